What follows belongs to an exercise in optimizing a design on an open flow for small area, a short achievable clock period and few clock cycles per item; a production flow would make more cautious choices. At most, simulation tests tie the RTL to the original design; equivalence was not proved. The runs stand in the order in which they began. Some may have run side by side, so a run need not build on the results above it, and the first need not be the original design. Some runs may be left out. An edit can pass the tests and still lose a function that they never use. Function not checked in runs 2, 5, 11, 12, 15 to 17, 19 to 22 and 24: the RTL went through the layout flow alone.

<file path="design.v">
module ecc79_codec (
    input  wire        clk,
    input  wire        rst,
    input  wire        in_valid,
    input  wire        in_mode,
    input  wire [78:0] in_word,
    output reg         out_valid,
    output reg  [78:0] out_word,
    output reg  [1:0]  out_status
);
    localparam [14:0] GEN = 15'h4377;   
    function [6:0] gf_mul;
        input [6:0] a;
        input [6:0] b;
        integer i;
        reg [6:0] acc;
        reg [6:0] sh;
        begin
            acc = 7'd0;
            sh  = a;
            for (i = 0; i < 7; i = i + 1) begin
                if (b[i]) acc = acc ^ sh;
                sh = {sh[5:0], 1'b0} ^ (sh[6] ? 7'h09 : 7'h00);
            end
            gf_mul = acc;
        end
    endfunction
    function [6:0] gf_pow;    
        input integer e;
        integer i;
        reg [6:0] r;
        begin
            r = 7'd1;
            for (i = 0; i < (e % 127); i = i + 1)
                r = {r[5:0], 1'b0} ^ (r[6] ? 7'h09 : 7'h00);
            gf_pow = r;
        end
    endfunction
    function integer pos_exp;    
        input integer k;
        begin
            pos_exp = (k < 64) ? (14 + k) : (k - 64);
        end
    endfunction
    reg        v1;
    reg        mode1;
    reg [78:0] word1;
    always @(posedge clk) begin
        if (rst) v1 <= 1'b0;
        else     v1 <= in_valid;
        mode1 <= in_mode;
        word1 <= in_word;
    end
    reg [13:0] enc_check;
    reg [78:0] enc_word;
    integer    ei;
    reg        fb;
    always @* begin
        enc_check = 14'd0;
        for (ei = 63; ei >= 0; ei = ei - 1) begin
            fb        = enc_check[13] ^ word1[ei];
            enc_check = {enc_check[12:0], 1'b0} ^ (fb ? GEN[13:0] : 14'd0);
        end
        enc_word = {^{enc_check, word1[63:0]}, enc_check, word1[63:0]};
    end
    reg [6:0]  s1, s3;          
    reg        par;             
    reg [6:0]  s1_sq, s1_cube;
    reg [77:0] single_hit;      
    reg [77:0] root_hit;        
    reg        any_single;
    integer    nroots;
    reg [78:0] flip;
    reg [78:0] dec_word;
    reg [1:0]  dec_status;
    integer    di;
    always @* begin
        s1  = 7'd0;
        s3  = 7'd0;
        for (di = 0; di < 78; di = di + 1) begin
            if (word1[di]) begin
                s1 = s1 ^ gf_pow(pos_exp(di));
                s3 = s3 ^ gf_pow(3 * pos_exp(di));
            end
        end
        par = ^word1;
        s1_sq   = gf_mul(s1, s1);
        s1_cube = gf_mul(s1_sq, s1);
        nroots     = 0;
        any_single = 1'b0;
        for (di = 0; di < 78; di = di + 1) begin
            single_hit[di] = (s1 == gf_pow(pos_exp(di))) &&
                             (s3 == gf_pow(3 * pos_exp(di)));
            root_hit[di]   = (gf_mul(s1, gf_pow(2 * pos_exp(di))) ^
                              gf_mul(s1_sq, gf_pow(pos_exp(di))) ^
                              s3 ^ s1_cube) == 7'd0;
            any_single     = any_single | single_hit[di];
            nroots         = nroots + (root_hit[di] ? 1 : 0);
        end
        flip       = 79'd0;
        dec_status = 2'd3;
        if (par) begin
            if (s1 == 7'd0 && s3 == 7'd0) begin
                flip       = {1'b1, 78'd0};           
                dec_status = 2'd1;
            end else if (any_single) begin
                flip       = {1'b0, single_hit};
                dec_status = 2'd1;
            end
        end else begin
            if (s1 == 7'd0 && s3 == 7'd0) begin
                dec_status = 2'd0;
            end else if (any_single) begin
                flip       = {1'b1, single_hit};      
                dec_status = 2'd2;
            end else if (s1 != 7'd0 && nroots == 2) begin
                flip       = {1'b0, root_hit};
                dec_status = 2'd2;
            end
        end
        dec_word = word1 ^ flip;
    end
    always @(posedge clk) begin
        if (rst) out_valid <= 1'b0;
        else     out_valid <= v1;
        out_word   <= mode1 ? dec_word   : enc_word;
        out_status <= mode1 ? dec_status : 2'd0;
    end
endmodule
</file>
<file path="run.sh">
#!/bin/bash
# synth_recipe.tcl (not shown) runs the flow's synth.tcl, then flattens the netlist and writes it again
# the make line also repeats each setting of config.mk as NAME=value (left out here)
make -C /OpenROAD-flow-scripts/flow DESIGN_CONFIG=/design/flow/config.mk WORK_HOME=/design/flow/orfs CLKGATE_MAP_FILE= SYNTH_SCRIPT=/design/flow/synth_recipe.tcl finish
</file>
<file path="config.mk">
export PLATFORM = sky130hd
export DESIGN_NAME = ecc79_codec
export DESIGN_NICKNAME = ecc79_codec
export VERILOG_FILES = /design/flow/design.v
export SDC_FILE = /design/flow/constraint.sdc
export NUM_CORES = 4
export LEC_CHECK = 0
export CAP_MARGIN = 20
export CORE_MARGIN = 2
export CORE_UTILIZATION = 40
export SETUP_SLACK_MARGIN = 0.5
export SLEW_MARGIN = 20
</file>
<file path="constraint.sdc">
create_clock -name core_clock -period 17.0 [get_ports {clk}]
set_input_delay 3.4000 -clock core_clock [delete_from_list [all_inputs] [get_ports {clk}]]
set_output_delay 3.4000 -clock core_clock [all_outputs]
set_load 0.01 [all_outputs]
</file>
==> summary.md, run 1 <==
| Metric | Value |
|---|---|
| Main synth FF type | dfxtp_1 |
| Synth async-reset ratio | 0% |
| WL/cell | 40.88 um |
| Leading cell type in the layout, fill and taps excluded | xnor2_1 |
| Type of the worst setup path | register to register |
| Highest-count cells in the layout ignoring fill and taps | 1263 x xnor2_1, 368 x xor2_1, 231 x buf_4 |
| Mean number of vias per cell | around 6.0 |
| Critical Path Source Type | register |
| Longest Clk Path Bufs | 2 |
| # setup viols final | 0 |
| Final Critical Period | about 16 ns |
| Initial antenna violation count | 3 |
| Residual DRC | 0 |
| Area delta synth->final | 15.71% |
| Max_cap viols | 0 |
| Worst Tran Pin Value | around 1.2 ns |
| Fill count | between 7000 and 8000 |
| Largest net degree at the start of global routing | 57 |
| Slew Viols, Final | 0 |
| Synthesized instance count | between 3000 and 4000 |
| Antenna-violating nets left | 0 |
| Peak Freq | between 60 and 70 MHz |
| Die X | between 200 and 300 um |
| Clock transition at path regs | 0.07 ns |
| CORE AREA | around 76000 um^2 |
| Vias in the first global route | 26884 |
| Cell count along the critical path | 40 |
| Worst-skew pair later-pin latency | between 0.4 and 0.5 ns |
| DRT Pass-1 Iters | 5 |
| Synthesized area per cell | ~9.3 um^2 |
| Layout Nets | around 3700 |
| Worst path buffer plus inverter count | 5 |
| Fin crit share | 94.80% |
| Slowest stage cell on the critical path | dfxtp_1 |
| Routed WL | approximately 190000 um |
| CTS H-tree depth | 4 |
| Root buffer cell | clkbuf_16 |
| Top delay family on crit path | adder cells |
| Status | no timing/DRC/antenna violations |
| Skew final | 0.02116 ns |
| Hold WS | 0.4513 ns |
| IO buf count | 164 |
| Most common cell on crit path | fa_1 |
| Crit path largest cell delay | approximately 0.90 ns |
| Setup TNS | 0 ns |
| Worst-case reg-to-reg path depth | 40 |
| Worst Hold Class | register to register |
| Die span in y | ~280 um |
| Seq/Total Area, Yosys | a little over a tenth |
| Crit end category | register |
| Ys Warns | 1 |
| Total Routing Usage GR | ~47% |
| Normalized max-slew margin | approximately 17% |
| CTS Buf Count | 17 |
| Initial core utilization | a little over 40% |
| First-pass GRT wire length | ~250000 um |
| RSZ-0062 raised after global routing | false |
| CTS sink cnt | 163 |
| Register bit count reported by yosys | approximately 160 |
| First DRT Iteration DRCs | between 3000 and 4000 |
| Routability Congestion | 1.129 |
| Critical Path RT | roughly 17 ns |
| Share of cells above drive strength 1 | a little over a tenth |
| Area of the die | between 70000 and 80000 um^2 |
| CTS tree | done |
| WHS Path Cells | 1 |
| Mapped Area | ~31000 um^2 |
| Post-synth EDFFs | 0 |
| Hold Fails Final Rpt | 0 |
| Max FO, Critical Path | between 50 and 60 |
| DPL Wire Length | approximately 150000 um |
| Synth cell types | 76 |
| Std-Cell Rows | between 100 and 150 |
| Hold Buf Count CTS | 0 |
| Via count | approximately 27000 |
| Grt ovf | 0 |
| CP Data Arrival Time | 16.44 ns |
| Postcts setup bufs | 0 |
| Ports | between 150 and 200 |
## cells by family after synthesis
logic type,share of synthesized area (%)
xor+xnor,64.57
flops,10.55
mux,0.8814
simple gates,10.69
compound gates,3.789
fa+ha+maj,5.669
buf+inv,3.853
## sequential cells by signal (all words and copies together) (netlist names)
| name | cells |
|---|---|
| out_status | 2 |
| out_word | 79 |
| word1 | 79 |
| v1 | 1 |
| mode1 | 1 |
| out_valid | 1 |
## cell usage after synthesis, types with 19 or more instances
master	n	area, um^2
clkbuf_1	129	484.2
dfxtp_1	163	3263
xor2_1	373	3267
xnor2_2	19	309.1
ha_1	33	412.9
xnor2_1	1298	11370
mux2i_1	25	250.2
xnor3_1	173	3896
nand4_1	52	325.3
nor3_1	103	515.5
nor4_1	58	362.9
buf_1	29	108.9
or3_1	24	150.1
nor2_1	119	446.7
xor3_1	26	618.1
nand2_1	129	484.2
buf_2	37	185.2
inv_1	89	334.1
o21ai_0	68	340.3
nand3_1	67	335.3
fa_1	67	1341
a21oi_1	22	110.1
## final timing paths
check | start | endpoint | slack [ns]
worst max-delay path | word1[57] | out_word[42] | 0.88
worst min register to register | v1 | out_valid | 0.45
worst min-delay path | v1 | out_valid | 0.45
worst max register to register | word1[57] | out_word[42] | 0.88
## layer usage
| metal | up-vias | part of all wire, % | wire, um | GRT usage [%] |
|---|---|---|---|---|
| met5 | - | 0.013 | 24 | 0 |
| met4 | 4 | 12 | 23070 | 44.78 |
| met3 | 774 | 9.6 | 17980 | 11.29 |
| met2 | 2105 | 43 | 80080 | 72.24 |
| met1 | 13255 | 35 | 66460 | 53.24 |
| li1 | 11262 | - | - | - |
## timing repair
item | 4_1_cts | 5_1_grt
setup endpoints to repair | 0 | 2
resized for setup | 0 | 2
endpoints found under the hold margin | 0 | 0
## through the flow
| stage | setup slack, ns | area (um^2) | cells | util (%) |
|---|---|---|---|---|
| global placement | 1.290 | 35100 | 4555 | 45.99 |
| finish | 0.8835 | 35810 | 4589 | 46.91 |
| CTS | 1.139 | 35750 | 4587 | 46.83 |
| global route | 0.5965 | 35800 | 4587 | 46.90 |
| detailed placement | 1.248 | 35130 | 4555 | 46.03 |
| floorplan | 2.960 | 30940 | 3331 | - |
## final cells by class
cell class	instances	area [um^2]	area share [%]
Clock inverter	15	187.7	0.5242
Timing Repair Buffer	397	3416	9.540
Multi-Input combinational cell	2871	26870	75.03
Tap cell	1030	1289	3.599
Clock buffer	17	425.4	1.188
Sequential cell	163	3264	9.117
Antenna cell	2	5.005	0.01398
Inverter	94	352.8	0.9854
Testbench counts, summed over its fixed seeds: cycles 9,600, items 4,800.
Power of run 1 is not shown: default switching activity piles up to over one toggle a cycle in this logic, so the estimate is an artifact.
==> run 2, diff against run 1 <==
==> design.v (replaced) <==
module ecc79_codec (
    input  wire        clk,
    input  wire        rst,
    input  wire        in_valid,
    input  wire        in_mode,
    input  wire [78:0] in_word,
    output reg         out_valid,
    output reg  [78:0] out_word,
    output reg  [1:0]  out_status
);
    function [6:0] gf_mul;
        input [6:0] a;
        input [6:0] b;
        integer i;
        reg [6:0] acc;
        reg [6:0] sh;
        begin
            acc = 7'd0;
            sh  = a;
            for (i = 0; i < 7; i = i + 1) begin
                if (b[i]) acc = acc ^ sh;
                sh = {sh[5:0], 1'b0} ^ (sh[6] ? 7'h09 : 7'h00);
            end
            gf_mul = acc;
        end
    endfunction
    function [6:0] inv_cube;    
        input [6:0] a;
        begin
            case (a)
            7'd0: inv_cube = 7'd0;
            7'd1: inv_cube = 7'd1;
            7'd2: inv_cube = 7'd17;
            7'd3: inv_cube = 7'd24;
            7'd4: inv_cube = 7'd19;
            7'd5: inv_cube = 7'd82;
            7'd6: inv_cube = 7'd3;
            7'd7: inv_cube = 7'd122;
            7'd8: inv_cube = 7'd49;
            7'd9: inv_cube = 7'd56;
            7'd10: inv_cube = 7'd40;
            7'd11: inv_cube = 7'd33;
            7'd12: inv_cube = 7'd51;
            7'd13: inv_cube = 7'd4;
            7'd14: inv_cube = 7'd45;
            7'd15: inv_cube = 7'd71;
            7'd16: inv_cube = 7'd23;
            7'd17: inv_cube = 7'd36;
            7'd18: inv_cube = 7'd7;
            7'd19: inv_cube = 7'd88;
            7'd20: inv_cube = 7'd5;
            7'd21: inv_cube = 7'd44;
            7'd22: inv_cube = 7'd21;
            7'd23: inv_cube = 7'd96;
            7'd24: inv_cube = 7'd53;
            7'd25: inv_cube = 7'd30;
            7'd26: inv_cube = 7'd68;
            7'd27: inv_cube = 7'd100;
            7'd28: inv_cube = 7'd80;
            7'd29: inv_cube = 7'd46;
            7'd30: inv_cube = 7'd127;
            7'd31: inv_cube = 7'd103;
            7'd32: inv_cube = 7'd117;
            7'd33: inv_cube = 7'd18;
            7'd34: inv_cube = 7'd64;
            7'd35: inv_cube = 7'd115;
            7'd36: inv_cube = 7'd119;
            7'd37: inv_cube = 7'd38;
            7'd38: inv_cube = 7'd11;
            7'd39: inv_cube = 7'd47;
            7'd40: inv_cube = 7'd85;
            7'd41: inv_cube = 7'd124;
            7'd42: inv_cube = 7'd65;
            7'd43: inv_cube = 7'd2;
            7'd44: inv_cube = 7'd87;
            7'd45: inv_cube = 7'd58;
            7'd46: inv_cube = 7'd12;
            7'd47: inv_cube = 7'd110;
            7'd48: inv_cube = 7'd83;
            7'd49: inv_cube = 7'd93;
            7'd50: inv_cube = 7'd101;
            7'd51: inv_cube = 7'd86;
            7'd52: inv_cube = 7'd76;
            7'd53: inv_cube = 7'd62;
            7'd54: inv_cube = 7'd72;
            7'd55: inv_cube = 7'd66;
            7'd56: inv_cube = 7'd10;
            7'd57: inv_cube = 7'd90;
            7'd58: inv_cube = 7'd99;
            7'd59: inv_cube = 7'd79;
            7'd60: inv_cube = 7'd120;
            7'd61: inv_cube = 7'd81;
            7'd62: inv_cube = 7'd123;
            7'd63: inv_cube = 7'd31;
            7'd64: inv_cube = 7'd91;
            7'd65: inv_cube = 7'd26;
            7'd66: inv_cube = 7'd32;
            7'd67: inv_cube = 7'd28;
            7'd68: inv_cube = 7'd8;
            7'd69: inv_cube = 7'd73;
            7'd70: inv_cube = 7'd61;
            7'd71: inv_cube = 7'd111;
            7'd72: inv_cube = 7'd121;
            7'd73: inv_cube = 7'd22;
            7'd74: inv_cube = 7'd98;
            7'd75: inv_cube = 7'd14;
            7'd76: inv_cube = 7'd50;
            7'd77: inv_cube = 7'd109;
            7'd78: inv_cube = 7'd114;
            7'd79: inv_cube = 7'd54;
            7'd80: inv_cube = 7'd95;
            7'd81: inv_cube = 7'd16;
            7'd82: inv_cube = 7'd75;
            7'd83: inv_cube = 7'd70;
            7'd84: inv_cube = 7'd25;
            7'd85: inv_cube = 7'd39;
            7'd86: inv_cube = 7'd34;
            7'd87: inv_cube = 7'd106;
            7'd88: inv_cube = 7'd125;
            7'd89: inv_cube = 7'd92;
            7'd90: inv_cube = 7'd37;
            7'd91: inv_cube = 7'd113;
            7'd92: inv_cube = 7'd69;
            7'd93: inv_cube = 7'd29;
            7'd94: inv_cube = 7'd107;
            7'd95: inv_cube = 7'd52;
            7'd96: inv_cube = 7'd57;
            7'd97: inv_cube = 7'd112;
            7'd98: inv_cube = 7'd94;
            7'd99: inv_cube = 7'd43;
            7'd100: inv_cube = 7'd89;
            7'd101: inv_cube = 7'd105;
            7'd102: inv_cube = 7'd108;
            7'd103: inv_cube = 7'd78;
            7'd104: inv_cube = 7'd77;
            7'd105: inv_cube = 7'd55;
            7'd106: inv_cube = 7'd97;
            7'd107: inv_cube = 7'd59;
            7'd108: inv_cube = 7'd9;
            7'd109: inv_cube = 7'd20;
            7'd110: inv_cube = 7'd42;
            7'd111: inv_cube = 7'd102;
            7'd112: inv_cube = 7'd35;
            7'd113: inv_cube = 7'd67;
            7'd114: inv_cube = 7'd41;
            7'd115: inv_cube = 7'd6;
            7'd116: inv_cube = 7'd63;
            7'd117: inv_cube = 7'd74;
            7'd118: inv_cube = 7'd126;
            7'd119: inv_cube = 7'd84;
            7'd120: inv_cube = 7'd15;
            7'd121: inv_cube = 7'd118;
            7'd122: inv_cube = 7'd27;
            7'd123: inv_cube = 7'd104;
            7'd124: inv_cube = 7'd60;
            7'd125: inv_cube = 7'd48;
            7'd126: inv_cube = 7'd116;
            7'd127: inv_cube = 7'd13;
            default: inv_cube = 7'd0;
            endcase
        end
    endfunction
    function [6:0] m_solve;    
        input [6:0] c;
        begin
            m_solve[0] = 1'b0;
            m_solve[1] = c[2] ^ c[3] ^ c[4] ^ c[6];
            m_solve[2] = c[3] ^ c[4] ^ c[6];
            m_solve[3] = c[5] ^ c[6];
            m_solve[4] = c[1] ^ c[2] ^ c[4];
            m_solve[5] = c[3] ^ c[5] ^ c[6];
            m_solve[6] = c[3] ^ c[6];
        end
    endfunction
    function [6:0] gf_trace;    
        input [6:0] c;
        begin
            gf_trace = {6'd0, c[0]};
        end
    endfunction
    function valid_loc;    
        input [6:0] a;
        begin
            case (a)
            7'd1, 7'd2, 7'd3, 7'd4, 7'd5, 7'd6, 7'd8, 7'd9,
            7'd10, 7'd11, 7'd12, 7'd16, 7'd18, 7'd20, 7'd22, 7'd24,
            7'd25, 7'd27, 7'd29, 7'd31, 7'd32, 7'd35, 7'd36, 7'd37,
            7'd39, 7'd40, 7'd41, 7'd43, 7'd44, 7'd45, 7'd47, 7'd48,
            7'd50, 7'd51, 7'd53, 7'd54, 7'd55, 7'd57, 7'd58, 7'd61,
            7'd62, 7'd64, 7'd65, 7'd69, 7'd70, 7'd72, 7'd73, 7'd74,
            7'd75, 7'd80, 7'd81, 7'd82, 7'd83, 7'd85, 7'd86, 7'd87,
            7'd88, 7'd90, 7'd93, 7'd94, 7'd95, 7'd96, 7'd97, 7'd100,
            7'd102, 7'd106, 7'd107, 7'd108, 7'd109, 7'd110, 7'd111, 7'd113,
            7'd114, 7'd115, 7'd116, 7'd122, 7'd124, 7'd125:
                valid_loc = 1'b1;
            default: valid_loc = 1'b0;
            endcase
        end
    endfunction
    wire [63:0] d = in_word[63:0];
    wire [13:0] ec;    
    assign ec[0] = ^(d & 64'h2a2d78a6784ee361);
    assign ec[1] = ^(d & 64'h7e7789ea88d325a3);
    assign ec[2] = ^(d & 64'hd6c26b7369e8a827);
    assign ec[3] = ^(d & 64'had84d6e6d3d1504e);
    assign ec[4] = ^(d & 64'h7124d56bdfec43fd);
    assign ec[5] = ^(d & 64'hc864d271c796649b);
    assign ec[6] = ^(d & 64'hbae4dc45f7622a57);
    assign ec[7] = ^(d & 64'h75c9b88beec454ae);
    assign ec[8] = ^(d & 64'hc1be09b1a5c64a3d);
    assign ec[9] = ^(d & 64'ha9516bc533c2771b);
    assign ec[10] = ^(d & 64'h52a2d78a6784ee36);
    assign ec[11] = ^(d & 64'ha545af14cf09dc6c);
    assign ec[12] = ^(d & 64'h4a8b5e299e13b8d8);
    assign ec[13] = ^(d & 64'h9516bc533c2771b0);
    wire [13:0] rem = ec ^ in_word[77:64];
    wire [6:0] s1, s3;
    assign s1[0] = ^(rem & 14'h0881);
    assign s1[1] = ^(rem & 14'h1102);
    assign s1[2] = ^(rem & 14'h2204);
    assign s1[3] = ^(rem & 14'h0c88);
    assign s1[4] = ^(rem & 14'h1910);
    assign s1[5] = ^(rem & 14'h3220);
    assign s1[6] = ^(rem & 14'h2440);
    assign s3[0] = ^(rem & 14'h06a1);
    assign s3[1] = ^(rem & 14'h2130);
    assign s3[2] = ^(rem & 14'h2f88);
    assign s3[3] = ^(rem & 14'h0be2);
    assign s3[4] = ^(rem & 14'h2350);
    assign s3[5] = ^(rem & 14'h3098);
    assign s3[6] = ^(rem & 14'h17c4);
    wire dpar = ^d;
    wire par_in  = dpar ^ (^in_word[78:64]);    
    wire par_enc = dpar ^ (^ec);
    reg        v1, mode1, par1;
    reg [63:0] d1;
    reg [14:0] hi1;    
    reg [6:0]  s1r, s3r;
    always @(posedge clk) begin
        if (rst) v1 <= 1'b0;
        else     v1 <= in_valid;
        mode1 <= in_mode;
        d1    <= d;
        hi1   <= in_mode ? in_word[78:64] : {par_enc, ec};
        par1  <= par_in;
        s1r   <= s1;
        s3r   <= s3;
    end
    wire [6:0] cp = gf_mul(s3r, inv_cube(s1r));
    wire       z  = (s1r == 7'd0) && (s3r == 7'd0);
    wire [6:0] y0 = m_solve(cp);
    wire       one = (cp == 7'd1);
    wire       trc = gf_trace(cp) != 7'd0;
    wire [6:0] x1 = gf_mul(s1r, y0);
    wire [6:0] x2 = x1 ^ s1r;
    wire       ok1 = valid_loc(x1) || (x1 == 7'd0);
    wire       ok2 = valid_loc(x2);
    wire       single = one & ok2;             
    wire       fixable = trc & ok1 & ok2;      
    wire       fix = mode1 & (par1 ? single : fixable);
    wire       fixp = mode1 & (par1 ? z : single);
    wire [77:0] hit;
    assign hit[0] = (x1 == 7'd65) | (x2 == 7'd65);
    assign hit[1] = (x1 == 7'd11) | (x2 == 7'd11);
    assign hit[2] = (x1 == 7'd22) | (x2 == 7'd22);
    assign hit[3] = (x1 == 7'd44) | (x2 == 7'd44);
    assign hit[4] = (x1 == 7'd88) | (x2 == 7'd88);
    assign hit[5] = (x1 == 7'd57) | (x2 == 7'd57);
    assign hit[6] = (x1 == 7'd114) | (x2 == 7'd114);
    assign hit[7] = (x1 == 7'd109) | (x2 == 7'd109);
    assign hit[8] = (x1 == 7'd83) | (x2 == 7'd83);
    assign hit[9] = (x1 == 7'd47) | (x2 == 7'd47);
    assign hit[10] = (x1 == 7'd94) | (x2 == 7'd94);
    assign hit[11] = (x1 == 7'd53) | (x2 == 7'd53);
    assign hit[12] = (x1 == 7'd106) | (x2 == 7'd106);
    assign hit[13] = (x1 == 7'd93) | (x2 == 7'd93);
    assign hit[14] = (x1 == 7'd51) | (x2 == 7'd51);
    assign hit[15] = (x1 == 7'd102) | (x2 == 7'd102);
    assign hit[16] = (x1 == 7'd69) | (x2 == 7'd69);
    assign hit[17] = (x1 == 7'd3) | (x2 == 7'd3);
    assign hit[18] = (x1 == 7'd6) | (x2 == 7'd6);
    assign hit[19] = (x1 == 7'd12) | (x2 == 7'd12);
    assign hit[20] = (x1 == 7'd24) | (x2 == 7'd24);
    assign hit[21] = (x1 == 7'd48) | (x2 == 7'd48);
    assign hit[22] = (x1 == 7'd96) | (x2 == 7'd96);
    assign hit[23] = (x1 == 7'd73) | (x2 == 7'd73);
    assign hit[24] = (x1 == 7'd27) | (x2 == 7'd27);
    assign hit[25] = (x1 == 7'd54) | (x2 == 7'd54);
    assign hit[26] = (x1 == 7'd108) | (x2 == 7'd108);
    assign hit[27] = (x1 == 7'd81) | (x2 == 7'd81);
    assign hit[28] = (x1 == 7'd43) | (x2 == 7'd43);
    assign hit[29] = (x1 == 7'd86) | (x2 == 7'd86);
    assign hit[30] = (x1 == 7'd37) | (x2 == 7'd37);
    assign hit[31] = (x1 == 7'd74) | (x2 == 7'd74);
    assign hit[32] = (x1 == 7'd29) | (x2 == 7'd29);
    assign hit[33] = (x1 == 7'd58) | (x2 == 7'd58);
    assign hit[34] = (x1 == 7'd116) | (x2 == 7'd116);
    assign hit[35] = (x1 == 7'd97) | (x2 == 7'd97);
    assign hit[36] = (x1 == 7'd75) | (x2 == 7'd75);
    assign hit[37] = (x1 == 7'd31) | (x2 == 7'd31);
    assign hit[38] = (x1 == 7'd62) | (x2 == 7'd62);
    assign hit[39] = (x1 == 7'd124) | (x2 == 7'd124);
    assign hit[40] = (x1 == 7'd113) | (x2 == 7'd113);
    assign hit[41] = (x1 == 7'd107) | (x2 == 7'd107);
    assign hit[42] = (x1 == 7'd95) | (x2 == 7'd95);
    assign hit[43] = (x1 == 7'd55) | (x2 == 7'd55);
    assign hit[44] = (x1 == 7'd110) | (x2 == 7'd110);
    assign hit[45] = (x1 == 7'd85) | (x2 == 7'd85);
    assign hit[46] = (x1 == 7'd35) | (x2 == 7'd35);
    assign hit[47] = (x1 == 7'd70) | (x2 == 7'd70);
    assign hit[48] = (x1 == 7'd5) | (x2 == 7'd5);
    assign hit[49] = (x1 == 7'd10) | (x2 == 7'd10);
    assign hit[50] = (x1 == 7'd20) | (x2 == 7'd20);
    assign hit[51] = (x1 == 7'd40) | (x2 == 7'd40);
    assign hit[52] = (x1 == 7'd80) | (x2 == 7'd80);
    assign hit[53] = (x1 == 7'd41) | (x2 == 7'd41);
    assign hit[54] = (x1 == 7'd82) | (x2 == 7'd82);
    assign hit[55] = (x1 == 7'd45) | (x2 == 7'd45);
    assign hit[56] = (x1 == 7'd90) | (x2 == 7'd90);
    assign hit[57] = (x1 == 7'd61) | (x2 == 7'd61);
    assign hit[58] = (x1 == 7'd122) | (x2 == 7'd122);
    assign hit[59] = (x1 == 7'd125) | (x2 == 7'd125);
    assign hit[60] = (x1 == 7'd115) | (x2 == 7'd115);
    assign hit[61] = (x1 == 7'd111) | (x2 == 7'd111);
    assign hit[62] = (x1 == 7'd87) | (x2 == 7'd87);
    assign hit[63] = (x1 == 7'd39) | (x2 == 7'd39);
    assign hit[64] = (x1 == 7'd1) | (x2 == 7'd1);
    assign hit[65] = (x1 == 7'd2) | (x2 == 7'd2);
    assign hit[66] = (x1 == 7'd4) | (x2 == 7'd4);
    assign hit[67] = (x1 == 7'd8) | (x2 == 7'd8);
    assign hit[68] = (x1 == 7'd16) | (x2 == 7'd16);
    assign hit[69] = (x1 == 7'd32) | (x2 == 7'd32);
    assign hit[70] = (x1 == 7'd64) | (x2 == 7'd64);
    assign hit[71] = (x1 == 7'd9) | (x2 == 7'd9);
    assign hit[72] = (x1 == 7'd18) | (x2 == 7'd18);
    assign hit[73] = (x1 == 7'd36) | (x2 == 7'd36);
    assign hit[74] = (x1 == 7'd72) | (x2 == 7'd72);
    assign hit[75] = (x1 == 7'd25) | (x2 == 7'd25);
    assign hit[76] = (x1 == 7'd50) | (x2 == 7'd50);
    assign hit[77] = (x1 == 7'd100) | (x2 == 7'd100);
    wire [78:0] word1 = {hi1, d1};
    always @* begin
        out_valid = v1;
        out_word  = word1 ^ {fixp, hit & {78{fix}}};
        if (!mode1)      out_status = 2'd0;
        else if (z)      out_status = {1'b0, par1};
        else if (par1)   out_status = single ? 2'd1 : 2'd3;
        else             out_status = fixable ? 2'd2 : 2'd3;
    end
endmodule
==> run 2 against run 1 <==
Net effect:
- setup slack better by 4.2 ns
- critical path depth shrank 15
- via count fell by 58%
- non-clock buffer count shrank 220
- critical endpoint is now out_word[71]
==> summary.md, run 2 <==
| Metric | Value |
|---|---|
| Status | no timing/DRC/antenna violations |
| Share of cells above drive strength 1 | a little over a tenth |
| # setup viols final | 0 |
| Max FO, Critical Path | between 60 and 70 |
| Most frequent cell after synthesis | xnor2_1 |
| Synthesized instance count | roughly 1500 |
| Total Routing Usage GR | a little over a quarter |
| Slew Viols, Final | 0 |
| Longest Clk Path Bufs | 2 |
| Mapped Area | 12510 um^2 |
| CP Data Arrival Time | about 8.5 ns |
| Initial antenna violation count | 1 |
| Critical Path Source Type | register |
| Worst Hold Class | input port to register |
| Max_cap viols | 0 |
| Register bit count reported by yosys | a little over 100 |
| Crit end category | output port |
| Routed WL | approximately 45000 um |
| Top post-synthesis cells by area | xnor2_1 27%, dfxtp_1 16%, nand4_2 7.4%, xor2_1 6.0%, nand2_1 4.6% |
| Root buffer cell | clkbuf_16 |
| N_diodes | 0 |
| CTS tree | done |
| Highest-count cells in the layout ignoring fill and taps | 388 x xnor2_1, 164 x clkdlybuf4s50_1, 153 x nand2_1 |
| Top reg by flops | d1 |
| Synthesized area per cell | 8.453 um^2 |
| Area of the die | between 30000 and 40000 um^2 |
| Biggest regs | d1: 64 flops, hi1: 15 flops |
| Hold Fails Final Rpt | 0 |
| Residual DRC | 0 |
| Setup TNS | 0 ns |
| Post-synth top cells | 391 x xnor2_1, 153 x nand2_1, 103 x dfxtp_1 |
| Via count | 11631 |
| Seq/Total Area, Yosys | between 10% and 20% |
| WL/cell | 22.71 um |
| Post-synth EDFFs | 0 |
| Synth cell types | 86 |
| Final Critical Period | 11.88 ns |
| Area delta synth->final | 15.20% |
| Main synth FF type | dfxtp_1 |
| Mean number of vias per cell | approximately 5.9 |
| Critical Path RT | between 10 and 15 ns |
| Post-synth top area share | a little over a quarter |
| Synth async-reset ratio | 0% |
| Die X | approximately 180 um |
| DPL Wire Length | roughly 35000 um |
| Hold WS | around 3.6 ns |
| Die span in y | ~180 um |
| DRT Pass-1 Iters | 6 |
| Most area-hungry cell type in the Yosys netlist | xnor2_1 |
| Antenna-violating nets left | 0 |
| Normalized max-slew margin | approximately 28% |
| CTS Buf Count | 9 |
| Largest net degree at the start of global routing | 67 |
| Leading cell type in the layout, fill and taps excluded | xnor2_1 |
| Grt ovf | 0 |
| Vias in the first global route | ~11000 |
| Layout Nets | between 1500 and 2000 |
| Std-Cell Rows | 64 |
| Post-cts resize count | 0 |
| Type of the worst setup path | register to output port |
| First-pass GRT wire length | 66870 um |
| Fin crit share | 69.90% |
| RSZ-0062 raised after global routing | false |
| First DRT Iteration DRCs | about 1800 |
| Ys Warns | 1 |
| Routability Congestion | 0.9861 |
| Utilization after layout | roughly 47% |
| IO buf count | between 150 and 200 |
| Initial core utilization | about two fifths |
| Worst Tran Pin Value | 1.076 ns |
| Peak Freq | about 84 MHz |
| Ports | approximately 170 |
| Largest register FFs | 64 |
| Hold Buf Count CTS | 0 |
| CORE AREA | roughly 30000 um^2 |
| Postcts setup bufs | 0 |
| CTS H-tree depth | 3 |
| CTS sink cnt | between 100 and 150 |
| Clock transition at path regs | around 0.080 ns |
## run 2: logic make-up after synthesis
family                     share of synthesized area (%)
AOI/OAI and AO/OA                                  15.70
xor gates and xnor gates                           37.66
adders and majority gates                          2.200
buffers and inverters                              6.711
DFF                                                16.48
muxes                                              1.890
and+or+nand+nor                                    19.35
## run 2: path summary, 6_finish.rpt
kind | from | endpoint | slack [ns] | cells past startpoint
max | s3r[4] | out_word[71] | 5.12 | 25
min | rst | v1 | 3.56 | 2
## run 2: per-layer routing
| layer | vias to the layer above | routed length [um] | global-route usage (%) |
|---|---|---|---|
| met5 | - | 13 | 0 |
| met4 | 2 | 950 | 5.903 |
| met3 | 73 | 4258 | 5.362 |
| met2 | 697 | 18980 | 39.06 |
| met1 | 5529 | 20520 | 39.05 |
| li1 | 5330 | - | - |
## run 2: through the flow
| step | worst slack (ns) | cell area, um^2 | cells |
|---|---|---|---|
| CTS | 4.880 | 14390 | 1968 |
| detailed placement | 5.306 | 14070 | 1952 |
| global placement | 5.483 | 14070 | 1952 |
| global route | 4.612 | 14410 | 1969 |
| finish | 5.117 | 14410 | 1969 |
| floorplan | 7.813 | 12510 | 1480 |
## run 2: area by class of cell
cell class                 instances  area, um^2
fill                            2957       16260
multi-input combinational       1250        9688
sequential                       103        2062
timing repair buffer             177        1743
tap                              396       495.5
clock buffer                      11       252.7
inverter                          27       106.4
clock inverter                     5       65.06
## run 2: critical path: stages, from the launching register on
cell and delay (ns):
dfxtp_1 0.53, xor2_1 0.33, nand2_1 0.15, xor2_2 0.20
xnor3_1 0.40, xor2_2 0.38, inv_2 0.16, ha_1 0.46
xor2_4 0.33, xnor2_2 0.21, a21oi_1 0.11, o21ai_0 0.22
xnor2_1 0.15, xnor2_2 0.35, inv_1 0.24, nor2_1 0.38
inv_1 0.09, ha_1 0.28, o21ai_0 0.07, o21ai_0 0.26
o2111ai_1 0.29, nand4_4 0.38, buf_4 0.87, nand4_2 0.20
xnor2_1 0.42, clkdlybuf4s50_1 0.63
Power of run 2 is left out for the same reason.
==> run 3, diff against run 2 <==
--- a/design.v
+++ b/design.v
@@ -237,3 +237,4 @@
     reg [14:0] hi1;    
-    reg [6:0]  s1r, s3r;
+    reg [6:0]  s1r, cpr;
+    reg        zr;
     always @(posedge clk) begin
@@ -246,6 +247,7 @@
         s1r   <= s1;
-        s3r   <= s3;
+        zr    <= (s1 == 7'd0) && (s3 == 7'd0);
+        cpr   <= gf_mul(s3, inv_cube(s1));
     end
-    wire [6:0] cp = gf_mul(s3r, inv_cube(s1r));
-    wire       z  = (s1r == 7'd0) && (s3r == 7'd0);
+    wire [6:0] cp = cpr;
+    wire       z  = zr;
     wire [6:0] y0 = m_solve(cp);
==> run 3 against run 2 <==
Net effect:
- sequential share of layout area fell by 0.63 points
- global-route usage rose by 0.17 points
- final area fell by 1.5%
- critical path type unchanged
- first-iteration DRC count fell by 23%
- cell count fell by 3.9%
- largest cell class unchanged
==> summary.md, run 3 <==
| Metric | Value |
|---|---|
| Area fraction in compound gates after synthesis | 16.71% |
| Post-cts resize count | 0 |
| DRT Pass-1 Iters | 5 |
| CTS tree | done |
| Initial antenna violation count | 2 |
| Hold Fails Final Rpt | 0 |
| WL/cell | 22.57 um |
| # setup viols final | 0 |
| Routed WL | 42720 um |
| Top reg by flops | d1 |
| Ys Warns | 1 |
| Post-synth top area share | between 20% and 30% |
| Fill count | between 2000 and 3000 |
| CTS sink cnt | 97 |
| Grt ovf | 0 |
| Cell Area, Placed | roughly 14000 um^2 |
| Mean number of vias per cell | just under 6 |
| Biggest regs | d1: 64 flops, hi1: 15 flops |
| First-pass GRT wire length | 63160 um |
| Post-route cell area | about 14000 um^2 |
| Setup TNS | 0 ns |
| Ports | approximately 170 |
| Adder-cell share of the synthesized area | under 10% |
| CORE AREA | 29720 um^2 |
| Die X | between 150 and 200 um |
| Residual DRC | 0 |
| Seq/Total Area, Yosys | between 10% and 20% |
| Mapped Area | roughly 12000 um^2 |
| Register area | around 1900 um^2 |
| Initial core utilization | about 41% |
| Fin crit share | 63.17% |
| Register bit count reported by yosys | between 90 and 100 |
| N_diodes | 0 |
| Synthesized instance count | between 1000 and 1500 |
| Highest-count cells in the layout ignoring fill and taps | 293 x xnor2_1, 207 x nand2_1, 164 x clkdlybuf4s50_1 |
| Type of the worst setup path | register to output port |
| Final Critical Period | between 10 and 15 ns |
| Max FO, Critical Path | slightly below 80 |
| Layout Nets | 1599 |
| CTS H-tree depth | 3 |
| Leading cell type in the layout, fill and taps excluded | xnor2_1 |
| Postcts setup bufs | 0 |
| Normalized max-slew margin | approximately a quarter |
| Total Routing Usage GR | around a quarter |
| Peak Freq | between 90 and 100 MHz |
| Synth async-reset ratio | 0% |
| Synth cell types | between 80 and 90 |
| Largest register FFs | between 60 and 70 |
| Critical Path RT | 13.60 ns |
| Largest net degree at the start of global routing | a little under 80 |
| Slew Viols, Final | 0 |
| Post-synth EDFFs | 0 |
| Die span in y | 177.8 um |
| Area taken by multi-input logic gates | ~9600 um^2 |
| Clock transition at path regs | about 0.090 ns |
| Std-Cell Rows | 63 |
| XOR/XNOR share of the synthesized area | between 40% and 50% |
| Via count | 10911 |
| IO buf count | about 160 |
| Area of the die | approximately 32000 um^2 |
| Most area-hungry cell type in the Yosys netlist | xnor2_1 |
| First DRT Iteration DRCs | 1350 |
| Post-synthesis simple-gate area fraction | about an eighth |
| CP Data Arrival Time | between 7 and 8 ns |
| Routability Congestion | roughly 0.98 |
| Max_cap viols | 0 |
| Critical Path Source Type | register |
| Synthesized area per cell | between 8 and 9 um^2 |
| Share of cells above drive strength 1 | ~5.3% |
| Antenna-violating nets left | 0 |
| Utilization after layout | a little under half |
| Hold Buf Count CTS | 0 |
| Most frequent cell after synthesis | xnor2_1 |
| Crit end category | output port |
| DPL Wire Length | about 33000 um |
| Largest family of logic cells by synthesized area | XOR/XNOR gates |
| CTS Buf Count | 9 |
| Longest Clk Path Bufs | 2 |
| Status | no timing/DRC/antenna violations |
| Vias in the first global route | ~10000 |
| Post-synth top cells | 293 x xnor2_1, 207 x nand2_1, 97 x dfxtp_1 |
| RSZ-0062 raised after global routing | false |
| Worst Hold Class | input port to register |
| Area delta synth->final | 17.56% |
| Top post-synthesis cells by area | xnor2_1 21%, dfxtp_1 16%, xnor3_1 13%, nand2_1 6.4%, xor2_1 5.1% |
| Worst Tran Pin Value | approximately 1.1 ns |
| Root buffer cell | clkbuf_16 |
| Mux cell area share after synthesis | 4.578% |
| Main synth FF type | dfxtp_1 |
run 3: cell families after synthesis:
logic type      count (synthesis)
compound gates                291
flops                          97
fa+ha+maj                      18
xor+xnor                      459
simple gates                  360
mux                            46
buf+inv                       123
run 3: area by class of cell:
type	count	share of cell area, %
clock buffers	9	1.586
clock inverters	7	0.5903
inverters	42	1.128
multi-input cells	1174	67.50
flip-flops and latches	97	13.67
well taps	390	3.436
repair buffers	174	12.09
run 3: worst paths after layout:
check / startpoint / endpoint / slack, ns / cells past startpoint
hold / removal: rst / v1 / 3.55 / 2
setup / recovery: cpr[3] / out_word[68] / 6.26 / 21
run 3: metal layers:
| metal | GRT usage (%) | wire length [um] | part of all wire [%] | up-vias |
|---|---|---|---|---|
| li1 | - | - | - | 5064 |
| met1 | 39.06 | 19210 | 45 | 5201 |
| met2 | 40.79 | 19200 | 45 | 566 |
| met3 | 3.513 | 3253 | 7.6 | 78 |
| met4 | 6.728 | 1049 | 2.5 | 2 |
| met5 | 0 | 12 | 0.028 | - |
run 3: critical path, stage by stage, from the launching register on:
cell and delay (ns):
dfxtp_1 0.59, inv_1 0.24, ha_1 0.43, inv_1 0.09, xnor2_1 0.17, a21oi_1 0.10, xor2_1 0.20, xnor2_1 0.65
xor2_1 0.52, ha_1 0.46, inv_1 0.11, ha_1 0.29, nand2_1 0.04, o21ai_0 0.11, a21oi_1 0.09, a221o_1 0.33
a21boi_0 0.52, o211a_2 0.29, buf_4 0.53, nand2_1 0.20, xnor2_1 0.38, clkdlybuf4s50_1 0.61
run 3: metrics by stage:
step | hold WS, ns | std cells | worst slack [ns]
4_1_cts | 3.549 | 1893 | 6.375
3_3_place_gp | 3.926 | 1877 | 6.730
2_1_floorplan | 3.428 | 1394 | 8.475
5_1_grt | 3.564 | 1893 | 5.709
6_report | 3.549 | 1893 | 6.260
3_5_place_dp | 3.940 | 1877 | 6.676
Testbench counts for the RTL of run 3, summed over its fixed seeds: cycles 4,800, items 4,800.
Power of run 3 is left out for the same reason.
==> run 4, diff against run 3 <==
==> flow/run.sh (new file) <==
#!/bin/bash
# Standard synthesis and layout; the port buffers use buf_1 instead of the
# buffer_ports default (a delay buffer, clkdlybuf4s50_1).
set -euo pipefail
bash standard.sh 'BUFFER_PORTS_ARGS=-buffer_cell sky130_fd_sc_hd__buf_1' finish > standard.log 2>&1
==> standard.sh (new file) <==
#!/bin/bash
# synth_recipe.tcl (not shown) runs the flow's synth.tcl, then flattens the netlist and writes it again
# the make line also repeats each setting of config.mk as NAME=value (left out here)
make -C /OpenROAD-flow-scripts/flow DESIGN_CONFIG=/design/flow/config.mk WORK_HOME=/design/flow/orfs CLKGATE_MAP_FILE= SYNTH_SCRIPT=/design/flow/synth_recipe.tcl "${@:-finish}"
removed: run.sh
==> run 4 against run 3 <==
Net effect:
- critical path depth is the same
- fmax grew 7.1%
- flip-flop and latch count is the same
- core utilization shrank 3.4 points
- setup slack gained 0.71 ns
- via count grew 0.98%
- critical path type unchanged
- highest routed layer is now met4
==> summary.md, run 4 <==
| Metric | Value |
|---|---|
| Status | no timing/DRC/antenna violations |
| IO buf count | 164 |
| Fill count | just under 3000 |
| Main synth FF type | dfxtp_1 |
| Residual DRC | 0 |
| Critical Path RT | ~14 ns |
| CTS Buf Count | 9 |
| Vias in the first global route | 10134 |
| # setup viols final | 0 |
| Setup TNS | 0 ns |
| Met2 usage | 40.75% |
| Most used routing layer | met2 |
| Grt ovf | 0 |
| Initial core utilization | 40.65% |
| Area of the die | approximately 32000 um^2 |
| Post-synth top area share | 21.24% |
| Hold Fails Final Rpt | 0 |
| Seq/Total Area, Yosys | between 15 and 20% |
| Worst Hold Class | input port to register |
| Top post-synthesis cells by area | xnor2_1 21%, dfxtp_1 16%, xnor3_1 13%, nand2_1 6.4%, xor2_1 5.1% |
| Mapped Area | 12080 um^2 |
| Ports | about 170 |
| Post-cts resize count | 0 |
| Post-synth top cells | 293 x xnor2_1, 207 x nand2_1, 97 x dfxtp_1 |
| Routed WL | between 40000 and 50000 um |
| Most area-hungry cell type in the Yosys netlist | xnor2_1 |
| Synthesized instance count | 1394 |
| Synthesized area per cell | 8.666 um^2 |
| Highest-count cells in the layout ignoring fill and taps | 293 x xnor2_1, 207 x nand2_1, 164 x buf_1 |
| Postcts setup bufs | 0 |
| Initial antenna violation count | 3 |
| CTS sink cnt | between 90 and 100 |
| Routability Congestion | 0.9707 |
| Register bit count reported by yosys | just under 100 |
| DPL Wire Length | about 33000 um |
| Biggest regs | d1: 64 flops, hi1: 15 flops |
| Most frequent cell after synthesis | xnor2_1 |
| Synth cell types | 83 |
| Largest net degree at the start of global routing | 79 |
| Mean number of vias per cell | approximately 5.8 |
| Top reg by flops | d1 |
| GR Util met3 | under 10% |
| Die X | 177.8 um |
| Hold Buf Count CTS | 0 |
| Total Routing Usage GR | around a quarter |
| Met1 usage | a little under two fifths |
| Share of cells above drive strength 1 | approximately 5.5% |
| Largest register FFs | 64 |
| Final Critical Period | between 10 and 15 ns |
| Die span in y | around 180 um |
| CORE AREA | a little under 30000 um^2 |
| Root buffer cell | clkbuf_16 |
| Via count | ~11000 |
| CTS H-tree depth | 3 |
| Post-synth EDFFs | 0 |
| Clock transition at path regs | about 0.09 ns |
| Critical Path Source Type | register |
| DRT Pass-1 Iters | 8 |
| Crit end category | output port |
| Leading cell type in the layout, fill and taps excluded | xnor2_1 |
| RSZ-0062 raised after global routing | false |
| Worst Tran Pin Value | ~1.1 ns |
| Ys Warns | 1 |
| Normalized max-slew margin | a little over a quarter |
| Max_cap viols | 0 |
| Type of the worst setup path | register to output port |
| WL/cell | about 22 um |
| CP Data Arrival Time | 6.62 ns |
| Area delta synth->final | 9.270% |
| CTS tree | done |
| Longest Clk Path Bufs | 2 |
| Layout Nets | between 1500 and 2000 |
| First-pass GRT wire length | about 62000 um |
| Slew Viols, Final | 0 |
| Synth async-reset ratio | 0% |
| Std-Cell Rows | 63 |
| First DRT Iteration DRCs | ~1600 |
| Fin crit share | 58.97% |
| Peak Freq | 99.75 MHz |
| Antenna-violating nets left | 0 |
| Max FO, Critical Path | 78 |
[run 4: changes by cell type in the layout (fill, tap and decap cells not counted)]
cell / previous run / this run
clkdlybuf4s50_1: 164 / 0
inv_8: 0 / 1
diode_2: 0 / 3
clkinv_8: 3 / 2
clkinv_4: 2 / 1
inv_6: 2 / 3
buf_4: 10 / 13
buf_1: 0 / 164
[run 4: cell families (layout without fill, tap and decap cells)]
family | Yosys count | in the layout | share of synthesized area (%)
xor+xnor | 459 | 459 | 43.47
simple gates | 360 | 360 | 12.73
compound gates | 291 | 291 | 16.71
buf+inv | 123 | 235 | 4.578
flops | 97 | 97 | 16.07
mux | 46 | 46 | 4.578
fa+ha+maj | 18 | 18 | 1.864
other cells | 0 | 3 | 0
[run 4: per-layer routing]
metal / share of wire [%] / vias up
met5: 0 / -
met1: 44 / 5293
met3: 8.3 / 80
met2: 45 / 580
met4: 2.5 / 0
li1: - / 5065
[run 4: final timing paths]
check	from	to	depth (start not counted)
setup / recovery	cpr[3]	out_word[63]	21
hold / removal	rst	v1	2
[run 4: stage by stage]
step                      setup WS [ns]  area [um^2]  util [%]  instances  hold slack, ns
after floorplan                   8.475        12080         -       1394           3.428
after global placement            7.293        12890     43.37       1880           3.553
after detailed placement          7.279        12890     43.37       1880           3.556
after CTS                         7.072        13190     44.39       1896           3.164
after global routing              6.486        13200     44.41       1898           3.168
final                             6.975        13200     44.42       1899           3.174
[run 4: cell type report]
cell class                 instances  area, um^2  share of cell area (%)
inverter                          42       160.2                   1.213
clock buffer                       9       225.2                   1.706
multi-input combinational       1174        9585                   72.62
tap                              390       488.0                   3.697
clock inverter                     7       78.83                  0.5972
timing repair buffer             177       713.2                   5.403
antenna                            3       7.507                 0.05687
sequential                        97        1942                   14.71
[run 4: critical path, stage by stage, from the launching register on]
cell and delay, ns:
dfxtp_1 0.58, inv_1 0.21, ha_1 0.41, inv_1 0.09, xnor2_1 0.15, a21oi_1 0.10
xor2_1 0.21, xnor2_1 0.55, xor2_1 0.51, ha_1 0.43, inv_1 0.10, ha_1 0.28
nand2_1 0.04, o21ai_0 0.11, a21oi_1 0.09, a221o_1 0.34, a21boi_0 0.41, o211a_2 0.27
buf_4 0.57, nand2_1 0.20, xnor2_1 0.38, buf_1 0.20
Power of run 4 is left out for the same reason.
==> run 5, diff against run 4 <==
--- a/design.v
+++ b/design.v
@@ -174,8 +174,2 @@
     endfunction
-    function [6:0] gf_trace;    
-        input [6:0] c;
-        begin
-            gf_trace = {6'd0, c[0]};
-        end
-    endfunction
     function valid_loc;    
@@ -200,36 +194,639 @@
     wire [63:0] d = in_word[63:0];
-    wire [13:0] ec;    
-    assign ec[0] = ^(d & 64'h2a2d78a6784ee361);
-    assign ec[1] = ^(d & 64'h7e7789ea88d325a3);
-    assign ec[2] = ^(d & 64'hd6c26b7369e8a827);
-    assign ec[3] = ^(d & 64'had84d6e6d3d1504e);
-    assign ec[4] = ^(d & 64'h7124d56bdfec43fd);
-    assign ec[5] = ^(d & 64'hc864d271c796649b);
-    assign ec[6] = ^(d & 64'hbae4dc45f7622a57);
-    assign ec[7] = ^(d & 64'h75c9b88beec454ae);
-    assign ec[8] = ^(d & 64'hc1be09b1a5c64a3d);
-    assign ec[9] = ^(d & 64'ha9516bc533c2771b);
-    assign ec[10] = ^(d & 64'h52a2d78a6784ee36);
-    assign ec[11] = ^(d & 64'ha545af14cf09dc6c);
-    assign ec[12] = ^(d & 64'h4a8b5e299e13b8d8);
-    assign ec[13] = ^(d & 64'h9516bc533c2771b0);
-    wire [13:0] rem = ec ^ in_word[77:64];
-    wire [6:0] s1, s3;
-    assign s1[0] = ^(rem & 14'h0881);
-    assign s1[1] = ^(rem & 14'h1102);
-    assign s1[2] = ^(rem & 14'h2204);
-    assign s1[3] = ^(rem & 14'h0c88);
-    assign s1[4] = ^(rem & 14'h1910);
-    assign s1[5] = ^(rem & 14'h3220);
-    assign s1[6] = ^(rem & 14'h2440);
-    assign s3[0] = ^(rem & 14'h06a1);
-    assign s3[1] = ^(rem & 14'h2130);
-    assign s3[2] = ^(rem & 14'h2f88);
-    assign s3[3] = ^(rem & 14'h0be2);
-    assign s3[4] = ^(rem & 14'h2350);
-    assign s3[5] = ^(rem & 14'h3098);
-    assign s3[6] = ^(rem & 14'h17c4);
-    wire dpar = ^d;
-    wire par_in  = dpar ^ (^in_word[78:64]);    
-    wire par_enc = dpar ^ (^ec);
+    wire [13:0] ec;     
+    wire        dpar;   
+    wire        epar;   
+    wire e0;
+    ecc_xor2 u_e0 (.a(d[17]), .b(d[43]), .y(e0));
+    wire e1;
+    ecc_xor2 u_e1 (.a(d[3]), .b(d[14]), .y(e1));
+    wire e2;
+    ecc_xor2 u_e2 (.a(d[0]), .b(d[22]), .y(e2));
+    wire e3;
+    ecc_xor2 u_e3 (.a(d[5]), .b(d[27]), .y(e3));
+    wire e4;
+    ecc_xor2 u_e4 (.a(d[13]), .b(d[46]), .y(e4));
+    wire e5;
+    ecc_xor2 u_e5 (.a(d[30]), .b(d[44]), .y(e5));
+    wire e6;
+    ecc_xor2 u_e6 (.a(d[1]), .b(d[23]), .y(e6));
+    wire e7;
+    ecc_xor2 u_e7 (.a(d[31]), .b(d[47]), .y(e7));
+    wire e8;
+    ecc_xor2 u_e8 (.a(d[37]), .b(d[62]), .y(e8));
+    wire e9;
+    ecc_xor2 u_e9 (.a(d[2]), .b(d[24]), .y(e9));
+    wire e10;
+    ecc_xor2 u_e10 (.a(d[38]), .b(d[63]), .y(e10));
+    wire e11;
+    ecc_xor2 u_e11 (.a(d[4]), .b(d[26]), .y(e11));
+    wire e12;
+    ecc_xor2 u_e12 (.a(d[6]), .b(d[61]), .y(e12));
+    wire e13;
+    ecc_xor2 u_e13 (.a(d[9]), .b(d[29]), .y(e13));
+    wire e14;
+    ecc_xor2 u_e14 (.a(d[50]), .b(d[53]), .y(e14));
+    wire e15;
+    ecc_xor2 u_e15 (.a(d[33]), .b(d[58]), .y(e15));
+    wire e16;
+    ecc_xor2 u_e16 (.a(d[25]), .b(d[41]), .y(e16));
+    wire e17;
+    ecc_xor2 u_e17 (.a(d[56]), .b(e1), .y(e17));
+    wire e18;
+    ecc_xor2 u_e18 (.a(d[32]), .b(e11), .y(e18));
+    wire e19;
+    ecc_xor2 u_e19 (.a(d[28]), .b(d[59]), .y(e19));
+    wire e20;
+    ecc_xor2 u_e20 (.a(d[45]), .b(d[48]), .y(e20));
+    wire e21;
+    ecc_xor2 u_e21 (.a(d[10]), .b(d[54]), .y(e21));
+    wire e22;
+    ecc_xor2 u_e22 (.a(d[49]), .b(d[57]), .y(e22));
+    wire e23;
+    ecc_xor2 u_e23 (.a(d[11]), .b(d[55]), .y(e23));
+    wire e24;
+    ecc_xor2 u_e24 (.a(d[18]), .b(e5), .y(e24));
+    wire e25;
+    ecc_xor2 u_e25 (.a(e0), .b(e2), .y(e25));
+    wire e26;
+    ecc_xor2 u_e26 (.a(d[7]), .b(e8), .y(e26));
+    wire e27;
+    ecc_xor2 u_e27 (.a(d[39]), .b(e6), .y(e27));
+    wire e28;
+    ecc_xor2 u_e28 (.a(d[60]), .b(e3), .y(e28));
+    wire e29;
+    ecc_xor2 u_e29 (.a(d[40]), .b(e9), .y(e29));
+    wire e30;
+    ecc_xor2 u_e30 (.a(d[12]), .b(d[16]), .y(e30));
+    wire e31;
+    ecc_xor2 u_e31 (.a(d[15]), .b(e4), .y(e31));
+    wire e32;
+    ecc_xor2 u_e32 (.a(d[19]), .b(e12), .y(e32));
+    wire e33;
+    ecc_xor2 u_e33 (.a(d[34]), .b(e19), .y(e33));
+    wire e34;
+    ecc_xor2 u_e34 (.a(e7), .b(e14), .y(e34));
+    wire e35;
+    ecc_xor2 u_e35 (.a(d[21]), .b(e10), .y(e35));
+    wire e36;
+    ecc_xor2 u_e36 (.a(d[42]), .b(e16), .y(e36));
+    wire e37;
+    ecc_xor2 u_e37 (.a(e13), .b(e25), .y(e37));
+    wire e38;
+    ecc_xor2 u_e38 (.a(d[20]), .b(e26), .y(e38));
+    wire e39;
+    ecc_xor2 u_e39 (.a(e15), .b(e28), .y(e39));
+    wire e40;
+    ecc_xor2 u_e40 (.a(d[8]), .b(d[52]), .y(e40));
+    wire e41;
+    ecc_xor2 u_e41 (.a(d[51]), .b(e20), .y(e41));
+    wire e42;
+    ecc_xor2 u_e42 (.a(d[35]), .b(e22), .y(e42));
+    wire e43;
+    ecc_xor2 u_e43 (.a(e21), .b(e27), .y(e43));
+    wire e44;
+    ecc_xor2 u_e44 (.a(d[36]), .b(e29), .y(e44));
+    wire e45;
+    ecc_xor2 u_e45 (.a(e23), .b(e31), .y(e45));
+    wire e46;
+    ecc_xor2 u_e46 (.a(e30), .b(e36), .y(e46));
+    wire e47;
+    ecc_xor2 u_e47 (.a(e18), .b(e34), .y(e47));
+    wire e48;
+    ecc_xor2 u_e48 (.a(e33), .b(e37), .y(e48));
+    wire e49;
+    ecc_xor2 u_e49 (.a(d[33]), .b(e24), .y(e49));
+    wire e50;
+    ecc_xor2 u_e50 (.a(e32), .b(e41), .y(e50));
+    wire e51;
+    ecc_xor2 u_e51 (.a(e7), .b(e17), .y(e51));
+    wire e52;
+    ecc_xor2 u_e52 (.a(d[61]), .b(e43), .y(e52));
+    wire e53;
+    ecc_xor2 u_e53 (.a(e38), .b(e42), .y(e53));
+    wire e54;
+    ecc_xor2 u_e54 (.a(e39), .b(e40), .y(e54));
+    wire e55;
+    ecc_xor2 u_e55 (.a(d[29]), .b(d[32]), .y(e55));
+    wire e56;
+    ecc_xor2 u_e56 (.a(d[30]), .b(d[43]), .y(e56));
+    wire e57;
+    ecc_xor2 u_e57 (.a(d[22]), .b(d[55]), .y(e57));
+    wire e58;
+    ecc_xor2 u_e58 (.a(d[25]), .b(d[35]), .y(e58));
+    wire e59;
+    ecc_xor2 u_e59 (.a(d[28]), .b(d[42]), .y(e59));
+    wire e60;
+    ecc_xor2 u_e60 (.a(d[2]), .b(d[12]), .y(e60));
+    wire e61;
+    ecc_xor2 u_e61 (.a(d[18]), .b(d[49]), .y(e61));
+    wire e62;
+    ecc_xor2 u_e62 (.a(d[31]), .b(d[51]), .y(e62));
+    wire e63;
+    ecc_xor2 u_e63 (.a(d[14]), .b(d[47]), .y(e63));
+    wire e64;
+    ecc_xor2 u_e64 (.a(d[39]), .b(e14), .y(e64));
+    wire e65;
+    ecc_xor2 u_e65 (.a(e5), .b(e9), .y(e65));
+    wire e66;
+    ecc_xor2 u_e66 (.a(d[0]), .b(e1), .y(e66));
+    wire e67;
+    ecc_xor2 u_e67 (.a(d[24]), .b(e4), .y(e67));
+    wire e68;
+    ecc_xor2 u_e68 (.a(e10), .b(e16), .y(e68));
+    wire e69;
+    ecc_xor2 u_e69 (.a(d[10]), .b(e13), .y(e69));
+    wire e70;
+    ecc_xor2 u_e70 (.a(d[27]), .b(e0), .y(e70));
+    wire e71;
+    ecc_xor2 u_e71 (.a(d[45]), .b(e35), .y(e71));
+    wire e72;
+    ecc_xor2 u_e72 (.a(e12), .b(e65), .y(e72));
+    wire e73;
+    ecc_xor2 u_e73 (.a(d[23]), .b(e17), .y(e73));
+    wire e74;
+    ecc_xor2 u_e74 (.a(e67), .b(e68), .y(e74));
+    wire e75;
+    ecc_xor2 u_e75 (.a(d[1]), .b(e35), .y(e75));
+    wire e76;
+    ecc_xor2 u_e76 (.a(e18), .b(e61), .y(e76));
+    wire e77;
+    ecc_xor2 u_e77 (.a(d[8]), .b(e49), .y(e77));
+    wire e78;
+    ecc_xor2 u_e78 (.a(e8), .b(e44), .y(e78));
+    wire e79;
+    ecc_xor2 u_e79 (.a(e39), .b(e55), .y(e79));
+    wire e80;
+    ecc_xor2 u_e80 (.a(d[50]), .b(e46), .y(e80));
+    wire e81;
+    ecc_xor2 u_e81 (.a(e51), .b(e57), .y(e81));
+    wire e82;
+    ecc_xor2 u_e82 (.a(e24), .b(e47), .y(e82));
+    wire e83;
+    ecc_xor2 u_e83 (.a(e38), .b(e66), .y(e83));
+    wire e84;
+    ecc_xor2 u_e84 (.a(e45), .b(e46), .y(e84));
+    wire e85;
+    ecc_xor2 u_e85 (.a(d[57]), .b(e48), .y(e85));
+    wire e86;
+    ecc_xor2 u_e86 (.a(d[13]), .b(e54), .y(e86));
+    wire e87;
+    ecc_xor2 u_e87 (.a(d[40]), .b(e52), .y(e87));
+    wire e88;
+    ecc_xor2 u_e88 (.a(d[48]), .b(e53), .y(e88));
+    wire e89;
+    ecc_xor2 u_e89 (.a(e17), .b(e48), .y(e89));
+    wire e90;
+    ecc_xor2 u_e90 (.a(d[14]), .b(d[37]), .y(e90));
+    wire e91;
+    ecc_xor2 u_e91 (.a(e3), .b(e90), .y(e91));
+    wire e92;
+    ecc_xor2 u_e92 (.a(e64), .b(e31), .y(e92));
+    wire e93;
+    ecc_xor2 u_e93 (.a(e91), .b(e50), .y(e93));
+    wire e94;
+    ecc_xor2 u_e94 (.a(e92), .b(e77), .y(e94));
+    wire e95;
+    ecc_xor2 u_e95 (.a(e93), .b(e85), .y(e95));
+    wire e96;
+    ecc_xor2 u_e96 (.a(e94), .b(e95), .y(e96));
+    assign ec[0] = e96;
+    wire e97;
+    ecc_xor2 u_e97 (.a(d[16]), .b(d[38]), .y(e97));
+    wire e98;
+    ecc_xor2 u_e98 (.a(d[59]), .b(e97), .y(e98));
+    wire e99;
+    ecc_xor2 u_e99 (.a(e25), .b(e34), .y(e99));
+    wire e100;
+    ecc_xor2 u_e100 (.a(e98), .b(e99), .y(e100));
+    wire e101;
+    ecc_xor2 u_e101 (.a(e100), .b(e86), .y(e101));
+    wire e102;
+    ecc_xor2 u_e102 (.a(e87), .b(e88), .y(e102));
+    wire e103;
+    ecc_xor2 u_e103 (.a(e101), .b(e102), .y(e103));
+    assign ec[1] = e103;
+    wire e104;
+    ecc_xor2 u_e104 (.a(d[19]), .b(d[41]), .y(e104));
+    wire e105;
+    ecc_xor2 u_e105 (.a(d[54]), .b(e2), .y(e105));
+    wire e106;
+    ecc_xor2 u_e106 (.a(e6), .b(e22), .y(e106));
+    wire e107;
+    ecc_xor2 u_e107 (.a(e56), .b(e104), .y(e107));
+    wire e108;
+    ecc_xor2 u_e108 (.a(e105), .b(e106), .y(e108));
+    wire e109;
+    ecc_xor2 u_e109 (.a(e107), .b(e71), .y(e109));
+    wire e110;
+    ecc_xor2 u_e110 (.a(e45), .b(e108), .y(e110));
+    wire e111;
+    ecc_xor2 u_e111 (.a(e78), .b(e79), .y(e111));
+    wire e112;
+    ecc_xor2 u_e112 (.a(e109), .b(e110), .y(e112));
+    wire e113;
+    ecc_xor2 u_e113 (.a(e111), .b(e112), .y(e113));
+    assign ec[2] = e113;
+    wire e114;
+    ecc_xor2 u_e114 (.a(d[20]), .b(d[37]), .y(e114));
+    wire e115;
+    ecc_xor2 u_e115 (.a(d[46]), .b(e10), .y(e115));
+    wire e116;
+    ecc_xor2 u_e116 (.a(e15), .b(e114), .y(e116));
+    wire e117;
+    ecc_xor2 u_e117 (.a(e27), .b(e33), .y(e117));
+    wire e118;
+    ecc_xor2 u_e118 (.a(e115), .b(e116), .y(e118));
+    wire e119;
+    ecc_xor2 u_e119 (.a(e72), .b(e117), .y(e119));
+    wire e120;
+    ecc_xor2 u_e120 (.a(e118), .b(e80), .y(e120));
+    wire e121;
+    ecc_xor2 u_e121 (.a(e81), .b(e119), .y(e121));
+    wire e122;
+    ecc_xor2 u_e122 (.a(e120), .b(e121), .y(e122));
+    assign ec[3] = e122;
+    wire e123;
+    ecc_xor2 u_e123 (.a(d[9]), .b(d[21]), .y(e123));
+    wire e124;
+    ecc_xor2 u_e124 (.a(d[38]), .b(d[46]), .y(e124));
+    wire e125;
+    ecc_xor2 u_e125 (.a(e2), .b(e58), .y(e125));
+    wire e126;
+    ecc_xor2 u_e126 (.a(e59), .b(e123), .y(e126));
+    wire e127;
+    ecc_xor2 u_e127 (.a(e124), .b(e26), .y(e127));
+    wire e128;
+    ecc_xor2 u_e128 (.a(e28), .b(e29), .y(e128));
+    wire e129;
+    ecc_xor2 u_e129 (.a(e32), .b(e125), .y(e129));
+    wire e130;
+    ecc_xor2 u_e130 (.a(e126), .b(e73), .y(e130));
+    wire e131;
+    ecc_xor2 u_e131 (.a(e47), .b(e127), .y(e131));
+    wire e132;
+    ecc_xor2 u_e132 (.a(e128), .b(e129), .y(e132));
+    wire e133;
+    ecc_xor2 u_e133 (.a(e77), .b(e130), .y(e133));
+    wire e134;
+    ecc_xor2 u_e134 (.a(e131), .b(e132), .y(e134));
+    wire e135;
+    ecc_xor2 u_e135 (.a(e133), .b(e134), .y(e135));
+    assign ec[4] = e135;
+    wire e136;
+    ecc_xor2 u_e136 (.a(d[17]), .b(d[36]), .y(e136));
+    wire e137;
+    ecc_xor2 u_e137 (.a(d[59]), .b(e6), .y(e137));
+    wire e138;
+    ecc_xor2 u_e138 (.a(e21), .b(e136), .y(e138));
+    wire e139;
+    ecc_xor2 u_e139 (.a(e137), .b(e138), .y(e139));
+    wire e140;
+    ecc_xor2 u_e140 (.a(e74), .b(e139), .y(e140));
+    wire e141;
+    ecc_xor2 u_e141 (.a(e82), .b(e83), .y(e141));
+    wire e142;
+    ecc_xor2 u_e142 (.a(e140), .b(e141), .y(e142));
+    assign ec[5] = e142;
+    wire e143;
+    ecc_xor2 u_e143 (.a(d[25]), .b(d[42]), .y(e143));
+    wire e144;
+    ecc_xor2 u_e144 (.a(d[54]), .b(d[60]), .y(e144));
+    wire e145;
+    ecc_xor2 u_e145 (.a(e4), .b(e23), .y(e145));
+    wire e146;
+    ecc_xor2 u_e146 (.a(e143), .b(e144), .y(e146));
+    wire e147;
+    ecc_xor2 u_e147 (.a(e145), .b(e146), .y(e147));
+    wire e148;
+    ecc_xor2 u_e148 (.a(e72), .b(e75), .y(e148));
+    wire e149;
+    ecc_xor2 u_e149 (.a(e47), .b(e147), .y(e149));
+    wire e150;
+    ecc_xor2 u_e150 (.a(e148), .b(e149), .y(e150));
+    wire e151;
+    ecc_xor2 u_e151 (.a(e85), .b(e150), .y(e151));
+    assign ec[6] = e151;
+    wire e152;
+    ecc_xor2 u_e152 (.a(d[7]), .b(d[26]), .y(e152));
+    wire e153;
+    ecc_xor2 u_e153 (.a(d[43]), .b(d[62]), .y(e153));
+    wire e154;
+    ecc_xor2 u_e154 (.a(e58), .b(e60), .y(e154));
+    wire e155;
+    ecc_xor2 u_e155 (.a(e152), .b(e153), .y(e155));
+    wire e156;
+    ecc_xor2 u_e156 (.a(e24), .b(e41), .y(e156));
+    wire e157;
+    ecc_xor2 u_e157 (.a(e154), .b(e155), .y(e157));
+    wire e158;
+    ecc_xor2 u_e158 (.a(e156), .b(e157), .y(e158));
+    wire e159;
+    ecc_xor2 u_e159 (.a(e79), .b(e81), .y(e159));
+    wire e160;
+    ecc_xor2 u_e160 (.a(e52), .b(e158), .y(e160));
+    wire e161;
+    ecc_xor2 u_e161 (.a(e159), .b(e160), .y(e161));
+    assign ec[7] = e161;
+    wire e162;
+    ecc_xor2 u_e162 (.a(d[5]), .b(d[52]), .y(e162));
+    wire e163;
+    ecc_xor2 u_e163 (.a(d[63]), .b(e23), .y(e163));
+    wire e164;
+    ecc_xor2 u_e164 (.a(e62), .b(e162), .y(e164));
+    wire e165;
+    ecc_xor2 u_e165 (.a(e64), .b(e163), .y(e165));
+    wire e166;
+    ecc_xor2 u_e166 (.a(e164), .b(e73), .y(e166));
+    wire e167;
+    ecc_xor2 u_e167 (.a(e76), .b(e37), .y(e167));
+    wire e168;
+    ecc_xor2 u_e168 (.a(e165), .b(e78), .y(e168));
+    wire e169;
+    ecc_xor2 u_e169 (.a(e166), .b(e167), .y(e169));
+    wire e170;
+    ecc_xor2 u_e170 (.a(e168), .b(e169), .y(e170));
+    assign ec[8] = e170;
+    wire e171;
+    ecc_xor2 u_e171 (.a(d[4]), .b(d[12]), .y(e171));
+    wire e172;
+    ecc_xor2 u_e172 (.a(d[32]), .b(e20), .y(e172));
+    wire e173;
+    ecc_xor2 u_e173 (.a(e40), .b(e171), .y(e173));
+    wire e174;
+    ecc_xor2 u_e174 (.a(e172), .b(e173), .y(e174));
+    wire e175;
+    ecc_xor2 u_e175 (.a(e74), .b(e174), .y(e175));
+    wire e176;
+    ecc_xor2 u_e176 (.a(e175), .b(e87), .y(e176));
+    wire e177;
+    ecc_xor2 u_e177 (.a(e89), .b(e176), .y(e177));
+    assign ec[9] = e177;
+    wire e178;
+    ecc_xor2 u_e178 (.a(d[5]), .b(d[53]), .y(e178));
+    wire e179;
+    ecc_xor2 u_e179 (.a(d[60]), .b(d[62]), .y(e179));
+    wire e180;
+    ecc_xor2 u_e180 (.a(e11), .b(e63), .y(e180));
+    wire e181;
+    ecc_xor2 u_e181 (.a(e178), .b(e179), .y(e181));
+    wire e182;
+    ecc_xor2 u_e182 (.a(e69), .b(e27), .y(e182));
+    wire e183;
+    ecc_xor2 u_e183 (.a(e29), .b(e36), .y(e183));
+    wire e184;
+    ecc_xor2 u_e184 (.a(e42), .b(e180), .y(e184));
+    wire e185;
+    ecc_xor2 u_e185 (.a(e181), .b(e45), .y(e185));
+    wire e186;
+    ecc_xor2 u_e186 (.a(e49), .b(e182), .y(e186));
+    wire e187;
+    ecc_xor2 u_e187 (.a(e183), .b(e184), .y(e187));
+    wire e188;
+    ecc_xor2 u_e188 (.a(e185), .b(e186), .y(e188));
+    wire e189;
+    ecc_xor2 u_e189 (.a(e187), .b(e188), .y(e189));
+    assign ec[10] = e189;
+    wire e190;
+    ecc_xor2 u_e190 (.a(d[11]), .b(d[15]), .y(e190));
+    wire e191;
+    ecc_xor2 u_e191 (.a(d[26]), .b(d[34]), .y(e191));
+    wire e192;
+    ecc_xor2 u_e192 (.a(d[58]), .b(d[63]), .y(e192));
+    wire e193;
+    ecc_xor2 u_e193 (.a(e3), .b(e20), .y(e193));
+    wire e194;
+    ecc_xor2 u_e194 (.a(e21), .b(e56), .y(e194));
+    wire e195;
+    ecc_xor2 u_e195 (.a(e190), .b(e191), .y(e195));
+    wire e196;
+    ecc_xor2 u_e196 (.a(e192), .b(e32), .y(e196));
+    wire e197;
+    ecc_xor2 u_e197 (.a(e193), .b(e194), .y(e197));
+    wire e198;
+    ecc_xor2 u_e198 (.a(e195), .b(e44), .y(e198));
+    wire e199;
+    ecc_xor2 u_e199 (.a(e51), .b(e196), .y(e199));
+    wire e200;
+    ecc_xor2 u_e200 (.a(e197), .b(e80), .y(e200));
+    wire e201;
+    ecc_xor2 u_e201 (.a(e198), .b(e199), .y(e201));
+    wire e202;
+    ecc_xor2 u_e202 (.a(e200), .b(e201), .y(e202));
+    assign ec[11] = e202;
+    wire e203;
+    ecc_xor2 u_e203 (.a(d[3]), .b(d[6]), .y(e203));
+    wire e204;
+    ecc_xor2 u_e204 (.a(d[44]), .b(e19), .y(e204));
+    wire e205;
+    ecc_xor2 u_e205 (.a(e62), .b(e203), .y(e205));
+    wire e206;
+    ecc_xor2 u_e206 (.a(e70), .b(e18), .y(e206));
+    wire e207;
+    ecc_xor2 u_e207 (.a(e204), .b(e205), .y(e207));
+    wire e208;
+    ecc_xor2 u_e208 (.a(e206), .b(e207), .y(e208));
+    wire e209;
+    ecc_xor2 u_e209 (.a(e84), .b(e208), .y(e209));
+    wire e210;
+    ecc_xor2 u_e210 (.a(e88), .b(e209), .y(e210));
+    assign ec[12] = e210;
+    wire e211;
+    ecc_xor2 u_e211 (.a(d[7]), .b(d[29]), .y(e211));
+    wire e212;
+    ecc_xor2 u_e212 (.a(d[36]), .b(d[44]), .y(e212));
+    wire e213;
+    ecc_xor2 u_e213 (.a(d[50]), .b(d[56]), .y(e213));
+    wire e214;
+    ecc_xor2 u_e214 (.a(e0), .b(e30), .y(e214));
+    wire e215;
+    ecc_xor2 u_e215 (.a(e59), .b(e63), .y(e215));
+    wire e216;
+    ecc_xor2 u_e216 (.a(e211), .b(e212), .y(e216));
+    wire e217;
+    ecc_xor2 u_e217 (.a(e213), .b(e214), .y(e217));
+    wire e218;
+    ecc_xor2 u_e218 (.a(e215), .b(e216), .y(e218));
+    wire e219;
+    ecc_xor2 u_e219 (.a(e71), .b(e76), .y(e219));
+    wire e220;
+    ecc_xor2 u_e220 (.a(e217), .b(e218), .y(e220));
+    wire e221;
+    ecc_xor2 u_e221 (.a(e219), .b(e220), .y(e221));
+    wire e222;
+    ecc_xor2 u_e222 (.a(e86), .b(e221), .y(e222));
+    assign ec[13] = e222;
+    wire e223;
+    ecc_xor2 u_e223 (.a(e35), .b(e43), .y(e223));
+    wire e224;
+    ecc_xor2 u_e224 (.a(e44), .b(e50), .y(e224));
+    wire e225;
+    ecc_xor2 u_e225 (.a(e53), .b(e54), .y(e225));
+    wire e226;
+    ecc_xor2 u_e226 (.a(e82), .b(e84), .y(e226));
+    wire e227;
+    ecc_xor2 u_e227 (.a(e223), .b(e224), .y(e227));
+    wire e228;
+    ecc_xor2 u_e228 (.a(e89), .b(e225), .y(e228));
+    wire e229;
+    ecc_xor2 u_e229 (.a(e226), .b(e227), .y(e229));
+    wire e230;
+    ecc_xor2 u_e230 (.a(e228), .b(e229), .y(e230));
+    assign dpar = e230;
+    wire e231;
+    ecc_xor2 u_e231 (.a(d[4]), .b(d[11]), .y(e231));
+    wire e232;
+    ecc_xor2 u_e232 (.a(d[52]), .b(e15), .y(e232));
+    wire e233;
+    ecc_xor2 u_e233 (.a(e22), .b(e60), .y(e233));
+    wire e234;
+    ecc_xor2 u_e234 (.a(e231), .b(e69), .y(e234));
+    wire e235;
+    ecc_xor2 u_e235 (.a(e70), .b(e232), .y(e235));
+    wire e236;
+    ecc_xor2 u_e236 (.a(e233), .b(e75), .y(e236));
+    wire e237;
+    ecc_xor2 u_e237 (.a(e50), .b(e234), .y(e237));
+    wire e238;
+    ecc_xor2 u_e238 (.a(e235), .b(e83), .y(e238));
+    wire e239;
+    ecc_xor2 u_e239 (.a(e236), .b(e237), .y(e239));
+    wire e240;
+    ecc_xor2 u_e240 (.a(e238), .b(e239), .y(e240));
+    assign epar = e240;
+    wire [13:0] rem;    
+    ecc_xor2 u_rem0 (.a(ec[0]), .b(in_word[64]), .y(rem[0]));
+    ecc_xor2 u_rem1 (.a(ec[1]), .b(in_word[65]), .y(rem[1]));
+    ecc_xor2 u_rem2 (.a(ec[2]), .b(in_word[66]), .y(rem[2]));
+    ecc_xor2 u_rem3 (.a(ec[3]), .b(in_word[67]), .y(rem[3]));
+    ecc_xor2 u_rem4 (.a(ec[4]), .b(in_word[68]), .y(rem[4]));
+    ecc_xor2 u_rem5 (.a(ec[5]), .b(in_word[69]), .y(rem[5]));
+    ecc_xor2 u_rem6 (.a(ec[6]), .b(in_word[70]), .y(rem[6]));
+    ecc_xor2 u_rem7 (.a(ec[7]), .b(in_word[71]), .y(rem[7]));
+    ecc_xor2 u_rem8 (.a(ec[8]), .b(in_word[72]), .y(rem[8]));
+    ecc_xor2 u_rem9 (.a(ec[9]), .b(in_word[73]), .y(rem[9]));
+    ecc_xor2 u_rem10 (.a(ec[10]), .b(in_word[74]), .y(rem[10]));
+    ecc_xor2 u_rem11 (.a(ec[11]), .b(in_word[75]), .y(rem[11]));
+    ecc_xor2 u_rem12 (.a(ec[12]), .b(in_word[76]), .y(rem[12]));
+    ecc_xor2 u_rem13 (.a(ec[13]), .b(in_word[77]), .y(rem[13]));
+    wire [6:0]  s1, s3;
+    wire q0;
+    ecc_xor2 u_q0 (.a(rem[7]), .b(rem[11]), .y(q0));
+    wire q1;
+    ecc_xor2 u_q1 (.a(rem[9]), .b(rem[13]), .y(q1));
+    wire q2;
+    ecc_xor2 u_q2 (.a(rem[8]), .b(rem[12]), .y(q2));
+    wire q3;
+    ecc_xor2 u_q3 (.a(rem[3]), .b(rem[10]), .y(q3));
+    wire q4;
+    ecc_xor2 u_q4 (.a(rem[6]), .b(rem[10]), .y(q4));
+    wire q5;
+    ecc_xor2 u_q5 (.a(rem[5]), .b(rem[9]), .y(q5));
+    wire q6;
+    ecc_xor2 u_q6 (.a(rem[4]), .b(rem[8]), .y(q6));
+    wire q7;
+    ecc_xor2 u_q7 (.a(q0), .b(q3), .y(q7));
+    wire q8;
+    ecc_xor2 u_q8 (.a(rem[0]), .b(q0), .y(q8));
+    assign s1[0] = q8;
+    wire q9;
+    ecc_xor2 u_q9 (.a(rem[1]), .b(q2), .y(q9));
+    assign s1[1] = q9;
+    wire q10;
+    ecc_xor2 u_q10 (.a(rem[2]), .b(q1), .y(q10));
+    assign s1[2] = q10;
+    assign s1[3] = q7;
+    wire q11;
+    ecc_xor2 u_q11 (.a(rem[11]), .b(rem[4]), .y(q11));
+    wire q12;
+    ecc_xor2 u_q12 (.a(q2), .b(q11), .y(q12));
+    assign s1[4] = q12;
+    wire q13;
+    ecc_xor2 u_q13 (.a(rem[5]), .b(rem[12]), .y(q13));
+    wire q14;
+    ecc_xor2 u_q14 (.a(q1), .b(q13), .y(q14));
+    assign s1[5] = q14;
+    wire q15;
+    ecc_xor2 u_q15 (.a(rem[13]), .b(q4), .y(q15));
+    assign s1[6] = q15;
+    wire q16;
+    ecc_xor2 u_q16 (.a(rem[0]), .b(rem[7]), .y(q16));
+    wire q17;
+    ecc_xor2 u_q17 (.a(rem[10]), .b(q5), .y(q17));
+    wire q18;
+    ecc_xor2 u_q18 (.a(q16), .b(q17), .y(q18));
+    assign s3[0] = q18;
+    wire q19;
+    ecc_xor2 u_q19 (.a(rem[13]), .b(rem[5]), .y(q19));
+    wire q20;
+    ecc_xor2 u_q20 (.a(q6), .b(q19), .y(q20));
+    assign s3[1] = q20;
+    wire q21;
+    ecc_xor2 u_q21 (.a(rem[8]), .b(q1), .y(q21));
+    wire q22;
+    ecc_xor2 u_q22 (.a(q7), .b(q21), .y(q22));
+    assign s3[2] = q22;
+    wire q23;
+    ecc_xor2 u_q23 (.a(rem[1]), .b(rem[6]), .y(q23));
+    wire q24;
+    ecc_xor2 u_q24 (.a(rem[8]), .b(q0), .y(q24));
+    wire q25;
+    ecc_xor2 u_q25 (.a(q5), .b(q23), .y(q25));
+    wire q26;
+    ecc_xor2 u_q26 (.a(q24), .b(q25), .y(q26));
+    assign s3[3] = q26;
+    wire q27;
+    ecc_xor2 u_q27 (.a(rem[6]), .b(q6), .y(q27));
+    wire q28;
+    ecc_xor2 u_q28 (.a(q1), .b(q27), .y(q28));
+    assign s3[4] = q28;
+    wire q29;
+    ecc_xor2 u_q29 (.a(rem[3]), .b(rem[4]), .y(q29));
+    wire q30;
+    ecc_xor2 u_q30 (.a(rem[7]), .b(rem[12]), .y(q30));
+    wire q31;
+    ecc_xor2 u_q31 (.a(rem[13]), .b(q29), .y(q31));
+    wire q32;
+    ecc_xor2 u_q32 (.a(q30), .b(q31), .y(q32));
+    assign s3[5] = q32;
+    wire q33;
+    ecc_xor2 u_q33 (.a(rem[2]), .b(rem[7]), .y(q33));
+    wire q34;
+    ecc_xor2 u_q34 (.a(rem[9]), .b(q2), .y(q34));
+    wire q35;
+    ecc_xor2 u_q35 (.a(q4), .b(q33), .y(q35));
+    wire q36;
+    ecc_xor2 u_q36 (.a(q34), .b(q35), .y(q36));
+    assign s3[6] = q36;
+    wire par_in;   
+    wire p0;
+    ecc_xor2 u_p0 (.a(dpar), .b(in_word[64]), .y(p0));
+    wire p1;
+    ecc_xor2 u_p1 (.a(in_word[65]), .b(in_word[66]), .y(p1));
+    wire p2;
+    ecc_xor2 u_p2 (.a(in_word[67]), .b(in_word[68]), .y(p2));
+    wire p3;
+    ecc_xor2 u_p3 (.a(in_word[69]), .b(in_word[70]), .y(p3));
+    wire p4;
+    ecc_xor2 u_p4 (.a(in_word[71]), .b(in_word[72]), .y(p4));
+    wire p5;
+    ecc_xor2 u_p5 (.a(in_word[73]), .b(in_word[74]), .y(p5));
+    wire p6;
+    ecc_xor2 u_p6 (.a(in_word[75]), .b(in_word[76]), .y(p6));
+    wire p7;
+    ecc_xor2 u_p7 (.a(in_word[77]), .b(in_word[78]), .y(p7));
+    wire p8;
+    ecc_xor2 u_p8 (.a(p0), .b(p1), .y(p8));
+    wire p9;
+    ecc_xor2 u_p9 (.a(p2), .b(p3), .y(p9));
+    wire p10;
+    ecc_xor2 u_p10 (.a(p4), .b(p5), .y(p10));
+    wire p11;
+    ecc_xor2 u_p11 (.a(p6), .b(p7), .y(p11));
+    wire p12;
+    ecc_xor2 u_p12 (.a(p8), .b(p9), .y(p12));
+    wire p13;
+    ecc_xor2 u_p13 (.a(p10), .b(p11), .y(p13));
+    wire p14;
+    ecc_xor2 u_p14 (.a(p12), .b(p13), .y(p14));
+    assign par_in = p14;
     reg        v1, mode1, par1;
@@ -244,3 +841,3 @@
         d1    <= d;
-        hi1   <= in_mode ? in_word[78:64] : {par_enc, ec};
+        hi1   <= in_mode ? in_word[78:64] : {epar, ec};
         par1  <= par_in;
@@ -254,3 +851,3 @@
     wire       one = (cp == 7'd1);
-    wire       trc = gf_trace(cp) != 7'd0;
+    wire       trc = cp[0];    
     wire [6:0] x1 = gf_mul(s1r, y0);
@@ -263,85 +860,98 @@
     wire       fixp = mode1 & (par1 ? z : single);
-    wire [77:0] hit;
-    assign hit[0] = (x1 == 7'd65) | (x2 == 7'd65);
-    assign hit[1] = (x1 == 7'd11) | (x2 == 7'd11);
-    assign hit[2] = (x1 == 7'd22) | (x2 == 7'd22);
-    assign hit[3] = (x1 == 7'd44) | (x2 == 7'd44);
-    assign hit[4] = (x1 == 7'd88) | (x2 == 7'd88);
-    assign hit[5] = (x1 == 7'd57) | (x2 == 7'd57);
-    assign hit[6] = (x1 == 7'd114) | (x2 == 7'd114);
-    assign hit[7] = (x1 == 7'd109) | (x2 == 7'd109);
-    assign hit[8] = (x1 == 7'd83) | (x2 == 7'd83);
-    assign hit[9] = (x1 == 7'd47) | (x2 == 7'd47);
-    assign hit[10] = (x1 == 7'd94) | (x2 == 7'd94);
-    assign hit[11] = (x1 == 7'd53) | (x2 == 7'd53);
-    assign hit[12] = (x1 == 7'd106) | (x2 == 7'd106);
-    assign hit[13] = (x1 == 7'd93) | (x2 == 7'd93);
-    assign hit[14] = (x1 == 7'd51) | (x2 == 7'd51);
-    assign hit[15] = (x1 == 7'd102) | (x2 == 7'd102);
-    assign hit[16] = (x1 == 7'd69) | (x2 == 7'd69);
-    assign hit[17] = (x1 == 7'd3) | (x2 == 7'd3);
-    assign hit[18] = (x1 == 7'd6) | (x2 == 7'd6);
-    assign hit[19] = (x1 == 7'd12) | (x2 == 7'd12);
-    assign hit[20] = (x1 == 7'd24) | (x2 == 7'd24);
-    assign hit[21] = (x1 == 7'd48) | (x2 == 7'd48);
-    assign hit[22] = (x1 == 7'd96) | (x2 == 7'd96);
-    assign hit[23] = (x1 == 7'd73) | (x2 == 7'd73);
-    assign hit[24] = (x1 == 7'd27) | (x2 == 7'd27);
-    assign hit[25] = (x1 == 7'd54) | (x2 == 7'd54);
-    assign hit[26] = (x1 == 7'd108) | (x2 == 7'd108);
-    assign hit[27] = (x1 == 7'd81) | (x2 == 7'd81);
-    assign hit[28] = (x1 == 7'd43) | (x2 == 7'd43);
-    assign hit[29] = (x1 == 7'd86) | (x2 == 7'd86);
-    assign hit[30] = (x1 == 7'd37) | (x2 == 7'd37);
-    assign hit[31] = (x1 == 7'd74) | (x2 == 7'd74);
-    assign hit[32] = (x1 == 7'd29) | (x2 == 7'd29);
-    assign hit[33] = (x1 == 7'd58) | (x2 == 7'd58);
-    assign hit[34] = (x1 == 7'd116) | (x2 == 7'd116);
-    assign hit[35] = (x1 == 7'd97) | (x2 == 7'd97);
-    assign hit[36] = (x1 == 7'd75) | (x2 == 7'd75);
-    assign hit[37] = (x1 == 7'd31) | (x2 == 7'd31);
-    assign hit[38] = (x1 == 7'd62) | (x2 == 7'd62);
-    assign hit[39] = (x1 == 7'd124) | (x2 == 7'd124);
-    assign hit[40] = (x1 == 7'd113) | (x2 == 7'd113);
-    assign hit[41] = (x1 == 7'd107) | (x2 == 7'd107);
-    assign hit[42] = (x1 == 7'd95) | (x2 == 7'd95);
-    assign hit[43] = (x1 == 7'd55) | (x2 == 7'd55);
-    assign hit[44] = (x1 == 7'd110) | (x2 == 7'd110);
-    assign hit[45] = (x1 == 7'd85) | (x2 == 7'd85);
-    assign hit[46] = (x1 == 7'd35) | (x2 == 7'd35);
-    assign hit[47] = (x1 == 7'd70) | (x2 == 7'd70);
-    assign hit[48] = (x1 == 7'd5) | (x2 == 7'd5);
-    assign hit[49] = (x1 == 7'd10) | (x2 == 7'd10);
-    assign hit[50] = (x1 == 7'd20) | (x2 == 7'd20);
-    assign hit[51] = (x1 == 7'd40) | (x2 == 7'd40);
-    assign hit[52] = (x1 == 7'd80) | (x2 == 7'd80);
-    assign hit[53] = (x1 == 7'd41) | (x2 == 7'd41);
-    assign hit[54] = (x1 == 7'd82) | (x2 == 7'd82);
-    assign hit[55] = (x1 == 7'd45) | (x2 == 7'd45);
-    assign hit[56] = (x1 == 7'd90) | (x2 == 7'd90);
-    assign hit[57] = (x1 == 7'd61) | (x2 == 7'd61);
-    assign hit[58] = (x1 == 7'd122) | (x2 == 7'd122);
-    assign hit[59] = (x1 == 7'd125) | (x2 == 7'd125);
-    assign hit[60] = (x1 == 7'd115) | (x2 == 7'd115);
-    assign hit[61] = (x1 == 7'd111) | (x2 == 7'd111);
-    assign hit[62] = (x1 == 7'd87) | (x2 == 7'd87);
-    assign hit[63] = (x1 == 7'd39) | (x2 == 7'd39);
-    assign hit[64] = (x1 == 7'd1) | (x2 == 7'd1);
-    assign hit[65] = (x1 == 7'd2) | (x2 == 7'd2);
-    assign hit[66] = (x1 == 7'd4) | (x2 == 7'd4);
-    assign hit[67] = (x1 == 7'd8) | (x2 == 7'd8);
-    assign hit[68] = (x1 == 7'd16) | (x2 == 7'd16);
-    assign hit[69] = (x1 == 7'd32) | (x2 == 7'd32);
-    assign hit[70] = (x1 == 7'd64) | (x2 == 7'd64);
-    assign hit[71] = (x1 == 7'd9) | (x2 == 7'd9);
-    assign hit[72] = (x1 == 7'd18) | (x2 == 7'd18);
-    assign hit[73] = (x1 == 7'd36) | (x2 == 7'd36);
-    assign hit[74] = (x1 == 7'd72) | (x2 == 7'd72);
-    assign hit[75] = (x1 == 7'd25) | (x2 == 7'd25);
-    assign hit[76] = (x1 == 7'd50) | (x2 == 7'd50);
-    assign hit[77] = (x1 == 7'd100) | (x2 == 7'd100);
     wire [78:0] word1 = {hi1, d1};
+    wire [7:0]  l1, l2;
+    wire [15:0] h1, h2;
+    genvar gi;
+    generate
+        for (gi = 0; gi < 8; gi = gi + 1) begin : g_lo
+            assign l1[gi] = fix & (x1[2:0] == gi);
+            assign l2[gi] = fix & (x2[2:0] == gi);
+        end
+        for (gi = 0; gi < 16; gi = gi + 1) begin : g_hi
+            assign h1[gi] = (x1[6:3] == gi);
+            assign h2[gi] = (x2[6:3] == gi);
+        end
+    endgenerate
+    wire [77:0] fixed;
+    ecc_fixbit u_fix0 (.w(word1[0]), .l1(l1[1]), .h1(h1[8]), .l2(l2[1]), .h2(h2[8]), .y(fixed[0]));
+    ecc_fixbit u_fix1 (.w(word1[1]), .l1(l1[3]), .h1(h1[1]), .l2(l2[3]), .h2(h2[1]), .y(fixed[1]));
+    ecc_fixbit u_fix2 (.w(word1[2]), .l1(l1[6]), .h1(h1[2]), .l2(l2[6]), .h2(h2[2]), .y(fixed[2]));
+    ecc_fixbit u_fix3 (.w(word1[3]), .l1(l1[4]), .h1(h1[5]), .l2(l2[4]), .h2(h2[5]), .y(fixed[3]));
+    ecc_fixbit u_fix4 (.w(word1[4]), .l1(l1[0]), .h1(h1[11]), .l2(l2[0]), .h2(h2[11]), .y(fixed[4]));
+    ecc_fixbit u_fix5 (.w(word1[5]), .l1(l1[1]), .h1(h1[7]), .l2(l2[1]), .h2(h2[7]), .y(fixed[5]));
+    ecc_fixbit u_fix6 (.w(word1[6]), .l1(l1[2]), .h1(h1[14]), .l2(l2[2]), .h2(h2[14]), .y(fixed[6]));
+    ecc_fixbit u_fix7 (.w(word1[7]), .l1(l1[5]), .h1(h1[13]), .l2(l2[5]), .h2(h2[13]), .y(fixed[7]));
+    ecc_fixbit u_fix8 (.w(word1[8]), .l1(l1[3]), .h1(h1[10]), .l2(l2[3]), .h2(h2[10]), .y(fixed[8]));
+    ecc_fixbit u_fix9 (.w(word1[9]), .l1(l1[7]), .h1(h1[5]), .l2(l2[7]), .h2(h2[5]), .y(fixed[9]));
+    ecc_fixbit u_fix10 (.w(word1[10]), .l1(l1[6]), .h1(h1[11]), .l2(l2[6]), .h2(h2[11]), .y(fixed[10]));
+    ecc_fixbit u_fix11 (.w(word1[11]), .l1(l1[5]), .h1(h1[6]), .l2(l2[5]), .h2(h2[6]), .y(fixed[11]));
+    ecc_fixbit u_fix12 (.w(word1[12]), .l1(l1[2]), .h1(h1[13]), .l2(l2[2]), .h2(h2[13]), .y(fixed[12]));
+    ecc_fixbit u_fix13 (.w(word1[13]), .l1(l1[5]), .h1(h1[11]), .l2(l2[5]), .h2(h2[11]), .y(fixed[13]));
+    ecc_fixbit u_fix14 (.w(word1[14]), .l1(l1[3]), .h1(h1[6]), .l2(l2[3]), .h2(h2[6]), .y(fixed[14]));
+    ecc_fixbit u_fix15 (.w(word1[15]), .l1(l1[6]), .h1(h1[12]), .l2(l2[6]), .h2(h2[12]), .y(fixed[15]));
+    ecc_fixbit u_fix16 (.w(word1[16]), .l1(l1[5]), .h1(h1[8]), .l2(l2[5]), .h2(h2[8]), .y(fixed[16]));
+    ecc_fixbit u_fix17 (.w(word1[17]), .l1(l1[3]), .h1(h1[0]), .l2(l2[3]), .h2(h2[0]), .y(fixed[17]));
+    ecc_fixbit u_fix18 (.w(word1[18]), .l1(l1[6]), .h1(h1[0]), .l2(l2[6]), .h2(h2[0]), .y(fixed[18]));
+    ecc_fixbit u_fix19 (.w(word1[19]), .l1(l1[4]), .h1(h1[1]), .l2(l2[4]), .h2(h2[1]), .y(fixed[19]));
+    ecc_fixbit u_fix20 (.w(word1[20]), .l1(l1[0]), .h1(h1[3]), .l2(l2[0]), .h2(h2[3]), .y(fixed[20]));
+    ecc_fixbit u_fix21 (.w(word1[21]), .l1(l1[0]), .h1(h1[6]), .l2(l2[0]), .h2(h2[6]), .y(fixed[21]));
+    ecc_fixbit u_fix22 (.w(word1[22]), .l1(l1[0]), .h1(h1[12]), .l2(l2[0]), .h2(h2[12]), .y(fixed[22]));
+    ecc_fixbit u_fix23 (.w(word1[23]), .l1(l1[1]), .h1(h1[9]), .l2(l2[1]), .h2(h2[9]), .y(fixed[23]));
+    ecc_fixbit u_fix24 (.w(word1[24]), .l1(l1[3]), .h1(h1[3]), .l2(l2[3]), .h2(h2[3]), .y(fixed[24]));
+    ecc_fixbit u_fix25 (.w(word1[25]), .l1(l1[6]), .h1(h1[6]), .l2(l2[6]), .h2(h2[6]), .y(fixed[25]));
+    ecc_fixbit u_fix26 (.w(word1[26]), .l1(l1[4]), .h1(h1[13]), .l2(l2[4]), .h2(h2[13]), .y(fixed[26]));
+    ecc_fixbit u_fix27 (.w(word1[27]), .l1(l1[1]), .h1(h1[10]), .l2(l2[1]), .h2(h2[10]), .y(fixed[27]));
+    ecc_fixbit u_fix28 (.w(word1[28]), .l1(l1[3]), .h1(h1[5]), .l2(l2[3]), .h2(h2[5]), .y(fixed[28]));
+    ecc_fixbit u_fix29 (.w(word1[29]), .l1(l1[6]), .h1(h1[10]), .l2(l2[6]), .h2(h2[10]), .y(fixed[29]));
+    ecc_fixbit u_fix30 (.w(word1[30]), .l1(l1[5]), .h1(h1[4]), .l2(l2[5]), .h2(h2[4]), .y(fixed[30]));
+    ecc_fixbit u_fix31 (.w(word1[31]), .l1(l1[2]), .h1(h1[9]), .l2(l2[2]), .h2(h2[9]), .y(fixed[31]));
+    ecc_fixbit u_fix32 (.w(word1[32]), .l1(l1[5]), .h1(h1[3]), .l2(l2[5]), .h2(h2[3]), .y(fixed[32]));
+    ecc_fixbit u_fix33 (.w(word1[33]), .l1(l1[2]), .h1(h1[7]), .l2(l2[2]), .h2(h2[7]), .y(fixed[33]));
+    ecc_fixbit u_fix34 (.w(word1[34]), .l1(l1[4]), .h1(h1[14]), .l2(l2[4]), .h2(h2[14]), .y(fixed[34]));
+    ecc_fixbit u_fix35 (.w(word1[35]), .l1(l1[1]), .h1(h1[12]), .l2(l2[1]), .h2(h2[12]), .y(fixed[35]));
+    ecc_fixbit u_fix36 (.w(word1[36]), .l1(l1[3]), .h1(h1[9]), .l2(l2[3]), .h2(h2[9]), .y(fixed[36]));
+    ecc_fixbit u_fix37 (.w(word1[37]), .l1(l1[7]), .h1(h1[3]), .l2(l2[7]), .h2(h2[3]), .y(fixed[37]));
+    ecc_fixbit u_fix38 (.w(word1[38]), .l1(l1[6]), .h1(h1[7]), .l2(l2[6]), .h2(h2[7]), .y(fixed[38]));
+    ecc_fixbit u_fix39 (.w(word1[39]), .l1(l1[4]), .h1(h1[15]), .l2(l2[4]), .h2(h2[15]), .y(fixed[39]));
+    ecc_fixbit u_fix40 (.w(word1[40]), .l1(l1[1]), .h1(h1[14]), .l2(l2[1]), .h2(h2[14]), .y(fixed[40]));
+    ecc_fixbit u_fix41 (.w(word1[41]), .l1(l1[3]), .h1(h1[13]), .l2(l2[3]), .h2(h2[13]), .y(fixed[41]));
+    ecc_fixbit u_fix42 (.w(word1[42]), .l1(l1[7]), .h1(h1[11]), .l2(l2[7]), .h2(h2[11]), .y(fixed[42]));
+    ecc_fixbit u_fix43 (.w(word1[43]), .l1(l1[7]), .h1(h1[6]), .l2(l2[7]), .h2(h2[6]), .y(fixed[43]));
+    ecc_fixbit u_fix44 (.w(word1[44]), .l1(l1[6]), .h1(h1[13]), .l2(l2[6]), .h2(h2[13]), .y(fixed[44]));
+    ecc_fixbit u_fix45 (.w(word1[45]), .l1(l1[5]), .h1(h1[10]), .l2(l2[5]), .h2(h2[10]), .y(fixed[45]));
+    ecc_fixbit u_fix46 (.w(word1[46]), .l1(l1[3]), .h1(h1[4]), .l2(l2[3]), .h2(h2[4]), .y(fixed[46]));
+    ecc_fixbit u_fix47 (.w(word1[47]), .l1(l1[6]), .h1(h1[8]), .l2(l2[6]), .h2(h2[8]), .y(fixed[47]));
+    ecc_fixbit u_fix48 (.w(word1[48]), .l1(l1[5]), .h1(h1[0]), .l2(l2[5]), .h2(h2[0]), .y(fixed[48]));
+    ecc_fixbit u_fix49 (.w(word1[49]), .l1(l1[2]), .h1(h1[1]), .l2(l2[2]), .h2(h2[1]), .y(fixed[49]));
+    ecc_fixbit u_fix50 (.w(word1[50]), .l1(l1[4]), .h1(h1[2]), .l2(l2[4]), .h2(h2[2]), .y(fixed[50]));
+    ecc_fixbit u_fix51 (.w(word1[51]), .l1(l1[0]), .h1(h1[5]), .l2(l2[0]), .h2(h2[5]), .y(fixed[51]));
+    ecc_fixbit u_fix52 (.w(word1[52]), .l1(l1[0]), .h1(h1[10]), .l2(l2[0]), .h2(h2[10]), .y(fixed[52]));
+    ecc_fixbit u_fix53 (.w(word1[53]), .l1(l1[1]), .h1(h1[5]), .l2(l2[1]), .h2(h2[5]), .y(fixed[53]));
+    ecc_fixbit u_fix54 (.w(word1[54]), .l1(l1[2]), .h1(h1[10]), .l2(l2[2]), .h2(h2[10]), .y(fixed[54]));
+    ecc_fixbit u_fix55 (.w(word1[55]), .l1(l1[5]), .h1(h1[5]), .l2(l2[5]), .h2(h2[5]), .y(fixed[55]));
+    ecc_fixbit u_fix56 (.w(word1[56]), .l1(l1[2]), .h1(h1[11]), .l2(l2[2]), .h2(h2[11]), .y(fixed[56]));
+    ecc_fixbit u_fix57 (.w(word1[57]), .l1(l1[5]), .h1(h1[7]), .l2(l2[5]), .h2(h2[7]), .y(fixed[57]));
+    ecc_fixbit u_fix58 (.w(word1[58]), .l1(l1[2]), .h1(h1[15]), .l2(l2[2]), .h2(h2[15]), .y(fixed[58]));
+    ecc_fixbit u_fix59 (.w(word1[59]), .l1(l1[5]), .h1(h1[15]), .l2(l2[5]), .h2(h2[15]), .y(fixed[59]));
+    ecc_fixbit u_fix60 (.w(word1[60]), .l1(l1[3]), .h1(h1[14]), .l2(l2[3]), .h2(h2[14]), .y(fixed[60]));
+    ecc_fixbit u_fix61 (.w(word1[61]), .l1(l1[7]), .h1(h1[13]), .l2(l2[7]), .h2(h2[13]), .y(fixed[61]));
+    ecc_fixbit u_fix62 (.w(word1[62]), .l1(l1[7]), .h1(h1[10]), .l2(l2[7]), .h2(h2[10]), .y(fixed[62]));
+    ecc_fixbit u_fix63 (.w(word1[63]), .l1(l1[7]), .h1(h1[4]), .l2(l2[7]), .h2(h2[4]), .y(fixed[63]));
+    ecc_fixbit u_fix64 (.w(word1[64]), .l1(l1[1]), .h1(h1[0]), .l2(l2[1]), .h2(h2[0]), .y(fixed[64]));
+    ecc_fixbit u_fix65 (.w(word1[65]), .l1(l1[2]), .h1(h1[0]), .l2(l2[2]), .h2(h2[0]), .y(fixed[65]));
+    ecc_fixbit u_fix66 (.w(word1[66]), .l1(l1[4]), .h1(h1[0]), .l2(l2[4]), .h2(h2[0]), .y(fixed[66]));
+    ecc_fixbit u_fix67 (.w(word1[67]), .l1(l1[0]), .h1(h1[1]), .l2(l2[0]), .h2(h2[1]), .y(fixed[67]));
+    ecc_fixbit u_fix68 (.w(word1[68]), .l1(l1[0]), .h1(h1[2]), .l2(l2[0]), .h2(h2[2]), .y(fixed[68]));
+    ecc_fixbit u_fix69 (.w(word1[69]), .l1(l1[0]), .h1(h1[4]), .l2(l2[0]), .h2(h2[4]), .y(fixed[69]));
+    ecc_fixbit u_fix70 (.w(word1[70]), .l1(l1[0]), .h1(h1[8]), .l2(l2[0]), .h2(h2[8]), .y(fixed[70]));
+    ecc_fixbit u_fix71 (.w(word1[71]), .l1(l1[1]), .h1(h1[1]), .l2(l2[1]), .h2(h2[1]), .y(fixed[71]));
+    ecc_fixbit u_fix72 (.w(word1[72]), .l1(l1[2]), .h1(h1[2]), .l2(l2[2]), .h2(h2[2]), .y(fixed[72]));
+    ecc_fixbit u_fix73 (.w(word1[73]), .l1(l1[4]), .h1(h1[4]), .l2(l2[4]), .h2(h2[4]), .y(fixed[73]));
+    ecc_fixbit u_fix74 (.w(word1[74]), .l1(l1[0]), .h1(h1[9]), .l2(l2[0]), .h2(h2[9]), .y(fixed[74]));
+    ecc_fixbit u_fix75 (.w(word1[75]), .l1(l1[1]), .h1(h1[3]), .l2(l2[1]), .h2(h2[3]), .y(fixed[75]));
+    ecc_fixbit u_fix76 (.w(word1[76]), .l1(l1[2]), .h1(h1[6]), .l2(l2[2]), .h2(h2[6]), .y(fixed[76]));
+    ecc_fixbit u_fix77 (.w(word1[77]), .l1(l1[4]), .h1(h1[12]), .l2(l2[4]), .h2(h2[12]), .y(fixed[77]));
     always @* begin
         out_valid = v1;
-        out_word  = word1 ^ {fixp, hit & {78{fix}}};
+        out_word  = {word1[78] ^ fixp, fixed};
         if (!mode1)      out_status = 2'd0;
@@ -352 +962,8 @@
 endmodule
+module ecc_xor2 (input wire a, input wire b, output wire y);
+    assign y = a ^ b;
+endmodule
+module ecc_fixbit (input wire w, input wire l1, input wire h1,
+                   input wire l2, input wire h2, output wire y);
+    assign y = w ^ ((l1 & h1) | (l2 & h2));
+endmodule
--- a/config.mk
+++ b/config.mk
@@ -12 +12,2 @@
 export SLEW_MARGIN = 20
+export SYNTH_HIERARCHICAL = 1
==> run 5 against run 4 <==
Net effect:
- setup slack got worse by 0.58 ns
- highest routed layer unchanged
- wire length fell by 1.8%
- critical endpoint is now out_word[75]
- sequential share of layout area rose by 0.053 points
- via count fell by 3.0%
- critical path type unchanged
- cell count fell by 1.6%
- first-iteration DRC count fell by 28%
==> summary.md, run 5 <==
| Metric | Value |
|---|---|
| Area of the die | ~30000 um^2 |
| Normalized max-slew margin | between 20% and 30% |
| Mean number of vias per cell | roughly 5.7 |
| CTS H-tree depth | 3 |
| Ys Warns | 7 |
| Postcts setup bufs | 0 |
| Register bit count reported by yosys | between 90 and 100 |
| First DRT Iteration DRCs | ~1200 |
| Area taken by multi-input logic gates | between 9000 and 10000 um^2 |
| Root buffer cell | clkbuf_16 |
| Post-route cell area | roughly 13000 um^2 |
| Ports | approximately 170 |
| IO buf count | 164 |
| Synthesized area per cell | 8.704 um^2 |
| Critical Path Source Type | register |
| Share of cells above drive strength 1 | roughly 14% |
| CTS Buf Count | 9 |
| Post-synth top area share | approximately a quarter |
| Hold Fails Final Rpt | 0 |
| Vias in the first global route | 10225 |
| Peak Freq | between 90 and 100 MHz |
| Fin crit share | 62.40% |
| Post-cts resize count | 0 |
| Critical Path RT | between 10 and 15 ns |
| Longest Clk Path Bufs | 2 |
| Residual DRC | 0 |
| # setup viols final | 0 |
| Die X | ~180 um |
| Fill count | approximately 2800 |
| Die span in y | approximately 180 um |
| Largest register FFs | 64 |
| Most area-hungry cell type in the Yosys netlist | xor2_1 |
| Grt ovf | 0 |
| Synth cell types | 93 |
| Worst Tran Pin Value | approximately 1.1 ns |
| Most frequent cell after synthesis | xor2_1 |
| WHS Path Cells | 2 |
| DRT Pass-1 Iters | 5 |
| Type of the worst setup path | register to output port |
| Std-Cell Rows | 62 |
| Routed WL | ~42000 um |
| Initial antenna violation count | 3 |
| Routability Congestion | around 1.1 |
| Seq/Total Area, Yosys | between 10% and 20% |
| Synthesized instance count | between 1000 and 1500 |
| Largest net degree at the start of global routing | 73 |
| WL/cell | 22.39 um |
| Top post-synthesis cells by area | xor2_1 24%, dfxtp_1 17%, xnor2_1 8.8%, a22oi_2 8.3%, nand2_1 2.9% |
| Hold Buf Count CTS | 0 |
| Post-synth EDFFs | 0 |
| Hold WS | 3.178 ns |
| Main synth FF type | dfxtp_1 |
| CORE AREA | 28780 um^2 |
| Mapped Area | between 10000 and 15000 um^2 |
| Synth async-reset ratio | 0% |
| Crit end category | output port |
| Clock transition at path regs | around 0.090 ns |
| Worst Hold Class | input port to register |
| Antenna-violating nets left | 0 |
| Area delta synth->final | 11.94% |
| Max FO, Critical Path | 17 |
| Setup TNS | 0 ns |
| Status | no timing/DRC/antenna violations |
| Max_cap viols | 0 |
| CTS sink cnt | 97 |
| RSZ-0062 raised after global routing | false |
| Leading cell type in the layout, fill and taps excluded | xor2_1 |
| Total Routing Usage GR | between 20% and 30% |
| Post-synth top cells | 324 x xor2_1, 118 x xnor2_1, 97 x dfxtp_1 |
| Cell Area, Placed | about 13000 um^2 |
| Top reg by flops | d1 |
| First-pass GRT wire length | about 63000 um |
| Layout Nets | 1576 |
| CP Data Arrival Time | slightly above 7 ns |
| DPL Wire Length | ~33000 um |
| Initial core utilization | between 40% and 50% |
| Biggest regs | d1: 64 flops, hi1: 15 flops |
| Register area | roughly 1900 um^2 |
| CTS tree | done |
| Slew Viols, Final | 0 |
| Highest-count cells in the layout ignoring fill and taps | 318 x xor2_1, 164 x buf_1, 118 x xnor2_1 |
| Final Critical Period | approximately 11 ns |
| Via count | ~11000 |
run 5: worst max-delay path, stage by stage (launching register included):
cell and delay, ns:
dfxtp_1 0.80, inv_1 0.31, ha_1 0.56, xor3_1 0.59, mux2_2 0.32, a211oi_2 0.49
a21oi_1 0.16, nor2_1 0.70, o31ai_1 0.13, o311ai_1 0.33, o221a_1 0.25, a31oi_1 0.16
o21a_4 0.34, nor3_2 0.90, a22oi_2 0.23, xnor2_1 0.37, buf_1 0.20
run 5: modules after synthesis, one instance, submodules excluded:
module | cells inside | flip-flops and latches | copies in the design
ecc79_codec | 887 | 97 | 1
ecc_fixbit | 2 | 0 | 78
ecc_xor2 | 1 | 0 | 307
run 5: cells by family (layout without fill, tap and decap cells):
group	after synthesis	after routing	synth area share [%]
xor+xnor	465	465	37.17
compound gates	318	318	23.15
simple gates	315	315	13.47
buf+inv	105	237	4.025
flops	97	97	16.53
mux	34	34	3.951
fa+ha+maj	16	16	1.704
other cells	0	2	0
run 5: layer usage:
| metal | track usage (%) | up-vias | part of all wire [%] |
|---|---|---|---|
| met1 | 38.12 | 5148 | 45 |
| met5 | 0 | - | 0 |
| met3 | 3.831 | 68 | 6.6 |
| li1 | - | 5008 | - |
| met4 | 8.924 | 0 | 3.2 |
| met2 | 41.34 | 462 | 45 |
run 5: path summary, 6_finish.rpt:
kind              startpoint           end  slack [ns]
setup / recovery      cpr[3]  out_word[75]        6.39
hold / removal           rst            v1        3.18
run 5: metrics by stage:
stage / worst slack (ns) / cells / utilization [%]
after detailed placement: 6.587 / 1850 / 44.47
after floorplan: 8.044 / 1350 / -
after CTS: 6.547 / 1866 / 45.59
after global routing: 6.040 / 1867 / 45.69
final: 6.391 / 1868 / 45.70
after global placement: 6.599 / 1850 / 44.44
run 5: layout make-up:
class | count | area share (%)
Timing Repair Buffer | 187 | 5.993
Multi-Input combinational cell | 1148 | 72.13
Sequential cell | 97 | 14.76
Tap cell | 384 | 3.653
Antenna cell | 2 | 0.03805
Inverter | 34 | 0.9798
Clock inverter | 7 | 0.7325
Clock buffer | 9 | 1.712
Power of run 5 is left out for the same reason.
==> run 6, diff against run 5 <==
==> design.v: back to that of run 3 <==
==> flow/run.sh (replaced) <==
#!/bin/bash
# Standard synthesis and layout, with two changes: the port buffers use buf_1
# instead of the buffer_ports default (a delay buffer, clkdlybuf4s50_1), and
# timing repair aims for more setup slack than the clock period needs.
set -euo pipefail
bash standard.sh 'BUFFER_PORTS_ARGS=-buffer_cell sky130_fd_sc_hd__buf_1' \
    SETUP_SLACK_MARGIN=9 finish > standard.log 2>&1
--- a/config.mk
+++ b/config.mk
@@ -12,2 +12 @@
 export SLEW_MARGIN = 20
-export SYNTH_HIERARCHICAL = 1
==> run 6 against run 5 <==
Net effect:
- fmax is 30% higher
- die area is 2.7% higher
- flip-flop and latch count stayed put
- non-clock buffer count is 148 higher
- largest cell class unchanged
- setup slack better by 2.5 ns
- synthesized cell count is 3.3% higher
- count of clock-buffer cells in the layout stayed put
- highest routed layer unchanged
==> summary.md, run 6 <==
| Metric | Value |
|---|---|
| Fin crit share | roughly 48% |
| Hold Buf Count CTS | 0 |
| Worst slack, placed | ~7.4 ns |
| Longest Clk Path Bufs | 2 |
| CTS H-tree depth | 3 |
| Vias in the first global route | 10916 |
| Hold WS | roughly 3.2 ns |
| # setup viols final | 0 |
| Synth cell types | between 80 and 90 |
| Status | no timing/DRC/antenna violations |
| Grt ovf | 0 |
| Post-synth EDFFs | 0 |
| Die X | about 180 um |
| Routed WL | ~50000 um |
| IO buf count | about 160 |
| Most frequent cell after synthesis | xnor2_1 |
| Synthesized area per cell | 8.666 um^2 |
| Via count | 12492 |
| Root buffer cell | clkbuf_16 |
| Normalized max-slew margin | roughly 44% |
| Cell Area, Placed | 13020 um^2 |
| Max_cap viols | 0 |
| CORE AREA | about 30000 um^2 |
| Initial antenna violation count | 2 |
| Routability Congestion | a little under 1 |
| Mean number of vias per cell | slightly above 6 |
| Hold Fails Final Rpt | 0 |
| Area of the die | between 30000 and 40000 um^2 |
| Post-synth top cells | 293 x xnor2_1, 207 x nand2_1, 97 x dfxtp_1 |
| Biggest regs | d1: 64 flops, hi1: 15 flops |
| DPL Wire Length | roughly 33000 um |
| Ys Warns | 1 |
| First DRT Iteration DRCs | ~1800 |
| Residual DRC | 0 |
| WL/cell | roughly 24 um |
| DRT Pass-1 Iters | 6 |
| CTS Buf Count | 9 |
| RSZ-0062 raised after global routing | true |
| Top reg by flops | d1 |
| Most area-hungry cell type in the Yosys netlist | xnor2_1 |
| Top post-synthesis cells by area | xnor2_1 21%, dfxtp_1 16%, xnor3_1 13%, nand2_1 6.4%, xor2_1 5.1% |
| Critical Path RT | 17.29 ns |
| Total Routing Usage GR | between 20% and 30% |
| Std-Cell Rows | 63 |
| Seq/Total Area, Yosys | about 16% |
| First-pass GRT wire length | approximately 67000 um |
| Share of cells above drive strength 1 | between 40% and 50% |
| Register bit count reported by yosys | 97 |
| Type of the worst setup path | input port to register |
| Largest register FFs | 64 |
| Synth async-reset ratio | 0% |
| Largest net degree at the start of global routing | 47 |
| Die span in y | 177.8 um |
| Highest-count cells in the layout ignoring fill and taps | 190 x xnor2_1, 143 x nand2_1, 139 x buf_4 |
| Peak Freq | ~120 MHz |
| CP Data Arrival Time | approximately 8.4 ns |
| Area delta synth->final | 43.80% |
| Max FO, Critical Path | 7 |
| Crit end category | register |
| CTS sink cnt | 97 |
| Initial core utilization | between 40% and 50% |
| Antenna-violating nets left | 0 |
| Clock transition at path regs | roughly 0.090 ns |
| Post-route cell area | around 17000 um^2 |
| Setup slack after layout | slightly below 9 ns |
| Slew Viols, Final | 0 |
| Ports | 165 |
| Leading cell type in the layout, fill and taps excluded | xnor2_1 |
| Worst Tran Pin Value | around 0.84 ns |
| Mapped Area | approximately 12000 um^2 |
| Post-synth top area share | a little over a fifth |
| Final Critical Period | ~8.2 ns |
| Worst Hold Class | input port to register |
| Critical Path Source Type | input port |
| CTS tree | done |
| Main synth FF type | dfxtp_1 |
| Setup TNS | 0 ns |
| Layout Nets | ~1800 |
| Synthesized instance count | roughly 1400 |
run 6: logic make-up after synthesis:
group | Yosys count | share of synthesized area, %
compound gates | 291 | 16.71
xor+xnor | 459 | 43.47
fa+ha+maj | 18 | 1.864
buf+inv | 123 | 4.578
flops | 97 | 16.07
mux | 46 | 4.578
simple gates | 360 | 12.73
run 6: final timing paths:
path	start	endpoint	depth (start not counted)
max	in_word[13]	cpr[3]	20
min	in_word[51]	d1[51]	1
run 6: repair_timing:
item                                    CTS  global route
setup buffers                            58            85
cloned                                    7            16
pin swaps                                27           123
endpoints found under the setup margin   88            86
resized for setup                       185           480
run 6: routing by layer:
layer	part of all wire [%]	global-route usage (%)
met2	44	43.15
met3	11	6.727
met1	39	39.23
met4	5.1	9.904
met5	0	0
run 6: per-stage QoR:
step / std cells / utilization, %
6_report: 2061 / 58.46
5_1_grt: 2061 / 58.46
4_1_cts: 1959 / 49.38
3_5_place_dp: 1878 / 43.81
3_3_place_gp: 1878 / 43.81
2_1_floorplan: 1394 / -
run 6: cell type report:
class                   instances  area [um^2]
clock buffers                   9        225.2
well taps                     390        488.0
repair buffers                335         2580
inverters                      42        244.0
repair inverters                1        11.26
multi-input cells            1179        11760
clock inverters                 7        81.33
diodes                          1        2.502
flip-flops and latches         97         1976
fillers                      2427        12350
run 6: worst max-delay path, cell delays in order:
cell and delay (ns):
clkbuf_4 0.18, xnor2_1 0.38, xor2_1 0.22, xnor2_1 0.16
xnor3_1 0.50, xnor3_2 0.31, xnor3_4 0.44, clkinvlp_4 0.17
ha_4 0.35, clkinvlp_4 0.17, mux2i_1 0.16, o22ai_1 0.10
mux2_4 0.26, a2111o_1 0.53, and2_4 0.23, buf_4 0.14
a2111oi_4 0.28, a221oi_2 0.08, o221ai_2 0.22, xnor2_1 0.13
Testbench counts for the RTL of run 6, summed over its fixed seeds: cycles 4,800, items 4,800.
Power of run 6 is left out for the same reason.
==> run 7, diff against run 6 <==
--- a/flow/run.sh
+++ b/flow/run.sh
@@ -6,2 +6,2 @@
 bash standard.sh 'BUFFER_PORTS_ARGS=-buffer_cell sky130_fd_sc_hd__buf_1' \
-    SETUP_SLACK_MARGIN=9 finish > standard.log 2>&1
+    SETUP_SLACK_MARGIN=7 finish > standard.log 2>&1
==> run 7 against run 6 <==
Net effect:
- non-clock buffer count fell by 158
- setup slack got worse by 1.3 ns
- fmax fell by 14%
- count of clock-buffer cells in the layout did not move
- worst hold slack improved by 0.0077 ns
- cell count fell by 7.8%
- first-iteration DRC count fell by 15%
- sequential share of layout area rose by 3.3 points
- synthesized area did not move
- final area fell by 24%
- via count fell by 12%
- die area did not move
- critical endpoint is now cpr[6]
==> summary.md, run 7 <==
| Metric | Value |
|---|---|
| Die X | 177.8 um |
| Critical Path RT | approximately 17 ns |
| Setup TNS | 0 ns |
| CP Launch Point | in_word[26] |
| Die span in y | approximately 180 um |
| Leading cell type in the layout, fill and taps excluded | xnor2_1 |
| Adder-cell share of the synthesized area | 1.864% |
| Max FO, Critical Path | 19 |
| Type of the worst setup path | input port to register |
| Register bit count reported by yosys | 97 |
| Normalized max-slew margin | a little over a quarter |
| Slew Viols, Final | 0 |
| RSZ-0062 raised after global routing | false |
| Via count | between 10000 and 15000 |
| Worst Hold Class | input port to register |
| Longest Clk Path Bufs | 2 |
| DRT Pass-1 Iters | 6 |
| Peak Freq | roughly 110 MHz |
| Synthesized instance count | about 1400 |
| Most frequent cell after synthesis | xnor2_1 |
| Status | no timing/DRC/antenna violations |
| Top post-synthesis cells by area | xnor2_1 21%, dfxtp_1 16%, xnor3_1 13%, nand2_1 6.4%, xor2_1 5.1% |
| Antenna-violating nets left | 0 |
| Largest family of logic cells by synthesized area | XOR/XNOR gates |
| Utilization after layout | around 45% |
| Vias in the first global route | around 10000 |
| WL/cell | approximately 22 um |
| Post-cts resize count | 0 |
| Synth async-reset ratio | 0% |
| Crit end category | register |
| Initial core utilization | between 40% and 50% |
| Ports | roughly 170 |
| Initial antenna violation count | 3 |
| Area delta synth->final | 9.570% |
| Max_cap viols | 0 |
| Layout Nets | 1602 |
| Share of cells above drive strength 1 | approximately 5.8% |
| Seq/Total Area, Yosys | 16.07% |
| Top reg by flops | d1 |
| Postcts setup bufs | 0 |
| CP Data Arrival Time | ~9.7 ns |
| Residual DRC | 0 |
| Grt ovf | 0 |
| DPL Wire Length | around 33000 um |
| CTS H-tree depth | 3 |
| # setup viols final | 0 |
| Dpl cells | ~1900 |
| Mux cell area share after synthesis | ~4.6% |
| Routed WL | about 42000 um |
| Worst Tran Pin Value | between 1 and 1.5 ns |
| Post-synthesis simple-gate area fraction | 12.73% |
| CORE AREA | ~30000 um^2 |
| Post-synth EDFFs | 0 |
| Fill count | 2937 |
| Clock transition at path regs | ~0.090 ns |
| Largest register FFs | 64 |
| Hold Buf Count CTS | 0 |
| Critical Path Source Type | input port |
| Mapped Area | between 10000 and 15000 um^2 |
| Routability Congestion | 0.9707 |
| IO buf count | approximately 160 |
| Area of the die | approximately 32000 um^2 |
| Ys Warns | 1 |
| Fin crit share | 55.90% |
| Synthesized area per cell | a little under 9 um^2 |
| CTS Buf Count | 9 |
| Most area-hungry cell type in the Yosys netlist | xnor2_1 |
| Biggest regs | d1: 64 flops, hi1: 15 flops |
| Mean number of vias per cell | 5.768 |
| Highest-count cells in the layout ignoring fill and taps | 290 x xnor2_1, 207 x nand2_1, 164 x buf_1 |
| Hold Fails Final Rpt | 0 |
| XOR/XNOR share of the synthesized area | between 40 and 50% |
| Post-synth top cells | 293 x xnor2_1, 207 x nand2_1, 97 x dfxtp_1 |
| Root buffer cell | clkbuf_16 |
| CTS sink cnt | between 90 and 100 |
| Worst setup path end | cpr[6] |
| Main synth FF type | dfxtp_1 |
| Final Critical Period | ~9.5 ns |
| Largest net degree at the start of global routing | 79 |
| First-pass GRT wire length | between 60000 and 70000 um |
| Post-synth top area share | 21.24% |
| CTS tree | done |
| Std-Cell Rows | 63 |
| First DRT Iteration DRCs | between 1500 and 2000 |
| Synth cell types | 83 |
| Total Routing Usage GR | 26.17% |
| Area fraction in compound gates after synthesis | roughly 17% |
| Hold WS | 3.173 ns |
| Non-Filler Instances | 1900 |
## run 7: logic make-up (layout without fill, tap and decap cells)
family                     count (synthesis)  after routing
muxes                                     46             46
buffers and inverters                    123            235
adders and majority gates                 18             18
xor gates and xnor gates                 459            459
AOI/OAI and AO/OA                        291            291
other                                      0              4
and+or+nand+nor                          360            360
DFF                                       97             97
## run 7: cell type report
type | count | area, um^2 | share of cell area, %
Clock inverter | 7 | 78.83 | 0.5955
Sequential cell | 97 | 1942 | 14.67
Antenna cell | 4 | 10.01 | 0.07562
Multi-Input combinational cell | 1174 | 9615 | 72.64
Clock buffer | 9 | 225.2 | 1.701
Inverter | 42 | 160.2 | 1.210
Timing Repair Buffer | 177 | 716.9 | 5.416
Tap cell | 390 | 488.0 | 3.687
## run 7: worst min-delay path by stage
stage | start | slack, ns | depth (start not counted) | endpoint
3_5_place_dp | rst | 3.56 | 2 | v1
2_1_floorplan | in_word[0] | 3.43 | 0 | d1[0]
5_1_grt | rst | 3.17 | 2 | v1
6_report | rst | 3.17 | 2 | v1
4_1_cts | rst | 3.16 | 2 | v1
3_3_place_gp | rst | 3.55 | 2 | v1
## run 7: per-stage QoR
step	setup WS, ns	cell area, um^2
after global placement	7.293	12890
after global routing	7.063	13230
after floorplan	8.475	12080
after detailed placement	7.279	12890
after CTS	7.072	13190
final	7.497	13240
## run 7: critical path: stages
cell,delay (ns)
buf_1,0.18
xnor2_1,0.38
xnor3_1,0.49
xor2_1,0.31
xnor3_1,0.59
xnor2_1,0.43
xnor3_1,0.68
inv_1,0.21
ha_1,0.59
inv_1,0.19
mux2i_1,0.17
o22ai_1,0.10
mux2_2,0.28
a2111o_1,0.49
nand2_1,0.38
and3_1,0.23
nor3_1,0.05
a31oi_1,0.24
xnor3_1,0.33
## run 7: metal layers
metal	wire length, um	global-route usage, %	share of wire [%]	up-vias
li1	-	-	-	5063
met1	18490	38.06	44	5259
met2	19310	40.75	45	571
met4	1053	7.036	2.5	0
met5	0	0	0	-
met3	3634	3.192	8.6	67
Power of run 7 is left out for the same reason.
==> run 8, diff against run 7 <==
--- a/flow/run.sh
+++ b/flow/run.sh
@@ -6,2 +6,2 @@
 bash standard.sh 'BUFFER_PORTS_ARGS=-buffer_cell sky130_fd_sc_hd__buf_1' \
-    SETUP_SLACK_MARGIN=7 finish > standard.log 2>&1
+    SETUP_SLACK_MARGIN=7.7 finish > standard.log 2>&1
==> run 8 against run 7 <==
Net effect:
- still clean
- fmax increased by 4.5%
- cell count increased by 0.26%
- worst hold slack improved by 0.00063 ns
- flip-flop and latch count unchanged
- critical path type unchanged
- critical endpoint is now cpr[5]
- largest cell class unchanged
- highest routed layer unchanged
==> summary.md, run 8 <==
| Metric | Value |
|---|---|
| Area fraction in compound gates after synthesis | between 10% and 20% |
| Max_cap viols | 0 |
| Routability Congestion | 0.9707 |
| Most common cell on crit path | xnor3_1 |
| Post-synth top cells | 293 x xnor2_1, 207 x nand2_1, 97 x dfxtp_1 |
| Worst Tran Pin Value | roughly 1.1 ns |
| Antenna-violating nets left | 0 |
| Largest net degree at the start of global routing | 79 |
| Hold Fails Final Rpt | 0 |
| Seq/Total Area, Yosys | approximately 16% |
| Mean number of vias per cell | ~5.8 |
| Crit-path cells | buf_1 > xnor3_1 > xnor2_1 > xnor2_1 > xnor3_1 > xnor2_2 > xnor3_1 > buf_4 > inv_1 > ha_1 > inv_1 > mux2i_1 > o22ai_1 > mux2_2 > a2111o_1 > and2_1 > nor4b_2 > o31ai_1 > o211ai_1 > xnor3_1 |
| Max FO, Critical Path | 31 |
| Setup TNS | 0 ns |
| Fin crit share | 53.50% |
| Largest family of logic cells by synthesized area | XOR/XNOR gates |
| Register bit count reported by yosys | 97 |
| Top post-synthesis cells by area | xnor2_1 21%, dfxtp_1 16%, xnor3_1 13%, nand2_1 6.4%, xor2_1 5.1% |
| Ports | about 170 |
| CP Launch Point | in_word[59] |
| Routed WL | about 43000 um |
| First-pass GRT wire length | slightly above 60000 um |
| Total Routing Usage GR | a little over a quarter |
| DRT Pass-1 Iters | 5 |
| Top reg by flops | d1 |
| Non-Filler Instances | roughly 1900 |
| First DRT Iteration DRCs | 1623 |
| Normalized max-slew margin | between 20% and 30% |
| Critical Path Source Type | input port |
| Leading cell type in the layout, fill and taps excluded | xnor2_1 |
| Crit path largest cell delay | between 0.5 and 0.6 ns |
| Biggest regs | d1: 64 flops, hi1: 15 flops |
| Area delta synth->final | 10.57% |
| Longest Clk Path Bufs | 2 |
| Die span in y | around 180 um |
| Grt ovf | 0 |
| Area of the die | roughly 32000 um^2 |
| DPL Wire Length | 33200 um |
| Synth cell types | 83 |
| Residual DRC | 0 |
| Most area-hungry cell type in the Yosys netlist | xnor2_1 |
| CORE AREA | between 20000 and 30000 um^2 |
| Slew Viols, Final | 0 |
| Post-route cell area | between 10000 and 15000 um^2 |
| # setup viols final | 0 |
| Worst Hold Class | input port to register |
| Layout Nets | around 1600 |
| Mux cell area share after synthesis | about 4.6% |
| Clock transition at path regs | 0.09 ns |
| CTS tree | done |
| Post-synth EDFFs | 0 |
| CTS Buf Count | 9 |
| CTS sink cnt | 97 |
| Post-synth top area share | between 20% and 30% |
| Crit end category | register |
| Synth async-reset ratio | 0% |
| Synthesized area per cell | ~8.7 um^2 |
| IO buf count | 164 |
| Post-synthesis simple-gate area fraction | roughly an eighth |
| Die X | between 150 and 200 um |
| Via count | about 11000 |
| Final Critical Period | around 9.1 ns |
| RSZ-0062 raised after global routing | false |
| Largest register FFs | between 60 and 70 |
| Mapped Area | roughly 12000 um^2 |
| Synthesized instance count | roughly 1400 |
| XOR/XNOR share of the synthesized area | between 40% and 50% |
| Initial core utilization | about two fifths |
| Vias in the first global route | between 10000 and 15000 |
| Utilization after layout | between 40% and 50% |
| Peak Freq | 109.9 MHz |
| Status | no timing/DRC/antenna violations |
| Root buffer cell | clkbuf_16 |
| Main synth FF type | dfxtp_1 |
| Ys Warns | 1 |
| Cell Area, Placed | 12890 um^2 |
| WL/cell | 22.35 um |
| Critical Path RT | 17.22 ns |
| Dpl cells | between 1500 and 2000 |
| Adder-cell share of the synthesized area | under 10% |
| Slowest stage cell on the critical path | xnor3_1 |
| CP Data Arrival Time | around 9.3 ns |
| CTS H-tree depth | 3 |
| Type of the worst setup path | input port to register |
| Most frequent cell after synthesis | xnor2_1 |
| Initial antenna violation count | 3 |
| Highest-count cells in the layout ignoring fill and taps | 287 x xnor2_1, 206 x nand2_1, 163 x buf_1 |
| Hold path startpoint | rst |
| Share of cells above drive strength 1 | 7.011% |
| Std-Cell Rows | 63 |
==> run 8: cell count changes in the layout (fill, tap and decap cells not counted), moves of 2 or more <==
cell / delta
buf_4: +6
xnor2_1: -3
dfxtp_2: +5
xnor2_2: +2
dfxtp_1: -5
==> run 8: worst max-delay path: cells and delay by family <==
kind / cells / cell delay (ns)
simple gates: 2 / 0.63
xor+xnor: 7 / 2.31
compound gates: 4 / 0.83
buf+inv: 4 / 1.08
mux: 2 / 0.44
fa+ha+maj: 1 / 0.58
==> run 8: routing by layer <==
| metal | global-route usage [%] | vias up | part of all wire, % |
|---|---|---|---|
| met1 | 38.17 | 5287 | 43 |
| li1 | - | 5077 | - |
| met4 | 6.933 | 0 | 2.7 |
| met2 | 40.79 | 638 | 45 |
| met3 | 3.149 | 72 | 9.1 |
| met5 | 0 | - | 0 |
==> run 8: timing repair <==
item / CTS / global route
pin swaps: 0 / 2
resized for setup: 8 / 18
setup endpoints to repair: 81 / 83
hold buffers: 0 / 0
gates cloned: 0 / 0
hold endpoints to repair: 0 / 0
setup buffers: 0 / 6
==> run 8: logic make-up (layout without fill, tap and decap cells) <==
family,after synthesis,count (layout)
XOR/XNOR,459,459
multiplexers,46,46
flip-flops,97,97
other,0,3
AO/OA/AOI/OAI,291,291
buffers and inverters,123,241
AND/OR/NAND/NOR,360,360
adder cells (fa/ha/maj),18,18
==> run 8: path summary, 6_finish.rpt <==
path | end | cells after the start
max | cpr[5] | 20
min | v1 | 2
==> run 8: final cells by class <==
| type | instances | area, um^2 |
|---|---|---|
| diodes | 3 | 7.507 |
| multi-input cells | 1174 | 9672 |
| well taps | 390 | 488.0 |
| flip-flops and latches | 97 | 1948 |
| fillers | 2937 | 16360 |
| clock inverters | 7 | 78.83 |
| repair buffers | 183 | 772.0 |
| inverters | 42 | 166.4 |
| clock buffers | 9 | 225.2 |
==> run 8: per-stage QoR <==
stage	setup WS, ns	hold slack, ns
finish	7.904	3.173
global route	7.703	3.168
CTS	7.787	3.164
detailed placement	7.279	3.556
global placement	7.293	3.553
floorplan	8.475	3.428
Power of run 8 is left out for the same reason.
==> run 9, diff against run 8 <==
--- a/flow/run.sh
+++ b/flow/run.sh
@@ -6,2 +6,2 @@
 bash standard.sh 'BUFFER_PORTS_ARGS=-buffer_cell sky130_fd_sc_hd__buf_1' \
-    SETUP_SLACK_MARGIN=7.7 finish > standard.log 2>&1
+    SETUP_SLACK_MARGIN=8.2 finish > standard.log 2>&1
==> run 9 against run 8 <==
Net effect:
- critical path type unchanged
- cell count is 0.89% higher
- count of clock-buffer cells in the layout stayed put
- still clean
- fmax is 5.0% higher
- synthesized area stayed put
- setup slack better by 0.43 ns
- worst hold slack hardly changed
- highest routed layer unchanged
- sequential share of layout area is 0.41 points lower
- final area is 2.9% higher
==> summary.md, run 9 <==
| Metric | Value |
|---|---|
| Normalized max-slew margin | ~29% |
| Critical Path Source Type | input port |
| Via count | 11237 |
| Type of the worst setup path | input port to register |
| Worst Hold Class | input port to register |
| Antenna-violating nets left | 0 |
| CTS sink cnt | 97 |
| Routed WL | roughly 44000 um |
| Max FO, Critical Path | between 40 and 50 |
| Synth async-reset ratio | 0% |
| # setup viols final | 0 |
| Worst Tran Pin Value | between 1 and 1.5 ns |
| Fill count | approximately 2900 |
| Mean number of vias per cell | ~5.8 |
| Initial antenna violation count | 3 |
| Register bit count reported by yosys | a little under 100 |
| CTS H-tree depth | 3 |
| Main synth FF type | dfxtp_1 |
| Layout Nets | 1625 |
| Total Routing Usage GR | 26.33% |
| WL/cell | approximately 23 um |
| Most common cell on crit path | xnor3_1 |
| XOR/XNOR share of the synthesized area | a little over two fifths |
| Grt ovf | 0 |
| CP Launch Point | in_word[41] |
| Critical Path RT | about 17 ns |
| Area of the die | approximately 32000 um^2 |
| DPL Wire Length | ~33000 um |
| Top delay family on crit path | XOR/XNOR gates |
| Die span in y | 177.8 um |
| DRT Pass-1 Iters | 6 |
| First-pass GRT wire length | 62690 um |
| Routability Congestion | just under 1 |
| Max_cap viols | 0 |
| Post-synthesis simple-gate area fraction | around 13% |
| Vias in the first global route | between 10000 and 15000 |
| Synthesized area per cell | 8.666 um^2 |
| Biggest regs | d1: 64 flops, hi1: 15 flops |
| Fin crit share | slightly above 50% |
| Residual DRC | 0 |
| Leading cell type in the layout, fill and taps excluded | xnor2_1 |
| Std-Cell Rows | 63 |
| Crit end category | register |
| Adder-cell share of the synthesized area | about 1.9% |
| Seq/Total Area, Yosys | 16.07% |
| Ys Warns | 1 |
| Crit path largest cell delay | between 0.5 and 0.6 ns |
| Post-synth top cells | 293 x xnor2_1, 207 x nand2_1, 97 x dfxtp_1 |
| Ports | between 150 and 200 |
| CTS tree | done |
| Most area-hungry cell type in the Yosys netlist | xnor2_1 |
| Status | no timing/DRC/antenna violations |
| Synth cell types | between 80 and 90 |
| Hold Fails Final Rpt | 0 |
| Top post-synthesis cells by area | xnor2_1 21%, dfxtp_1 16%, xnor3_1 13%, nand2_1 6.4%, xor2_1 5.1% |
| IO buf count | 164 |
| Root buffer cell | clkbuf_16 |
| Synthesized instance count | 1394 |
| Hold path startpoint | rst |
| Area delta synth->final | 13.80% |
| CTS Buf Count | 9 |
| RSZ-0062 raised after global routing | false |
| Largest register FFs | between 60 and 70 |
| Area fraction in compound gates after synthesis | between 10% and 20% |
| Die X | around 180 um |
| Most frequent cell after synthesis | xnor2_1 |
| Post-synth top area share | a little over a fifth |
| Peak Freq | 115.5 MHz |
| Largest net degree at the start of global routing | just under 80 |
| Clock transition at path regs | 0.09 ns |
| CP Data Arrival Time | slightly below 9 ns |
| Post-synth EDFFs | 0 |
| Initial core utilization | approximately two fifths |
| Top reg by flops | d1 |
| Slowest stage cell on the critical path | xnor3_1 |
| Mux cell area share after synthesis | roughly 4.6% |
| Mapped Area | around 12000 um^2 |
| Largest family of logic cells by synthesized area | XOR/XNOR gates |
| CORE AREA | about 30000 um^2 |
| Setup TNS | 0 ns |
| Final Critical Period | 8.661 ns |
| Highest-count cells in the layout ignoring fill and taps | 272 x xnor2_1, 206 x nand2_1, 153 x buf_1 |
| Share of cells above drive strength 1 | between 10% and 20% |
| Crit-path cells | buf_1 > xnor3_1 > xnor2_2 > xnor3_1 > xnor3_2 > xnor3_1 > xor2_2 > buf_6 > inv_8 > nor3_1 > o32ai_1 > mux2_2 > a2111o_1 > and2_2 > nor4b_2 > o31ai_1 > o211ai_1 > xnor3_1 |
| Worst path buffer plus inverter count | 3 |
| Longest Clk Path Bufs | 2 |
| First DRT Iteration DRCs | approximately 1700 |
| Slew Viols, Final | 0 |
run 9: what timing repair did:
item                                   in CTS  in global routing
setup buffers                               8                 12
cloned                                      0                  3
hold buffers                                0                  0
endpoints found under the hold margin       0                  0
setup endpoints to repair                  86                 85
pin swaps                                   3                  2
resized for setup                          29                 45
run 9: worst paths after layout:
| path | slack, ns | cells past startpoint | to |
|---|---|---|---|
| min | 3.17 | 2 | v1 |
| max | 8.34 | 18 | cpr[5] |
run 9: final cells by class:
type,instances,area [um^2],share of cell area [%]
Clock buffer,9,225.2,1.638
Inverter,42,176.4,1.283
Timing Repair inverter,1,7.507,0.05461
Antenna cell,3,7.507,0.05461
Sequential cell,97,1948,14.17
Clock inverter,7,78.83,0.5734
Timing Repair Buffer,198,925.9,6.735
Multi-Input combinational cell,1175,9889,71.94
Tap cell,390,488.0,3.550
run 9: cells by family (layout without fill, tap and decap cells):
family,count (synthesis),count (layout)
mux,46,46
compound gates,291,292
simple gates,360,360
other cells,0,3
fa+ha+maj,18,18
buf+inv,123,257
xor+xnor,459,459
flops,97,97
run 9: metal layers:
| metal | up-vias | part of all wire, % | track usage (%) |
|---|---|---|---|
| met5 | - | 0 | 0 |
| met4 | 0 | 2.9 | 6.796 |
| met3 | 85 | 8.2 | 3.149 |
| met2 | 619 | 45 | 41.25 |
| met1 | 5404 | 44 | 38.22 |
| li1 | 5129 | - | - |
run 9: through the flow:
| step | worst slack [ns] | utilization [%] | area (um^2) | std cells | hold WS [ns] |
|---|---|---|---|---|---|
| 6_report | 8.339 | 46.26 | 13750 | 1922 | 3.174 |
| 5_1_grt | 8.191 | 46.25 | 13740 | 1921 | 3.168 |
| 4_1_cts | 8.174 | 45.06 | 13390 | 1904 | 3.164 |
| 3_5_place_dp | 7.279 | 43.37 | 12890 | 1880 | 3.556 |
| 3_3_place_gp | 7.293 | 43.37 | 12890 | 1880 | 3.553 |
| 2_1_floorplan | 8.475 | - | 12080 | 1394 | 3.428 |
Power of run 9 is left out for the same reason.
==> run 10, diff against run 9 <==
--- a/flow/run.sh
+++ b/flow/run.sh
@@ -6,2 +6,2 @@
 bash standard.sh 'BUFFER_PORTS_ARGS=-buffer_cell sky130_fd_sc_hd__buf_1' \
-    SETUP_SLACK_MARGIN=8.2 finish > standard.log 2>&1
+    SETUP_SLACK_MARGIN=8.6 finish > standard.log 2>&1
==> run 10 against run 9 <==
Net effect:
- still clean
- setup slack better by 0.36 ns
- die area unchanged
- fmax up 4.3%
- sequential share of layout area down 0.48 points
- via count up 0.56%
- global-route usage up 0.24 points
- non-clock buffer count up 11
- count of clock-buffer cells in the layout unchanged
- cell count up 0.47%
- critical endpoint is now cpr[3]
- highest routed layer is now met5
==> summary.md, run 10 <==
| Metric | Value |
|---|---|
| Top post-synthesis cells by area | xnor2_1 21%, dfxtp_1 16%, xnor3_1 13%, nand2_1 6.4%, xor2_1 5.1% |
| Setup TNS | 0 ns |
| Leading cell type in the layout, fill and taps excluded | xnor2_1 |
| Post-synthesis simple-gate area fraction | about an eighth |
| Crit end category | register |
| Routability Congestion | 0.9669 |
| Die span in y | roughly 180 um |
| Largest family of logic cells by synthesized area | XOR/XNOR gates |
| Top reg by flops | d1 |
| Layout Nets | between 1500 and 2000 |
| First DRT Iteration DRCs | 1382 |
| CORE AREA | 29720 um^2 |
| CTS Buf Count | 9 |
| Normalized max-slew margin | about a third |
| Seq/Total Area, Yosys | 16.07% |
| Total Routing Usage GR | a little over a quarter |
| Std-Cell Rows | between 60 and 70 |
| Area of the die | roughly 32000 um^2 |
| Register bit count reported by yosys | 97 |
| Peak Freq | between 100 and 150 MHz |
| Hold Buf Count CTS | 0 |
| DPL Wire Length | roughly 33000 um |
| Critical Path Source Type | input port |
| Ports | 165 |
| Hold path startpoint | rst |
| Synth cell types | a little over 80 |
| Grt ovf | 0 |
| Synthesized instance count | 1394 |
| Fin crit share | 48.84% |
| Worst Tran Pin Value | just over 1 ns |
| Clock transition at path regs | roughly 0.090 ns |
| Share of cells above drive strength 1 | ~16% |
| Mapped Area | 12080 um^2 |
| WL/cell | ~22 um |
| Post-synth EDFFs | 0 |
| Critical Path RT | approximately 17 ns |
| Area delta synth->final | 18.39% |
| CTS H-tree depth | 3 |
| First-pass GRT wire length | around 63000 um |
| Main synth FF type | dfxtp_1 |
| Post-synth top cells | 293 x xnor2_1, 207 x nand2_1, 97 x dfxtp_1 |
| CTS tree | done |
| # setup viols final | 0 |
| Residual DRC | 0 |
| Final Critical Period | between 8 and 9 ns |
| Synth async-reset ratio | 0% |
| Largest net degree at the start of global routing | 50 |
| Initial antenna violation count | 3 |
| Most frequent cell after synthesis | xnor2_1 |
| Root buffer cell | clkbuf_16 |
| Biggest regs | d1: 64 flops, hi1: 15 flops |
| Die X | ~180 um |
| Antenna-violating nets left | 0 |
| Ys Warns | 1 |
| Worst Hold Class | input port to register |
| Synthesized area per cell | about 8.7 um^2 |
| CP Data Arrival Time | ~8.5 ns |
| Max_cap viols | 0 |
| Area fraction in compound gates after synthesis | between 10% and 20% |
| CTS sink cnt | 97 |
| Mux cell area share after synthesis | about 4.6% |
| XOR/XNOR share of the synthesized area | 43.47% |
| DRT Pass-1 Iters | 7 |
| Routed WL | 43160 um |
| Initial core utilization | about two fifths |
| Most area-hungry cell type in the Yosys netlist | xnor2_1 |
| Status | no timing/DRC/antenna violations |
| Adder-cell share of the synthesized area | 1.864% |
| Post-synth top area share | 21.24% |
| Slew Viols, Final | 0 |
| Longest Clk Path Bufs | 2 |
| Largest register FFs | 64 |
| Vias in the first global route | about 10000 |
| Highest-count cells in the layout ignoring fill and taps | 256 x xnor2_1, 205 x nand2_1, 131 x buf_1 |
| Max FO, Critical Path | 34 |
| Hold Fails Final Rpt | 0 |
| IO buf count | 164 |
| RSZ-0062 raised after global routing | true |
| Via count | approximately 11000 |
| Mean number of vias per cell | just under 6 |
| CP Launch Point | in_word[43] |
| Type of the worst setup path | input port to register |
## run 10: changes by cell type in the layout (fill, tap and decap cells not counted), sizes merged
cell / change
buf: +6
bufbuf: +1
clkbuf: +4
clkinv: +1
diode: -2
inv: -2
xnor3: +1
## run 10: per-layer routing
metal | up-vias | GRT usage, % | part of all wire [%] | wire length [um]
met5 | - | 0 | 0.060 | 26
met2 | 683 | 40.54 | 45 | 19220
li1 | 5148 | - | - | -
met1 | 5377 | 38.72 | 43 | 18660
met3 | 90 | 3.856 | 9.1 | 3907
met4 | 2 | 7.753 | 3.1 | 1346
## run 10: logic make-up after synthesis
kind of cell / after synthesis
flops: 97
mux: 46
simple gates: 360
buf+inv: 123
xor+xnor: 459
compound gates: 291
fa+ha+maj: 18
## run 10: path summary, 6_finish.rpt
check	endpoint	slack, ns	depth (start not counted)
setup / recovery	cpr[3]	8.70	19
hold / removal	v1	3.17	2
## run 10: area by class of cell
class	count	area, um^2
fillers	2838	15410
flip-flops and latches	97	1958
repair buffers	209	1094
multi-input cells	1176	10260
clock buffers	9	225.2
well taps	390	488.0
inverters	42	193.9
diodes	1	2.502
clock inverters	7	81.33
## run 10: timing repair
item | in CTS | in global routing
resized for setup | 102 | 68
hold endpoints to repair | 0 | 0
setup endpoints to repair | 88 | 86
pin swaps | 7 | 13
gates cloned | 3 | 0
setup buffers | 13 | 18
## run 10: metrics by stage
stage               utilization, %  instances  hold WS (ns)  setup slack [ns]  area, um^2
floorplan                        -       1394         3.428             8.600       12080
global placement             43.41       1880         3.552             7.176       12900
detailed placement           43.41       1880         3.559             7.083       12900
CTS                          46.55       1912         3.168             8.603       13830
global route                 48.13       1931         3.175             8.535       14300
finish                       48.13       1931         3.173             8.697       14300
## run 10: worst max-delay path: stages
cell	delay, ns
buf_2	0.22
xnor3_1	0.48
xnor2_2	0.31
xnor3_1	0.48
xnor3_2	0.33
xnor3_2	0.50
xnor3_1	0.43
buf_6	0.29
clkinvlp_4	0.27
buf_12	0.19
o211ai_1	0.09
a21oi_1	0.10
o32ai_2	0.21
buf_4	0.28
nor2_1	0.09
mux2_1	0.33
a221oi_2	0.26
o221ai_2	0.13
xnor2_1	0.13
Power of run 10 is left out for the same reason.
==> run 11, diff against run 10 <==
==> design.v (replaced) <==
module ecc79_codec (
    input  wire        clk,
    input  wire        rst,
    input  wire        in_valid,
    input  wire        in_mode,
    input  wire [78:0] in_word,
    output reg         out_valid,
    output reg  [78:0] out_word,
    output reg  [1:0]  out_status
);
    wire [13:0] ec;     
    wire        dpar;   
    wire        epar;   
    wire e_1;
    ecc_xor2 ue_1 (.a(in_word[17]), .b(in_word[43]), .y(e_1));
    wire e_2;
    ecc_xor2 ue_2 (.a(in_word[3]), .b(in_word[14]), .y(e_2));
    wire e_3;
    ecc_xor2 ue_3 (.a(in_word[0]), .b(in_word[22]), .y(e_3));
    wire e_4;
    ecc_xor2 ue_4 (.a(in_word[5]), .b(in_word[27]), .y(e_4));
    wire e_5;
    ecc_xor2 ue_5 (.a(in_word[13]), .b(in_word[46]), .y(e_5));
    wire e_6;
    ecc_xor2 ue_6 (.a(in_word[30]), .b(in_word[44]), .y(e_6));
    wire e_7;
    ecc_xor2 ue_7 (.a(in_word[1]), .b(in_word[23]), .y(e_7));
    wire e_8;
    ecc_xor2 ue_8 (.a(in_word[31]), .b(in_word[47]), .y(e_8));
    wire e_9;
    ecc_xor2 ue_9 (.a(in_word[37]), .b(in_word[62]), .y(e_9));
    wire e_10;
    ecc_xor2 ue_10 (.a(in_word[2]), .b(in_word[24]), .y(e_10));
    wire e_11;
    ecc_xor2 ue_11 (.a(in_word[38]), .b(in_word[63]), .y(e_11));
    wire e_12;
    ecc_xor2 ue_12 (.a(in_word[4]), .b(in_word[26]), .y(e_12));
    wire e_13;
    ecc_xor2 ue_13 (.a(in_word[6]), .b(in_word[61]), .y(e_13));
    wire e_14;
    ecc_xor2 ue_14 (.a(in_word[9]), .b(in_word[29]), .y(e_14));
    wire e_15;
    ecc_xor2 ue_15 (.a(in_word[50]), .b(in_word[53]), .y(e_15));
    wire e_16;
    ecc_xor2 ue_16 (.a(in_word[33]), .b(in_word[58]), .y(e_16));
    wire e_17;
    ecc_xor2 ue_17 (.a(in_word[25]), .b(in_word[41]), .y(e_17));
    wire e_18;
    ecc_xor2 ue_18 (.a(in_word[56]), .b(e_2), .y(e_18));
    wire e_19;
    ecc_xor2 ue_19 (.a(in_word[32]), .b(e_12), .y(e_19));
    wire e_20;
    ecc_xor2 ue_20 (.a(in_word[28]), .b(in_word[59]), .y(e_20));
    wire e_21;
    ecc_xor2 ue_21 (.a(in_word[45]), .b(in_word[48]), .y(e_21));
    wire e_22;
    ecc_xor2 ue_22 (.a(in_word[10]), .b(in_word[54]), .y(e_22));
    wire e_23;
    ecc_xor2 ue_23 (.a(in_word[49]), .b(in_word[57]), .y(e_23));
    wire e_24;
    ecc_xor2 ue_24 (.a(in_word[11]), .b(in_word[55]), .y(e_24));
    wire e_25;
    ecc_xor2 ue_25 (.a(in_word[18]), .b(e_6), .y(e_25));
    wire e_26;
    ecc_xor2 ue_26 (.a(e_1), .b(e_3), .y(e_26));
    wire e_27;
    ecc_xor2 ue_27 (.a(in_word[7]), .b(e_9), .y(e_27));
    wire e_28;
    ecc_xor2 ue_28 (.a(in_word[39]), .b(e_7), .y(e_28));
    wire e_29;
    ecc_xor2 ue_29 (.a(in_word[60]), .b(e_4), .y(e_29));
    wire e_30;
    ecc_xor2 ue_30 (.a(in_word[40]), .b(e_10), .y(e_30));
    wire e_31;
    ecc_xor2 ue_31 (.a(in_word[12]), .b(in_word[16]), .y(e_31));
    wire e_32;
    ecc_xor2 ue_32 (.a(in_word[15]), .b(e_5), .y(e_32));
    wire e_33;
    ecc_xor2 ue_33 (.a(in_word[19]), .b(e_13), .y(e_33));
    wire e_34;
    ecc_xor2 ue_34 (.a(in_word[34]), .b(e_20), .y(e_34));
    wire e_35;
    ecc_xor2 ue_35 (.a(e_8), .b(e_15), .y(e_35));
    wire e_36;
    ecc_xor2 ue_36 (.a(in_word[21]), .b(e_11), .y(e_36));
    wire e_37;
    ecc_xor2 ue_37 (.a(in_word[42]), .b(e_17), .y(e_37));
    wire e_38;
    ecc_xor2 ue_38 (.a(e_14), .b(e_26), .y(e_38));
    wire e_39;
    ecc_xor2 ue_39 (.a(in_word[20]), .b(e_27), .y(e_39));
    wire e_40;
    ecc_xor2 ue_40 (.a(e_16), .b(e_29), .y(e_40));
    wire e_41;
    ecc_xor2 ue_41 (.a(in_word[8]), .b(in_word[52]), .y(e_41));
    wire e_42;
    ecc_xor2 ue_42 (.a(in_word[51]), .b(e_21), .y(e_42));
    wire e_43;
    ecc_xor2 ue_43 (.a(in_word[35]), .b(e_23), .y(e_43));
    wire e_44;
    ecc_xor2 ue_44 (.a(e_22), .b(e_28), .y(e_44));
    wire e_45;
    ecc_xor2 ue_45 (.a(in_word[36]), .b(e_30), .y(e_45));
    wire e_46;
    ecc_xor2 ue_46 (.a(e_24), .b(e_32), .y(e_46));
    wire e_47;
    ecc_xor2 ue_47 (.a(e_31), .b(e_37), .y(e_47));
    wire e_48;
    ecc_xor2 ue_48 (.a(e_19), .b(e_35), .y(e_48));
    wire e_49;
    ecc_xor2 ue_49 (.a(e_34), .b(e_38), .y(e_49));
    wire e_50;
    ecc_xor2 ue_50 (.a(in_word[33]), .b(e_25), .y(e_50));
    wire e_51;
    ecc_xor2 ue_51 (.a(e_33), .b(e_42), .y(e_51));
    wire e_52;
    ecc_xor2 ue_52 (.a(e_8), .b(e_18), .y(e_52));
    wire e_53;
    ecc_xor2 ue_53 (.a(in_word[61]), .b(e_44), .y(e_53));
    wire e_54;
    ecc_xor2 ue_54 (.a(e_39), .b(e_43), .y(e_54));
    wire e_55;
    ecc_xor2 ue_55 (.a(e_40), .b(e_41), .y(e_55));
    wire e_56;
    ecc_xor2 ue_56 (.a(in_word[29]), .b(in_word[32]), .y(e_56));
    wire e_57;
    ecc_xor2 ue_57 (.a(in_word[30]), .b(in_word[43]), .y(e_57));
    wire e_58;
    ecc_xor2 ue_58 (.a(in_word[22]), .b(in_word[55]), .y(e_58));
    wire e_59;
    ecc_xor2 ue_59 (.a(in_word[25]), .b(in_word[35]), .y(e_59));
    wire e_60;
    ecc_xor2 ue_60 (.a(in_word[28]), .b(in_word[42]), .y(e_60));
    wire e_61;
    ecc_xor2 ue_61 (.a(in_word[2]), .b(in_word[12]), .y(e_61));
    wire e_62;
    ecc_xor2 ue_62 (.a(in_word[18]), .b(in_word[49]), .y(e_62));
    wire e_63;
    ecc_xor2 ue_63 (.a(in_word[31]), .b(in_word[51]), .y(e_63));
    wire e_64;
    ecc_xor2 ue_64 (.a(in_word[14]), .b(in_word[47]), .y(e_64));
    wire e_65;
    ecc_xor2 ue_65 (.a(in_word[39]), .b(e_15), .y(e_65));
    wire e_66;
    ecc_xor2 ue_66 (.a(e_6), .b(e_10), .y(e_66));
    wire e_67;
    ecc_xor2 ue_67 (.a(in_word[0]), .b(e_2), .y(e_67));
    wire e_68;
    ecc_xor2 ue_68 (.a(in_word[24]), .b(e_5), .y(e_68));
    wire e_69;
    ecc_xor2 ue_69 (.a(e_11), .b(e_17), .y(e_69));
    wire e_70;
    ecc_xor2 ue_70 (.a(in_word[10]), .b(e_14), .y(e_70));
    wire e_71;
    ecc_xor2 ue_71 (.a(in_word[27]), .b(e_1), .y(e_71));
    wire e_72;
    ecc_xor2 ue_72 (.a(in_word[45]), .b(e_36), .y(e_72));
    wire e_73;
    ecc_xor2 ue_73 (.a(e_13), .b(e_66), .y(e_73));
    wire e_74;
    ecc_xor2 ue_74 (.a(in_word[23]), .b(e_18), .y(e_74));
    wire e_75;
    ecc_xor2 ue_75 (.a(e_68), .b(e_69), .y(e_75));
    wire e_76;
    ecc_xor2 ue_76 (.a(in_word[1]), .b(e_36), .y(e_76));
    wire e_77;
    ecc_xor2 ue_77 (.a(e_19), .b(e_62), .y(e_77));
    wire e_78;
    ecc_xor2 ue_78 (.a(in_word[8]), .b(e_50), .y(e_78));
    wire e_79;
    ecc_xor2 ue_79 (.a(e_9), .b(e_45), .y(e_79));
    wire e_80;
    ecc_xor2 ue_80 (.a(e_40), .b(e_56), .y(e_80));
    wire e_81;
    ecc_xor2 ue_81 (.a(in_word[50]), .b(e_47), .y(e_81));
    wire e_82;
    ecc_xor2 ue_82 (.a(e_52), .b(e_58), .y(e_82));
    wire e_83;
    ecc_xor2 ue_83 (.a(e_25), .b(e_48), .y(e_83));
    wire e_84;
    ecc_xor2 ue_84 (.a(e_39), .b(e_67), .y(e_84));
    wire e_85;
    ecc_xor2 ue_85 (.a(e_46), .b(e_47), .y(e_85));
    wire e_86;
    ecc_xor2 ue_86 (.a(in_word[57]), .b(e_49), .y(e_86));
    wire e_87;
    ecc_xor2 ue_87 (.a(in_word[13]), .b(e_55), .y(e_87));
    wire e_88;
    ecc_xor2 ue_88 (.a(in_word[40]), .b(e_53), .y(e_88));
    wire e_89;
    ecc_xor2 ue_89 (.a(in_word[48]), .b(e_54), .y(e_89));
    wire e_90;
    ecc_xor2 ue_90 (.a(e_18), .b(e_49), .y(e_90));
    wire e_91;
    ecc_xor2 ue_91 (.a(in_word[14]), .b(in_word[37]), .y(e_91));
    wire e_92;
    ecc_xor2 ue_92 (.a(e_4), .b(e_65), .y(e_92));
    wire e_93;
    ecc_xor2 ue_93 (.a(e_32), .b(e_51), .y(e_93));
    wire e_94;
    ecc_xor2 ue_94 (.a(e_78), .b(e_86), .y(e_94));
    wire e_95;
    ecc_xor2 ue_95 (.a(e_91), .b(e_92), .y(e_95));
    wire e_96;
    ecc_xor2 ue_96 (.a(e_93), .b(e_94), .y(e_96));
    ecc_xor2 ue_97 (.a(e_95), .b(e_96), .y(ec[0]));
    wire e_98;
    ecc_xor2 ue_98 (.a(in_word[16]), .b(in_word[38]), .y(e_98));
    wire e_99;
    ecc_xor2 ue_99 (.a(in_word[59]), .b(e_26), .y(e_99));
    wire e_100;
    ecc_xor2 ue_100 (.a(e_35), .b(e_87), .y(e_100));
    wire e_101;
    ecc_xor2 ue_101 (.a(e_88), .b(e_89), .y(e_101));
    wire e_102;
    ecc_xor2 ue_102 (.a(e_98), .b(e_99), .y(e_102));
    wire e_103;
    ecc_xor2 ue_103 (.a(e_100), .b(e_101), .y(e_103));
    ecc_xor2 ue_104 (.a(e_102), .b(e_103), .y(ec[1]));
    wire e_105;
    ecc_xor2 ue_105 (.a(in_word[19]), .b(in_word[41]), .y(e_105));
    wire e_106;
    ecc_xor2 ue_106 (.a(in_word[54]), .b(e_3), .y(e_106));
    wire e_107;
    ecc_xor2 ue_107 (.a(e_7), .b(e_23), .y(e_107));
    wire e_108;
    ecc_xor2 ue_108 (.a(e_57), .b(e_72), .y(e_108));
    wire e_109;
    ecc_xor2 ue_109 (.a(e_46), .b(e_79), .y(e_109));
    wire e_110;
    ecc_xor2 ue_110 (.a(e_105), .b(e_106), .y(e_110));
    wire e_111;
    ecc_xor2 ue_111 (.a(e_107), .b(e_108), .y(e_111));
    wire e_112;
    ecc_xor2 ue_112 (.a(e_109), .b(e_80), .y(e_112));
    wire e_113;
    ecc_xor2 ue_113 (.a(e_110), .b(e_111), .y(e_113));
    ecc_xor2 ue_114 (.a(e_113), .b(e_112), .y(ec[2]));
    wire e_115;
    ecc_xor2 ue_115 (.a(in_word[20]), .b(in_word[37]), .y(e_115));
    wire e_116;
    ecc_xor2 ue_116 (.a(in_word[46]), .b(e_11), .y(e_116));
    wire e_117;
    ecc_xor2 ue_117 (.a(e_16), .b(e_28), .y(e_117));
    wire e_118;
    ecc_xor2 ue_118 (.a(e_34), .b(e_73), .y(e_118));
    wire e_119;
    ecc_xor2 ue_119 (.a(e_81), .b(e_82), .y(e_119));
    wire e_120;
    ecc_xor2 ue_120 (.a(e_115), .b(e_116), .y(e_120));
    wire e_121;
    ecc_xor2 ue_121 (.a(e_117), .b(e_118), .y(e_121));
    wire e_122;
    ecc_xor2 ue_122 (.a(e_120), .b(e_121), .y(e_122));
    ecc_xor2 ue_123 (.a(e_122), .b(e_119), .y(ec[3]));
    wire e_124;
    ecc_xor2 ue_124 (.a(in_word[9]), .b(in_word[21]), .y(e_124));
    wire e_125;
    ecc_xor2 ue_125 (.a(in_word[38]), .b(in_word[46]), .y(e_125));
    wire e_126;
    ecc_xor2 ue_126 (.a(e_3), .b(e_59), .y(e_126));
    wire e_127;
    ecc_xor2 ue_127 (.a(e_60), .b(e_27), .y(e_127));
    wire e_128;
    ecc_xor2 ue_128 (.a(e_29), .b(e_30), .y(e_128));
    wire e_129;
    ecc_xor2 ue_129 (.a(e_33), .b(e_74), .y(e_129));
    wire e_130;
    ecc_xor2 ue_130 (.a(e_48), .b(e_78), .y(e_130));
    wire e_131;
    ecc_xor2 ue_131 (.a(e_124), .b(e_125), .y(e_131));
    wire e_132;
    ecc_xor2 ue_132 (.a(e_126), .b(e_127), .y(e_132));
    wire e_133;
    ecc_xor2 ue_133 (.a(e_128), .b(e_129), .y(e_133));
    wire e_134;
    ecc_xor2 ue_134 (.a(e_131), .b(e_132), .y(e_134));
    wire e_135;
    ecc_xor2 ue_135 (.a(e_133), .b(e_130), .y(e_135));
    ecc_xor2 ue_136 (.a(e_134), .b(e_135), .y(ec[4]));
    wire e_137;
    ecc_xor2 ue_137 (.a(in_word[17]), .b(in_word[36]), .y(e_137));
    wire e_138;
    ecc_xor2 ue_138 (.a(in_word[59]), .b(e_7), .y(e_138));
    wire e_139;
    ecc_xor2 ue_139 (.a(e_22), .b(e_75), .y(e_139));
    wire e_140;
    ecc_xor2 ue_140 (.a(e_83), .b(e_84), .y(e_140));
    wire e_141;
    ecc_xor2 ue_141 (.a(e_137), .b(e_138), .y(e_141));
    wire e_142;
    ecc_xor2 ue_142 (.a(e_139), .b(e_140), .y(e_142));
    ecc_xor2 ue_143 (.a(e_141), .b(e_142), .y(ec[5]));
    wire e_144;
    ecc_xor2 ue_144 (.a(in_word[25]), .b(in_word[42]), .y(e_144));
    wire e_145;
    ecc_xor2 ue_145 (.a(in_word[54]), .b(in_word[60]), .y(e_145));
    wire e_146;
    ecc_xor2 ue_146 (.a(e_5), .b(e_24), .y(e_146));
    wire e_147;
    ecc_xor2 ue_147 (.a(e_73), .b(e_76), .y(e_147));
    wire e_148;
    ecc_xor2 ue_148 (.a(e_48), .b(e_86), .y(e_148));
    wire e_149;
    ecc_xor2 ue_149 (.a(e_144), .b(e_145), .y(e_149));
    wire e_150;
    ecc_xor2 ue_150 (.a(e_146), .b(e_147), .y(e_150));
    wire e_151;
    ecc_xor2 ue_151 (.a(e_149), .b(e_150), .y(e_151));
    ecc_xor2 ue_152 (.a(e_151), .b(e_148), .y(ec[6]));
    wire e_153;
    ecc_xor2 ue_153 (.a(in_word[7]), .b(in_word[26]), .y(e_153));
    wire e_154;
    ecc_xor2 ue_154 (.a(in_word[43]), .b(in_word[62]), .y(e_154));
    wire e_155;
    ecc_xor2 ue_155 (.a(e_59), .b(e_61), .y(e_155));
    wire e_156;
    ecc_xor2 ue_156 (.a(e_25), .b(e_42), .y(e_156));
    wire e_157;
    ecc_xor2 ue_157 (.a(e_80), .b(e_82), .y(e_157));
    wire e_158;
    ecc_xor2 ue_158 (.a(e_153), .b(e_154), .y(e_158));
    wire e_159;
    ecc_xor2 ue_159 (.a(e_155), .b(e_156), .y(e_159));
    wire e_160;
    ecc_xor2 ue_160 (.a(e_157), .b(e_53), .y(e_160));
    wire e_161;
    ecc_xor2 ue_161 (.a(e_158), .b(e_159), .y(e_161));
    ecc_xor2 ue_162 (.a(e_161), .b(e_160), .y(ec[7]));
    wire e_163;
    ecc_xor2 ue_163 (.a(in_word[5]), .b(in_word[52]), .y(e_163));
    wire e_164;
    ecc_xor2 ue_164 (.a(in_word[63]), .b(e_24), .y(e_164));
    wire e_165;
    ecc_xor2 ue_165 (.a(e_63), .b(e_65), .y(e_165));
    wire e_166;
    ecc_xor2 ue_166 (.a(e_74), .b(e_77), .y(e_166));
    wire e_167;
    ecc_xor2 ue_167 (.a(e_38), .b(e_79), .y(e_167));
    wire e_168;
    ecc_xor2 ue_168 (.a(e_163), .b(e_164), .y(e_168));
    wire e_169;
    ecc_xor2 ue_169 (.a(e_165), .b(e_166), .y(e_169));
    wire e_170;
    ecc_xor2 ue_170 (.a(e_168), .b(e_169), .y(e_170));
    ecc_xor2 ue_171 (.a(e_170), .b(e_167), .y(ec[8]));
    wire e_172;
    ecc_xor2 ue_172 (.a(in_word[4]), .b(in_word[12]), .y(e_172));
    wire e_173;
    ecc_xor2 ue_173 (.a(in_word[32]), .b(e_21), .y(e_173));
    wire e_174;
    ecc_xor2 ue_174 (.a(e_41), .b(e_75), .y(e_174));
    wire e_175;
    ecc_xor2 ue_175 (.a(e_88), .b(e_90), .y(e_175));
    wire e_176;
    ecc_xor2 ue_176 (.a(e_172), .b(e_173), .y(e_176));
    wire e_177;
    ecc_xor2 ue_177 (.a(e_174), .b(e_175), .y(e_177));
    ecc_xor2 ue_178 (.a(e_176), .b(e_177), .y(ec[9]));
    wire e_179;
    ecc_xor2 ue_179 (.a(in_word[5]), .b(in_word[53]), .y(e_179));
    wire e_180;
    ecc_xor2 ue_180 (.a(in_word[60]), .b(in_word[62]), .y(e_180));
    wire e_181;
    ecc_xor2 ue_181 (.a(e_12), .b(e_64), .y(e_181));
    wire e_182;
    ecc_xor2 ue_182 (.a(e_70), .b(e_28), .y(e_182));
    wire e_183;
    ecc_xor2 ue_183 (.a(e_30), .b(e_37), .y(e_183));
    wire e_184;
    ecc_xor2 ue_184 (.a(e_43), .b(e_46), .y(e_184));
    wire e_185;
    ecc_xor2 ue_185 (.a(e_179), .b(e_180), .y(e_185));
    wire e_186;
    ecc_xor2 ue_186 (.a(e_181), .b(e_182), .y(e_186));
    wire e_187;
    ecc_xor2 ue_187 (.a(e_183), .b(e_184), .y(e_187));
    wire e_188;
    ecc_xor2 ue_188 (.a(e_185), .b(e_186), .y(e_188));
    wire e_189;
    ecc_xor2 ue_189 (.a(e_187), .b(e_50), .y(e_189));
    ecc_xor2 ue_190 (.a(e_188), .b(e_189), .y(ec[10]));
    wire e_191;
    ecc_xor2 ue_191 (.a(in_word[11]), .b(in_word[15]), .y(e_191));
    wire e_192;
    ecc_xor2 ue_192 (.a(in_word[26]), .b(in_word[34]), .y(e_192));
    wire e_193;
    ecc_xor2 ue_193 (.a(in_word[58]), .b(in_word[63]), .y(e_193));
    wire e_194;
    ecc_xor2 ue_194 (.a(e_4), .b(e_21), .y(e_194));
    wire e_195;
    ecc_xor2 ue_195 (.a(e_22), .b(e_57), .y(e_195));
    wire e_196;
    ecc_xor2 ue_196 (.a(e_33), .b(e_45), .y(e_196));
    wire e_197;
    ecc_xor2 ue_197 (.a(e_52), .b(e_81), .y(e_197));
    wire e_198;
    ecc_xor2 ue_198 (.a(e_191), .b(e_192), .y(e_198));
    wire e_199;
    ecc_xor2 ue_199 (.a(e_193), .b(e_194), .y(e_199));
    wire e_200;
    ecc_xor2 ue_200 (.a(e_195), .b(e_196), .y(e_200));
    wire e_201;
    ecc_xor2 ue_201 (.a(e_198), .b(e_199), .y(e_201));
    wire e_202;
    ecc_xor2 ue_202 (.a(e_200), .b(e_197), .y(e_202));
    ecc_xor2 ue_203 (.a(e_201), .b(e_202), .y(ec[11]));
    wire e_204;
    ecc_xor2 ue_204 (.a(in_word[3]), .b(in_word[6]), .y(e_204));
    wire e_205;
    ecc_xor2 ue_205 (.a(in_word[44]), .b(e_20), .y(e_205));
    wire e_206;
    ecc_xor2 ue_206 (.a(e_63), .b(e_71), .y(e_206));
    wire e_207;
    ecc_xor2 ue_207 (.a(e_19), .b(e_85), .y(e_207));
    wire e_208;
    ecc_xor2 ue_208 (.a(e_204), .b(e_205), .y(e_208));
    wire e_209;
    ecc_xor2 ue_209 (.a(e_206), .b(e_207), .y(e_209));
    wire e_210;
    ecc_xor2 ue_210 (.a(e_208), .b(e_209), .y(e_210));
    ecc_xor2 ue_211 (.a(e_210), .b(e_89), .y(ec[12]));
    wire e_212;
    ecc_xor2 ue_212 (.a(in_word[7]), .b(in_word[29]), .y(e_212));
    wire e_213;
    ecc_xor2 ue_213 (.a(in_word[36]), .b(in_word[44]), .y(e_213));
    wire e_214;
    ecc_xor2 ue_214 (.a(in_word[50]), .b(in_word[56]), .y(e_214));
    wire e_215;
    ecc_xor2 ue_215 (.a(e_1), .b(e_31), .y(e_215));
    wire e_216;
    ecc_xor2 ue_216 (.a(e_60), .b(e_64), .y(e_216));
    wire e_217;
    ecc_xor2 ue_217 (.a(e_72), .b(e_77), .y(e_217));
    wire e_218;
    ecc_xor2 ue_218 (.a(e_212), .b(e_213), .y(e_218));
    wire e_219;
    ecc_xor2 ue_219 (.a(e_214), .b(e_215), .y(e_219));
    wire e_220;
    ecc_xor2 ue_220 (.a(e_216), .b(e_217), .y(e_220));
    wire e_221;
    ecc_xor2 ue_221 (.a(e_218), .b(e_219), .y(e_221));
    wire e_222;
    ecc_xor2 ue_222 (.a(e_220), .b(e_87), .y(e_222));
    ecc_xor2 ue_223 (.a(e_221), .b(e_222), .y(ec[13]));
    wire e_224;
    ecc_xor2 ue_224 (.a(e_36), .b(e_44), .y(e_224));
    wire e_225;
    ecc_xor2 ue_225 (.a(e_45), .b(e_51), .y(e_225));
    wire e_226;
    ecc_xor2 ue_226 (.a(e_54), .b(e_55), .y(e_226));
    wire e_227;
    ecc_xor2 ue_227 (.a(e_83), .b(e_85), .y(e_227));
    wire e_228;
    ecc_xor2 ue_228 (.a(e_224), .b(e_225), .y(e_228));
    wire e_229;
    ecc_xor2 ue_229 (.a(e_226), .b(e_227), .y(e_229));
    wire e_230;
    ecc_xor2 ue_230 (.a(e_228), .b(e_229), .y(e_230));
    ecc_xor2 ue_231 (.a(e_230), .b(e_90), .y(dpar));
    wire e_232;
    ecc_xor2 ue_232 (.a(in_word[4]), .b(in_word[11]), .y(e_232));
    wire e_233;
    ecc_xor2 ue_233 (.a(in_word[52]), .b(e_16), .y(e_233));
    wire e_234;
    ecc_xor2 ue_234 (.a(e_23), .b(e_61), .y(e_234));
    wire e_235;
    ecc_xor2 ue_235 (.a(e_70), .b(e_71), .y(e_235));
    wire e_236;
    ecc_xor2 ue_236 (.a(e_76), .b(e_51), .y(e_236));
    wire e_237;
    ecc_xor2 ue_237 (.a(e_232), .b(e_233), .y(e_237));
    wire e_238;
    ecc_xor2 ue_238 (.a(e_234), .b(e_235), .y(e_238));
    wire e_239;
    ecc_xor2 ue_239 (.a(e_236), .b(e_84), .y(e_239));
    wire e_240;
    ecc_xor2 ue_240 (.a(e_237), .b(e_238), .y(e_240));
    ecc_xor2 ue_241 (.a(e_240), .b(e_239), .y(epar));
    wire [13:0] rem;    
    ecc_xor2 urem0 (.a(ec[0]), .b(in_word[64]), .y(rem[0]));
    ecc_xor2 urem1 (.a(ec[1]), .b(in_word[65]), .y(rem[1]));
    ecc_xor2 urem2 (.a(ec[2]), .b(in_word[66]), .y(rem[2]));
    ecc_xor2 urem3 (.a(ec[3]), .b(in_word[67]), .y(rem[3]));
    ecc_xor2 urem4 (.a(ec[4]), .b(in_word[68]), .y(rem[4]));
    ecc_xor2 urem5 (.a(ec[5]), .b(in_word[69]), .y(rem[5]));
    ecc_xor2 urem6 (.a(ec[6]), .b(in_word[70]), .y(rem[6]));
    ecc_xor2 urem7 (.a(ec[7]), .b(in_word[71]), .y(rem[7]));
    ecc_xor2 urem8 (.a(ec[8]), .b(in_word[72]), .y(rem[8]));
    ecc_xor2 urem9 (.a(ec[9]), .b(in_word[73]), .y(rem[9]));
    ecc_xor2 urem10 (.a(ec[10]), .b(in_word[74]), .y(rem[10]));
    ecc_xor2 urem11 (.a(ec[11]), .b(in_word[75]), .y(rem[11]));
    ecc_xor2 urem12 (.a(ec[12]), .b(in_word[76]), .y(rem[12]));
    ecc_xor2 urem13 (.a(ec[13]), .b(in_word[77]), .y(rem[13]));
    wire [6:0]  s1, s3;
    wire s_242;
    ecc_xor2 us_242 (.a(rem[7]), .b(rem[11]), .y(s_242));
    wire s_243;
    ecc_xor2 us_243 (.a(rem[9]), .b(rem[13]), .y(s_243));
    wire s_244;
    ecc_xor2 us_244 (.a(rem[8]), .b(rem[12]), .y(s_244));
    wire s_245;
    ecc_xor2 us_245 (.a(rem[3]), .b(rem[10]), .y(s_245));
    wire s_246;
    ecc_xor2 us_246 (.a(rem[6]), .b(rem[10]), .y(s_246));
    wire s_247;
    ecc_xor2 us_247 (.a(rem[5]), .b(rem[9]), .y(s_247));
    wire s_248;
    ecc_xor2 us_248 (.a(rem[4]), .b(rem[8]), .y(s_248));
    wire s_249;
    ecc_xor2 us_249 (.a(s_242), .b(s_245), .y(s_249));
    ecc_xor2 us_250 (.a(rem[0]), .b(s_242), .y(s1[0]));
    ecc_xor2 us_251 (.a(rem[1]), .b(s_244), .y(s1[1]));
    ecc_xor2 us_252 (.a(rem[2]), .b(s_243), .y(s1[2]));
    assign s1[3] = s_249;
    wire s_253;
    ecc_xor2 us_253 (.a(rem[11]), .b(rem[4]), .y(s_253));
    ecc_xor2 us_254 (.a(s_253), .b(s_244), .y(s1[4]));
    wire s_255;
    ecc_xor2 us_255 (.a(rem[5]), .b(rem[12]), .y(s_255));
    ecc_xor2 us_256 (.a(s_255), .b(s_243), .y(s1[5]));
    ecc_xor2 us_257 (.a(rem[13]), .b(s_246), .y(s1[6]));
    wire s_258;
    ecc_xor2 us_258 (.a(rem[0]), .b(rem[7]), .y(s_258));
    wire s_259;
    ecc_xor2 us_259 (.a(rem[10]), .b(s_247), .y(s_259));
    ecc_xor2 us_260 (.a(s_258), .b(s_259), .y(s3[0]));
    wire s_261;
    ecc_xor2 us_261 (.a(rem[13]), .b(rem[5]), .y(s_261));
    ecc_xor2 us_262 (.a(s_261), .b(s_248), .y(s3[1]));
    wire s_263;
    ecc_xor2 us_263 (.a(rem[8]), .b(s_243), .y(s_263));
    ecc_xor2 us_264 (.a(s_263), .b(s_249), .y(s3[2]));
    wire s_265;
    ecc_xor2 us_265 (.a(rem[1]), .b(rem[6]), .y(s_265));
    wire s_266;
    ecc_xor2 us_266 (.a(rem[8]), .b(s_242), .y(s_266));
    wire s_267;
    ecc_xor2 us_267 (.a(s_265), .b(s_266), .y(s_267));
    ecc_xor2 us_268 (.a(s_267), .b(s_247), .y(s3[3]));
    wire s_269;
    ecc_xor2 us_269 (.a(rem[6]), .b(s_248), .y(s_269));
    ecc_xor2 us_270 (.a(s_269), .b(s_243), .y(s3[4]));
    wire s_271;
    ecc_xor2 us_271 (.a(rem[3]), .b(rem[4]), .y(s_271));
    wire s_272;
    ecc_xor2 us_272 (.a(rem[7]), .b(rem[12]), .y(s_272));
    wire s_273;
    ecc_xor2 us_273 (.a(s_271), .b(s_272), .y(s_273));
    ecc_xor2 us_274 (.a(s_273), .b(rem[13]), .y(s3[5]));
    wire s_275;
    ecc_xor2 us_275 (.a(rem[2]), .b(rem[7]), .y(s_275));
    wire s_276;
    ecc_xor2 us_276 (.a(rem[9]), .b(s_244), .y(s_276));
    wire s_277;
    ecc_xor2 us_277 (.a(s_275), .b(s_276), .y(s_277));
    ecc_xor2 us_278 (.a(s_277), .b(s_246), .y(s3[6]));
    wire        par_in;   
    wire p_279;
    ecc_xor2 up_279 (.a(dpar), .b(in_word[64]), .y(p_279));
    wire p_280;
    ecc_xor2 up_280 (.a(in_word[65]), .b(in_word[66]), .y(p_280));
    wire p_281;
    ecc_xor2 up_281 (.a(in_word[67]), .b(in_word[68]), .y(p_281));
    wire p_282;
    ecc_xor2 up_282 (.a(in_word[69]), .b(in_word[70]), .y(p_282));
    wire p_283;
    ecc_xor2 up_283 (.a(in_word[71]), .b(in_word[72]), .y(p_283));
    wire p_284;
    ecc_xor2 up_284 (.a(in_word[73]), .b(in_word[74]), .y(p_284));
    wire p_285;
    ecc_xor2 up_285 (.a(in_word[75]), .b(in_word[76]), .y(p_285));
    wire p_286;
    ecc_xor2 up_286 (.a(in_word[77]), .b(in_word[78]), .y(p_286));
    wire p_287;
    ecc_xor2 up_287 (.a(p_279), .b(p_280), .y(p_287));
    wire p_288;
    ecc_xor2 up_288 (.a(p_281), .b(p_282), .y(p_288));
    wire p_289;
    ecc_xor2 up_289 (.a(p_283), .b(p_284), .y(p_289));
    wire p_290;
    ecc_xor2 up_290 (.a(p_285), .b(p_286), .y(p_290));
    wire p_291;
    ecc_xor2 up_291 (.a(p_287), .b(p_288), .y(p_291));
    wire p_292;
    ecc_xor2 up_292 (.a(p_289), .b(p_290), .y(p_292));
    ecc_xor2 up_293 (.a(p_291), .b(p_292), .y(par_in));
    wire [6:0]  w3;       
    ecc_inv_cube ulut (.a(s1), .y(w3));
    wire [6:0]  cp;       
    wire m1p_294;
    ecc_nand2 um1p_294 (.a(w3[0]), .b(s3[0]), .y(m1p_294));
    wire m1p_295;
    ecc_nand2 um1p_295 (.a(w3[0]), .b(s3[1]), .y(m1p_295));
    wire m1p_296;
    ecc_nand2 um1p_296 (.a(w3[0]), .b(s3[2]), .y(m1p_296));
    wire m1p_297;
    ecc_nand2 um1p_297 (.a(w3[0]), .b(s3[3]), .y(m1p_297));
    wire m1p_298;
    ecc_nand2 um1p_298 (.a(w3[0]), .b(s3[4]), .y(m1p_298));
    wire m1p_299;
    ecc_nand2 um1p_299 (.a(w3[0]), .b(s3[5]), .y(m1p_299));
    wire m1p_300;
    ecc_nand2 um1p_300 (.a(w3[0]), .b(s3[6]), .y(m1p_300));
    wire m1p_301;
    ecc_nand2 um1p_301 (.a(w3[1]), .b(s3[0]), .y(m1p_301));
    wire m1p_302;
    ecc_nand2 um1p_302 (.a(w3[1]), .b(s3[1]), .y(m1p_302));
    wire m1p_303;
    ecc_nand2 um1p_303 (.a(w3[1]), .b(s3[2]), .y(m1p_303));
    wire m1p_304;
    ecc_nand2 um1p_304 (.a(w3[1]), .b(s3[3]), .y(m1p_304));
    wire m1p_305;
    ecc_nand2 um1p_305 (.a(w3[1]), .b(s3[4]), .y(m1p_305));
    wire m1p_306;
    ecc_nand2 um1p_306 (.a(w3[1]), .b(s3[5]), .y(m1p_306));
    wire m1p_307;
    ecc_nand2 um1p_307 (.a(w3[1]), .b(s3[6]), .y(m1p_307));
    wire m1p_308;
    ecc_nand2 um1p_308 (.a(w3[2]), .b(s3[0]), .y(m1p_308));
    wire m1p_309;
    ecc_nand2 um1p_309 (.a(w3[2]), .b(s3[1]), .y(m1p_309));
    wire m1p_310;
    ecc_nand2 um1p_310 (.a(w3[2]), .b(s3[2]), .y(m1p_310));
    wire m1p_311;
    ecc_nand2 um1p_311 (.a(w3[2]), .b(s3[3]), .y(m1p_311));
    wire m1p_312;
    ecc_nand2 um1p_312 (.a(w3[2]), .b(s3[4]), .y(m1p_312));
    wire m1p_313;
    ecc_nand2 um1p_313 (.a(w3[2]), .b(s3[5]), .y(m1p_313));
    wire m1p_314;
    ecc_nand2 um1p_314 (.a(w3[2]), .b(s3[6]), .y(m1p_314));
    wire m1p_315;
    ecc_nand2 um1p_315 (.a(w3[3]), .b(s3[0]), .y(m1p_315));
    wire m1p_316;
    ecc_nand2 um1p_316 (.a(w3[3]), .b(s3[1]), .y(m1p_316));
    wire m1p_317;
    ecc_nand2 um1p_317 (.a(w3[3]), .b(s3[2]), .y(m1p_317));
    wire m1p_318;
    ecc_nand2 um1p_318 (.a(w3[3]), .b(s3[3]), .y(m1p_318));
    wire m1p_319;
    ecc_nand2 um1p_319 (.a(w3[3]), .b(s3[4]), .y(m1p_319));
    wire m1p_320;
    ecc_nand2 um1p_320 (.a(w3[3]), .b(s3[5]), .y(m1p_320));
    wire m1p_321;
    ecc_nand2 um1p_321 (.a(w3[3]), .b(s3[6]), .y(m1p_321));
    wire m1p_322;
    ecc_nand2 um1p_322 (.a(w3[4]), .b(s3[0]), .y(m1p_322));
    wire m1p_323;
    ecc_nand2 um1p_323 (.a(w3[4]), .b(s3[1]), .y(m1p_323));
    wire m1p_324;
    ecc_nand2 um1p_324 (.a(w3[4]), .b(s3[2]), .y(m1p_324));
    wire m1p_325;
    ecc_nand2 um1p_325 (.a(w3[4]), .b(s3[3]), .y(m1p_325));
    wire m1p_326;
    ecc_nand2 um1p_326 (.a(w3[4]), .b(s3[4]), .y(m1p_326));
    wire m1p_327;
    ecc_nand2 um1p_327 (.a(w3[4]), .b(s3[5]), .y(m1p_327));
    wire m1p_328;
    ecc_nand2 um1p_328 (.a(w3[4]), .b(s3[6]), .y(m1p_328));
    wire m1p_329;
    ecc_nand2 um1p_329 (.a(w3[5]), .b(s3[0]), .y(m1p_329));
    wire m1p_330;
    ecc_nand2 um1p_330 (.a(w3[5]), .b(s3[1]), .y(m1p_330));
    wire m1p_331;
    ecc_nand2 um1p_331 (.a(w3[5]), .b(s3[2]), .y(m1p_331));
    wire m1p_332;
    ecc_nand2 um1p_332 (.a(w3[5]), .b(s3[3]), .y(m1p_332));
    wire m1p_333;
    ecc_nand2 um1p_333 (.a(w3[5]), .b(s3[4]), .y(m1p_333));
    wire m1p_334;
    ecc_nand2 um1p_334 (.a(w3[5]), .b(s3[5]), .y(m1p_334));
    wire m1p_335;
    ecc_nand2 um1p_335 (.a(w3[5]), .b(s3[6]), .y(m1p_335));
    wire m1p_336;
    ecc_nand2 um1p_336 (.a(w3[6]), .b(s3[0]), .y(m1p_336));
    wire m1p_337;
    ecc_nand2 um1p_337 (.a(w3[6]), .b(s3[1]), .y(m1p_337));
    wire m1p_338;
    ecc_nand2 um1p_338 (.a(w3[6]), .b(s3[2]), .y(m1p_338));
    wire m1p_339;
    ecc_nand2 um1p_339 (.a(w3[6]), .b(s3[3]), .y(m1p_339));
    wire m1p_340;
    ecc_nand2 um1p_340 (.a(w3[6]), .b(s3[4]), .y(m1p_340));
    wire m1p_341;
    ecc_nand2 um1p_341 (.a(w3[6]), .b(s3[5]), .y(m1p_341));
    wire m1p_342;
    ecc_nand2 um1p_342 (.a(w3[6]), .b(s3[6]), .y(m1p_342));
    wire m1_343;
    ecc_xor2 um1_343 (.a(m1p_294), .b(m1p_307), .y(m1_343));
    wire m1_344;
    ecc_xor2 um1_344 (.a(m1p_313), .b(m1p_319), .y(m1_344));
    wire m1_345;
    ecc_xor2 um1_345 (.a(m1p_325), .b(m1p_331), .y(m1_345));
    wire m1_346;
    ecc_xor2 um1_346 (.a(m1p_335), .b(m1p_337), .y(m1_346));
    wire m1_347;
    ecc_xor2 um1_347 (.a(m1_343), .b(m1_344), .y(m1_347));
    wire m1_348;
    ecc_xor2 um1_348 (.a(m1_345), .b(m1_346), .y(m1_348));
    wire m1_349;
    ecc_xor2 um1_349 (.a(m1_347), .b(m1_348), .y(m1_349));
    ecc_xnor2 um1_350 (.a(m1_349), .b(m1p_341), .y(cp[0]));
    wire m1_351;
    ecc_xor2 um1_351 (.a(m1p_295), .b(m1p_301), .y(m1_351));
    wire m1_352;
    ecc_xor2 um1_352 (.a(m1p_314), .b(m1p_320), .y(m1_352));
    wire m1_353;
    ecc_xor2 um1_353 (.a(m1p_326), .b(m1p_332), .y(m1_353));
    wire m1_354;
    ecc_xor2 um1_354 (.a(m1p_338), .b(m1p_342), .y(m1_354));
    wire m1_355;
    ecc_xor2 um1_355 (.a(m1_351), .b(m1_352), .y(m1_355));
    wire m1_356;
    ecc_xor2 um1_356 (.a(m1_353), .b(m1_354), .y(m1_356));
    ecc_xor2 um1_357 (.a(m1_355), .b(m1_356), .y(cp[1]));
    wire m1_358;
    ecc_xor2 um1_358 (.a(m1p_296), .b(m1p_302), .y(m1_358));
    wire m1_359;
    ecc_xor2 um1_359 (.a(m1p_308), .b(m1p_321), .y(m1_359));
    wire m1_360;
    ecc_xor2 um1_360 (.a(m1p_327), .b(m1p_333), .y(m1_360));
    wire m1_361;
    ecc_xor2 um1_361 (.a(m1_358), .b(m1_359), .y(m1_361));
    wire m1_362;
    ecc_xor2 um1_362 (.a(m1_360), .b(m1p_339), .y(m1_362));
    ecc_xnor2 um1_363 (.a(m1_361), .b(m1_362), .y(cp[2]));
    wire m1_364;
    ecc_xor2 um1_364 (.a(m1p_297), .b(m1p_303), .y(m1_364));
    wire m1_365;
    ecc_xor2 um1_365 (.a(m1p_307), .b(m1p_309), .y(m1_365));
    wire m1_366;
    ecc_xor2 um1_366 (.a(m1p_313), .b(m1p_315), .y(m1_366));
    wire m1_367;
    ecc_xor2 um1_367 (.a(m1p_319), .b(m1p_325), .y(m1_367));
    wire m1_368;
    ecc_xor2 um1_368 (.a(m1p_328), .b(m1p_331), .y(m1_368));
    wire m1_369;
    ecc_xor2 um1_369 (.a(m1p_334), .b(m1p_335), .y(m1_369));
    wire m1_370;
    ecc_xor2 um1_370 (.a(m1p_337), .b(m1p_340), .y(m1_370));
    wire m1_371;
    ecc_xor2 um1_371 (.a(m1_364), .b(m1_365), .y(m1_371));
    wire m1_372;
    ecc_xor2 um1_372 (.a(m1_366), .b(m1_367), .y(m1_372));
    wire m1_373;
    ecc_xor2 um1_373 (.a(m1_368), .b(m1_369), .y(m1_373));
    wire m1_374;
    ecc_xor2 um1_374 (.a(m1_370), .b(m1p_341), .y(m1_374));
    wire m1_375;
    ecc_xor2 um1_375 (.a(m1_371), .b(m1_372), .y(m1_375));
    wire m1_376;
    ecc_xor2 um1_376 (.a(m1_373), .b(m1_374), .y(m1_376));
    ecc_xnor2 um1_377 (.a(m1_375), .b(m1_376), .y(cp[3]));
    wire m1_378;
    ecc_xor2 um1_378 (.a(m1p_298), .b(m1p_304), .y(m1_378));
    wire m1_379;
    ecc_xor2 um1_379 (.a(m1p_310), .b(m1p_314), .y(m1_379));
    wire m1_380;
    ecc_xor2 um1_380 (.a(m1p_316), .b(m1p_320), .y(m1_380));
    wire m1_381;
    ecc_xor2 um1_381 (.a(m1p_322), .b(m1p_326), .y(m1_381));
    wire m1_382;
    ecc_xor2 um1_382 (.a(m1p_332), .b(m1p_335), .y(m1_382));
    wire m1_383;
    ecc_xor2 um1_383 (.a(m1p_338), .b(m1p_341), .y(m1_383));
    wire m1_384;
    ecc_xor2 um1_384 (.a(m1_378), .b(m1_379), .y(m1_384));
    wire m1_385;
    ecc_xor2 um1_385 (.a(m1_380), .b(m1_381), .y(m1_385));
    wire m1_386;
    ecc_xor2 um1_386 (.a(m1_382), .b(m1_383), .y(m1_386));
    wire m1_387;
    ecc_xor2 um1_387 (.a(m1_384), .b(m1_385), .y(m1_387));
    wire m1_388;
    ecc_xor2 um1_388 (.a(m1_386), .b(m1p_342), .y(m1_388));
    ecc_xnor2 um1_389 (.a(m1_387), .b(m1_388), .y(cp[4]));
    wire m1_390;
    ecc_xor2 um1_390 (.a(m1p_299), .b(m1p_305), .y(m1_390));
    wire m1_391;
    ecc_xor2 um1_391 (.a(m1p_311), .b(m1p_317), .y(m1_391));
    wire m1_392;
    ecc_xor2 um1_392 (.a(m1p_321), .b(m1p_323), .y(m1_392));
    wire m1_393;
    ecc_xor2 um1_393 (.a(m1p_327), .b(m1p_329), .y(m1_393));
    wire m1_394;
    ecc_xor2 um1_394 (.a(m1p_333), .b(m1p_339), .y(m1_394));
    wire m1_395;
    ecc_xor2 um1_395 (.a(m1_390), .b(m1_391), .y(m1_395));
    wire m1_396;
    ecc_xor2 um1_396 (.a(m1_392), .b(m1_393), .y(m1_396));
    wire m1_397;
    ecc_xor2 um1_397 (.a(m1_394), .b(m1p_342), .y(m1_397));
    wire m1_398;
    ecc_xor2 um1_398 (.a(m1_395), .b(m1_396), .y(m1_398));
    ecc_xnor2 um1_399 (.a(m1_398), .b(m1_397), .y(cp[5]));
    wire m1_400;
    ecc_xor2 um1_400 (.a(m1p_300), .b(m1p_306), .y(m1_400));
    wire m1_401;
    ecc_xor2 um1_401 (.a(m1p_312), .b(m1p_318), .y(m1_401));
    wire m1_402;
    ecc_xor2 um1_402 (.a(m1p_324), .b(m1p_328), .y(m1_402));
    wire m1_403;
    ecc_xor2 um1_403 (.a(m1p_330), .b(m1p_334), .y(m1_403));
    wire m1_404;
    ecc_xor2 um1_404 (.a(m1p_336), .b(m1p_340), .y(m1_404));
    wire m1_405;
    ecc_xor2 um1_405 (.a(m1_400), .b(m1_401), .y(m1_405));
    wire m1_406;
    ecc_xor2 um1_406 (.a(m1_402), .b(m1_403), .y(m1_406));
    wire m1_407;
    ecc_xor2 um1_407 (.a(m1_405), .b(m1_406), .y(m1_407));
    ecc_xor2 um1_408 (.a(m1_407), .b(m1_404), .y(cp[6]));
    reg        v1, mode1, par1, zr;
    reg [63:0] d1;
    reg [14:0] hi1;    
    reg [6:0]  s1r, cpr;
    always @(posedge clk) begin
        if (rst) v1 <= 1'b0;
        else     v1 <= in_valid;
        mode1 <= in_mode;
        d1    <= in_word[63:0];
        hi1   <= in_mode ? in_word[78:64] : {epar, ec};
        par1  <= par_in;
        s1r   <= s1;
        zr    <= (s1 == 7'd0) && (s3 == 7'd0);
        cpr   <= cp;
    end
    wire [6:0] y0;    
    wire y_409;
    ecc_xor2 uy_409 (.a(cpr[3]), .b(cpr[6]), .y(y_409));
    wire y_410;
    ecc_xor2 uy_410 (.a(cpr[2]), .b(cpr[4]), .y(y_410));
    assign y0[0] = 1'b0;
    ecc_xor2 uy_411 (.a(y_409), .b(y_410), .y(y0[1]));
    ecc_xor2 uy_412 (.a(cpr[4]), .b(y_409), .y(y0[2]));
    ecc_xor2 uy_413 (.a(cpr[5]), .b(cpr[6]), .y(y0[3]));
    ecc_xor2 uy_414 (.a(cpr[1]), .b(y_410), .y(y0[4]));
    ecc_xor2 uy_415 (.a(cpr[5]), .b(y_409), .y(y0[5]));
    assign y0[6] = y_409;
    wire       trc;   
    assign trc = cpr[0];
    wire [6:0] x1, x2;
    wire m2p_416;
    ecc_nand2 um2p_416 (.a(s1r[0]), .b(y0[0]), .y(m2p_416));
    wire m2p_417;
    ecc_nand2 um2p_417 (.a(s1r[0]), .b(y0[1]), .y(m2p_417));
    wire m2p_418;
    ecc_nand2 um2p_418 (.a(s1r[0]), .b(y0[2]), .y(m2p_418));
    wire m2p_419;
    ecc_nand2 um2p_419 (.a(s1r[0]), .b(y0[3]), .y(m2p_419));
    wire m2p_420;
    ecc_nand2 um2p_420 (.a(s1r[0]), .b(y0[4]), .y(m2p_420));
    wire m2p_421;
    ecc_nand2 um2p_421 (.a(s1r[0]), .b(y0[5]), .y(m2p_421));
    wire m2p_422;
    ecc_nand2 um2p_422 (.a(s1r[0]), .b(y0[6]), .y(m2p_422));
    wire m2p_423;
    ecc_nand2 um2p_423 (.a(s1r[1]), .b(y0[0]), .y(m2p_423));
    wire m2p_424;
    ecc_nand2 um2p_424 (.a(s1r[1]), .b(y0[1]), .y(m2p_424));
    wire m2p_425;
    ecc_nand2 um2p_425 (.a(s1r[1]), .b(y0[2]), .y(m2p_425));
    wire m2p_426;
    ecc_nand2 um2p_426 (.a(s1r[1]), .b(y0[3]), .y(m2p_426));
    wire m2p_427;
    ecc_nand2 um2p_427 (.a(s1r[1]), .b(y0[4]), .y(m2p_427));
    wire m2p_428;
    ecc_nand2 um2p_428 (.a(s1r[1]), .b(y0[5]), .y(m2p_428));
    wire m2p_429;
    ecc_nand2 um2p_429 (.a(s1r[1]), .b(y0[6]), .y(m2p_429));
    wire m2p_430;
    ecc_nand2 um2p_430 (.a(s1r[2]), .b(y0[0]), .y(m2p_430));
    wire m2p_431;
    ecc_nand2 um2p_431 (.a(s1r[2]), .b(y0[1]), .y(m2p_431));
    wire m2p_432;
    ecc_nand2 um2p_432 (.a(s1r[2]), .b(y0[2]), .y(m2p_432));
    wire m2p_433;
    ecc_nand2 um2p_433 (.a(s1r[2]), .b(y0[3]), .y(m2p_433));
    wire m2p_434;
    ecc_nand2 um2p_434 (.a(s1r[2]), .b(y0[4]), .y(m2p_434));
    wire m2p_435;
    ecc_nand2 um2p_435 (.a(s1r[2]), .b(y0[5]), .y(m2p_435));
    wire m2p_436;
    ecc_nand2 um2p_436 (.a(s1r[2]), .b(y0[6]), .y(m2p_436));
    wire m2p_437;
    ecc_nand2 um2p_437 (.a(s1r[3]), .b(y0[0]), .y(m2p_437));
    wire m2p_438;
    ecc_nand2 um2p_438 (.a(s1r[3]), .b(y0[1]), .y(m2p_438));
    wire m2p_439;
    ecc_nand2 um2p_439 (.a(s1r[3]), .b(y0[2]), .y(m2p_439));
    wire m2p_440;
    ecc_nand2 um2p_440 (.a(s1r[3]), .b(y0[3]), .y(m2p_440));
    wire m2p_441;
    ecc_nand2 um2p_441 (.a(s1r[3]), .b(y0[4]), .y(m2p_441));
    wire m2p_442;
    ecc_nand2 um2p_442 (.a(s1r[3]), .b(y0[5]), .y(m2p_442));
    wire m2p_443;
    ecc_nand2 um2p_443 (.a(s1r[3]), .b(y0[6]), .y(m2p_443));
    wire m2p_444;
    ecc_nand2 um2p_444 (.a(s1r[4]), .b(y0[0]), .y(m2p_444));
    wire m2p_445;
    ecc_nand2 um2p_445 (.a(s1r[4]), .b(y0[1]), .y(m2p_445));
    wire m2p_446;
    ecc_nand2 um2p_446 (.a(s1r[4]), .b(y0[2]), .y(m2p_446));
    wire m2p_447;
    ecc_nand2 um2p_447 (.a(s1r[4]), .b(y0[3]), .y(m2p_447));
    wire m2p_448;
    ecc_nand2 um2p_448 (.a(s1r[4]), .b(y0[4]), .y(m2p_448));
    wire m2p_449;
    ecc_nand2 um2p_449 (.a(s1r[4]), .b(y0[5]), .y(m2p_449));
    wire m2p_450;
    ecc_nand2 um2p_450 (.a(s1r[4]), .b(y0[6]), .y(m2p_450));
    wire m2p_451;
    ecc_nand2 um2p_451 (.a(s1r[5]), .b(y0[0]), .y(m2p_451));
    wire m2p_452;
    ecc_nand2 um2p_452 (.a(s1r[5]), .b(y0[1]), .y(m2p_452));
    wire m2p_453;
    ecc_nand2 um2p_453 (.a(s1r[5]), .b(y0[2]), .y(m2p_453));
    wire m2p_454;
    ecc_nand2 um2p_454 (.a(s1r[5]), .b(y0[3]), .y(m2p_454));
    wire m2p_455;
    ecc_nand2 um2p_455 (.a(s1r[5]), .b(y0[4]), .y(m2p_455));
    wire m2p_456;
    ecc_nand2 um2p_456 (.a(s1r[5]), .b(y0[5]), .y(m2p_456));
    wire m2p_457;
    ecc_nand2 um2p_457 (.a(s1r[5]), .b(y0[6]), .y(m2p_457));
    wire m2p_458;
    ecc_nand2 um2p_458 (.a(s1r[6]), .b(y0[0]), .y(m2p_458));
    wire m2p_459;
    ecc_nand2 um2p_459 (.a(s1r[6]), .b(y0[1]), .y(m2p_459));
    wire m2p_460;
    ecc_nand2 um2p_460 (.a(s1r[6]), .b(y0[2]), .y(m2p_460));
    wire m2p_461;
    ecc_nand2 um2p_461 (.a(s1r[6]), .b(y0[3]), .y(m2p_461));
    wire m2p_462;
    ecc_nand2 um2p_462 (.a(s1r[6]), .b(y0[4]), .y(m2p_462));
    wire m2p_463;
    ecc_nand2 um2p_463 (.a(s1r[6]), .b(y0[5]), .y(m2p_463));
    wire m2p_464;
    ecc_nand2 um2p_464 (.a(s1r[6]), .b(y0[6]), .y(m2p_464));
    wire m2_465;
    ecc_xor2 um2_465 (.a(m2p_416), .b(m2p_429), .y(m2_465));
    wire m2_466;
    ecc_xor2 um2_466 (.a(m2p_435), .b(m2p_441), .y(m2_466));
    wire m2_467;
    ecc_xor2 um2_467 (.a(m2p_447), .b(m2p_453), .y(m2_467));
    wire m2_468;
    ecc_xor2 um2_468 (.a(m2p_457), .b(m2p_459), .y(m2_468));
    wire m2_469;
    ecc_xor2 um2_469 (.a(m2_465), .b(m2_466), .y(m2_469));
    wire m2_470;
    ecc_xor2 um2_470 (.a(m2_467), .b(m2_468), .y(m2_470));
    wire m2_471;
    ecc_xor2 um2_471 (.a(m2_469), .b(m2_470), .y(m2_471));
    ecc_xnor2 um2_472 (.a(m2_471), .b(m2p_463), .y(x1[0]));
    wire m2_473;
    ecc_xor2 um2_473 (.a(m2p_417), .b(m2p_423), .y(m2_473));
    wire m2_474;
    ecc_xor2 um2_474 (.a(m2p_436), .b(m2p_442), .y(m2_474));
    wire m2_475;
    ecc_xor2 um2_475 (.a(m2p_448), .b(m2p_454), .y(m2_475));
    wire m2_476;
    ecc_xor2 um2_476 (.a(m2p_460), .b(m2p_464), .y(m2_476));
    wire m2_477;
    ecc_xor2 um2_477 (.a(m2_473), .b(m2_474), .y(m2_477));
    wire m2_478;
    ecc_xor2 um2_478 (.a(m2_475), .b(m2_476), .y(m2_478));
    ecc_xor2 um2_479 (.a(m2_477), .b(m2_478), .y(x1[1]));
    wire m2_480;
    ecc_xor2 um2_480 (.a(m2p_418), .b(m2p_424), .y(m2_480));
    wire m2_481;
    ecc_xor2 um2_481 (.a(m2p_430), .b(m2p_443), .y(m2_481));
    wire m2_482;
    ecc_xor2 um2_482 (.a(m2p_449), .b(m2p_455), .y(m2_482));
    wire m2_483;
    ecc_xor2 um2_483 (.a(m2_480), .b(m2_481), .y(m2_483));
    wire m2_484;
    ecc_xor2 um2_484 (.a(m2_482), .b(m2p_461), .y(m2_484));
    ecc_xnor2 um2_485 (.a(m2_483), .b(m2_484), .y(x1[2]));
    wire m2_486;
    ecc_xor2 um2_486 (.a(m2p_419), .b(m2p_425), .y(m2_486));
    wire m2_487;
    ecc_xor2 um2_487 (.a(m2p_429), .b(m2p_431), .y(m2_487));
    wire m2_488;
    ecc_xor2 um2_488 (.a(m2p_435), .b(m2p_437), .y(m2_488));
    wire m2_489;
    ecc_xor2 um2_489 (.a(m2p_441), .b(m2p_447), .y(m2_489));
    wire m2_490;
    ecc_xor2 um2_490 (.a(m2p_450), .b(m2p_453), .y(m2_490));
    wire m2_491;
    ecc_xor2 um2_491 (.a(m2p_456), .b(m2p_457), .y(m2_491));
    wire m2_492;
    ecc_xor2 um2_492 (.a(m2p_459), .b(m2p_462), .y(m2_492));
    wire m2_493;
    ecc_xor2 um2_493 (.a(m2_486), .b(m2_487), .y(m2_493));
    wire m2_494;
    ecc_xor2 um2_494 (.a(m2_488), .b(m2_489), .y(m2_494));
    wire m2_495;
    ecc_xor2 um2_495 (.a(m2_490), .b(m2_491), .y(m2_495));
    wire m2_496;
    ecc_xor2 um2_496 (.a(m2_492), .b(m2p_463), .y(m2_496));
    wire m2_497;
    ecc_xor2 um2_497 (.a(m2_493), .b(m2_494), .y(m2_497));
    wire m2_498;
    ecc_xor2 um2_498 (.a(m2_495), .b(m2_496), .y(m2_498));
    ecc_xnor2 um2_499 (.a(m2_497), .b(m2_498), .y(x1[3]));
    wire m2_500;
    ecc_xor2 um2_500 (.a(m2p_420), .b(m2p_426), .y(m2_500));
    wire m2_501;
    ecc_xor2 um2_501 (.a(m2p_432), .b(m2p_436), .y(m2_501));
    wire m2_502;
    ecc_xor2 um2_502 (.a(m2p_438), .b(m2p_442), .y(m2_502));
    wire m2_503;
    ecc_xor2 um2_503 (.a(m2p_444), .b(m2p_448), .y(m2_503));
    wire m2_504;
    ecc_xor2 um2_504 (.a(m2p_454), .b(m2p_457), .y(m2_504));
    wire m2_505;
    ecc_xor2 um2_505 (.a(m2p_460), .b(m2p_463), .y(m2_505));
    wire m2_506;
    ecc_xor2 um2_506 (.a(m2_500), .b(m2_501), .y(m2_506));
    wire m2_507;
    ecc_xor2 um2_507 (.a(m2_502), .b(m2_503), .y(m2_507));
    wire m2_508;
    ecc_xor2 um2_508 (.a(m2_504), .b(m2_505), .y(m2_508));
    wire m2_509;
    ecc_xor2 um2_509 (.a(m2_506), .b(m2_507), .y(m2_509));
    wire m2_510;
    ecc_xor2 um2_510 (.a(m2_508), .b(m2p_464), .y(m2_510));
    ecc_xnor2 um2_511 (.a(m2_509), .b(m2_510), .y(x1[4]));
    wire m2_512;
    ecc_xor2 um2_512 (.a(m2p_421), .b(m2p_427), .y(m2_512));
    wire m2_513;
    ecc_xor2 um2_513 (.a(m2p_433), .b(m2p_439), .y(m2_513));
    wire m2_514;
    ecc_xor2 um2_514 (.a(m2p_443), .b(m2p_445), .y(m2_514));
    wire m2_515;
    ecc_xor2 um2_515 (.a(m2p_449), .b(m2p_451), .y(m2_515));
    wire m2_516;
    ecc_xor2 um2_516 (.a(m2p_455), .b(m2p_461), .y(m2_516));
    wire m2_517;
    ecc_xor2 um2_517 (.a(m2_512), .b(m2_513), .y(m2_517));
    wire m2_518;
    ecc_xor2 um2_518 (.a(m2_514), .b(m2_515), .y(m2_518));
    wire m2_519;
    ecc_xor2 um2_519 (.a(m2_516), .b(m2p_464), .y(m2_519));
    wire m2_520;
    ecc_xor2 um2_520 (.a(m2_517), .b(m2_518), .y(m2_520));
    ecc_xnor2 um2_521 (.a(m2_520), .b(m2_519), .y(x1[5]));
    wire m2_522;
    ecc_xor2 um2_522 (.a(m2p_422), .b(m2p_428), .y(m2_522));
    wire m2_523;
    ecc_xor2 um2_523 (.a(m2p_434), .b(m2p_440), .y(m2_523));
    wire m2_524;
    ecc_xor2 um2_524 (.a(m2p_446), .b(m2p_450), .y(m2_524));
    wire m2_525;
    ecc_xor2 um2_525 (.a(m2p_452), .b(m2p_456), .y(m2_525));
    wire m2_526;
    ecc_xor2 um2_526 (.a(m2p_458), .b(m2p_462), .y(m2_526));
    wire m2_527;
    ecc_xor2 um2_527 (.a(m2_522), .b(m2_523), .y(m2_527));
    wire m2_528;
    ecc_xor2 um2_528 (.a(m2_524), .b(m2_525), .y(m2_528));
    wire m2_529;
    ecc_xor2 um2_529 (.a(m2_527), .b(m2_528), .y(m2_529));
    ecc_xor2 um2_530 (.a(m2_529), .b(m2_526), .y(x1[6]));
    ecc_xor2 ux2_0 (.a(x1[0]), .b(s1r[0]), .y(x2[0]));
    ecc_xor2 ux2_1 (.a(x1[1]), .b(s1r[1]), .y(x2[1]));
    ecc_xor2 ux2_2 (.a(x1[2]), .b(s1r[2]), .y(x2[2]));
    ecc_xor2 ux2_3 (.a(x1[3]), .b(s1r[3]), .y(x2[3]));
    ecc_xor2 ux2_4 (.a(x1[4]), .b(s1r[4]), .y(x2[4]));
    ecc_xor2 ux2_5 (.a(x1[5]), .b(s1r[5]), .y(x2[5]));
    ecc_xor2 ux2_6 (.a(x1[6]), .b(s1r[6]), .y(x2[6]));
    wire       ok1, ok2;
    ecc_loc_ok #(.ZERO_OK(1)) uok1 (.a(x1), .y(ok1));
    ecc_loc_ok #(.ZERO_OK(0)) uok2 (.a(x2), .y(ok2));
    wire       one = (cpr == 7'd1);
    wire       single = one & ok2;             
    wire       fixable = trc & ok1 & ok2;      
    wire       fix = mode1 & (par1 ? single : fixable);
    wire       fixp = mode1 & (par1 ? zr : single);
    wire [7:0]  l1, l2;
    wire [15:0] h1, h2;
    ecc_dec3 udl1 (.en(fix), .a(x1[2:0]), .y(l1));
    ecc_dec3 udl2 (.en(fix), .a(x2[2:0]), .y(l2));
    ecc_dec4 udh1 (.a(x1[6:3]), .y(h1));
    ecc_dec4 udh2 (.a(x2[6:3]), .y(h2));
    wire [78:0] word1 = {hi1, d1};
    wire [77:0] hit, fixed;
    ecc_ao22 uh0 (.a1(l1[1]), .b1(h1[8]), .a2(l2[1]), .b2(h2[8]), .y(hit[0]));
    ecc_xor2 uf0 (.a(word1[0]), .b(hit[0]), .y(fixed[0]));
    ecc_ao22 uh1 (.a1(l1[3]), .b1(h1[1]), .a2(l2[3]), .b2(h2[1]), .y(hit[1]));
    ecc_xor2 uf1 (.a(word1[1]), .b(hit[1]), .y(fixed[1]));
    ecc_ao22 uh2 (.a1(l1[6]), .b1(h1[2]), .a2(l2[6]), .b2(h2[2]), .y(hit[2]));
    ecc_xor2 uf2 (.a(word1[2]), .b(hit[2]), .y(fixed[2]));
    ecc_ao22 uh3 (.a1(l1[4]), .b1(h1[5]), .a2(l2[4]), .b2(h2[5]), .y(hit[3]));
    ecc_xor2 uf3 (.a(word1[3]), .b(hit[3]), .y(fixed[3]));
    ecc_ao22 uh4 (.a1(l1[0]), .b1(h1[11]), .a2(l2[0]), .b2(h2[11]), .y(hit[4]));
    ecc_xor2 uf4 (.a(word1[4]), .b(hit[4]), .y(fixed[4]));
    ecc_ao22 uh5 (.a1(l1[1]), .b1(h1[7]), .a2(l2[1]), .b2(h2[7]), .y(hit[5]));
    ecc_xor2 uf5 (.a(word1[5]), .b(hit[5]), .y(fixed[5]));
    ecc_ao22 uh6 (.a1(l1[2]), .b1(h1[14]), .a2(l2[2]), .b2(h2[14]), .y(hit[6]));
    ecc_xor2 uf6 (.a(word1[6]), .b(hit[6]), .y(fixed[6]));
    ecc_ao22 uh7 (.a1(l1[5]), .b1(h1[13]), .a2(l2[5]), .b2(h2[13]), .y(hit[7]));
    ecc_xor2 uf7 (.a(word1[7]), .b(hit[7]), .y(fixed[7]));
    ecc_ao22 uh8 (.a1(l1[3]), .b1(h1[10]), .a2(l2[3]), .b2(h2[10]), .y(hit[8]));
    ecc_xor2 uf8 (.a(word1[8]), .b(hit[8]), .y(fixed[8]));
    ecc_ao22 uh9 (.a1(l1[7]), .b1(h1[5]), .a2(l2[7]), .b2(h2[5]), .y(hit[9]));
    ecc_xor2 uf9 (.a(word1[9]), .b(hit[9]), .y(fixed[9]));
    ecc_ao22 uh10 (.a1(l1[6]), .b1(h1[11]), .a2(l2[6]), .b2(h2[11]), .y(hit[10]));
    ecc_xor2 uf10 (.a(word1[10]), .b(hit[10]), .y(fixed[10]));
    ecc_ao22 uh11 (.a1(l1[5]), .b1(h1[6]), .a2(l2[5]), .b2(h2[6]), .y(hit[11]));
    ecc_xor2 uf11 (.a(word1[11]), .b(hit[11]), .y(fixed[11]));
    ecc_ao22 uh12 (.a1(l1[2]), .b1(h1[13]), .a2(l2[2]), .b2(h2[13]), .y(hit[12]));
    ecc_xor2 uf12 (.a(word1[12]), .b(hit[12]), .y(fixed[12]));
    ecc_ao22 uh13 (.a1(l1[5]), .b1(h1[11]), .a2(l2[5]), .b2(h2[11]), .y(hit[13]));
    ecc_xor2 uf13 (.a(word1[13]), .b(hit[13]), .y(fixed[13]));
    ecc_ao22 uh14 (.a1(l1[3]), .b1(h1[6]), .a2(l2[3]), .b2(h2[6]), .y(hit[14]));
    ecc_xor2 uf14 (.a(word1[14]), .b(hit[14]), .y(fixed[14]));
    ecc_ao22 uh15 (.a1(l1[6]), .b1(h1[12]), .a2(l2[6]), .b2(h2[12]), .y(hit[15]));
    ecc_xor2 uf15 (.a(word1[15]), .b(hit[15]), .y(fixed[15]));
    ecc_ao22 uh16 (.a1(l1[5]), .b1(h1[8]), .a2(l2[5]), .b2(h2[8]), .y(hit[16]));
    ecc_xor2 uf16 (.a(word1[16]), .b(hit[16]), .y(fixed[16]));
    ecc_ao22 uh17 (.a1(l1[3]), .b1(h1[0]), .a2(l2[3]), .b2(h2[0]), .y(hit[17]));
    ecc_xor2 uf17 (.a(word1[17]), .b(hit[17]), .y(fixed[17]));
    ecc_ao22 uh18 (.a1(l1[6]), .b1(h1[0]), .a2(l2[6]), .b2(h2[0]), .y(hit[18]));
    ecc_xor2 uf18 (.a(word1[18]), .b(hit[18]), .y(fixed[18]));
    ecc_ao22 uh19 (.a1(l1[4]), .b1(h1[1]), .a2(l2[4]), .b2(h2[1]), .y(hit[19]));
    ecc_xor2 uf19 (.a(word1[19]), .b(hit[19]), .y(fixed[19]));
    ecc_ao22 uh20 (.a1(l1[0]), .b1(h1[3]), .a2(l2[0]), .b2(h2[3]), .y(hit[20]));
    ecc_xor2 uf20 (.a(word1[20]), .b(hit[20]), .y(fixed[20]));
    ecc_ao22 uh21 (.a1(l1[0]), .b1(h1[6]), .a2(l2[0]), .b2(h2[6]), .y(hit[21]));
    ecc_xor2 uf21 (.a(word1[21]), .b(hit[21]), .y(fixed[21]));
    ecc_ao22 uh22 (.a1(l1[0]), .b1(h1[12]), .a2(l2[0]), .b2(h2[12]), .y(hit[22]));
    ecc_xor2 uf22 (.a(word1[22]), .b(hit[22]), .y(fixed[22]));
    ecc_ao22 uh23 (.a1(l1[1]), .b1(h1[9]), .a2(l2[1]), .b2(h2[9]), .y(hit[23]));
    ecc_xor2 uf23 (.a(word1[23]), .b(hit[23]), .y(fixed[23]));
    ecc_ao22 uh24 (.a1(l1[3]), .b1(h1[3]), .a2(l2[3]), .b2(h2[3]), .y(hit[24]));
    ecc_xor2 uf24 (.a(word1[24]), .b(hit[24]), .y(fixed[24]));
    ecc_ao22 uh25 (.a1(l1[6]), .b1(h1[6]), .a2(l2[6]), .b2(h2[6]), .y(hit[25]));
    ecc_xor2 uf25 (.a(word1[25]), .b(hit[25]), .y(fixed[25]));
    ecc_ao22 uh26 (.a1(l1[4]), .b1(h1[13]), .a2(l2[4]), .b2(h2[13]), .y(hit[26]));
    ecc_xor2 uf26 (.a(word1[26]), .b(hit[26]), .y(fixed[26]));
    ecc_ao22 uh27 (.a1(l1[1]), .b1(h1[10]), .a2(l2[1]), .b2(h2[10]), .y(hit[27]));
    ecc_xor2 uf27 (.a(word1[27]), .b(hit[27]), .y(fixed[27]));
    ecc_ao22 uh28 (.a1(l1[3]), .b1(h1[5]), .a2(l2[3]), .b2(h2[5]), .y(hit[28]));
    ecc_xor2 uf28 (.a(word1[28]), .b(hit[28]), .y(fixed[28]));
    ecc_ao22 uh29 (.a1(l1[6]), .b1(h1[10]), .a2(l2[6]), .b2(h2[10]), .y(hit[29]));
    ecc_xor2 uf29 (.a(word1[29]), .b(hit[29]), .y(fixed[29]));
    ecc_ao22 uh30 (.a1(l1[5]), .b1(h1[4]), .a2(l2[5]), .b2(h2[4]), .y(hit[30]));
    ecc_xor2 uf30 (.a(word1[30]), .b(hit[30]), .y(fixed[30]));
    ecc_ao22 uh31 (.a1(l1[2]), .b1(h1[9]), .a2(l2[2]), .b2(h2[9]), .y(hit[31]));
    ecc_xor2 uf31 (.a(word1[31]), .b(hit[31]), .y(fixed[31]));
    ecc_ao22 uh32 (.a1(l1[5]), .b1(h1[3]), .a2(l2[5]), .b2(h2[3]), .y(hit[32]));
    ecc_xor2 uf32 (.a(word1[32]), .b(hit[32]), .y(fixed[32]));
    ecc_ao22 uh33 (.a1(l1[2]), .b1(h1[7]), .a2(l2[2]), .b2(h2[7]), .y(hit[33]));
    ecc_xor2 uf33 (.a(word1[33]), .b(hit[33]), .y(fixed[33]));
    ecc_ao22 uh34 (.a1(l1[4]), .b1(h1[14]), .a2(l2[4]), .b2(h2[14]), .y(hit[34]));
    ecc_xor2 uf34 (.a(word1[34]), .b(hit[34]), .y(fixed[34]));
    ecc_ao22 uh35 (.a1(l1[1]), .b1(h1[12]), .a2(l2[1]), .b2(h2[12]), .y(hit[35]));
    ecc_xor2 uf35 (.a(word1[35]), .b(hit[35]), .y(fixed[35]));
    ecc_ao22 uh36 (.a1(l1[3]), .b1(h1[9]), .a2(l2[3]), .b2(h2[9]), .y(hit[36]));
    ecc_xor2 uf36 (.a(word1[36]), .b(hit[36]), .y(fixed[36]));
    ecc_ao22 uh37 (.a1(l1[7]), .b1(h1[3]), .a2(l2[7]), .b2(h2[3]), .y(hit[37]));
    ecc_xor2 uf37 (.a(word1[37]), .b(hit[37]), .y(fixed[37]));
    ecc_ao22 uh38 (.a1(l1[6]), .b1(h1[7]), .a2(l2[6]), .b2(h2[7]), .y(hit[38]));
    ecc_xor2 uf38 (.a(word1[38]), .b(hit[38]), .y(fixed[38]));
    ecc_ao22 uh39 (.a1(l1[4]), .b1(h1[15]), .a2(l2[4]), .b2(h2[15]), .y(hit[39]));
    ecc_xor2 uf39 (.a(word1[39]), .b(hit[39]), .y(fixed[39]));
    ecc_ao22 uh40 (.a1(l1[1]), .b1(h1[14]), .a2(l2[1]), .b2(h2[14]), .y(hit[40]));
    ecc_xor2 uf40 (.a(word1[40]), .b(hit[40]), .y(fixed[40]));
    ecc_ao22 uh41 (.a1(l1[3]), .b1(h1[13]), .a2(l2[3]), .b2(h2[13]), .y(hit[41]));
    ecc_xor2 uf41 (.a(word1[41]), .b(hit[41]), .y(fixed[41]));
    ecc_ao22 uh42 (.a1(l1[7]), .b1(h1[11]), .a2(l2[7]), .b2(h2[11]), .y(hit[42]));
    ecc_xor2 uf42 (.a(word1[42]), .b(hit[42]), .y(fixed[42]));
    ecc_ao22 uh43 (.a1(l1[7]), .b1(h1[6]), .a2(l2[7]), .b2(h2[6]), .y(hit[43]));
    ecc_xor2 uf43 (.a(word1[43]), .b(hit[43]), .y(fixed[43]));
    ecc_ao22 uh44 (.a1(l1[6]), .b1(h1[13]), .a2(l2[6]), .b2(h2[13]), .y(hit[44]));
    ecc_xor2 uf44 (.a(word1[44]), .b(hit[44]), .y(fixed[44]));
    ecc_ao22 uh45 (.a1(l1[5]), .b1(h1[10]), .a2(l2[5]), .b2(h2[10]), .y(hit[45]));
    ecc_xor2 uf45 (.a(word1[45]), .b(hit[45]), .y(fixed[45]));
    ecc_ao22 uh46 (.a1(l1[3]), .b1(h1[4]), .a2(l2[3]), .b2(h2[4]), .y(hit[46]));
    ecc_xor2 uf46 (.a(word1[46]), .b(hit[46]), .y(fixed[46]));
    ecc_ao22 uh47 (.a1(l1[6]), .b1(h1[8]), .a2(l2[6]), .b2(h2[8]), .y(hit[47]));
    ecc_xor2 uf47 (.a(word1[47]), .b(hit[47]), .y(fixed[47]));
    ecc_ao22 uh48 (.a1(l1[5]), .b1(h1[0]), .a2(l2[5]), .b2(h2[0]), .y(hit[48]));
    ecc_xor2 uf48 (.a(word1[48]), .b(hit[48]), .y(fixed[48]));
    ecc_ao22 uh49 (.a1(l1[2]), .b1(h1[1]), .a2(l2[2]), .b2(h2[1]), .y(hit[49]));
    ecc_xor2 uf49 (.a(word1[49]), .b(hit[49]), .y(fixed[49]));
    ecc_ao22 uh50 (.a1(l1[4]), .b1(h1[2]), .a2(l2[4]), .b2(h2[2]), .y(hit[50]));
    ecc_xor2 uf50 (.a(word1[50]), .b(hit[50]), .y(fixed[50]));
    ecc_ao22 uh51 (.a1(l1[0]), .b1(h1[5]), .a2(l2[0]), .b2(h2[5]), .y(hit[51]));
    ecc_xor2 uf51 (.a(word1[51]), .b(hit[51]), .y(fixed[51]));
    ecc_ao22 uh52 (.a1(l1[0]), .b1(h1[10]), .a2(l2[0]), .b2(h2[10]), .y(hit[52]));
    ecc_xor2 uf52 (.a(word1[52]), .b(hit[52]), .y(fixed[52]));
    ecc_ao22 uh53 (.a1(l1[1]), .b1(h1[5]), .a2(l2[1]), .b2(h2[5]), .y(hit[53]));
    ecc_xor2 uf53 (.a(word1[53]), .b(hit[53]), .y(fixed[53]));
    ecc_ao22 uh54 (.a1(l1[2]), .b1(h1[10]), .a2(l2[2]), .b2(h2[10]), .y(hit[54]));
    ecc_xor2 uf54 (.a(word1[54]), .b(hit[54]), .y(fixed[54]));
    ecc_ao22 uh55 (.a1(l1[5]), .b1(h1[5]), .a2(l2[5]), .b2(h2[5]), .y(hit[55]));
    ecc_xor2 uf55 (.a(word1[55]), .b(hit[55]), .y(fixed[55]));
    ecc_ao22 uh56 (.a1(l1[2]), .b1(h1[11]), .a2(l2[2]), .b2(h2[11]), .y(hit[56]));
    ecc_xor2 uf56 (.a(word1[56]), .b(hit[56]), .y(fixed[56]));
    ecc_ao22 uh57 (.a1(l1[5]), .b1(h1[7]), .a2(l2[5]), .b2(h2[7]), .y(hit[57]));
    ecc_xor2 uf57 (.a(word1[57]), .b(hit[57]), .y(fixed[57]));
    ecc_ao22 uh58 (.a1(l1[2]), .b1(h1[15]), .a2(l2[2]), .b2(h2[15]), .y(hit[58]));
    ecc_xor2 uf58 (.a(word1[58]), .b(hit[58]), .y(fixed[58]));
    ecc_ao22 uh59 (.a1(l1[5]), .b1(h1[15]), .a2(l2[5]), .b2(h2[15]), .y(hit[59]));
    ecc_xor2 uf59 (.a(word1[59]), .b(hit[59]), .y(fixed[59]));
    ecc_ao22 uh60 (.a1(l1[3]), .b1(h1[14]), .a2(l2[3]), .b2(h2[14]), .y(hit[60]));
    ecc_xor2 uf60 (.a(word1[60]), .b(hit[60]), .y(fixed[60]));
    ecc_ao22 uh61 (.a1(l1[7]), .b1(h1[13]), .a2(l2[7]), .b2(h2[13]), .y(hit[61]));
    ecc_xor2 uf61 (.a(word1[61]), .b(hit[61]), .y(fixed[61]));
    ecc_ao22 uh62 (.a1(l1[7]), .b1(h1[10]), .a2(l2[7]), .b2(h2[10]), .y(hit[62]));
    ecc_xor2 uf62 (.a(word1[62]), .b(hit[62]), .y(fixed[62]));
    ecc_ao22 uh63 (.a1(l1[7]), .b1(h1[4]), .a2(l2[7]), .b2(h2[4]), .y(hit[63]));
    ecc_xor2 uf63 (.a(word1[63]), .b(hit[63]), .y(fixed[63]));
    ecc_ao22 uh64 (.a1(l1[1]), .b1(h1[0]), .a2(l2[1]), .b2(h2[0]), .y(hit[64]));
    ecc_xor2 uf64 (.a(word1[64]), .b(hit[64]), .y(fixed[64]));
    ecc_ao22 uh65 (.a1(l1[2]), .b1(h1[0]), .a2(l2[2]), .b2(h2[0]), .y(hit[65]));
    ecc_xor2 uf65 (.a(word1[65]), .b(hit[65]), .y(fixed[65]));
    ecc_ao22 uh66 (.a1(l1[4]), .b1(h1[0]), .a2(l2[4]), .b2(h2[0]), .y(hit[66]));
    ecc_xor2 uf66 (.a(word1[66]), .b(hit[66]), .y(fixed[66]));
    ecc_ao22 uh67 (.a1(l1[0]), .b1(h1[1]), .a2(l2[0]), .b2(h2[1]), .y(hit[67]));
    ecc_xor2 uf67 (.a(word1[67]), .b(hit[67]), .y(fixed[67]));
    ecc_ao22 uh68 (.a1(l1[0]), .b1(h1[2]), .a2(l2[0]), .b2(h2[2]), .y(hit[68]));
    ecc_xor2 uf68 (.a(word1[68]), .b(hit[68]), .y(fixed[68]));
    ecc_ao22 uh69 (.a1(l1[0]), .b1(h1[4]), .a2(l2[0]), .b2(h2[4]), .y(hit[69]));
    ecc_xor2 uf69 (.a(word1[69]), .b(hit[69]), .y(fixed[69]));
    ecc_ao22 uh70 (.a1(l1[0]), .b1(h1[8]), .a2(l2[0]), .b2(h2[8]), .y(hit[70]));
    ecc_xor2 uf70 (.a(word1[70]), .b(hit[70]), .y(fixed[70]));
    ecc_ao22 uh71 (.a1(l1[1]), .b1(h1[1]), .a2(l2[1]), .b2(h2[1]), .y(hit[71]));
    ecc_xor2 uf71 (.a(word1[71]), .b(hit[71]), .y(fixed[71]));
    ecc_ao22 uh72 (.a1(l1[2]), .b1(h1[2]), .a2(l2[2]), .b2(h2[2]), .y(hit[72]));
    ecc_xor2 uf72 (.a(word1[72]), .b(hit[72]), .y(fixed[72]));
    ecc_ao22 uh73 (.a1(l1[4]), .b1(h1[4]), .a2(l2[4]), .b2(h2[4]), .y(hit[73]));
    ecc_xor2 uf73 (.a(word1[73]), .b(hit[73]), .y(fixed[73]));
    ecc_ao22 uh74 (.a1(l1[0]), .b1(h1[9]), .a2(l2[0]), .b2(h2[9]), .y(hit[74]));
    ecc_xor2 uf74 (.a(word1[74]), .b(hit[74]), .y(fixed[74]));
    ecc_ao22 uh75 (.a1(l1[1]), .b1(h1[3]), .a2(l2[1]), .b2(h2[3]), .y(hit[75]));
    ecc_xor2 uf75 (.a(word1[75]), .b(hit[75]), .y(fixed[75]));
    ecc_ao22 uh76 (.a1(l1[2]), .b1(h1[6]), .a2(l2[2]), .b2(h2[6]), .y(hit[76]));
    ecc_xor2 uf76 (.a(word1[76]), .b(hit[76]), .y(fixed[76]));
    ecc_ao22 uh77 (.a1(l1[4]), .b1(h1[12]), .a2(l2[4]), .b2(h2[12]), .y(hit[77]));
    ecc_xor2 uf77 (.a(word1[77]), .b(hit[77]), .y(fixed[77]));
    always @* begin
        out_valid = v1;
        out_word  = {word1[78] ^ fixp, fixed};
        if (!mode1)      out_status = 2'd0;
        else if (zr)     out_status = {1'b0, par1};
        else if (par1)   out_status = single ? 2'd1 : 2'd3;
        else             out_status = fixable ? 2'd2 : 2'd3;
    end
endmodule
module ecc_xor2 (input wire a, input wire b, output wire y);
    assign y = a ^ b;
endmodule
module ecc_xnor2 (input wire a, input wire b, output wire y);
    assign y = ~(a ^ b);
endmodule
module ecc_nand2 (input wire a, input wire b, output wire y);
    assign y = ~(a & b);
endmodule
module ecc_ao22 (input wire a1, input wire b1, input wire a2, input wire b2,
                 output wire y);
    assign y = (a1 & b1) | (a2 & b2);
endmodule
module ecc_dec3 (input wire en, input wire [2:0] a, output wire [7:0] y);
    assign y = en ? (8'd1 << a) : 8'd0;
endmodule
module ecc_dec4 (input wire [3:0] a, output wire [15:0] y);
    assign y = 16'd1 << a;
endmodule
module ecc_loc_ok #(parameter ZERO_OK = 0) (input wire [6:0] a, output reg y);
    always @* begin
        case (a)
        7'd1, 7'd2, 7'd3, 7'd4, 7'd5, 7'd6, 7'd8, 7'd9,
        7'd10, 7'd11, 7'd12, 7'd16, 7'd18, 7'd20, 7'd22, 7'd24,
        7'd25, 7'd27, 7'd29, 7'd31, 7'd32, 7'd35, 7'd36, 7'd37,
        7'd39, 7'd40, 7'd41, 7'd43, 7'd44, 7'd45, 7'd47, 7'd48,
        7'd50, 7'd51, 7'd53, 7'd54, 7'd55, 7'd57, 7'd58, 7'd61,
        7'd62, 7'd64, 7'd65, 7'd69, 7'd70, 7'd72, 7'd73, 7'd74,
        7'd75, 7'd80, 7'd81, 7'd82, 7'd83, 7'd85, 7'd86, 7'd87,
        7'd88, 7'd90, 7'd93, 7'd94, 7'd95, 7'd96, 7'd97, 7'd100,
        7'd102, 7'd106, 7'd107, 7'd108, 7'd109, 7'd110, 7'd111, 7'd113,
        7'd114, 7'd115, 7'd116, 7'd122, 7'd124, 7'd125:
            y = 1'b1;
        7'd0: y = ZERO_OK;
        default: y = 1'b0;
        endcase
    end
endmodule
module ecc_inv_cube (input wire [6:0] a, output reg [6:0] y);
    always @* begin
        case (a)
        7'd0: y = 7'd0;
        7'd1: y = 7'd1;
        7'd2: y = 7'd17;
        7'd3: y = 7'd24;
        7'd4: y = 7'd19;
        7'd5: y = 7'd82;
        7'd6: y = 7'd3;
        7'd7: y = 7'd122;
        7'd8: y = 7'd49;
        7'd9: y = 7'd56;
        7'd10: y = 7'd40;
        7'd11: y = 7'd33;
        7'd12: y = 7'd51;
        7'd13: y = 7'd4;
        7'd14: y = 7'd45;
        7'd15: y = 7'd71;
        7'd16: y = 7'd23;
        7'd17: y = 7'd36;
        7'd18: y = 7'd7;
        7'd19: y = 7'd88;
        7'd20: y = 7'd5;
        7'd21: y = 7'd44;
        7'd22: y = 7'd21;
        7'd23: y = 7'd96;
        7'd24: y = 7'd53;
        7'd25: y = 7'd30;
        7'd26: y = 7'd68;
        7'd27: y = 7'd100;
        7'd28: y = 7'd80;
        7'd29: y = 7'd46;
        7'd30: y = 7'd127;
        7'd31: y = 7'd103;
        7'd32: y = 7'd117;
        7'd33: y = 7'd18;
        7'd34: y = 7'd64;
        7'd35: y = 7'd115;
        7'd36: y = 7'd119;
        7'd37: y = 7'd38;
        7'd38: y = 7'd11;
        7'd39: y = 7'd47;
        7'd40: y = 7'd85;
        7'd41: y = 7'd124;
        7'd42: y = 7'd65;
        7'd43: y = 7'd2;
        7'd44: y = 7'd87;
        7'd45: y = 7'd58;
        7'd46: y = 7'd12;
        7'd47: y = 7'd110;
        7'd48: y = 7'd83;
        7'd49: y = 7'd93;
        7'd50: y = 7'd101;
        7'd51: y = 7'd86;
        7'd52: y = 7'd76;
        7'd53: y = 7'd62;
        7'd54: y = 7'd72;
        7'd55: y = 7'd66;
        7'd56: y = 7'd10;
        7'd57: y = 7'd90;
        7'd58: y = 7'd99;
        7'd59: y = 7'd79;
        7'd60: y = 7'd120;
        7'd61: y = 7'd81;
        7'd62: y = 7'd123;
        7'd63: y = 7'd31;
        7'd64: y = 7'd91;
        7'd65: y = 7'd26;
        7'd66: y = 7'd32;
        7'd67: y = 7'd28;
        7'd68: y = 7'd8;
        7'd69: y = 7'd73;
        7'd70: y = 7'd61;
        7'd71: y = 7'd111;
        7'd72: y = 7'd121;
        7'd73: y = 7'd22;
        7'd74: y = 7'd98;
        7'd75: y = 7'd14;
        7'd76: y = 7'd50;
        7'd77: y = 7'd109;
        7'd78: y = 7'd114;
        7'd79: y = 7'd54;
        7'd80: y = 7'd95;
        7'd81: y = 7'd16;
        7'd82: y = 7'd75;
        7'd83: y = 7'd70;
        7'd84: y = 7'd25;
        7'd85: y = 7'd39;
        7'd86: y = 7'd34;
        7'd87: y = 7'd106;
        7'd88: y = 7'd125;
        7'd89: y = 7'd92;
        7'd90: y = 7'd37;
        7'd91: y = 7'd113;
        7'd92: y = 7'd69;
        7'd93: y = 7'd29;
        7'd94: y = 7'd107;
        7'd95: y = 7'd52;
        7'd96: y = 7'd57;
        7'd97: y = 7'd112;
        7'd98: y = 7'd94;
        7'd99: y = 7'd43;
        7'd100: y = 7'd89;
        7'd101: y = 7'd105;
        7'd102: y = 7'd108;
        7'd103: y = 7'd78;
        7'd104: y = 7'd77;
        7'd105: y = 7'd55;
        7'd106: y = 7'd97;
        7'd107: y = 7'd59;
        7'd108: y = 7'd9;
        7'd109: y = 7'd20;
        7'd110: y = 7'd42;
        7'd111: y = 7'd102;
        7'd112: y = 7'd35;
        7'd113: y = 7'd67;
        7'd114: y = 7'd41;
        7'd115: y = 7'd6;
        7'd116: y = 7'd63;
        7'd117: y = 7'd74;
        7'd118: y = 7'd126;
        7'd119: y = 7'd84;
        7'd120: y = 7'd15;
        7'd121: y = 7'd118;
        7'd122: y = 7'd27;
        7'd123: y = 7'd104;
        7'd124: y = 7'd60;
        7'd125: y = 7'd48;
        7'd126: y = 7'd116;
        7'd127: y = 7'd13;
        default: y = 7'd0;
        endcase
    end
endmodule
--- a/flow/run.sh
+++ b/flow/run.sh
@@ -6,2 +6,2 @@
 bash standard.sh 'BUFFER_PORTS_ARGS=-buffer_cell sky130_fd_sc_hd__buf_1' \
-    SETUP_SLACK_MARGIN=8.6 finish > standard.log 2>&1
+    SETUP_SLACK_MARGIN=8.4 finish > standard.log 2>&1
--- a/config.mk
+++ b/config.mk
@@ -12 +12,2 @@
 export SLEW_MARGIN = 20
+export SYNTH_HIERARCHICAL = 1
==> run 11 against run 10 <==
Net effect:
- count of clock-buffer cells in the layout unchanged
- core utilization up 12 points
- sequential share of layout area down 1.7 points
- critical path depth up 5
- wire length up 6.1%
- global-route usage up 2.0 points
- final area up 14%
- synthesized cell count down 11%
- cell count down 0.93%
- worst hold slack better by 0.016 ns
- die area down 8.6%
- synthesized area down 8.8%
- highest routed layer is now met4
==> summary.md, run 11 <==
| Metric | Value |
|---|---|
| Max_cap viols | 0 |
| Setup TNS | 0 ns |
| Seq/Total Area, Yosys | between 10% and 20% |
| Fill count | around 2200 |
| RSZ-0062 raised after global routing | true |
| Crit-path cells | xor2_4 > buf_12 > xor2_4 > nand2_2 > xor2_2 > xor2_1 > xor2_2 > xnor2_4 > xor2_4 > inv_4 > ha_4 > nor2b_1 > mux4_2 > o21ai_2 > o211ai_1 > and4bb_1 > nand3_2 > a21boi_4 > buf_12 > clkbuf_16 > and4bb_4 > a22o_1 > xor2_1 > buf_2 |
| Vias in the first global route | around 10000 |
| Longest Clk Path Bufs | 2 |
| First-pass GRT wire length | about 62000 um |
| IO buf count | between 150 and 200 |
| Worst setup path end | out_word[58] |
| Initial antenna violation count | 1 |
| Area of the die | approximately 29000 um^2 |
| DPL Wire Length | between 30000 and 40000 um |
| Synth cell types | 75 |
| Largest net degree at the start of global routing | 73 |
| WL/cell | about 24 um |
| Synthesized instance count | between 1000 and 1500 |
| Fin crit share | between 50 and 60% |
| Synth async-reset ratio | 0% |
| Routability Congestion | about 1.0 |
| Peak Freq | ~110 MHz |
| Most area-hungry cell type in the Yosys netlist | xor2_1 |
| CTS Buf Count | 9 |
| Routed WL | ~46000 um |
| Normalized max-slew margin | 31.60% |
| Post-synth top cells | 521 x xor2_1, 122 x nand2_1, 97 x dfxtp_1 |
| CP Launch Point | cpr[6] |
| Biggest regs | d1: 64 flops, hi1: 15 flops |
| Most frequent cell after synthesis | xor2_1 |
| Highest-count cells in the layout ignoring fill and taps | 395 x xor2_1, 143 x buf_4, 99 x nand2_1 |
| Hold Buf Count CTS | 0 |
| CP Data Arrival Time | 5.56 ns |
| First DRT Iteration DRCs | roughly 1300 |
| Antenna-violating nets left | 0 |
| Std-Cell Rows | 60 |
| Total Routing Usage GR | between 20% and 30% |
| Leading cell type in the layout, fill and taps excluded | xor2_1 |
| Mapped Area | roughly 11000 um^2 |
| Most common cell on crit path | xor2_4 |
| Residual DRC | 0 |
| Crit end category | output port |
| Die X | approximately 170 um |
| Critical Path RT | around 14 ns |
| Initial core utilization | 40.76% |
| Critical Path Source Type | register |
| Clock transition at path regs | approximately 0.08 ns |
| Synthesized area per cell | 8.898 um^2 |
| Register bit count reported by yosys | 97 |
| Final Critical Period | ~9.0 ns |
| Root buffer cell | clkbuf_16 |
| Crit path largest cell delay | 0.38 ns |
| Via count | roughly 11000 |
| Slowest stage cell on the critical path | dfxtp_4 |
| Largest register FFs | 64 |
| Grt ovf | 0 |
| Hold Fails Final Rpt | 0 |
| CTS tree | done |
| Status | no timing/DRC/antenna violations |
| Mean number of vias per cell | 5.771 |
| Top post-synthesis cells by area | xor2_1 41%, dfxtp_1 18%, a22o_1 6.2%, nand2_1 4.2%, ha_1 2.5% |
| Main synth FF type | dfxtp_1 |
| Worst Hold Class | input port to register |
| Ports | 165 |
| # setup viols final | 0 |
| CTS H-tree depth | 3 |
| Area delta synth->final | 47.88% |
| CTS sink cnt | between 90 and 100 |
| Max FO, Critical Path | 7 |
| Post-synth top area share | around 41% |
| Top reg by flops | d1 |
| Layout Nets | around 1700 |
| Slew Viols, Final | 0 |
| CORE AREA | roughly 27000 um^2 |
| Ys Warns | 10 |
| Type of the worst setup path | register to output port |
| DRT Pass-1 Iters | 6 |
| Worst Tran Pin Value | around 1 ns |
| Post-synth EDFFs | 0 |
| Share of cells above drive strength 1 | a little under two fifths |
| Die span in y | roughly 170 um |
-- run 11: layout make-up --
cell class / count / area [um^2] / share of cell area [%]
tap: 341 / 426.7 / 2.619
clock inverter: 7 / 72.57 / 0.4455
sequential: 97 / 1954 / 12.00
multi-input combinational: 1085 / 10850 / 66.59
inverter: 24 / 118.9 / 0.7297
timing repair buffer: 349 / 2643 / 16.22
clock buffer: 9 / 225.2 / 1.383
antenna: 1 / 2.502 / 0.01536
-- run 11: cell families after synthesis --
logic type                 Yosys count  synth area share, %
AOI/OAI and AO/OA                  208                14.65
xor gates and xnor gates           533                42.38
adders and majority gates           22                2.499
buffers and inverters               68                3.430
DFF                                 97                17.63
muxes                               29                3.283
other                                1              0.03404
and+or+nand+nor                    280                16.10
-- run 11: how the worst min path moves through the flow --
stage           startpoint     end  cells past startpoint
2_1_floorplan   in_word[0]   d1[0]                      0
3_3_place_gp           rst      v1                      2
3_5_place_dp           rst      v1                      2
4_1_cts                rst      v1                      2
5_1_grt        in_word[46]  d1[46]                      1
6_report       in_word[46]  d1[46]                      1
-- run 11: routing by layer --
layer	share of wire, %	wire length (um)	GRT usage [%]
met5	0	0	0
met4	4.4	2015	7.804
met3	8.9	4085	5.512
met2	46	21190	46.03
met1	40	18520	39.01
-- run 11: per-module statistics from Yosys (local to each module, per instance), a selection --
module	cells inside	area [um^2]	copies in the design	flops+latches
ecc79_codec	137	2291	1	97
ecc_inv_cube	253	1598	1	0
ecc_dec4	20	276.5	2	0
ecc_dec3	8	95.09	2	0
ecc_ao22	1	8.758	78	0
ecc_xnor2	1	8.758	10	0
ecc_xor2	1	8.758	521	0
ecc_nand2	1	3.754	98	0
-- run 11: repair_timing --
action,in CTS,in global routing
cloned,11,8
setup buffers,80,78
hold endpoints to repair,0,0
gates resized for setup,221,253
pin swaps,67,135
setup endpoints to repair,88,85
-- run 11: metrics by stage --
stage	utilization, %	instance area (um^2)	hold WS [ns]	worst slack [ns]	instances
after CTS	53.41	14440	3.181	8.205	1826
final	60.27	16290	3.189	8.036	1913
after floorplan	-	11320	3.428	8.411	1244
after detailed placement	45.41	12270	3.563	6.765	1719
after global routing	60.27	16290	3.177	7.863	1913
after global placement	45.41	12270	3.555	6.748	1719
-- run 11: worst max-delay path, delay by kind of cell (launching register included) --
family          cells  cell delay (ns)
buf+inv             5             0.69
xor+xnor            8             1.78
compound gates      4             0.80
mux                 1             0.28
flops               1             0.38
fa+ha+maj           1             0.26
simple gates        5             0.98
Power of run 11 is left out for the same reason.
==> run 12, diff against run 11 <==
--- a/flow/run.sh
+++ b/flow/run.sh
@@ -6,2 +6,2 @@
 bash standard.sh 'BUFFER_PORTS_ARGS=-buffer_cell sky130_fd_sc_hd__buf_1' \
-    SETUP_SLACK_MARGIN=8.4 finish > standard.log 2>&1
+    SETUP_SLACK_MARGIN=0.5 finish > standard.log 2>&1
==> run 12 against run 11 <==
Net effect:
- still clean
- worst hold slack gained 0.0066 ns
- wire length shrank 17%
- flip-flop and latch count did not move
- cell count is 8.9% lower
- highest routed layer is now met5
==> summary.md, run 12 <==
| Metric | Value |
|---|---|
| Largest register FFs | 64 |
| Die span in y | between 150 and 200 um |
| Post-synth EDFFs | 0 |
| Routability Congestion | 0.9649 |
| Layout Nets | 1500 |
| CTS H-tree depth | 3 |
| # setup viols final | 0 |
| Postcts setup bufs | 0 |
| Ys Warns | 10 |
| Share of cells above drive strength 1 | around 7.1% |
| CTS Buf Count | 9 |
| Vias in the first global route | roughly 9000 |
| Area of the die | between 20000 and 30000 um^2 |
| Hold Buf Count CTS | 0 |
| Post-synth top area share | about 41% |
| Worst Tran Pin Value | between 1 and 1.5 ns |
| Register bit count reported by yosys | 97 |
| Routed WL | 37900 um |
| Highest-count cells in the layout ignoring fill and taps | 513 x xor2_1, 164 x buf_1, 122 x nand2_1 |
| Ports | ~170 |
| Initial antenna violation count | 4 |
| Antenna-violating nets left | 0 |
| Post-synth top cells | 521 x xor2_1, 122 x nand2_1, 97 x dfxtp_1 |
| WL/cell | between 20 and 25 um |
| Synth cell types | 75 |
| Status | no timing/DRC/antenna violations |
| DPL Wire Length | 29600 um |
| Std-Cell Rows | 60 |
| Main synth FF type | dfxtp_1 |
| RSZ-0062 raised after global routing | false |
| Synth async-reset ratio | 0% |
| Biggest regs | d1: 64 flops, hi1: 15 flops |
| CP Data Arrival Time | between 8 and 9 ns |
| Longest Clk Path Bufs | 2 |
| Largest net degree at the start of global routing | 73 |
| Post-cts resize count | 0 |
| First-pass GRT wire length | ~56000 um |
| Clock transition at path regs | ~0.07 ns |
| Peak Freq | between 80 and 90 MHz |
| Synthesized instance count | around 1200 |
| Fin crit share | between 60% and 70% |
| CORE AREA | between 20000 and 30000 um^2 |
| Hold WS | 3.196 ns |
| DRT Pass-1 Iters | 5 |
| Normalized max-slew margin | a little over a quarter |
| Critical Path Source Type | register |
| Worst Hold Class | input port to register |
| Hold Path Sink | v1 |
| Initial core utilization | 40.76% |
| Seq/Total Area, Yosys | about 18% |
| Root buffer cell | clkbuf_16 |
| Hold Fails Final Rpt | 0 |
| Hold path startpoint | rst |
| Die X | roughly 170 um |
| Most area-hungry cell type in the Yosys netlist | xor2_1 |
| Mapped Area | ~11000 um^2 |
| Max_cap viols | 0 |
| First DRT Iteration DRCs | between 1000 and 1500 |
| Type of the worst setup path | register to output port |
| IO buf count | around 160 |
| Grt ovf | 0 |
| Worst slack, placed | around 6 ns |
| Leading cell type in the layout, fill and taps excluded | xor2_1 |
| Residual DRC | 0 |
| Critical Path RT | 13.60 ns |
| Most frequent cell after synthesis | xor2_1 |
| Total Routing Usage GR | 25.54% |
| CTS sink cnt | a little under 100 |
| Via count | slightly below 10000 |
| Max FO, Critical Path | 16 |
| Top reg by flops | d1 |
| Slew Viols, Final | 0 |
| Synthesized area per cell | roughly 9 um^2 |
| Crit end category | output port |
| CTS tree | done |
| Top post-synthesis cells by area | xor2_1 41%, dfxtp_1 18%, a22o_1 6.2%, nand2_1 4.2%, ha_1 2.5% |
| Final Critical Period | around 11 ns |
| Setup slack after layout | approximately 5.6 ns |
| Mean number of vias per cell | 5.605 |
| Area delta synth->final | 12.43% |
| WHS Path Cells | 2 |
| Setup TNS | 0 ns |
-- run 12: cell counts after synthesis --
No cell type changed its count.
-- run 12: logic make-up (layout without fill, tap and decap cells) --
| logic type | after synthesis | count (layout) | share of synthesized area (%) |
|---|---|---|---|
| compound gates | 208 | 208 | 14.65 |
| xor+xnor | 533 | 533 | 42.38 |
| fa+ha+maj | 22 | 22 | 2.499 |
| buf+inv | 68 | 224 | 3.430 |
| flops | 97 | 97 | 17.63 |
| mux | 29 | 29 | 3.283 |
| other cells | 1 | 8 | 0.03404 |
| simple gates | 280 | 280 | 16.10 |
-- run 12: through the flow --
stage                     cell area [um^2]  instances  utilization, %
after detailed placement             12050       1725           44.58
after global placement               12050       1725           44.58
after global routing                 12380       1742           45.82
final                                12380       1742           45.82
after CTS                            12370       1741           45.77
after floorplan                      11040       1244               -
-- run 12: per-layer routing --
| metal | global-route usage (%) | wire length (um) | vias up |
|---|---|---|---|
| li1 | - | - | 4580 |
| met1 | 36.34 | 16920 | 4693 |
| met2 | 39.08 | 17020 | 427 |
| met3 | 5.209 | 3024 | 62 |
| met4 | 6.912 | 924 | 2 |
| met5 | 0 | 13 | - |
-- run 12: area by class of cell --
cell class | instances | area (um^2)
Antenna cell | 1 | 2.502
Clock buffer | 12 | 246.5
Clock inverter | 4 | 76.32
Fill cell | 2702 | 14640
Inverter | 24 | 90.09
Multi-Input combinational cell | 1079 | 8835
Sequential cell | 97 | 1942
Tap cell | 341 | 426.7
Timing Repair Buffer | 184 | 765.7
-- run 12: per-module statistics from Yosys (local to each module, per instance), excerpt --
module	flip-flops and latches	area, um^2
ecc_inv_cube	0	1598
ecc_dec4	0	276.5
ecc_xor2	0	8.758
ecc_dec3	0	95.09
ecc_xnor2	0	8.758
ecc_ao22	0	8.758
ecc_nand2	0	3.754
ecc79_codec	97	2291
-- run 12: critical path: stages, from the launching register on --
cell and delay, ns:
dfxtp_1 0.38, xor2_1 0.73, xor2_1 0.58, nand2_1 0.20, xor2_1 0.22, xor2_1 0.19, xor2_1 0.18, xnor2_1 0.13
buf_4 0.22, xor2_1 0.82, inv_1 0.24, ha_1 0.31, mux2_2 0.27, o211ai_1 0.16, o2111ai_1 0.16, o211ai_1 0.23
and4bb_1 0.30, nand3_1 0.11, a21boi_1 0.71, and4bb_1 0.71, a22o_1 0.27, xor2_1 0.32, buf_1 0.21
-- run 12: worst max-delay path by stage --
stage,startpoint,slack (ns),to
3_5_place_dp,cpr[6],6.11,out_word[31]
5_1_grt,cpr[6],5.00,out_word[70]
3_3_place_gp,cpr[6],6.01,out_word[31]
2_1_floorplan,cpr[6],7.40,out_word[20]
4_1_cts,cpr[6],5.74,out_word[31]
6_report,cpr[6],5.59,out_word[31]
Power of run 12 is left out for the same reason.
==> run 13, diff against run 12 <==
==> design.v: back to that of run 3 <==
--- a/flow/run.sh
+++ b/flow/run.sh
@@ -6,2 +6,2 @@
 bash standard.sh 'BUFFER_PORTS_ARGS=-buffer_cell sky130_fd_sc_hd__buf_1' \
-    SETUP_SLACK_MARGIN=0.5 finish > standard.log 2>&1
+    SETUP_SLACK_MARGIN=8.4 finish > standard.log 2>&1
--- a/config.mk
+++ b/config.mk
@@ -9,5 +9,4 @@
 export CORE_MARGIN = 2
-export CORE_UTILIZATION = 40
+export CORE_UTILIZATION = 65
 export SETUP_SLACK_MARGIN = 0.5
 export SLEW_MARGIN = 20
-export SYNTH_HIERARCHICAL = 1
==> run 13 against run 12 <==
Net effect:
- still clean
- critical path depth decreased by 3
- die area decreased by 32%
- final area increased by 11%
- non-clock buffer count increased by 15
- synthesized area increased by 9.7%
- critical endpoint is now cpr[5]
==> summary.md, run 13 <==
| Metric | Value |
|---|---|
| WL/cell | approximately 24 um |
| DRT Pass-1 Iters | 9 |
| XOR/XNOR share of the synthesized area | 43.47% |
| Register bit count reported by yosys | 97 |
| CTS H-tree depth | 3 |
| CP Data Arrival Time | roughly 8.7 ns |
| Grt ovf | 0 |
| Final Critical Period | between 8 and 9 ns |
| Largest register FFs | 64 |
| Mean number of vias per cell | ~6.6 |
| Std-Cell Rows | 49 |
| Seq/Total Area, Yosys | between 10% and 20% |
| Area delta synth->final | 13.64% |
| Via count | between 10000 and 15000 |
| Die X | between 100 and 150 um |
| Area of the die | ~20000 um^2 |
| Antenna-violating nets left | 0 |
| Setup TNS | 0 ns |
| Initial core utilization | ~67% |
| Vias in the first global route | approximately 10000 |
| Top post-synthesis cells by area | xnor2_1 21%, dfxtp_1 16%, xnor3_1 13%, nand2_1 6.4%, xor2_1 5.1% |
| RSZ-0062 raised after global routing | false |
| Longest Clk Path Bufs | 2 |
| Mux cell area share after synthesis | under 10% |
| Root buffer cell | clkbuf_16 |
| Mapped Area | approximately 12000 um^2 |
| Critical Path Source Type | input port |
| # setup viols final | 0 |
| Leading cell type in the layout, fill and taps excluded | xnor2_1 |
| CTS sink cnt | 97 |
| Most frequent cell after synthesis | xnor2_1 |
| CTS Buf Count | 9 |
| Post-synthesis simple-gate area fraction | between 10% and 20% |
| Post-synth top cells | 293 x xnor2_1, 207 x nand2_1, 97 x dfxtp_1 |
| DPL Wire Length | 31050 um |
| Hold Path Sink | v1 |
| Max FO, Critical Path | 11 |
| First-pass GRT wire length | 61390 um |
| Post-synth EDFFs | 0 |
| Worst Hold Class | input port to register |
| Synth cell types | 83 |
| Highest-count cells in the layout ignoring fill and taps | 269 x xnor2_1, 205 x nand2_1, 136 x buf_1 |
| Ports | around 170 |
| Status | no timing/DRC/antenna violations |
| Ys Warns | 1 |
| Worst Tran Pin Value | around 1.1 ns |
| Most area-hungry cell type in the Yosys netlist | xnor2_1 |
| CORE AREA | 18090 um^2 |
| Critical Path RT | 17.22 ns |
| Main synth FF type | dfxtp_1 |
| Fin crit share | 49.92% |
| Routability Congestion | approximately 1.0 |
| Post-synth top area share | a little over a fifth |
| CTS tree | done |
| Share of cells above drive strength 1 | approximately 13% |
| Hold path startpoint | rst |
| Total Routing Usage GR | 40.64% |
| Crit end category | register |
| IO buf count | between 150 and 200 |
| Hold Buf Count CTS | 0 |
| Routed WL | 42170 um |
| Layout Nets | ~1600 |
| Hold Fails Final Rpt | 0 |
| Biggest regs | d1: 64 flops, hi1: 15 flops |
| Largest family of logic cells by synthesized area | XOR/XNOR gates |
| Type of the worst setup path | input port to register |
| Adder-cell share of the synthesized area | under 10% |
| Slew Viols, Final | 0 |
| Largest net degree at the start of global routing | around 80 |
| Synthesized instance count | 1394 |
| First DRT Iteration DRCs | ~1800 |
| Clock transition at path regs | about 0.080 ns |
| Top reg by flops | d1 |
| Area fraction in compound gates after synthesis | between 15 and 20% |
| Peak Freq | ~120 MHz |
| Synth async-reset ratio | 0% |
| WHS Path Cells | 2 |
| Residual DRC | 0 |
| Normalized max-slew margin | about 28% |
| Max_cap viols | 0 |
| Die span in y | ~140 um |
| Synthesized area per cell | about 8.7 um^2 |
| Initial antenna violation count | 0 |
## run 13: cell count changes after synthesis, sizes merged, moves of 72 or more
cell and change:
xor2 -446, xnor2 +293, nand2 +85, o22ai +85, a22o -77, xnor3 +72
## run 13: layout make-up
cell class                      count  area [um^2]
Clock buffer                        9        225.2
Inverter                           42        181.4
Antenna cell                        1        2.502
Timing Repair Buffer              199        967.2
Multi-Input combinational cell   1176        10030
Fill cell                        1340         4358
Sequential cell                    97         1956
Clock inverter                      7        73.82
Tap cell                          229        286.5
Timing Repair inverter              1        7.507
## run 13: layer usage
layer | wire, um | global-route usage (%)
met5 | 0 | 0
met3 | 5995 | 9.915
met2 | 18400 | 61.64
met4 | 1544 | 12.33
met1 | 16230 | 57.56
## run 13: critical path: stages
cell and delay (ns):
clkbuf_2 0.25, xnor3_2 0.60, xnor2_2 0.30, xnor3_1 0.37, xnor2_1 0.41, xnor2_2 0.21, xnor3_4 0.43, inv_1 0.19
ha_4 0.24, inv_1 0.13, mux2i_1 0.14, o22ai_1 0.11, mux2_2 0.28, a2111o_1 0.51, and2_2 0.31, nor4b_2 0.28
o31ai_1 0.10, o211ai_1 0.15, xnor3_1 0.27
## run 13: cell families after synthesis
logic type               after synthesis
AND/OR/NAND/NOR                      360
flip-flops                            97
multiplexers                          46
AO/OA/AOI/OAI                        291
adder cells (fa/ha/maj)               18
XOR/XNOR                             459
buffers and inverters                123
## run 13: how the worst max path moves through the flow
stage / from / to / slack, ns
2_1_floorplan: in_word[1] / cpr[5] / 8.47
3_3_place_gp: in_word[33] / cpr[6] / 7.09
3_5_place_dp: in_word[44] / cpr[6] / 7.03
4_1_cts: in_word[63] / cpr[5] / 8.41
5_1_grt: in_word[46] / cpr[5] / 8.39
6_report: in_word[13] / cpr[5] / 8.51
## run 13: through the flow
stage	std cells	instance area [um^2]	utilization, %	worst slack (ns)	hold slack, ns
global placement	1718	12680	70.11	7.085	3.554
finish	1761	13730	75.90	8.513	3.189
global route	1760	13730	75.89	8.390	3.185
floorplan	1394	12080	-	8.475	3.428
CTS	1751	13400	74.08	8.411	3.182
detailed placement	1718	12680	70.11	7.034	3.569
## run 13: what timing repair did
| action | in CTS | in global routing |
|---|---|---|
| gates cloned | 0 | 4 |
| pin swaps | 7 | 6 |
| endpoints found under the hold margin | 0 | 0 |
| setup endpoints to repair | 88 | 86 |
| setup buffers | 17 | 5 |
| resized for setup | 60 | 65 |
Testbench counts for the RTL of run 13, summed over its fixed seeds: cycles 4,800, items 4,800.
Power of run 13 is left out for the same reason.
==> run 14, diff against run 13 <==
--- a/config.mk
+++ b/config.mk
@@ -9,3 +9,3 @@
 export CORE_MARGIN = 2
-export CORE_UTILIZATION = 65
+export CORE_UTILIZATION = 40
 export SETUP_SLACK_MARGIN = 0.5
==> run 14 against run 13 <==
Net effect:
- die area grew 61%
- wire length increased by 3.8%
- synthesized cell count unchanged
- via count decreased by 3.7%
- sequential share of layout area fell by 0.30 points
- critical endpoint is now cpr[6]
- still clean
==> summary.md, run 14 <==
| Metric | Value |
|---|---|
| Crit-path cells | buf_1 > xnor2_1 > xnor2_1 > xnor2_1 > xnor3_2 > xnor2_4 > xnor3_1 > buf_12 > inv_1 > ha_1 > inv_1 > mux4_2 > nor3_1 > a311oi_2 > o311ai_4 > buf_12 > buf_4 > nor3_1 > a21oi_1 > o22ai_1 > xnor3_1 |
| Biggest regs | d1: 64 flops, hi1: 15 flops |
| XOR/XNOR share of the synthesized area | around 43% |
| # setup viols final | 0 |
| Worst Hold Class | input port to register |
| Top post-synthesis cells by area | xnor2_1 21%, dfxtp_1 16%, xnor3_1 13%, nand2_1 6.4%, xor2_1 5.1% |
| Share of cells above drive strength 1 | between 10 and 15% |
| Slew Viols, Final | 0 |
| Area taken by multi-input logic gates | between 10000 and 15000 um^2 |
| Area of the die | 31610 um^2 |
| Peak Freq | approximately 120 MHz |
| RSZ-0062 raised after global routing | false |
| Highest-count cells in the layout ignoring fill and taps | 257 x xnor2_1, 206 x nand2_1, 135 x buf_1 |
| Post-synth top cells | 293 x xnor2_1, 207 x nand2_1, 97 x dfxtp_1 |
| Slowest stage cell on the critical path | xnor3_1 |
| Crit end category | register |
| IO buf count | 164 |
| DRT Pass-1 Iters | 5 |
| Most area-hungry cell type in the Yosys netlist | xnor2_1 |
| Final Critical Period | 8.443 ns |
| Adder-cell share of the synthesized area | under 10% |
| CTS H-tree depth | 3 |
| Initial core utilization | between 40% and 50% |
| Largest net degree at the start of global routing | between 70 and 80 |
| Worst path buffer plus inverter count | 6 |
| Initial antenna violation count | 3 |
| Type of the worst setup path | input port to register |
| Layout Nets | 1629 |
| Die X | between 150 and 200 um |
| Mapped Area | between 10000 and 15000 um^2 |
| Synthesized area per cell | between 8 and 9 um^2 |
| Hold Fails Final Rpt | 0 |
| Ports | 165 |
| Routability Congestion | a little under 1 |
| Routed WL | ~44000 um |
| Fin crit share | roughly 50% |
| Area delta synth->final | 16.17% |
| Mean number of vias per cell | about 5.8 |
| Main synth FF type | dfxtp_1 |
| Residual DRC | 0 |
| CTS Buf Count | 9 |
| Post-synth top area share | between 20% and 30% |
| Mux cell area share after synthesis | around 4.6% |
| Top delay family on crit path | XOR/XNOR gates |
| Root buffer cell | clkbuf_16 |
| CTS sink cnt | 97 |
| Via count | 11192 |
| Grt ovf | 0 |
| Hold Path Sink | v1 |
| Hold path startpoint | rst |
| Normalized max-slew margin | a little over a quarter |
| Max_cap viols | 0 |
| Top reg by flops | d1 |
| Critical Path Source Type | input port |
| First-pass GRT wire length | roughly 63000 um |
| Antenna-violating nets left | 0 |
| CORE AREA | 29720 um^2 |
| Synth cell types | 83 |
| Area fraction in compound gates after synthesis | between 10% and 20% |
| Synthesized instance count | around 1400 |
| Setup TNS | 0 ns |
| Largest family of logic cells by synthesized area | XOR/XNOR gates |
| Status | no timing/DRC/antenna violations |
| Most common cell on crit path | xnor2_1 |
| Synth async-reset ratio | 0% |
| Leading cell type in the layout, fill and taps excluded | xnor2_1 |
| Max FO, Critical Path | 31 |
| Seq/Total Area, Yosys | between 10% and 20% |
| CTS tree | done |
| Std-Cell Rows | between 60 and 70 |
| Die span in y | around 180 um |
| Worst Tran Pin Value | 1.095 ns |
| DPL Wire Length | 33200 um |
| Vias in the first global route | about 10000 |
| Total Routing Usage GR | between 20% and 30% |
| Longest Clk Path Bufs | 2 |
| Critical Path RT | between 15 and 20 ns |
| Post-synth EDFFs | 0 |
| Register bit count reported by yosys | 97 |
| WL/cell | 22.73 um |
| Fill count | approximately 2900 |
| First DRT Iteration DRCs | 1522 |
| Ys Warns | 1 |
| Clock transition at path regs | roughly 0.090 ns |
| Most frequent cell after synthesis | xnor2_1 |
| Register area | just under 2000 um^2 |
| Largest register FFs | 64 |
| Post-synthesis simple-gate area fraction | approximately 13% |
| WHS Path Cells | 2 |
| CP Data Arrival Time | ~8.7 ns |
| Crit path largest cell delay | 0.49 ns |
[run 14: routing by layer]
metal / vias to the layer above / GRT usage, % / part of all wire [%]
met4: 0 / 7.753 / 2.7
met5: - / 0 / 0
met1: 5432 / 38.69 / 44
li1: 5131 / - / -
met2: 552 / 41.20 / 45
met3: 77 / 3.106 / 7.7
[run 14: how the worst max path moves through the flow]
stage,cells after the start,to,from
floorplan,20,cpr[5],in_word[1]
global placement,19,cpr[6],in_word[44]
detailed placement,19,cpr[6],in_word[44]
CTS,19,cpr[3],in_word[24]
global route,18,cpr[3],in_word[23]
finish,21,cpr[6],in_word[55]
[run 14: repair_timing]
action                     4_1_cts  5_1_grt
hold buffers                     0        0
setup endpoints to repair       88       85
gates resized for setup         55       83
pin swaps                        5        6
cloned                           2        1
setup buffers                   13       11
[run 14: final cells by class]
cell class | instances | share of cell area (%)
multi-input combinational | 1175 | 71.74
sequential | 97 | 13.94
timing repair buffer | 202 | 7.231
tap | 390 | 3.477
clock buffer | 9 | 1.605
inverter | 42 | 1.355
clock inverter | 7 | 0.5617
timing repair inverter | 1 | 0.05349
antenna | 2 | 0.03566
[run 14: kinds of logic (layout without fill, tap and decap cells)]
logic type      after synthesis  after routing
xor+xnor                    459            459
mux                          46             46
compound gates              291            292
fa+ha+maj                    18             18
flops                        97             97
buf+inv                     123            261
simple gates                360            360
other cells                   0              2
[run 14: through the flow]
stage                     cell area (um^2)  hold WS, ns  utilization [%]  std cells  worst slack [ns]
after floorplan                      12080        3.428                -       1394             8.475
after global placement               12890        3.553            43.37       1880             7.293
after detailed placement             12890        3.556            43.37       1880             7.279
after CTS                            13590        3.164            45.72       1911             8.404
after global routing                 14030        3.169            47.22       1925             8.379
final                                14030        3.174            47.22       1925             8.557
Power of run 14 is left out for the same reason.
==> run 15, diff against run 14 <==
==> design.v (replaced) <==
module ecc79_codec (
    input  wire        clk,
    input  wire        rst,
    input  wire        in_valid,
    input  wire        in_mode,
    input  wire [78:0] in_word,
    output reg         out_valid,
    output reg  [78:0] out_word,
    output reg  [1:0]  out_status
);
    wire [13:0] ec;     
    wire        dpar;   
    wire        epar;   
    wire e_1;
    ecc_xor2 ue_1 (.a(in_word[29]), .b(in_word[43]), .y(e_1));
    wire e_2;
    ecc_xor2 ue_2 (.a(in_word[3]), .b(in_word[14]), .y(e_2));
    wire e_3;
    ecc_xor2 ue_3 (.a(in_word[5]), .b(in_word[27]), .y(e_3));
    wire e_4;
    ecc_xor2 ue_4 (.a(in_word[24]), .b(in_word[25]), .y(e_4));
    wire e_5;
    ecc_xor2 ue_5 (.a(in_word[0]), .b(in_word[22]), .y(e_5));
    wire e_6;
    ecc_xor2 ue_6 (.a(in_word[1]), .b(in_word[23]), .y(e_6));
    wire e_7;
    ecc_xor2 ue_7 (.a(in_word[47]), .b(in_word[50]), .y(e_7));
    wire e_8;
    ecc_xor2 ue_8 (.a(in_word[37]), .b(in_word[62]), .y(e_8));
    wire e_9;
    ecc_xor2 ue_9 (.a(in_word[4]), .b(in_word[32]), .y(e_9));
    wire e_10;
    ecc_xor2 ue_10 (.a(in_word[13]), .b(in_word[46]), .y(e_10));
    wire e_11;
    ecc_xor2 ue_11 (.a(in_word[2]), .b(in_word[30]), .y(e_11));
    wire e_12;
    ecc_xor2 ue_12 (.a(in_word[26]), .b(in_word[44]), .y(e_12));
    wire e_13;
    ecc_xor2 ue_13 (.a(in_word[38]), .b(in_word[63]), .y(e_13));
    wire e_14;
    ecc_xor2 ue_14 (.a(in_word[48]), .b(in_word[61]), .y(e_14));
    wire e_15;
    ecc_xor2 ue_15 (.a(in_word[33]), .b(in_word[60]), .y(e_15));
    wire e_16;
    ecc_xor2 ue_16 (.a(in_word[17]), .b(in_word[59]), .y(e_16));
    wire e_17;
    ecc_xor2 ue_17 (.a(in_word[56]), .b(e_2), .y(e_17));
    wire e_18;
    ecc_xor2 ue_18 (.a(in_word[31]), .b(e_7), .y(e_18));
    wire e_19;
    ecc_xor2 ue_19 (.a(in_word[45]), .b(e_1), .y(e_19));
    wire e_20;
    ecc_xor2 ue_20 (.a(in_word[18]), .b(in_word[53]), .y(e_20));
    wire e_21;
    ecc_xor2 ue_21 (.a(in_word[11]), .b(in_word[55]), .y(e_21));
    wire e_22;
    ecc_xor2 ue_22 (.a(in_word[6]), .b(in_word[42]), .y(e_22));
    wire e_23;
    ecc_xor2 ue_23 (.a(in_word[49]), .b(in_word[57]), .y(e_23));
    wire e_24;
    ecc_xor2 ue_24 (.a(in_word[12]), .b(in_word[58]), .y(e_24));
    wire e_25;
    ecc_xor2 ue_25 (.a(in_word[10]), .b(in_word[54]), .y(e_25));
    wire e_26;
    ecc_xor2 ue_26 (.a(e_4), .b(e_11), .y(e_26));
    wire e_27;
    ecc_xor2 ue_27 (.a(in_word[41]), .b(e_10), .y(e_27));
    wire e_28;
    ecc_xor2 ue_28 (.a(e_9), .b(e_12), .y(e_28));
    wire e_29;
    ecc_xor2 ue_29 (.a(in_word[7]), .b(e_8), .y(e_29));
    wire e_30;
    ecc_xor2 ue_30 (.a(in_word[40]), .b(e_5), .y(e_30));
    wire e_31;
    ecc_xor2 ue_31 (.a(in_word[39]), .b(e_6), .y(e_31));
    wire e_32;
    ecc_xor2 ue_32 (.a(e_3), .b(e_15), .y(e_32));
    wire e_33;
    ecc_xor2 ue_33 (.a(in_word[8]), .b(in_word[28]), .y(e_33));
    wire e_34;
    ecc_xor2 ue_34 (.a(e_14), .b(e_25), .y(e_34));
    wire e_35;
    ecc_xor2 ue_35 (.a(in_word[21]), .b(e_13), .y(e_35));
    wire e_36;
    ecc_xor2 ue_36 (.a(in_word[9]), .b(e_20), .y(e_36));
    wire e_37;
    ecc_xor2 ue_37 (.a(e_18), .b(e_26), .y(e_37));
    wire e_38;
    ecc_xor2 ue_38 (.a(in_word[20]), .b(e_29), .y(e_38));
    wire e_39;
    ecc_xor2 ue_39 (.a(e_22), .b(e_37), .y(e_39));
    wire e_40;
    ecc_xor2 ue_40 (.a(in_word[15]), .b(in_word[19]), .y(e_40));
    wire e_41;
    ecc_xor2 ue_41 (.a(in_word[34]), .b(e_16), .y(e_41));
    wire e_42;
    ecc_xor2 ue_42 (.a(in_word[35]), .b(e_23), .y(e_42));
    wire e_43;
    ecc_xor2 ue_43 (.a(in_word[16]), .b(e_24), .y(e_43));
    wire e_44;
    ecc_xor2 ue_44 (.a(e_19), .b(e_35), .y(e_44));
    wire e_45;
    ecc_xor2 ue_45 (.a(e_17), .b(e_30), .y(e_45));
    wire e_46;
    ecc_xor2 ue_46 (.a(e_21), .b(e_27), .y(e_46));
    wire e_47;
    ecc_xor2 ue_47 (.a(e_31), .b(e_34), .y(e_47));
    wire e_48;
    ecc_xor2 ue_48 (.a(in_word[31]), .b(in_word[51]), .y(e_48));
    wire e_49;
    ecc_xor2 ue_49 (.a(in_word[17]), .b(in_word[52]), .y(e_49));
    wire e_50;
    ecc_xor2 ue_50 (.a(in_word[36]), .b(e_40), .y(e_50));
    wire e_51;
    ecc_xor2 ue_51 (.a(e_28), .b(e_32), .y(e_51));
    wire e_52;
    ecc_xor2 ue_52 (.a(e_33), .b(e_41), .y(e_52));
    wire e_53;
    ecc_xor2 ue_53 (.a(e_36), .b(e_45), .y(e_53));
    wire e_54;
    ecc_xor2 ue_54 (.a(e_16), .b(e_38), .y(e_54));
    wire e_55;
    ecc_xor2 ue_55 (.a(in_word[52]), .b(e_47), .y(e_55));
    wire e_56;
    ecc_xor2 ue_56 (.a(e_42), .b(e_46), .y(e_56));
    wire e_57;
    ecc_xor2 ue_57 (.a(in_word[61]), .b(e_39), .y(e_57));
    wire e_58;
    ecc_xor2 ue_58 (.a(in_word[47]), .b(in_word[62]), .y(e_58));
    wire e_59;
    ecc_xor2 ue_59 (.a(in_word[1]), .b(in_word[9]), .y(e_59));
    wire e_60;
    ecc_xor2 ue_60 (.a(in_word[34]), .b(in_word[41]), .y(e_60));
    wire e_61;
    ecc_xor2 ue_61 (.a(in_word[39]), .b(in_word[50]), .y(e_61));
    wire e_62;
    ecc_xor2 ue_62 (.a(in_word[33]), .b(in_word[44]), .y(e_62));
    wire e_63;
    ecc_xor2 ue_63 (.a(in_word[16]), .b(in_word[43]), .y(e_63));
    wire e_64;
    ecc_xor2 ue_64 (.a(in_word[22]), .b(in_word[55]), .y(e_64));
    wire e_65;
    ecc_xor2 ue_65 (.a(in_word[26]), .b(in_word[63]), .y(e_65));
    wire e_66;
    ecc_xor2 ue_66 (.a(in_word[36]), .b(in_word[49]), .y(e_66));
    wire e_67;
    ecc_xor2 ue_67 (.a(in_word[14]), .b(in_word[42]), .y(e_67));
    wire e_68;
    ecc_xor2 ue_68 (.a(in_word[7]), .b(in_word[18]), .y(e_68));
    wire e_69;
    ecc_xor2 ue_69 (.a(in_word[6]), .b(in_word[51]), .y(e_69));
    wire e_70;
    ecc_xor2 ue_70 (.a(in_word[4]), .b(in_word[10]), .y(e_70));
    wire e_71;
    ecc_xor2 ue_71 (.a(e_14), .b(e_69), .y(e_71));
    wire e_72;
    ecc_xor2 ue_72 (.a(in_word[2]), .b(e_49), .y(e_72));
    wire e_73;
    ecc_xor2 ue_73 (.a(in_word[32]), .b(e_11), .y(e_73));
    wire e_74;
    ecc_xor2 ue_74 (.a(e_4), .b(e_13), .y(e_74));
    wire e_75;
    ecc_xor2 ue_75 (.a(in_word[57]), .b(e_5), .y(e_75));
    wire e_76;
    ecc_xor2 ue_76 (.a(in_word[37]), .b(e_62), .y(e_76));
    wire e_77;
    ecc_xor2 ue_77 (.a(in_word[25]), .b(e_48), .y(e_77));
    wire e_78;
    ecc_xor2 ue_78 (.a(e_1), .b(e_21), .y(e_78));
    wire e_79;
    ecc_xor2 ue_79 (.a(in_word[24]), .b(e_8), .y(e_79));
    wire e_80;
    ecc_xor2 ue_80 (.a(in_word[0]), .b(e_2), .y(e_80));
    wire e_81;
    ecc_xor2 ue_81 (.a(e_12), .b(e_58), .y(e_81));
    wire e_82;
    ecc_xor2 ue_82 (.a(e_32), .b(e_73), .y(e_82));
    wire e_83;
    ecc_xor2 ue_83 (.a(in_word[58]), .b(e_30), .y(e_83));
    wire e_84;
    ecc_xor2 ue_84 (.a(e_10), .b(e_75), .y(e_84));
    wire e_85;
    ecc_xor2 ue_85 (.a(e_43), .b(e_50), .y(e_85));
    wire e_86;
    ecc_xor2 ue_86 (.a(in_word[28]), .b(e_28), .y(e_86));
    wire e_87;
    ecc_xor2 ue_87 (.a(e_17), .b(e_64), .y(e_87));
    wire e_88;
    ecc_xor2 ue_88 (.a(e_27), .b(e_74), .y(e_88));
    wire e_89;
    ecc_xor2 ue_89 (.a(e_23), .b(e_44), .y(e_89));
    wire e_90;
    ecc_xor2 ue_90 (.a(e_19), .b(e_52), .y(e_90));
    wire e_91;
    ecc_xor2 ue_91 (.a(e_33), .b(e_51), .y(e_91));
    wire e_92;
    ecc_xor2 ue_92 (.a(in_word[23]), .b(e_53), .y(e_92));
    wire e_93;
    ecc_xor2 ue_93 (.a(e_18), .b(e_54), .y(e_93));
    wire e_94;
    ecc_xor2 ue_94 (.a(in_word[15]), .b(e_56), .y(e_94));
    wire e_95;
    ecc_xor2 ue_95 (.a(e_39), .b(e_85), .y(e_95));
    wire e_96;
    ecc_xor2 ue_96 (.a(in_word[46]), .b(e_57), .y(e_96));
    wire e_97;
    ecc_xor2 ue_97 (.a(in_word[14]), .b(in_word[30]), .y(e_97));
    wire e_98;
    ecc_xor2 ue_98 (.a(e_3), .b(e_40), .y(e_98));
    wire e_99;
    ecc_xor2 ue_99 (.a(e_61), .b(e_71), .y(e_99));
    wire e_100;
    ecc_xor2 ue_100 (.a(e_76), .b(e_36), .y(e_100));
    wire e_101;
    ecc_xor2 ue_101 (.a(e_84), .b(e_90), .y(e_101));
    wire e_102;
    ecc_xor2 ue_102 (.a(e_97), .b(e_98), .y(e_102));
    wire e_103;
    ecc_xor2 ue_103 (.a(e_99), .b(e_100), .y(e_103));
    wire e_104;
    ecc_xor2 ue_104 (.a(e_102), .b(e_103), .y(e_104));
    ecc_xor2 ue_105 (.a(e_104), .b(e_101), .y(ec[0]));
    wire e_106;
    ecc_xor2 ue_106 (.a(in_word[8]), .b(in_word[13]), .y(e_106));
    wire e_107;
    ecc_xor2 ue_107 (.a(in_word[38]), .b(in_word[53]), .y(e_107));
    wire e_108;
    ecc_xor2 ue_108 (.a(e_63), .b(e_32), .y(e_108));
    wire e_109;
    ecc_xor2 ue_109 (.a(e_42), .b(e_83), .y(e_109));
    wire e_110;
    ecc_xor2 ue_110 (.a(e_55), .b(e_93), .y(e_110));
    wire e_111;
    ecc_xor2 ue_111 (.a(e_106), .b(e_107), .y(e_111));
    wire e_112;
    ecc_xor2 ue_112 (.a(e_108), .b(e_109), .y(e_112));
    wire e_113;
    ecc_xor2 ue_113 (.a(e_111), .b(e_112), .y(e_113));
    ecc_xor2 ue_114 (.a(e_113), .b(e_110), .y(ec[1]));
    wire e_115;
    ecc_xor2 ue_115 (.a(in_word[54]), .b(e_6), .y(e_115));
    wire e_116;
    ecc_xor2 ue_116 (.a(e_79), .b(e_50), .y(e_116));
    wire e_117;
    ecc_xor2 ue_117 (.a(e_82), .b(e_83), .y(e_117));
    wire e_118;
    ecc_xor2 ue_118 (.a(e_46), .b(e_89), .y(e_118));
    wire e_119;
    ecc_xor2 ue_119 (.a(e_115), .b(e_116), .y(e_119));
    wire e_120;
    ecc_xor2 ue_120 (.a(e_117), .b(e_118), .y(e_120));
    ecc_xor2 ue_121 (.a(e_119), .b(e_120), .y(ec[2]));
    wire e_122;
    ecc_xor2 ue_122 (.a(in_word[20]), .b(in_word[28]), .y(e_122));
    wire e_123;
    ecc_xor2 ue_123 (.a(in_word[59]), .b(e_13), .y(e_123));
    wire e_124;
    ecc_xor2 ue_124 (.a(e_60), .b(e_76), .y(e_124));
    wire e_125;
    ecc_xor2 ue_125 (.a(e_31), .b(e_43), .y(e_125));
    wire e_126;
    ecc_xor2 ue_126 (.a(e_87), .b(e_96), .y(e_126));
    wire e_127;
    ecc_xor2 ue_127 (.a(e_122), .b(e_123), .y(e_127));
    wire e_128;
    ecc_xor2 ue_128 (.a(e_124), .b(e_125), .y(e_128));
    wire e_129;
    ecc_xor2 ue_129 (.a(e_127), .b(e_128), .y(e_129));
    ecc_xor2 ue_130 (.a(e_129), .b(e_126), .y(ec[3]));
    wire e_131;
    ecc_xor2 ue_131 (.a(in_word[19]), .b(in_word[21]), .y(e_131));
    wire e_132;
    ecc_xor2 ue_132 (.a(in_word[35]), .b(in_word[38]), .y(e_132));
    wire e_133;
    ecc_xor2 ue_133 (.a(e_29), .b(e_91), .y(e_133));
    wire e_134;
    ecc_xor2 ue_134 (.a(e_92), .b(e_96), .y(e_134));
    wire e_135;
    ecc_xor2 ue_135 (.a(e_131), .b(e_132), .y(e_135));
    wire e_136;
    ecc_xor2 ue_136 (.a(e_133), .b(e_134), .y(e_136));
    ecc_xor2 ue_137 (.a(e_135), .b(e_136), .y(ec[4]));
    wire e_138;
    ecc_xor2 ue_138 (.a(in_word[30]), .b(in_word[36]), .y(e_138));
    wire e_139;
    ecc_xor2 ue_139 (.a(e_6), .b(e_20), .y(e_139));
    wire e_140;
    ecc_xor2 ue_140 (.a(e_25), .b(e_80), .y(e_140));
    wire e_141;
    ecc_xor2 ue_141 (.a(e_28), .b(e_88), .y(e_141));
    wire e_142;
    ecc_xor2 ue_142 (.a(e_138), .b(e_139), .y(e_142));
    wire e_143;
    ecc_xor2 ue_143 (.a(e_140), .b(e_141), .y(e_143));
    wire e_144;
    ecc_xor2 ue_144 (.a(e_142), .b(e_143), .y(e_144));
    ecc_xor2 ue_145 (.a(e_144), .b(e_93), .y(ec[5]));
    wire e_146;
    ecc_xor2 ue_146 (.a(in_word[53]), .b(in_word[54]), .y(e_146));
    wire e_147;
    ecc_xor2 ue_147 (.a(in_word[60]), .b(e_59), .y(e_147));
    wire e_148;
    ecc_xor2 ue_148 (.a(e_78), .b(e_35), .y(e_148));
    wire e_149;
    ecc_xor2 ue_149 (.a(e_41), .b(e_84), .y(e_149));
    wire e_150;
    ecc_xor2 ue_150 (.a(e_86), .b(e_57), .y(e_150));
    wire e_151;
    ecc_xor2 ue_151 (.a(e_146), .b(e_147), .y(e_151));
    wire e_152;
    ecc_xor2 ue_152 (.a(e_148), .b(e_149), .y(e_152));
    wire e_153;
    ecc_xor2 ue_153 (.a(e_151), .b(e_152), .y(e_153));
    ecc_xor2 ue_154 (.a(e_153), .b(e_150), .y(ec[6]));
    wire e_155;
    ecc_xor2 ue_155 (.a(in_word[35]), .b(e_68), .y(e_155));
    wire e_156;
    ecc_xor2 ue_156 (.a(e_24), .b(e_77), .y(e_156));
    wire e_157;
    ecc_xor2 ue_157 (.a(e_81), .b(e_19), .y(e_157));
    wire e_158;
    ecc_xor2 ue_158 (.a(e_82), .b(e_87), .y(e_158));
    wire e_159;
    ecc_xor2 ue_159 (.a(e_155), .b(e_156), .y(e_159));
    wire e_160;
    ecc_xor2 ue_160 (.a(e_157), .b(e_158), .y(e_160));
    wire e_161;
    ecc_xor2 ue_161 (.a(e_159), .b(e_160), .y(e_161));
    ecc_xor2 ue_162 (.a(e_161), .b(e_47), .y(ec[7]));
    wire e_163;
    ecc_xor2 ue_163 (.a(in_word[5]), .b(e_65), .y(e_163));
    wire e_164;
    ecc_xor2 ue_164 (.a(e_66), .b(e_9), .y(e_164));
    wire e_165;
    ecc_xor2 ue_165 (.a(e_48), .b(e_61), .y(e_165));
    wire e_166;
    ecc_xor2 ue_166 (.a(e_72), .b(e_78), .y(e_166));
    wire e_167;
    ecc_xor2 ue_167 (.a(e_79), .b(e_92), .y(e_167));
    wire e_168;
    ecc_xor2 ue_168 (.a(e_163), .b(e_164), .y(e_168));
    wire e_169;
    ecc_xor2 ue_169 (.a(e_165), .b(e_166), .y(e_169));
    wire e_170;
    ecc_xor2 ue_170 (.a(e_168), .b(e_169), .y(e_170));
    ecc_xor2 ue_171 (.a(e_170), .b(e_167), .y(ec[8]));
    wire e_172;
    ecc_xor2 ue_172 (.a(in_word[9]), .b(in_word[12]), .y(e_172));
    wire e_173;
    ecc_xor2 ue_173 (.a(e_9), .b(e_88), .y(e_173));
    wire e_174;
    ecc_xor2 ue_174 (.a(e_45), .b(e_90), .y(e_174));
    wire e_175;
    ecc_xor2 ue_175 (.a(e_172), .b(e_173), .y(e_175));
    wire e_176;
    ecc_xor2 ue_176 (.a(e_174), .b(e_55), .y(e_176));
    ecc_xor2 ue_177 (.a(e_175), .b(e_176), .y(ec[9]));
    wire e_178;
    ecc_xor2 ue_178 (.a(in_word[5]), .b(in_word[29]), .y(e_178));
    wire e_179;
    ecc_xor2 ue_179 (.a(in_word[40]), .b(e_67), .y(e_179));
    wire e_180;
    ecc_xor2 ue_180 (.a(e_70), .b(e_15), .y(e_180));
    wire e_181;
    ecc_xor2 ue_181 (.a(e_81), .b(e_26), .y(e_181));
    wire e_182;
    ecc_xor2 ue_182 (.a(e_31), .b(e_36), .y(e_182));
    wire e_183;
    ecc_xor2 ue_183 (.a(e_178), .b(e_179), .y(e_183));
    wire e_184;
    ecc_xor2 ue_184 (.a(e_180), .b(e_181), .y(e_184));
    wire e_185;
    ecc_xor2 ue_185 (.a(e_182), .b(e_94), .y(e_185));
    wire e_186;
    ecc_xor2 ue_186 (.a(e_183), .b(e_184), .y(e_186));
    ecc_xor2 ue_187 (.a(e_186), .b(e_185), .y(ec[10]));
    wire e_188;
    ecc_xor2 ue_188 (.a(in_word[11]), .b(in_word[40]), .y(e_188));
    wire e_189;
    ecc_xor2 ue_189 (.a(in_word[43]), .b(in_word[45]), .y(e_189));
    wire e_190;
    ecc_xor2 ue_190 (.a(e_65), .b(e_3), .y(e_190));
    wire e_191;
    ecc_xor2 ue_191 (.a(e_60), .b(e_17), .y(e_191));
    wire e_192;
    ecc_xor2 ue_192 (.a(e_34), .b(e_95), .y(e_192));
    wire e_193;
    ecc_xor2 ue_193 (.a(e_188), .b(e_189), .y(e_193));
    wire e_194;
    ecc_xor2 ue_194 (.a(e_190), .b(e_191), .y(e_194));
    wire e_195;
    ecc_xor2 ue_195 (.a(e_193), .b(e_194), .y(e_195));
    ecc_xor2 ue_196 (.a(e_195), .b(e_192), .y(ec[11]));
    wire e_197;
    ecc_xor2 ue_197 (.a(in_word[3]), .b(in_word[12]), .y(e_197));
    wire e_198;
    ecc_xor2 ue_198 (.a(in_word[27]), .b(in_word[48]), .y(e_198));
    wire e_199;
    ecc_xor2 ue_199 (.a(e_22), .b(e_63), .y(e_199));
    wire e_200;
    ecc_xor2 ue_200 (.a(e_77), .b(e_86), .y(e_200));
    wire e_201;
    ecc_xor2 ue_201 (.a(e_54), .b(e_94), .y(e_201));
    wire e_202;
    ecc_xor2 ue_202 (.a(e_197), .b(e_198), .y(e_202));
    wire e_203;
    ecc_xor2 ue_203 (.a(e_199), .b(e_200), .y(e_203));
    wire e_204;
    ecc_xor2 ue_204 (.a(e_202), .b(e_203), .y(e_204));
    ecc_xor2 ue_205 (.a(e_204), .b(e_201), .y(ec[12]));
    wire e_206;
    ecc_xor2 ue_206 (.a(in_word[13]), .b(in_word[56]), .y(e_206));
    wire e_207;
    ecc_xor2 ue_207 (.a(e_66), .b(e_67), .y(e_207));
    wire e_208;
    ecc_xor2 ue_208 (.a(e_68), .b(e_7), .y(e_208));
    wire e_209;
    ecc_xor2 ue_209 (.a(e_49), .b(e_43), .y(e_209));
    wire e_210;
    ecc_xor2 ue_210 (.a(e_44), .b(e_91), .y(e_210));
    wire e_211;
    ecc_xor2 ue_211 (.a(e_206), .b(e_207), .y(e_211));
    wire e_212;
    ecc_xor2 ue_212 (.a(e_208), .b(e_209), .y(e_212));
    wire e_213;
    ecc_xor2 ue_213 (.a(e_211), .b(e_212), .y(e_213));
    ecc_xor2 ue_214 (.a(e_213), .b(e_210), .y(ec[13]));
    wire e_215;
    ecc_xor2 ue_215 (.a(in_word[51]), .b(e_38), .y(e_215));
    wire e_216;
    ecc_xor2 ue_216 (.a(e_44), .b(e_51), .y(e_216));
    wire e_217;
    ecc_xor2 ue_217 (.a(e_52), .b(e_53), .y(e_217));
    wire e_218;
    ecc_xor2 ue_218 (.a(e_55), .b(e_56), .y(e_218));
    wire e_219;
    ecc_xor2 ue_219 (.a(e_215), .b(e_216), .y(e_219));
    wire e_220;
    ecc_xor2 ue_220 (.a(e_217), .b(e_218), .y(e_220));
    wire e_221;
    ecc_xor2 ue_221 (.a(e_219), .b(e_220), .y(e_221));
    ecc_xor2 ue_222 (.a(e_221), .b(e_95), .y(dpar));
    wire e_223;
    ecc_xor2 ue_223 (.a(in_word[11]), .b(in_word[19]), .y(e_223));
    wire e_224;
    ecc_xor2 ue_224 (.a(in_word[27]), .b(in_word[33]), .y(e_224));
    wire e_225;
    ecc_xor2 ue_225 (.a(e_70), .b(e_24), .y(e_225));
    wire e_226;
    ecc_xor2 ue_226 (.a(e_59), .b(e_71), .y(e_226));
    wire e_227;
    ecc_xor2 ue_227 (.a(e_72), .b(e_80), .y(e_227));
    wire e_228;
    ecc_xor2 ue_228 (.a(e_38), .b(e_89), .y(e_228));
    wire e_229;
    ecc_xor2 ue_229 (.a(e_223), .b(e_224), .y(e_229));
    wire e_230;
    ecc_xor2 ue_230 (.a(e_225), .b(e_226), .y(e_230));
    wire e_231;
    ecc_xor2 ue_231 (.a(e_227), .b(e_228), .y(e_231));
    wire e_232;
    ecc_xor2 ue_232 (.a(e_229), .b(e_230), .y(e_232));
    ecc_xor2 ue_233 (.a(e_232), .b(e_231), .y(epar));
    wire [13:0] rem;    
    ecc_xor2 urem0 (.a(ec[0]), .b(in_word[64]), .y(rem[0]));
    ecc_xor2 urem1 (.a(ec[1]), .b(in_word[65]), .y(rem[1]));
    ecc_xor2 urem2 (.a(ec[2]), .b(in_word[66]), .y(rem[2]));
    ecc_xor2 urem3 (.a(ec[3]), .b(in_word[67]), .y(rem[3]));
    ecc_xor2 urem4 (.a(ec[4]), .b(in_word[68]), .y(rem[4]));
    ecc_xor2 urem5 (.a(ec[5]), .b(in_word[69]), .y(rem[5]));
    ecc_xor2 urem6 (.a(ec[6]), .b(in_word[70]), .y(rem[6]));
    ecc_xor2 urem7 (.a(ec[7]), .b(in_word[71]), .y(rem[7]));
    ecc_xor2 urem8 (.a(ec[8]), .b(in_word[72]), .y(rem[8]));
    ecc_xor2 urem9 (.a(ec[9]), .b(in_word[73]), .y(rem[9]));
    ecc_xor2 urem10 (.a(ec[10]), .b(in_word[74]), .y(rem[10]));
    ecc_xor2 urem11 (.a(ec[11]), .b(in_word[75]), .y(rem[11]));
    ecc_xor2 urem12 (.a(ec[12]), .b(in_word[76]), .y(rem[12]));
    ecc_xor2 urem13 (.a(ec[13]), .b(in_word[77]), .y(rem[13]));
    wire [6:0]  s1, s3;
    wire s_234;
    ecc_xor2 us_234 (.a(rem[7]), .b(rem[11]), .y(s_234));
    wire s_235;
    ecc_xor2 us_235 (.a(rem[8]), .b(rem[12]), .y(s_235));
    wire s_236;
    ecc_xor2 us_236 (.a(rem[9]), .b(rem[13]), .y(s_236));
    ecc_xor2 us_237 (.a(rem[0]), .b(s_234), .y(s1[0]));
    ecc_xor2 us_238 (.a(rem[1]), .b(s_235), .y(s1[1]));
    ecc_xor2 us_239 (.a(rem[2]), .b(s_236), .y(s1[2]));
    wire s_240;
    ecc_xor2 us_240 (.a(rem[3]), .b(rem[10]), .y(s_240));
    ecc_xor2 us_241 (.a(s_240), .b(s_234), .y(s1[3]));
    wire s_242;
    ecc_xor2 us_242 (.a(rem[4]), .b(rem[11]), .y(s_242));
    ecc_xor2 us_243 (.a(s_242), .b(s_235), .y(s1[4]));
    wire s_244;
    ecc_xor2 us_244 (.a(rem[5]), .b(rem[12]), .y(s_244));
    ecc_xor2 us_245 (.a(s_244), .b(s_236), .y(s1[5]));
    wire s_246;
    ecc_xor2 us_246 (.a(rem[10]), .b(rem[13]), .y(s_246));
    ecc_xor2 us_247 (.a(s_246), .b(rem[6]), .y(s1[6]));
    wire q_248;
    ecc_xor2 uq_248 (.a(rem[7]), .b(rem[9]), .y(q_248));
    wire q_249;
    ecc_xor2 uq_249 (.a(rem[4]), .b(rem[13]), .y(q_249));
    wire q_250;
    ecc_xor2 uq_250 (.a(rem[6]), .b(rem[8]), .y(q_250));
    wire q_251;
    ecc_xor2 uq_251 (.a(rem[10]), .b(q_248), .y(q_251));
    wire q_252;
    ecc_xor2 uq_252 (.a(rem[0]), .b(rem[5]), .y(q_252));
    ecc_xor2 uq_253 (.a(q_252), .b(q_251), .y(s3[0]));
    wire q_254;
    ecc_xor2 uq_254 (.a(rem[5]), .b(rem[8]), .y(q_254));
    ecc_xor2 uq_255 (.a(q_254), .b(q_249), .y(s3[1]));
    wire q_256;
    ecc_xor2 uq_256 (.a(rem[3]), .b(rem[8]), .y(q_256));
    wire q_257;
    ecc_xor2 uq_257 (.a(rem[11]), .b(rem[13]), .y(q_257));
    wire q_258;
    ecc_xor2 uq_258 (.a(q_256), .b(q_257), .y(q_258));
    ecc_xor2 uq_259 (.a(q_258), .b(q_251), .y(s3[2]));
    wire q_260;
    ecc_xor2 uq_260 (.a(rem[1]), .b(rem[5]), .y(q_260));
    wire q_261;
    ecc_xor2 uq_261 (.a(rem[11]), .b(q_248), .y(q_261));
    wire q_262;
    ecc_xor2 uq_262 (.a(q_260), .b(q_261), .y(q_262));
    ecc_xor2 uq_263 (.a(q_262), .b(q_250), .y(s3[3]));
    wire q_264;
    ecc_xor2 uq_264 (.a(rem[9]), .b(q_250), .y(q_264));
    ecc_xor2 uq_265 (.a(q_264), .b(q_249), .y(s3[4]));
    wire q_266;
    ecc_xor2 uq_266 (.a(rem[3]), .b(rem[7]), .y(q_266));
    wire q_267;
    ecc_xor2 uq_267 (.a(rem[12]), .b(q_249), .y(q_267));
    ecc_xor2 uq_268 (.a(q_266), .b(q_267), .y(s3[5]));
    wire q_269;
    ecc_xor2 uq_269 (.a(rem[2]), .b(rem[12]), .y(q_269));
    wire q_270;
    ecc_xor2 uq_270 (.a(q_250), .b(q_251), .y(q_270));
    ecc_xor2 uq_271 (.a(q_269), .b(q_270), .y(s3[6]));
    wire        par_in;   
    wire p_272;
    ecc_xor2 up_272 (.a(dpar), .b(in_word[64]), .y(p_272));
    wire p_273;
    ecc_xor2 up_273 (.a(in_word[65]), .b(in_word[66]), .y(p_273));
    wire p_274;
    ecc_xor2 up_274 (.a(in_word[67]), .b(in_word[68]), .y(p_274));
    wire p_275;
    ecc_xor2 up_275 (.a(in_word[69]), .b(in_word[70]), .y(p_275));
    wire p_276;
    ecc_xor2 up_276 (.a(in_word[71]), .b(in_word[72]), .y(p_276));
    wire p_277;
    ecc_xor2 up_277 (.a(in_word[73]), .b(in_word[74]), .y(p_277));
    wire p_278;
    ecc_xor2 up_278 (.a(in_word[75]), .b(in_word[76]), .y(p_278));
    wire p_279;
    ecc_xor2 up_279 (.a(in_word[77]), .b(in_word[78]), .y(p_279));
    wire p_280;
    ecc_xor2 up_280 (.a(p_272), .b(p_273), .y(p_280));
    wire p_281;
    ecc_xor2 up_281 (.a(p_274), .b(p_275), .y(p_281));
    wire p_282;
    ecc_xor2 up_282 (.a(p_276), .b(p_277), .y(p_282));
    wire p_283;
    ecc_xor2 up_283 (.a(p_278), .b(p_279), .y(p_283));
    wire p_284;
    ecc_xor2 up_284 (.a(p_280), .b(p_281), .y(p_284));
    wire p_285;
    ecc_xor2 up_285 (.a(p_282), .b(p_283), .y(p_285));
    ecc_xor2 up_286 (.a(p_284), .b(p_285), .y(par_in));
    wire [6:0]  w3;       
    ecc_inv_cube ulut (.a(s1), .y(w3));
    wire [6:0]  cp;       
    wire m1p_287;
    ecc_nand2 um1p_287 (.a(w3[0]), .b(s3[0]), .y(m1p_287));
    wire m1p_288;
    ecc_nand2 um1p_288 (.a(w3[0]), .b(s3[1]), .y(m1p_288));
    wire m1p_289;
    ecc_nand2 um1p_289 (.a(w3[0]), .b(s3[2]), .y(m1p_289));
    wire m1p_290;
    ecc_nand2 um1p_290 (.a(w3[0]), .b(s3[3]), .y(m1p_290));
    wire m1p_291;
    ecc_nand2 um1p_291 (.a(w3[0]), .b(s3[4]), .y(m1p_291));
    wire m1p_292;
    ecc_nand2 um1p_292 (.a(w3[0]), .b(s3[5]), .y(m1p_292));
    wire m1p_293;
    ecc_nand2 um1p_293 (.a(w3[0]), .b(s3[6]), .y(m1p_293));
    wire m1p_294;
    ecc_nand2 um1p_294 (.a(w3[1]), .b(s3[0]), .y(m1p_294));
    wire m1p_295;
    ecc_nand2 um1p_295 (.a(w3[1]), .b(s3[1]), .y(m1p_295));
    wire m1p_296;
    ecc_nand2 um1p_296 (.a(w3[1]), .b(s3[2]), .y(m1p_296));
    wire m1p_297;
    ecc_nand2 um1p_297 (.a(w3[1]), .b(s3[3]), .y(m1p_297));
    wire m1p_298;
    ecc_nand2 um1p_298 (.a(w3[1]), .b(s3[4]), .y(m1p_298));
    wire m1p_299;
    ecc_nand2 um1p_299 (.a(w3[1]), .b(s3[5]), .y(m1p_299));
    wire m1p_300;
    ecc_nand2 um1p_300 (.a(w3[1]), .b(s3[6]), .y(m1p_300));
    wire m1p_301;
    ecc_nand2 um1p_301 (.a(w3[2]), .b(s3[0]), .y(m1p_301));
    wire m1p_302;
    ecc_nand2 um1p_302 (.a(w3[2]), .b(s3[1]), .y(m1p_302));
    wire m1p_303;
    ecc_nand2 um1p_303 (.a(w3[2]), .b(s3[2]), .y(m1p_303));
    wire m1p_304;
    ecc_nand2 um1p_304 (.a(w3[2]), .b(s3[3]), .y(m1p_304));
    wire m1p_305;
    ecc_nand2 um1p_305 (.a(w3[2]), .b(s3[4]), .y(m1p_305));
    wire m1p_306;
    ecc_nand2 um1p_306 (.a(w3[2]), .b(s3[5]), .y(m1p_306));
    wire m1p_307;
    ecc_nand2 um1p_307 (.a(w3[2]), .b(s3[6]), .y(m1p_307));
    wire m1p_308;
    ecc_nand2 um1p_308 (.a(w3[3]), .b(s3[0]), .y(m1p_308));
    wire m1p_309;
    ecc_nand2 um1p_309 (.a(w3[3]), .b(s3[1]), .y(m1p_309));
    wire m1p_310;
    ecc_nand2 um1p_310 (.a(w3[3]), .b(s3[2]), .y(m1p_310));
    wire m1p_311;
    ecc_nand2 um1p_311 (.a(w3[3]), .b(s3[3]), .y(m1p_311));
    wire m1p_312;
    ecc_nand2 um1p_312 (.a(w3[3]), .b(s3[4]), .y(m1p_312));
    wire m1p_313;
    ecc_nand2 um1p_313 (.a(w3[3]), .b(s3[5]), .y(m1p_313));
    wire m1p_314;
    ecc_nand2 um1p_314 (.a(w3[3]), .b(s3[6]), .y(m1p_314));
    wire m1p_315;
    ecc_nand2 um1p_315 (.a(w3[4]), .b(s3[0]), .y(m1p_315));
    wire m1p_316;
    ecc_nand2 um1p_316 (.a(w3[4]), .b(s3[1]), .y(m1p_316));
    wire m1p_317;
    ecc_nand2 um1p_317 (.a(w3[4]), .b(s3[2]), .y(m1p_317));
    wire m1p_318;
    ecc_nand2 um1p_318 (.a(w3[4]), .b(s3[3]), .y(m1p_318));
    wire m1p_319;
    ecc_nand2 um1p_319 (.a(w3[4]), .b(s3[4]), .y(m1p_319));
    wire m1p_320;
    ecc_nand2 um1p_320 (.a(w3[4]), .b(s3[5]), .y(m1p_320));
    wire m1p_321;
    ecc_nand2 um1p_321 (.a(w3[4]), .b(s3[6]), .y(m1p_321));
    wire m1p_322;
    ecc_nand2 um1p_322 (.a(w3[5]), .b(s3[0]), .y(m1p_322));
    wire m1p_323;
    ecc_nand2 um1p_323 (.a(w3[5]), .b(s3[1]), .y(m1p_323));
    wire m1p_324;
    ecc_nand2 um1p_324 (.a(w3[5]), .b(s3[2]), .y(m1p_324));
    wire m1p_325;
    ecc_nand2 um1p_325 (.a(w3[5]), .b(s3[3]), .y(m1p_325));
    wire m1p_326;
    ecc_nand2 um1p_326 (.a(w3[5]), .b(s3[4]), .y(m1p_326));
    wire m1p_327;
    ecc_nand2 um1p_327 (.a(w3[5]), .b(s3[5]), .y(m1p_327));
    wire m1p_328;
    ecc_nand2 um1p_328 (.a(w3[5]), .b(s3[6]), .y(m1p_328));
    wire m1p_329;
    ecc_nand2 um1p_329 (.a(w3[6]), .b(s3[0]), .y(m1p_329));
    wire m1p_330;
    ecc_nand2 um1p_330 (.a(w3[6]), .b(s3[1]), .y(m1p_330));
    wire m1p_331;
    ecc_nand2 um1p_331 (.a(w3[6]), .b(s3[2]), .y(m1p_331));
    wire m1p_332;
    ecc_nand2 um1p_332 (.a(w3[6]), .b(s3[3]), .y(m1p_332));
    wire m1p_333;
    ecc_nand2 um1p_333 (.a(w3[6]), .b(s3[4]), .y(m1p_333));
    wire m1p_334;
    ecc_nand2 um1p_334 (.a(w3[6]), .b(s3[5]), .y(m1p_334));
    wire m1p_335;
    ecc_nand2 um1p_335 (.a(w3[6]), .b(s3[6]), .y(m1p_335));
    wire m1_336;
    ecc_xor2 um1_336 (.a(m1p_328), .b(m1p_334), .y(m1_336));
    wire m1_337;
    ecc_xor2 um1_337 (.a(m1p_300), .b(m1p_306), .y(m1_337));
    wire m1_338;
    ecc_xor2 um1_338 (.a(m1p_312), .b(m1p_318), .y(m1_338));
    wire m1_339;
    ecc_xor2 um1_339 (.a(m1p_324), .b(m1p_330), .y(m1_339));
    wire m1_340;
    ecc_xor2 um1_340 (.a(m1p_307), .b(m1p_313), .y(m1_340));
    wire m1_341;
    ecc_xor2 um1_341 (.a(m1p_319), .b(m1p_325), .y(m1_341));
    wire m1_342;
    ecc_xor2 um1_342 (.a(m1p_331), .b(m1p_335), .y(m1_342));
    wire m1_343;
    ecc_xor2 um1_343 (.a(m1p_314), .b(m1p_320), .y(m1_343));
    wire m1_344;
    ecc_xor2 um1_344 (.a(m1p_326), .b(m1p_332), .y(m1_344));
    wire m1_345;
    ecc_xor2 um1_345 (.a(m1p_321), .b(m1p_327), .y(m1_345));
    wire m1_346;
    ecc_xor2 um1_346 (.a(m1_336), .b(m1_337), .y(m1_346));
    wire m1_347;
    ecc_xor2 um1_347 (.a(m1_338), .b(m1_339), .y(m1_347));
    wire m1_348;
    ecc_xor2 um1_348 (.a(m1_340), .b(m1_341), .y(m1_348));
    wire m1_349;
    ecc_xor2 um1_349 (.a(m1_343), .b(m1_344), .y(m1_349));
    wire m1_350;
    ecc_xor2 um1_350 (.a(m1p_333), .b(m1_345), .y(m1_350));
    wire m1_351;
    ecc_xor2 um1_351 (.a(m1_346), .b(m1_347), .y(m1_351));
    wire m1_352;
    ecc_xor2 um1_352 (.a(m1_342), .b(m1_348), .y(m1_352));
    ecc_xnor2 um1_353 (.a(m1p_287), .b(m1_351), .y(cp[0]));
    wire m1_354;
    ecc_xor2 um1_354 (.a(m1p_288), .b(m1p_294), .y(m1_354));
    ecc_xor2 um1_355 (.a(m1_354), .b(m1_352), .y(cp[1]));
    wire m1_356;
    ecc_xor2 um1_356 (.a(m1p_289), .b(m1p_295), .y(m1_356));
    wire m1_357;
    ecc_xor2 um1_357 (.a(m1p_301), .b(m1_349), .y(m1_357));
    ecc_xnor2 um1_358 (.a(m1_356), .b(m1_357), .y(cp[2]));
    wire m1_359;
    ecc_xor2 um1_359 (.a(m1p_290), .b(m1p_296), .y(m1_359));
    wire m1_360;
    ecc_xor2 um1_360 (.a(m1p_302), .b(m1p_308), .y(m1_360));
    wire m1_361;
    ecc_xor2 um1_361 (.a(m1_350), .b(m1_351), .y(m1_361));
    wire m1_362;
    ecc_xor2 um1_362 (.a(m1_359), .b(m1_360), .y(m1_362));
    ecc_xnor2 um1_363 (.a(m1_362), .b(m1_361), .y(cp[3]));
    wire m1_364;
    ecc_xor2 um1_364 (.a(m1p_291), .b(m1p_297), .y(m1_364));
    wire m1_365;
    ecc_xor2 um1_365 (.a(m1p_303), .b(m1p_309), .y(m1_365));
    wire m1_366;
    ecc_xor2 um1_366 (.a(m1p_315), .b(m1_336), .y(m1_366));
    wire m1_367;
    ecc_xor2 um1_367 (.a(m1_364), .b(m1_365), .y(m1_367));
    wire m1_368;
    ecc_xor2 um1_368 (.a(m1_366), .b(m1_352), .y(m1_368));
    ecc_xnor2 um1_369 (.a(m1_367), .b(m1_368), .y(cp[4]));
    wire m1_370;
    ecc_xor2 um1_370 (.a(m1p_322), .b(m1p_292), .y(m1_370));
    wire m1_371;
    ecc_xor2 um1_371 (.a(m1p_298), .b(m1p_335), .y(m1_371));
    wire m1_372;
    ecc_xor2 um1_372 (.a(m1p_304), .b(m1p_310), .y(m1_372));
    wire m1_373;
    ecc_xor2 um1_373 (.a(m1p_316), .b(m1_349), .y(m1_373));
    wire m1_374;
    ecc_xor2 um1_374 (.a(m1_370), .b(m1_371), .y(m1_374));
    wire m1_375;
    ecc_xor2 um1_375 (.a(m1_372), .b(m1_373), .y(m1_375));
    ecc_xnor2 um1_376 (.a(m1_374), .b(m1_375), .y(cp[5]));
    wire m1_377;
    ecc_xor2 um1_377 (.a(m1p_323), .b(m1p_293), .y(m1_377));
    wire m1_378;
    ecc_xor2 um1_378 (.a(m1p_329), .b(m1p_299), .y(m1_378));
    wire m1_379;
    ecc_xor2 um1_379 (.a(m1p_305), .b(m1p_311), .y(m1_379));
    wire m1_380;
    ecc_xor2 um1_380 (.a(m1p_317), .b(m1_350), .y(m1_380));
    wire m1_381;
    ecc_xor2 um1_381 (.a(m1_377), .b(m1_378), .y(m1_381));
    wire m1_382;
    ecc_xor2 um1_382 (.a(m1_379), .b(m1_380), .y(m1_382));
    ecc_xor2 um1_383 (.a(m1_381), .b(m1_382), .y(cp[6]));
    wire [6:0]  y0;       
    wire y_384;
    ecc_xor2 uy_384 (.a(cp[3]), .b(cp[6]), .y(y_384));
    wire y_385;
    ecc_xor2 uy_385 (.a(cp[2]), .b(cp[4]), .y(y_385));
    assign y0[0] = 1'b0;
    ecc_xor2 uy_386 (.a(y_384), .b(y_385), .y(y0[1]));
    ecc_xor2 uy_387 (.a(cp[4]), .b(y_384), .y(y0[2]));
    ecc_xor2 uy_388 (.a(cp[5]), .b(cp[6]), .y(y0[3]));
    ecc_xor2 uy_389 (.a(cp[1]), .b(y_385), .y(y0[4]));
    ecc_xor2 uy_390 (.a(cp[5]), .b(y_384), .y(y0[5]));
    assign y0[6] = y_384;
    wire        trc;      
    assign trc = cp[0];
    reg        v1, mode1, par1, zr;
    reg [63:0] d1;
    reg [14:0] hi1;    
    reg [6:0]  s1r, yr;
    reg        trr;
    always @(posedge clk) begin
        if (rst) v1 <= 1'b0;
        else     v1 <= in_valid;
        mode1 <= in_mode;
        d1    <= in_word[63:0];
        hi1   <= in_mode ? in_word[78:64] : {epar, ec};
        par1  <= par_in;
        s1r   <= s1;
        zr    <= (s1 == 7'd0) && (s3 == 7'd0);
        yr    <= y0;
        trr   <= trc;
    end
    wire [6:0] x1, x2;
    wire m2p_391;
    ecc_nand2 um2p_391 (.a(s1r[0]), .b(yr[0]), .y(m2p_391));
    wire m2p_392;
    ecc_nand2 um2p_392 (.a(s1r[0]), .b(yr[1]), .y(m2p_392));
    wire m2p_393;
    ecc_nand2 um2p_393 (.a(s1r[0]), .b(yr[2]), .y(m2p_393));
    wire m2p_394;
    ecc_nand2 um2p_394 (.a(s1r[0]), .b(yr[3]), .y(m2p_394));
    wire m2p_395;
    ecc_nand2 um2p_395 (.a(s1r[0]), .b(yr[4]), .y(m2p_395));
    wire m2p_396;
    ecc_nand2 um2p_396 (.a(s1r[0]), .b(yr[5]), .y(m2p_396));
    wire m2p_397;
    ecc_nand2 um2p_397 (.a(s1r[0]), .b(yr[6]), .y(m2p_397));
    wire m2p_398;
    ecc_nand2 um2p_398 (.a(s1r[1]), .b(yr[0]), .y(m2p_398));
    wire m2p_399;
    ecc_nand2 um2p_399 (.a(s1r[1]), .b(yr[1]), .y(m2p_399));
    wire m2p_400;
    ecc_nand2 um2p_400 (.a(s1r[1]), .b(yr[2]), .y(m2p_400));
    wire m2p_401;
    ecc_nand2 um2p_401 (.a(s1r[1]), .b(yr[3]), .y(m2p_401));
    wire m2p_402;
    ecc_nand2 um2p_402 (.a(s1r[1]), .b(yr[4]), .y(m2p_402));
    wire m2p_403;
    ecc_nand2 um2p_403 (.a(s1r[1]), .b(yr[5]), .y(m2p_403));
    wire m2p_404;
    ecc_nand2 um2p_404 (.a(s1r[1]), .b(yr[6]), .y(m2p_404));
    wire m2p_405;
    ecc_nand2 um2p_405 (.a(s1r[2]), .b(yr[0]), .y(m2p_405));
    wire m2p_406;
    ecc_nand2 um2p_406 (.a(s1r[2]), .b(yr[1]), .y(m2p_406));
    wire m2p_407;
    ecc_nand2 um2p_407 (.a(s1r[2]), .b(yr[2]), .y(m2p_407));
    wire m2p_408;
    ecc_nand2 um2p_408 (.a(s1r[2]), .b(yr[3]), .y(m2p_408));
    wire m2p_409;
    ecc_nand2 um2p_409 (.a(s1r[2]), .b(yr[4]), .y(m2p_409));
    wire m2p_410;
    ecc_nand2 um2p_410 (.a(s1r[2]), .b(yr[5]), .y(m2p_410));
    wire m2p_411;
    ecc_nand2 um2p_411 (.a(s1r[2]), .b(yr[6]), .y(m2p_411));
    wire m2p_412;
    ecc_nand2 um2p_412 (.a(s1r[3]), .b(yr[0]), .y(m2p_412));
    wire m2p_413;
    ecc_nand2 um2p_413 (.a(s1r[3]), .b(yr[1]), .y(m2p_413));
    wire m2p_414;
    ecc_nand2 um2p_414 (.a(s1r[3]), .b(yr[2]), .y(m2p_414));
    wire m2p_415;
    ecc_nand2 um2p_415 (.a(s1r[3]), .b(yr[3]), .y(m2p_415));
    wire m2p_416;
    ecc_nand2 um2p_416 (.a(s1r[3]), .b(yr[4]), .y(m2p_416));
    wire m2p_417;
    ecc_nand2 um2p_417 (.a(s1r[3]), .b(yr[5]), .y(m2p_417));
    wire m2p_418;
    ecc_nand2 um2p_418 (.a(s1r[3]), .b(yr[6]), .y(m2p_418));
    wire m2p_419;
    ecc_nand2 um2p_419 (.a(s1r[4]), .b(yr[0]), .y(m2p_419));
    wire m2p_420;
    ecc_nand2 um2p_420 (.a(s1r[4]), .b(yr[1]), .y(m2p_420));
    wire m2p_421;
    ecc_nand2 um2p_421 (.a(s1r[4]), .b(yr[2]), .y(m2p_421));
    wire m2p_422;
    ecc_nand2 um2p_422 (.a(s1r[4]), .b(yr[3]), .y(m2p_422));
    wire m2p_423;
    ecc_nand2 um2p_423 (.a(s1r[4]), .b(yr[4]), .y(m2p_423));
    wire m2p_424;
    ecc_nand2 um2p_424 (.a(s1r[4]), .b(yr[5]), .y(m2p_424));
    wire m2p_425;
    ecc_nand2 um2p_425 (.a(s1r[4]), .b(yr[6]), .y(m2p_425));
    wire m2p_426;
    ecc_nand2 um2p_426 (.a(s1r[5]), .b(yr[0]), .y(m2p_426));
    wire m2p_427;
    ecc_nand2 um2p_427 (.a(s1r[5]), .b(yr[1]), .y(m2p_427));
    wire m2p_428;
    ecc_nand2 um2p_428 (.a(s1r[5]), .b(yr[2]), .y(m2p_428));
    wire m2p_429;
    ecc_nand2 um2p_429 (.a(s1r[5]), .b(yr[3]), .y(m2p_429));
    wire m2p_430;
    ecc_nand2 um2p_430 (.a(s1r[5]), .b(yr[4]), .y(m2p_430));
    wire m2p_431;
    ecc_nand2 um2p_431 (.a(s1r[5]), .b(yr[5]), .y(m2p_431));
    wire m2p_432;
    ecc_nand2 um2p_432 (.a(s1r[5]), .b(yr[6]), .y(m2p_432));
    wire m2p_433;
    ecc_nand2 um2p_433 (.a(s1r[6]), .b(yr[0]), .y(m2p_433));
    wire m2p_434;
    ecc_nand2 um2p_434 (.a(s1r[6]), .b(yr[1]), .y(m2p_434));
    wire m2p_435;
    ecc_nand2 um2p_435 (.a(s1r[6]), .b(yr[2]), .y(m2p_435));
    wire m2p_436;
    ecc_nand2 um2p_436 (.a(s1r[6]), .b(yr[3]), .y(m2p_436));
    wire m2p_437;
    ecc_nand2 um2p_437 (.a(s1r[6]), .b(yr[4]), .y(m2p_437));
    wire m2p_438;
    ecc_nand2 um2p_438 (.a(s1r[6]), .b(yr[5]), .y(m2p_438));
    wire m2p_439;
    ecc_nand2 um2p_439 (.a(s1r[6]), .b(yr[6]), .y(m2p_439));
    wire m2_440;
    ecc_xor2 um2_440 (.a(m2p_432), .b(m2p_438), .y(m2_440));
    wire m2_441;
    ecc_xor2 um2_441 (.a(m2p_404), .b(m2p_410), .y(m2_441));
    wire m2_442;
    ecc_xor2 um2_442 (.a(m2p_416), .b(m2p_422), .y(m2_442));
    wire m2_443;
    ecc_xor2 um2_443 (.a(m2p_428), .b(m2p_434), .y(m2_443));
    wire m2_444;
    ecc_xor2 um2_444 (.a(m2p_411), .b(m2p_417), .y(m2_444));
    wire m2_445;
    ecc_xor2 um2_445 (.a(m2p_423), .b(m2p_429), .y(m2_445));
    wire m2_446;
    ecc_xor2 um2_446 (.a(m2p_435), .b(m2p_439), .y(m2_446));
    wire m2_447;
    ecc_xor2 um2_447 (.a(m2p_418), .b(m2p_424), .y(m2_447));
    wire m2_448;
    ecc_xor2 um2_448 (.a(m2p_430), .b(m2p_436), .y(m2_448));
    wire m2_449;
    ecc_xor2 um2_449 (.a(m2p_425), .b(m2p_431), .y(m2_449));
    wire m2_450;
    ecc_xor2 um2_450 (.a(m2_440), .b(m2_441), .y(m2_450));
    wire m2_451;
    ecc_xor2 um2_451 (.a(m2_442), .b(m2_443), .y(m2_451));
    wire m2_452;
    ecc_xor2 um2_452 (.a(m2_444), .b(m2_445), .y(m2_452));
    wire m2_453;
    ecc_xor2 um2_453 (.a(m2_447), .b(m2_448), .y(m2_453));
    wire m2_454;
    ecc_xor2 um2_454 (.a(m2p_437), .b(m2_449), .y(m2_454));
    wire m2_455;
    ecc_xor2 um2_455 (.a(m2_450), .b(m2_451), .y(m2_455));
    wire m2_456;
    ecc_xor2 um2_456 (.a(m2_446), .b(m2_452), .y(m2_456));
    ecc_xnor2 um2_457 (.a(m2p_391), .b(m2_455), .y(x1[0]));
    wire m2_458;
    ecc_xor2 um2_458 (.a(m2p_392), .b(m2p_398), .y(m2_458));
    ecc_xor2 um2_459 (.a(m2_458), .b(m2_456), .y(x1[1]));
    wire m2_460;
    ecc_xor2 um2_460 (.a(m2p_393), .b(m2p_399), .y(m2_460));
    wire m2_461;
    ecc_xor2 um2_461 (.a(m2p_405), .b(m2_453), .y(m2_461));
    ecc_xnor2 um2_462 (.a(m2_460), .b(m2_461), .y(x1[2]));
    wire m2_463;
    ecc_xor2 um2_463 (.a(m2p_394), .b(m2p_400), .y(m2_463));
    wire m2_464;
    ecc_xor2 um2_464 (.a(m2p_406), .b(m2p_412), .y(m2_464));
    wire m2_465;
    ecc_xor2 um2_465 (.a(m2_454), .b(m2_455), .y(m2_465));
    wire m2_466;
    ecc_xor2 um2_466 (.a(m2_463), .b(m2_464), .y(m2_466));
    ecc_xnor2 um2_467 (.a(m2_466), .b(m2_465), .y(x1[3]));
    wire m2_468;
    ecc_xor2 um2_468 (.a(m2p_395), .b(m2p_401), .y(m2_468));
    wire m2_469;
    ecc_xor2 um2_469 (.a(m2p_407), .b(m2p_413), .y(m2_469));
    wire m2_470;
    ecc_xor2 um2_470 (.a(m2p_419), .b(m2_440), .y(m2_470));
    wire m2_471;
    ecc_xor2 um2_471 (.a(m2_468), .b(m2_469), .y(m2_471));
    wire m2_472;
    ecc_xor2 um2_472 (.a(m2_470), .b(m2_456), .y(m2_472));
    ecc_xnor2 um2_473 (.a(m2_471), .b(m2_472), .y(x1[4]));
    wire m2_474;
    ecc_xor2 um2_474 (.a(m2p_426), .b(m2p_396), .y(m2_474));
    wire m2_475;
    ecc_xor2 um2_475 (.a(m2p_402), .b(m2p_439), .y(m2_475));
    wire m2_476;
    ecc_xor2 um2_476 (.a(m2p_408), .b(m2p_414), .y(m2_476));
    wire m2_477;
    ecc_xor2 um2_477 (.a(m2p_420), .b(m2_453), .y(m2_477));
    wire m2_478;
    ecc_xor2 um2_478 (.a(m2_474), .b(m2_475), .y(m2_478));
    wire m2_479;
    ecc_xor2 um2_479 (.a(m2_476), .b(m2_477), .y(m2_479));
    ecc_xnor2 um2_480 (.a(m2_478), .b(m2_479), .y(x1[5]));
    wire m2_481;
    ecc_xor2 um2_481 (.a(m2p_427), .b(m2p_397), .y(m2_481));
    wire m2_482;
    ecc_xor2 um2_482 (.a(m2p_433), .b(m2p_403), .y(m2_482));
    wire m2_483;
    ecc_xor2 um2_483 (.a(m2p_409), .b(m2p_415), .y(m2_483));
    wire m2_484;
    ecc_xor2 um2_484 (.a(m2p_421), .b(m2_454), .y(m2_484));
    wire m2_485;
    ecc_xor2 um2_485 (.a(m2_481), .b(m2_482), .y(m2_485));
    wire m2_486;
    ecc_xor2 um2_486 (.a(m2_483), .b(m2_484), .y(m2_486));
    ecc_xor2 um2_487 (.a(m2_485), .b(m2_486), .y(x1[6]));
    ecc_xor2 ux2_0 (.a(x1[0]), .b(s1r[0]), .y(x2[0]));
    ecc_xor2 ux2_1 (.a(x1[1]), .b(s1r[1]), .y(x2[1]));
    ecc_xor2 ux2_2 (.a(x1[2]), .b(s1r[2]), .y(x2[2]));
    ecc_xor2 ux2_3 (.a(x1[3]), .b(s1r[3]), .y(x2[3]));
    ecc_xor2 ux2_4 (.a(x1[4]), .b(s1r[4]), .y(x2[4]));
    ecc_xor2 ux2_5 (.a(x1[5]), .b(s1r[5]), .y(x2[5]));
    ecc_xor2 ux2_6 (.a(x1[6]), .b(s1r[6]), .y(x2[6]));
    wire       ok1, ok2;
    ecc_loc_ok #(.ZERO_OK(1)) uok1 (.a(x1), .y(ok1));
    ecc_loc_ok #(.ZERO_OK(0)) uok2 (.a(x2), .y(ok2));
    wire       one = (yr == 7'd0) & trr;       
    wire       single = one & ok2;             
    wire       fixable = trr & ok1 & ok2;      
    wire       fix = mode1 & (par1 ? single : fixable);
    wire       fixp = mode1 & (par1 ? zr : single);
    wire [7:0]  l1, l2;
    wire [15:0] h1, h2;
    wire [6:0] nx1, nx2;
    wire       nfix;
    ecc_inv uinvf (.a(fix), .y(nfix));
    ecc_inv uinv1_0 (.a(x1[0]), .y(nx1[0]));
    ecc_inv uinv2_0 (.a(x2[0]), .y(nx2[0]));
    ecc_inv uinv1_1 (.a(x1[1]), .y(nx1[1]));
    ecc_inv uinv2_1 (.a(x2[1]), .y(nx2[1]));
    ecc_inv uinv1_2 (.a(x1[2]), .y(nx1[2]));
    ecc_inv uinv2_2 (.a(x2[2]), .y(nx2[2]));
    ecc_inv uinv1_3 (.a(x1[3]), .y(nx1[3]));
    ecc_inv uinv2_3 (.a(x2[3]), .y(nx2[3]));
    ecc_inv uinv1_4 (.a(x1[4]), .y(nx1[4]));
    ecc_inv uinv2_4 (.a(x2[4]), .y(nx2[4]));
    ecc_inv uinv1_5 (.a(x1[5]), .y(nx1[5]));
    ecc_inv uinv2_5 (.a(x2[5]), .y(nx2[5]));
    ecc_inv uinv1_6 (.a(x1[6]), .y(nx1[6]));
    ecc_inv uinv2_6 (.a(x2[6]), .y(nx2[6]));
    ecc_nor4 udl1_0 (.a(nfix), .b(x1[0]), .c(x1[1]), .d(x1[2]), .y(l1[0]));
    ecc_nor4 udl1_1 (.a(nfix), .b(nx1[0]), .c(x1[1]), .d(x1[2]), .y(l1[1]));
    ecc_nor4 udl1_2 (.a(nfix), .b(x1[0]), .c(nx1[1]), .d(x1[2]), .y(l1[2]));
    ecc_nor4 udl1_3 (.a(nfix), .b(nx1[0]), .c(nx1[1]), .d(x1[2]), .y(l1[3]));
    ecc_nor4 udl1_4 (.a(nfix), .b(x1[0]), .c(x1[1]), .d(nx1[2]), .y(l1[4]));
    ecc_nor4 udl1_5 (.a(nfix), .b(nx1[0]), .c(x1[1]), .d(nx1[2]), .y(l1[5]));
    ecc_nor4 udl1_6 (.a(nfix), .b(x1[0]), .c(nx1[1]), .d(nx1[2]), .y(l1[6]));
    ecc_nor4 udl1_7 (.a(nfix), .b(nx1[0]), .c(nx1[1]), .d(nx1[2]), .y(l1[7]));
    ecc_nor4 udh1_0 (.a(x1[3]), .b(x1[4]), .c(x1[5]), .d(x1[6]), .y(h1[0]));
    ecc_nor4 udh1_1 (.a(nx1[3]), .b(x1[4]), .c(x1[5]), .d(x1[6]), .y(h1[1]));
    ecc_nor4 udh1_2 (.a(x1[3]), .b(nx1[4]), .c(x1[5]), .d(x1[6]), .y(h1[2]));
    ecc_nor4 udh1_3 (.a(nx1[3]), .b(nx1[4]), .c(x1[5]), .d(x1[6]), .y(h1[3]));
    ecc_nor4 udh1_4 (.a(x1[3]), .b(x1[4]), .c(nx1[5]), .d(x1[6]), .y(h1[4]));
    ecc_nor4 udh1_5 (.a(nx1[3]), .b(x1[4]), .c(nx1[5]), .d(x1[6]), .y(h1[5]));
    ecc_nor4 udh1_6 (.a(x1[3]), .b(nx1[4]), .c(nx1[5]), .d(x1[6]), .y(h1[6]));
    ecc_nor4 udh1_7 (.a(nx1[3]), .b(nx1[4]), .c(nx1[5]), .d(x1[6]), .y(h1[7]));
    ecc_nor4 udh1_8 (.a(x1[3]), .b(x1[4]), .c(x1[5]), .d(nx1[6]), .y(h1[8]));
    ecc_nor4 udh1_9 (.a(nx1[3]), .b(x1[4]), .c(x1[5]), .d(nx1[6]), .y(h1[9]));
    ecc_nor4 udh1_10 (.a(x1[3]), .b(nx1[4]), .c(x1[5]), .d(nx1[6]), .y(h1[10]));
    ecc_nor4 udh1_11 (.a(nx1[3]), .b(nx1[4]), .c(x1[5]), .d(nx1[6]), .y(h1[11]));
    ecc_nor4 udh1_12 (.a(x1[3]), .b(x1[4]), .c(nx1[5]), .d(nx1[6]), .y(h1[12]));
    ecc_nor4 udh1_13 (.a(nx1[3]), .b(x1[4]), .c(nx1[5]), .d(nx1[6]), .y(h1[13]));
    ecc_nor4 udh1_14 (.a(x1[3]), .b(nx1[4]), .c(nx1[5]), .d(nx1[6]), .y(h1[14]));
    ecc_nor4 udh1_15 (.a(nx1[3]), .b(nx1[4]), .c(nx1[5]), .d(nx1[6]), .y(h1[15]));
    ecc_nor4 udl2_0 (.a(nfix), .b(x2[0]), .c(x2[1]), .d(x2[2]), .y(l2[0]));
    ecc_nor4 udl2_1 (.a(nfix), .b(nx2[0]), .c(x2[1]), .d(x2[2]), .y(l2[1]));
    ecc_nor4 udl2_2 (.a(nfix), .b(x2[0]), .c(nx2[1]), .d(x2[2]), .y(l2[2]));
    ecc_nor4 udl2_3 (.a(nfix), .b(nx2[0]), .c(nx2[1]), .d(x2[2]), .y(l2[3]));
    ecc_nor4 udl2_4 (.a(nfix), .b(x2[0]), .c(x2[1]), .d(nx2[2]), .y(l2[4]));
    ecc_nor4 udl2_5 (.a(nfix), .b(nx2[0]), .c(x2[1]), .d(nx2[2]), .y(l2[5]));
    ecc_nor4 udl2_6 (.a(nfix), .b(x2[0]), .c(nx2[1]), .d(nx2[2]), .y(l2[6]));
    ecc_nor4 udl2_7 (.a(nfix), .b(nx2[0]), .c(nx2[1]), .d(nx2[2]), .y(l2[7]));
    ecc_nor4 udh2_0 (.a(x2[3]), .b(x2[4]), .c(x2[5]), .d(x2[6]), .y(h2[0]));
    ecc_nor4 udh2_1 (.a(nx2[3]), .b(x2[4]), .c(x2[5]), .d(x2[6]), .y(h2[1]));
    ecc_nor4 udh2_2 (.a(x2[3]), .b(nx2[4]), .c(x2[5]), .d(x2[6]), .y(h2[2]));
    ecc_nor4 udh2_3 (.a(nx2[3]), .b(nx2[4]), .c(x2[5]), .d(x2[6]), .y(h2[3]));
    ecc_nor4 udh2_4 (.a(x2[3]), .b(x2[4]), .c(nx2[5]), .d(x2[6]), .y(h2[4]));
    ecc_nor4 udh2_5 (.a(nx2[3]), .b(x2[4]), .c(nx2[5]), .d(x2[6]), .y(h2[5]));
    ecc_nor4 udh2_6 (.a(x2[3]), .b(nx2[4]), .c(nx2[5]), .d(x2[6]), .y(h2[6]));
    ecc_nor4 udh2_7 (.a(nx2[3]), .b(nx2[4]), .c(nx2[5]), .d(x2[6]), .y(h2[7]));
    ecc_nor4 udh2_8 (.a(x2[3]), .b(x2[4]), .c(x2[5]), .d(nx2[6]), .y(h2[8]));
    ecc_nor4 udh2_9 (.a(nx2[3]), .b(x2[4]), .c(x2[5]), .d(nx2[6]), .y(h2[9]));
    ecc_nor4 udh2_10 (.a(x2[3]), .b(nx2[4]), .c(x2[5]), .d(nx2[6]), .y(h2[10]));
    ecc_nor4 udh2_11 (.a(nx2[3]), .b(nx2[4]), .c(x2[5]), .d(nx2[6]), .y(h2[11]));
    ecc_nor4 udh2_12 (.a(x2[3]), .b(x2[4]), .c(nx2[5]), .d(nx2[6]), .y(h2[12]));
    ecc_nor4 udh2_13 (.a(nx2[3]), .b(x2[4]), .c(nx2[5]), .d(nx2[6]), .y(h2[13]));
    ecc_nor4 udh2_14 (.a(x2[3]), .b(nx2[4]), .c(nx2[5]), .d(nx2[6]), .y(h2[14]));
    ecc_nor4 udh2_15 (.a(nx2[3]), .b(nx2[4]), .c(nx2[5]), .d(nx2[6]), .y(h2[15]));
    wire [78:0] word1 = {hi1, d1};
    wire [77:0] hit, fixed;
    ecc_ao22 uh0 (.a1(l1[1]), .b1(h1[8]), .a2(l2[1]), .b2(h2[8]), .y(hit[0]));
    ecc_xor2 uf0 (.a(word1[0]), .b(hit[0]), .y(fixed[0]));
    ecc_ao22 uh1 (.a1(l1[3]), .b1(h1[1]), .a2(l2[3]), .b2(h2[1]), .y(hit[1]));
    ecc_xor2 uf1 (.a(word1[1]), .b(hit[1]), .y(fixed[1]));
    ecc_ao22 uh2 (.a1(l1[6]), .b1(h1[2]), .a2(l2[6]), .b2(h2[2]), .y(hit[2]));
    ecc_xor2 uf2 (.a(word1[2]), .b(hit[2]), .y(fixed[2]));
    ecc_ao22 uh3 (.a1(l1[4]), .b1(h1[5]), .a2(l2[4]), .b2(h2[5]), .y(hit[3]));
    ecc_xor2 uf3 (.a(word1[3]), .b(hit[3]), .y(fixed[3]));
    ecc_ao22 uh4 (.a1(l1[0]), .b1(h1[11]), .a2(l2[0]), .b2(h2[11]), .y(hit[4]));
    ecc_xor2 uf4 (.a(word1[4]), .b(hit[4]), .y(fixed[4]));
    ecc_ao22 uh5 (.a1(l1[1]), .b1(h1[7]), .a2(l2[1]), .b2(h2[7]), .y(hit[5]));
    ecc_xor2 uf5 (.a(word1[5]), .b(hit[5]), .y(fixed[5]));
    ecc_ao22 uh6 (.a1(l1[2]), .b1(h1[14]), .a2(l2[2]), .b2(h2[14]), .y(hit[6]));
    ecc_xor2 uf6 (.a(word1[6]), .b(hit[6]), .y(fixed[6]));
    ecc_ao22 uh7 (.a1(l1[5]), .b1(h1[13]), .a2(l2[5]), .b2(h2[13]), .y(hit[7]));
    ecc_xor2 uf7 (.a(word1[7]), .b(hit[7]), .y(fixed[7]));
    ecc_ao22 uh8 (.a1(l1[3]), .b1(h1[10]), .a2(l2[3]), .b2(h2[10]), .y(hit[8]));
    ecc_xor2 uf8 (.a(word1[8]), .b(hit[8]), .y(fixed[8]));
    ecc_ao22 uh9 (.a1(l1[7]), .b1(h1[5]), .a2(l2[7]), .b2(h2[5]), .y(hit[9]));
    ecc_xor2 uf9 (.a(word1[9]), .b(hit[9]), .y(fixed[9]));
    ecc_ao22 uh10 (.a1(l1[6]), .b1(h1[11]), .a2(l2[6]), .b2(h2[11]), .y(hit[10]));
    ecc_xor2 uf10 (.a(word1[10]), .b(hit[10]), .y(fixed[10]));
    ecc_ao22 uh11 (.a1(l1[5]), .b1(h1[6]), .a2(l2[5]), .b2(h2[6]), .y(hit[11]));
    ecc_xor2 uf11 (.a(word1[11]), .b(hit[11]), .y(fixed[11]));
    ecc_ao22 uh12 (.a1(l1[2]), .b1(h1[13]), .a2(l2[2]), .b2(h2[13]), .y(hit[12]));
    ecc_xor2 uf12 (.a(word1[12]), .b(hit[12]), .y(fixed[12]));
    ecc_ao22 uh13 (.a1(l1[5]), .b1(h1[11]), .a2(l2[5]), .b2(h2[11]), .y(hit[13]));
    ecc_xor2 uf13 (.a(word1[13]), .b(hit[13]), .y(fixed[13]));
    ecc_ao22 uh14 (.a1(l1[3]), .b1(h1[6]), .a2(l2[3]), .b2(h2[6]), .y(hit[14]));
    ecc_xor2 uf14 (.a(word1[14]), .b(hit[14]), .y(fixed[14]));
    ecc_ao22 uh15 (.a1(l1[6]), .b1(h1[12]), .a2(l2[6]), .b2(h2[12]), .y(hit[15]));
    ecc_xor2 uf15 (.a(word1[15]), .b(hit[15]), .y(fixed[15]));
    ecc_ao22 uh16 (.a1(l1[5]), .b1(h1[8]), .a2(l2[5]), .b2(h2[8]), .y(hit[16]));
    ecc_xor2 uf16 (.a(word1[16]), .b(hit[16]), .y(fixed[16]));
    ecc_ao22 uh17 (.a1(l1[3]), .b1(h1[0]), .a2(l2[3]), .b2(h2[0]), .y(hit[17]));
    ecc_xor2 uf17 (.a(word1[17]), .b(hit[17]), .y(fixed[17]));
    ecc_ao22 uh18 (.a1(l1[6]), .b1(h1[0]), .a2(l2[6]), .b2(h2[0]), .y(hit[18]));
    ecc_xor2 uf18 (.a(word1[18]), .b(hit[18]), .y(fixed[18]));
    ecc_ao22 uh19 (.a1(l1[4]), .b1(h1[1]), .a2(l2[4]), .b2(h2[1]), .y(hit[19]));
    ecc_xor2 uf19 (.a(word1[19]), .b(hit[19]), .y(fixed[19]));
    ecc_ao22 uh20 (.a1(l1[0]), .b1(h1[3]), .a2(l2[0]), .b2(h2[3]), .y(hit[20]));
    ecc_xor2 uf20 (.a(word1[20]), .b(hit[20]), .y(fixed[20]));
    ecc_ao22 uh21 (.a1(l1[0]), .b1(h1[6]), .a2(l2[0]), .b2(h2[6]), .y(hit[21]));
    ecc_xor2 uf21 (.a(word1[21]), .b(hit[21]), .y(fixed[21]));
    ecc_ao22 uh22 (.a1(l1[0]), .b1(h1[12]), .a2(l2[0]), .b2(h2[12]), .y(hit[22]));
    ecc_xor2 uf22 (.a(word1[22]), .b(hit[22]), .y(fixed[22]));
    ecc_ao22 uh23 (.a1(l1[1]), .b1(h1[9]), .a2(l2[1]), .b2(h2[9]), .y(hit[23]));
    ecc_xor2 uf23 (.a(word1[23]), .b(hit[23]), .y(fixed[23]));
    ecc_ao22 uh24 (.a1(l1[3]), .b1(h1[3]), .a2(l2[3]), .b2(h2[3]), .y(hit[24]));
    ecc_xor2 uf24 (.a(word1[24]), .b(hit[24]), .y(fixed[24]));
    ecc_ao22 uh25 (.a1(l1[6]), .b1(h1[6]), .a2(l2[6]), .b2(h2[6]), .y(hit[25]));
    ecc_xor2 uf25 (.a(word1[25]), .b(hit[25]), .y(fixed[25]));
    ecc_ao22 uh26 (.a1(l1[4]), .b1(h1[13]), .a2(l2[4]), .b2(h2[13]), .y(hit[26]));
    ecc_xor2 uf26 (.a(word1[26]), .b(hit[26]), .y(fixed[26]));
    ecc_ao22 uh27 (.a1(l1[1]), .b1(h1[10]), .a2(l2[1]), .b2(h2[10]), .y(hit[27]));
    ecc_xor2 uf27 (.a(word1[27]), .b(hit[27]), .y(fixed[27]));
    ecc_ao22 uh28 (.a1(l1[3]), .b1(h1[5]), .a2(l2[3]), .b2(h2[5]), .y(hit[28]));
    ecc_xor2 uf28 (.a(word1[28]), .b(hit[28]), .y(fixed[28]));
    ecc_ao22 uh29 (.a1(l1[6]), .b1(h1[10]), .a2(l2[6]), .b2(h2[10]), .y(hit[29]));
    ecc_xor2 uf29 (.a(word1[29]), .b(hit[29]), .y(fixed[29]));
    ecc_ao22 uh30 (.a1(l1[5]), .b1(h1[4]), .a2(l2[5]), .b2(h2[4]), .y(hit[30]));
    ecc_xor2 uf30 (.a(word1[30]), .b(hit[30]), .y(fixed[30]));
    ecc_ao22 uh31 (.a1(l1[2]), .b1(h1[9]), .a2(l2[2]), .b2(h2[9]), .y(hit[31]));
    ecc_xor2 uf31 (.a(word1[31]), .b(hit[31]), .y(fixed[31]));
    ecc_ao22 uh32 (.a1(l1[5]), .b1(h1[3]), .a2(l2[5]), .b2(h2[3]), .y(hit[32]));
    ecc_xor2 uf32 (.a(word1[32]), .b(hit[32]), .y(fixed[32]));
    ecc_ao22 uh33 (.a1(l1[2]), .b1(h1[7]), .a2(l2[2]), .b2(h2[7]), .y(hit[33]));
    ecc_xor2 uf33 (.a(word1[33]), .b(hit[33]), .y(fixed[33]));
    ecc_ao22 uh34 (.a1(l1[4]), .b1(h1[14]), .a2(l2[4]), .b2(h2[14]), .y(hit[34]));
    ecc_xor2 uf34 (.a(word1[34]), .b(hit[34]), .y(fixed[34]));
    ecc_ao22 uh35 (.a1(l1[1]), .b1(h1[12]), .a2(l2[1]), .b2(h2[12]), .y(hit[35]));
    ecc_xor2 uf35 (.a(word1[35]), .b(hit[35]), .y(fixed[35]));
    ecc_ao22 uh36 (.a1(l1[3]), .b1(h1[9]), .a2(l2[3]), .b2(h2[9]), .y(hit[36]));
    ecc_xor2 uf36 (.a(word1[36]), .b(hit[36]), .y(fixed[36]));
    ecc_ao22 uh37 (.a1(l1[7]), .b1(h1[3]), .a2(l2[7]), .b2(h2[3]), .y(hit[37]));
    ecc_xor2 uf37 (.a(word1[37]), .b(hit[37]), .y(fixed[37]));
    ecc_ao22 uh38 (.a1(l1[6]), .b1(h1[7]), .a2(l2[6]), .b2(h2[7]), .y(hit[38]));
    ecc_xor2 uf38 (.a(word1[38]), .b(hit[38]), .y(fixed[38]));
    ecc_ao22 uh39 (.a1(l1[4]), .b1(h1[15]), .a2(l2[4]), .b2(h2[15]), .y(hit[39]));
    ecc_xor2 uf39 (.a(word1[39]), .b(hit[39]), .y(fixed[39]));
    ecc_ao22 uh40 (.a1(l1[1]), .b1(h1[14]), .a2(l2[1]), .b2(h2[14]), .y(hit[40]));
    ecc_xor2 uf40 (.a(word1[40]), .b(hit[40]), .y(fixed[40]));
    ecc_ao22 uh41 (.a1(l1[3]), .b1(h1[13]), .a2(l2[3]), .b2(h2[13]), .y(hit[41]));
    ecc_xor2 uf41 (.a(word1[41]), .b(hit[41]), .y(fixed[41]));
    ecc_ao22 uh42 (.a1(l1[7]), .b1(h1[11]), .a2(l2[7]), .b2(h2[11]), .y(hit[42]));
    ecc_xor2 uf42 (.a(word1[42]), .b(hit[42]), .y(fixed[42]));
    ecc_ao22 uh43 (.a1(l1[7]), .b1(h1[6]), .a2(l2[7]), .b2(h2[6]), .y(hit[43]));
    ecc_xor2 uf43 (.a(word1[43]), .b(hit[43]), .y(fixed[43]));
    ecc_ao22 uh44 (.a1(l1[6]), .b1(h1[13]), .a2(l2[6]), .b2(h2[13]), .y(hit[44]));
    ecc_xor2 uf44 (.a(word1[44]), .b(hit[44]), .y(fixed[44]));
    ecc_ao22 uh45 (.a1(l1[5]), .b1(h1[10]), .a2(l2[5]), .b2(h2[10]), .y(hit[45]));
    ecc_xor2 uf45 (.a(word1[45]), .b(hit[45]), .y(fixed[45]));
    ecc_ao22 uh46 (.a1(l1[3]), .b1(h1[4]), .a2(l2[3]), .b2(h2[4]), .y(hit[46]));
    ecc_xor2 uf46 (.a(word1[46]), .b(hit[46]), .y(fixed[46]));
    ecc_ao22 uh47 (.a1(l1[6]), .b1(h1[8]), .a2(l2[6]), .b2(h2[8]), .y(hit[47]));
    ecc_xor2 uf47 (.a(word1[47]), .b(hit[47]), .y(fixed[47]));
    ecc_ao22 uh48 (.a1(l1[5]), .b1(h1[0]), .a2(l2[5]), .b2(h2[0]), .y(hit[48]));
    ecc_xor2 uf48 (.a(word1[48]), .b(hit[48]), .y(fixed[48]));
    ecc_ao22 uh49 (.a1(l1[2]), .b1(h1[1]), .a2(l2[2]), .b2(h2[1]), .y(hit[49]));
    ecc_xor2 uf49 (.a(word1[49]), .b(hit[49]), .y(fixed[49]));
    ecc_ao22 uh50 (.a1(l1[4]), .b1(h1[2]), .a2(l2[4]), .b2(h2[2]), .y(hit[50]));
    ecc_xor2 uf50 (.a(word1[50]), .b(hit[50]), .y(fixed[50]));
    ecc_ao22 uh51 (.a1(l1[0]), .b1(h1[5]), .a2(l2[0]), .b2(h2[5]), .y(hit[51]));
    ecc_xor2 uf51 (.a(word1[51]), .b(hit[51]), .y(fixed[51]));
    ecc_ao22 uh52 (.a1(l1[0]), .b1(h1[10]), .a2(l2[0]), .b2(h2[10]), .y(hit[52]));
    ecc_xor2 uf52 (.a(word1[52]), .b(hit[52]), .y(fixed[52]));
    ecc_ao22 uh53 (.a1(l1[1]), .b1(h1[5]), .a2(l2[1]), .b2(h2[5]), .y(hit[53]));
    ecc_xor2 uf53 (.a(word1[53]), .b(hit[53]), .y(fixed[53]));
    ecc_ao22 uh54 (.a1(l1[2]), .b1(h1[10]), .a2(l2[2]), .b2(h2[10]), .y(hit[54]));
    ecc_xor2 uf54 (.a(word1[54]), .b(hit[54]), .y(fixed[54]));
    ecc_ao22 uh55 (.a1(l1[5]), .b1(h1[5]), .a2(l2[5]), .b2(h2[5]), .y(hit[55]));
    ecc_xor2 uf55 (.a(word1[55]), .b(hit[55]), .y(fixed[55]));
    ecc_ao22 uh56 (.a1(l1[2]), .b1(h1[11]), .a2(l2[2]), .b2(h2[11]), .y(hit[56]));
    ecc_xor2 uf56 (.a(word1[56]), .b(hit[56]), .y(fixed[56]));
    ecc_ao22 uh57 (.a1(l1[5]), .b1(h1[7]), .a2(l2[5]), .b2(h2[7]), .y(hit[57]));
    ecc_xor2 uf57 (.a(word1[57]), .b(hit[57]), .y(fixed[57]));
    ecc_ao22 uh58 (.a1(l1[2]), .b1(h1[15]), .a2(l2[2]), .b2(h2[15]), .y(hit[58]));
    ecc_xor2 uf58 (.a(word1[58]), .b(hit[58]), .y(fixed[58]));
    ecc_ao22 uh59 (.a1(l1[5]), .b1(h1[15]), .a2(l2[5]), .b2(h2[15]), .y(hit[59]));
    ecc_xor2 uf59 (.a(word1[59]), .b(hit[59]), .y(fixed[59]));
    ecc_ao22 uh60 (.a1(l1[3]), .b1(h1[14]), .a2(l2[3]), .b2(h2[14]), .y(hit[60]));
    ecc_xor2 uf60 (.a(word1[60]), .b(hit[60]), .y(fixed[60]));
    ecc_ao22 uh61 (.a1(l1[7]), .b1(h1[13]), .a2(l2[7]), .b2(h2[13]), .y(hit[61]));
    ecc_xor2 uf61 (.a(word1[61]), .b(hit[61]), .y(fixed[61]));
    ecc_ao22 uh62 (.a1(l1[7]), .b1(h1[10]), .a2(l2[7]), .b2(h2[10]), .y(hit[62]));
    ecc_xor2 uf62 (.a(word1[62]), .b(hit[62]), .y(fixed[62]));
    ecc_ao22 uh63 (.a1(l1[7]), .b1(h1[4]), .a2(l2[7]), .b2(h2[4]), .y(hit[63]));
    ecc_xor2 uf63 (.a(word1[63]), .b(hit[63]), .y(fixed[63]));
    ecc_ao22 uh64 (.a1(l1[1]), .b1(h1[0]), .a2(l2[1]), .b2(h2[0]), .y(hit[64]));
    ecc_xor2 uf64 (.a(word1[64]), .b(hit[64]), .y(fixed[64]));
    ecc_ao22 uh65 (.a1(l1[2]), .b1(h1[0]), .a2(l2[2]), .b2(h2[0]), .y(hit[65]));
    ecc_xor2 uf65 (.a(word1[65]), .b(hit[65]), .y(fixed[65]));
    ecc_ao22 uh66 (.a1(l1[4]), .b1(h1[0]), .a2(l2[4]), .b2(h2[0]), .y(hit[66]));
    ecc_xor2 uf66 (.a(word1[66]), .b(hit[66]), .y(fixed[66]));
    ecc_ao22 uh67 (.a1(l1[0]), .b1(h1[1]), .a2(l2[0]), .b2(h2[1]), .y(hit[67]));
    ecc_xor2 uf67 (.a(word1[67]), .b(hit[67]), .y(fixed[67]));
    ecc_ao22 uh68 (.a1(l1[0]), .b1(h1[2]), .a2(l2[0]), .b2(h2[2]), .y(hit[68]));
    ecc_xor2 uf68 (.a(word1[68]), .b(hit[68]), .y(fixed[68]));
    ecc_ao22 uh69 (.a1(l1[0]), .b1(h1[4]), .a2(l2[0]), .b2(h2[4]), .y(hit[69]));
    ecc_xor2 uf69 (.a(word1[69]), .b(hit[69]), .y(fixed[69]));
    ecc_ao22 uh70 (.a1(l1[0]), .b1(h1[8]), .a2(l2[0]), .b2(h2[8]), .y(hit[70]));
    ecc_xor2 uf70 (.a(word1[70]), .b(hit[70]), .y(fixed[70]));
    ecc_ao22 uh71 (.a1(l1[1]), .b1(h1[1]), .a2(l2[1]), .b2(h2[1]), .y(hit[71]));
    ecc_xor2 uf71 (.a(word1[71]), .b(hit[71]), .y(fixed[71]));
    ecc_ao22 uh72 (.a1(l1[2]), .b1(h1[2]), .a2(l2[2]), .b2(h2[2]), .y(hit[72]));
    ecc_xor2 uf72 (.a(word1[72]), .b(hit[72]), .y(fixed[72]));
    ecc_ao22 uh73 (.a1(l1[4]), .b1(h1[4]), .a2(l2[4]), .b2(h2[4]), .y(hit[73]));
    ecc_xor2 uf73 (.a(word1[73]), .b(hit[73]), .y(fixed[73]));
    ecc_ao22 uh74 (.a1(l1[0]), .b1(h1[9]), .a2(l2[0]), .b2(h2[9]), .y(hit[74]));
    ecc_xor2 uf74 (.a(word1[74]), .b(hit[74]), .y(fixed[74]));
    ecc_ao22 uh75 (.a1(l1[1]), .b1(h1[3]), .a2(l2[1]), .b2(h2[3]), .y(hit[75]));
    ecc_xor2 uf75 (.a(word1[75]), .b(hit[75]), .y(fixed[75]));
    ecc_ao22 uh76 (.a1(l1[2]), .b1(h1[6]), .a2(l2[2]), .b2(h2[6]), .y(hit[76]));
    ecc_xor2 uf76 (.a(word1[76]), .b(hit[76]), .y(fixed[76]));
    ecc_ao22 uh77 (.a1(l1[4]), .b1(h1[12]), .a2(l2[4]), .b2(h2[12]), .y(hit[77]));
    ecc_xor2 uf77 (.a(word1[77]), .b(hit[77]), .y(fixed[77]));
    always @* begin
        out_valid = v1;
        out_word  = {word1[78] ^ fixp, fixed};
        if (!mode1)      out_status = 2'd0;
        else if (zr)     out_status = {1'b0, par1};
        else if (par1)   out_status = single ? 2'd1 : 2'd3;
        else             out_status = fixable ? 2'd2 : 2'd3;
    end
endmodule
module ecc_xor2 (input wire a, input wire b, output wire y);
    assign y = a ^ b;
endmodule
module ecc_xnor2 (input wire a, input wire b, output wire y);
    assign y = ~(a ^ b);
endmodule
module ecc_nand2 (input wire a, input wire b, output wire y);
    assign y = ~(a & b);
endmodule
module ecc_ao22 (input wire a1, input wire b1, input wire a2, input wire b2,
                 output wire y);
    assign y = (a1 & b1) | (a2 & b2);
endmodule
module ecc_inv (input wire a, output wire y);
    assign y = ~a;
endmodule
module ecc_nor4 (input wire a, input wire b, input wire c, input wire d, output wire y);
    assign y = ~(a | b | c | d);
endmodule
module ecc_loc_ok #(parameter ZERO_OK = 0) (input wire [6:0] a, output reg y);
    always @* begin
        case (a)
        7'd1, 7'd2, 7'd3, 7'd4, 7'd5, 7'd6, 7'd8, 7'd9,
        7'd10, 7'd11, 7'd12, 7'd16, 7'd18, 7'd20, 7'd22, 7'd24,
        7'd25, 7'd27, 7'd29, 7'd31, 7'd32, 7'd35, 7'd36, 7'd37,
        7'd39, 7'd40, 7'd41, 7'd43, 7'd44, 7'd45, 7'd47, 7'd48,
        7'd50, 7'd51, 7'd53, 7'd54, 7'd55, 7'd57, 7'd58, 7'd61,
        7'd62, 7'd64, 7'd65, 7'd69, 7'd70, 7'd72, 7'd73, 7'd74,
        7'd75, 7'd80, 7'd81, 7'd82, 7'd83, 7'd85, 7'd86, 7'd87,
        7'd88, 7'd90, 7'd93, 7'd94, 7'd95, 7'd96, 7'd97, 7'd100,
        7'd102, 7'd106, 7'd107, 7'd108, 7'd109, 7'd110, 7'd111, 7'd113,
        7'd114, 7'd115, 7'd116, 7'd122, 7'd124, 7'd125:
            y = 1'b1;
        7'd0: y = ZERO_OK;
        default: y = 1'b0;
        endcase
    end
endmodule
module ecc_inv_cube (input wire [6:0] a, output reg [6:0] y);
    always @* begin
        case (a)
        7'd0: y = 7'd0;
        7'd1: y = 7'd1;
        7'd2: y = 7'd17;
        7'd3: y = 7'd24;
        7'd4: y = 7'd19;
        7'd5: y = 7'd82;
        7'd6: y = 7'd3;
        7'd7: y = 7'd122;
        7'd8: y = 7'd49;
        7'd9: y = 7'd56;
        7'd10: y = 7'd40;
        7'd11: y = 7'd33;
        7'd12: y = 7'd51;
        7'd13: y = 7'd4;
        7'd14: y = 7'd45;
        7'd15: y = 7'd71;
        7'd16: y = 7'd23;
        7'd17: y = 7'd36;
        7'd18: y = 7'd7;
        7'd19: y = 7'd88;
        7'd20: y = 7'd5;
        7'd21: y = 7'd44;
        7'd22: y = 7'd21;
        7'd23: y = 7'd96;
        7'd24: y = 7'd53;
        7'd25: y = 7'd30;
        7'd26: y = 7'd68;
        7'd27: y = 7'd100;
        7'd28: y = 7'd80;
        7'd29: y = 7'd46;
        7'd30: y = 7'd127;
        7'd31: y = 7'd103;
        7'd32: y = 7'd117;
        7'd33: y = 7'd18;
        7'd34: y = 7'd64;
        7'd35: y = 7'd115;
        7'd36: y = 7'd119;
        7'd37: y = 7'd38;
        7'd38: y = 7'd11;
        7'd39: y = 7'd47;
        7'd40: y = 7'd85;
        7'd41: y = 7'd124;
        7'd42: y = 7'd65;
        7'd43: y = 7'd2;
        7'd44: y = 7'd87;
        7'd45: y = 7'd58;
        7'd46: y = 7'd12;
        7'd47: y = 7'd110;
        7'd48: y = 7'd83;
        7'd49: y = 7'd93;
        7'd50: y = 7'd101;
        7'd51: y = 7'd86;
        7'd52: y = 7'd76;
        7'd53: y = 7'd62;
        7'd54: y = 7'd72;
        7'd55: y = 7'd66;
        7'd56: y = 7'd10;
        7'd57: y = 7'd90;
        7'd58: y = 7'd99;
        7'd59: y = 7'd79;
        7'd60: y = 7'd120;
        7'd61: y = 7'd81;
        7'd62: y = 7'd123;
        7'd63: y = 7'd31;
        7'd64: y = 7'd91;
        7'd65: y = 7'd26;
        7'd66: y = 7'd32;
        7'd67: y = 7'd28;
        7'd68: y = 7'd8;
        7'd69: y = 7'd73;
        7'd70: y = 7'd61;
        7'd71: y = 7'd111;
        7'd72: y = 7'd121;
        7'd73: y = 7'd22;
        7'd74: y = 7'd98;
        7'd75: y = 7'd14;
        7'd76: y = 7'd50;
        7'd77: y = 7'd109;
        7'd78: y = 7'd114;
        7'd79: y = 7'd54;
        7'd80: y = 7'd95;
        7'd81: y = 7'd16;
        7'd82: y = 7'd75;
        7'd83: y = 7'd70;
        7'd84: y = 7'd25;
        7'd85: y = 7'd39;
        7'd86: y = 7'd34;
        7'd87: y = 7'd106;
        7'd88: y = 7'd125;
        7'd89: y = 7'd92;
        7'd90: y = 7'd37;
        7'd91: y = 7'd113;
        7'd92: y = 7'd69;
        7'd93: y = 7'd29;
        7'd94: y = 7'd107;
        7'd95: y = 7'd52;
        7'd96: y = 7'd57;
        7'd97: y = 7'd112;
        7'd98: y = 7'd94;
        7'd99: y = 7'd43;
        7'd100: y = 7'd89;
        7'd101: y = 7'd105;
        7'd102: y = 7'd108;
        7'd103: y = 7'd78;
        7'd104: y = 7'd77;
        7'd105: y = 7'd55;
        7'd106: y = 7'd97;
        7'd107: y = 7'd59;
        7'd108: y = 7'd9;
        7'd109: y = 7'd20;
        7'd110: y = 7'd42;
        7'd111: y = 7'd102;
        7'd112: y = 7'd35;
        7'd113: y = 7'd67;
        7'd114: y = 7'd41;
        7'd115: y = 7'd6;
        7'd116: y = 7'd63;
        7'd117: y = 7'd74;
        7'd118: y = 7'd126;
        7'd119: y = 7'd84;
        7'd120: y = 7'd15;
        7'd121: y = 7'd118;
        7'd122: y = 7'd27;
        7'd123: y = 7'd104;
        7'd124: y = 7'd60;
        7'd125: y = 7'd48;
        7'd126: y = 7'd116;
        7'd127: y = 7'd13;
        default: y = 7'd0;
        endcase
    end
endmodule
--- a/flow/run.sh
+++ b/flow/run.sh
@@ -6,2 +6,2 @@
 bash standard.sh 'BUFFER_PORTS_ARGS=-buffer_cell sky130_fd_sc_hd__buf_1' \
-    SETUP_SLACK_MARGIN=8.4 finish > standard.log 2>&1
+    SETUP_SLACK_MARGIN=7 finish > standard.log 2>&1
--- a/config.mk
+++ b/config.mk
@@ -12 +12,2 @@
 export SLEW_MARGIN = 20
+export SYNTH_HIERARCHICAL = 1
==> run 15 against run 14 <==
Net effect:
- non-clock buffer count grew 33
- sequential share of layout area grew 1.1 points
- fmax shrank 14%
- cell count shrank 8.6%
- flip-flop and latch count is the same
- core utilization grew 2.5 points
- count of clock-buffer cells in the layout is the same
- wire length shrank 11%
- via count shrank 12%
- critical path depth grew 7
- first-iteration DRC count shrank 28%
==> summary.md, run 15 <==
| Metric | Value |
|---|---|
| Post-synth top area share | between 30% and 40% |
| Synthesized area per cell | 8.779 um^2 |
| Root buffer cell | clkbuf_16 |
| Fin crit share | around 58% |
| Area delta synth->final | 22.33% |
| Final Critical Period | 9.843 ns |
| Largest register FFs | 64 |
| Hold Buf Count CTS | 0 |
| RSZ-0062 raised after global routing | true |
| Post-synth EDFFs | 0 |
| Synthesized instance count | 1202 |
| Initial antenna violation count | 2 |
| Hold Fails Final Rpt | 0 |
| IO buf count | 164 |
| Routed WL | a little under 40000 um |
| Biggest regs | d1: 64 flops, hi1: 15 flops, s1r: 7 flops |
| Main synth FF type | dfxtp_1 |
| Area of the die | roughly 28000 um^2 |
| Mapped Area | approximately 11000 um^2 |
| CTS H-tree depth | 3 |
| Top post-synthesis cells by area | xor2_1 40%, dfxtp_1 18%, a22o_1 6.5%, nor4_2 6.0%, nand2_1 4.3% |
| Antenna-violating nets left | 0 |
| DRT Pass-1 Iters | 5 |
| WL/cell | 22.09 um |
| Hold Path Sink | v1 |
| Die X | about 170 um |
| # setup viols final | 0 |
| WHS Path Cells | 2 |
| Crit end category | register |
| Top delay family on crit path | XOR/XNOR gates |
| Highest-count cells in the layout ignoring fill and taps | 443 x xor2_1, 161 x buf_1, 122 x nand2_1 |
| Post-synth top cells | 478 x xor2_1, 122 x nand2_1, 97 x dfxtp_1 |
| CTS sink cnt | slightly below 100 |
| Slew Viols, Final | 0 |
| Leading cell type in the layout, fill and taps excluded | xor2_1 |
| Seq/Total Area, Yosys | 18.40% |
| CTS tree | done |
| DPL Wire Length | 29550 um |
| Routability Congestion | around 1 |
| Largest net degree at the start of global routing | 72 |
| Critical Path RT | ~17 ns |
| CP Data Arrival Time | 10.12 ns |
| Ys Warns | 10 |
| Slowest stage cell on the critical path | ha_2 |
| Ports | roughly 170 |
| Most frequent cell after synthesis | xor2_1 |
| Die span in y | 166.4 um |
| Initial core utilization | about 41% |
| Top reg by flops | d1 |
| Max_cap viols | 0 |
| Synth async-reset ratio | 0% |
| Synth cell types | roughly 70 |
| Residual DRC | 0 |
| Std-Cell Rows | 59 |
| Status | no timing/DRC/antenna violations |
| Register bit count reported by yosys | 97 |
| Share of cells above drive strength 1 | 15.67% |
| Critical Path Source Type | input port |
| Worst path buffer plus inverter count | 5 |
| Normalized max-slew margin | 33.17% |
| First-pass GRT wire length | ~57000 um |
| Longest Clk Path Bufs | 2 |
| Max FO, Critical Path | 20 |
| Total Routing Usage GR | 26.46% |
| Grt ovf | 0 |
| Vias in the first global route | between 9000 and 10000 |
| Hold path startpoint | rst |
| Via count | between 9000 and 10000 |
| Type of the worst setup path | input port to register |
| First DRT Iteration DRCs | approximately 1100 |
| Setup TNS | 0 ns |
| CTS Buf Count | 9 |
| Layout Nets | roughly 1500 |
| Worst Tran Pin Value | 0.9975 ns |
| CORE AREA | 25980 um^2 |
| Clock transition at path regs | approximately 0.080 ns |
| Peak Freq | 101.6 MHz |
| Most area-hungry cell type in the Yosys netlist | xor2_1 |
| Worst Hold Class | input port to register |
| Most common cell on crit path | xor2_1 |
| Crit path largest cell delay | approximately 0.43 ns |
| Mean number of vias per cell | around 5.6 |
## run 15: kinds of logic (layout without fill, tap and decap cells)
| family | Yosys count | count (layout) | share of synthesized area, % |
|---|---|---|---|
| flip-flops | 97 | 97 | 18.40 |
| adder cells (fa/ha/maj) | 22 | 22 | 2.608 |
| XOR/XNOR | 490 | 490 | 40.67 |
| other | 1 | 8 | 0.03554 |
| multiplexers | 29 | 29 | 3.427 |
| AO/OA/AOI/OAI | 208 | 208 | 15.30 |
| buffers and inverters | 75 | 290 | 3.261 |
| AND/OR/NAND/NOR | 280 | 280 | 16.30 |
## run 15: cell type report
cell class	instances	area, um^2
Antenna cell	1	2.502
Inverter	39	153.9
Timing Repair Buffer	235	1220
Sequential cell	97	1943
Fill cell	2483	13080
Clock buffer	9	225.2
Multi-Input combinational cell	1036	8864
Clock inverter	7	81.33
Tap cell	335	419.2
## run 15: what timing repair did
action | 4_1_cts | 5_1_grt
gates resized for setup | 32 | 43
hold endpoints to repair | 0 | 0
setup endpoints to repair | 75 | 81
setup buffers | 15 | 33
pin swaps | 8 | 16
## run 15: modules after synthesis, one instance, submodules excluded, a selection
module | cells | cell area, um^2 | flip-flops and latches
ecc_inv_cube | 253 | 1598 | 0
ecc_nand2 | 1 | 3.754 | 0
ecc79_codec | 137 | 2291 | 97
ecc_inv | 1 | 3.754 | 0
ecc_nor4 | 1 | 12.51 | 0
ecc_xnor2 | 1 | 8.758 | 0
ecc_xor2 | 1 | 8.758 | 0
ecc_ao22 | 1 | 8.758 | 0
## run 15: worst max-delay path by stage
stage	from	to	slack, ns	cells past startpoint
after global routing	in_word[47]	yr[1]	6.84	28
after global placement	in_word[46]	yr[1]	5.79	26
after CTS	in_word[47]	yr[1]	7.01	28
after floorplan	in_word[14]	yr[1]	7.08	27
final	in_word[47]	yr[1]	7.16	28
after detailed placement	in_word[14]	yr[1]	5.68	26
## run 15: layer usage
layer | up-vias | share of wire, % | wire length (um) | GRT usage [%]
met5 | - | 0 | 0 | 0
met4 | 0 | 2.7 | 1064 | 6.897
met3 | 65 | 8.4 | 3245 | 4.444
met2 | 464 | 45 | 17620 | 41.29
met1 | 4774 | 44 | 16920 | 37.82
li1 | 4556 | - | - | -
## run 15: metrics by stage
| stage | util (%) | cell area (um^2) | std cells | hold slack [ns] | setup slack, ns |
|---|---|---|---|---|---|
| finish | 49.68 | 12910 | 1759 | 3.185 | 7.157 |
| floorplan | - | 10580 | 1208 | 3.428 | 7.076 |
| global placement | 44.90 | 11670 | 1693 | 3.556 | 5.786 |
| CTS | 47.68 | 12390 | 1725 | 3.178 | 7.007 |
| detailed placement | 45.03 | 11700 | 1694 | 3.560 | 5.678 |
| global route | 49.68 | 12910 | 1759 | 3.209 | 6.844 |
Power of run 15 is left out for the same reason.
==> run 16, diff against run 15 <==
==> design.v (replaced) <==
module ecc79_codec (
    input  wire        clk,
    input  wire        rst,
    input  wire        in_valid,
    input  wire        in_mode,
    input  wire [78:0] in_word,
    output reg         out_valid,
    output reg  [78:0] out_word,
    output reg  [1:0]  out_status
);
    function [6:0] gf_mul;
        input [6:0] a;
        input [6:0] b;
        integer i;
        reg [6:0] acc;
        reg [6:0] sh;
        begin
            acc = 7'd0;
            sh  = a;
            for (i = 0; i < 7; i = i + 1) begin
                if (b[i]) acc = acc ^ sh;
                sh = {sh[5:0], 1'b0} ^ (sh[6] ? 7'h09 : 7'h00);
            end
            gf_mul = acc;
        end
    endfunction
    function [6:0] inv_cube;    
        input [6:0] a;
        begin
            case (a)
            7'd0: inv_cube = 7'd0;
            7'd1: inv_cube = 7'd1;
            7'd2: inv_cube = 7'd17;
            7'd3: inv_cube = 7'd24;
            7'd4: inv_cube = 7'd19;
            7'd5: inv_cube = 7'd82;
            7'd6: inv_cube = 7'd3;
            7'd7: inv_cube = 7'd122;
            7'd8: inv_cube = 7'd49;
            7'd9: inv_cube = 7'd56;
            7'd10: inv_cube = 7'd40;
            7'd11: inv_cube = 7'd33;
            7'd12: inv_cube = 7'd51;
            7'd13: inv_cube = 7'd4;
            7'd14: inv_cube = 7'd45;
            7'd15: inv_cube = 7'd71;
            7'd16: inv_cube = 7'd23;
            7'd17: inv_cube = 7'd36;
            7'd18: inv_cube = 7'd7;
            7'd19: inv_cube = 7'd88;
            7'd20: inv_cube = 7'd5;
            7'd21: inv_cube = 7'd44;
            7'd22: inv_cube = 7'd21;
            7'd23: inv_cube = 7'd96;
            7'd24: inv_cube = 7'd53;
            7'd25: inv_cube = 7'd30;
            7'd26: inv_cube = 7'd68;
            7'd27: inv_cube = 7'd100;
            7'd28: inv_cube = 7'd80;
            7'd29: inv_cube = 7'd46;
            7'd30: inv_cube = 7'd127;
            7'd31: inv_cube = 7'd103;
            7'd32: inv_cube = 7'd117;
            7'd33: inv_cube = 7'd18;
            7'd34: inv_cube = 7'd64;
            7'd35: inv_cube = 7'd115;
            7'd36: inv_cube = 7'd119;
            7'd37: inv_cube = 7'd38;
            7'd38: inv_cube = 7'd11;
            7'd39: inv_cube = 7'd47;
            7'd40: inv_cube = 7'd85;
            7'd41: inv_cube = 7'd124;
            7'd42: inv_cube = 7'd65;
            7'd43: inv_cube = 7'd2;
            7'd44: inv_cube = 7'd87;
            7'd45: inv_cube = 7'd58;
            7'd46: inv_cube = 7'd12;
            7'd47: inv_cube = 7'd110;
            7'd48: inv_cube = 7'd83;
            7'd49: inv_cube = 7'd93;
            7'd50: inv_cube = 7'd101;
            7'd51: inv_cube = 7'd86;
            7'd52: inv_cube = 7'd76;
            7'd53: inv_cube = 7'd62;
            7'd54: inv_cube = 7'd72;
            7'd55: inv_cube = 7'd66;
            7'd56: inv_cube = 7'd10;
            7'd57: inv_cube = 7'd90;
            7'd58: inv_cube = 7'd99;
            7'd59: inv_cube = 7'd79;
            7'd60: inv_cube = 7'd120;
            7'd61: inv_cube = 7'd81;
            7'd62: inv_cube = 7'd123;
            7'd63: inv_cube = 7'd31;
            7'd64: inv_cube = 7'd91;
            7'd65: inv_cube = 7'd26;
            7'd66: inv_cube = 7'd32;
            7'd67: inv_cube = 7'd28;
            7'd68: inv_cube = 7'd8;
            7'd69: inv_cube = 7'd73;
            7'd70: inv_cube = 7'd61;
            7'd71: inv_cube = 7'd111;
            7'd72: inv_cube = 7'd121;
            7'd73: inv_cube = 7'd22;
            7'd74: inv_cube = 7'd98;
            7'd75: inv_cube = 7'd14;
            7'd76: inv_cube = 7'd50;
            7'd77: inv_cube = 7'd109;
            7'd78: inv_cube = 7'd114;
            7'd79: inv_cube = 7'd54;
            7'd80: inv_cube = 7'd95;
            7'd81: inv_cube = 7'd16;
            7'd82: inv_cube = 7'd75;
            7'd83: inv_cube = 7'd70;
            7'd84: inv_cube = 7'd25;
            7'd85: inv_cube = 7'd39;
            7'd86: inv_cube = 7'd34;
            7'd87: inv_cube = 7'd106;
            7'd88: inv_cube = 7'd125;
            7'd89: inv_cube = 7'd92;
            7'd90: inv_cube = 7'd37;
            7'd91: inv_cube = 7'd113;
            7'd92: inv_cube = 7'd69;
            7'd93: inv_cube = 7'd29;
            7'd94: inv_cube = 7'd107;
            7'd95: inv_cube = 7'd52;
            7'd96: inv_cube = 7'd57;
            7'd97: inv_cube = 7'd112;
            7'd98: inv_cube = 7'd94;
            7'd99: inv_cube = 7'd43;
            7'd100: inv_cube = 7'd89;
            7'd101: inv_cube = 7'd105;
            7'd102: inv_cube = 7'd108;
            7'd103: inv_cube = 7'd78;
            7'd104: inv_cube = 7'd77;
            7'd105: inv_cube = 7'd55;
            7'd106: inv_cube = 7'd97;
            7'd107: inv_cube = 7'd59;
            7'd108: inv_cube = 7'd9;
            7'd109: inv_cube = 7'd20;
            7'd110: inv_cube = 7'd42;
            7'd111: inv_cube = 7'd102;
            7'd112: inv_cube = 7'd35;
            7'd113: inv_cube = 7'd67;
            7'd114: inv_cube = 7'd41;
            7'd115: inv_cube = 7'd6;
            7'd116: inv_cube = 7'd63;
            7'd117: inv_cube = 7'd74;
            7'd118: inv_cube = 7'd126;
            7'd119: inv_cube = 7'd84;
            7'd120: inv_cube = 7'd15;
            7'd121: inv_cube = 7'd118;
            7'd122: inv_cube = 7'd27;
            7'd123: inv_cube = 7'd104;
            7'd124: inv_cube = 7'd60;
            7'd125: inv_cube = 7'd48;
            7'd126: inv_cube = 7'd116;
            7'd127: inv_cube = 7'd13;
            default: inv_cube = 7'd0;
            endcase
        end
    endfunction
    function [6:0] m_solve;    
        input [6:0] c;
        begin
            m_solve[0] = 1'b0;
            m_solve[1] = c[2] ^ c[3] ^ c[4] ^ c[6];
            m_solve[2] = c[3] ^ c[4] ^ c[6];
            m_solve[3] = c[5] ^ c[6];
            m_solve[4] = c[1] ^ c[2] ^ c[4];
            m_solve[5] = c[3] ^ c[5] ^ c[6];
            m_solve[6] = c[3] ^ c[6];
        end
    endfunction
    function [6:0] gf_trace;    
        input [6:0] c;
        begin
            gf_trace = {6'd0, c[0]};
        end
    endfunction
    function valid_loc;    
        input [6:0] a;
        begin
            case (a)
            7'd1, 7'd2, 7'd3, 7'd4, 7'd5, 7'd6, 7'd8, 7'd9,
            7'd10, 7'd11, 7'd12, 7'd16, 7'd18, 7'd20, 7'd22, 7'd24,
            7'd25, 7'd27, 7'd29, 7'd31, 7'd32, 7'd35, 7'd36, 7'd37,
            7'd39, 7'd40, 7'd41, 7'd43, 7'd44, 7'd45, 7'd47, 7'd48,
            7'd50, 7'd51, 7'd53, 7'd54, 7'd55, 7'd57, 7'd58, 7'd61,
            7'd62, 7'd64, 7'd65, 7'd69, 7'd70, 7'd72, 7'd73, 7'd74,
            7'd75, 7'd80, 7'd81, 7'd82, 7'd83, 7'd85, 7'd86, 7'd87,
            7'd88, 7'd90, 7'd93, 7'd94, 7'd95, 7'd96, 7'd97, 7'd100,
            7'd102, 7'd106, 7'd107, 7'd108, 7'd109, 7'd110, 7'd111, 7'd113,
            7'd114, 7'd115, 7'd116, 7'd122, 7'd124, 7'd125:
                valid_loc = 1'b1;
            default: valid_loc = 1'b0;
            endcase
        end
    endfunction
    wire [63:0] d = in_word[63:0];
    wire [13:0] ec;    
    assign ec[0] = ^(d & 64'h2a2d78a6784ee361);
    assign ec[1] = ^(d & 64'h7e7789ea88d325a3);
    assign ec[2] = ^(d & 64'hd6c26b7369e8a827);
    assign ec[3] = ^(d & 64'had84d6e6d3d1504e);
    assign ec[4] = ^(d & 64'h7124d56bdfec43fd);
    assign ec[5] = ^(d & 64'hc864d271c796649b);
    assign ec[6] = ^(d & 64'hbae4dc45f7622a57);
    assign ec[7] = ^(d & 64'h75c9b88beec454ae);
    assign ec[8] = ^(d & 64'hc1be09b1a5c64a3d);
    assign ec[9] = ^(d & 64'ha9516bc533c2771b);
    assign ec[10] = ^(d & 64'h52a2d78a6784ee36);
    assign ec[11] = ^(d & 64'ha545af14cf09dc6c);
    assign ec[12] = ^(d & 64'h4a8b5e299e13b8d8);
    assign ec[13] = ^(d & 64'h9516bc533c2771b0);
    wire [13:0] rem = ec ^ in_word[77:64];
    wire [6:0] s1, s3;
    assign s1[0] = ^(rem & 14'h0881);
    assign s1[1] = ^(rem & 14'h1102);
    assign s1[2] = ^(rem & 14'h2204);
    assign s1[3] = ^(rem & 14'h0c88);
    assign s1[4] = ^(rem & 14'h1910);
    assign s1[5] = ^(rem & 14'h3220);
    assign s1[6] = ^(rem & 14'h2440);
    assign s3[0] = ^(rem & 14'h06a1);
    assign s3[1] = ^(rem & 14'h2130);
    assign s3[2] = ^(rem & 14'h2f88);
    assign s3[3] = ^(rem & 14'h0be2);
    assign s3[4] = ^(rem & 14'h2350);
    assign s3[5] = ^(rem & 14'h3098);
    assign s3[6] = ^(rem & 14'h17c4);
    wire dpar = ^d;
    wire par_in  = dpar ^ (^in_word[78:64]);    
    wire par_enc = dpar ^ (^ec);
    reg        v1, mode1, par1;
    reg [63:0] d1;
    reg [14:0] hi1;    
    reg [6:0]  s1r, cpr;
    reg        zr;
    always @(posedge clk) begin
        if (rst) v1 <= 1'b0;
        else     v1 <= in_valid;
        mode1 <= in_mode;
        d1    <= d;
        hi1   <= in_mode ? in_word[78:64] : {par_enc, ec};
        par1  <= par_in;
        s1r   <= s1;
        zr    <= (s1 == 7'd0) && (s3 == 7'd0);
        cpr   <= gf_mul(s3, inv_cube(s1));
    end
    wire [6:0] cp = cpr;
    wire       z  = zr;
    wire [6:0] y0 = m_solve(cp);
    wire       one = (cp == 7'd1);
    wire       trc = gf_trace(cp) != 7'd0;
    wire [6:0] x1 = gf_mul(s1r, y0);
    wire [6:0] x2 = x1 ^ s1r;
    wire       ok1 = valid_loc(x1) || (x1 == 7'd0);
    wire       ok2 = valid_loc(x2);
    wire       single = one & ok2;             
    wire       fixable = trc & ok1 & ok2;      
    wire       fix = mode1 & (par1 ? single : fixable);
    wire       fixp = mode1 & (par1 ? z : single);
    wire [7:0]  l1, l2;
    wire [15:0] h1, h2;
    genvar gi;
    generate
        for (gi = 0; gi < 8; gi = gi + 1) begin : g_lo
            assign l1[gi] = fix & (x1[2:0] == gi);
            assign l2[gi] = fix & (x2[2:0] == gi);
        end
        for (gi = 0; gi < 16; gi = gi + 1) begin : g_hi
            assign h1[gi] = (x1[6:3] == gi);
            assign h2[gi] = (x2[6:3] == gi);
        end
    endgenerate
    wire [77:0] hit;
    assign hit[0] = (l1[1] & h1[8]) | (l2[1] & h2[8]);
    assign hit[1] = (l1[3] & h1[1]) | (l2[3] & h2[1]);
    assign hit[2] = (l1[6] & h1[2]) | (l2[6] & h2[2]);
    assign hit[3] = (l1[4] & h1[5]) | (l2[4] & h2[5]);
    assign hit[4] = (l1[0] & h1[11]) | (l2[0] & h2[11]);
    assign hit[5] = (l1[1] & h1[7]) | (l2[1] & h2[7]);
    assign hit[6] = (l1[2] & h1[14]) | (l2[2] & h2[14]);
    assign hit[7] = (l1[5] & h1[13]) | (l2[5] & h2[13]);
    assign hit[8] = (l1[3] & h1[10]) | (l2[3] & h2[10]);
    assign hit[9] = (l1[7] & h1[5]) | (l2[7] & h2[5]);
    assign hit[10] = (l1[6] & h1[11]) | (l2[6] & h2[11]);
    assign hit[11] = (l1[5] & h1[6]) | (l2[5] & h2[6]);
    assign hit[12] = (l1[2] & h1[13]) | (l2[2] & h2[13]);
    assign hit[13] = (l1[5] & h1[11]) | (l2[5] & h2[11]);
    assign hit[14] = (l1[3] & h1[6]) | (l2[3] & h2[6]);
    assign hit[15] = (l1[6] & h1[12]) | (l2[6] & h2[12]);
    assign hit[16] = (l1[5] & h1[8]) | (l2[5] & h2[8]);
    assign hit[17] = (l1[3] & h1[0]) | (l2[3] & h2[0]);
    assign hit[18] = (l1[6] & h1[0]) | (l2[6] & h2[0]);
    assign hit[19] = (l1[4] & h1[1]) | (l2[4] & h2[1]);
    assign hit[20] = (l1[0] & h1[3]) | (l2[0] & h2[3]);
    assign hit[21] = (l1[0] & h1[6]) | (l2[0] & h2[6]);
    assign hit[22] = (l1[0] & h1[12]) | (l2[0] & h2[12]);
    assign hit[23] = (l1[1] & h1[9]) | (l2[1] & h2[9]);
    assign hit[24] = (l1[3] & h1[3]) | (l2[3] & h2[3]);
    assign hit[25] = (l1[6] & h1[6]) | (l2[6] & h2[6]);
    assign hit[26] = (l1[4] & h1[13]) | (l2[4] & h2[13]);
    assign hit[27] = (l1[1] & h1[10]) | (l2[1] & h2[10]);
    assign hit[28] = (l1[3] & h1[5]) | (l2[3] & h2[5]);
    assign hit[29] = (l1[6] & h1[10]) | (l2[6] & h2[10]);
    assign hit[30] = (l1[5] & h1[4]) | (l2[5] & h2[4]);
    assign hit[31] = (l1[2] & h1[9]) | (l2[2] & h2[9]);
    assign hit[32] = (l1[5] & h1[3]) | (l2[5] & h2[3]);
    assign hit[33] = (l1[2] & h1[7]) | (l2[2] & h2[7]);
    assign hit[34] = (l1[4] & h1[14]) | (l2[4] & h2[14]);
    assign hit[35] = (l1[1] & h1[12]) | (l2[1] & h2[12]);
    assign hit[36] = (l1[3] & h1[9]) | (l2[3] & h2[9]);
    assign hit[37] = (l1[7] & h1[3]) | (l2[7] & h2[3]);
    assign hit[38] = (l1[6] & h1[7]) | (l2[6] & h2[7]);
    assign hit[39] = (l1[4] & h1[15]) | (l2[4] & h2[15]);
    assign hit[40] = (l1[1] & h1[14]) | (l2[1] & h2[14]);
    assign hit[41] = (l1[3] & h1[13]) | (l2[3] & h2[13]);
    assign hit[42] = (l1[7] & h1[11]) | (l2[7] & h2[11]);
    assign hit[43] = (l1[7] & h1[6]) | (l2[7] & h2[6]);
    assign hit[44] = (l1[6] & h1[13]) | (l2[6] & h2[13]);
    assign hit[45] = (l1[5] & h1[10]) | (l2[5] & h2[10]);
    assign hit[46] = (l1[3] & h1[4]) | (l2[3] & h2[4]);
    assign hit[47] = (l1[6] & h1[8]) | (l2[6] & h2[8]);
    assign hit[48] = (l1[5] & h1[0]) | (l2[5] & h2[0]);
    assign hit[49] = (l1[2] & h1[1]) | (l2[2] & h2[1]);
    assign hit[50] = (l1[4] & h1[2]) | (l2[4] & h2[2]);
    assign hit[51] = (l1[0] & h1[5]) | (l2[0] & h2[5]);
    assign hit[52] = (l1[0] & h1[10]) | (l2[0] & h2[10]);
    assign hit[53] = (l1[1] & h1[5]) | (l2[1] & h2[5]);
    assign hit[54] = (l1[2] & h1[10]) | (l2[2] & h2[10]);
    assign hit[55] = (l1[5] & h1[5]) | (l2[5] & h2[5]);
    assign hit[56] = (l1[2] & h1[11]) | (l2[2] & h2[11]);
    assign hit[57] = (l1[5] & h1[7]) | (l2[5] & h2[7]);
    assign hit[58] = (l1[2] & h1[15]) | (l2[2] & h2[15]);
    assign hit[59] = (l1[5] & h1[15]) | (l2[5] & h2[15]);
    assign hit[60] = (l1[3] & h1[14]) | (l2[3] & h2[14]);
    assign hit[61] = (l1[7] & h1[13]) | (l2[7] & h2[13]);
    assign hit[62] = (l1[7] & h1[10]) | (l2[7] & h2[10]);
    assign hit[63] = (l1[7] & h1[4]) | (l2[7] & h2[4]);
    assign hit[64] = (l1[1] & h1[0]) | (l2[1] & h2[0]);
    assign hit[65] = (l1[2] & h1[0]) | (l2[2] & h2[0]);
    assign hit[66] = (l1[4] & h1[0]) | (l2[4] & h2[0]);
    assign hit[67] = (l1[0] & h1[1]) | (l2[0] & h2[1]);
    assign hit[68] = (l1[0] & h1[2]) | (l2[0] & h2[2]);
    assign hit[69] = (l1[0] & h1[4]) | (l2[0] & h2[4]);
    assign hit[70] = (l1[0] & h1[8]) | (l2[0] & h2[8]);
    assign hit[71] = (l1[1] & h1[1]) | (l2[1] & h2[1]);
    assign hit[72] = (l1[2] & h1[2]) | (l2[2] & h2[2]);
    assign hit[73] = (l1[4] & h1[4]) | (l2[4] & h2[4]);
    assign hit[74] = (l1[0] & h1[9]) | (l2[0] & h2[9]);
    assign hit[75] = (l1[1] & h1[3]) | (l2[1] & h2[3]);
    assign hit[76] = (l1[2] & h1[6]) | (l2[2] & h2[6]);
    assign hit[77] = (l1[4] & h1[12]) | (l2[4] & h2[12]);
    wire [78:0] word1 = {hi1, d1};
    always @* begin
        out_valid = v1;
        out_word  = word1 ^ {fixp, hit};
        if (!mode1)      out_status = 2'd0;
        else if (z)      out_status = {1'b0, par1};
        else if (par1)   out_status = single ? 2'd1 : 2'd3;
        else             out_status = fixable ? 2'd2 : 2'd3;
    end
endmodule
--- a/flow/run.sh
+++ b/flow/run.sh
@@ -6,2 +6,2 @@
 bash standard.sh 'BUFFER_PORTS_ARGS=-buffer_cell sky130_fd_sc_hd__buf_1' \
-    SETUP_SLACK_MARGIN=7 finish > standard.log 2>&1
+    SETUP_SLACK_MARGIN=8.4 finish > standard.log 2>&1
--- a/config.mk
+++ b/config.mk
@@ -12,2 +12 @@
 export SLEW_MARGIN = 20
-export SYNTH_HIERARCHICAL = 1
==> run 16 against run 15 <==
Net effect:
- largest cell class unchanged
- first-iteration DRC count grew 36%
- synthesized area grew 14%
- wire length grew 16%
- highest routed layer is now met5
- setup slack gained 1.4 ns
- count of clock-buffer cells in the layout is the same
- fmax grew 16%
- still clean on timing, DRC and antenna
- die area grew 14%
==> summary.md, run 16 <==
| Metric | Value |
|---|---|
| Met1 usage | between 40% and 50% |
| CTS Buf Count | 9 |
| Main synth FF type | dfxtp_1 |
| Ys Warns | 1 |
| Register area | between 1500 and 2000 um^2 |
| Largest net degree at the start of global routing | slightly below 80 |
| Mux cell area share after synthesis | about 5.3% |
| Post-synth top cells | 234 x xnor2_1, 172 x nor2_1, 156 x xor2_1 |
| Setup TNS | 0 ns |
| Post-synth EDFFs | 0 |
| Crit end category | register |
| First-pass GRT wire length | 65530 um |
| Hold Fails Final Rpt | 0 |
| Largest family of logic cells by synthesized area | XOR/XNOR gates |
| Slew Viols, Final | 0 |
| Synth cell types | 80 |
| Fin crit share | 49.78% |
| Area of the die | ~32000 um^2 |
| Die X | roughly 180 um |
| Routed WL | 44930 um |
| Residual DRC | 0 |
| Area fraction in compound gates after synthesis | 15.78% |
| Longest Clk Path Bufs | 2 |
| Utilization after layout | between 40% and 50% |
| Clock transition at path regs | about 0.080 ns |
| N_diodes | 0 |
| CTS H-tree depth | 3 |
| Root buffer cell | clkbuf_16 |
| CTS tree | done |
| Critical Path RT | ~17 ns |
| Adder-cell share of the synthesized area | around 1.8% |
| WHS Path Cells | 2 |
| Initial antenna violation count | 2 |
| Routability Congestion | about 0.94 |
| Hold Path Sink | v1 |
| Seq/Total Area, Yosys | 16.10% |
| Die span in y | approximately 180 um |
| CTS sink cnt | a little under 100 |
| Ports | roughly 170 |
| Normalized max-slew margin | between 30% and 40% |
| Layout Nets | between 1500 and 2000 |
| Register bit count reported by yosys | 97 |
| Hold Buf Count CTS | 0 |
| Leading cell type in the layout, fill and taps excluded | xnor2_1 |
| Final Critical Period | about 8.5 ns |
| Total Routing Usage GR | 27.77% |
| Critical Path Source Type | input port |
| Most area-hungry cell type in the Yosys netlist | xnor2_1 |
| Top post-synthesis cells by area | xnor2_1 17%, dfxtp_1 16%, xnor3_1 12%, xor2_1 11%, nor2_1 5.4% |
| Area taken by multi-input logic gates | ~10000 um^2 |
| Std-Cell Rows | 63 |
| Hold path startpoint | rst |
| Grt ovf | 0 |
| Max FO, Critical Path | 35 |
| Post-route cell area | between 10000 and 15000 um^2 |
| Cell Area, Placed | around 13000 um^2 |
| Worst Tran Pin Value | ~1 ns |
| Worst Hold Class | input port to register |
| XOR/XNOR share of the synthesized area | roughly 44% |
| Top reg by flops | d1 |
| Max_cap viols | 0 |
| Antenna-violating nets left | 0 |
| First DRT Iteration DRCs | 1494 |
| Type of the worst setup path | input port to register |
| Met2 usage | about two fifths |
| CP Data Arrival Time | 8.72 ns |
| DRT Pass-1 Iters | 6 |
| Largest register FFs | 64 |
| # setup viols final | 0 |
| Highest-count cells in the layout ignoring fill and taps | 210 x xnor2_1, 169 x nor2_1, 150 x buf_1 |
| Mapped Area | between 10000 and 15000 um^2 |
| Synth async-reset ratio | 0% |
| CORE AREA | approximately 30000 um^2 |
| Most frequent cell after synthesis | xnor2_1 |
| Area delta synth->final | 16.02% |
| Vias in the first global route | 10251 |
| GR Util met3 | 3.749% |
| IO buf count | roughly 160 |
| Post-synth top area share | between 15 and 20% |
| Most used routing layer | met2 |
| RSZ-0062 raised after global routing | false |
| Initial core utilization | 40.70% |
| Peak Freq | between 100 and 150 MHz |
| Synthesized instance count | 1376 |
| Status | no timing/DRC/antenna violations |
| Synthesized area per cell | around 9 um^2 |
| Biggest regs | d1: 64 flops, hi1: 15 flops |
| Post-synthesis simple-gate area fraction | 12.59% |
| Fill count | 2947 |
| WL/cell | 23.65 um |
| Share of cells above drive strength 1 | 12.65% |
| Mean number of vias per cell | 5.839 |
| DPL Wire Length | ~34000 um |
| Via count | 11094 |
[run 16: cell count changes after synthesis, moves of 14 or more]
cell / change
a22o_1: -77
xnor3_1: +63
clkbuf_1: +30
a22oi_1: +64
xor2_1: -322
buf_2: +14
mux2i_1: +29
a32oi_1: +15
nor3_1: +17
nor2_1: +141
nand2_1: -24
o21ai_0: +14
xnor2_1: +222
nor4_2: -51
[run 16: stage by stage]
step | cells | hold WS [ns] | setup WS, ns
6_report | 1900 | 3.188 | 8.537
5_1_grt | 1900 | 3.213 | 8.397
4_1_cts | 1884 | 3.181 | 8.402
3_5_place_dp | 1859 | 3.571 | 7.361
3_3_place_gp | 1859 | 3.555 | 7.306
2_1_floorplan | 1376 | 3.428 | 8.636
[run 16: worst max path at each step]
stage	from	endpoint	slack [ns]	cells past startpoint
floorplan	in_word[29]	cpr[5]	8.64	18
global placement	in_word[62]	cpr[6]	7.31	17
detailed placement	in_word[11]	cpr[0]	7.36	16
CTS	in_word[55]	cpr[0]	8.40	17
global route	cpr[6]	out_word[58]	8.40	20
finish	in_word[33]	cpr[0]	8.54	17
[run 16: cell type report]
class / instances / area share [%]
sequential: 97 / 14.08
clock inverter: 7 / 0.5811
timing repair buffer: 196 / 6.500
inverter: 34 / 1.153
clock buffer: 9 / 1.609
multi-input combinational: 1167 / 72.59
tap: 390 / 3.487
[run 16: cell families (layout without fill, tap and decap cells)]
| group | after synthesis | in the layout |
|---|---|---|
| compound gates | 257 | 257 |
| flops | 97 | 97 |
| simple gates | 357 | 357 |
| fa+ha+maj | 17 | 17 |
| buf+inv | 116 | 246 |
| mux | 55 | 55 |
| xor+xnor | 477 | 481 |
[run 16: critical path: stages]
cell and delay, ns:
buf_1 0.37, xnor3_1 0.55, xnor3_1 0.21, xnor2_1 0.27, xnor3_2 0.51, xnor3_2 0.50, xnor3_4 0.51, inv_8 0.26
mux4_2 0.33, o221a_2 0.28, o32ai_1 0.30, buf_4 0.25, nand2_1 0.08, xor2_1 0.14, o21ai_1 0.16, xnor3_1 0.42
xor2_1 0.15
[run 16: metal layers]
metal	wire length, um	up-vias
li1	-	5038
met1	19880	5342
met2	19970	616
met3	3719	96
met4	1348	2
met5	11	-
[run 16: timing repair]
item	in CTS	in global routing
setup endpoints to repair	88	86
endpoints found under the hold margin	0	0
resized for setup	67	58
pin swaps	5	9
setup buffers	6	15
cloned	3	1
Power of run 16 is left out for the same reason.
==> run 17, diff against run 16 <==
--- a/design.v
+++ b/design.v
@@ -237,4 +237,4 @@
     reg [14:0] hi1;    
-    reg [6:0]  s1r, cpr;
-    reg        zr;
+    reg [6:0]  s1r, yr;
+    reg        zr, oner, trr;
     always @(posedge clk) begin
@@ -248,9 +248,10 @@
         zr    <= (s1 == 7'd0) && (s3 == 7'd0);
-        cpr   <= gf_mul(s3, inv_cube(s1));
+        yr    <= m_solve(gf_mul(s3, inv_cube(s1)));
+        oner  <= gf_mul(s3, inv_cube(s1)) == 7'd1;
+        trr   <= gf_trace(gf_mul(s3, inv_cube(s1))) != 7'd0;
     end
-    wire [6:0] cp = cpr;
+    wire [6:0] y0 = yr;
     wire       z  = zr;
-    wire [6:0] y0 = m_solve(cp);
-    wire       one = (cp == 7'd1);
-    wire       trc = gf_trace(cp) != 7'd0;
+    wire       one = oner;
+    wire       trc = trr;
     wire [6:0] x1 = gf_mul(s1r, y0);
@@ -263,94 +264,81 @@
     wire       fixp = mode1 & (par1 ? z : single);
-    wire [7:0]  l1, l2;
-    wire [15:0] h1, h2;
-    genvar gi;
-    generate
-        for (gi = 0; gi < 8; gi = gi + 1) begin : g_lo
-            assign l1[gi] = fix & (x1[2:0] == gi);
-            assign l2[gi] = fix & (x2[2:0] == gi);
-        end
-        for (gi = 0; gi < 16; gi = gi + 1) begin : g_hi
-            assign h1[gi] = (x1[6:3] == gi);
-            assign h2[gi] = (x2[6:3] == gi);
-        end
-    endgenerate
     wire [77:0] hit;
-    assign hit[0] = (l1[1] & h1[8]) | (l2[1] & h2[8]);
-    assign hit[1] = (l1[3] & h1[1]) | (l2[3] & h2[1]);
-    assign hit[2] = (l1[6] & h1[2]) | (l2[6] & h2[2]);
-    assign hit[3] = (l1[4] & h1[5]) | (l2[4] & h2[5]);
-    assign hit[4] = (l1[0] & h1[11]) | (l2[0] & h2[11]);
-    assign hit[5] = (l1[1] & h1[7]) | (l2[1] & h2[7]);
-    assign hit[6] = (l1[2] & h1[14]) | (l2[2] & h2[14]);
-    assign hit[7] = (l1[5] & h1[13]) | (l2[5] & h2[13]);
-    assign hit[8] = (l1[3] & h1[10]) | (l2[3] & h2[10]);
-    assign hit[9] = (l1[7] & h1[5]) | (l2[7] & h2[5]);
-    assign hit[10] = (l1[6] & h1[11]) | (l2[6] & h2[11]);
-    assign hit[11] = (l1[5] & h1[6]) | (l2[5] & h2[6]);
-    assign hit[12] = (l1[2] & h1[13]) | (l2[2] & h2[13]);
-    assign hit[13] = (l1[5] & h1[11]) | (l2[5] & h2[11]);
-    assign hit[14] = (l1[3] & h1[6]) | (l2[3] & h2[6]);
-    assign hit[15] = (l1[6] & h1[12]) | (l2[6] & h2[12]);
-    assign hit[16] = (l1[5] & h1[8]) | (l2[5] & h2[8]);
-    assign hit[17] = (l1[3] & h1[0]) | (l2[3] & h2[0]);
-    assign hit[18] = (l1[6] & h1[0]) | (l2[6] & h2[0]);
-    assign hit[19] = (l1[4] & h1[1]) | (l2[4] & h2[1]);
-    assign hit[20] = (l1[0] & h1[3]) | (l2[0] & h2[3]);
-    assign hit[21] = (l1[0] & h1[6]) | (l2[0] & h2[6]);
-    assign hit[22] = (l1[0] & h1[12]) | (l2[0] & h2[12]);
-    assign hit[23] = (l1[1] & h1[9]) | (l2[1] & h2[9]);
-    assign hit[24] = (l1[3] & h1[3]) | (l2[3] & h2[3]);
-    assign hit[25] = (l1[6] & h1[6]) | (l2[6] & h2[6]);
-    assign hit[26] = (l1[4] & h1[13]) | (l2[4] & h2[13]);
-    assign hit[27] = (l1[1] & h1[10]) | (l2[1] & h2[10]);
-    assign hit[28] = (l1[3] & h1[5]) | (l2[3] & h2[5]);
-    assign hit[29] = (l1[6] & h1[10]) | (l2[6] & h2[10]);
-    assign hit[30] = (l1[5] & h1[4]) | (l2[5] & h2[4]);
-    assign hit[31] = (l1[2] & h1[9]) | (l2[2] & h2[9]);
-    assign hit[32] = (l1[5] & h1[3]) | (l2[5] & h2[3]);
-    assign hit[33] = (l1[2] & h1[7]) | (l2[2] & h2[7]);
-    assign hit[34] = (l1[4] & h1[14]) | (l2[4] & h2[14]);
-    assign hit[35] = (l1[1] & h1[12]) | (l2[1] & h2[12]);
-    assign hit[36] = (l1[3] & h1[9]) | (l2[3] & h2[9]);
-    assign hit[37] = (l1[7] & h1[3]) | (l2[7] & h2[3]);
-    assign hit[38] = (l1[6] & h1[7]) | (l2[6] & h2[7]);
-    assign hit[39] = (l1[4] & h1[15]) | (l2[4] & h2[15]);
-    assign hit[40] = (l1[1] & h1[14]) | (l2[1] & h2[14]);
-    assign hit[41] = (l1[3] & h1[13]) | (l2[3] & h2[13]);
-    assign hit[42] = (l1[7] & h1[11]) | (l2[7] & h2[11]);
-    assign hit[43] = (l1[7] & h1[6]) | (l2[7] & h2[6]);
-    assign hit[44] = (l1[6] & h1[13]) | (l2[6] & h2[13]);
-    assign hit[45] = (l1[5] & h1[10]) | (l2[5] & h2[10]);
-    assign hit[46] = (l1[3] & h1[4]) | (l2[3] & h2[4]);
-    assign hit[47] = (l1[6] & h1[8]) | (l2[6] & h2[8]);
-    assign hit[48] = (l1[5] & h1[0]) | (l2[5] & h2[0]);
-    assign hit[49] = (l1[2] & h1[1]) | (l2[2] & h2[1]);
-    assign hit[50] = (l1[4] & h1[2]) | (l2[4] & h2[2]);
-    assign hit[51] = (l1[0] & h1[5]) | (l2[0] & h2[5]);
-    assign hit[52] = (l1[0] & h1[10]) | (l2[0] & h2[10]);
-    assign hit[53] = (l1[1] & h1[5]) | (l2[1] & h2[5]);
-    assign hit[54] = (l1[2] & h1[10]) | (l2[2] & h2[10]);
-    assign hit[55] = (l1[5] & h1[5]) | (l2[5] & h2[5]);
-    assign hit[56] = (l1[2] & h1[11]) | (l2[2] & h2[11]);
-    assign hit[57] = (l1[5] & h1[7]) | (l2[5] & h2[7]);
-    assign hit[58] = (l1[2] & h1[15]) | (l2[2] & h2[15]);
-    assign hit[59] = (l1[5] & h1[15]) | (l2[5] & h2[15]);
-    assign hit[60] = (l1[3] & h1[14]) | (l2[3] & h2[14]);
-    assign hit[61] = (l1[7] & h1[13]) | (l2[7] & h2[13]);
-    assign hit[62] = (l1[7] & h1[10]) | (l2[7] & h2[10]);
-    assign hit[63] = (l1[7] & h1[4]) | (l2[7] & h2[4]);
-    assign hit[64] = (l1[1] & h1[0]) | (l2[1] & h2[0]);
-    assign hit[65] = (l1[2] & h1[0]) | (l2[2] & h2[0]);
-    assign hit[66] = (l1[4] & h1[0]) | (l2[4] & h2[0]);
-    assign hit[67] = (l1[0] & h1[1]) | (l2[0] & h2[1]);
-    assign hit[68] = (l1[0] & h1[2]) | (l2[0] & h2[2]);
-    assign hit[69] = (l1[0] & h1[4]) | (l2[0] & h2[4]);
-    assign hit[70] = (l1[0] & h1[8]) | (l2[0] & h2[8]);
-    assign hit[71] = (l1[1] & h1[1]) | (l2[1] & h2[1]);
-    assign hit[72] = (l1[2] & h1[2]) | (l2[2] & h2[2]);
-    assign hit[73] = (l1[4] & h1[4]) | (l2[4] & h2[4]);
-    assign hit[74] = (l1[0] & h1[9]) | (l2[0] & h2[9]);
-    assign hit[75] = (l1[1] & h1[3]) | (l2[1] & h2[3]);
-    assign hit[76] = (l1[2] & h1[6]) | (l2[2] & h2[6]);
-    assign hit[77] = (l1[4] & h1[12]) | (l2[4] & h2[12]);
+    assign hit[0] = (x1 == 7'd65) | (x2 == 7'd65);
+    assign hit[1] = (x1 == 7'd11) | (x2 == 7'd11);
+    assign hit[2] = (x1 == 7'd22) | (x2 == 7'd22);
+    assign hit[3] = (x1 == 7'd44) | (x2 == 7'd44);
+    assign hit[4] = (x1 == 7'd88) | (x2 == 7'd88);
+    assign hit[5] = (x1 == 7'd57) | (x2 == 7'd57);
+    assign hit[6] = (x1 == 7'd114) | (x2 == 7'd114);
+    assign hit[7] = (x1 == 7'd109) | (x2 == 7'd109);
+    assign hit[8] = (x1 == 7'd83) | (x2 == 7'd83);
+    assign hit[9] = (x1 == 7'd47) | (x2 == 7'd47);
+    assign hit[10] = (x1 == 7'd94) | (x2 == 7'd94);
+    assign hit[11] = (x1 == 7'd53) | (x2 == 7'd53);
+    assign hit[12] = (x1 == 7'd106) | (x2 == 7'd106);
+    assign hit[13] = (x1 == 7'd93) | (x2 == 7'd93);
+    assign hit[14] = (x1 == 7'd51) | (x2 == 7'd51);
+    assign hit[15] = (x1 == 7'd102) | (x2 == 7'd102);
+    assign hit[16] = (x1 == 7'd69) | (x2 == 7'd69);
+    assign hit[17] = (x1 == 7'd3) | (x2 == 7'd3);
+    assign hit[18] = (x1 == 7'd6) | (x2 == 7'd6);
+    assign hit[19] = (x1 == 7'd12) | (x2 == 7'd12);
+    assign hit[20] = (x1 == 7'd24) | (x2 == 7'd24);
+    assign hit[21] = (x1 == 7'd48) | (x2 == 7'd48);
+    assign hit[22] = (x1 == 7'd96) | (x2 == 7'd96);
+    assign hit[23] = (x1 == 7'd73) | (x2 == 7'd73);
+    assign hit[24] = (x1 == 7'd27) | (x2 == 7'd27);
+    assign hit[25] = (x1 == 7'd54) | (x2 == 7'd54);
+    assign hit[26] = (x1 == 7'd108) | (x2 == 7'd108);
+    assign hit[27] = (x1 == 7'd81) | (x2 == 7'd81);
+    assign hit[28] = (x1 == 7'd43) | (x2 == 7'd43);
+    assign hit[29] = (x1 == 7'd86) | (x2 == 7'd86);
+    assign hit[30] = (x1 == 7'd37) | (x2 == 7'd37);
+    assign hit[31] = (x1 == 7'd74) | (x2 == 7'd74);
+    assign hit[32] = (x1 == 7'd29) | (x2 == 7'd29);
+    assign hit[33] = (x1 == 7'd58) | (x2 == 7'd58);
+    assign hit[34] = (x1 == 7'd116) | (x2 == 7'd116);
+    assign hit[35] = (x1 == 7'd97) | (x2 == 7'd97);
+    assign hit[36] = (x1 == 7'd75) | (x2 == 7'd75);
+    assign hit[37] = (x1 == 7'd31) | (x2 == 7'd31);
+    assign hit[38] = (x1 == 7'd62) | (x2 == 7'd62);
+    assign hit[39] = (x1 == 7'd124) | (x2 == 7'd124);
+    assign hit[40] = (x1 == 7'd113) | (x2 == 7'd113);
+    assign hit[41] = (x1 == 7'd107) | (x2 == 7'd107);
+    assign hit[42] = (x1 == 7'd95) | (x2 == 7'd95);
+    assign hit[43] = (x1 == 7'd55) | (x2 == 7'd55);
+    assign hit[44] = (x1 == 7'd110) | (x2 == 7'd110);
+    assign hit[45] = (x1 == 7'd85) | (x2 == 7'd85);
+    assign hit[46] = (x1 == 7'd35) | (x2 == 7'd35);
+    assign hit[47] = (x1 == 7'd70) | (x2 == 7'd70);
+    assign hit[48] = (x1 == 7'd5) | (x2 == 7'd5);
+    assign hit[49] = (x1 == 7'd10) | (x2 == 7'd10);
+    assign hit[50] = (x1 == 7'd20) | (x2 == 7'd20);
+    assign hit[51] = (x1 == 7'd40) | (x2 == 7'd40);
+    assign hit[52] = (x1 == 7'd80) | (x2 == 7'd80);
+    assign hit[53] = (x1 == 7'd41) | (x2 == 7'd41);
+    assign hit[54] = (x1 == 7'd82) | (x2 == 7'd82);
+    assign hit[55] = (x1 == 7'd45) | (x2 == 7'd45);
+    assign hit[56] = (x1 == 7'd90) | (x2 == 7'd90);
+    assign hit[57] = (x1 == 7'd61) | (x2 == 7'd61);
+    assign hit[58] = (x1 == 7'd122) | (x2 == 7'd122);
+    assign hit[59] = (x1 == 7'd125) | (x2 == 7'd125);
+    assign hit[60] = (x1 == 7'd115) | (x2 == 7'd115);
+    assign hit[61] = (x1 == 7'd111) | (x2 == 7'd111);
+    assign hit[62] = (x1 == 7'd87) | (x2 == 7'd87);
+    assign hit[63] = (x1 == 7'd39) | (x2 == 7'd39);
+    assign hit[64] = (x1 == 7'd1) | (x2 == 7'd1);
+    assign hit[65] = (x1 == 7'd2) | (x2 == 7'd2);
+    assign hit[66] = (x1 == 7'd4) | (x2 == 7'd4);
+    assign hit[67] = (x1 == 7'd8) | (x2 == 7'd8);
+    assign hit[68] = (x1 == 7'd16) | (x2 == 7'd16);
+    assign hit[69] = (x1 == 7'd32) | (x2 == 7'd32);
+    assign hit[70] = (x1 == 7'd64) | (x2 == 7'd64);
+    assign hit[71] = (x1 == 7'd9) | (x2 == 7'd9);
+    assign hit[72] = (x1 == 7'd18) | (x2 == 7'd18);
+    assign hit[73] = (x1 == 7'd36) | (x2 == 7'd36);
+    assign hit[74] = (x1 == 7'd72) | (x2 == 7'd72);
+    assign hit[75] = (x1 == 7'd25) | (x2 == 7'd25);
+    assign hit[76] = (x1 == 7'd50) | (x2 == 7'd50);
+    assign hit[77] = (x1 == 7'd100) | (x2 == 7'd100);
     wire [78:0] word1 = {hi1, d1};
@@ -358,3 +346,3 @@
         out_valid = v1;
-        out_word  = word1 ^ {fixp, hit};
+        out_word  = word1 ^ {fixp, hit & {78{fix}}};
         if (!mode1)      out_status = 2'd0;
==> run 17 against run 16 <==
Net effect:
- still clean
- synthesized cell count rose by 1.7%
- wire length rose by 1.2%
- count of clock-buffer cells in the layout did not move
- fmax fell by 0.74%
- die area rose by 1.5%
- critical path depth rose by 1
- largest cell class unchanged
==> summary.md, run 17 <==
| Metric | Value |
|---|---|
| Grt ovf | 0 |
| Top post-synthesis cells by area | xnor2_1 18%, dfxtp_1 16%, xnor3_1 10%, xor2_1 8.4%, nand2_1 5.4% |
| Most area-hungry cell type in the Yosys netlist | xnor2_1 |
| Critical Path Source Type | input port |
| DPL Wire Length | approximately 33000 um |
| Std-Cell Rows | 64 |
| Longest Clk Path Bufs | 2 |
| CTS H-tree depth | 3 |
| Slew Viols, Final | 0 |
| Register bit count reported by yosys | between 90 and 100 |
| Largest net degree at the start of global routing | 58 |
| Worst slack, placed | around 7.1 ns |
| DRT Pass-1 Iters | 6 |
| Seq/Total Area, Yosys | approximately 16% |
| Dpl cells | approximately 1900 |
| Type of the worst setup path | input port to register |
| Routed WL | about 45000 um |
| Synthesized area per cell | approximately 9 um^2 |
| Largest register FFs | between 60 and 70 |
| CORE AREA | 30350 um^2 |
| Ys Warns | 1 |
| First DRT Iteration DRCs | 1591 |
| CTS tree | done |
| WHS Path Cells | 2 |
| Cell count along the critical path | 18 |
| Hold Fails Final Rpt | 0 |
| # setup viols final | 0 |
| CTS Buf Count | 9 |
| Most common cell on crit path | xnor3_1 |
| Area delta synth->final | 20.78% |
| Leading cell type in the layout, fill and taps excluded | xnor2_1 |
| Post-synth top cells | 257 x xnor2_1, 176 x nand2_1, 118 x xor2_1 |
| Top delay family on crit path | XOR/XNOR gates |
| Non-Filler Instances | a little under 2000 |
| Setup slack after layout | between 8 and 9 ns |
| RSZ-0062 raised after global routing | true |
| Top reg by flops | d1 |
| Synth async-reset ratio | 0% |
| Worst Tran Pin Value | 1.093 ns |
| Initial core utilization | about two fifths |
| Crit path largest cell delay | 0.55 ns |
| Biggest regs | d1: 64 flops, hi1: 15 flops, s1r: 7 flops |
| Final Critical Period | around 8.5 ns |
| N_diodes | 0 |
| WL/cell | 23.21 um |
| Residual DRC | 0 |
| Synthesized instance count | about 1400 |
| Mean number of vias per cell | between 5 and 6 |
| Post-synth top area share | between 10% and 20% |
| Synth cell types | 95 |
| Share of cells above drive strength 1 | 19.45% |
| Area of the die | about 32000 um^2 |
| Ports | between 150 and 200 |
| Initial antenna violation count | 0 |
| Routability Congestion | a little under 1 |
| Setup TNS | 0 ns |
| Post-synth EDFFs | 0 |
| Total Routing Usage GR | a little over a quarter |
| CTS sink cnt | between 90 and 100 |
| Most frequent cell after synthesis | xnor2_1 |
| Fin crit share | between 50% and 60% |
| Crit-path cells | buf_2 > xnor3_1 > xnor3_2 > xnor3_1 > xor3_2 > xnor3_4 > clkinvlp_4 > ha_4 > nor3_1 > o31ai_1 > or4b_4 > nand3_4 > nand2b_1 > or3_1 > a21oi_1 > a311oi_2 > xnor2_2 > xnor3_1 |
| Clock transition at path regs | around 0.080 ns |
| Crit end category | register |
| Worst Hold Class | input port to register |
| Slowest stage cell on the critical path | or4b_4 |
| Max FO, Critical Path | 15 |
| Die span in y | around 180 um |
| Peak Freq | 117.3 MHz |
| Status | no timing/DRC/antenna violations |
| Main synth FF type | dfxtp_1 |
| Mapped Area | 12240 um^2 |
| Layout Nets | approximately 1700 |
| First-pass GRT wire length | approximately 65000 um |
| IO buf count | between 150 and 200 |
| CP Data Arrival Time | just under 9 ns |
| Max_cap viols | 0 |
| Critical Path RT | about 17 ns |
| Highest-count cells in the layout ignoring fill and taps | 226 x xnor2_1, 175 x nand2_1, 124 x buf_1 |
| Via count | ~12000 |
| Root buffer cell | clkbuf_16 |
| Die X | around 180 um |
| Normalized max-slew margin | between 20% and 30% |
| Antenna-violating nets left | 0 |
| Worst path buffer plus inverter count | 2 |
| Vias in the first global route | approximately 11000 |
| Hold Buf Count CTS | 0 |
==> run 17: cell type report <==
class | count | area (um^2)
multi-input cells | 1184 | 10530
fillers | 2858 | 15560
clock buffers | 9 | 225.2
inverters | 26 | 123.9
well taps | 396 | 495.5
flip-flops and latches | 98 | 1974
repair buffers | 239 | 1360
clock inverters | 7 | 76.32
==> run 17: what timing repair did <==
action	4_1_cts	5_1_grt
pin swaps	16	32
cloned	4	3
setup buffers	21	35
endpoints found under the setup margin	87	85
gates resized for setup	114	84
==> run 17: metrics by stage <==
step                      util (%)  cell area [um^2]  hold WS, ns
after floorplan                  -             12240        3.428
after global placement       42.84             13000        3.576
after detailed placement     42.84             13000        3.577
after CTS                    46.29             14050        3.188
after global routing         48.72             14790        3.202
final                        48.72             14790        3.187
==> run 17: per-layer routing <==
| layer | GRT usage [%] | wire [um] | vias up |
|---|---|---|---|
| met3 | 5.428 | 4349 | 118 |
| met4 | 8.164 | 1601 | 0 |
| met5 | 0 | 0 | - |
| met2 | 42.12 | 20740 | 645 |
| li1 | - | - | 5178 |
| met1 | 37.65 | 18780 | 5579 |
==> run 17: worst paths after layout <==
| kind | from | endpoint |
|---|---|---|
| max | in_word[30] | yr[1] |
| min | rst | v1 |
==> run 17: kinds of logic (layout without fill, tap and decap cells) <==
kind of cell	count (synthesis)	count (layout)	share of synthesized area (%)
mux	40	40	3.444
fa+ha+maj	22	22	2.248
simple gates	410	411	15.25
compound gates	238	240	14.40
xor+xnor	470	471	43.90
buf+inv	121	281	4.732
flops	98	98	16.02
Power of run 17 is left out for the same reason.
==> run 18, diff against run 17 <==
--- a/design.v
+++ b/design.v
@@ -237,4 +237,4 @@
     reg [14:0] hi1;    
-    reg [6:0]  s1r, yr;
-    reg        zr, oner, trr;
+    reg [6:0]  s1r, cpr;
+    reg        zr;
     always @(posedge clk) begin
@@ -248,10 +248,9 @@
         zr    <= (s1 == 7'd0) && (s3 == 7'd0);
-        yr    <= m_solve(gf_mul(s3, inv_cube(s1)));
-        oner  <= gf_mul(s3, inv_cube(s1)) == 7'd1;
-        trr   <= gf_trace(gf_mul(s3, inv_cube(s1))) != 7'd0;
+        cpr   <= gf_mul(s3, inv_cube(s1));
     end
-    wire [6:0] y0 = yr;
+    wire [6:0] cp = cpr;
     wire       z  = zr;
-    wire       one = oner;
-    wire       trc = trr;
+    wire [6:0] y0 = m_solve(cp);
+    wire       one = (cp == 7'd1);
+    wire       trc = gf_trace(cp) != 7'd0;
     wire [6:0] x1 = gf_mul(s1r, y0);
--- a/flow/run.sh
+++ b/flow/run.sh
@@ -6,2 +6,2 @@
 bash standard.sh 'BUFFER_PORTS_ARGS=-buffer_cell sky130_fd_sc_hd__buf_1' \
-    SETUP_SLACK_MARGIN=8.4 finish > standard.log 2>&1
+    SETUP_SLACK_MARGIN=8.4 RECOVER_POWER=100 finish > standard.log 2>&1
==> run 18 against run 17 <==
Net effect:
- now fails the layout checks on capacitance limit, slew limit
- setup slack worse by 3.2 ns
- global-route usage is 0.45 points lower
- core utilization is 2.7 points lower
- sequential share of layout area rose by 0.92 points
- via count is 3.2% lower
- flip-flop and latch count shrank 1
- synthesized cell count fell by 0.36%
- wire length fell by 3.7%
- count of clock-buffer cells in the layout unchanged
- fmax is 27% lower
- die area shrank 1.3%
- critical path depth unchanged
==> summary.md, run 18 <==
| Metric | Value |
|---|---|
| Status | complete, but fails checks |
| SO Faults | capacitance limit, slew limit |
| Worst path buffer plus inverter count | 6 |
| Seq/Total Area, Yosys | between 10% and 20% |
| Initial core utilization | about two fifths |
| CP Data Arrival Time | 11.94 ns |
| Most area-hungry cell type in the Yosys netlist | xnor2_1 |
| Routability Congestion | about 0.97 |
| Worst Tran Pin Value | a little under 2 ns |
| Hold path startpoint | rst |
| Antenna-violating nets left | 0 |
| Area fraction in compound gates after synthesis | roughly 17% |
| Worst Hold Class | input port to register |
| Hold Path Sink | v1 |
| Top post-synthesis cells by area | xnor2_1 21%, dfxtp_1 16%, xnor3_1 13%, nand2_1 6.4%, xor2_1 5.1% |
| Largest net degree at the start of global routing | 79 |
| Leading cell type in the layout, fill and taps excluded | xnor2_1 |
| WL/cell | between 20 and 25 um |
| Fin crit share | about 69% |
| Synthesized area per cell | about 8.7 um^2 |
| Total Routing Usage GR | between 20% and 30% |
| Area delta synth->final | 13.30% |
| Biggest regs | d1: 64 flops, hi1: 15 flops |
| Top reg by flops | d1 |
| CTS Buf Count | 9 |
| Die span in y | 177.8 um |
| DRT Pass-1 Iters | 6 |
| Register bit count reported by yosys | between 90 and 100 |
| Register area | 1953 um^2 |
| Area of the die | between 30000 and 40000 um^2 |
| Post-synth top area share | between 20% and 30% |
| Largest register FFs | 64 |
| Slew Viols, Final | between 200 and 250 |
| Met1 usage | just under 40% |
| Met2 usage | around 41% |
| Most frequent cell after synthesis | xnor2_1 |
| Max_cap viols | 5 |
| Hold Fails Final Rpt | 0 |
| Grt ovf | 0 |
| Critical Path RT | approximately 17 ns |
| Root buffer cell | clkbuf_16 |
| Highest-count cells in the layout ignoring fill and taps | 276 x xnor2_1, 206 x nand2_1, 109 x buf_1 |
| CORE AREA | slightly below 30000 um^2 |
| Share of cells above drive strength 1 | slightly above 9% |
| Routed WL | between 40000 and 50000 um |
| Ys Warns | 1 |
| Mean number of vias per cell | slightly below 6 |
| Critical Path Source Type | input port |
| Via count | between 10000 and 15000 |
| Final Critical Period | between 10 and 15 ns |
| Hold Buf Count CTS | 0 |
| Ports | between 150 and 200 |
| Std-Cell Rows | 63 |
| Clock transition at path regs | ~0.09 ns |
| Setup TNS | 0 ns |
| Synthesized instance count | between 1000 and 1500 |
| Mux cell area share after synthesis | 4.578% |
| Most used routing layer | met2 |
| Normalized max-slew margin | -30.08% |
| Longest Clk Path Bufs | 2 |
| Vias in the first global route | 10255 |
| Initial antenna violation count | 3 |
| First DRT Iteration DRCs | 1601 |
| Slowest stage cell on the critical path | clkbuf_1 |
| GR Util met3 | 3.106% |
| Residual DRC | 0 |
| Die X | roughly 180 um |
| Synth async-reset ratio | 0% |
| Largest family of logic cells by synthesized area | XOR/XNOR gates |
| Crit path largest cell delay | 1.31 ns |
| Mapped Area | approximately 12000 um^2 |
| Most common cell on crit path | xnor3_1 |
| CTS sink cnt | 97 |
| Adder-cell share of the synthesized area | roughly 1.9% |
| WHS Path Cells | 2 |
| IO buf count | roughly 160 |
| # setup viols final | 0 |
| Layout Nets | about 1600 |
| DPL Wire Length | ~33000 um |
| Post-synthesis simple-gate area fraction | 12.73% |
| Fill count | about 2900 |
| Main synth FF type | dfxtp_1 |
| CTS H-tree depth | 3 |
| First-pass GRT wire length | between 60000 and 70000 um |
| Area taken by multi-input logic gates | roughly 10000 um^2 |
| Max FO, Critical Path | 35 |
| Top delay family on crit path | buffers and inverters |
| Crit end category | register |
| Peak Freq | between 80 and 90 MHz |
| RSZ-0062 raised after global routing | false |
| Post-synth top cells | 293 x xnor2_1, 207 x nand2_1, 97 x dfxtp_1 |
| Post-synth EDFFs | 0 |
| XOR/XNOR share of the synthesized area | between 40 and 50% |
| Type of the worst setup path | input port to register |
| CTS tree | done |
| Crit-path cells | clkbuf_1 > xnor3_1 > xnor2_1 > xnor3_1 > xnor3_1 > clkbuf_1 > xnor3_1 > xnor3_1 > clkbuf_1 > clkinvlp_2 > a2111oi_0 > a311oi_2 > o311ai_0 > dlygate4sd3_1 > clkbuf_1 > nand2_1 > o22ai_1 > xnor3_1 |
| Synth cell types | 83 |
==> run 18: changes by cell type after synthesis, moves of 12 or more <==
cell	previous run	this run
a21oi_1	36	50
a32oi_1	14	0
a22oi_1	21	6
nor2_1	91	65
o22ai_1	39	86
inv_1	20	36
xnor2_1	257	293
nand2_1	176	207
nand3_1	52	19
xor2_1	118	71
xnor3_1	57	69
==> run 18: kinds of logic (layout without fill, tap and decap cells) <==
group,count (synthesis),in the layout
mux,46,46
compound gates,291,292
buf+inv,123,261
simple gates,360,360
flops,97,97
xor+xnor,459,459
other cells,0,2
fa+ha+maj,18,18
==> run 18: how the worst max path moves through the flow <==
stage                 from     end  slack [ns]  depth (start not counted)
6_report       in_word[43]  cpr[5]        5.29                         18
5_1_grt        in_word[43]  cpr[5]        5.02                         18
4_1_cts        in_word[24]  cpr[3]        8.40                         19
3_5_place_dp   in_word[44]  cpr[6]        7.28                         19
3_3_place_gp   in_word[44]  cpr[6]        7.29                         19
2_1_floorplan   in_word[1]  cpr[5]        8.47                         20
==> run 18: cell type report <==
type / count / share of cell area (%)
Timing Repair inverter: 1 / 0.05485
Timing Repair Buffer: 202 / 6.491
Inverter: 42 / 1.262
Tap cell: 390 / 3.565
Antenna cell: 2 / 0.03657
Clock inverter: 7 / 0.5759
Clock buffer: 9 / 1.645
Multi-Input combinational cell: 1175 / 72.10
Sequential cell: 97 / 14.27
==> run 18: timing repair <==
item                                    CTS  global route
resized for setup                        55            83
setup buffers                            13            11
endpoints found under the setup margin   88            85
endpoints found under the hold margin     0             0
pin swaps                                 5             6
cloned                                    2             1
==> run 18: metrics by stage <==
step / hold slack [ns] / util, % / instance area, um^2 / cells / setup slack [ns]
2_1_floorplan: 3.428 / - / 12080 / 1394 / 8.475
3_3_place_gp: 3.553 / 43.37 / 12890 / 1880 / 7.293
3_5_place_dp: 3.556 / 43.37 / 12890 / 1880 / 7.279
4_1_cts: 3.164 / 45.72 / 13590 / 1911 / 8.404
5_1_grt: 3.169 / 46.06 / 13690 / 1925 / 5.017
6_report: 3.172 / 46.06 / 13690 / 1925 / 5.288
==> run 18: metal layers <==
metal	share of wire, %	vias to the layer above
met5	0	-
met4	2.9	0
met3	8.7	88
met2	45	592
met1	43	5344
li1	-	5131
Testbench counts for the RTL of run 18, summed over its fixed seeds: cycles 4,800, items 4,800.
Power of run 18 is left out for the same reason.
==> run 19, diff against run 18 <==
--- a/design.v
+++ b/design.v
@@ -217,9 +217,9 @@
     wire [6:0] s1, s3;
-    assign s1[0] = ^(rem & 14'h0881);
-    assign s1[1] = ^(rem & 14'h1102);
-    assign s1[2] = ^(rem & 14'h2204);
-    assign s1[3] = ^(rem & 14'h0c88);
-    assign s1[4] = ^(rem & 14'h1910);
-    assign s1[5] = ^(rem & 14'h3220);
-    assign s1[6] = ^(rem & 14'h2440);
+    assign s1[0] = ^(in_word[77:0] & 78'h881faa16f3959836ba3);
+    assign s1[1] = ^(in_word[77:0] & 78'h1102f542de72b306d746);
+    assign s1[2] = ^(in_word[77:0] & 78'h2204ea85bce5660dae8c);
+    assign s1[3] = ^(in_word[77:0] & 78'hc882faa16f3959836ba);
+    assign s1[4] = ^(in_word[77:0] & 78'h19105f542de72b306d74);
+    assign s1[5] = ^(in_word[77:0] & 78'h3220bea85bce5660dae8);
+    assign s1[6] = ^(in_word[77:0] & 78'h24407d50b79cacc1b5d1);
     assign s3[0] = ^(rem & 14'h06a1);
@@ -263,81 +263,94 @@
     wire       fixp = mode1 & (par1 ? z : single);
+    wire [7:0]  l1, l2;
+    wire [15:0] h1, h2;
+    genvar gi;
+    generate
+        for (gi = 0; gi < 8; gi = gi + 1) begin : g_lo
+            assign l1[gi] = fix & (x1[2:0] == gi);
+            assign l2[gi] = fix & (x2[2:0] == gi);
+        end
+        for (gi = 0; gi < 16; gi = gi + 1) begin : g_hi
+            assign h1[gi] = (x1[6:3] == gi);
+            assign h2[gi] = (x2[6:3] == gi);
+        end
+    endgenerate
     wire [77:0] hit;
-    assign hit[0] = (x1 == 7'd65) | (x2 == 7'd65);
-    assign hit[1] = (x1 == 7'd11) | (x2 == 7'd11);
-    assign hit[2] = (x1 == 7'd22) | (x2 == 7'd22);
-    assign hit[3] = (x1 == 7'd44) | (x2 == 7'd44);
-    assign hit[4] = (x1 == 7'd88) | (x2 == 7'd88);
-    assign hit[5] = (x1 == 7'd57) | (x2 == 7'd57);
-    assign hit[6] = (x1 == 7'd114) | (x2 == 7'd114);
-    assign hit[7] = (x1 == 7'd109) | (x2 == 7'd109);
-    assign hit[8] = (x1 == 7'd83) | (x2 == 7'd83);
-    assign hit[9] = (x1 == 7'd47) | (x2 == 7'd47);
-    assign hit[10] = (x1 == 7'd94) | (x2 == 7'd94);
-    assign hit[11] = (x1 == 7'd53) | (x2 == 7'd53);
-    assign hit[12] = (x1 == 7'd106) | (x2 == 7'd106);
-    assign hit[13] = (x1 == 7'd93) | (x2 == 7'd93);
-    assign hit[14] = (x1 == 7'd51) | (x2 == 7'd51);
-    assign hit[15] = (x1 == 7'd102) | (x2 == 7'd102);
-    assign hit[16] = (x1 == 7'd69) | (x2 == 7'd69);
-    assign hit[17] = (x1 == 7'd3) | (x2 == 7'd3);
-    assign hit[18] = (x1 == 7'd6) | (x2 == 7'd6);
-    assign hit[19] = (x1 == 7'd12) | (x2 == 7'd12);
-    assign hit[20] = (x1 == 7'd24) | (x2 == 7'd24);
-    assign hit[21] = (x1 == 7'd48) | (x2 == 7'd48);
-    assign hit[22] = (x1 == 7'd96) | (x2 == 7'd96);
-    assign hit[23] = (x1 == 7'd73) | (x2 == 7'd73);
-    assign hit[24] = (x1 == 7'd27) | (x2 == 7'd27);
-    assign hit[25] = (x1 == 7'd54) | (x2 == 7'd54);
-    assign hit[26] = (x1 == 7'd108) | (x2 == 7'd108);
-    assign hit[27] = (x1 == 7'd81) | (x2 == 7'd81);
-    assign hit[28] = (x1 == 7'd43) | (x2 == 7'd43);
-    assign hit[29] = (x1 == 7'd86) | (x2 == 7'd86);
-    assign hit[30] = (x1 == 7'd37) | (x2 == 7'd37);
-    assign hit[31] = (x1 == 7'd74) | (x2 == 7'd74);
-    assign hit[32] = (x1 == 7'd29) | (x2 == 7'd29);
-    assign hit[33] = (x1 == 7'd58) | (x2 == 7'd58);
-    assign hit[34] = (x1 == 7'd116) | (x2 == 7'd116);
-    assign hit[35] = (x1 == 7'd97) | (x2 == 7'd97);
-    assign hit[36] = (x1 == 7'd75) | (x2 == 7'd75);
-    assign hit[37] = (x1 == 7'd31) | (x2 == 7'd31);
-    assign hit[38] = (x1 == 7'd62) | (x2 == 7'd62);
-    assign hit[39] = (x1 == 7'd124) | (x2 == 7'd124);
-    assign hit[40] = (x1 == 7'd113) | (x2 == 7'd113);
-    assign hit[41] = (x1 == 7'd107) | (x2 == 7'd107);
-    assign hit[42] = (x1 == 7'd95) | (x2 == 7'd95);
-    assign hit[43] = (x1 == 7'd55) | (x2 == 7'd55);
-    assign hit[44] = (x1 == 7'd110) | (x2 == 7'd110);
-    assign hit[45] = (x1 == 7'd85) | (x2 == 7'd85);
-    assign hit[46] = (x1 == 7'd35) | (x2 == 7'd35);
-    assign hit[47] = (x1 == 7'd70) | (x2 == 7'd70);
-    assign hit[48] = (x1 == 7'd5) | (x2 == 7'd5);
-    assign hit[49] = (x1 == 7'd10) | (x2 == 7'd10);
-    assign hit[50] = (x1 == 7'd20) | (x2 == 7'd20);
-    assign hit[51] = (x1 == 7'd40) | (x2 == 7'd40);
-    assign hit[52] = (x1 == 7'd80) | (x2 == 7'd80);
-    assign hit[53] = (x1 == 7'd41) | (x2 == 7'd41);
-    assign hit[54] = (x1 == 7'd82) | (x2 == 7'd82);
-    assign hit[55] = (x1 == 7'd45) | (x2 == 7'd45);
-    assign hit[56] = (x1 == 7'd90) | (x2 == 7'd90);
-    assign hit[57] = (x1 == 7'd61) | (x2 == 7'd61);
-    assign hit[58] = (x1 == 7'd122) | (x2 == 7'd122);
-    assign hit[59] = (x1 == 7'd125) | (x2 == 7'd125);
-    assign hit[60] = (x1 == 7'd115) | (x2 == 7'd115);
-    assign hit[61] = (x1 == 7'd111) | (x2 == 7'd111);
-    assign hit[62] = (x1 == 7'd87) | (x2 == 7'd87);
-    assign hit[63] = (x1 == 7'd39) | (x2 == 7'd39);
-    assign hit[64] = (x1 == 7'd1) | (x2 == 7'd1);
-    assign hit[65] = (x1 == 7'd2) | (x2 == 7'd2);
-    assign hit[66] = (x1 == 7'd4) | (x2 == 7'd4);
-    assign hit[67] = (x1 == 7'd8) | (x2 == 7'd8);
-    assign hit[68] = (x1 == 7'd16) | (x2 == 7'd16);
-    assign hit[69] = (x1 == 7'd32) | (x2 == 7'd32);
-    assign hit[70] = (x1 == 7'd64) | (x2 == 7'd64);
-    assign hit[71] = (x1 == 7'd9) | (x2 == 7'd9);
-    assign hit[72] = (x1 == 7'd18) | (x2 == 7'd18);
-    assign hit[73] = (x1 == 7'd36) | (x2 == 7'd36);
-    assign hit[74] = (x1 == 7'd72) | (x2 == 7'd72);
-    assign hit[75] = (x1 == 7'd25) | (x2 == 7'd25);
-    assign hit[76] = (x1 == 7'd50) | (x2 == 7'd50);
-    assign hit[77] = (x1 == 7'd100) | (x2 == 7'd100);
+    assign hit[0] = (l1[1] & h1[8]) | (l2[1] & h2[8]);
+    assign hit[1] = (l1[3] & h1[1]) | (l2[3] & h2[1]);
+    assign hit[2] = (l1[6] & h1[2]) | (l2[6] & h2[2]);
+    assign hit[3] = (l1[4] & h1[5]) | (l2[4] & h2[5]);
+    assign hit[4] = (l1[0] & h1[11]) | (l2[0] & h2[11]);
+    assign hit[5] = (l1[1] & h1[7]) | (l2[1] & h2[7]);
+    assign hit[6] = (l1[2] & h1[14]) | (l2[2] & h2[14]);
+    assign hit[7] = (l1[5] & h1[13]) | (l2[5] & h2[13]);
+    assign hit[8] = (l1[3] & h1[10]) | (l2[3] & h2[10]);
+    assign hit[9] = (l1[7] & h1[5]) | (l2[7] & h2[5]);
+    assign hit[10] = (l1[6] & h1[11]) | (l2[6] & h2[11]);
+    assign hit[11] = (l1[5] & h1[6]) | (l2[5] & h2[6]);
+    assign hit[12] = (l1[2] & h1[13]) | (l2[2] & h2[13]);
+    assign hit[13] = (l1[5] & h1[11]) | (l2[5] & h2[11]);
+    assign hit[14] = (l1[3] & h1[6]) | (l2[3] & h2[6]);
+    assign hit[15] = (l1[6] & h1[12]) | (l2[6] & h2[12]);
+    assign hit[16] = (l1[5] & h1[8]) | (l2[5] & h2[8]);
+    assign hit[17] = (l1[3] & h1[0]) | (l2[3] & h2[0]);
+    assign hit[18] = (l1[6] & h1[0]) | (l2[6] & h2[0]);
+    assign hit[19] = (l1[4] & h1[1]) | (l2[4] & h2[1]);
+    assign hit[20] = (l1[0] & h1[3]) | (l2[0] & h2[3]);
+    assign hit[21] = (l1[0] & h1[6]) | (l2[0] & h2[6]);
+    assign hit[22] = (l1[0] & h1[12]) | (l2[0] & h2[12]);
+    assign hit[23] = (l1[1] & h1[9]) | (l2[1] & h2[9]);
+    assign hit[24] = (l1[3] & h1[3]) | (l2[3] & h2[3]);
+    assign hit[25] = (l1[6] & h1[6]) | (l2[6] & h2[6]);
+    assign hit[26] = (l1[4] & h1[13]) | (l2[4] & h2[13]);
+    assign hit[27] = (l1[1] & h1[10]) | (l2[1] & h2[10]);
+    assign hit[28] = (l1[3] & h1[5]) | (l2[3] & h2[5]);
+    assign hit[29] = (l1[6] & h1[10]) | (l2[6] & h2[10]);
+    assign hit[30] = (l1[5] & h1[4]) | (l2[5] & h2[4]);
+    assign hit[31] = (l1[2] & h1[9]) | (l2[2] & h2[9]);
+    assign hit[32] = (l1[5] & h1[3]) | (l2[5] & h2[3]);
+    assign hit[33] = (l1[2] & h1[7]) | (l2[2] & h2[7]);
+    assign hit[34] = (l1[4] & h1[14]) | (l2[4] & h2[14]);
+    assign hit[35] = (l1[1] & h1[12]) | (l2[1] & h2[12]);
+    assign hit[36] = (l1[3] & h1[9]) | (l2[3] & h2[9]);
+    assign hit[37] = (l1[7] & h1[3]) | (l2[7] & h2[3]);
+    assign hit[38] = (l1[6] & h1[7]) | (l2[6] & h2[7]);
+    assign hit[39] = (l1[4] & h1[15]) | (l2[4] & h2[15]);
+    assign hit[40] = (l1[1] & h1[14]) | (l2[1] & h2[14]);
+    assign hit[41] = (l1[3] & h1[13]) | (l2[3] & h2[13]);
+    assign hit[42] = (l1[7] & h1[11]) | (l2[7] & h2[11]);
+    assign hit[43] = (l1[7] & h1[6]) | (l2[7] & h2[6]);
+    assign hit[44] = (l1[6] & h1[13]) | (l2[6] & h2[13]);
+    assign hit[45] = (l1[5] & h1[10]) | (l2[5] & h2[10]);
+    assign hit[46] = (l1[3] & h1[4]) | (l2[3] & h2[4]);
+    assign hit[47] = (l1[6] & h1[8]) | (l2[6] & h2[8]);
+    assign hit[48] = (l1[5] & h1[0]) | (l2[5] & h2[0]);
+    assign hit[49] = (l1[2] & h1[1]) | (l2[2] & h2[1]);
+    assign hit[50] = (l1[4] & h1[2]) | (l2[4] & h2[2]);
+    assign hit[51] = (l1[0] & h1[5]) | (l2[0] & h2[5]);
+    assign hit[52] = (l1[0] & h1[10]) | (l2[0] & h2[10]);
+    assign hit[53] = (l1[1] & h1[5]) | (l2[1] & h2[5]);
+    assign hit[54] = (l1[2] & h1[10]) | (l2[2] & h2[10]);
+    assign hit[55] = (l1[5] & h1[5]) | (l2[5] & h2[5]);
+    assign hit[56] = (l1[2] & h1[11]) | (l2[2] & h2[11]);
+    assign hit[57] = (l1[5] & h1[7]) | (l2[5] & h2[7]);
+    assign hit[58] = (l1[2] & h1[15]) | (l2[2] & h2[15]);
+    assign hit[59] = (l1[5] & h1[15]) | (l2[5] & h2[15]);
+    assign hit[60] = (l1[3] & h1[14]) | (l2[3] & h2[14]);
+    assign hit[61] = (l1[7] & h1[13]) | (l2[7] & h2[13]);
+    assign hit[62] = (l1[7] & h1[10]) | (l2[7] & h2[10]);
+    assign hit[63] = (l1[7] & h1[4]) | (l2[7] & h2[4]);
+    assign hit[64] = (l1[1] & h1[0]) | (l2[1] & h2[0]);
+    assign hit[65] = (l1[2] & h1[0]) | (l2[2] & h2[0]);
+    assign hit[66] = (l1[4] & h1[0]) | (l2[4] & h2[0]);
+    assign hit[67] = (l1[0] & h1[1]) | (l2[0] & h2[1]);
+    assign hit[68] = (l1[0] & h1[2]) | (l2[0] & h2[2]);
+    assign hit[69] = (l1[0] & h1[4]) | (l2[0] & h2[4]);
+    assign hit[70] = (l1[0] & h1[8]) | (l2[0] & h2[8]);
+    assign hit[71] = (l1[1] & h1[1]) | (l2[1] & h2[1]);
+    assign hit[72] = (l1[2] & h1[2]) | (l2[2] & h2[2]);
+    assign hit[73] = (l1[4] & h1[4]) | (l2[4] & h2[4]);
+    assign hit[74] = (l1[0] & h1[9]) | (l2[0] & h2[9]);
+    assign hit[75] = (l1[1] & h1[3]) | (l2[1] & h2[3]);
+    assign hit[76] = (l1[2] & h1[6]) | (l2[2] & h2[6]);
+    assign hit[77] = (l1[4] & h1[12]) | (l2[4] & h2[12]);
     wire [78:0] word1 = {hi1, d1};
@@ -345,3 +358,3 @@
         out_valid = v1;
-        out_word  = word1 ^ {fixp, hit & {78{fix}}};
+        out_word  = word1 ^ {fixp, hit};
         if (!mode1)      out_status = 2'd0;
--- a/flow/run.sh
+++ b/flow/run.sh
@@ -6,2 +6,2 @@
 bash standard.sh 'BUFFER_PORTS_ARGS=-buffer_cell sky130_fd_sc_hd__buf_1' \
-    SETUP_SLACK_MARGIN=8.4 RECOVER_POWER=100 finish > standard.log 2>&1
+    SETUP_SLACK_MARGIN=8.8 finish > standard.log 2>&1
==> run 19 against run 18 <==
Net effect:
- the run now finishes clean
- worst hold slack better by 0.0041 ns
- synthesized cell count up 7.0%
- via count up 14%
- critical path type is now register to output port
- wire length up 25%
- setup slack better by 3.2 ns
- first-iteration DRC count down 8.1%
- global-route usage up 2.8 points
- core utilization up 5.9 points
==> summary.md, run 19 <==
| Metric | Value |
|---|---|
| Post-synth top area share | between 10% and 20% |
| Antenna-violating nets left | 0 |
| Critical Path Source Type | register |
| Most frequent cell after synthesis | xnor2_1 |
| Seq/Total Area, Yosys | ~15% |
| Most area-hungry cell type in the Yosys netlist | xnor2_1 |
| CTS Buf Count | 9 |
| Synthesized area per cell | between 8 and 9 um^2 |
| Setup TNS | 0 ns |
| Synthesized instance count | between 1000 and 1500 |
| Post-synth top cells | 290 x xnor2_1, 157 x nor2_1, 133 x nand2_1 |
| Routability Congestion | between 1 and 1.5 |
| Largest register FFs | 64 |
| Total Routing Usage GR | between 20 and 30% |
| Die X | 185.3 um |
| Max_cap viols | 0 |
| Fin crit share | 50.15% |
| DPL Wire Length | ~40000 um |
| Status | no timing/DRC/antenna violations |
| Worst slack, placed | 7.433 ns |
| Slew Viols, Final | 0 |
| CTS tree | done |
| Area delta synth->final | 28.27% |
| Initial antenna violation count | 5 |
| Highest-count cells in the layout ignoring fill and taps | 261 x xnor2_1, 141 x nor2_1, 123 x nand2_1 |
| Mapped Area | 13150 um^2 |
| Largest net degree at the start of global routing | between 40 and 50 |
| CP Data Arrival Time | just over 5 ns |
| Layout Nets | approximately 1800 |
| Residual DRC | 0 |
| DRT Pass-1 Iters | 5 |
| Leading cell type in the layout, fill and taps excluded | xnor2_1 |
| WHS Path Cells | 2 |
| CTS sink cnt | 97 |
| Max FO, Critical Path | 8 |
| Register bit count reported by yosys | just under 100 |
| RSZ-0062 raised after global routing | true |
| Worst Tran Pin Value | 1.052 ns |
| Via count | between 10000 and 15000 |
| CTS H-tree depth | 3 |
| Area of the die | ~34000 um^2 |
| Initial core utilization | 40.52% |
| Post-synth EDFFs | 0 |
| Root buffer cell | clkbuf_16 |
| Type of the worst setup path | register to output port |
| Hold Fails Final Rpt | 0 |
| Routed WL | 54620 um |
| Worst Hold Class | input port to register |
| Normalized max-slew margin | between 20% and 30% |
| Ys Warns | 1 |
| IO buf count | about 160 |
| Crit end category | output port |
| Mean number of vias per cell | between 5 and 6 |
| Vias in the first global route | 11500 |
| Final Critical Period | approximately 8.5 ns |
| Peak Freq | approximately 120 MHz |
| Critical Path RT | between 10 and 15 ns |
| Hold Buf Count CTS | 0 |
| Grt ovf | 0 |
| Clock transition at path regs | 0.09 ns |
| Share of cells above drive strength 1 | between 20% and 30% |
| Synth async-reset ratio | 0% |
| First-pass GRT wire length | about 74000 um |
| Ports | about 170 |
| Top post-synthesis cells by area | xnor2_1 19%, dfxtp_1 15%, xnor3_1 14%, xor2_1 7.8%, nor2_1 4.5% |
| Synth cell types | 85 |
| Longest Clk Path Bufs | 2 |
| First DRT Iteration DRCs | approximately 1500 |
| Top reg by flops | d1 |
| Std-Cell Rows | 66 |
| WL/cell | between 20 and 30 um |
| Setup slack after layout | about 8.5 ns |
| # setup viols final | 0 |
| Main synth FF type | dfxtp_1 |
| Die span in y | roughly 190 um |
| Biggest regs | d1: 64 flops, hi1: 15 flops |
| CORE AREA | between 30000 and 40000 um^2 |
[run 19: timing repair]
action | 4_1_cts | 5_1_grt
setup endpoints to repair | 88 | 84
pin swaps | 23 | 82
setup buffers | 53 | 56
cloned | 1 | 9
resized for setup | 99 | 304
[run 19: layout make-up]
type / count / area [um^2]
multi-input combinational: 1272 / 12100
tap: 442 / 553.0
clock inverter: 7 / 81.33
inverter: 40 / 186.4
timing repair inverter: 1 / 5.005
fill: 2984 / 15580
clock buffer: 9 / 225.2
antenna: 1 / 2.502
timing repair buffer: 284 / 1744
sequential: 97 / 1976
[run 19: layer usage]
| metal | GRT usage, % | routed length, um | vias to the layer above |
|---|---|---|---|
| li1 | - | - | 5582 |
| met1 | 40.24 | 21820 | 6111 |
| met2 | 47.22 | 25630 | 836 |
| met3 | 4.050 | 5081 | 150 |
| met4 | 10.54 | 2082 | 0 |
| met5 | 0 | 0 | - |
[run 19: logic make-up (layout without fill, tap and decap cells)]
| family | Yosys count | count (layout) | share of synthesized area [%] |
|---|---|---|---|
| AO/OA/AOI/OAI | 292 | 293 | 15.37 |
| adder cells (fa/ha/maj) | 17 | 17 | 1.617 |
| buffers and inverters | 129 | 341 | 4.529 |
| AND/OR/NAND/NOR | 396 | 401 | 13.11 |
| XOR/XNOR | 537 | 538 | 48.59 |
| other | 0 | 1 | 0 |
| flip-flops | 97 | 97 | 14.77 |
| multiplexers | 23 | 23 | 2.026 |
[run 19: worst max-delay path, cell delays in order, from the launching register on]
cell and delay (ns):
dfxtp_2 0.33, xnor3_2 0.50, buf_4 0.20, nor2b_1 0.21
xnor2_2 0.18, xor2_2 0.31, clkinvlp_4 0.31, ha_1 0.30
a2111oi_2 0.42, nand4_1 0.31, a21oi_4 0.29, buf_6 0.14
o211ai_4 0.12, or3_4 0.44, o32ai_4 0.36, xor2_1 0.20
buf_2 0.15
[run 19: final timing paths]
check / startpoint / endpoint
max: cpr[2] / out_word[72]
min: rst / v1
[run 19: metrics by stage]
stage	cells	hold WS, ns	cell area (um^2)	util, %
after global placement	2017	3.554	13940	42.97
after detailed placement	2017	3.564	13940	42.97
final	2153	3.176	16870	51.98
after floorplan	1491	3.428	13150	-
after CTS	2087	3.174	15130	46.62
after global routing	2153	3.191	16870	51.98
Power of run 19 is left out for the same reason.
==> run 20, diff against run 19 <==
--- a/design.v
+++ b/design.v
@@ -217,9 +217,9 @@
     wire [6:0] s1, s3;
-    assign s1[0] = ^(in_word[77:0] & 78'h881faa16f3959836ba3);
-    assign s1[1] = ^(in_word[77:0] & 78'h1102f542de72b306d746);
-    assign s1[2] = ^(in_word[77:0] & 78'h2204ea85bce5660dae8c);
-    assign s1[3] = ^(in_word[77:0] & 78'hc882faa16f3959836ba);
-    assign s1[4] = ^(in_word[77:0] & 78'h19105f542de72b306d74);
-    assign s1[5] = ^(in_word[77:0] & 78'h3220bea85bce5660dae8);
-    assign s1[6] = ^(in_word[77:0] & 78'h24407d50b79cacc1b5d1);
+    assign s1[0] = ^(rem & 14'h0881);
+    assign s1[1] = ^(rem & 14'h1102);
+    assign s1[2] = ^(rem & 14'h2204);
+    assign s1[3] = ^(rem & 14'h0c88);
+    assign s1[4] = ^(rem & 14'h1910);
+    assign s1[5] = ^(rem & 14'h3220);
+    assign s1[6] = ^(rem & 14'h2440);
     assign s3[0] = ^(rem & 14'h06a1);
==> run 20 against run 19 <==
Net effect:
- core utilization down 0.91 points
- die area shrank 8.1%
- first-iteration DRC count is 1.4% lower
- flip-flop and latch count unchanged
- via count shrank 10%
- sequential share of layout area up 1.3 points
- cell count fell by 9.7%
- critical path depth rose by 4
- final area fell by 10%
==> summary.md, run 20 <==
| Metric | Value |
|---|---|
| CTS H-tree depth | 3 |
| Area of the die | 31560 um^2 |
| Met2 usage | between 40% and 50% |
| Hold WS | between 3 and 4 ns |
| Largest family of logic cells by synthesized area | XOR/XNOR gates |
| Post-synth top cells | 234 x xnor2_1, 172 x nor2_1, 156 x xor2_1 |
| XOR/XNOR share of the synthesized area | roughly 44% |
| Max FO, Critical Path | 10 |
| Largest register FFs | 64 |
| CP Launch Point | cpr[6] |
| Met1 usage | about two fifths |
| Main synth FF type | dfxtp_1 |
| Biggest regs | d1: 64 flops, hi1: 15 flops |
| Normalized max-slew margin | between 30% and 40% |
| Seq/Total Area, Yosys | 16.10% |
| Antenna-violating nets left | 0 |
| Vias in the first global route | between 10000 and 15000 |
| Root buffer cell | clkbuf_16 |
| Top post-synthesis cells by area | xnor2_1 17%, dfxtp_1 16%, xnor3_1 12%, xor2_1 11%, nor2_1 5.4% |
| Area fraction in compound gates after synthesis | 15.78% |
| Post-synthesis simple-gate area fraction | about an eighth |
| Initial core utilization | between 40% and 50% |
| Most frequent cell after synthesis | xnor2_1 |
| # setup viols final | 0 |
| Leading cell type in the layout, fill and taps excluded | xnor2_1 |
| GR Util met3 | 4.799% |
| Routability Congestion | around 0.95 |
| Synth cell types | 80 |
| IO buf count | 164 |
| Dpl cells | between 1500 and 2000 |
| Crit end category | output port |
| Post-synth EDFFs | 0 |
| Non-Filler Instances | 1944 |
| Max_cap viols | 0 |
| RSZ-0062 raised after global routing | true |
| Top reg by flops | d1 |
| CORE AREA | a little under 30000 um^2 |
| Clock transition at path regs | around 0.080 ns |
| Mux cell area share after synthesis | about 5.3% |
| Adder-cell share of the synthesized area | under 10% |
| Area delta synth->final | 25.48% |
| Via count | 11399 |
| Peak Freq | roughly 120 MHz |
| DPL Wire Length | 33460 um |
| CTS tree | done |
| Post-synth top area share | approximately 17% |
| Critical Path Source Type | register |
| Critical Path RT | roughly 14 ns |
| Register bit count reported by yosys | 97 |
| Std-Cell Rows | 63 |
| Status | no timing/DRC/antenna violations |
| Worst Tran Pin Value | ~1.0 ns |
| CTS sink cnt | 97 |
| Ports | 165 |
| Hold Buf Count CTS | 0 |
| Die span in y | 177.7 um |
| CP Data Arrival Time | between 4 and 5 ns |
| Worst Hold Class | input port to register |
| Longest Clk Path Bufs | 2 |
| First-pass GRT wire length | ~65000 um |
| Hold Fails Final Rpt | 0 |
| Most used routing layer | met2 |
| Mapped Area | 12060 um^2 |
| Routed WL | 45660 um |
| Residual DRC | 0 |
| First DRT Iteration DRCs | ~1500 |
| Die X | 177.7 um |
| WL/cell | 23.49 um |
| Hold path startpoint | rst |
| Largest net degree at the start of global routing | 79 |
| Initial antenna violation count | 2 |
| Ys Warns | 1 |
| Synthesized area per cell | 8.767 um^2 |
| Fin crit share | around 49% |
| Share of cells above drive strength 1 | 26.79% |
| Highest-count cells in the layout ignoring fill and taps | 203 x xnor2_1, 130 x xor2_1, 125 x nor2_1 |
| Slew Viols, Final | 0 |
| Grt ovf | 0 |
| Final Critical Period | 8.303 ns |
| Layout Nets | between 1500 and 2000 |
| DRT Pass-1 Iters | 6 |
| CTS Buf Count | 9 |
| Mean number of vias per cell | 5.864 |
| Setup TNS | 0 ns |
| Most area-hungry cell type in the Yosys netlist | xnor2_1 |
| Total Routing Usage GR | a little over a quarter |
| Synth async-reset ratio | 0% |
| Synthesized instance count | around 1400 |
| Type of the worst setup path | register to output port |
==> run 20: cell type report <==
cell class,count,area [um^2]
fillers,2836,14500
multi-input cells,1166,10650
flip-flops and latches,97,1974
repair buffers,239,1541
well taps,390,488.0
clock buffers,9,225.2
inverters,34,172.7
clock inverters,7,81.33
repair inverters,1,5.005
diodes,1,2.502
==> run 20: routing by layer <==
| metal | vias to the layer above | wire length [um] |
|---|---|---|
| met5 | - | 13 |
| met1 | 5484 | 18980 |
| met3 | 119 | 4452 |
| li1 | 5111 | - |
| met4 | 2 | 1582 |
| met2 | 683 | 20630 |
==> run 20: kinds of logic (layout without fill, tap and decap cells) <==
logic type / after synthesis / after routing
AO/OA/AOI/OAI: 257 / 257
XOR/XNOR: 477 / 479
adder cells (fa/ha/maj): 17 / 17
buffers and inverters: 116 / 290
flip-flops: 97 / 97
multiplexers: 55 / 55
other: 0 / 1
AND/OR/NAND/NOR: 357 / 358
==> run 20: worst max-delay path: stages (launching register included) <==
cell	delay, ns
dfxtp_4	0.44
xor2_4	0.31
mux2i_1	0.17
xor2_1	0.17
mux2i_1	0.17
xor2_1	0.25
xnor2_2	0.13
buf_12	0.15
xor2_4	0.16
clkinvlp_4	0.11
buf_4	0.17
nor3_1	0.07
o211ai_1	0.19
a21oi_1	0.10
or4b_4	0.55
a211oi_4	0.35
nand2_4	0.19
buf_16	0.19
nor2_1	0.12
xor2_1	0.33
buf_2	0.21
==> run 20: final timing paths <==
check | cells past startpoint | slack (ns) | end
setup / recovery | 20 | 8.70 | out_word[19]
hold / removal | 2 | 3.18 | v1
==> run 20: repair_timing <==
item | CTS | global route
pin swaps | 16 | 59
setup buffers | 24 | 31
gates cloned | 3 | 10
gates resized for setup | 148 | 215
endpoints found under the setup margin | 88 | 86
==> run 20: metrics by stage <==
stage	worst slack (ns)	util, %	instance area (um^2)
finish	8.697	51.07	15140
detailed placement	7.367	43.43	12870
floorplan	8.768	-	12070
CTS	8.761	47.35	14030
global route	8.551	51.07	15140
global placement	7.292	43.43	12870
Power of run 20 is left out for the same reason.
==> run 21, diff against run 20 <==
--- a/design.v
+++ b/design.v
@@ -257,4 +257,42 @@
     wire [6:0] x2 = x1 ^ s1r;
-    wire       ok1 = valid_loc(x1) || (x1 == 7'd0);
-    wire       ok2 = valid_loc(x2);
+    wire [7:0]  u1 = 8'd1 << x1[2:0];
+    wire [15:0] hv1 = 16'd1 << x1[6:3];
+    wire [15:0] g1;
+    assign g1[0] = |(u1 & 8'h7f);
+    assign g1[1] = |(u1 & 8'h1f);
+    assign g1[2] = |(u1 & 8'h55);
+    assign g1[3] = |(u1 & 8'hab);
+    assign g1[4] = |(u1 & 8'hb9);
+    assign g1[5] = |(u1 & 8'hbb);
+    assign g1[6] = |(u1 & 8'hed);
+    assign g1[7] = |(u1 & 8'h66);
+    assign g1[8] = |(u1 & 8'h63);
+    assign g1[9] = |(u1 & 8'h0f);
+    assign g1[10] = |(u1 & 8'hef);
+    assign g1[11] = |(u1 & 8'he5);
+    assign g1[12] = |(u1 & 8'h53);
+    assign g1[13] = |(u1 & 8'hfc);
+    assign g1[14] = |(u1 & 8'h1e);
+    assign g1[15] = |(u1 & 8'h34);
+    wire [7:0]  u2 = 8'd1 << x2[2:0];
+    wire [15:0] hv2 = 16'd1 << x2[6:3];
+    wire [15:0] g2;
+    assign g2[0] = |(u2 & 8'h7e);
+    assign g2[1] = |(u2 & 8'h1f);
+    assign g2[2] = |(u2 & 8'h55);
+    assign g2[3] = |(u2 & 8'hab);
+    assign g2[4] = |(u2 & 8'hb9);
+    assign g2[5] = |(u2 & 8'hbb);
+    assign g2[6] = |(u2 & 8'hed);
+    assign g2[7] = |(u2 & 8'h66);
+    assign g2[8] = |(u2 & 8'h63);
+    assign g2[9] = |(u2 & 8'h0f);
+    assign g2[10] = |(u2 & 8'hef);
+    assign g2[11] = |(u2 & 8'he5);
+    assign g2[12] = |(u2 & 8'h53);
+    assign g2[13] = |(u2 & 8'hfc);
+    assign g2[14] = |(u2 & 8'h1e);
+    assign g2[15] = |(u2 & 8'h34);
+    wire       ok1 = |(hv1 & g1);
+    wire       ok2 = |(hv2 & g2);
     wire       single = one & ok2;             
--- a/flow/run.sh
+++ b/flow/run.sh
@@ -6,2 +6,2 @@
 bash standard.sh 'BUFFER_PORTS_ARGS=-buffer_cell sky130_fd_sc_hd__buf_1' \
-    SETUP_SLACK_MARGIN=8.8 finish > standard.log 2>&1
+    SETUP_SLACK_MARGIN=8.4 finish > standard.log 2>&1
==> run 21 against run 20 <==
Net effect:
- die area shrank 0.19%
- largest cell class unchanged
- still clean
- wire length shrank 1.7%
- fmax shrank 2.3%
- non-clock buffer count shrank 16
- synthesized cell count shrank 1.2%
- sequential share of layout area grew 0.62 points
- first-iteration DRC count grew 2.0%
==> summary.md, run 21 <==
| Metric | Value |
|---|---|
| Status | no timing/DRC/antenna violations |
| Die span in y | between 150 and 200 um |
| Die X | between 150 and 200 um |
| Normalized max-slew margin | 34.74% |
| Routability Congestion | 0.9628 |
| Max_cap viols | 0 |
| Top delay family on crit path | XOR/XNOR gates |
| Final Critical Period | ~8.5 ns |
| Post-synth EDFFs | 0 |
| Total Routing Usage GR | between 20% and 30% |
| CTS tree | done |
| Met1 WL | around 19000 um |
| Critical Path Source Type | input port |
| RSZ-0062 raised after global routing | true |
| Initial antenna violation count | 1 |
| Biggest regs | d1: 64 flops, hi1: 15 flops |
| CTS Buf Count | 9 |
| Hold Path Sink | v1 |
| Type of the worst setup path | input port to register |
| Largest register FFs | 64 |
| Clock transition at path regs | ~0.080 ns |
| Synthesized area per cell | slightly below 9 um^2 |
| Fill count | 2835 |
| CP Data Arrival Time | just under 9 ns |
| Routed WL | roughly 45000 um |
| Crit end category | register |
| Ys Warns | 1 |
| Utilization after layout | between 40% and 50% |
| Std-Cell Rows | between 60 and 70 |
| # setup viols final | 0 |
| Initial core utilization | ~40% |
| Worst path buffer plus inverter count | 3 |
| Highest-count cells in the layout ignoring fill and taps | 200 x xnor2_1, 144 x nor2_1, 141 x buf_1 |
| Register bit count reported by yosys | 97 |
| Fin crit share | roughly 50% |
| Longest Clk Path Bufs | 2 |
| DRT Pass-1 Iters | 7 |
| Ports | 165 |
| Largest net degree at the start of global routing | 44 |
| Hold Fails Final Rpt | 0 |
| Grt ovf | 0 |
| Via count | about 11000 |
| Mean number of vias per cell | 5.970 |
| CORE AREA | approximately 30000 um^2 |
| Area delta synth->final | 19.89% |
| CTS H-tree depth | 3 |
| Post-synth top cells | 226 x xnor2_1, 161 x nor2_1, 139 x xor2_1 |
| Max FO, Critical Path | 20 |
| IO buf count | about 160 |
| Synth cell types | 89 |
| Mapped Area | 12040 um^2 |
| Met2 Routed Length | roughly 20000 um |
| CTS sink cnt | 97 |
| Peak Freq | approximately 120 MHz |
| Leading cell type in the layout, fill and taps excluded | xnor2_1 |
| Slowest stage cell on the critical path | xor3_2 |
| WL/cell | between 20 and 25 um |
| DPL Wire Length | ~33000 um |
| Crit-path cells | buf_1 > xor2_1 > xnor2_1 > xnor3_1 > xnor3_1 > xnor3_2 > xor3_2 > inv_4 > nand2_1 > a21o_1 > o311a_1 > a211oi_2 > buf_4 > nor2_1 > xor2_1 > xnor2_1 > xor3_1 |
| Max Used Layer | met4 |
| WHS Path Cells | 2 |
| Share of cells above drive strength 1 | between 10% and 20% |
| Crit path largest cell delay | ~0.63 ns |
| Most frequent cell after synthesis | xnor2_1 |
| Most area-hungry cell type in the Yosys netlist | xnor2_1 |
| Hold Buf Count CTS | 0 |
| Met3 Routed Length | 3792 um |
| Layout Nets | 1604 |
| Synth async-reset ratio | 0% |
| Vias in the first global route | ~10000 |
| Residual DRC | 0 |
| Setup TNS | 0 ns |
| Post-synth top area share | approximately 16% |
| Hold path startpoint | rst |
| Slew Viols, Final | 0 |
| Area of the die | around 32000 um^2 |
| First DRT Iteration DRCs | between 1000 and 1500 |
| Worst Hold Class | input port to register |
| Main synth FF type | dfxtp_1 |
| Antenna-violating nets left | 0 |
| Synthesized instance count | approximately 1400 |
| Top reg by flops | d1 |
| Seq/Total Area, Yosys | roughly 16% |
| Critical Path RT | between 15 and 20 ns |
| First-pass GRT wire length | roughly 65000 um |
| Cell count along the critical path | 17 |
| Root buffer cell | clkbuf_16 |
| Worst Tran Pin Value | 0.9753 ns |
| Top post-synthesis cells by area | xnor2_1 16%, dfxtp_1 16%, xnor3_1 12%, xor2_1 10%, a22oi_1 5.1% |
-- run 21: cell types whose count changed after synthesis, moves of 8 or more --
cell     previous run  this run
a22oi_1            65        82
mux2i_1            37        20
xor2_1            156       139
a32oi_1            17         1
a21oi_1            34        45
inv_1              27        16
nor2_1            172       161
ha_1               17         8
nand2_1            98       107
nor3_1             27        19
xnor2_1           234       226
-- run 21: final cells by class --
type | count | area, um^2 | area share (%)
Tap cell | 390 | 488.0 | 3.381
Sequential cell | 97 | 1972 | 13.66
Clock inverter | 6 | 50.05 | 0.3467
Inverter | 23 | 110.1 | 0.7628
Multi-Input combinational cell | 1159 | 10470 | 72.55
Clock buffer | 9 | 225.2 | 1.560
Timing Repair Buffer | 223 | 1115 | 7.724
Antenna cell | 1 | 2.502 | 0.01734
-- run 21: per-stage QoR --
| step | worst slack, ns | hold WS, ns | instance area (um^2) | std cells |
|---|---|---|---|---|
| 3_5_place_dp | 6.589 | 3.549 | 12840 | 1843 |
| 3_3_place_gp | 6.777 | 3.552 | 12840 | 1843 |
| 6_report | 8.506 | 3.187 | 14430 | 1908 |
| 5_1_grt | 8.336 | 3.193 | 14430 | 1908 |
| 2_1_floorplan | 8.815 | 3.428 | 12040 | 1360 |
| 4_1_cts | 8.395 | 3.184 | 13790 | 1877 |
-- run 21: cells by family (layout without fill, tap and decap cells) --
kind of cell,Yosys count,in the layout,share of synthesized area (%)
xor+xnor,466,466,45.03
simple gates,345,348,12.33
flops,97,97,16.13
buf+inv,107,261,4.323
fa+ha+maj,8,8,0.8315
mux,33,33,3.159
compound gates,304,304,18.20
other cells,0,1,0
-- run 21: worst max path at each step --
stage,endpoint,from
4_1_cts,out_word[63],cpr[4]
3_3_place_gp,out_word[63],cpr[3]
5_1_grt,out_word[55],cpr[3]
3_5_place_dp,out_word[63],cpr[3]
6_report,cpr[6],in_word[42]
2_1_floorplan,cpr[4],in_word[29]
-- run 21: routing by layer --
| layer | global-route usage, % | up-vias |
|---|---|---|
| met5 | 0 | - |
| met1 | 39.57 | 5476 |
| met3 | 3.877 | 121 |
| met4 | 7.377 | 0 |
| li1 | - | 5084 |
| met2 | 42.17 | 710 |
-- run 21: timing repair --
action | in CTS | in global routing
setup endpoints to repair | 88 | 85
setup buffers | 17 | 28
pin swaps | 16 | 24
cloned | 2 | 2
resized for setup | 107 | 94
Power of run 21 is left out for the same reason.
==> run 22, diff against run 21 <==
--- a/flow/run.sh
+++ b/flow/run.sh
@@ -6,2 +6,2 @@
 bash standard.sh 'BUFFER_PORTS_ARGS=-buffer_cell sky130_fd_sc_hd__buf_1' \
-    SETUP_SLACK_MARGIN=8.4 finish > standard.log 2>&1
+    SETUP_SLACK_MARGIN=8.6 finish > standard.log 2>&1
==> run 22 against run 21 <==
Net effect:
- die area is the same
- critical endpoint is now cpr[4]
- count of clock-buffer cells in the layout is the same
- non-clock buffer count increased by 43
- flip-flop and latch count unchanged
- via count increased by 1.6%
- fmax rose by 1.8%
==> summary.md, run 22 <==
| Metric | Value |
|---|---|
| Ys Warns | 1 |
| Worst Hold Class | input port to register |
| Peak Freq | 119.9 MHz |
| Top reg by flops | d1 |
| Register bit count reported by yosys | 97 |
| Post-route cell area | ~15000 um^2 |
| Hold Fails Final Rpt | 0 |
| Leading cell type in the layout, fill and taps excluded | xnor2_1 |
| Critical Path Source Type | input port |
| Final Critical Period | ~8.3 ns |
| Std-Cell Rows | 63 |
| DRT Pass-1 Iters | 6 |
| Routability Congestion | 0.9628 |
| CTS tree | done |
| Antenna-violating nets left | 0 |
| Via count | about 12000 |
| First DRT Iteration DRCs | ~1800 |
| Top post-synthesis cells by area | xnor2_1 16%, dfxtp_1 16%, xnor3_1 12%, xor2_1 10%, a22oi_1 5.1% |
| CP Data Arrival Time | 8.58 ns |
| CORE AREA | 29640 um^2 |
| Area delta synth->final | 25.98% |
| Fin crit share | roughly 50% |
| Most frequent cell after synthesis | xnor2_1 |
| Die X | roughly 180 um |
| Grt ovf | 0 |
| Cell Area, Placed | approximately 13000 um^2 |
| Initial core utilization | ~41% |
| Root buffer cell | clkbuf_16 |
| Most area-hungry cell type in the Yosys netlist | xnor2_1 |
| Type of the worst setup path | input port to register |
| Synthesized instance count | roughly 1400 |
| CTS Buf Count | 9 |
| Mapped Area | approximately 12000 um^2 |
| Synth async-reset ratio | 0% |
| Critical Path RT | ~17 ns |
| Slew Viols, Final | 0 |
| Mean number of vias per cell | between 5 and 6 |
| Setup slack after layout | 8.657 ns |
| # setup viols final | 0 |
| Ports | ~170 |
| Synthesized area per cell | slightly below 9 um^2 |
| Initial antenna violation count | 1 |
| Largest net degree at the start of global routing | 44 |
| Longest Clk Path Bufs | 2 |
| Total Routing Usage GR | between 20 and 30% |
| Clock transition at path regs | ~0.070 ns |
| Layout Nets | 1647 |
| CTS H-tree depth | 3 |
| Main synth FF type | dfxtp_1 |
| Biggest regs | d1: 64 flops, hi1: 15 flops |
| Hold Buf Count CTS | 0 |
| Worst Tran Pin Value | 0.9628 ns |
| Routed WL | between 40000 and 50000 um |
| Dpl cells | 1843 |
| Status | no timing/DRC/antenna violations |
| Synth cell types | between 80 and 90 |
| Normalized max-slew margin | 35.35% |
| Vias in the first global route | 10507 |
| Post-synth EDFFs | 0 |
| IO buf count | around 160 |
| Max FO, Critical Path | 9 |
| Largest register FFs | 64 |
| Residual DRC | 0 |
| Highest-count cells in the layout ignoring fill and taps | 190 x xnor2_1, 135 x nor2_1, 126 x xor2_1 |
| Fill count | roughly 2800 |
| Area of the die | around 32000 um^2 |
| Die span in y | ~180 um |
| Crit end category | register |
| Share of cells above drive strength 1 | 24.87% |
| Non-Filler Instances | 1951 |
| Post-synth top cells | 226 x xnor2_1, 161 x nor2_1, 139 x xor2_1 |
| Worst slack, placed | approximately 6.6 ns |
| First-pass GRT wire length | 65790 um |
| Setup TNS | 0 ns |
| RSZ-0062 raised after global routing | true |
| WL/cell | between 20 and 25 um |
| Post-synth top area share | approximately 16% |
| Max_cap viols | 0 |
| CTS sink cnt | 97 |
| DPL Wire Length | roughly 33000 um |
| Seq/Total Area, Yosys | ~16% |
-- run 22: per-stage QoR --
step	hold slack, ns	utilization [%]
6_report	3.185	51.17
5_1_grt	3.189	51.17
4_1_cts	3.184	47.25
3_5_place_dp	3.549	43.33
3_3_place_gp	3.552	43.33
2_1_floorplan	3.428	-
-- run 22: path summary, 6_finish.rpt --
path,startpoint,end,cells past startpoint
max,in_word[5],cpr[4],19
min,rst,v1,2
-- run 22: what timing repair did --
action	4_1_cts	5_1_grt
setup buffers	25	63
gates resized for setup	148	160
pin swaps	23	59
setup endpoints to repair	88	85
gates cloned	2	2
endpoints found under the hold margin	0	0
-- run 22: final cells by class --
type	count	area, um^2	share of cell area [%]
Sequential cell	97	1974	13.02
Timing Repair Buffer	266	1513	9.974
Clock buffer	9	225.2	1.485
Multi-Input combinational cell	1159	10800	71.18
Antenna cell	1	2.502	0.01650
Inverter	23	117.6	0.7755
Clock inverter	6	50.05	0.3300
Tap cell	390	488.0	3.217
-- run 22: worst max-delay path, cell delays in order --
cell and delay, ns:
buf_2 0.19, xnor2_2 0.26, xnor3_2 0.44, xnor3_1 0.35, xnor3_2 0.45, xor3_2 0.52
xnor2_4 0.19, ha_2 0.47, inv_1 0.21, nand2_1 0.25, a21oi_1 0.10, nor4_1 0.40
nor3_1 0.12, a22oi_2 0.18, buf_4 0.18, a21oi_1 0.08, o22ai_1 0.18, xnor2_1 0.17
xnor3_1 0.43
-- run 22: logic make-up (layout without fill, tap and decap cells) --
logic type	Yosys count	in the layout	synth area share (%)
AOI/OAI and AO/OA	304	304	18.20
xor gates and xnor gates	466	466	45.03
adders and majority gates	8	8	0.8315
buffers and inverters	107	304	4.323
DFF	97	97	16.13
muxes	33	33	3.159
other	0	1	0
and+or+nand+nor	345	348	12.33
-- run 22: routing by layer --
layer	GRT usage, %	wire, um
met5	0	0
met4	6.933	1506
met3	3.835	3776
met2	42.88	20860
met1	40.14	19760
Power of run 22 is left out for the same reason.
==> run 23, diff against run 22 <==
==> design.v: back to that of run 3 <==
==> flow/run.sh (replaced) <==
#!/bin/bash
# Standard synthesis and layout, with two changes: the port buffers use buf_1
# instead of the buffer_ports default (a delay buffer, clkdlybuf4s50_1), and
# timing repair after global routing aims for more setup slack than the clock
# period needs (the earlier stages keep the design's margin).
set -euo pipefail
bash standard.sh 'BUFFER_PORTS_ARGS=-buffer_cell sky130_fd_sc_hd__buf_1' \
    cts > standard_cts.log 2>&1
bash standard.sh 'BUFFER_PORTS_ARGS=-buffer_cell sky130_fd_sc_hd__buf_1' \
    SETUP_SLACK_MARGIN=8.4 finish > standard.log 2>&1
==> run 23 against run 22 <==
Net effect:
- still clean
- worst hold slack worse by 0.0096 ns
- setup slack worse by 0.19 ns
- final area is 7.0% lower
- critical path depth is 1 lower
- first-iteration DRC count is 11% lower
- global-route usage is 1.4 points lower
- synthesized cell count is 2.5% higher
- sequential share of layout area is 0.85 points higher
- via count is 3.0% lower
==> summary.md, run 23 <==
| Metric | Value |
|---|---|
| Status | no timing/DRC/antenna violations |
| Synthesized area per cell | between 8 and 9 um^2 |
| Most frequent cell after synthesis | xnor2_1 |
| Top post-synthesis cells by area | xnor2_1 21%, dfxtp_1 16%, xnor3_1 13%, nand2_1 6.4%, xor2_1 5.1% |
| Top reg by flops | d1 |
| Worst Tran Pin Value | 1.078 ns |
| CP Data Arrival Time | roughly 9 ns |
| Mean number of vias per cell | slightly below 6 |
| RSZ-0062 raised after global routing | false |
| Hold path startpoint | rst |
| Routability Congestion | ~0.97 |
| Ys Warns | 1 |
| Critical Path Source Type | input port |
| Leading cell type in the layout, fill and taps excluded | xnor2_1 |
| Total Routing Usage GR | approximately a quarter |
| Crit end category | register |
| Hold Fails Final Rpt | 0 |
| WL/cell | between 20 and 25 um |
| Post-synth EDFFs | 0 |
| Hold Path Sink | v1 |
| Fill count | between 2000 and 3000 |
| IO buf count | 164 |
| Grt ovf | 0 |
| CORE AREA | about 30000 um^2 |
| Fin crit share | between 50% and 60% |
| Setup TNS | 0 ns |
| Share of cells above drive strength 1 | roughly 14% |
| Most area-hungry cell type in the Yosys netlist | xnor2_1 |
| Longest Clk Path Bufs | 2 |
| Highest-count cells in the layout ignoring fill and taps | 252 x xnor2_1, 206 x nand2_1, 132 x buf_1 |
| Initial core utilization | about two fifths |
| Initial antenna violation count | 3 |
| Largest register FFs | 64 |
| Area delta synth->final | 16.81% |
| Antenna-violating nets left | 0 |
| Normalized max-slew margin | 28.15% |
| Main synth FF type | dfxtp_1 |
| First-pass GRT wire length | roughly 62000 um |
| Clock transition at path regs | 0.09 ns |
| Routed WL | 43710 um |
| WHS Path Cells | 2 |
| Biggest regs | d1: 64 flops, hi1: 15 flops |
| DRT Pass-1 Iters | 6 |
| Area of the die | 31610 um^2 |
| Die span in y | 177.8 um |
| Max FO, Critical Path | 11 |
| Synth cell types | 83 |
| Mapped Area | ~12000 um^2 |
| Final Critical Period | between 8 and 9 ns |
| Worst Hold Class | input port to register |
| Type of the worst setup path | input port to register |
| CTS H-tree depth | 3 |
| First DRT Iteration DRCs | around 1600 |
| Root buffer cell | clkbuf_16 |
| Post-synth top cells | 293 x xnor2_1, 207 x nand2_1, 97 x dfxtp_1 |
| Residual DRC | 0 |
| Area taken by multi-input logic gates | roughly 10000 um^2 |
| Synth async-reset ratio | 0% |
| Ports | 165 |
| Critical Path RT | about 17 ns |
| DPL Wire Length | 33200 um |
| Std-Cell Rows | 63 |
| Peak Freq | 117.2 MHz |
| Die X | ~180 um |
| Via count | between 10000 and 15000 |
| Slew Viols, Final | 0 |
| CTS tree | done |
| Seq/Total Area, Yosys | between 10% and 20% |
| Register bit count reported by yosys | 97 |
| Synthesized instance count | 1394 |
| Hold WS | approximately 3.2 ns |
| # setup viols final | 0 |
| CTS Buf Count | 9 |
| Vias in the first global route | roughly 10000 |
| Layout Nets | 1630 |
| Register area | ~2000 um^2 |
| Largest net degree at the start of global routing | 79 |
| Post-synth top area share | between 20% and 30% |
| Max_cap viols | 0 |
| CTS sink cnt | slightly below 100 |
[run 23: cell types whose count changed after synthesis, moves of 9 or more]
cell and change:
nand2_1 +100, nor2_1 -96, a22oi_1 -76, o22ai_1 +75
xor2_1 -68, xnor2_1 +67, inv_1 +20, ha_1 +10
buf_2 -9, clkbuf_1 +9, o21ai_0 -9
[run 23: layer usage]
layer	global-route usage [%]	wire, um	vias to the layer above
met1	38.06	18800	5374
met4	7.036	1297	0
met3	3.192	3871	71
met2	40.75	19740	644
met5	0	0	-
li1	-	-	5134
[run 23: worst max-delay path: stages]
cell,delay [ns]
buf_1,0.37
xnor2_1,0.26
xnor3_1,0.34
xnor2_1,0.24
xnor3_2,0.58
xnor2_4,0.26
xnor3_4,0.61
inv_1,0.19
ha_2,0.33
inv_1,0.19
mux4_2,0.48
mux2i_1,0.21
a211oi_1,0.16
or2_4,0.34
nor2_1,0.14
xnor2_1,0.08
o22ai_1,0.14
xnor3_1,0.44
[run 23: worst max path at each step]
stage	start	endpoint	slack [ns]
global route	in_word[5]	cpr[5]	8.29
global placement	in_word[44]	cpr[6]	7.29
floorplan	in_word[1]	cpr[5]	8.47
CTS	cpr[3]	out_word[74]	7.07
detailed placement	in_word[44]	cpr[6]	7.28
finish	in_word[61]	cpr[5]	8.46
[run 23: layout make-up]
class / count / share of cell area [%]
antenna: 2 / 0.03547
clock buffer: 9 / 1.596
clock inverter: 7 / 0.5586
inverter: 42 / 1.330
multi-input combinational: 1175 / 71.81
sequential: 97 / 13.87
tap: 390 / 3.458
timing repair buffer: 203 / 7.289
timing repair inverter: 1 / 0.05320
[run 23: cell families (layout without fill, tap and decap cells)]
kind of cell               after synthesis  count (layout)  share of synthesized area, %
AOI/OAI and AO/OA                      291             292                         16.71
buffers and inverters                  123             262                         4.578
and+or+nand+nor                        360             360                         12.73
DFF                                     97              97                         16.07
muxes                                   46              46                         4.578
adders and majority gates               18              18                         1.864
other                                    0               2                             0
xor gates and xnor gates               459             459                         43.47
[run 23: stage by stage]
step	instance area, um^2	instances	worst slack [ns]	util (%)
finish	14110	1926	8.465	47.48
global route	14110	1926	8.295	47.48
CTS	13190	1896	7.072	44.39
detailed placement	12890	1880	7.279	43.37
global placement	12890	1880	7.293	43.37
floorplan	12080	1394	8.475	-
[run 23: timing repair]
item / 4_1_cts / 5_1_grt
hold buffers: 0 / 0
gates resized for setup: 0 / 153
endpoints found under the setup margin: 0 / 88
setup buffers: 0 / 25
Testbench counts for the RTL of run 23, summed over its fixed seeds: cycles 4,800, items 4,800.
Power of run 23 is left out for the same reason.
==> run 24, diff against run 23 <==
==> design.v: back to that of run 16 <==
==> flow/run.sh (replaced) <==
#!/bin/bash
# Standard synthesis and layout, with two changes: the port buffers use buf_1
# instead of the buffer_ports default (a delay buffer, clkdlybuf4s50_1), and
# timing repair aims for more setup slack than the clock period needs.
set -euo pipefail
bash standard.sh 'BUFFER_PORTS_ARGS=-buffer_cell sky130_fd_sc_hd__buf_1' \
    SETUP_SLACK_MARGIN=8.4 finish > standard.log 2>&1
--- a/config.mk
+++ b/config.mk
@@ -9,3 +9,3 @@
 export CORE_MARGIN = 2
-export CORE_UTILIZATION = 40
+export CORE_UTILIZATION = 50
 export SETUP_SLACK_MARGIN = 0.5
==> run 24 against run 23 <==
Net effect:
- critical endpoint is now cpr[0]
- final area is 1.5% lower
- cell count fell by 4.7%
- via count decreased by 2.8%
- setup slack improved by 0.076 ns
- core utilization up 11 points
- synthesized cell count decreased by 1.3%
- critical path type unchanged
- critical path depth rose by 2
- non-clock buffer count unchanged
- still clean on timing, DRC and antenna
- wire length decreased by 1.4%
- worst hold slack improved by 0.022 ns
==> summary.md, run 24 <==
| Metric | Value |
|---|---|
| Crit-path cells | buf_1 > xor2_2 > buf_4 > xnor2_1 > xor2_1 > xnor3_2 > xnor2_1 > xnor2_1 > buf_4 > clkinv_2 > ha_2 > mux4_2 > o221a_2 > o32ai_1 > buf_4 > nand2_1 > xor2_1 > o21ai_1 > xnor3_1 > xor2_1 |
| CP Data Arrival Time | just under 9 ns |
| Largest register FFs | 64 |
| Antenna-violating nets left | 0 |
| Leading cell type in the layout, fill and taps excluded | xnor2_1 |
| Top post-synthesis cells by area | xnor2_1 17%, dfxtp_1 16%, xnor3_1 12%, xor2_1 11%, nor2_1 5.4% |
| Largest family of logic cells by synthesized area | XOR/XNOR gates |
| Area fraction in compound gates after synthesis | 15.78% |
| Vias in the first global route | 10193 |
| Die X | ~160 um |
| Synthesized instance count | around 1400 |
| Slowest stage cell on the critical path | xnor3_2 |
| Mux cell area share after synthesis | about 5.3% |
| Share of cells above drive strength 1 | roughly an eighth |
| Std-Cell Rows | 56 |
| CTS H-tree depth | 3 |
| Synthesized area per cell | ~9 um^2 |
| Post-synth EDFFs | 0 |
| Setup TNS | 0 ns |
| Clock transition at path regs | about 0.080 ns |
| DRT Pass-1 Iters | 7 |
| Initial core utilization | between 50% and 60% |
| Largest net degree at the start of global routing | about 80 |
| Top delay family on crit path | XOR/XNOR gates |
| CTS tree | done |
| Critical Path RT | around 17 ns |
| Normalized max-slew margin | between 30% and 40% |
| CTS Buf Count | 9 |
| Post-synth top cells | 234 x xnor2_1, 172 x nor2_1, 156 x xor2_1 |
| XOR/XNOR share of the synthesized area | approximately 44% |
| Residual DRC | 0 |
| CORE AREA | about 24000 um^2 |
| Max FO, Critical Path | 15 |
| First DRT Iteration DRCs | ~1300 |
| Worst Hold Class | input port to register |
| Worst path buffer plus inverter count | 5 |
| RSZ-0062 raised after global routing | false |
| Most area-hungry cell type in the Yosys netlist | xnor2_1 |
| Via count | ~11000 |
| Biggest regs | d1: 64 flops, hi1: 15 flops |
| Area delta synth->final | 15.21% |
| Hold Fails Final Rpt | 0 |
| Fin crit share | 49.76% |
| Layout Nets | ~1600 |
| Adder-cell share of the synthesized area | roughly 1.8% |
| Mapped Area | ~12000 um^2 |
| Area of the die | around 25000 um^2 |
| DPL Wire Length | 33370 um |
| Critical Path Source Type | input port |
| Type of the worst setup path | input port to register |
| # setup viols final | 0 |
| Synth async-reset ratio | 0% |
| Peak Freq | roughly 120 MHz |
| CTS sink cnt | slightly below 100 |
| Routed WL | around 43000 um |
| Ports | 165 |
| Top reg by flops | d1 |
| Most frequent cell after synthesis | xnor2_1 |
| Final Critical Period | ~8.5 ns |
| Longest Clk Path Bufs | 2 |
| First-pass GRT wire length | around 64000 um |
| Routability Congestion | ~1.0 |
| Initial antenna violation count | 1 |
| Seq/Total Area, Yosys | between 15 and 20% |
| Post-synthesis simple-gate area fraction | about an eighth |
| IO buf count | 164 |
| Slew Viols, Final | 0 |
| Fill count | 2216 |
| Synth cell types | 80 |
| Root buffer cell | clkbuf_16 |
| Crit path largest cell delay | approximately 0.57 ns |
| Worst Tran Pin Value | just over 1 ns |
| Mean number of vias per cell | 5.945 |
| Status | no timing/DRC/antenna violations |
| WL/cell | 23.50 um |
| Ys Warns | 1 |
| Post-synth top area share | between 15 and 20% |
| Register bit count reported by yosys | 97 |
| Crit end category | register |
| Highest-count cells in the layout ignoring fill and taps | 213 x xnor2_1, 168 x nor2_1, 148 x xor2_1 |
| Max_cap viols | 0 |
| Main synth FF type | dfxtp_1 |
| Grt ovf | 0 |
| Die span in y | 159.3 um |
| Total Routing Usage GR | 33.04% |
[run 24: changes by cell type after synthesis, sizes merged, moves of 7 or more]
cell,previous run,this run
nand2,207,98
nor2,65,174
xor2,75,160
o22ai,86,7
xnor2,305,241
a22oi,6,65
a32oi,0,17
a21oi,50,34
mux2i,26,37
inv,41,32
o211ai,20,11
a221oi,3,10
o221ai,15,8
[run 24: logic make-up after synthesis]
group / count (synthesis)
compound gates: 257
flops: 97
xor+xnor: 477
fa+ha+maj: 17
simple gates: 357
mux: 55
buf+inv: 116
[run 24: per-layer routing]
metal  global-route usage [%]  routed length [um]  up-vias
met2                    49.39               18950      580
li1                         -                   -     5061
met3                    6.173                4152       52
met1                    48.91               19120     5216
met4                    8.471                 889        0
met5                        0                   0        -
[run 24: path summary, 6_finish.rpt]
check / startpoint / end / slack, ns / cells after the start
worst min-delay path: rst / v1 / 3.20 / 2
worst max-delay path: in_word[59] / cpr[0] / 8.54 / 20
[run 24: cell type report]
cell class	instances	area [um^2]	area share, %
Antenna cell	1	2.502	0.01801
Clock buffer	9	225.2	1.621
Clock inverter	7	81.33	0.5852
Inverter	34	160.2	1.152
Multi-Input combinational cell	1165	10070	72.49
Sequential cell	97	1968	14.16
Tap cell	319	399.1	2.872
Timing Repair Buffer	203	985.9	7.095
[run 24: through the flow]
stage	hold slack [ns]	area, um^2	instances	setup WS, ns	utilization (%)
4_1_cts	3.187	13450	1810	8.403	56.97
3_3_place_gp	3.552	12770	1788	7.456	54.10
6_report	3.197	13900	1835	8.541	58.85
2_1_floorplan	3.428	12060	1376	8.636	-
5_1_grt	3.220	13900	1835	8.374	58.85
3_5_place_dp	3.559	12770	1788	7.353	54.10
[run 24: timing repair]
action,in CTS,in global routing
pin swaps,3,13
gates resized for setup,61,69
hold buffers,0,0
cloned,2,0
setup endpoints to repair,88,86
setup buffers,4,24
Power of run 24 is left out for the same reason.

-- re-timing with driven ports --
The flow's constraints put no driver on any port. The routed layouts listed below were extracted and timed again, unchanged, in two steps.
Step 1, drivers: a clkbuf_16 drives clk and a buf_2 each remaining input, both assumed.
Step 2 moves the port delays by t, midway between the first and last clock arrival at a register: inputs arrive t later, outputs are due t later. That takes back most of the time a late clock gives input paths.
Slacks: ideal ports / drivers / drivers and shift; pairs: ideal ports / drivers.
run	t, ns	setup slack, ns	worst register clock-pin slew, ns	cell pins on the clock port's net
run 1	0.502	0.883 / 0.883 / 0.883	0.09 / 0.09	1
run 2	0.404	5.117 / 5.067 / 5.471	0.08 / 0.08	1
run 3	0.407	6.260 / 6.216 / 6.509	0.09 / 0.09	1
run 4	0.395	6.975 / 6.933 / 7.076	0.09 / 0.09	1
run 5	0.401	6.391 / 6.347 / 6.419	0.09 / 0.09	1
run 6	0.412	8.842 / 8.861 / 8.448	0.09 / 0.09	1
run 7	0.396	7.497 / 7.489 / 7.104	0.09 / 0.09	1
run 8	0.396	7.904 / 7.922 / 7.527	0.09 / 0.09	1
run 9	0.393	8.339 / 8.349 / 7.956	0.09 / 0.09	1
run 10	0.397	8.697 / 8.713 / 8.317	0.09 / 0.09	1
run 11	0.402	8.036 / 7.986 / 7.956	0.08 / 0.08	1
run 12	0.390	5.592 / 5.546 / 5.936	0.07 / 0.07	1
run 13	0.404	8.513 / 8.536 / 8.132	0.09 / 0.09	1
run 14	0.393	8.557 / 8.570 / 8.183	0.09 / 0.09	1
run 15	0.403	7.157 / 7.178 / 6.775	0.09 / 0.09	1
run 16	0.398	8.537 / 8.553 / 8.155	0.08 / 0.08	1
run 17	0.398	8.475 / 8.488 / 8.089	0.09 / 0.09	1
run 18	0.395	5.288 / 5.301 / 4.906	0.09 / 0.09	1
run 19	0.394	8.474 / 8.433 / 8.541	0.09 / 0.09	1
run 20	0.399	8.697 / 8.656 / 8.574	0.08 / 0.08	1
run 21	0.399	8.506 / 8.503 / 8.127	0.08 / 0.08	1
run 22	0.404	8.657 / 8.635 / 8.271	0.09 / 0.09	1
run 23	0.393	8.465 / 8.479 / 8.086	0.09 / 0.09	1
run 24	0.405	8.541 / 8.539 / 8.164	0.09 / 0.09	1
The setup slack of run 6, which loses most, moves by +0.019 ns with the drivers and by -0.394 ns with both steps.
